Context: an optimization exercise on an open-source flow, tuned for small area, a short achievable clock period and few clock cycles. The choices shown serve that exercise and are no tape-out recipe. RTL that was checked went through simulation tests only; none was proved equivalent to the original. Runs are listed by start time; runs that overlapped did not see each other's results, and the first one shown may already differ from the original design. Not every run is shown, and edits may drop behaviour that the tests do not exercise. Only the layout flow was run in runs 2 to 6, 10, 16 to 18 and 20 to 22; the RTL was not checked for function there. Power figures rest on the tool's default switching activity, not on a simulated workload.

### design.v
module aes_sbox (
    input  wire [7:0] a,
    output reg  [7:0] y
);
    always @(*) begin
        case (a)
            8'h00: y = 8'h63;
            8'h01: y = 8'h7c;
            8'h02: y = 8'h77;
            8'h03: y = 8'h7b;
            8'h04: y = 8'hf2;
            8'h05: y = 8'h6b;
            8'h06: y = 8'h6f;
            8'h07: y = 8'hc5;
            8'h08: y = 8'h30;
            8'h09: y = 8'h01;
            8'h0a: y = 8'h67;
            8'h0b: y = 8'h2b;
            8'h0c: y = 8'hfe;
            8'h0d: y = 8'hd7;
            8'h0e: y = 8'hab;
            8'h0f: y = 8'h76;
            8'h10: y = 8'hca;
            8'h11: y = 8'h82;
            8'h12: y = 8'hc9;
            8'h13: y = 8'h7d;
            8'h14: y = 8'hfa;
            8'h15: y = 8'h59;
            8'h16: y = 8'h47;
            8'h17: y = 8'hf0;
            8'h18: y = 8'had;
            8'h19: y = 8'hd4;
            8'h1a: y = 8'ha2;
            8'h1b: y = 8'haf;
            8'h1c: y = 8'h9c;
            8'h1d: y = 8'ha4;
            8'h1e: y = 8'h72;
            8'h1f: y = 8'hc0;
            8'h20: y = 8'hb7;
            8'h21: y = 8'hfd;
            8'h22: y = 8'h93;
            8'h23: y = 8'h26;
            8'h24: y = 8'h36;
            8'h25: y = 8'h3f;
            8'h26: y = 8'hf7;
            8'h27: y = 8'hcc;
            8'h28: y = 8'h34;
            8'h29: y = 8'ha5;
            8'h2a: y = 8'he5;
            8'h2b: y = 8'hf1;
            8'h2c: y = 8'h71;
            8'h2d: y = 8'hd8;
            8'h2e: y = 8'h31;
            8'h2f: y = 8'h15;
            8'h30: y = 8'h04;
            8'h31: y = 8'hc7;
            8'h32: y = 8'h23;
            8'h33: y = 8'hc3;
            8'h34: y = 8'h18;
            8'h35: y = 8'h96;
            8'h36: y = 8'h05;
            8'h37: y = 8'h9a;
            8'h38: y = 8'h07;
            8'h39: y = 8'h12;
            8'h3a: y = 8'h80;
            8'h3b: y = 8'he2;
            8'h3c: y = 8'heb;
            8'h3d: y = 8'h27;
            8'h3e: y = 8'hb2;
            8'h3f: y = 8'h75;
            8'h40: y = 8'h09;
            8'h41: y = 8'h83;
            8'h42: y = 8'h2c;
            8'h43: y = 8'h1a;
            8'h44: y = 8'h1b;
            8'h45: y = 8'h6e;
            8'h46: y = 8'h5a;
            8'h47: y = 8'ha0;
            8'h48: y = 8'h52;
            8'h49: y = 8'h3b;
            8'h4a: y = 8'hd6;
            8'h4b: y = 8'hb3;
            8'h4c: y = 8'h29;
            8'h4d: y = 8'he3;
            8'h4e: y = 8'h2f;
            8'h4f: y = 8'h84;
            8'h50: y = 8'h53;
            8'h51: y = 8'hd1;
            8'h52: y = 8'h00;
            8'h53: y = 8'hed;
            8'h54: y = 8'h20;
            8'h55: y = 8'hfc;
            8'h56: y = 8'hb1;
            8'h57: y = 8'h5b;
            8'h58: y = 8'h6a;
            8'h59: y = 8'hcb;
            8'h5a: y = 8'hbe;
            8'h5b: y = 8'h39;
            8'h5c: y = 8'h4a;
            8'h5d: y = 8'h4c;
            8'h5e: y = 8'h58;
            8'h5f: y = 8'hcf;
            8'h60: y = 8'hd0;
            8'h61: y = 8'hef;
            8'h62: y = 8'haa;
            8'h63: y = 8'hfb;
            8'h64: y = 8'h43;
            8'h65: y = 8'h4d;
            8'h66: y = 8'h33;
            8'h67: y = 8'h85;
            8'h68: y = 8'h45;
            8'h69: y = 8'hf9;
            8'h6a: y = 8'h02;
            8'h6b: y = 8'h7f;
            8'h6c: y = 8'h50;
            8'h6d: y = 8'h3c;
            8'h6e: y = 8'h9f;
            8'h6f: y = 8'ha8;
            8'h70: y = 8'h51;
            8'h71: y = 8'ha3;
            8'h72: y = 8'h40;
            8'h73: y = 8'h8f;
            8'h74: y = 8'h92;
            8'h75: y = 8'h9d;
            8'h76: y = 8'h38;
            8'h77: y = 8'hf5;
            8'h78: y = 8'hbc;
            8'h79: y = 8'hb6;
            8'h7a: y = 8'hda;
            8'h7b: y = 8'h21;
            8'h7c: y = 8'h10;
            8'h7d: y = 8'hff;
            8'h7e: y = 8'hf3;
            8'h7f: y = 8'hd2;
            8'h80: y = 8'hcd;
            8'h81: y = 8'h0c;
            8'h82: y = 8'h13;
            8'h83: y = 8'hec;
            8'h84: y = 8'h5f;
            8'h85: y = 8'h97;
            8'h86: y = 8'h44;
            8'h87: y = 8'h17;
            8'h88: y = 8'hc4;
            8'h89: y = 8'ha7;
            8'h8a: y = 8'h7e;
            8'h8b: y = 8'h3d;
            8'h8c: y = 8'h64;
            8'h8d: y = 8'h5d;
            8'h8e: y = 8'h19;
            8'h8f: y = 8'h73;
            8'h90: y = 8'h60;
            8'h91: y = 8'h81;
            8'h92: y = 8'h4f;
            8'h93: y = 8'hdc;
            8'h94: y = 8'h22;
            8'h95: y = 8'h2a;
            8'h96: y = 8'h90;
            8'h97: y = 8'h88;
            8'h98: y = 8'h46;
            8'h99: y = 8'hee;
            8'h9a: y = 8'hb8;
            8'h9b: y = 8'h14;
            8'h9c: y = 8'hde;
            8'h9d: y = 8'h5e;
            8'h9e: y = 8'h0b;
            8'h9f: y = 8'hdb;
            8'ha0: y = 8'he0;
            8'ha1: y = 8'h32;
            8'ha2: y = 8'h3a;
            8'ha3: y = 8'h0a;
            8'ha4: y = 8'h49;
            8'ha5: y = 8'h06;
            8'ha6: y = 8'h24;
            8'ha7: y = 8'h5c;
            8'ha8: y = 8'hc2;
            8'ha9: y = 8'hd3;
            8'haa: y = 8'hac;
            8'hab: y = 8'h62;
            8'hac: y = 8'h91;
            8'had: y = 8'h95;
            8'hae: y = 8'he4;
            8'haf: y = 8'h79;
            8'hb0: y = 8'he7;
            8'hb1: y = 8'hc8;
            8'hb2: y = 8'h37;
            8'hb3: y = 8'h6d;
            8'hb4: y = 8'h8d;
            8'hb5: y = 8'hd5;
            8'hb6: y = 8'h4e;
            8'hb7: y = 8'ha9;
            8'hb8: y = 8'h6c;
            8'hb9: y = 8'h56;
            8'hba: y = 8'hf4;
            8'hbb: y = 8'hea;
            8'hbc: y = 8'h65;
            8'hbd: y = 8'h7a;
            8'hbe: y = 8'hae;
            8'hbf: y = 8'h08;
            8'hc0: y = 8'hba;
            8'hc1: y = 8'h78;
            8'hc2: y = 8'h25;
            8'hc3: y = 8'h2e;
            8'hc4: y = 8'h1c;
            8'hc5: y = 8'ha6;
            8'hc6: y = 8'hb4;
            8'hc7: y = 8'hc6;
            8'hc8: y = 8'he8;
            8'hc9: y = 8'hdd;
            8'hca: y = 8'h74;
            8'hcb: y = 8'h1f;
            8'hcc: y = 8'h4b;
            8'hcd: y = 8'hbd;
            8'hce: y = 8'h8b;
            8'hcf: y = 8'h8a;
            8'hd0: y = 8'h70;
            8'hd1: y = 8'h3e;
            8'hd2: y = 8'hb5;
            8'hd3: y = 8'h66;
            8'hd4: y = 8'h48;
            8'hd5: y = 8'h03;
            8'hd6: y = 8'hf6;
            8'hd7: y = 8'h0e;
            8'hd8: y = 8'h61;
            8'hd9: y = 8'h35;
            8'hda: y = 8'h57;
            8'hdb: y = 8'hb9;
            8'hdc: y = 8'h86;
            8'hdd: y = 8'hc1;
            8'hde: y = 8'h1d;
            8'hdf: y = 8'h9e;
            8'he0: y = 8'he1;
            8'he1: y = 8'hf8;
            8'he2: y = 8'h98;
            8'he3: y = 8'h11;
            8'he4: y = 8'h69;
            8'he5: y = 8'hd9;
            8'he6: y = 8'h8e;
            8'he7: y = 8'h94;
            8'he8: y = 8'h9b;
            8'he9: y = 8'h1e;
            8'hea: y = 8'h87;
            8'heb: y = 8'he9;
            8'hec: y = 8'hce;
            8'hed: y = 8'h55;
            8'hee: y = 8'h28;
            8'hef: y = 8'hdf;
            8'hf0: y = 8'h8c;
            8'hf1: y = 8'ha1;
            8'hf2: y = 8'h89;
            8'hf3: y = 8'h0d;
            8'hf4: y = 8'hbf;
            8'hf5: y = 8'he6;
            8'hf6: y = 8'h42;
            8'hf7: y = 8'h68;
            8'hf8: y = 8'h41;
            8'hf9: y = 8'h99;
            8'hfa: y = 8'h2d;
            8'hfb: y = 8'h0f;
            8'hfc: y = 8'hb0;
            8'hfd: y = 8'h54;
            8'hfe: y = 8'hbb;
            8'hff: y = 8'h16;
        endcase
    end
endmodule
module ite_cmac (
    input  wire         clk,
    input  wire         rst,
    output wire         ready,
    input  wire         key_load,
    input  wire [255:0] key,
    output reg          kcv_valid,
    output reg  [23:0]  kcv,
    input  wire         msg_start,
    input  wire [15:0]  tenant,
    input  wire [15:0]  ns,
    input  wire [63:0]  lba,
    input  wire [31:0]  zgen,
    input  wire [31:0]  key_id,
    input  wire         blk_valid,
    output wire         blk_ready,
    input  wire [127:0] blk_data,
    output reg          tag_valid,
    output reg  [127:0] tag
);
    localparam [2:0] S_IDLE = 3'd0,
                     S_KEXP = 3'd1,    
                     S_KL   = 3'd2,    
                     S_KCV  = 3'd3,    
                     S_MSG  = 3'd4;    
    reg  [2:0]   mode;
    reg          running;      
    reg  [3:0]   rnd;          
    reg  [8:0]   blk;          
    reg  [127:0] state;        
    reg  [127:0] k1;           
    reg  [255:0] kx;           
    reg  [7:0]   rcon;
    reg  [15:0]  h_tenant, h_ns;
    reg  [63:0]  h_lba;
    reg  [31:0]  h_zgen, h_key_id;
    integer i;
    function [7:0] xtime;
        input [7:0] b;
        xtime = {b[6:0], 1'b0} ^ (b[7] ? 8'h1b : 8'h00);
    endfunction
    function [15:0] le16;
        input [15:0] v;
        le16 = {v[7:0], v[15:8]};
    endfunction
    function [31:0] le32;
        input [31:0] v;
        le32 = {v[7:0], v[15:8], v[23:16], v[31:24]};
    endfunction
    function [63:0] le64;
        input [63:0] v;
        le64 = {le32(v[31:0]), le32(v[63:32])};
    endfunction
    wire [128*15-1:0] rk_flat;
    reg  [127:0]      rk_cur;
    wire [31:0] kw_last = kx[31:0];
    wire [31:0] kw_sel  = rnd[0] ? kw_last : {kw_last[23:0], kw_last[31:24]};
    wire [31:0] kw_sub;
    aes_sbox u_ks0 (.a(kw_sel[31:24]), .y(kw_sub[31:24]));
    aes_sbox u_ks1 (.a(kw_sel[23:16]), .y(kw_sub[23:16]));
    aes_sbox u_ks2 (.a(kw_sel[15:8]),  .y(kw_sub[15:8]));
    aes_sbox u_ks3 (.a(kw_sel[7:0]),   .y(kw_sub[7:0]));
    wire [31:0] kt   = rnd[0] ? kw_sub : (kw_sub ^ {rcon, 24'h0});
    wire [31:0] nw0  = kx[255:224] ^ kt;
    wire [31:0] nw1  = kx[223:192] ^ nw0;
    wire [31:0] nw2  = kx[191:160] ^ nw1;
    wire [31:0] nw3  = kx[159:128] ^ nw2;
    wire [127:0] kexp_new = {nw0, nw1, nw2, nw3};
    wire do_key_load = (mode == S_IDLE) && key_load;
    genvar g;
    generate
        for (g = 0; g < 15; g = g + 1) begin : g_rk
            reg [127:0] q;
            always @(posedge clk) begin
                if (g == 0) begin
                    if (do_key_load) q <= key[255:128];
                end else if (g == 1) begin
                    if (do_key_load) q <= key[127:0];
                end else begin
                    if (mode == S_KEXP && rnd == g) q <= kexp_new;
                end
            end
            assign rk_flat[g*128 +: 128] = q;
        end
    endgenerate
    always @(*) begin
        rk_cur = 128'h0;
        for (i = 0; i < 15; i = i + 1)
            if (rnd == i) rk_cur = rk_flat[i*128 +: 128];
    end
    wire [127:0] rk0 = rk_flat[127:0];
    wire [127:0] sb;
    generate
        for (g = 0; g < 16; g = g + 1) begin : g_sb
            aes_sbox u_sb (.a(state[127-8*g -: 8]), .y(sb[127-8*g -: 8]));
        end
    endgenerate
    reg [127:0] sr;
    reg [127:0] mc;
    reg [7:0]   a0, a1, a2, a3, t;
    integer c, r;
    always @(*) begin
        for (c = 0; c < 4; c = c + 1)
            for (r = 0; r < 4; r = r + 1)
                sr[127-8*(4*c+r) -: 8] = sb[127-8*(4*(((c+r)%4))+r) -: 8];
        for (c = 0; c < 4; c = c + 1) begin
            a0 = sr[127-32*c    -: 8];
            a1 = sr[127-32*c-8  -: 8];
            a2 = sr[127-32*c-16 -: 8];
            a3 = sr[127-32*c-24 -: 8];
            t  = a0 ^ a1 ^ a2 ^ a3;
            mc[127-32*c    -: 8] = a0 ^ t ^ xtime(a0 ^ a1);
            mc[127-32*c-8  -: 8] = a1 ^ t ^ xtime(a1 ^ a2);
            mc[127-32*c-16 -: 8] = a2 ^ t ^ xtime(a2 ^ a3);
            mc[127-32*c-24 -: 8] = a3 ^ t ^ xtime(a3 ^ a0);
        end
    end
    wire [127:0] round_out = ((rnd == 4'd14) ? sr : mc) ^ rk_cur;
    wire         last_rnd  = (rnd == 4'd14);
    wire [127:0] hdr0 = {le16(h_tenant), le16(h_ns), le64(h_lba), le32(h_zgen)};
    wire [127:0] hdr1 = {le32(h_key_id), 96'h0};
    wire         need_data = (mode == S_MSG) && !running && (blk >= 9'd2);
    assign blk_ready = need_data;
    wire         blk_go    = (mode == S_MSG) && !running && ((blk < 9'd2) || blk_valid);
    wire [127:0] msg_in    = (blk == 9'd0) ? hdr0 : (blk == 9'd1) ? hdr1 : blk_data;
    wire [127:0] chain     = (blk == 9'd0) ? 128'h0 : state;
    wire [127:0] last_mask = (blk == 9'd257) ? k1 : 128'h0;
    wire [127:0] L_dbl = {round_out[126:0], 1'b0} ^ (round_out[127] ? 128'h87 : 128'h0);
    assign ready = (mode == S_IDLE);
    always @(posedge clk) begin
        if (rst) begin
            mode      <= S_IDLE;
            running   <= 1'b0;
            rnd       <= 4'd0;
            blk       <= 9'd0;
            kcv_valid <= 1'b0;
            tag_valid <= 1'b0;
        end else begin
            kcv_valid <= 1'b0;
            tag_valid <= 1'b0;
            case (mode)
                S_IDLE: begin
                    if (key_load) begin
                        kx   <= key;
                        rcon <= 8'h01;
                        rnd  <= 4'd2;
                        mode <= S_KEXP;
                    end else if (msg_start) begin
                        h_tenant <= tenant;
                        h_ns     <= ns;
                        h_lba    <= lba;
                        h_zgen   <= zgen;
                        h_key_id <= key_id;
                        blk      <= 9'd0;
                        running  <= 1'b0;
                        mode     <= S_MSG;
                    end
                end
                S_KEXP: begin
                    kx <= {kx[127:0], kexp_new};
                    if (!rnd[0]) rcon <= xtime(rcon);
                    if (rnd == 4'd14) begin
                        rnd     <= 4'd0;
                        running <= 1'b0;
                        mode    <= S_KL;
                    end else begin
                        rnd <= rnd + 4'd1;
                    end
                end
                S_KL, S_KCV: begin
                    if (!running) begin
                        state   <= ((mode == S_KL) ? 128'h0 : k1) ^ rk0;
                        rnd     <= 4'd1;
                        running <= 1'b1;
                    end else begin
                        state <= round_out;
                        if (last_rnd) begin
                            running <= 1'b0;
                            if (mode == S_KL) begin
                                k1   <= L_dbl;
                                mode <= S_KCV;
                            end else begin
                                kcv       <= {round_out[111:104], round_out[119:112], round_out[127:120]};
                                kcv_valid <= 1'b1;
                                mode      <= S_IDLE;
                            end
                        end else begin
                            rnd <= rnd + 4'd1;
                        end
                    end
                end
                S_MSG: begin
                    if (!running) begin
                        if (blk_go) begin
                            state   <= msg_in ^ chain ^ last_mask ^ rk0;
                            rnd     <= 4'd1;
                            running <= 1'b1;
                        end
                    end else begin
                        state <= round_out;
                        if (last_rnd) begin
                            running <= 1'b0;
                            if (blk == 9'd257) begin
                                tag       <= round_out;
                                tag_valid <= 1'b1;
                                mode      <= S_IDLE;
                            end else begin
                                blk <= blk + 9'd1;
                            end
                        end else begin
                            rnd <= rnd + 4'd1;
                        end
                    end
                end
                default: mode <= S_IDLE;
            endcase
        end
    end
endmodule
### run.sh
#!/bin/bash
# synth_recipe.tcl (not shown) runs the flow's synth.tcl, then flattens the netlist and writes it again
# the make line also repeats each setting of config.mk as NAME=value (left out here)
make -C /OpenROAD-flow-scripts/flow DESIGN_CONFIG=/design/flow/config.mk WORK_HOME=/design/flow/orfs CLKGATE_MAP_FILE= SYNTH_SCRIPT=/design/flow/synth_recipe.tcl finish
### config.mk
export PLATFORM = sky130hd
export DESIGN_NAME = ite_cmac
export DESIGN_NICKNAME = ite_cmac
export VERILOG_FILES = /design/flow/design.v
export SDC_FILE = /design/flow/constraint.sdc
export NUM_CORES = 4
export LEC_CHECK = 0
export CAP_MARGIN = 20
export CELL_PAD_IN_SITES_DETAIL_PLACEMENT = 2
export CELL_PAD_IN_SITES_GLOBAL_PLACEMENT = 3
export CORE_MARGIN = 2
export CORE_UTILIZATION = 25
export PLACE_DENSITY = 0.35
export SLEW_MARGIN = 20
### constraint.sdc
create_clock -name core_clock -period 10.0 [get_ports {clk}]
set_input_delay 2.0000 -clock core_clock [delete_from_list [all_inputs] [get_ports {clk}]]
set_output_delay 2.0000 -clock core_clock [all_outputs]
set_load 0.01 [all_outputs]
==> results of run 1 <==
## how the worst min path moves through the flow
stage,end,cells after the start
3_5_place_dp,kx[215],2
5_1_grt,kx[167],2
4_1_cts,kx[167],2
3_3_place_gp,kx[187],2
6_report,kx[167],2
2_1_floorplan,kx[160],2
## flip-flops by register name, indices dropped and copies added, names as in the netlist
register     cells
g_rk.q        1920
kx             256
k1             128
state          128
tag            128
g_sb.u_sb.y     96
h_lba           64
h_key_id        32
h_zgen          32
kcv             24
h_ns            16
h_tenant        16
blk              9
a0               8
a1               8
a2               8
a3               8
rcon             8
rnd              4
mode             3
kcv_valid        1
running          1
tag_valid        1
## final cells by class
class                   count  area share (%)
multi-input cells       16745            44.6
flip-flops and latches   2899            36.1
repair buffers           2148            7.99
well taps               10528            5.56
clock buffers             465            4.17
clock inverters           229            1.01
inverters                 279           0.458
diodes                     54          0.0570
## worst max-delay path, cell delays in order, from the launching register on
cell,delay (ps)
dfxtp_2,800
nor3b_2,320
buf_4,520
a21oi_1,90
buf_4,260
a211o_4,620
inv_8,580
buf_12,410
mux2i_2,960
buf_4,360
ha_1,760
nand2b_1,550
a311oi_1,190
o41ai_1,530
a311oi_1,170
a311oi_1,480
## metal layers
metal,up-vias,part of all wire (%),global-route usage [%]
li1,85014,-,-
met1,111656,42,49.7
met2,8869,44,58.9
met3,1885,6.0,4.79
met4,22,8.3,25.3
met5,-,0.0087,0
## placed cells by master (no fill, tap or decap), types with 138 or more instances in the layout
cell / n
a21oi_1: 2027
ha_1: 272
nand2b_1: 244
clkbuf_16: 382
nand2_1: 2613
a21o_1: 165
nor3_1: 572
a211oi_1: 408
and3_1: 138
buf_4: 1356
nand3b_1: 162
nand3_1: 626
o21a_1: 189
xnor2_1: 580
xor2_1: 298
nor2b_1: 186
o21ai_0: 1693
a311oi_1: 249
a31oi_1: 399
o22ai_1: 308
o211ai_1: 418
inv_1: 230
clkdlybuf4s50_1: 703
o311ai_0: 174
o221ai_1: 247
edfxtp_1: 2752
a221oi_1: 266
nor2_1: 1587
and2_1: 170
## cells by family after synthesis
kind of cell | synth area share [%]
mux | 1.65
fa+ha+maj | 1.73
buf+inv | 5.26
flops | 43.0
xor+xnor | 4.95
simple gates | 16.2
compound gates | 27.2
## metrics by stage
stage          area, sq um  utilization, %
2_1_floorplan       199000               -
6_report            237000            29.9
3_5_place_dp        225000            28.3
3_3_place_gp        224000            28.3
4_1_cts             237000            29.9
5_1_grt             237000            29.9
## power groups by stage
stage | sequential (mW) | combinational [mW] | clock, mW
final | 16.5 | 23.5 | 14.3
after detailed placement | 16.8 | 23.0 | 0
after global placement | 16.8 | 22.9 | 0
after CTS | 16.5 | 23.1 | 14.5
after global routing | 16.5 | 23.8 | 14.9
after floorplan | 16.1 | 9.40 | 0
## Yosys cell counts (all sizes together), types with 146 or more instances
| master | count | area share, % |
|---|---|---|
| edfxtp | 2752 | 42 |
| nand2 | 2623 | 4.9 |
| a21oi | 2054 | 5.2 |
| o21ai | 1767 | 4.5 |
| nor2 | 1628 | 3.1 |
| buf | 1148 | 2.9 |
| clkbuf | 971 | 1.8 |
| xnor2 | 637 | 2.8 |
| nand3 | 631 | 1.6 |
| nor3 | 587 | 1.5 |
| o211ai | 419 | 1.6 |
| a211oi | 416 | 1.6 |
| a31oi | 413 | 1.3 |
| xor2 | 338 | 1.5 |
| o22ai | 311 | 0.98 |
| a221oi | 279 | 1.3 |
| ha | 276 | 1.7 |
| inv | 266 | 0.50 |
| o221ai | 256 | 1.1 |
| a311oi | 254 | 1.1 |
| nand2b | 248 | 0.78 |
| o21a | 197 | 0.74 |
| nor2b | 191 | 0.60 |
| o311ai | 187 | 0.82 |
| and2 | 183 | 0.58 |
| mux2i | 172 | 0.88 |
| a21o | 169 | 0.64 |
| nand3b | 162 | 0.61 |
| dfxtp | 147 | 1.5 |
| o31ai | 146 | 0.56 |
==> flow_summary.html, run 1 <==
<table>
<tr><th>Metric</th><th>Value</th></tr>
<tr><th colspan="2">Synth</th></tr>
<tr><td>Primary flip-flop cell chosen by synthesis mapping</td><td>edfxtp_1</td></tr>
<tr><td>Synthesized instance count</td><td>approximately 22,000</td></tr>
<tr><td>Async set or reset register ratio after synthesis</td><td>0%</td></tr>
<tr><td>Share of the yosys chip area belonging to registers</td><td>around 43%</td></tr>
<tr><td>Synthesized net count</td><td>~23,000</td></tr>
<tr><td>Post-synthesis register bit count</td><td>a little under 3,000</td></tr>
<tr><td>Number of synthesized flops with an enable pin</td><td>2,752</td></tr>
<tr><td>Synthesized area divided by synthesized cell count</td><td>around 9 sq um</td></tr>
<tr><td>Yosys cell types</td><td>128</td></tr>
<tr><td>Number of synthesis warnings</td><td>2</td></tr>
<tr><td>Area of the mapped netlist</td><td>approximately 200,000 sq um</td></tr>
<tr><th colspan="2">Worst setup path</th></tr>
<tr><td>Worst setup path end</td><td>g_sb[0].u_sb.y[2]</td></tr>
<tr><td>Type of the worst setup path</td><td>flip-flop to flip-flop</td></tr>
<tr><td>Startpoint kind of the worst setup timing path</td><td>flip-flop</td></tr>
<tr><td>Register-to-register setup slack</td><td>1850 ps</td></tr>
<tr><td>Worst R2R Start</td><td>mode[2]</td></tr>
<tr><td>Logic depth of the worst register-to-register path</td><td>15</td></tr>
<tr><td>Required time of the critical path</td><td>between 10,000 and 15,000 ps</td></tr>
<tr><td>Max Fanout on Critical Path</td><td>65</td></tr>
<tr><td>Element type at the critical path end</td><td>flip-flop</td></tr>
<tr><td>Worst reg2reg path endpoint</td><td>g_sb[0].u_sb.y[2]</td></tr>
<tr><td>CP Data Arrival Time</td><td>9000 ps</td></tr>
<tr><td>Crit path from</td><td>mode[2]</td></tr>
<tr><th colspan="2">Global route</th></tr>
<tr><td>Antenna violations before repair</td><td>~150</td></tr>
<tr><td>All-layer global routing usage</td><td>between 30% and 40%</td></tr>
<tr><td>Wire length of the first global-routing pass</td><td>approximately 2,100,000 um</td></tr>
<tr><td>Via count of the first global-routing pass</td><td>approximately 210k</td></tr>
<tr><td>Maximum number of pins on one net before global-route repair</td><td>136</td></tr>
<tr><td>Total congestion overflow</td><td>0</td></tr>
<tr><th colspan="2">Clock tree</th></tr>
<tr><td>Cts bufs inserted</td><td>379</td></tr>
<tr><td>Root Buffer</td><td>clkbuf_16</td></tr>
<tr><td>Post-CTS setup buffers</td><td>0</td></tr>
<tr><td>Clk sinks</td><td>2,899</td></tr>
<tr><td>Level count of the clock H-tree</td><td>5</td></tr>
<tr><td>Post_cts resized</td><td>0</td></tr>
<tr><td>Clock Tree Buf Depth</td><td>4</td></tr>
<tr><td>Clock Latency Late Sink</td><td>about 1100 ps</td></tr>
<tr><td>Clock input transition at the sequential cells of the worst setup and hold paths</td><td>60 ps</td></tr>
<tr><td>TritonCTS clock tree</td><td>built</td></tr>
<tr><td>Number of hold-repair buffers added at the cts stage</td><td>0</td></tr>
<tr><th colspan="2">Power</th></tr>
<tr><td>Comb pwr share</td><td>between 40% and 50%</td></tr>
<tr><td>Switching fraction of total power</td><td>45.9%</td></tr>
<tr><td>Power per standard cell area</td><td>around 230 nW/um^2</td></tr>
<tr><td>Total chip power</td><td>~54 mW</td></tr>
<tr><td>Clock network fraction of design power</td><td>a little over a quarter</td></tr>
<tr><td>Worst IR drop on VDD</td><td>161 uV</td></tr>
<tr><td>Cell internal power dissipation</td><td>between 20 and 30 mW</td></tr>
<tr><td>Power share of the sequential group</td><td>30.4%</td></tr>
<tr><td>Switch Pwr</td><td>roughly 25 mW</td></tr>
<tr><td>Static leakage</td><td>slightly below 80 nW</td></tr>
<tr><th colspan="2">Min path</th></tr>
<tr><td>Worst min path class</td><td>flip-flop to flip-flop</td></tr>
<tr><td>Hold_sp</td><td>kx[39]</td></tr>
<tr><th colspan="2">STA</th></tr>
<tr><td>Sum of negative setup slack</td><td>0 ps</td></tr>
<tr><td>Final critical path time including I/O delays and setup</td><td>a little over 8000 ps</td></tr>
<tr><td>Hold Slack</td><td>roughly 490 ps</td></tr>
<tr><td>Worst Max-Slew Pin Slew</td><td>1330 ps</td></tr>
<tr><td>Final hold violation count</td><td>0</td></tr>
<tr><td>Final setup slack of the worst path</td><td>1850 ps</td></tr>
<tr><td>Fmax</td><td>between 100 and 150 MHz</td></tr>
<tr><td>Number of pins exceeding their max-slew limit in the final report</td><td>0</td></tr>
<tr><td>Worst slew margin relative to its limit</td><td>a little under an eighth</td></tr>
<tr><td>RSZ-0062 raised after global routing</td><td>no</td></tr>
<tr><td>Worst clock skew</td><td>98.7 ps</td></tr>
<tr><td>Final number of setup-violating endpoints</td><td>0</td></tr>
<tr><td>Final clock period utilization by the worst path</td><td>around 81%</td></tr>
<tr><th colspan="2">Detailed routing</th></tr>
<tr><td>Via count</td><td>~210k</td></tr>
<tr><td>Remaining DRCs</td><td>0</td></tr>
<tr><td>Routed WL per cell</td><td>47.7 um</td></tr>
<tr><td>Starting DRT DRC Count</td><td>approximately 25,000</td></tr>
<tr><td>Post-detailed-route via-to-cell ratio</td><td>6.22</td></tr>
<tr><td>Detailed Routing Iterations Pass 1</td><td>6</td></tr>
<tr><td>Total detailed-routing wirelength</td><td>around 1,600,000 um</td></tr>
<tr><td>Antenna viol nets, final</td><td>0</td></tr>
<tr><th colspan="2">Placement</th></tr>
<tr><td>RD Place Congestion</td><td>approximately 0.98</td></tr>
<tr><td>Inst Count DP</td><td>~33,000</td></tr>
<tr><td>Total half-perimeter wirelength after legalization and detailed placement</td><td>roughly 1,200,000 um</td></tr>
<tr><td>Pre-CTS WS</td><td>between 1000 and 1500 ps</td></tr>
<tr><td>Number of port buffers</td><td>approximately 700</td></tr>
<tr><th colspan="2">Status</th></tr>
<tr><td>Status</td><td>no timing/DRC/antenna violations</td></tr>
<tr><th colspan="2">Floorplanning</th></tr>
<tr><td>Die boundary width</td><td>896 um</td></tr>
<tr><td>Chip Height</td><td>between 800 and 900 um</td></tr>
<tr><td>Starting density of the core</td><td>25.1%</td></tr>
<tr><td>Core ar.</td><td>slightly below 800,000 sq um</td></tr>
<tr><td>Ports</td><td>around 700</td></tr>
<tr><td>Std-Cell Rows</td><td>about 330</td></tr>
<tr><td>Die Area</td><td>about 800,000 sq um</td></tr>
<tr><th colspan="2">Finish</th></tr>
<tr><td>Number of cells in the finished layout apart from fillers</td><td>around 33,000</td></tr>
<tr><td>FILL cells</td><td>around 90,000</td></tr>
<tr><td>Area Growth Syn to Fin</td><td>19.1%</td></tr>
<tr><td>Combined flip-flop and latch cell area</td><td>85,600 sq um</td></tr>
<tr><td>Layout Nets</td><td>23,277</td></tr>
<tr><td>Fraction of layout instances using a drive strength above 1</td><td>about an eighth</td></tr>
<tr><td>Combined area of the multi-input logic cells</td><td>between 100,000 and 150,000 sq um</td></tr>
<tr><th colspan="2">Job</th></tr>
<tr><td>Number of max-cap violations</td><td>0</td></tr>
</table>
Testbench counts, summed over its fixed seeds: cycles 124,224.
==> inputs of run 2 (changes only) <==
==> design.v (replaced) <==
module aes_sbox (
    input  wire [7:0] a,
    output wire [7:0] y
);
    wire U0 = a[7], U1 = a[6], U2 = a[5], U3 = a[4];
    wire U4 = a[3], U5 = a[2], U6 = a[1], U7 = a[0];
    wire T1, T2, T3, T4, T5, T6, T7, T8, T9, T10, T11, T12;
    wire T13, T14, T15, T16, T17, T18, T19, T20, T21, T22, T23, T24;
    wire T25, T26, T27, M1, M2, M3, M4, M5, M6, M7, M8, M9;
    wire M10, M11, M12, M13, M14, M15, M16, M17, M18, M19, M20, M21;
    wire M22, M23, M24, M25, M26, M27, M28, M29, M30, M31, M32, M33;
    wire M34, M35, M36, M37, M38, M39, M40, M41, M42, M43, M44, M45;
    wire M46, M47, M48, M49, M50, M51, M52, M53, M54, M55, M56, M57;
    wire M58, M59, M60, M61, M62, M63, L0, L1, L2, L3, L4, L5;
    wire L6, L7, L8, L9, L10, L11, L12, L13, L14, L15, L16, L17;
    wire L18, L19, L20, L21, L22, L23, L24, L25, L26, L27, L28, L29;
    sbg_xor2 g_T1 (.a(U0), .b(U3), .y(T1));
    sbg_xor2 g_T2 (.a(U0), .b(U5), .y(T2));
    sbg_xor2 g_T3 (.a(U0), .b(U6), .y(T3));
    sbg_xor2 g_T4 (.a(U3), .b(U5), .y(T4));
    sbg_xor2 g_T5 (.a(U4), .b(U6), .y(T5));
    sbg_xor2 g_T6 (.a(T1), .b(T5), .y(T6));
    sbg_xor2 g_T7 (.a(U1), .b(U2), .y(T7));
    sbg_xor2 g_T8 (.a(U7), .b(T6), .y(T8));
    sbg_xor2 g_T9 (.a(U7), .b(T7), .y(T9));
    sbg_xor2 g_T10 (.a(T6), .b(T7), .y(T10));
    sbg_xor2 g_T11 (.a(U1), .b(U5), .y(T11));
    sbg_xor2 g_T12 (.a(U2), .b(U5), .y(T12));
    sbg_xor2 g_T13 (.a(T3), .b(T4), .y(T13));
    sbg_xor2 g_T14 (.a(T6), .b(T11), .y(T14));
    sbg_xor2 g_T15 (.a(T5), .b(T11), .y(T15));
    sbg_xor2 g_T16 (.a(T5), .b(T12), .y(T16));
    sbg_xor2 g_T17 (.a(T9), .b(T16), .y(T17));
    sbg_xor2 g_T18 (.a(U3), .b(U7), .y(T18));
    sbg_xor2 g_T19 (.a(T7), .b(T18), .y(T19));
    sbg_xor2 g_T20 (.a(T1), .b(T19), .y(T20));
    sbg_xor2 g_T21 (.a(U6), .b(U7), .y(T21));
    sbg_xor2 g_T22 (.a(T7), .b(T21), .y(T22));
    sbg_xor2 g_T23 (.a(T2), .b(T22), .y(T23));
    sbg_xor2 g_T24 (.a(T2), .b(T10), .y(T24));
    sbg_xor2 g_T25 (.a(T20), .b(T17), .y(T25));
    sbg_xor2 g_T26 (.a(T3), .b(T16), .y(T26));
    sbg_xor2 g_T27 (.a(T1), .b(T12), .y(T27));
    sbg_nand2 g_M1 (.a(T13), .b(T6), .y(M1));
    sbg_nand2 g_M2 (.a(T23), .b(T8), .y(M2));
    sbg_xnor2 g_M3 (.a(T14), .b(M1), .y(M3));
    sbg_nand2 g_M4 (.a(T19), .b(U7), .y(M4));
    sbg_xor2 g_M5 (.a(M4), .b(M1), .y(M5));
    sbg_nand2 g_M6 (.a(T3), .b(T16), .y(M6));
    sbg_nand2 g_M7 (.a(T22), .b(T9), .y(M7));
    sbg_xnor2 g_M8 (.a(T26), .b(M6), .y(M8));
    sbg_nand2 g_M9 (.a(T20), .b(T17), .y(M9));
    sbg_xor2 g_M10 (.a(M9), .b(M6), .y(M10));
    sbg_nand2 g_M11 (.a(T1), .b(T15), .y(M11));
    sbg_nand2 g_M12 (.a(T4), .b(T27), .y(M12));
    sbg_xor2 g_M13 (.a(M12), .b(M11), .y(M13));
    sbg_nand2 g_M14 (.a(T2), .b(T10), .y(M14));
    sbg_xor2 g_M15 (.a(M14), .b(M11), .y(M15));
    sbg_xnor2 g_M16 (.a(M3), .b(M2), .y(M16));
    sbg_xor2 g_M17 (.a(M5), .b(T24), .y(M17));
    sbg_xnor2 g_M18 (.a(M8), .b(M7), .y(M18));
    sbg_xor2 g_M19 (.a(M10), .b(M15), .y(M19));
    sbg_xor2 g_M20 (.a(M16), .b(M13), .y(M20));
    sbg_xor2 g_M21 (.a(M17), .b(M15), .y(M21));
    sbg_xor2 g_M22 (.a(M18), .b(M13), .y(M22));
    sbg_xor2 g_M23 (.a(M19), .b(T25), .y(M23));
    sbg_xor2 g_M24 (.a(M22), .b(M23), .y(M24));
    sbg_nand2 g_M25 (.a(M22), .b(M20), .y(M25));
    sbg_xnor2 g_M26 (.a(M21), .b(M25), .y(M26));
    sbg_xor2 g_M27 (.a(M20), .b(M21), .y(M27));
    sbg_xnor2 g_M28 (.a(M23), .b(M25), .y(M28));
    sbg_nand2 g_M29 (.a(M28), .b(M27), .y(M29));
    sbg_nand2 g_M30 (.a(M26), .b(M24), .y(M30));
    sbg_nand2 g_M31 (.a(M20), .b(M23), .y(M31));
    sbg_nand2b g_M32 (.an(M31), .b(M27), .y(M32));
    sbg_xnor2 g_M33 (.a(M27), .b(M25), .y(M33));
    sbg_nand2 g_M34 (.a(M21), .b(M22), .y(M34));
    sbg_nand2b g_M35 (.an(M34), .b(M24), .y(M35));
    sbg_xnor2 g_M36 (.a(M24), .b(M25), .y(M36));
    sbg_xnor2 g_M37 (.a(M21), .b(M29), .y(M37));
    sbg_xnor2 g_M38 (.a(M32), .b(M33), .y(M38));
    sbg_xnor2 g_M39 (.a(M23), .b(M30), .y(M39));
    sbg_xnor2 g_M40 (.a(M35), .b(M36), .y(M40));
    sbg_xor2 g_M41 (.a(M38), .b(M40), .y(M41));
    sbg_xor2 g_M42 (.a(M37), .b(M39), .y(M42));
    sbg_xor2 g_M43 (.a(M37), .b(M38), .y(M43));
    sbg_xor2 g_M44 (.a(M39), .b(M40), .y(M44));
    sbg_xor2 g_M45 (.a(M42), .b(M41), .y(M45));
    sbg_nand2 g_M46 (.a(M44), .b(T6), .y(M46));
    sbg_nand2 g_M47 (.a(M40), .b(T8), .y(M47));
    sbg_nand2 g_M48 (.a(M39), .b(U7), .y(M48));
    sbg_nand2 g_M49 (.a(M43), .b(T16), .y(M49));
    sbg_nand2 g_M50 (.a(M38), .b(T9), .y(M50));
    sbg_nand2 g_M51 (.a(M37), .b(T17), .y(M51));
    sbg_nand2 g_M52 (.a(M42), .b(T15), .y(M52));
    sbg_nand2 g_M53 (.a(M45), .b(T27), .y(M53));
    sbg_nand2 g_M54 (.a(M41), .b(T10), .y(M54));
    sbg_nand2 g_M55 (.a(M44), .b(T13), .y(M55));
    sbg_nand2 g_M56 (.a(M40), .b(T23), .y(M56));
    sbg_nand2 g_M57 (.a(M39), .b(T19), .y(M57));
    sbg_nand2 g_M58 (.a(M43), .b(T3), .y(M58));
    sbg_nand2 g_M59 (.a(M38), .b(T22), .y(M59));
    sbg_nand2 g_M60 (.a(M37), .b(T20), .y(M60));
    sbg_nand2 g_M61 (.a(M42), .b(T1), .y(M61));
    sbg_nand2 g_M62 (.a(M45), .b(T4), .y(M62));
    sbg_nand2 g_M63 (.a(M41), .b(T2), .y(M63));
    sbg_xor2 g_L0 (.a(M61), .b(M62), .y(L0));
    sbg_xor2 g_L1 (.a(M50), .b(M56), .y(L1));
    sbg_xor2 g_L2 (.a(M46), .b(M48), .y(L2));
    sbg_xor2 g_L3 (.a(M47), .b(M55), .y(L3));
    sbg_xor2 g_L4 (.a(M54), .b(M58), .y(L4));
    sbg_xor2 g_L5 (.a(M49), .b(M61), .y(L5));
    sbg_xnor2 g_L6 (.a(M62), .b(L5), .y(L6));
    sbg_xnor2 g_L7 (.a(M46), .b(L3), .y(L7));
    sbg_xor2 g_L8 (.a(M51), .b(M59), .y(L8));
    sbg_xor2 g_L9 (.a(M52), .b(M53), .y(L9));
    sbg_xnor2 g_L10 (.a(M53), .b(L4), .y(L10));
    sbg_xnor2 g_L11 (.a(M60), .b(L2), .y(L11));
    sbg_xor2 g_L12 (.a(M48), .b(M51), .y(L12));
    sbg_xnor2 g_L13 (.a(M50), .b(L0), .y(L13));
    sbg_xor2 g_L14 (.a(M52), .b(M61), .y(L14));
    sbg_xnor2 g_L15 (.a(M55), .b(L1), .y(L15));
    sbg_xnor2 g_L16 (.a(M56), .b(L0), .y(L16));
    sbg_xnor2 g_L17 (.a(M57), .b(L1), .y(L17));
    sbg_xnor2 g_L18 (.a(M58), .b(L8), .y(L18));
    sbg_xnor2 g_L19 (.a(M63), .b(L4), .y(L19));
    sbg_xor2 g_L20 (.a(L0), .b(L1), .y(L20));
    sbg_xor2 g_L21 (.a(L1), .b(L7), .y(L21));
    sbg_xor2 g_L22 (.a(L3), .b(L12), .y(L22));
    sbg_xor2 g_L23 (.a(L18), .b(L2), .y(L23));
    sbg_xor2 g_L24 (.a(L15), .b(L9), .y(L24));
    sbg_xor2 g_L25 (.a(L6), .b(L10), .y(L25));
    sbg_xor2 g_L26 (.a(L7), .b(L9), .y(L26));
    sbg_xor2 g_L27 (.a(L8), .b(L10), .y(L27));
    sbg_xor2 g_L28 (.a(L11), .b(L14), .y(L28));
    sbg_xor2 g_L29 (.a(L11), .b(L17), .y(L29));
    sbg_xor2 g_y7 (.a(L6), .b(L24), .y(y[7]));
    sbg_xnor2 g_y6 (.a(L16), .b(L26), .y(y[6]));
    sbg_xnor2 g_y5 (.a(L19), .b(L28), .y(y[5]));
    sbg_xor2 g_y4 (.a(L6), .b(L21), .y(y[4]));
    sbg_xor2 g_y3 (.a(L20), .b(L22), .y(y[3]));
    sbg_xor2 g_y2 (.a(L25), .b(L29), .y(y[2]));
    sbg_xnor2 g_y1 (.a(L13), .b(L27), .y(y[1]));
    sbg_xnor2 g_y0 (.a(L6), .b(L23), .y(y[0]));
endmodule
module sbg_xor2 (input wire a, input wire b, output wire y);
    assign y = a ^ b;
endmodule
module sbg_xnor2 (input wire a, input wire b, output wire y);
    assign y = ~(a ^ b);
endmodule
module sbg_nand2 (input wire a, input wire b, output wire y);
    assign y = ~(a & b);
endmodule
module sbg_nand2b (input wire an, input wire b, output wire y);
    assign y = ~(~an & b);
endmodule
module ite_cmac (
    input  wire         clk,
    input  wire         rst,
    output reg          ready,
    input  wire         key_load,
    input  wire [255:0] key,
    output reg          kcv_valid,
    output wire [23:0]  kcv,
    input  wire         msg_start,
    input  wire [15:0]  tenant,
    input  wire [15:0]  ns,
    input  wire [63:0]  lba,
    input  wire [31:0]  zgen,
    input  wire [31:0]  key_id,
    input  wire         blk_valid,
    output reg          blk_ready,
    input  wire [127:0] blk_data,
    output reg          tag_valid,
    output wire [127:0] tag
);
    localparam [1:0] K_L   = 2'd0,     
                     K_KCV = 2'd1,     
                     K_MSG = 2'd2;     
    reg          busy;         
    reg          waiting;      
    reg          kstart;       
    reg          k1start;      
    reg  [1:0]   kind;
    reg  [3:0]   rnd;          
    reg          last;         
    reg  [8:0]   blk;          
    reg  [127:0] state;        
    reg  [255:0] key_r;        
    reg  [255:0] kw;           
    reg  [127:0] k1;           
    reg  [31:0]  kid;          
    function [7:0] xtime;
        input [7:0] b;
        xtime = {b[6:0], 1'b0} ^ (b[7] ? 8'h1b : 8'h00);
    endfunction
    function [15:0] le16;
        input [15:0] v;
        le16 = {v[7:0], v[15:8]};
    endfunction
    function [31:0] le32;
        input [31:0] v;
        le32 = {v[7:0], v[15:8], v[23:16], v[31:24]};
    endfunction
    function [63:0] le64;
        input [63:0] v;
        le64 = {le32(v[31:0]), le32(v[63:32])};
    endfunction
    wire [31:0] kw_last = kw[31:0];
    wire [31:0] kw_sub;
    aes_sbox u_ks0 (.a(kw_last[31:24]), .y(kw_sub[31:24]));
    aes_sbox u_ks1 (.a(kw_last[23:16]), .y(kw_sub[23:16]));
    aes_sbox u_ks2 (.a(kw_last[15:8]),  .y(kw_sub[15:8]));
    aes_sbox u_ks3 (.a(kw_last[7:0]),   .y(kw_sub[7:0]));
    reg [7:0] rcon;
    always @(*) begin
        case (rnd[3:1])
            3'd0:    rcon = 8'h01;    
            3'd1:    rcon = 8'h02;    
            3'd2:    rcon = 8'h04;
            3'd3:    rcon = 8'h08;
            3'd4:    rcon = 8'h10;
            3'd5:    rcon = 8'h20;
            default: rcon = 8'h40;    
        endcase
    end
    wire [31:0] kt  = rnd[0] ? ({kw_sub[23:0], kw_sub[31:24]} ^ {rcon, 24'h0}) : kw_sub;
    wire [31:0] nw0 = kw[255:224] ^ kt;
    wire [31:0] nw1 = kw[223:192] ^ nw0;
    wire [31:0] nw2 = kw[191:160] ^ nw1;
    wire [31:0] nw3 = kw[159:128] ^ nw2;
    wire [127:0] rk_cur = kw[127:0];
    wire [127:0] rk0    = key_r[255:128];
    wire [127:0] sb;
    genvar g;
    generate
        for (g = 0; g < 16; g = g + 1) begin : g_sb
            aes_sbox u_sb (.a(state[127-8*g -: 8]), .y(sb[127-8*g -: 8]));
        end
    endgenerate
    reg [127:0] sr;
    reg [127:0] mc;
    reg [7:0]   a0, a1, a2, a3, t;
    integer c, r;
    always @(*) begin
        for (c = 0; c < 4; c = c + 1)
            for (r = 0; r < 4; r = r + 1)
                sr[127-8*(4*c+r) -: 8] = sb[127-8*(4*(((c+r)%4))+r) -: 8];
        for (c = 0; c < 4; c = c + 1) begin
            a0 = sr[127-32*c    -: 8];
            a1 = sr[127-32*c-8  -: 8];
            a2 = sr[127-32*c-16 -: 8];
            a3 = sr[127-32*c-24 -: 8];
            t  = a0 ^ a1 ^ a2 ^ a3;
            mc[127-32*c    -: 8] = a0 ^ t ^ xtime(a0 ^ a1);
            mc[127-32*c-8  -: 8] = a1 ^ t ^ xtime(a1 ^ a2);
            mc[127-32*c-16 -: 8] = a2 ^ t ^ xtime(a2 ^ a3);
            mc[127-32*c-24 -: 8] = a3 ^ t ^ xtime(a3 ^ a0);
        end
    end
    wire [127:0] hdr0 = {le16(tenant), le16(ns), le64(lba), le32(zgen)};
    wire [127:0] hdr1 = {le32(kid), 96'h0};
    wire msg_blk_end = busy && last && (kind == K_MSG);
    wire want_data   = waiting || (msg_blk_end && (blk != 9'd0) && (blk != 9'd257));
    wire take_data   = want_data && blk_valid;
    wire take_hdr1   = msg_blk_end && (blk == 9'd0);
    wire take_hdr0   = ready && !key_load && msg_start;
    wire last_data   = (blk == 9'd256);    
    reg  [127:0] xin;
    always @(*) begin
        xin = 128'h0;
        if (take_hdr0)   xin = hdr0;
        if (take_hdr1)   xin = hdr1;
        if (take_data)   xin = blk_data ^ (last_data ? k1 : 128'h0);
        if (k1start)     xin = k1;
    end
    wire         x_en  = take_hdr0 || take_hdr1 || take_data || kstart || k1start;
    wire [127:0] x_add = x_en ? (xin ^ rk0) : 128'h0;
    wire [127:0] r_out = last ? sr : mc;
    wire [127:0] y_sel = busy ? r_out : (waiting ? state : 128'h0);
    wire [127:0] z_add = (busy ? rk_cur : 128'h0) ^ x_add;
    wire [127:0] state_nx = y_sel ^ z_add;
    wire kw_reload = !busy || last;
    wire [127:0] c_out = sr ^ rk_cur;      
    wire [127:0] L_dbl = {c_out[126:0], 1'b0} ^ (c_out[127] ? 128'h87 : 128'h0);
    assign tag = state;
    assign kcv = {state[111:104], state[119:112], state[127:120]};
    always @(posedge clk) begin
        state <= state_nx;
        kw    <= kw_reload ? key_r : {kw[127:0], nw0, nw1, nw2, nw3};
        if (ready && key_load) key_r <= key;
        if (take_hdr0) kid <= key_id;
        if (busy && last && kind == K_L) k1 <= L_dbl;
    end
    always @(posedge clk) begin
        if (rst) begin
            ready     <= 1'b1;
            busy      <= 1'b0;
            waiting   <= 1'b0;
            kstart    <= 1'b0;
            k1start   <= 1'b0;
            kind      <= K_L;
            rnd       <= 4'd1;
            last      <= 1'b0;
            blk       <= 9'd0;
            blk_ready <= 1'b0;
            kcv_valid <= 1'b0;
            tag_valid <= 1'b0;
        end else begin
            kcv_valid <= 1'b0;
            tag_valid <= 1'b0;
            kstart    <= 1'b0;
            k1start   <= 1'b0;
            if (ready && key_load) begin
                ready  <= 1'b0;
                kstart <= 1'b1;
            end else if (take_hdr0) begin
                ready <= 1'b0;
                busy  <= 1'b1;
                kind  <= K_MSG;
                blk   <= 9'd0;
                rnd   <= 4'd1;
                last  <= 1'b0;
            end
            if (kstart || k1start) begin
                busy <= 1'b1;
                kind <= kstart ? K_L : K_KCV;
                rnd  <= 4'd1;
                last <= 1'b0;
            end
            if (waiting && blk_valid) begin
                waiting   <= 1'b0;
                blk       <= blk + 9'd1;
                blk_ready <= 1'b0;
                busy      <= 1'b1;
                rnd       <= 4'd1;
                last      <= 1'b0;
            end
            if (busy) begin
                if (!last) begin
                    rnd  <= rnd + 4'd1;
                    last <= (rnd == 4'd13);
                    if (rnd == 4'd13 && kind == K_MSG && blk != 9'd0 && blk != 9'd257)
                        blk_ready <= 1'b1;
                end else begin
                    rnd  <= 4'd1;
                    last <= 1'b0;
                    case (kind)
                        K_L: begin
                            busy    <= 1'b0;
                            k1start <= 1'b1;
                        end
                        K_KCV: begin
                            busy      <= 1'b0;
                            kcv_valid <= 1'b1;
                            ready     <= 1'b1;
                        end
                        default: begin
                            if (blk == 9'd257) begin
                                busy      <= 1'b0;
                                tag_valid <= 1'b1;
                                ready     <= 1'b1;
                            end else begin
                                if (blk == 9'd0) begin
                                    blk <= 9'd1;
                                end else if (blk_valid) begin
                                    blk       <= blk + 9'd1;
                                    blk_ready <= 1'b0;
                                end else begin
                                    busy    <= 1'b0;
                                    waiting <= 1'b1;
                                end
                            end
                        end
                    endcase
                end
            end
        end
    end
endmodule
--- a/config.mk
+++ b/config.mk
@@ -13,2 +13,3 @@
 export PLACE_DENSITY = 0.35
 export SLEW_MARGIN = 20
+export SYNTH_HIERARCHICAL = 1
==> flow_summary.html, run 2 <==
<table>
<tr><th>Metric</th><th>Value</th></tr>
<tr><th colspan="2">Worst setup path</th></tr>
<tr><td>CP Data Arrival Time</td><td>9490 ps (+490 ps)</td></tr>
<tr><td>Register-to-register setup slack</td><td>1170 ps (-680 ps)</td></tr>
<tr><td>Type of the worst setup path</td><td>flip-flop to flip-flop</td></tr>
<tr><td>Element type at the critical path end</td><td>flip-flop</td></tr>
<tr><td>CP peak stage delay</td><td>900 ps (-60 ps)</td></tr>
<tr><td>Worst path cell trace</td><td>xor2_1 -&gt; xor2_1 -&gt; xor2_1 -&gt; nand2_1 -&gt; xor2_1 -&gt; xor2_1 -&gt; xor2_1 -&gt; xor2_1 -&gt; xnor2_1 -&gt; xnor2_1 -&gt; xor2_1 -&gt; xor2_1 -&gt; nand2_1 -&gt; xnor2_1 -&gt; xor2_1 -&gt; xnor2_1 -&gt; xnor2_1 -&gt; xor2_1 -&gt; a222oi_1 -&gt; xor2_1 -&gt; o22ai_1 -&gt; a2111o_1</td></tr>
<tr><td>Most used cell along the critical path</td><td>xor2_1</td></tr>
<tr><td>Max Fanout on Critical Path</td><td>6 (-91%)</td></tr>
<tr><td>Slowest library cell on the worst path</td><td>dfxtp_1</td></tr>
<tr><td>Startpoint kind of the worst setup timing path</td><td>flip-flop</td></tr>
<tr><td>Required time of the critical path</td><td>10,670 ps (-190 ps)</td></tr>
<tr><th colspan="2">Synth</th></tr>
<tr><td>Number of synthesis warnings</td><td>7 (+5)</td></tr>
<tr><td>Area of the mapped netlist</td><td>62,300 sq um (-69%)</td></tr>
<tr><td>Synthesized net count</td><td>7,442 (-67%)</td></tr>
<tr><td>Share of the yosys chip area belonging to registers</td><td>33.2% (-9.8 points)</td></tr>
<tr><td>Simple-gate portion of the synthesized area</td><td>12.6% (-3.6 points)</td></tr>
<tr><td>Combinational family with the most area after synthesis</td><td>XOR/XNOR gates</td></tr>
<tr><td>Synthesized instance count</td><td>6,888 (-69%)</td></tr>
<tr><td>Commonest cells in the synthesized netlist</td><td>1,795 x xor2_1, 1,405 x nand2_1, 1,190 x xnor2_1, 416 x edfxtp_1, 408 x dfxtp_1</td></tr>
<tr><td>Most used standard cell by instance count after synthesis</td><td>xor2_1</td></tr>
<tr><td>Yosys cell types</td><td>73 (-43%)</td></tr>
<tr><td>Share of the synthesized area in the top cell type</td><td>25.2% (-16 points)</td></tr>
<tr><td>Number of synthesized flops with an enable pin</td><td>416 (-85%)</td></tr>
<tr><td>Share of synthesized area spent on multiplexers</td><td>0.713% (-0.93 points)</td></tr>
<tr><td>Post-synthesis share of cell area spent on full adders, half adders and majority gates</td><td>0.100% (-1.6 points)</td></tr>
<tr><td>Synth top area cells</td><td>xor2_1 25%, edfxtp_1 20%, xnor2_1 17%, dfxtp_1 13%, nand2_1 8.5%</td></tr>
<tr><td>Async set or reset register ratio after synthesis</td><td>0% (unchanged)</td></tr>
<tr><td>Primary flip-flop cell chosen by synthesis mapping</td><td>edfxtp_1</td></tr>
<tr><td>Post-synthesis register bit count</td><td>824 (-72%)</td></tr>
<tr><td>Compound-cell area share of the yosys netlist</td><td>8.55% (-19 points)</td></tr>
<tr><td>Synthesized area divided by synthesized cell count</td><td>9.04 sq um (about the same)</td></tr>
<tr><td>Area share of xor/xnor cells in the synthesized design</td><td>42.2% (+37 points)</td></tr>
<tr><td>Cell accounting for the most synthesized area</td><td>xor2_1</td></tr>
<tr><th colspan="2">STA</th></tr>
<tr><td>Final clock period utilization by the worst path</td><td>88.3% (+6.8 points)</td></tr>
<tr><td>Final critical path time including I/O delays and setup</td><td>8830 ps (+679 ps)</td></tr>
<tr><td>Final number of setup-violating endpoints</td><td>0 (unchanged)</td></tr>
<tr><td>Number of pins exceeding their max-slew limit in the final report</td><td>0 (unchanged)</td></tr>
<tr><td>Worst Max-Slew Pin Slew</td><td>1240 ps (-85.6 ps)</td></tr>
<tr><td>RSZ-0062 raised after global routing</td><td>no</td></tr>
<tr><td>Worst slew margin relative to its limit</td><td>16.8% (+5.4 points)</td></tr>
<tr><td>Sum of negative setup slack</td><td>0 ps (unchanged)</td></tr>
<tr><td>Worst clock skew</td><td>66.7 ps (-32.0 ps)</td></tr>
<tr><td>Fmax</td><td>113 MHz (-7.7%)</td></tr>
<tr><td>Final hold violation count</td><td>0 (unchanged)</td></tr>
<tr><td>Hold Slack</td><td>440 ps (-53.6 ps)</td></tr>
<tr><th colspan="2">Placement</th></tr>
<tr><td>Total half-perimeter wirelength after legalization and detailed placement</td><td>287,000 um (-76%)</td></tr>
<tr><td>Number of port buffers</td><td>704 (unchanged)</td></tr>
<tr><td>RD Place Congestion</td><td>0.856 (-13%)</td></tr>
<tr><td>Inst Count DP</td><td>10,800 (-67%)</td></tr>
<tr><th colspan="2">Floorplanning</th></tr>
<tr><td>Chip Height</td><td>503 um (-44%)</td></tr>
<tr><td>Starting density of the core</td><td>25.1% (about the same)</td></tr>
<tr><td>Ports</td><td>705 (unchanged)</td></tr>
<tr><td>Die boundary width</td><td>503 um (-44%)</td></tr>
<tr><td>Std-Cell Rows</td><td>183 (-44%)</td></tr>
<tr><td>Core ar.</td><td>248,000 sq um (-69%)</td></tr>
<tr><td>Die Area</td><td>253,000 sq um (-68%)</td></tr>
<tr><th colspan="2">Detailed routing</th></tr>
<tr><td>Met2 wire length</td><td>171,000 um (-76%)</td></tr>
<tr><td>Detailed Routing Iterations Pass 1</td><td>5 (-1)</td></tr>
<tr><td>Remaining DRCs</td><td>0 (unchanged)</td></tr>
<tr><td>Routed WL per cell</td><td>32.2 um (-32%)</td></tr>
<tr><td>DR top layer</td><td>met5</td></tr>
<tr><td>Total detailed-routing wirelength</td><td>355,000 um (-78%)</td></tr>
<tr><td>Met3 wire len</td><td>10,600 um (-89%)</td></tr>
<tr><td>Post-detailed-route via-to-cell ratio</td><td>4.70 (-24%)</td></tr>
<tr><td>Starting DRT DRC Count</td><td>3,001 (-88%)</td></tr>
<tr><td>Routed metal-1 wirelength</td><td>165,000 um (-75%)</td></tr>
<tr><td>Antenna viol nets, final</td><td>0 (unchanged)</td></tr>
<tr><td>Via count</td><td>51,820 (-75%)</td></tr>
<tr><th colspan="2">Finish</th></tr>
<tr><td>Fraction of layout instances using a drive strength above 1</td><td>6.22% (-5.6 points)</td></tr>
<tr><td>Layout Nets</td><td>8,139 (-65%)</td></tr>
<tr><td>Top library cells by usage in the layout, fill and taps aside</td><td>1,782 x xor2_1, 1,403 x nand2_1, 1,186 x xnor2_1</td></tr>
<tr><td>FILL cells</td><td>27,647 (-68%)</td></tr>
<tr><td>Commonest non-fill, non-tap cell in the layout</td><td>xor2_1</td></tr>
<tr><td>Largest registers</td><td>key_r: 256 flops, kw: 256 flops</td></tr>
<tr><td>Area Growth Syn to Fin</td><td>25.2%</td></tr>
<tr><td>Number of cells in the finished layout apart from fillers</td><td>11,022 (-67%)</td></tr>
<tr><th colspan="2">Global route</th></tr>
<tr><td>Wire length of the first global-routing pass</td><td>481,000 um (-77%)</td></tr>
<tr><td>Via count of the first global-routing pass</td><td>56,446 (-73%)</td></tr>
<tr><td>Total congestion overflow</td><td>0 (unchanged)</td></tr>
<tr><td>Antenna violations before repair</td><td>33 (-78%)</td></tr>
<tr><td>Maximum number of pins on one net before global-route repair</td><td>126 (-7.4%)</td></tr>
<tr><td>All-layer global routing usage</td><td>27.4% (-11 points)</td></tr>
<tr><th colspan="2">Status</th></tr>
<tr><td>Status</td><td>no timing/DRC/antenna violations</td></tr>
<tr><th colspan="2">Min path</th></tr>
<tr><td>Worst min path class</td><td>flip-flop to flip-flop</td></tr>
<tr><th colspan="2">Clock tree</th></tr>
<tr><td>Root Buffer</td><td>clkbuf_16</td></tr>
<tr><td>Post-CTS setup buffers</td><td>0 (unchanged)</td></tr>
<tr><td>Cts bufs inserted</td><td>113 (-70%)</td></tr>
<tr><td>Clk sinks</td><td>824 (-72%)</td></tr>
<tr><td>TritonCTS clock tree</td><td>built</td></tr>
<tr><td>Clock Latency Late Sink</td><td>810 ps (-290 ps)</td></tr>
<tr><td>Number of hold-repair buffers added at the cts stage</td><td>0 (unchanged)</td></tr>
<tr><td>Clock Tree Buf Depth</td><td>3 (-1)</td></tr>
<tr><td>Post_cts resized</td><td>0 (unchanged)</td></tr>
<tr><td>Level count of the clock H-tree</td><td>3 (-2)</td></tr>
<tr><td>Clock input transition at the sequential cells of the worst setup and hold paths</td><td>60 ps (about the same)</td></tr>
<tr><th colspan="2">Job</th></tr>
<tr><td>Number of max-cap violations</td><td>0 (unchanged)</td></tr>
</table>
==> run 2: path summary, 6_finish.rpt <==
check | startpoint | to | depth (start not counted)
setup / recovery | state[108] | state[49] | 22
hold / removal | kw[40] | kw[168] | 2
setup reg to reg | state[108] | state[49] | 22
hold reg to reg | kw[40] | kw[168] | 2
==> run 2: per-module statistics from Yosys (local to each module, per instance), excerpt <==
module,flip-flops and latches,copies in the design
ite_cmac,824,1
sbg_xnor2,0,520
sbg_xor2,0,1360
sbg_nand2b,0,40
sbg_nand2,0,640
==> run 2: critical path, delay by kind of cell, from the launching register on <==
family,cells,cell delay (ps)
flops,1,900
compound gates,3,1100
simple gates,2,270
xor+xnor,17,6410
==> run 2: layout make-up <==
type,count,area (sq um),share of cell area [%]
Clock buffer,147,3170,4.07
Multi-Input combinational cell,5680,40200,51.5
Sequential cell,824,20700,26.5
Antenna cell,6,15.0,0.0193
Tap cell,3330,4170,5.34
Timing Repair Buffer,880,8480,10.9
Clock inverter,69,966,1.24
Inverter,86,323,0.414
==> run 2: cell families (layout without fill, tap and decap cells) <==
kind of cell / after synthesis / count (layout)
adder cells (fa/ha/maj): 5 / 5
flip-flops: 824 / 824
AND/OR/NAND/NOR: 1900 / 1900
multiplexers: 44 / 44
XOR/XNOR: 2992 / 2992
AO/OA/AOI/OAI: 739 / 739
other: 0 / 6
buffers and inverters: 384 / 1182
==> run 2: per-layer routing <==
layer | track usage [%] | up-vias
met4 | 6.43 | 4
met5 | 0 | -
met1 | 36.9 | 26630
met3 | 2.62 | 278
met2 | 47.0 | 992
li1 | - | 23916
==> run 2: stage by stage <==
step                util (%)  instance area [sq um]  worst slack, ps
global placement        29.7                  73700             1190
floorplan                  -                  62300             1550
detailed placement      29.7                  73800             1320
CTS                     31.4                  77900             1270
finish                  31.4                  78000             1170
global route            31.4                  78000              678
Power of run 2 is not shown: default switching activity piles up to over one toggle a cycle in this logic, so the estimate is an artifact.
==> inputs of run 3 (changes only) <==
==> config.mk (replaced) <==
export PLATFORM = sky130hd
export DESIGN_NAME = ite_cmac
export DESIGN_NICKNAME = ite_cmac
export VERILOG_FILES = /design/flow/design.v
export SDC_FILE = /design/flow/constraint.sdc
export NUM_CORES = 4
export LEC_CHECK = 0
export CAP_MARGIN = 20
export CELL_PAD_IN_SITES_DETAIL_PLACEMENT = 0
export CELL_PAD_IN_SITES_GLOBAL_PLACEMENT = 0
export CORE_MARGIN = 2
export CORE_UTILIZATION = 50
export PLACE_DENSITY = 0.65
export SLEW_MARGIN = 20
export SYNTH_HIERARCHICAL = 1
==> flow_summary.html, run 3 <==
<table>
<tr><th>Metric</th><th>Value</th></tr>
<tr><th colspan="2">Synth</th></tr>
<tr><td>Synthesized area divided by synthesized cell count</td><td>9.04 sq um (unchanged)</td></tr>
<tr><td>Number of synthesis warnings</td><td>7 (unchanged)</td></tr>
<tr><td>Commonest cells in the synthesized netlist</td><td>1,795 x xor2_1, 1,405 x nand2_1, 1,190 x xnor2_1, 416 x edfxtp_1, 408 x dfxtp_1</td></tr>
<tr><td>Share of the synthesized area in the top cell type</td><td>25.2% (unchanged)</td></tr>
<tr><td>Synthesized instance count</td><td>6,888 (unchanged)</td></tr>
<tr><td>Cell accounting for the most synthesized area</td><td>xor2_1</td></tr>
<tr><td>Most used standard cell by instance count after synthesis</td><td>xor2_1</td></tr>
<tr><td>Yosys cell types</td><td>73 (unchanged)</td></tr>
<tr><td>Number of synthesized flops with an enable pin</td><td>416 (unchanged)</td></tr>
<tr><td>Synth top area cells</td><td>xor2_1 25%, edfxtp_1 20%, xnor2_1 17%, dfxtp_1 13%, nand2_1 8.5%</td></tr>
<tr><td>Post-synthesis register bit count</td><td>824 (unchanged)</td></tr>
<tr><td>Share of the yosys chip area belonging to registers</td><td>33.2% (unchanged)</td></tr>
<tr><td>Area of the mapped netlist</td><td>62,300 sq um (unchanged)</td></tr>
<tr><td>Async set or reset register ratio after synthesis</td><td>0% (unchanged)</td></tr>
<tr><td>Primary flip-flop cell chosen by synthesis mapping</td><td>edfxtp_1</td></tr>
<tr><td>Synthesized net count</td><td>7,442 (unchanged)</td></tr>
<tr><th colspan="2">Placement</th></tr>
<tr><td>Post-detailed-placement cell area</td><td>70,800 sq um (-4.1%)</td></tr>
<tr><td>Pre-CTS WS</td><td>1870 ps (+544 ps)</td></tr>
<tr><td>RD Place Congestion</td><td>1.01 (+19%)</td></tr>
<tr><td>Total half-perimeter wirelength after legalization and detailed placement</td><td>204,000 um (-29%)</td></tr>
<tr><td>Number of port buffers</td><td>704 (unchanged)</td></tr>
<tr><th colspan="2">Worst setup path</th></tr>
<tr><td>Register-to-register setup slack</td><td>1460 ps (+290 ps)</td></tr>
<tr><td>CP Data Arrival Time</td><td>9180 ps (-310 ps)</td></tr>
<tr><td>Worst R2R Start</td><td>state[111]</td></tr>
<tr><td>Element type at the critical path end</td><td>flip-flop</td></tr>
<tr><td>Max Fanout on Critical Path</td><td>6 (unchanged)</td></tr>
<tr><td>Worst reg2reg path endpoint</td><td>state[49]</td></tr>
<tr><td>Startpoint kind of the worst setup timing path</td><td>flip-flop</td></tr>
<tr><td>Type of the worst setup path</td><td>flip-flop to flip-flop</td></tr>
<tr><td>Logic depth of the worst register-to-register path</td><td>22 (unchanged)</td></tr>
<tr><td>Required time of the critical path</td><td>10,640 ps (-30 ps)</td></tr>
<tr><th colspan="2">Finish</th></tr>
<tr><td>Commonest non-fill, non-tap cell in the layout</td><td>xor2_1</td></tr>
<tr><td>Post-layout util</td><td>60.0% (+29 points)</td></tr>
<tr><td>Largest registers</td><td>key_r: 256 flops, kw: 256 flops</td></tr>
<tr><td>Top library cells by usage in the layout, fill and taps aside</td><td>1,795 x xor2_1, 1,404 x nand2_1, 1,188 x xnor2_1</td></tr>
<tr><td>Combined area of the multi-input logic cells</td><td>40,000 sq um (-0.36%)</td></tr>
<tr><td>Combined flip-flop and latch cell area</td><td>20,700 sq um (about the same)</td></tr>
<tr><td>Fraction of layout instances using a drive strength above 1</td><td>4.16% (-2.1 points)</td></tr>
<tr><td>Design area</td><td>74,100 sq um (-4.9%)</td></tr>
<tr><td>FILL cells</td><td>10,933 (-60%)</td></tr>
<tr><td>Layout Nets</td><td>8,019 (-1.5%)</td></tr>
<tr><td>Area Growth Syn to Fin</td><td>19.0%</td></tr>
<tr><th colspan="2">Floorplanning</th></tr>
<tr><td>Ports</td><td>705 (unchanged)</td></tr>
<tr><td>Std-Cell Rows</td><td>129 (-30%)</td></tr>
<tr><td>Chip Height</td><td>357 um (-29%)</td></tr>
<tr><td>Starting density of the core</td><td>50.4% (+25 points)</td></tr>
<tr><td>Die Area</td><td>127,000 sq um (-50%)</td></tr>
<tr><td>Die boundary width</td><td>357 um (-29%)</td></tr>
<tr><td>Core ar.</td><td>124,000 sq um (-50%)</td></tr>
<tr><th colspan="2">STA</th></tr>
<tr><td>Worst Max-Slew Pin Slew</td><td>1190 ps (-50.8 ps)</td></tr>
<tr><td>Fmax</td><td>117 MHz (+3.4%)</td></tr>
<tr><td>Final clock period utilization by the worst path</td><td>85.4% (-2.9 points)</td></tr>
<tr><td>Worst clock skew</td><td>39.7 ps (-27.0 ps)</td></tr>
<tr><td>Final setup slack of the worst path</td><td>1460 ps (+289 ps)</td></tr>
<tr><td>Final critical path time including I/O delays and setup</td><td>8540 ps (-289 ps)</td></tr>
<tr><td>Sum of negative setup slack</td><td>0 ps (unchanged)</td></tr>
<tr><td>Worst slew margin relative to its limit</td><td>19.9% (+3.1 points)</td></tr>
<tr><td>Final hold violation count</td><td>0 (unchanged)</td></tr>
<tr><td>RSZ-0062 raised after global routing</td><td>no</td></tr>
<tr><td>Number of pins exceeding their max-slew limit in the final report</td><td>0 (unchanged)</td></tr>
<tr><td>Final number of setup-violating endpoints</td><td>0 (unchanged)</td></tr>
<tr><th colspan="2">Job</th></tr>
<tr><td>Number of max-cap violations</td><td>0 (unchanged)</td></tr>
<tr><th colspan="2">Clock tree</th></tr>
<tr><td>Cts bufs inserted</td><td>95 (-16%)</td></tr>
<tr><td>Root Buffer</td><td>clkbuf_16</td></tr>
<tr><td>TritonCTS clock tree</td><td>built</td></tr>
<tr><td>Number of hold-repair buffers added at the cts stage</td><td>0 (unchanged)</td></tr>
<tr><td>Clk sinks</td><td>824 (unchanged)</td></tr>
<tr><td>Level count of the clock H-tree</td><td>3 (unchanged)</td></tr>
<tr><td>Post_cts resized</td><td>0 (unchanged)</td></tr>
<tr><td>Post-CTS setup buffers</td><td>0 (unchanged)</td></tr>
<tr><td>Clock Latency Late Sink</td><td>760 ps (-50 ps)</td></tr>
<tr><td>Clock Tree Buf Depth</td><td>3 (unchanged)</td></tr>
<tr><td>Clock input transition at the sequential cells of the worst setup and hold paths</td><td>60 ps (about the same)</td></tr>
<tr><th colspan="2">Min path</th></tr>
<tr><td>Worst min path class</td><td>flip-flop to flip-flop</td></tr>
<tr><td>Depth of the worst hold-timing path</td><td>2 (unchanged)</td></tr>
<tr><td>Hold_sp</td><td>key_r[122]</td></tr>
<tr><td>Sink of the worst hold path</td><td>kw[122]</td></tr>
<tr><th colspan="2">Global route</th></tr>
<tr><td>Via count of the first global-routing pass</td><td>50,606 (-10%)</td></tr>
<tr><td>Total congestion overflow</td><td>0 (unchanged)</td></tr>
<tr><td>Maximum number of pins on one net before global-route repair</td><td>129 (+2.4%)</td></tr>
<tr><td>Wire length of the first global-routing pass</td><td>361,000 um (-25%)</td></tr>
<tr><td>Antenna violations before repair</td><td>15 (-55%)</td></tr>
<tr><td>All-layer global routing usage</td><td>39.5% (+12 points)</td></tr>
<tr><th colspan="2">Detailed routing</th></tr>
<tr><td>Remaining DRCs</td><td>0 (unchanged)</td></tr>
<tr><td>Routed WL per cell</td><td>28.3 um (-12%)</td></tr>
<tr><td>Via count</td><td>52,176 (+0.69%)</td></tr>
<tr><td>Antenna viol nets, final</td><td>0 (unchanged)</td></tr>
<tr><td>Total detailed-routing wirelength</td><td>260,000 um (-27%)</td></tr>
<tr><td>Starting DRT DRC Count</td><td>6,027 (+100%)</td></tr>
<tr><td>Detailed Routing Iterations Pass 1</td><td>7 (+2)</td></tr>
<tr><td>Post-detailed-route via-to-cell ratio</td><td>5.68 (+21%)</td></tr>
<tr><th colspan="2">Status</th></tr>
<tr><td>Status</td><td>no timing/DRC/antenna violations</td></tr>
</table>
[run 3: cell counts after synthesis]
No cell type changed its count.
[run 3: critical path, stage by stage (launching register included)]
cell and delay [ps]:
dfxtp_1 810, xor2_1 530, xor2_1 530, xor2_1 330, nand2_1 110, xor2_1 270, xor2_1 230, xor2_1 470
xor2_1 310, nand2_1 110, xnor2_1 460, xor2_1 350, xor2_1 270, nand2_1 130, xor2_1 340, xor2_1 230
xor2_1 730, xnor2_1 430, xnor2_1 250, xor2_1 180, a222oi_1 730, o22ai_1 150, a2111o_1 450
[run 3: area by class of cell]
class | count | area share, %
clock buffers | 130 | 3.75
clock inverters | 50 | 0.780
inverters | 86 | 0.437
repair buffers | 778 | 10.4
well taps | 1637 | 2.76
diodes | 7 | 0.0236
multi-input cells | 5680 | 54.0
flip-flops and latches | 824 | 27.9
[run 3: cells by family after synthesis]
kind of cell / Yosys count / synth area share [%]
flops: 824 / 33.2
mux: 44 / 0.713
buf+inv: 384 / 2.69
fa+ha+maj: 5 / 0.100
xor+xnor: 2992 / 42.2
simple gates: 1900 / 12.6
compound gates: 739 / 8.55
[run 3: metal layers]
layer | track usage [%] | vias up | routed length [um]
met3 | 6.15 | 522 | 21900
li1 | - | 23697 | -
met4 | 20.1 | 6 | 14800
met5 | 0 | - | 51
met1 | 52.2 | 25309 | 106000
met2 | 62.7 | 2642 | 117000
[run 3: per-stage QoR]
stage / hold slack [ps] / std cells
2_1_floorplan: 415 / 6888
3_3_place_gp: 422 / 9005
3_5_place_dp: 429 / 9005
4_1_cts: 439 / 9185
5_1_grt: 467 / 9190
6_report: 439 / 9192
[run 3: worst max-delay path by stage]
stage                           from         to  slack (ps)  cells past startpoint
after floorplan             key_load   key_r[0]        1550                      1
after CTS                 state[111]  state[49]        1760                     22
final                     state[111]  state[49]        1460                     22
after global placement    state[111]  state[49]        1680                     23
after global routing      state[111]  state[49]        1290                     23
after detailed placement  state[111]  state[49]        1870                     22
[run 3: modules after synthesis (local to each module, per instance), excerpt]
module      flops+latches  cells inside  times used
sbg_nand2b              0             1          40
sbg_nand2               0             1         640
ite_cmac              824          4328           1
sbg_xor2                0             1        1360
sbg_xnor2               0             1         520
Power of run 3 is left out for the same reason.
==> inputs of run 4 (changes only) <==
--- a/config.mk
+++ b/config.mk
@@ -12,4 +12,5 @@
 export CORE_UTILIZATION = 50
 export PLACE_DENSITY = 0.65
+export SETUP_SLACK_MARGIN = 3.5
 export SLEW_MARGIN = 20
 export SYNTH_HIERARCHICAL = 1
==> flow_summary.html, run 4 <==
<table>
<tr><th>Metric</th><th>Value</th></tr>
<tr><th colspan="2">Min path</th></tr>
<tr><td>Depth of the worst hold-timing path</td><td>2 (unchanged)</td></tr>
<tr><td>Hold_sp</td><td>key_r[73]</td></tr>
<tr><td>Worst min path class</td><td>flip-flop to flip-flop</td></tr>
<tr><td>Sink of the worst hold path</td><td>kw[73]</td></tr>
<tr><th colspan="2">Synth</th></tr>
<tr><td>Number of synthesis warnings</td><td>7 (unchanged)</td></tr>
<tr><td>Synthesized net count</td><td>7,442 (unchanged)</td></tr>
<tr><td>Async set or reset register ratio after synthesis</td><td>0% (unchanged)</td></tr>
<tr><td>Cell accounting for the most synthesized area</td><td>xor2_1</td></tr>
<tr><td>Post-synthesis register bit count</td><td>824 (unchanged)</td></tr>
<tr><td>Share of the yosys chip area belonging to registers</td><td>33.2% (unchanged)</td></tr>
<tr><td>Most used standard cell by instance count after synthesis</td><td>xor2_1</td></tr>
<tr><td>Synthesized instance count</td><td>6,888 (unchanged)</td></tr>
<tr><td>Synthesized area divided by synthesized cell count</td><td>9.04 sq um (unchanged)</td></tr>
<tr><td>Synth top area cells</td><td>xor2_1 25%, edfxtp_1 20%, xnor2_1 17%, dfxtp_1 13%, nand2_1 8.5%</td></tr>
<tr><td>Primary flip-flop cell chosen by synthesis mapping</td><td>edfxtp_1</td></tr>
<tr><td>Number of synthesized flops with an enable pin</td><td>416 (unchanged)</td></tr>
<tr><td>Yosys cell types</td><td>73 (unchanged)</td></tr>
<tr><td>Commonest cells in the synthesized netlist</td><td>1,795 x xor2_1, 1,405 x nand2_1, 1,190 x xnor2_1, 416 x edfxtp_1, 408 x dfxtp_1</td></tr>
<tr><td>Area of the mapped netlist</td><td>62,300 sq um (unchanged)</td></tr>
<tr><td>Share of the synthesized area in the top cell type</td><td>25.2% (unchanged)</td></tr>
<tr><th colspan="2">STA</th></tr>
<tr><td>Sum of negative setup slack</td><td>0 ps (unchanged)</td></tr>
<tr><td>Final setup slack of the worst path</td><td>3510 ps (+2050 ps)</td></tr>
<tr><td>RSZ-0062 raised after global routing</td><td>yes</td></tr>
<tr><td>Worst clock skew</td><td>41.5 ps (+1.82 ps)</td></tr>
<tr><td>Fmax</td><td>154 MHz (+32%)</td></tr>
<tr><td>Number of pins exceeding their max-slew limit in the final report</td><td>0 (unchanged)</td></tr>
<tr><td>Final clock period utilization by the worst path</td><td>64.9% (-20 points)</td></tr>
<tr><td>Final hold violation count</td><td>0 (unchanged)</td></tr>
<tr><td>Worst Max-Slew Pin Slew</td><td>1190 ps (-5.71 ps)</td></tr>
<tr><td>Worst slew margin relative to its limit</td><td>20.9% (+0.95 points)</td></tr>
<tr><td>Final critical path time including I/O delays and setup</td><td>6490 ps (-2050 ps)</td></tr>
<tr><td>Final number of setup-violating endpoints</td><td>0 (unchanged)</td></tr>
<tr><th colspan="2">Finish</th></tr>
<tr><td>Area Growth Syn to Fin</td><td>35.3%</td></tr>
<tr><td>Fraction of layout instances using a drive strength above 1</td><td>19.2% (+15 points)</td></tr>
<tr><td>Layout Nets</td><td>8,319 (+3.7%)</td></tr>
<tr><td>Largest registers</td><td>key_r: 256 flops, kw: 256 flops</td></tr>
<tr><td>Post-layout util</td><td>68.2% (+8.2 points)</td></tr>
<tr><td>Number of cells in the finished layout apart from fillers</td><td>9,488 (+3.2%)</td></tr>
<tr><td>Commonest non-fill, non-tap cell in the layout</td><td>nand2_1</td></tr>
<tr><td>Top library cells by usage in the layout, fill and taps aside</td><td>1,401 x nand2_1, 1,306 x xor2_1, 962 x xnor2_1</td></tr>
<tr><th colspan="2">Placement</th></tr>
<tr><td>Number of port buffers</td><td>704 (unchanged)</td></tr>
<tr><td>Total half-perimeter wirelength after legalization and detailed placement</td><td>204,000 um (+0.24%)</td></tr>
<tr><td>Inst Count DP</td><td>9,013 (+0.089%)</td></tr>
<tr><td>Pre-CTS WS</td><td>1750 ps (-119 ps)</td></tr>
<tr><td>RD Place Congestion</td><td>1.03 (+1.1%)</td></tr>
<tr><th colspan="2">Floorplanning</th></tr>
<tr><td>Die Area</td><td>127,000 sq um (unchanged)</td></tr>
<tr><td>Starting density of the core</td><td>50.4% (unchanged)</td></tr>
<tr><td>Std-Cell Rows</td><td>129 (unchanged)</td></tr>
<tr><td>Die boundary width</td><td>357 um (unchanged)</td></tr>
<tr><td>Ports</td><td>705 (unchanged)</td></tr>
<tr><td>Core ar.</td><td>124,000 sq um (unchanged)</td></tr>
<tr><td>Chip Height</td><td>357 um (unchanged)</td></tr>
<tr><th colspan="2">Clock tree</th></tr>
<tr><td>Level count of the clock H-tree</td><td>3 (unchanged)</td></tr>
<tr><td>Cts bufs inserted</td><td>95 (unchanged)</td></tr>
<tr><td>TritonCTS clock tree</td><td>built</td></tr>
<tr><td>Clock Latency Late Sink</td><td>740 ps (-20 ps)</td></tr>
<tr><td>Clk sinks</td><td>824 (unchanged)</td></tr>
<tr><td>Clock Tree Buf Depth</td><td>3 (unchanged)</td></tr>
<tr><td>Clock input transition at the sequential cells of the worst setup and hold paths</td><td>70 ps (about the same)</td></tr>
<tr><td>Root Buffer</td><td>clkbuf_16</td></tr>
<tr><th colspan="2">Global route</th></tr>
<tr><td>Total congestion overflow</td><td>0 (unchanged)</td></tr>
<tr><td>Antenna violations before repair</td><td>18 (+3)</td></tr>
<tr><td>All-layer global routing usage</td><td>39.9% (+0.39 points)</td></tr>
<tr><td>Maximum number of pins on one net before global-route repair</td><td>129 (unchanged)</td></tr>
<tr><td>Via count of the first global-routing pass</td><td>51,436 (+1.6%)</td></tr>
<tr><td>Wire length of the first global-routing pass</td><td>365,000 um (+1.3%)</td></tr>
<tr><th colspan="2">Worst setup path</th></tr>
<tr><td>Element type at the critical path end</td><td>flip-flop</td></tr>
<tr><td>Startpoint kind of the worst setup timing path</td><td>flip-flop</td></tr>
<tr><td>Logic depth of the worst register-to-register path</td><td>27 (+23%)</td></tr>
<tr><td>CP Data Arrival Time</td><td>7100 ps (-2080 ps)</td></tr>
<tr><td>Required time of the critical path</td><td>10,610 ps (-30 ps)</td></tr>
<tr><td>Worst reg2reg path endpoint</td><td>state[65]</td></tr>
<tr><td>Max Fanout on Critical Path</td><td>4 (-2)</td></tr>
<tr><td>Worst R2R Start</td><td>state[53]</td></tr>
<tr><td>Type of the worst setup path</td><td>flip-flop to flip-flop</td></tr>
<tr><td>Register-to-register setup slack</td><td>3510 ps (+2050 ps)</td></tr>
<tr><th colspan="2">Detailed routing</th></tr>
<tr><td>Routed WL per cell</td><td>28.2 um (-0.26%)</td></tr>
<tr><td>Remaining DRCs</td><td>0 (unchanged)</td></tr>
<tr><td>Via count</td><td>54,108 (+3.7%)</td></tr>
<tr><td>Detailed Routing Iterations Pass 1</td><td>7 (unchanged)</td></tr>
<tr><td>Starting DRT DRC Count</td><td>6,673 (+11%)</td></tr>
<tr><td>Post-detailed-route via-to-cell ratio</td><td>5.70 (+0.47%)</td></tr>
<tr><td>Total detailed-routing wirelength</td><td>267,000 um (+2.9%)</td></tr>
<tr><td>Antenna viol nets, final</td><td>0 (unchanged)</td></tr>
<tr><th colspan="2">Status</th></tr>
<tr><td>Status</td><td>no timing/DRC/antenna violations</td></tr>
<tr><th colspan="2">Job</th></tr>
<tr><td>Number of max-cap violations</td><td>0 (unchanged)</td></tr>
</table>
==> run 4: changes by cell type in the layout (fill, tap and decap cells not counted), moves of 13 or more <==
cell	previous run	this run
buf_12	7	20
buf_4	67	352
dfxtp_1	404	269
dfxtp_2	2	101
dfxtp_4	2	38
o21ai_0	158	144
xnor2_1	1188	962
xnor2_2	3	178
xnor2_4	0	51
xor2_1	1795	1306
xor2_2	3	366
xor2_4	0	126
==> run 4: cell type report <==
type                    count  area (sq um)
multi-input cells        5680         47500
fillers                  9820         39400
flip-flops and latches    824         20900
repair buffers           1078         10100
clock buffers             129          2770
well taps                1637          2050
clock inverters            48           571
inverters                  86           324
diodes                      6          15.0
==> run 4: how the worst max path moves through the flow <==
stage                     cells past startpoint  startpoint         to
after floorplan                              23   state[92]  state[65]
after global placement                       22  state[111]  state[49]
after detailed placement                     22  state[111]  state[49]
after CTS                                    25   state[70]  state[49]
after global routing                         27   state[49]  state[65]
final                                        27   state[53]  state[65]
==> run 4: kinds of logic (layout without fill, tap and decap cells) <==
kind of cell	count (synthesis)	count (layout)	share of synthesized area, %
adders and majority gates	5	5	0.100
and+or+nand+nor	1900	1900	12.6
other	0	6	0
buffers and inverters	384	1341	2.69
xor gates and xnor gates	2992	2992	42.2
AOI/OAI and AO/OA	739	739	8.55
muxes	44	44	0.713
DFF	824	824	33.2
==> run 4: modules after synthesis, one instance, submodules excluded, a selection <==
module,cells inside,times used,area [sq um],flops+latches
ite_cmac,4328,1,43200,824
sbg_xnor2,1,520,8.76,0
sbg_xor2,1,1360,8.76,0
sbg_nand2b,1,40,6.26,0
sbg_nand2,1,640,3.75,0
==> run 4: timing repair <==
item,CTS,global route
gates resized for setup,552,558
setup endpoints to repair,230,200
hold buffers,0,0
setup buffers,133,159
pin swaps,93,143
==> run 4: per-layer routing <==
layer | wire length [um] | up-vias | share of wire, % | global-route usage (%)
li1 | - | 23876 | - | -
met1 | 106000 | 26480 | 39 | 52.6
met2 | 120000 | 3068 | 45 | 62.1
met3 | 24800 | 672 | 9.3 | 7.76
met4 | 17400 | 12 | 6.5 | 20.8
met5 | 87 | - | 0.033 | 0
==> run 4: worst max-delay path: stages, from the launching register on <==
cell	delay [ps]
dfxtp_1	310
buf_4	250
xor2_2	260
xor2_2	320
nand2_1	160
xnor2_1	250
xnor2_1	200
xor2_1	390
nand2_1	280
xnor2_1	240
nand2_1	150
xnor2_4	300
xor2_2	250
xor2_1	220
nand2_1	210
xor2_4	240
xnor2_2	240
xnor2_2	90
buf_4	160
xnor2_2	240
xnor2_2	130
xnor2_1	240
xnor2_1	90
a222oi_1	350
buf_4	200
or4bb_1	400
o21ai_0	90
nor3_1	70
==> run 4: metrics by stage <==
| stage | hold WS (ps) | area (sq um) |
|---|---|---|
| after floorplan | 415 | 62300 |
| after global placement | 423 | 70800 |
| after detailed placement | 423 | 70800 |
| after CTS | 441 | 79000 |
| after global routing | 459 | 84300 |
| final | 437 | 84300 |
Power of run 4 is left out for the same reason.
==> inputs of run 5 (changes only) <==
--- a/config.mk
+++ b/config.mk
@@ -12,5 +12,5 @@
 export CORE_UTILIZATION = 50
 export PLACE_DENSITY = 0.65
-export SETUP_SLACK_MARGIN = 3.5
+export SETUP_SLACK_MARGIN = 5
 export SLEW_MARGIN = 20
 export SYNTH_HIERARCHICAL = 1
==> flow_summary.html, run 5 <==
<table>
<tr><th>Metric</th><th>Value</th></tr>
<tr><th colspan="2">Placement</th></tr>
<tr><td>RD Place Congestion</td><td>1.02 (-0.24%)</td></tr>
<tr><td>Number of port buffers</td><td>704 (unchanged)</td></tr>
<tr><td>Total half-perimeter wirelength after legalization and detailed placement</td><td>205,000 um (+0.28%)</td></tr>
<tr><th colspan="2">Synth</th></tr>
<tr><td>Share of the synthesized area in the top cell type</td><td>25.2% (unchanged)</td></tr>
<tr><td>Post-synthesis register bit count</td><td>824 (unchanged)</td></tr>
<tr><td>Area of the mapped netlist</td><td>62,300 sq um (unchanged)</td></tr>
<tr><td>Synthesized area divided by synthesized cell count</td><td>9.04 sq um (unchanged)</td></tr>
<tr><td>Share of the yosys chip area belonging to registers</td><td>33.2% (unchanged)</td></tr>
<tr><td>Synthesized net count</td><td>7,442 (unchanged)</td></tr>
<tr><td>Synthesized instance count</td><td>6,888 (unchanged)</td></tr>
<tr><td>Yosys cell types</td><td>73 (unchanged)</td></tr>
<tr><td>Number of synthesized flops with an enable pin</td><td>416 (unchanged)</td></tr>
<tr><td>Cell accounting for the most synthesized area</td><td>xor2_1</td></tr>
<tr><td>Most used standard cell by instance count after synthesis</td><td>xor2_1</td></tr>
<tr><td>Async set or reset register ratio after synthesis</td><td>0% (unchanged)</td></tr>
<tr><td>Synth top area cells</td><td>xor2_1 25%, edfxtp_1 20%, xnor2_1 17%, dfxtp_1 13%, nand2_1 8.5%</td></tr>
<tr><td>Commonest cells in the synthesized netlist</td><td>1,795 x xor2_1, 1,405 x nand2_1, 1,190 x xnor2_1, 416 x edfxtp_1, 408 x dfxtp_1</td></tr>
<tr><td>Primary flip-flop cell chosen by synthesis mapping</td><td>edfxtp_1</td></tr>
<tr><td>Number of synthesis warnings</td><td>7 (unchanged)</td></tr>
<tr><th colspan="2">STA</th></tr>
<tr><td>Pin type at the end of the worst path</td><td>register input</td></tr>
<tr><td>Crit. endpoint post-GRT repair</td><td>state[65]$_DFF_P_/D</td></tr>
<tr><th colspan="2">Clock tree</th></tr>
<tr><td>Number of hold-repair buffers added at the cts stage</td><td>0 (unchanged)</td></tr>
<tr><td>Root Buffer</td><td>clkbuf_16</td></tr>
<tr><td>Clock Tree Buf Depth</td><td>3 (unchanged)</td></tr>
<tr><td>Clk sinks</td><td>824 (unchanged)</td></tr>
<tr><td>Level count of the clock H-tree</td><td>3 (unchanged)</td></tr>
<tr><td>Cts bufs inserted</td><td>97 (+2.1%)</td></tr>
<tr><th colspan="2">Floorplanning</th></tr>
<tr><td>Chip Height</td><td>357 um (unchanged)</td></tr>
<tr><td>Ports</td><td>705 (unchanged)</td></tr>
<tr><td>Std-Cell Rows</td><td>129 (unchanged)</td></tr>
<tr><td>Die boundary width</td><td>357 um (unchanged)</td></tr>
<tr><td>Starting density of the core</td><td>50.4% (unchanged)</td></tr>
<tr><th colspan="2">Global route</th></tr>
<tr><td>All-layer global routing usage</td><td>between 70% and 80%</td></tr>
<tr><td>Maximum number of pins on one net before global-route repair</td><td>around 130</td></tr>
<tr><td>Total congestion overflow</td><td>32</td></tr>
<tr><th colspan="2">Status</th></tr>
<tr><td>Last stage</td><td>5_1_grt</td></tr>
<tr><td>Status</td><td>did not finish</td></tr>
<tr><td>Halt Reason</td><td>[ERROR GRT-0232] Routing congestion too high. Check the congestion heatmap in the GUI.</td></tr>
</table>
## run 5: cell counts after synthesis
No cell type changed its count.
## run 5: cell families after synthesis
| kind of cell | count (synthesis) | synth area share, % |
|---|---|---|
| flops | 824 | 33.2 |
| fa+ha+maj | 5 | 0.100 |
| compound gates | 739 | 8.55 |
| mux | 44 | 0.713 |
| buf+inv | 384 | 2.69 |
| xor+xnor | 2992 | 42.2 |
| simple gates | 1900 | 12.6 |
## run 5: how the worst min path moves through the flow
stage / startpoint / end / slack (ps) / cells after the start
2_1_floorplan: key_r[100] / kw[100] / 420 / 2
3_3_place_gp: key_r[101] / kw[101] / 430 / 2
3_5_place_dp: key_r[56] / kw[56] / 430 / 2
4_1_cts: key_r[74] / kw[74] / 440 / 2
## run 5: layer usage
| layer | GRT usage [%] | GRT overflow |
|---|---|---|
| met2 | 93.9 | 15 |
| met4 | 80.7 | 15 |
| met5 | 34.4 | 0 |
| met1 | 74.8 | 2 |
| met3 | 62.6 | 0 |
## run 5: timing repair
| action | CTS |
|---|---|
| cloned | 1 |
| gates resized for setup | 2321 |
| setup buffers | 1128 |
| pin swaps | 1036 |
| setup endpoints to repair | 381 |
## run 5: per-module statistics from Yosys, one instance, submodules excluded, excerpt
| module | cells | flip-flops and latches | cell area, sq um |
|---|---|---|---|
| ite_cmac | 4328 | 824 | 43200 |
| sbg_nand2 | 1 | 0 | 3.75 |
| sbg_nand2b | 1 | 0 | 6.26 |
| sbg_xnor2 | 1 | 0 | 8.76 |
| sbg_xor2 | 1 | 0 | 8.76 |
## run 5: through the flow
step                      util, %  area (sq um)  setup slack [ps]  cells
after CTS                    82.0        101000              4200  10322
after global placement       59.0         72900              2040   9009
after floorplan                 -         64500              4120   6888
after detailed placement     59.0         72900              2030   9009
==> inputs of run 6 (changes only) <==
--- a/config.mk
+++ b/config.mk
@@ -10,7 +10,7 @@
 export CELL_PAD_IN_SITES_GLOBAL_PLACEMENT = 0
 export CORE_MARGIN = 2
-export CORE_UTILIZATION = 50
-export PLACE_DENSITY = 0.65
-export SETUP_SLACK_MARGIN = 5
+export CORE_UTILIZATION = 65
+export PLACE_DENSITY = 0.8
+export SETUP_SLACK_MARGIN = 4.5
 export SLEW_MARGIN = 20
 export SYNTH_HIERARCHICAL = 1
==> flow_summary.html, run 6 <==
<table>
<tr><th>Metric</th><th>Value</th></tr>
<tr><th colspan="2">Synth</th></tr>
<tr><td>Async set or reset register ratio after synthesis</td><td>0% (unchanged)</td></tr>
<tr><td>Post-synthesis register bit count</td><td>824 (unchanged)</td></tr>
<tr><td>Commonest cells in the synthesized netlist</td><td>1,795 x xor2_1, 1,405 x nand2_1, 1,190 x xnor2_1, 416 x edfxtp_1, 408 x dfxtp_1</td></tr>
<tr><td>Area of the mapped netlist</td><td>62,300 sq um (unchanged)</td></tr>
<tr><td>Synthesized net count</td><td>7,442 (unchanged)</td></tr>
<tr><td>Most used standard cell by instance count after synthesis</td><td>xor2_1</td></tr>
<tr><td>Share of the synthesized area in the top cell type</td><td>25.2% (unchanged)</td></tr>
<tr><td>Number of synthesis warnings</td><td>7 (unchanged)</td></tr>
<tr><td>Cell accounting for the most synthesized area</td><td>xor2_1</td></tr>
<tr><td>Synth top area cells</td><td>xor2_1 25%, edfxtp_1 20%, xnor2_1 17%, dfxtp_1 13%, nand2_1 8.5%</td></tr>
<tr><td>Synthesized instance count</td><td>6,888 (unchanged)</td></tr>
<tr><td>Synthesized area divided by synthesized cell count</td><td>9.04 sq um (unchanged)</td></tr>
<tr><td>Share of the yosys chip area belonging to registers</td><td>33.2% (unchanged)</td></tr>
<tr><td>Number of synthesized flops with an enable pin</td><td>416 (unchanged)</td></tr>
<tr><td>Yosys cell types</td><td>73 (unchanged)</td></tr>
<tr><td>Primary flip-flop cell chosen by synthesis mapping</td><td>edfxtp_1</td></tr>
<tr><th colspan="2">Clock tree</th></tr>
<tr><td>Clock Tree Buf Depth</td><td>3 (unchanged)</td></tr>
<tr><td>Post-CTS setup buffers</td><td>909 (-19%)</td></tr>
<tr><td>Number of hold-repair buffers added at the cts stage</td><td>0 (unchanged)</td></tr>
<tr><td>Cts bufs inserted</td><td>91 (-6.2%)</td></tr>
<tr><td>Root Buffer</td><td>clkbuf_16</td></tr>
<tr><td>Post_cts resized</td><td>1,731 (-25%)</td></tr>
<tr><td>Clk sinks</td><td>824 (unchanged)</td></tr>
<tr><td>Level count of the clock H-tree</td><td>3 (unchanged)</td></tr>
<tr><th colspan="2">Floorplanning</th></tr>
<tr><td>Chip Height</td><td>314 um (-12%)</td></tr>
<tr><td>Starting density of the core</td><td>65.5% (+15 points)</td></tr>
<tr><td>Std-Cell Rows</td><td>113 (-12%)</td></tr>
<tr><td>Ports</td><td>705 (unchanged)</td></tr>
<tr><td>Die boundary width</td><td>314 um (-12%)</td></tr>
<tr><th colspan="2">Status</th></tr>
<tr><td>Last stage</td><td>4_1_cts</td></tr>
<tr><td>Halt Reason</td><td>[ERROR DPL-0038] Utilization greater than 100%, impossible to legalize</td></tr>
<tr><td>Status</td><td>did not finish</td></tr>
<tr><th colspan="2">Placement</th></tr>
<tr><td>RD Place Congestion</td><td>1.08 (+5.0%)</td></tr>
<tr><td>Number of port buffers</td><td>704 (unchanged)</td></tr>
<tr><td>Inst Count DP</td><td>8,613 (-4.4%)</td></tr>
<tr><td>Total half-perimeter wirelength after legalization and detailed placement</td><td>192,000 um (-6.3%)</td></tr>
</table>
-- run 6: logic make-up after synthesis --
logic type                 share of synthesized area, %
and+or+nand+nor                                    12.6
buffers and inverters                              2.69
muxes                                             0.713
DFF                                                33.2
AOI/OAI and AO/OA                                  8.55
xor gates and xnor gates                           42.2
adders and majority gates                         0.100
-- run 6: per-module statistics from Yosys (local to each module, per instance), excerpt --
module,area [sq um],copies in the design
sbg_nand2,3.75,640
sbg_nand2b,6.26,40
sbg_xnor2,8.76,520
ite_cmac,43200,1
sbg_xor2,8.76,1360
-- run 6: worst min path at each step --
stage / to / slack (ps) / depth (start not counted)
after detailed placement: kw[73] / 430 / 2
after floorplan: kw[100] / 420 / 2
after global placement: kw[75] / 430 / 2
-- run 6: stage by stage --
| stage | cell area (sq um) | setup slack, ps | hold slack [ps] | utilization, % |
|---|---|---|---|---|
| after global placement | 72200 | 2500 | 431 | 76.0 |
| after floorplan | 64500 | 4130 | 415 | - |
| after detailed placement | 72300 | 2390 | 429 | 76.1 |
==> inputs of run 7 (changes only) <==
--- a/design.v
+++ b/design.v
@@ -156,4 +156,30 @@
     assign y = ~(~an & b);
 endmodule
+module sbg_aoi222 (input wire a, input wire b, input wire c, input wire d,
+                   input wire e, input wire f, output wire y);
+    assign y = ~((a & b) | (c & d) | (e & f));
+endmodule
+module xor8 (input wire [7:0] a, input wire [7:0] b, output wire [7:0] y);
+    genvar i;
+    generate
+        for (i = 0; i < 8; i = i + 1) begin : g
+            sbg_xor2 u (.a(a[i]), .b(b[i]), .y(y[i]));
+        end
+    endgenerate
+endmodule
+module xtime8 (input wire [7:0] a, output wire [7:0] y);
+    assign y[0] = a[7];
+    sbg_xor2 u1 (.a(a[0]), .b(a[7]), .y(y[1]));
+    assign y[2] = a[1];
+    sbg_xor2 u3 (.a(a[2]), .b(a[7]), .y(y[3]));
+    sbg_xor2 u4 (.a(a[3]), .b(a[7]), .y(y[4]));
+    assign y[7:5] = a[6:4];
+endmodule
+module sbg_aoi22 (input wire a, input wire b, input wire c, input wire d, output wire y);
+    assign y = ~((a & b) | (c & d));
+endmodule
+module sbg_mux2 (input wire a, input wire b, input wire s, output wire y);
+    assign y = s ? b : a;
+endmodule
 module ite_cmac (
     input  wire         clk,
@@ -182,4 +208,5 @@
     reg          waiting;      
     reg          kstart;       
+    reg          kcap;         
     reg          k1start;      
     reg  [1:0]   kind;
@@ -208,4 +235,5 @@
         le64 = {le32(v[31:0]), le32(v[63:32])};
     endfunction
+    genvar g;
     wire [31:0] kw_last = kw[31:0];
     wire [31:0] kw_sub;
@@ -227,12 +255,19 @@
     end
     wire [31:0] kt  = rnd[0] ? ({kw_sub[23:0], kw_sub[31:24]} ^ {rcon, 24'h0}) : kw_sub;
-    wire [31:0] nw0 = kw[255:224] ^ kt;
-    wire [31:0] nw1 = kw[223:192] ^ nw0;
-    wire [31:0] nw2 = kw[191:160] ^ nw1;
-    wire [31:0] nw3 = kw[159:128] ^ nw2;
+    wire [31:0] p1  = kw[255:224] ^ kw[223:192];
+    wire [31:0] p2  = p1 ^ kw[191:160];
+    wire [31:0] p3  = p2 ^ kw[159:128];
+    wire [127:0] kw_nx;
+    generate
+        for (g = 0; g < 32; g = g + 1) begin : g_nw
+            sbg_xor2 u_n0 (.a(kw[224+g]), .b(kt[g]), .y(kw_nx[96+g]));
+            sbg_xor2 u_n1 (.a(p1[g]),     .b(kt[g]), .y(kw_nx[64+g]));
+            sbg_xor2 u_n2 (.a(p2[g]),     .b(kt[g]), .y(kw_nx[32+g]));
+            sbg_xor2 u_n3 (.a(p3[g]),     .b(kt[g]), .y(kw_nx[g]));
+        end
+    endgenerate
     wire [127:0] rk_cur = kw[127:0];
     wire [127:0] rk0    = key_r[255:128];
     wire [127:0] sb;
-    genvar g;
     generate
         for (g = 0; g < 16; g = g + 1) begin : g_sb
@@ -240,24 +275,39 @@
         end
     endgenerate
-    reg [127:0] sr;
-    reg [127:0] mc;
-    reg [7:0]   a0, a1, a2, a3, t;
-    integer c, r;
-    always @(*) begin
-        for (c = 0; c < 4; c = c + 1)
-            for (r = 0; r < 4; r = r + 1)
-                sr[127-8*(4*c+r) -: 8] = sb[127-8*(4*(((c+r)%4))+r) -: 8];
-        for (c = 0; c < 4; c = c + 1) begin
-            a0 = sr[127-32*c    -: 8];
-            a1 = sr[127-32*c-8  -: 8];
-            a2 = sr[127-32*c-16 -: 8];
-            a3 = sr[127-32*c-24 -: 8];
-            t  = a0 ^ a1 ^ a2 ^ a3;
-            mc[127-32*c    -: 8] = a0 ^ t ^ xtime(a0 ^ a1);
-            mc[127-32*c-8  -: 8] = a1 ^ t ^ xtime(a1 ^ a2);
-            mc[127-32*c-16 -: 8] = a2 ^ t ^ xtime(a2 ^ a3);
-            mc[127-32*c-24 -: 8] = a3 ^ t ^ xtime(a3 ^ a0);
+    wire [127:0] sr;
+    genvar c, r;
+    generate
+        for (c = 0; c < 4; c = c + 1) begin : g_sr_c
+            for (r = 0; r < 4; r = r + 1) begin : g_sr_r
+                assign sr[127-8*(4*c+r) -: 8] = sb[127-8*(4*((c+r)%4)+r) -: 8];
+            end
         end
-    end
+    endgenerate
+    wire [127:0] mc;
+    generate
+        for (c = 0; c < 4; c = c + 1) begin : g_mc
+            wire [7:0] a0 = sr[127-32*c    -: 8];
+            wire [7:0] a1 = sr[127-32*c-8  -: 8];
+            wire [7:0] a2 = sr[127-32*c-16 -: 8];
+            wire [7:0] a3 = sr[127-32*c-24 -: 8];
+            wire [7:0] s01, s12, s23, s30, u0, u1, u2, u3, x0, x1, x2, x3;
+            xor8   u_s01 (.a(a0), .b(a1), .y(s01));
+            xor8   u_s12 (.a(a1), .b(a2), .y(s12));
+            xor8   u_s23 (.a(a2), .b(a3), .y(s23));
+            xor8   u_s30 (.a(a3), .b(a0), .y(s30));
+            xor8   u_u0  (.a(a1), .b(s23), .y(u0));
+            xor8   u_u1  (.a(a2), .b(s30), .y(u1));
+            xor8   u_u2  (.a(a3), .b(s01), .y(u2));
+            xor8   u_u3  (.a(a0), .b(s12), .y(u3));
+            xtime8 u_x0  (.a(s01), .y(x0));
+            xtime8 u_x1  (.a(s12), .y(x1));
+            xtime8 u_x2  (.a(s23), .y(x2));
+            xtime8 u_x3  (.a(s30), .y(x3));
+            xor8   u_m0  (.a(u0), .b(x0), .y(mc[127-32*c    -: 8]));
+            xor8   u_m1  (.a(u1), .b(x1), .y(mc[127-32*c-8  -: 8]));
+            xor8   u_m2  (.a(u2), .b(x2), .y(mc[127-32*c-16 -: 8]));
+            xor8   u_m3  (.a(u3), .b(x3), .y(mc[127-32*c-24 -: 8]));
+        end
+    endgenerate
     wire [127:0] hdr0 = {le16(tenant), le16(ns), le64(lba), le32(zgen)};
     wire [127:0] hdr1 = {le32(kid), 96'h0};
@@ -268,29 +318,47 @@
     wire take_hdr0   = ready && !key_load && msg_start;
     wire last_data   = (blk == 9'd256);    
-    reg  [127:0] xin;
-    always @(*) begin
-        xin = 128'h0;
-        if (take_hdr0)   xin = hdr0;
-        if (take_hdr1)   xin = hdr1;
-        if (take_data)   xin = blk_data ^ (last_data ? k1 : 128'h0);
-        if (k1start)     xin = k1;
-    end
-    wire         x_en  = take_hdr0 || take_hdr1 || take_data || kstart || k1start;
-    wire [127:0] x_add = x_en ? (xin ^ rk0) : 128'h0;
-    wire [127:0] r_out = last ? sr : mc;
-    wire [127:0] y_sel = busy ? r_out : (waiting ? state : 128'h0);
-    wire [127:0] z_add = (busy ? rk_cur : 128'h0) ^ x_add;
-    wire [127:0] state_nx = y_sel ^ z_add;
+    wire         x_en   = take_hdr0 || take_hdr1 || take_data || kstart || k1start;
+    wire         k1_sel = k1start || (take_data && last_data);
+    wire         sel_mc = busy && !last;
+    wire         sel_sr = busy && last;
+    wire [127:0] n_rk, n_rk0, n_k1, n_in, z_1, z_2, z_add;
+    wire [127:0] y_n, state_nx;
+    generate
+        for (g = 0; g < 128; g = g + 1) begin : g_nx
+            sbg_nand2 u_a (.a(busy),   .b(rk_cur[g]), .y(n_rk[g]));
+            sbg_nand2 u_b (.a(x_en),   .b(rk0[g]),    .y(n_rk0[g]));
+            sbg_nand2 u_c (.a(k1_sel), .b(k1[g]),     .y(n_k1[g]));
+            if (g >= 96) begin : g_h1
+                sbg_aoi222 u_d (.a(take_hdr0), .b(hdr0[g]), .c(take_data), .d(blk_data[g]),
+                                .e(take_hdr1), .f(hdr1[g]), .y(n_in[g]));
+            end else begin : g_h0
+                sbg_aoi22 u_d (.a(take_hdr0), .b(hdr0[g]), .c(take_data), .d(blk_data[g]),
+                               .y(n_in[g]));
+            end
+            sbg_xor2 u_z1 (.a(n_rk[g]), .b(n_rk0[g]), .y(z_1[g]));
+            sbg_xor2 u_z2 (.a(z_1[g]),  .b(n_k1[g]),  .y(z_2[g]));
+            sbg_xor2  u_z3 (.a(z_2[g]),  .b(n_in[g]),  .y(z_add[g]));
+            sbg_aoi222 u_y (.a(sel_mc), .b(mc[g]), .c(sel_sr), .d(sr[g]),
+                            .e(waiting), .f(state[g]), .y(y_n[g]));
+            sbg_xnor2  u_z (.a(y_n[g]), .b(z_add[g]), .y(state_nx[g]));
+        end
+    endgenerate
     wire kw_reload = !busy || last;
-    wire [127:0] c_out = sr ^ rk_cur;      
-    wire [127:0] L_dbl = {c_out[126:0], 1'b0} ^ (c_out[127] ? 128'h87 : 128'h0);
+    wire [127:0] L_dbl = {state[126:0], 1'b0} ^ (state[127] ? 128'h87 : 128'h0);
+    wire [255:0] kw_in = {kw[127:0], kw_nx};
+    wire [255:0] kw_d;
+    generate
+        for (g = 0; g < 256; g = g + 1) begin : g_kw
+            sbg_mux2 u_m (.a(kw_in[g]), .b(key_r[g]), .s(kw_reload), .y(kw_d[g]));
+        end
+    endgenerate
     assign tag = state;
     assign kcv = {state[111:104], state[119:112], state[127:120]};
     always @(posedge clk) begin
         state <= state_nx;
-        kw    <= kw_reload ? key_r : {kw[127:0], nw0, nw1, nw2, nw3};
+        kw    <= kw_d;
         if (ready && key_load) key_r <= key;
         if (take_hdr0) kid <= key_id;
-        if (busy && last && kind == K_L) k1 <= L_dbl;
+        if (kcap) k1 <= L_dbl;
     end
     always @(posedge clk) begin
@@ -300,4 +368,5 @@
             waiting   <= 1'b0;
             kstart    <= 1'b0;
+            kcap      <= 1'b0;
             k1start   <= 1'b0;
             kind      <= K_L;
@@ -312,5 +381,6 @@
             tag_valid <= 1'b0;
             kstart    <= 1'b0;
-            k1start   <= 1'b0;
+            kcap      <= 1'b0;
+            k1start   <= kcap;
             if (ready && key_load) begin
                 ready  <= 1'b0;
@@ -349,6 +419,6 @@
                     case (kind)
                         K_L: begin
-                            busy    <= 1'b0;
-                            k1start <= 1'b1;
+                            busy <= 1'b0;
+                            kcap <= 1'b1;
                         end
                         K_KCV: begin
--- a/config.mk
+++ b/config.mk
@@ -10,7 +10,7 @@
 export CELL_PAD_IN_SITES_GLOBAL_PLACEMENT = 0
 export CORE_MARGIN = 2
-export CORE_UTILIZATION = 65
-export PLACE_DENSITY = 0.8
-export SETUP_SLACK_MARGIN = 4.5
+export CORE_UTILIZATION = 50
+export PLACE_DENSITY = 0.65
+export SETUP_SLACK_MARGIN = 3.5
 export SLEW_MARGIN = 20
 export SYNTH_HIERARCHICAL = 1
==> flow_summary.html, run 7 <==
<table>
<tr><th>Metric</th><th>Value</th></tr>
<tr><th colspan="2">Synth</th></tr>
<tr><td>Synthesized area divided by synthesized cell count</td><td>10.4 sq um (+15%)</td></tr>
<tr><td>Primary flip-flop cell chosen by synthesis mapping</td><td>edfxtp_1</td></tr>
<tr><td>Async set or reset register ratio after synthesis</td><td>0% (unchanged)</td></tr>
<tr><td>Area of the mapped netlist</td><td>61,200 sq um (-1.7%)</td></tr>
<tr><td>Synthesized instance count</td><td>5,891 (-14%)</td></tr>
<tr><td>Most used standard cell by instance count after synthesis</td><td>xor2_1</td></tr>
<tr><td>Share of the synthesized area in the top cell type</td><td>34.5% (+9.2 points)</td></tr>
<tr><td>Synthesized net count</td><td>6,445 (-13%)</td></tr>
<tr><td>Cell accounting for the most synthesized area</td><td>xor2_1</td></tr>
<tr><td>Number of synthesis warnings</td><td>7 (unchanged)</td></tr>
<tr><td>Number of synthesized flops with an enable pin</td><td>416 (unchanged)</td></tr>
<tr><td>Share of the yosys chip area belonging to registers</td><td>33.8% (+0.60 points)</td></tr>
<tr><td>Yosys cell types</td><td>51 (-30%)</td></tr>
<tr><td>Post-synthesis register bit count</td><td>825 (+0.12%)</td></tr>
<tr><td>Commonest cells in the synthesized netlist</td><td>2,409 x xor2_1, 1,039 x nand2_1, 651 x xnor2_1, 416 x edfxtp_1, 409 x dfxtp_1</td></tr>
<tr><td>Synth top area cells</td><td>xor2_1 34%, edfxtp_1 20%, dfxtp_1 13%, xnor2_1 9.3%, nand2_1 6.4%</td></tr>
<tr><th colspan="2">Min path</th></tr>
<tr><td>Depth of the worst hold-timing path</td><td>1</td></tr>
<tr><td>Worst min path class</td><td>flip-flop to flip-flop</td></tr>
<tr><th colspan="2">Clock tree</th></tr>
<tr><td>Clock Latency Late Sink</td><td>roughly 740 ps</td></tr>
<tr><td>Cts bufs inserted</td><td>94 (+3.3%)</td></tr>
<tr><td>Clock Tree Buf Depth</td><td>3 (unchanged)</td></tr>
<tr><td>TritonCTS clock tree</td><td>built</td></tr>
<tr><td>Number of hold-repair buffers added at the cts stage</td><td>0 (unchanged)</td></tr>
<tr><td>Clk sinks</td><td>825 (+0.12%)</td></tr>
<tr><td>Root Buffer</td><td>clkbuf_16</td></tr>
<tr><td>Clock input transition at the sequential cells of the worst setup and hold paths</td><td>60 ps</td></tr>
<tr><td>Level count of the clock H-tree</td><td>3 (unchanged)</td></tr>
<tr><th colspan="2">Floorplanning</th></tr>
<tr><td>Ports</td><td>705 (unchanged)</td></tr>
<tr><td>Die Area</td><td>roughly 130,000 sq um</td></tr>
<tr><td>Die boundary width</td><td>354 um (+13%)</td></tr>
<tr><td>Starting density of the core</td><td>50.3% (-15 points)</td></tr>
<tr><td>Std-Cell Rows</td><td>128 (+13%)</td></tr>
<tr><td>Chip Height</td><td>354 um (+13%)</td></tr>
<tr><td>Core ar.</td><td>between 100,000 and 150,000 sq um</td></tr>
<tr><th colspan="2">Finish</th></tr>
<tr><td>Commonest non-fill, non-tap cell in the layout</td><td>xor2_1</td></tr>
<tr><td>Largest registers</td><td>key_r: 256 flops, kw: 256 flops</td></tr>
<tr><td>Area Growth Syn to Fin</td><td>24.5%</td></tr>
<tr><td>Post-layout util</td><td>about 63%</td></tr>
<tr><td>Design area</td><td>76,300 sq um</td></tr>
<tr><td>Top library cells by usage in the layout, fill and taps aside</td><td>2,169 x xor2_1, 1,039 x nand2_1, 704 x clkdlybuf4s50_1</td></tr>
<tr><td>Layout Nets</td><td>between 7,000 and 8,000</td></tr>
<tr><td>Fraction of layout instances using a drive strength above 1</td><td>about 16%</td></tr>
<tr><th colspan="2">STA</th></tr>
<tr><td>Final setup slack of the worst path</td><td>3720 ps</td></tr>
<tr><td>Fmax</td><td>159 MHz</td></tr>
<tr><td>Number of pins exceeding their max-slew limit in the final report</td><td>0</td></tr>
<tr><td>Worst slew margin relative to its limit</td><td>18.1%</td></tr>
<tr><td>Final number of setup-violating endpoints</td><td>0</td></tr>
<tr><td>Worst clock skew</td><td>around 76 ps</td></tr>
<tr><td>Final hold violation count</td><td>0</td></tr>
<tr><td>Final clock period utilization by the worst path</td><td>a little over three fifths</td></tr>
<tr><td>Final critical path time including I/O delays and setup</td><td>between 6000 and 7000 ps</td></tr>
<tr><td>RSZ-0062 raised after global routing</td><td>yes</td></tr>
<tr><td>Sum of negative setup slack</td><td>0 ps</td></tr>
<tr><td>Worst Max-Slew Pin Slew</td><td>~1200 ps</td></tr>
<tr><th colspan="2">Global route</th></tr>
<tr><td>Maximum number of pins on one net before global-route repair</td><td>roughly 130</td></tr>
<tr><td>Wire length of the first global-routing pass</td><td>~290,000 um</td></tr>
<tr><td>Total congestion overflow</td><td>0</td></tr>
<tr><td>Antenna violations before repair</td><td>3</td></tr>
<tr><td>All-layer global routing usage</td><td>31.2%</td></tr>
<tr><td>Via count of the first global-routing pass</td><td>43,310</td></tr>
<tr><th colspan="2">Job</th></tr>
<tr><td>Number of max-cap violations</td><td>0</td></tr>
<tr><th colspan="2">Detailed routing</th></tr>
<tr><td>Routed WL per cell</td><td>between 20 and 25 um</td></tr>
<tr><td>Starting DRT DRC Count</td><td>slightly below 4,000</td></tr>
<tr><td>Via count</td><td>approximately 44,000</td></tr>
<tr><td>Antenna viol nets, final</td><td>0</td></tr>
<tr><td>Post-detailed-route via-to-cell ratio</td><td>~5.3</td></tr>
<tr><td>Total detailed-routing wirelength</td><td>slightly above 200,000 um</td></tr>
<tr><td>Remaining DRCs</td><td>0</td></tr>
<tr><td>Detailed Routing Iterations Pass 1</td><td>10</td></tr>
<tr><th colspan="2">Worst setup path</th></tr>
<tr><td>Max Fanout on Critical Path</td><td>6</td></tr>
<tr><td>Register-to-register setup slack</td><td>3720 ps</td></tr>
<tr><td>Required time of the critical path</td><td>10,610 ps</td></tr>
<tr><td>CP Data Arrival Time</td><td>slightly below 7000 ps</td></tr>
<tr><td>Logic depth of the worst register-to-register path</td><td>21</td></tr>
<tr><td>Element type at the critical path end</td><td>flip-flop</td></tr>
<tr><td>Type of the worst setup path</td><td>flip-flop to flip-flop</td></tr>
<tr><td>Startpoint kind of the worst setup timing path</td><td>flip-flop</td></tr>
<tr><th colspan="2">Placement</th></tr>
<tr><td>Pre-CTS WS</td><td>2800 ps (+412 ps)</td></tr>
<tr><td>Total half-perimeter wirelength after legalization and detailed placement</td><td>160,000 um (-17%)</td></tr>
<tr><td>Number of port buffers</td><td>704 (unchanged)</td></tr>
<tr><td>Post-detailed-placement cell area</td><td>68,900 sq um (-4.7%)</td></tr>
<tr><td>RD Place Congestion</td><td>0.974 (-9.4%)</td></tr>
<tr><th colspan="2">Status</th></tr>
<tr><td>Status</td><td>no timing/DRC/antenna violations</td></tr>
</table>
==> run 7: cell types whose count changed after synthesis, moves of 160 or more <==
| cell | change |
|---|---|
| nand2_1 | -366 |
| clkbuf_1 | -196 |
| xor2_1 | +614 |
| a21oi_1 | -160 |
| buf_4 | +198 |
| xnor2_1 | -539 |
| nor2_1 | -183 |
| mux2_4 | +256 |
==> run 7: critical path, cell delays in order (launching register included) <==
cell	delay (ps)
dfxtp_1	550
xor2_2	310
xor2_1	430
xor2_1	320
nand2_1	110
xor2_1	170
xor2_1	240
xor2_2	300
xor2_1	290
nand2_1	140
xnor2_2	320
xor2_1	330
xor2_1	220
nand2_1	150
xor2_1	370
xor2_1	260
xor2_2	360
xor2_1	400
xor2_1	240
xor2_1	100
a222oi_1	450
xnor2_1	160
==> run 7: what timing repair did <==
item,CTS,global route
pin swaps,7,49
endpoints found under the setup margin,136,189
setup buffers,4,77
gates resized for setup,153,338
==> run 7: layout make-up <==
| type | count | area (sq um) |
|---|---|---|
| Clock inverter | 52 | 581 |
| Sequential cell | 825 | 20800 |
| Fill cell | 10034 | 45500 |
| Tap cell | 1625 | 2030 |
| Inverter | 6 | 33.8 |
| Multi-Input combinational cell | 4814 | 42100 |
| Clock buffer | 126 | 2600 |
| Antenna cell | 1 | 2.50 |
| Timing Repair Buffer | 823 | 8090 |
==> run 7: layer usage <==
layer	vias to the layer above	wire (um)	GRT usage [%]	share of wire, %
li1	20441	-	-	-
met1	21406	86400	41.4	42
met2	1474	95000	51.1	47
met3	216	14100	5.38	6.9
met4	2	8190	11.4	4.0
met5	-	11	0	0.0054
==> run 7: logic make-up after synthesis <==
logic type               share of synthesized area, %
XOR/XNOR                                         43.8
AND/OR/NAND/NOR                                  7.51
flip-flops                                       33.8
AO/OA/AOI/OAI                                    5.08
multiplexers                                     6.79
buffers and inverters                            2.97
adder cells (fa/ha/maj)                         0.102
==> run 7: metrics by stage <==
stage	instances	hold slack, ps
2_1_floorplan	5891	440
3_3_place_gp	8010	454
4_1_cts	8193	445
6_report	8272	454
3_5_place_dp	8011	459
5_1_grt	8271	457
==> run 7: Yosys stat by module (local to each module, per instance), a selection <==
module / cells / flops+latches / copies in the design
ite_cmac: 1283 / 825 / 1
sbg_aoi22: 1 / 0 / 96
sbg_aoi222: 1 / 0 / 160
sbg_mux2: 1 / 0 / 256
sbg_nand2: 1 / 0 / 1024
sbg_nand2b: 1 / 0 / 40
sbg_xnor2: 1 / 0 / 648
sbg_xor2: 1 / 0 / 2304
xtime8: 5 / 0 / 16
==> run 7: final timing paths <==
path	from	to
worst max-delay path	state[41]	state[123]
worst min-delay path	key_r[33]	kw[33]
worst max register to register	state[41]	state[123]
worst min register to register	key_r[33]	kw[33]
Testbench counts for the RTL of run 7, summed over its fixed seeds: cycles 115,872.
Power of run 7 is left out for the same reason.
==> inputs of run 8 (changes only) <==
--- a/design.v
+++ b/design.v
@@ -182,4 +182,7 @@
     assign y = s ? b : a;
 endmodule
+module sbg_ao22 (input wire a, input wire b, input wire c, input wire d, output wire y);
+    assign y = (a & b) | (c & d);
+endmodule
 module ite_cmac (
     input  wire         clk,
@@ -329,20 +332,23 @@
             sbg_nand2 u_b (.a(x_en),   .b(rk0[g]),    .y(n_rk0[g]));
             sbg_nand2 u_c (.a(k1_sel), .b(k1[g]),     .y(n_k1[g]));
+            sbg_xor2 u_z1 (.a(n_rk[g]), .b(n_rk0[g]), .y(z_1[g]));
+            sbg_xor2 u_z2 (.a(z_1[g]),  .b(n_k1[g]),  .y(z_2[g]));
+            sbg_aoi222 u_y (.a(sel_mc), .b(mc[g]), .c(sel_sr), .d(sr[g]),
+                            .e(waiting), .f(state[g]), .y(y_n[g]));
             if (g >= 96) begin : g_h1
                 sbg_aoi222 u_d (.a(take_hdr0), .b(hdr0[g]), .c(take_data), .d(blk_data[g]),
                                 .e(take_hdr1), .f(hdr1[g]), .y(n_in[g]));
+                sbg_xor2   u_z3 (.a(z_2[g]),  .b(n_in[g]),  .y(z_add[g]));
+                sbg_xnor2  u_z  (.a(y_n[g]), .b(z_add[g]), .y(state_nx[g]));
             end else begin : g_h0
-                sbg_aoi22 u_d (.a(take_hdr0), .b(hdr0[g]), .c(take_data), .d(blk_data[g]),
-                               .y(n_in[g]));
+                sbg_ao22   u_d (.a(take_hdr0), .b(hdr0[g]), .c(take_data), .d(blk_data[g]),
+                                .y(n_in[g]));
+                sbg_xor2   u_z3 (.a(z_2[g]),  .b(n_in[g]),  .y(z_add[g]));
+                sbg_xor2   u_z  (.a(y_n[g]), .b(z_add[g]), .y(state_nx[g]));
             end
-            sbg_xor2 u_z1 (.a(n_rk[g]), .b(n_rk0[g]), .y(z_1[g]));
-            sbg_xor2 u_z2 (.a(z_1[g]),  .b(n_k1[g]),  .y(z_2[g]));
-            sbg_xor2  u_z3 (.a(z_2[g]),  .b(n_in[g]),  .y(z_add[g]));
-            sbg_aoi222 u_y (.a(sel_mc), .b(mc[g]), .c(sel_sr), .d(sr[g]),
-                            .e(waiting), .f(state[g]), .y(y_n[g]));
-            sbg_xnor2  u_z (.a(y_n[g]), .b(z_add[g]), .y(state_nx[g]));
         end
     endgenerate
     wire kw_reload = !busy || last;
+    wire kw_keep   = !kw_reload;
     wire [127:0] L_dbl = {state[126:0], 1'b0} ^ (state[127] ? 128'h87 : 128'h0);
     wire [255:0] kw_in = {kw[127:0], kw_nx};
@@ -350,5 +356,5 @@
     generate
         for (g = 0; g < 256; g = g + 1) begin : g_kw
-            sbg_mux2 u_m (.a(kw_in[g]), .b(key_r[g]), .s(kw_reload), .y(kw_d[g]));
+            sbg_ao22 u_m (.a(kw_in[g]), .b(kw_keep), .c(key_r[g]), .d(kw_reload), .y(kw_d[g]));
         end
     endgenerate
==> flow_summary.html, run 8 <==
<table>
<tr><th>Metric</th><th>Value</th></tr>
<tr><th colspan="2">Worst setup path</th></tr>
<tr><td>Max Fanout on Critical Path</td><td>6 (unchanged)</td></tr>
<tr><td>Most used cell along the critical path</td><td>xor2_1</td></tr>
<tr><td>CP top delay family</td><td>XOR/XNOR gates</td></tr>
<tr><td>WP buf/inv</td><td>0 (unchanged)</td></tr>
<tr><td>Required time of the critical path</td><td>10,540 ps (-70 ps)</td></tr>
<tr><td>CP peak stage delay</td><td>480 ps (-70 ps)</td></tr>
<tr><td>Worst path cell trace</td><td>xor2_4 -&gt; xor2_2 -&gt; xor2_1 -&gt; nand2_1 -&gt; xor2_1 -&gt; xor2_1 -&gt; xor2_2 -&gt; xor2_1 -&gt; nand2_1 -&gt; xnor2_2 -&gt; xor2_1 -&gt; xor2_1 -&gt; nand2_1 -&gt; xnor2_2 -&gt; xor2_1 -&gt; xor2_2 -&gt; xor2_1 -&gt; xor2_1 -&gt; xor2_1 -&gt; a222oi_1 -&gt; xor2_1</td></tr>
<tr><td>Type of the worst setup path</td><td>flip-flop to flip-flop</td></tr>
<tr><td>CP Data Arrival Time</td><td>6770 ps (-110 ps)</td></tr>
<tr><td>Element type at the critical path end</td><td>flip-flop</td></tr>
<tr><td>Slowest library cell on the worst path</td><td>dfxtp_2</td></tr>
<tr><td>Startpoint kind of the worst setup timing path</td><td>flip-flop</td></tr>
<tr><th colspan="2">STA</th></tr>
<tr><td>Final clock period utilization by the worst path</td><td>62.4% (-0.41 points)</td></tr>
<tr><td>Final hold violation count</td><td>0 (unchanged)</td></tr>
<tr><td>RSZ-0062 raised after global routing</td><td>yes</td></tr>
<tr><td>Worst slew margin relative to its limit</td><td>15.7% (-2.5 points)</td></tr>
<tr><td>Final critical path time including I/O delays and setup</td><td>6240 ps (-40.6 ps)</td></tr>
<tr><td>Worst Max-Slew Pin Slew</td><td>1260 ps (+36.8 ps)</td></tr>
<tr><td>Number of pins exceeding their max-slew limit in the final report</td><td>0 (unchanged)</td></tr>
<tr><td>Sum of negative setup slack</td><td>0 ps (unchanged)</td></tr>
<tr><td>Final number of setup-violating endpoints</td><td>0 (unchanged)</td></tr>
<tr><td>Worst clock skew</td><td>59.5 ps (-16.7 ps)</td></tr>
<tr><td>Fmax</td><td>160 MHz (+0.65%)</td></tr>
<tr><td>Hold Slack</td><td>421 ps (-33.3 ps)</td></tr>
<tr><th colspan="2">Synth</th></tr>
<tr><td>Commonest cells in the synthesized netlist</td><td>2,505 x xor2_1, 1,039 x nand2_1, 555 x xnor2_1, 416 x edfxtp_1, 409 x dfxtp_1</td></tr>
<tr><td>Combinational family with the most area after synthesis</td><td>XOR/XNOR gates</td></tr>
<tr><td>Area share of xor/xnor cells in the synthesized design</td><td>45.2% (+1.4 points)</td></tr>
<tr><td>Share of synthesized area spent on multiplexers</td><td>0.528% (-6.3 points)</td></tr>
<tr><td>Post-synthesis share of cell area spent on full adders, half adders and majority gates</td><td>0.106% (+0.0034 points)</td></tr>
<tr><td>Simple-gate portion of the synthesized area</td><td>7.76% (+0.25 points)</td></tr>
<tr><td>Primary flip-flop cell chosen by synthesis mapping</td><td>edfxtp_1</td></tr>
<tr><td>Synth top area cells</td><td>xor2_1 37%, edfxtp_1 21%, dfxtp_1 14%, xnor2_1 8.2%, nand2_1 6.6%</td></tr>
<tr><td>Share of the yosys chip area belonging to registers</td><td>34.9% (+1.1 points)</td></tr>
<tr><td>Share of the synthesized area in the top cell type</td><td>37.0% (+2.6 points)</td></tr>
<tr><td>Synthesized area divided by synthesized cell count</td><td>10.1 sq um (-3.2%)</td></tr>
<tr><td>Number of synthesis warnings</td><td>7 (unchanged)</td></tr>
<tr><td>Number of synthesized flops with an enable pin</td><td>416 (unchanged)</td></tr>
<tr><td>Synthesized instance count</td><td>5,891 (unchanged)</td></tr>
<tr><td>Post-synthesis register bit count</td><td>825 (unchanged)</td></tr>
<tr><td>Area of the mapped netlist</td><td>59,300 sq um (-3.2%)</td></tr>
<tr><td>Synthesized net count</td><td>6,445 (unchanged)</td></tr>
<tr><td>Compound-cell area share of the yosys netlist</td><td>8.42% (+3.3 points)</td></tr>
<tr><td>Cell accounting for the most synthesized area</td><td>xor2_1</td></tr>
<tr><td>Most used standard cell by instance count after synthesis</td><td>xor2_1</td></tr>
<tr><td>Async set or reset register ratio after synthesis</td><td>0% (unchanged)</td></tr>
<tr><td>Yosys cell types</td><td>50 (-2.0%)</td></tr>
<tr><th colspan="2">Global route</th></tr>
<tr><td>Total congestion overflow</td><td>0 (unchanged)</td></tr>
<tr><td>All-layer global routing usage</td><td>32.3% (+1.1 points)</td></tr>
<tr><td>Antenna violations before repair</td><td>5 (+2)</td></tr>
<tr><td>Wire length of the first global-routing pass</td><td>290,000 um (+0.12%)</td></tr>
<tr><td>Maximum number of pins on one net before global-route repair</td><td>182 (+42%)</td></tr>
<tr><td>Via count of the first global-routing pass</td><td>43,302 (-0.018%)</td></tr>
<tr><th colspan="2">Floorplanning</th></tr>
<tr><td>Die Area</td><td>121,000 sq um (-3.2%)</td></tr>
<tr><td>Ports</td><td>705 (unchanged)</td></tr>
<tr><td>Chip Height</td><td>348 um (-1.6%)</td></tr>
<tr><td>Core ar.</td><td>118,000 sq um (-3.2%)</td></tr>
<tr><td>Starting density of the core</td><td>50.3% (about the same)</td></tr>
<tr><td>Std-Cell Rows</td><td>126 (-1.6%)</td></tr>
<tr><td>Die boundary width</td><td>348 um (-1.6%)</td></tr>
<tr><th colspan="2">Clock tree</th></tr>
<tr><td>Root Buffer</td><td>clkbuf_16</td></tr>
<tr><td>Clock input transition at the sequential cells of the worst setup and hold paths</td><td>70 ps (about the same)</td></tr>
<tr><td>Level count of the clock H-tree</td><td>3 (unchanged)</td></tr>
<tr><td>Clock Latency Late Sink</td><td>730 ps (about the same)</td></tr>
<tr><td>TritonCTS clock tree</td><td>built</td></tr>
<tr><td>Clk sinks</td><td>825 (unchanged)</td></tr>
<tr><td>Cts bufs inserted</td><td>93 (-1.1%)</td></tr>
<tr><td>Clock Tree Buf Depth</td><td>3 (unchanged)</td></tr>
<tr><th colspan="2">Finish</th></tr>
<tr><td>FILL cells</td><td>9,762 (-2.7%)</td></tr>
<tr><td>Post-layout util</td><td>63.1% (+0.46 points)</td></tr>
<tr><td>Top library cells by usage in the layout, fill and taps aside</td><td>2,256 x xor2_1, 1,039 x nand2_1, 704 x clkdlybuf4s50_1</td></tr>
<tr><td>Largest registers</td><td>key_r: 256 flops, kw: 256 flops</td></tr>
<tr><td>Layout Nets</td><td>7,140 (+0.31%)</td></tr>
<tr><td>Area Growth Syn to Fin</td><td>25.4%</td></tr>
<tr><td>Commonest non-fill, non-tap cell in the layout</td><td>xor2_1</td></tr>
<tr><td>Fraction of layout instances using a drive strength above 1</td><td>11.7% (-4.7 points)</td></tr>
<tr><td>Number of cells in the finished layout apart from fillers</td><td>8,204 (-0.82%)</td></tr>
<tr><th colspan="2">Detailed routing</th></tr>
<tr><td>Detailed Routing Iterations Pass 1</td><td>10 (unchanged)</td></tr>
<tr><td>Via count</td><td>44,516 (+2.2%)</td></tr>
<tr><td>Antenna viol nets, final</td><td>0 (unchanged)</td></tr>
<tr><td>Routed WL per cell</td><td>25.0 um (+1.6%)</td></tr>
<tr><td>Post-detailed-route via-to-cell ratio</td><td>5.43 (+3.1%)</td></tr>
<tr><td>Remaining DRCs</td><td>0 (unchanged)</td></tr>
<tr><td>Starting DRT DRC Count</td><td>4,463 (+14%)</td></tr>
<tr><td>Total detailed-routing wirelength</td><td>205,000 um (+0.81%)</td></tr>
<tr><th colspan="2">Placement</th></tr>
<tr><td>Inst Count DP</td><td>7,926 (-1.1%)</td></tr>
<tr><td>Total half-perimeter wirelength after legalization and detailed placement</td><td>160,000 um (about the same)</td></tr>
<tr><td>Number of port buffers</td><td>704 (unchanged)</td></tr>
<tr><td>RD Place Congestion</td><td>0.997 (+2.4%)</td></tr>
<tr><th colspan="2">Status</th></tr>
<tr><td>Status</td><td>no timing/DRC/antenna violations</td></tr>
<tr><th colspan="2">Min path</th></tr>
<tr><td>Worst min path class</td><td>flip-flop to flip-flop</td></tr>
<tr><th colspan="2">Job</th></tr>
<tr><td>Number of max-cap violations</td><td>0 (unchanged)</td></tr>
</table>
-- run 8: cell count changes in the layout (fill, tap and decap cells not counted), sizes merged, moves of 12 or more --
cell	previous run	this run
a22o	0	352
mux2	282	26
a22oi	96	0
xnor2	651	555
xor2	2409	2505
buf	119	142
clkinvlp	15	3
-- run 8: worst paths after layout --
check | start | end | slack (ps) | cells after the start
setup reg to reg | state[95] | state[67] | 3760 | 21
setup / recovery | state[95] | state[67] | 3760 | 21
hold / removal | key_r[75] | kw[75] | 420 | 1
hold reg to reg | key_r[75] | kw[75] | 420 | 1
-- run 8: area by class of cell --
type / count / area, sq um / share of cell area (%)
Antenna cell: 2 / 5.00 / 0.00673
Clock buffer: 131 / 2600 / 3.50
Clock inverter: 44 / 596 / 0.801
Inverter: 6 / 37.5 / 0.0505
Multi-Input combinational cell: 4814 / 40100 / 54.0
Sequential cell: 825 / 20800 / 28.0
Tap cell: 1536 / 1920 / 2.59
Timing Repair Buffer: 846 / 8200 / 11.0
-- run 8: metal layers --
metal  wire length (um)  GRT usage [%]  part of all wire [%]  vias up
met2              95800           52.6                    47     1679
li1                   -              -                     -    20731
met5                 43              0                 0.021        -
met3              15700           5.95                   7.6      225
met4               7860           11.6                   3.8        6
met1              85900           42.9                    42    21875
-- run 8: what timing repair did --
| item | CTS | global route |
|---|---|---|
| setup buffers | 9 | 92 |
| endpoints found under the setup margin | 142 | 211 |
| endpoints found under the hold margin | 0 | 0 |
| gates resized for setup | 148 | 360 |
| gates cloned | 0 | 0 |
| hold buffers | 0 | 0 |
| pin swaps | 8 | 44 |
-- run 8: worst register-to-register path: cells and delay by family (launching register included) --
family | cells | cell delay [ps]
AND/OR/NAND/NOR | 3 | 430
XOR/XNOR | 17 | 4700
AO/OA/AOI/OAI | 1 | 450
flip-flops | 1 | 480
-- run 8: per-stage QoR --
step	setup WS, ps	area (sq um)
3_5_place_dp	2710	66900
6_report	3760	74300
5_1_grt	3370	74300
4_1_cts	3440	71200
2_1_floorplan	880	59300
3_3_place_gp	2740	66900
-- run 8: cells by family after synthesis --
| group | after synthesis |
|---|---|
| fa+ha+maj | 5 |
| buf+inv | 252 |
| simple gates | 1160 |
| flops | 825 |
| compound gates | 561 |
| mux | 28 |
| xor+xnor | 3060 |
-- run 8: per-module statistics from Yosys (local to each module, per instance), excerpt --
module	area (sq um)	cells inside	flip-flops and latches	times used
xtime8	37.5	5	0	16
sbg_xor2	8.76	1	0	2400
sbg_nand2	3.75	1	0	1024
ite_cmac	24000	1283	825	1
sbg_nand2b	6.26	1	0	40
sbg_aoi222	10.0	1	0	160
sbg_ao22	8.76	1	0	352
sbg_xnor2	8.76	1	0	552
Testbench counts for the RTL of run 8, summed over its fixed seeds: cycles 115,872.
Power of run 8 is left out for the same reason.
==> inputs of run 9 (changes only) <==
--- a/config.mk
+++ b/config.mk
@@ -11,4 +11,5 @@
 export CORE_MARGIN = 2
 export CORE_UTILIZATION = 50
+export CTS_BUF_LIST = sky130_fd_sc_hd__clkbuf_8 sky130_fd_sc_hd__clkbuf_4
 export PLACE_DENSITY = 0.65
 export SETUP_SLACK_MARGIN = 3.5
==> flow_summary.html, run 9 <==
<table>
<tr><th>Metric</th><th>Value</th></tr>
<tr><th colspan="2">STA</th></tr>
<tr><td>RSZ-0062 raised after global routing</td><td>yes</td></tr>
<tr><td>Final clock period utilization by the worst path</td><td>63.3% (+0.88 points)</td></tr>
<tr><td>Final critical path time including I/O delays and setup</td><td>6330 ps (+88.2 ps)</td></tr>
<tr><td>Number of pins exceeding their max-slew limit in the final report</td><td>0 (unchanged)</td></tr>
<tr><td>Worst clock skew</td><td>46.2 ps (-13.3 ps)</td></tr>
<tr><td>Worst Max-Slew Pin Slew</td><td>1100 ps (-162 ps)</td></tr>
<tr><td>Hold Slack</td><td>428 ps (+6.38 ps)</td></tr>
<tr><td>Final number of setup-violating endpoints</td><td>0 (unchanged)</td></tr>
<tr><td>Fmax</td><td>158 MHz (-1.4%)</td></tr>
<tr><td>Final hold violation count</td><td>0 (unchanged)</td></tr>
<tr><td>Sum of negative setup slack</td><td>0 ps (unchanged)</td></tr>
<tr><td>Worst slew margin relative to its limit</td><td>26.5% (+11 points)</td></tr>
<tr><th colspan="2">Floorplanning</th></tr>
<tr><td>Die Area</td><td>121,000 sq um (unchanged)</td></tr>
<tr><td>Chip Height</td><td>348 um (unchanged)</td></tr>
<tr><td>Core ar.</td><td>118,000 sq um (unchanged)</td></tr>
<tr><td>Std-Cell Rows</td><td>126 (unchanged)</td></tr>
<tr><td>Starting density of the core</td><td>50.3% (unchanged)</td></tr>
<tr><td>Die boundary width</td><td>348 um (unchanged)</td></tr>
<tr><td>Ports</td><td>705 (unchanged)</td></tr>
<tr><th colspan="2">Placement</th></tr>
<tr><td>Number of port buffers</td><td>704 (unchanged)</td></tr>
<tr><td>Total half-perimeter wirelength after legalization and detailed placement</td><td>160,000 um (unchanged)</td></tr>
<tr><td>Post-detailed-placement cell area</td><td>66,900 sq um (unchanged)</td></tr>
<tr><td>RD Place Congestion</td><td>0.997 (unchanged)</td></tr>
<tr><th colspan="2">Clock tree</th></tr>
<tr><td>Level count of the clock H-tree</td><td>4 (+1)</td></tr>
<tr><td>Clk sinks</td><td>825 (unchanged)</td></tr>
<tr><td>Cts bufs inserted</td><td>145 (+56%)</td></tr>
<tr><td>Number of hold-repair buffers added at the cts stage</td><td>0 (unchanged)</td></tr>
<tr><td>TritonCTS clock tree</td><td>built</td></tr>
<tr><td>Clock Latency Late Sink</td><td>880 ps (+150 ps)</td></tr>
<tr><td>Clock Tree Buf Depth</td><td>3 (unchanged)</td></tr>
<tr><td>Clock input transition at the sequential cells of the worst setup and hold paths</td><td>70 ps (about the same)</td></tr>
<tr><td>Root Buffer</td><td>clkbuf_8</td></tr>
<tr><th colspan="2">Synth</th></tr>
<tr><td>Number of synthesized flops with an enable pin</td><td>416 (unchanged)</td></tr>
<tr><td>Synthesized area divided by synthesized cell count</td><td>10.1 sq um (unchanged)</td></tr>
<tr><td>Primary flip-flop cell chosen by synthesis mapping</td><td>edfxtp_1</td></tr>
<tr><td>Synthesized net count</td><td>6,445 (unchanged)</td></tr>
<tr><td>Async set or reset register ratio after synthesis</td><td>0% (unchanged)</td></tr>
<tr><td>Yosys cell types</td><td>50 (unchanged)</td></tr>
<tr><td>Most used standard cell by instance count after synthesis</td><td>xor2_1</td></tr>
<tr><td>Synth top area cells</td><td>xor2_1 37%, edfxtp_1 21%, dfxtp_1 14%, xnor2_1 8.2%, nand2_1 6.6%</td></tr>
<tr><td>Share of the synthesized area in the top cell type</td><td>37.0% (unchanged)</td></tr>
<tr><td>Synthesized instance count</td><td>5,891 (unchanged)</td></tr>
<tr><td>Post-synthesis register bit count</td><td>825 (unchanged)</td></tr>
<tr><td>Commonest cells in the synthesized netlist</td><td>2,505 x xor2_1, 1,039 x nand2_1, 555 x xnor2_1, 416 x edfxtp_1, 409 x dfxtp_1</td></tr>
<tr><td>Area of the mapped netlist</td><td>59,300 sq um (unchanged)</td></tr>
<tr><td>Number of synthesis warnings</td><td>7 (unchanged)</td></tr>
<tr><td>Cell accounting for the most synthesized area</td><td>xor2_1</td></tr>
<tr><td>Share of the yosys chip area belonging to registers</td><td>34.9% (unchanged)</td></tr>
<tr><th colspan="2">Worst setup path</th></tr>
<tr><td>Worst R2R Start</td><td>state[42]</td></tr>
<tr><td>Register-to-register setup slack</td><td>3670 ps (-90 ps)</td></tr>
<tr><td>Element type at the critical path end</td><td>flip-flop</td></tr>
<tr><td>CP Data Arrival Time</td><td>7130 ps (+360 ps)</td></tr>
<tr><td>Startpoint kind of the worst setup timing path</td><td>flip-flop</td></tr>
<tr><td>Logic depth of the worst register-to-register path</td><td>21 (unchanged)</td></tr>
<tr><td>Worst reg2reg path endpoint</td><td>state[102]</td></tr>
<tr><td>Max Fanout on Critical Path</td><td>7 (+1)</td></tr>
<tr><td>Required time of the critical path</td><td>10,800 ps (+260 ps)</td></tr>
<tr><td>Type of the worst setup path</td><td>flip-flop to flip-flop</td></tr>
<tr><td>Worst setup path end</td><td>state[102]</td></tr>
<tr><td>Crit path from</td><td>state[42]</td></tr>
<tr><th colspan="2">Global route</th></tr>
<tr><td>Maximum number of pins on one net before global-route repair</td><td>182 (unchanged)</td></tr>
<tr><td>All-layer global routing usage</td><td>32.5% (+0.20 points)</td></tr>
<tr><td>Total congestion overflow</td><td>0 (unchanged)</td></tr>
<tr><td>Antenna violations before repair</td><td>8 (+3)</td></tr>
<tr><td>Wire length of the first global-routing pass</td><td>291,000 um (+0.39%)</td></tr>
<tr><td>Via count of the first global-routing pass</td><td>43,812 (+1.2%)</td></tr>
<tr><th colspan="2">Detailed routing</th></tr>
<tr><td>Via count</td><td>44,804 (+0.65%)</td></tr>
<tr><td>Antenna viol nets, final</td><td>0 (unchanged)</td></tr>
<tr><td>Routed WL per cell</td><td>24.8 um (-0.84%)</td></tr>
<tr><td>Post-detailed-route via-to-cell ratio</td><td>5.40 (-0.51%)</td></tr>
<tr><td>Total detailed-routing wirelength</td><td>206,000 um (+0.31%)</td></tr>
<tr><td>Detailed Routing Iterations Pass 1</td><td>10 (unchanged)</td></tr>
<tr><td>Remaining DRCs</td><td>0 (unchanged)</td></tr>
<tr><td>Starting DRT DRC Count</td><td>4,440 (-0.52%)</td></tr>
<tr><th colspan="2">Min path</th></tr>
<tr><td>Worst min path class</td><td>flip-flop to flip-flop</td></tr>
<tr><td>Depth of the worst hold-timing path</td><td>1 (unchanged)</td></tr>
<tr><td>Hold_sp</td><td>key_r[37]</td></tr>
<tr><th colspan="2">Finish</th></tr>
<tr><td>Commonest non-fill, non-tap cell in the layout</td><td>xor2_1</td></tr>
<tr><td>Largest registers</td><td>key_r: 256 flops, kw: 256 flops</td></tr>
<tr><td>Area Growth Syn to Fin</td><td>25.2%</td></tr>
<tr><td>Fraction of layout instances using a drive strength above 1</td><td>13.0% (+1.3 points)</td></tr>
<tr><td>Top library cells by usage in the layout, fill and taps aside</td><td>2,259 x xor2_1, 1,039 x nand2_1, 704 x clkdlybuf4s50_1</td></tr>
<tr><td>Design area</td><td>74,200 sq um (-0.13%)</td></tr>
<tr><td>Post-layout util</td><td>63.0% (-0.083 points)</td></tr>
<tr><td>FILL cells</td><td>9,810 (+0.49%)</td></tr>
<tr><td>Layout Nets</td><td>7,189 (+0.69%)</td></tr>
<tr><th colspan="2">Status</th></tr>
<tr><td>Status</td><td>no timing/DRC/antenna violations</td></tr>
<tr><th colspan="2">Job</th></tr>
<tr><td>Number of max-cap violations</td><td>0 (unchanged)</td></tr>
</table>
## run 9: what timing repair did
item,4_1_cts,5_1_grt
endpoints found under the hold margin,0,0
pin swaps,8,42
setup endpoints to repair,143,204
resized for setup,153,338
setup buffers,13,85
## run 9: cells by family (layout without fill, tap and decap cells)
logic type | Yosys count | in the layout | share of synthesized area, %
xor+xnor | 3060 | 3060 | 45.2
other cells | 0 | 4 | 0
compound gates | 561 | 561 | 8.42
simple gates | 1160 | 1160 | 7.76
fa+ha+maj | 5 | 5 | 0.106
buf+inv | 252 | 1120 | 3.06
flops | 825 | 825 | 34.9
mux | 28 | 28 | 0.528
## run 9: per-module statistics from Yosys, one instance, submodules excluded, excerpt
module      cell area (sq um)  copies in the design
sbg_xnor2                8.76                   552
sbg_ao22                 8.76                   352
sbg_nand2b               6.26                    40
sbg_aoi222               10.0                   160
sbg_xor2                 8.76                  2400
xtime8                   37.5                    16
sbg_nand2                3.75                  1024
ite_cmac                24000                     1
## run 9: worst min path at each step
stage	slack, ps	to
2_1_floorplan	440	kw[0]
3_3_place_gp	440	kw[50]
3_5_place_dp	440	kw[5]
4_1_cts	430	kw[124]
5_1_grt	430	kw[124]
6_report	430	kw[37]
## run 9: through the flow
step           worst slack (ps)  cells
2_1_floorplan               880   5891
3_3_place_gp               2740   7926
3_5_place_dp               2710   7926
4_1_cts                    3400   8210
5_1_grt                    3380   8299
6_report                   3670   8299
## run 9: final cells by class
| cell class | instances | area (sq um) | area share [%] |
|---|---|---|---|
| clock inverter | 44 | 515 | 0.695 |
| timing repair buffer | 843 | 8200 | 11.1 |
| multi-input combinational | 4814 | 40000 | 53.9 |
| antenna | 4 | 10.0 | 0.0135 |
| clock buffer | 227 | 2710 | 3.64 |
| sequential | 825 | 20800 | 28.0 |
| inverter | 6 | 37.5 | 0.0506 |
| tap | 1536 | 1920 | 2.59 |
## run 9: worst max-delay path, stage by stage, from the launching register on
cell      delay (ps)
dfxtp_1          550
xor2_1           380
xor2_2           310
xor2_1           310
nand2_1          110
xor2_1           180
xor2_1           260
xor2_2           320
xor2_1           280
xnor2_1          150
xnor2_2          270
xor2_1           340
xor2_1           220
nand2_1          210
xor2_2           340
xnor2_1          160
xnor2_2          330
xor2_1           330
xor2_1           210
xor2_1           100
a222oi_1         680
xnor2_1          190
## run 9: layer usage
metal,vias up,wire [um],track usage (%)
met5,-,27,0
met4,4,7410,11.7
met3,239,16600,7.35
met2,1716,96500,52.8
met1,21981,85300,42.4
li1,20864,-,-
Power of run 9 is left out for the same reason.
==> inputs of run 10 (changes only) <==
--- a/design.v
+++ b/design.v
@@ -287,30 +287,4 @@
         end
     endgenerate
-    wire [127:0] mc;
-    generate
-        for (c = 0; c < 4; c = c + 1) begin : g_mc
-            wire [7:0] a0 = sr[127-32*c    -: 8];
-            wire [7:0] a1 = sr[127-32*c-8  -: 8];
-            wire [7:0] a2 = sr[127-32*c-16 -: 8];
-            wire [7:0] a3 = sr[127-32*c-24 -: 8];
-            wire [7:0] s01, s12, s23, s30, u0, u1, u2, u3, x0, x1, x2, x3;
-            xor8   u_s01 (.a(a0), .b(a1), .y(s01));
-            xor8   u_s12 (.a(a1), .b(a2), .y(s12));
-            xor8   u_s23 (.a(a2), .b(a3), .y(s23));
-            xor8   u_s30 (.a(a3), .b(a0), .y(s30));
-            xor8   u_u0  (.a(a1), .b(s23), .y(u0));
-            xor8   u_u1  (.a(a2), .b(s30), .y(u1));
-            xor8   u_u2  (.a(a3), .b(s01), .y(u2));
-            xor8   u_u3  (.a(a0), .b(s12), .y(u3));
-            xtime8 u_x0  (.a(s01), .y(x0));
-            xtime8 u_x1  (.a(s12), .y(x1));
-            xtime8 u_x2  (.a(s23), .y(x2));
-            xtime8 u_x3  (.a(s30), .y(x3));
-            xor8   u_m0  (.a(u0), .b(x0), .y(mc[127-32*c    -: 8]));
-            xor8   u_m1  (.a(u1), .b(x1), .y(mc[127-32*c-8  -: 8]));
-            xor8   u_m2  (.a(u2), .b(x2), .y(mc[127-32*c-16 -: 8]));
-            xor8   u_m3  (.a(u3), .b(x3), .y(mc[127-32*c-24 -: 8]));
-        end
-    endgenerate
     wire [127:0] hdr0 = {le16(tenant), le16(ns), le64(lba), le32(zgen)};
     wire [127:0] hdr1 = {le32(kid), 96'h0};
@@ -326,5 +300,6 @@
     wire         sel_sr = busy && last;
     wire [127:0] n_rk, n_rk0, n_k1, n_in, z_1, z_2, z_add;
-    wire [127:0] y_n, state_nx;
+    wire         sel_nmc = !sel_mc;
+    wire [127:0] alt_n, alt, mcz, state_nx;
     generate
         for (g = 0; g < 128; g = g + 1) begin : g_nx
@@ -333,18 +308,50 @@
             sbg_nand2 u_c (.a(k1_sel), .b(k1[g]),     .y(n_k1[g]));
             sbg_xor2 u_z1 (.a(n_rk[g]), .b(n_rk0[g]), .y(z_1[g]));
-            sbg_xor2 u_z2 (.a(z_1[g]),  .b(n_k1[g]),  .y(z_2[g]));
-            sbg_aoi222 u_y (.a(sel_mc), .b(mc[g]), .c(sel_sr), .d(sr[g]),
-                            .e(waiting), .f(state[g]), .y(y_n[g]));
+            sbg_xor2 u_z2 (.a(z_1[g]),  .b(n_k1[g]),  .y(z_2[g]));    
             if (g >= 96) begin : g_h1
                 sbg_aoi222 u_d (.a(take_hdr0), .b(hdr0[g]), .c(take_data), .d(blk_data[g]),
                                 .e(take_hdr1), .f(hdr1[g]), .y(n_in[g]));
                 sbg_xor2   u_z3 (.a(z_2[g]),  .b(n_in[g]),  .y(z_add[g]));
-                sbg_xnor2  u_z  (.a(y_n[g]), .b(z_add[g]), .y(state_nx[g]));
             end else begin : g_h0
                 sbg_ao22   u_d (.a(take_hdr0), .b(hdr0[g]), .c(take_data), .d(blk_data[g]),
                                 .y(n_in[g]));
-                sbg_xor2   u_z3 (.a(z_2[g]),  .b(n_in[g]),  .y(z_add[g]));
-                sbg_xor2   u_z  (.a(y_n[g]), .b(z_add[g]), .y(state_nx[g]));
+                sbg_xnor2  u_z3 (.a(z_2[g]),  .b(n_in[g]),  .y(z_add[g]));
             end
+            sbg_aoi22  u_y (.a(sel_sr), .b(sr[g]), .c(waiting), .d(state[g]), .y(alt_n[g]));
+            sbg_xnor2  u_w (.a(alt_n[g]), .b(z_add[g]), .y(alt[g]));
+            sbg_ao22   u_o (.a(sel_mc), .b(mcz[g]), .c(sel_nmc), .d(alt[g]), .y(state_nx[g]));
+        end
+    endgenerate
+    generate
+        for (c = 0; c < 4; c = c + 1) begin : g_mc
+            wire [7:0] a0 = sr[127-32*c    -: 8];
+            wire [7:0] a1 = sr[127-32*c-8  -: 8];
+            wire [7:0] a2 = sr[127-32*c-16 -: 8];
+            wire [7:0] a3 = sr[127-32*c-24 -: 8];
+            wire [7:0] z0 = z_add[127-32*c    -: 8];
+            wire [7:0] z1 = z_add[127-32*c-8  -: 8];
+            wire [7:0] z2 = z_add[127-32*c-16 -: 8];
+            wire [7:0] z3 = z_add[127-32*c-24 -: 8];
+            wire [7:0] s01, s12, s23, s30, v0, v1, v2, v3, u0, u1, u2, u3, x0, x1, x2, x3;
+            xor8   u_s01 (.a(a0), .b(a1), .y(s01));
+            xor8   u_s12 (.a(a1), .b(a2), .y(s12));
+            xor8   u_s23 (.a(a2), .b(a3), .y(s23));
+            xor8   u_s30 (.a(a3), .b(a0), .y(s30));
+            xor8   u_v0  (.a(a1), .b(z0), .y(v0));
+            xor8   u_v1  (.a(a2), .b(z1), .y(v1));
+            xor8   u_v2  (.a(a3), .b(z2), .y(v2));
+            xor8   u_v3  (.a(a0), .b(z3), .y(v3));
+            xor8   u_u0  (.a(v0), .b(s23), .y(u0));
+            xor8   u_u1  (.a(v1), .b(s30), .y(u1));
+            xor8   u_u2  (.a(v2), .b(s01), .y(u2));
+            xor8   u_u3  (.a(v3), .b(s12), .y(u3));
+            xtime8 u_x0  (.a(s01), .y(x0));
+            xtime8 u_x1  (.a(s12), .y(x1));
+            xtime8 u_x2  (.a(s23), .y(x2));
+            xtime8 u_x3  (.a(s30), .y(x3));
+            xor8   u_m0  (.a(u0), .b(x0), .y(mcz[127-32*c    -: 8]));
+            xor8   u_m1  (.a(u1), .b(x1), .y(mcz[127-32*c-8  -: 8]));
+            xor8   u_m2  (.a(u2), .b(x2), .y(mcz[127-32*c-16 -: 8]));
+            xor8   u_m3  (.a(u3), .b(x3), .y(mcz[127-32*c-24 -: 8]));
         end
     endgenerate
--- a/config.mk
+++ b/config.mk
@@ -11,5 +11,4 @@
 export CORE_MARGIN = 2
 export CORE_UTILIZATION = 50
-export CTS_BUF_LIST = sky130_fd_sc_hd__clkbuf_8 sky130_fd_sc_hd__clkbuf_4
 export PLACE_DENSITY = 0.65
 export SETUP_SLACK_MARGIN = 3.5
==> flow_summary.html, run 10 <==
<table>
<tr><th>Metric</th><th>Value</th></tr>
<tr><th colspan="2">Status</th></tr>
<tr><td>Status</td><td>no timing/DRC/antenna violations</td></tr>
<tr><th colspan="2">Worst setup path</th></tr>
<tr><td>CP Data Arrival Time</td><td>6970 ps (-160 ps)</td></tr>
<tr><td>Element type at the critical path end</td><td>flip-flop</td></tr>
<tr><td>Worst path cell trace</td><td>clkdlybuf4s50_1 -&gt; nand3b_1 -&gt; inv_6 -&gt; or3_1 -&gt; or3_4 -&gt; buf_4 -&gt; nand2_1 -&gt; xor2_1 -&gt; xor2_1 -&gt; xnor2_1 -&gt; xor2_1 -&gt; xor2_1 -&gt; xor2_1 -&gt; a22o_1</td></tr>
<tr><td>Max Fanout on Critical Path</td><td>47 (+40)</td></tr>
<tr><td>Required time of the critical path</td><td>10,550 ps (-250 ps)</td></tr>
<tr><td>Startpoint kind of the worst setup timing path</td><td>input pin</td></tr>
<tr><td>Logic depth of the worst register-to-register path</td><td>19 (-9.5%)</td></tr>
<tr><td>CP top delay family</td><td>XOR/XNOR gates</td></tr>
<tr><td>CP peak stage delay</td><td>660 ps (-20 ps)</td></tr>
<tr><td>Slowest library cell on the worst path</td><td>xor2_1</td></tr>
<tr><td>Worst path depth</td><td>14 (-33%)</td></tr>
<tr><td>Worst R2R Start</td><td>kw[1]</td></tr>
<tr><td>Worst reg2reg path endpoint</td><td>kw[73]</td></tr>
<tr><td>WP buf/inv</td><td>3 (+3)</td></tr>
<tr><td>Type of the worst setup path</td><td>input pin to flip-flop</td></tr>
<tr><td>Most used cell along the critical path</td><td>xor2_1</td></tr>
<tr><td>Register-to-register setup slack</td><td>3770 ps (+100 ps)</td></tr>
<tr><th colspan="2">Synth</th></tr>
<tr><td>Compound-cell area share of the yosys netlist</td><td>10.4% (+2.0 points)</td></tr>
<tr><td>Async set or reset register ratio after synthesis</td><td>0% (unchanged)</td></tr>
<tr><td>Synthesized instance count</td><td>6,150 (+4.4%)</td></tr>
<tr><td>Post-synthesis register bit count</td><td>825 (unchanged)</td></tr>
<tr><td>Simple-gate portion of the synthesized area</td><td>7.45% (-0.31 points)</td></tr>
<tr><td>Combinational family with the most area after synthesis</td><td>XOR/XNOR gates</td></tr>
<tr><td>Synthesized area divided by synthesized cell count</td><td>10.1 sq um (about the same)</td></tr>
<tr><td>Number of synthesized flops with an enable pin</td><td>416 (unchanged)</td></tr>
<tr><td>Most used standard cell by instance count after synthesis</td><td>xor2_1</td></tr>
<tr><td>Share of the synthesized area in the top cell type</td><td>34.6% (-2.5 points)</td></tr>
<tr><td>Commonest cells in the synthesized netlist</td><td>2,441 x xor2_1, 1,044 x nand2_1, 748 x xnor2_1, 480 x a22o_1, 416 x edfxtp_1</td></tr>
<tr><td>Area share of xor/xnor cells in the synthesized design</td><td>45.2% (-0.068 points)</td></tr>
<tr><td>Share of synthesized area spent on multiplexers</td><td>0.496% (-0.032 points)</td></tr>
<tr><td>Synth top area cells</td><td>xor2_1 35%, edfxtp_1 20%, dfxtp_1 13%, xnor2_1 11%, a22o_1 6.8%</td></tr>
<tr><td>Synthesized net count</td><td>6,704 (+4.0%)</td></tr>
<tr><td>Number of synthesis warnings</td><td>7 (unchanged)</td></tr>
<tr><td>Share of the yosys chip area belonging to registers</td><td>33.4% (-1.5 points)</td></tr>
<tr><td>Post-synthesis share of cell area spent on full adders, half adders and majority gates</td><td>0.101% (-0.0044 points)</td></tr>
<tr><td>Primary flip-flop cell chosen by synthesis mapping</td><td>edfxtp_1</td></tr>
<tr><td>Yosys cell types</td><td>51 (+2.0%)</td></tr>
<tr><td>Area of the mapped netlist</td><td>61,900 sq um (+4.4%)</td></tr>
<tr><td>Cell accounting for the most synthesized area</td><td>xor2_1</td></tr>
<tr><th colspan="2">Floorplanning</th></tr>
<tr><td>Die Area</td><td>127,000 sq um (+4.3%)</td></tr>
<tr><td>Ports</td><td>705 (unchanged)</td></tr>
<tr><td>Chip Height</td><td>356 um (+2.1%)</td></tr>
<tr><td>Std-Cell Rows</td><td>129 (+2.4%)</td></tr>
<tr><td>Die boundary width</td><td>356 um (+2.1%)</td></tr>
<tr><td>Starting density of the core</td><td>50.2% (-0.097 points)</td></tr>
<tr><td>Core ar.</td><td>123,000 sq um (+4.6%)</td></tr>
<tr><th colspan="2">Global route</th></tr>
<tr><td>All-layer global routing usage</td><td>33.9% (+1.4 points)</td></tr>
<tr><td>Via count of the first global-routing pass</td><td>45,683 (+4.3%)</td></tr>
<tr><td>Antenna violations before repair</td><td>3 (-5)</td></tr>
<tr><td>Maximum number of pins on one net before global-route repair</td><td>175 (-3.8%)</td></tr>
<tr><td>Wire length of the first global-routing pass</td><td>314,000 um (+8.0%)</td></tr>
<tr><td>Total congestion overflow</td><td>0 (unchanged)</td></tr>
<tr><th colspan="2">Finish</th></tr>
<tr><td>Fraction of layout instances using a drive strength above 1</td><td>11.3% (-1.7 points)</td></tr>
<tr><td>Combined flip-flop and latch cell area</td><td>20,800 sq um (-0.19%)</td></tr>
<tr><td>Combined area of the multi-input logic cells</td><td>42,100 sq um (+5.1%)</td></tr>
<tr><td>Area Growth Syn to Fin</td><td>22.9%</td></tr>
<tr><td>Top library cells by usage in the layout, fill and taps aside</td><td>2,235 x xor2_1, 1,044 x nand2_1, 704 x clkdlybuf4s50_1</td></tr>
<tr><td>Commonest non-fill, non-tap cell in the layout</td><td>xor2_1</td></tr>
<tr><td>Layout Nets</td><td>7,358 (+2.4%)</td></tr>
<tr><td>Largest registers</td><td>key_r: 256 flops, kw: 256 flops</td></tr>
<tr><td>FILL cells</td><td>10,398 (+6.0%)</td></tr>
<tr><th colspan="2">Detailed routing</th></tr>
<tr><td>Total detailed-routing wirelength</td><td>223,000 um (+8.6%)</td></tr>
<tr><td>Remaining DRCs</td><td>0 (unchanged)</td></tr>
<tr><td>Detailed Routing Iterations Pass 1</td><td>6 (-4)</td></tr>
<tr><td>Post-detailed-route via-to-cell ratio</td><td>5.48 (+1.4%)</td></tr>
<tr><td>Via count</td><td>46,680 (+4.2%)</td></tr>
<tr><td>Starting DRT DRC Count</td><td>4,366 (-1.7%)</td></tr>
<tr><td>Routed WL per cell</td><td>26.2 um (+5.7%)</td></tr>
<tr><td>Antenna viol nets, final</td><td>0 (unchanged)</td></tr>
<tr><th colspan="2">STA</th></tr>
<tr><td>Final clock period utilization by the worst path</td><td>64.2% (+0.89 points)</td></tr>
<tr><td>RSZ-0062 raised after global routing</td><td>yes</td></tr>
<tr><td>Worst slew margin relative to its limit</td><td>25.4% (-1.1 points)</td></tr>
<tr><td>Worst Max-Slew Pin Slew</td><td>1120 ps (+21.0 ps)</td></tr>
<tr><td>Fmax</td><td>156 MHz (-1.4%)</td></tr>
<tr><td>Final hold violation count</td><td>0 (unchanged)</td></tr>
<tr><td>Final number of setup-violating endpoints</td><td>0 (unchanged)</td></tr>
<tr><td>Number of pins exceeding their max-slew limit in the final report</td><td>0 (unchanged)</td></tr>
<tr><td>Sum of negative setup slack</td><td>0 ps (unchanged)</td></tr>
<tr><td>Final critical path time including I/O delays and setup</td><td>6420 ps (+89.3 ps)</td></tr>
<tr><td>Worst clock skew</td><td>23.2 ps (-23.0 ps)</td></tr>
<tr><th colspan="2">Min path</th></tr>
<tr><td>Worst min path class</td><td>flip-flop to flip-flop</td></tr>
<tr><td>Depth of the worst hold-timing path</td><td>0 (-1)</td></tr>
<tr><td>Hold_sp</td><td>state[87]</td></tr>
<tr><td>Sink of the worst hold path</td><td>k1[88]</td></tr>
<tr><th colspan="2">Clock tree</th></tr>
<tr><td>Clock Tree Buf Depth</td><td>3 (unchanged)</td></tr>
<tr><td>Cts bufs inserted</td><td>93 (-36%)</td></tr>
<tr><td>Clk sinks</td><td>825 (unchanged)</td></tr>
<tr><td>Root Buffer</td><td>clkbuf_16</td></tr>
<tr><td>TritonCTS clock tree</td><td>built</td></tr>
<tr><td>Level count of the clock H-tree</td><td>3 (-1)</td></tr>
<tr><td>Clock Latency Late Sink</td><td>680 ps (-200 ps)</td></tr>
<tr><td>Clock input transition at the sequential cells of the worst setup and hold paths</td><td>60 ps (about the same)</td></tr>
<tr><th colspan="2">Job</th></tr>
<tr><td>Number of max-cap violations</td><td>0 (unchanged)</td></tr>
<tr><th colspan="2">Placement</th></tr>
<tr><td>Number of port buffers</td><td>704 (unchanged)</td></tr>
<tr><td>Total half-perimeter wirelength after legalization and detailed placement</td><td>173,000 um (+8.5%)</td></tr>
<tr><td>RD Place Congestion</td><td>0.961 (-3.7%)</td></tr>
</table>
## run 10: cell types whose count changed after synthesis, moves of 4 or more
cell      before   now
nor2_1        28    24
nor4_1         7     2
nor2b_1        3     7
a22o_1       352   480
a222oi_1     160    32
nand2_1     1039  1044
a211oi_1       4     0
xnor2_1      555   748
xor2_1      2505  2441
a22oi_2        0   128
## run 10: per-layer routing
| layer | share of wire (%) | vias up | track usage, % |
|---|---|---|---|
| li1 | - | 21464 | - |
| met1 | 42 | 23060 | 45.2 |
| met2 | 46 | 1815 | 54.1 |
| met3 | 7.5 | 341 | 5.78 |
| met4 | 5.0 | 0 | 14.8 |
| met5 | 0 | - | 0 |
## run 10: worst max-delay path by stage
stage,start,to,slack [ps]
6_report,key_load,state[37],3580
5_1_grt,state[87],state[116],3440
4_1_cts,state[39],state[23],3390
3_5_place_dp,blk_valid,state[121],2440
3_3_place_gp,blk_valid,state[124],2100
2_1_floorplan,busy,blk_ready,110
## run 10: worst register-to-register path: cells and delay by family (launching register included)
family	cells	cell delay, ps
xor+xnor	15	4690
flops	1	610
mux	1	400
simple gates	2	250
compound gates	1	230
## run 10: cells by family (layout without fill, tap and decap cells)
| logic type | count (synthesis) | count (layout) |
|---|---|---|
| AOI/OAI and AO/OA | 692 | 692 |
| xor gates and xnor gates | 3189 | 3189 |
| adders and majority gates | 5 | 5 |
| buffers and inverters | 252 | 985 |
| DFF | 825 | 825 |
| muxes | 27 | 27 |
| other | 0 | 3 |
| and+or+nand+nor | 1160 | 1162 |
## run 10: stage by stage
stage | cells | setup WS, ps | hold slack [ps] | cell area [sq um] | util, %
floorplan | 6150 | 114 | 436 | 61900 | -
global placement | 8290 | 2100 | 418 | 69600 | 56.5
detailed placement | 8293 | 2440 | 418 | 69700 | 56.6
CTS | 8470 | 3390 | 436 | 73700 | 59.8
global route | 8522 | 3440 | 464 | 76000 | 61.7
finish | 8525 | 3580 | 436 | 76000 | 61.7
## run 10: modules after synthesis, one instance, submodules excluded, a selection
module | flops+latches | cell area [sq um] | copies in the design | cells inside
ite_cmac | 825 | 24100 | 1 | 1286
sbg_ao22 | 0 | 8.76 | 480 | 1
sbg_aoi22 | 0 | 12.5 | 128 | 1
sbg_aoi222 | 0 | 10.0 | 32 | 1
sbg_nand2b | 0 | 6.26 | 40 | 1
sbg_xor2 | 0 | 8.76 | 2336 | 1
xtime8 | 0 | 37.5 | 16 | 5
## run 10: repair_timing
| item | in CTS | in global routing |
|---|---|---|
| setup buffers | 0 | 51 |
| setup endpoints to repair | 133 | 241 |
| pin swaps | 2 | 33 |
| gates resized for setup | 98 | 288 |
| gates cloned | 1 | 1 |
| hold buffers | 0 | 0 |
## run 10: final cells by class
cell class | count | area share, %
clock buffers | 126 | 3.36
diodes | 3 | 0.00988
well taps | 1637 | 2.69
flip-flops and latches | 825 | 27.3
repair buffers | 801 | 10.3
inverters | 8 | 0.0626
multi-input cells | 5075 | 55.3
clock inverters | 50 | 0.889
Power of run 10 is left out for the same reason.
==> inputs of run 11 (changes only) <==
==> design.v: back to that of run 8 <==
--- a/config.mk
+++ b/config.mk
@@ -12,5 +12,5 @@
 export CORE_UTILIZATION = 50
 export PLACE_DENSITY = 0.65
-export SETUP_SLACK_MARGIN = 3.5
+export SETUP_SLACK_MARGIN = 4.0
 export SLEW_MARGIN = 20
 export SYNTH_HIERARCHICAL = 1
==> flow_summary.html, run 11 <==
<table>
<tr><th>Metric</th><th>Value</th></tr>
<tr><th colspan="2">STA</th></tr>
<tr><td>Worst slew margin relative to its limit</td><td>20.6% (-4.8 points)</td></tr>
<tr><td>Final critical path time including I/O delays and setup</td><td>5920 ps (-494 ps)</td></tr>
<tr><td>Fmax</td><td>169 MHz (+8.3%)</td></tr>
<tr><td>RSZ-0062 raised after global routing</td><td>yes</td></tr>
<tr><td>Worst clock skew</td><td>57.7 ps (+34.5 ps)</td></tr>
<tr><td>Worst Max-Slew Pin Slew</td><td>1190 ps (+67.8 ps)</td></tr>
<tr><td>Sum of negative setup slack</td><td>0 ps (unchanged)</td></tr>
<tr><td>Number of pins exceeding their max-slew limit in the final report</td><td>0 (unchanged)</td></tr>
<tr><td>Final hold violation count</td><td>0 (unchanged)</td></tr>
<tr><td>Final number of setup-violating endpoints</td><td>0 (unchanged)</td></tr>
<tr><td>Final clock period utilization by the worst path</td><td>59.2% (-4.9 points)</td></tr>
<tr><th colspan="2">Worst setup path</th></tr>
<tr><td>Max Fanout on Critical Path</td><td>6 (-87%)</td></tr>
<tr><td>Slowest library cell on the worst path</td><td>dfxtp_2</td></tr>
<tr><td>Required time of the critical path</td><td>10,600 ps (+50 ps)</td></tr>
<tr><td>CP peak stage delay</td><td>480 ps (-180 ps)</td></tr>
<tr><td>Register-to-register setup slack</td><td>4080 ps (+310 ps)</td></tr>
<tr><td>CP Data Arrival Time</td><td>6520 ps (-450 ps)</td></tr>
<tr><td>Startpoint kind of the worst setup timing path</td><td>flip-flop</td></tr>
<tr><td>Most used cell along the critical path</td><td>xor2_1</td></tr>
<tr><td>Worst path cell trace</td><td>xor2_4 -&gt; xor2_2 -&gt; buf_4 -&gt; xor2_1 -&gt; nand2_1 -&gt; xnor2_1 -&gt; xor2_1 -&gt; buf_4 -&gt; xor2_1 -&gt; nand2_1 -&gt; xnor2_2 -&gt; xor2_2 -&gt; xor2_1 -&gt; nand2_1 -&gt; xor2_2 -&gt; xor2_1 -&gt; xor2_2 -&gt; buf_4 -&gt; buf_12 -&gt; xor2_4 -&gt; xor2_1 -&gt; xor2_1 -&gt; a222oi_1 -&gt; xor2_1</td></tr>
<tr><td>Element type at the critical path end</td><td>flip-flop</td></tr>
<tr><td>Type of the worst setup path</td><td>flip-flop to flip-flop</td></tr>
<tr><th colspan="2">Clock tree</th></tr>
<tr><td>Cts bufs inserted</td><td>93 (unchanged)</td></tr>
<tr><td>Clock Latency Late Sink</td><td>730 ps (+50 ps)</td></tr>
<tr><td>TritonCTS clock tree</td><td>built</td></tr>
<tr><td>Clock input transition at the sequential cells of the worst setup and hold paths</td><td>70 ps (about the same)</td></tr>
<tr><td>Clk sinks</td><td>825 (unchanged)</td></tr>
<tr><td>Root Buffer</td><td>clkbuf_16</td></tr>
<tr><td>Clock Tree Buf Depth</td><td>3 (unchanged)</td></tr>
<tr><td>Level count of the clock H-tree</td><td>3 (unchanged)</td></tr>
<tr><th colspan="2">Floorplanning</th></tr>
<tr><td>Core ar.</td><td>118,000 sq um (-4.4%)</td></tr>
<tr><td>Std-Cell Rows</td><td>126 (-2.3%)</td></tr>
<tr><td>Starting density of the core</td><td>50.3% (+0.097 points)</td></tr>
<tr><td>Die boundary width</td><td>348 um (-2.1%)</td></tr>
<tr><td>Chip Height</td><td>348 um (-2.1%)</td></tr>
<tr><td>Ports</td><td>705 (unchanged)</td></tr>
<tr><td>Die Area</td><td>121,000 sq um (-4.1%)</td></tr>
<tr><th colspan="2">Synth</th></tr>
<tr><td>Commonest cells in the synthesized netlist</td><td>2,505 x xor2_1, 1,039 x nand2_1, 555 x xnor2_1, 416 x edfxtp_1, 409 x dfxtp_1</td></tr>
<tr><td>Synthesized instance count</td><td>5,891 (-4.2%)</td></tr>
<tr><td>Share of synthesized area spent on multiplexers</td><td>0.528% (+0.032 points)</td></tr>
<tr><td>Async set or reset register ratio after synthesis</td><td>0% (unchanged)</td></tr>
<tr><td>Synth top area cells</td><td>xor2_1 37%, edfxtp_1 21%, dfxtp_1 14%, xnor2_1 8.2%, nand2_1 6.6%</td></tr>
<tr><td>Area share of xor/xnor cells in the synthesized design</td><td>45.2% (+0.068 points)</td></tr>
<tr><td>Combinational family with the most area after synthesis</td><td>XOR/XNOR gates</td></tr>
<tr><td>Post-synthesis share of cell area spent on full adders, half adders and majority gates</td><td>0.106% (+0.0044 points)</td></tr>
<tr><td>Area of the mapped netlist</td><td>59,300 sq um (-4.2%)</td></tr>
<tr><td>Simple-gate portion of the synthesized area</td><td>7.76% (+0.31 points)</td></tr>
<tr><td>Synthesized area divided by synthesized cell count</td><td>10.1 sq um (about the same)</td></tr>
<tr><td>Number of synthesis warnings</td><td>7 (unchanged)</td></tr>
<tr><td>Cell accounting for the most synthesized area</td><td>xor2_1</td></tr>
<tr><td>Primary flip-flop cell chosen by synthesis mapping</td><td>edfxtp_1</td></tr>
<tr><td>Share of the yosys chip area belonging to registers</td><td>34.9% (+1.5 points)</td></tr>
<tr><td>Number of synthesized flops with an enable pin</td><td>416 (unchanged)</td></tr>
<tr><td>Synthesized net count</td><td>6,445 (-3.9%)</td></tr>
<tr><td>Compound-cell area share of the yosys netlist</td><td>8.42% (-2.0 points)</td></tr>
<tr><td>Yosys cell types</td><td>50 (-2.0%)</td></tr>
<tr><td>Post-synthesis register bit count</td><td>825 (unchanged)</td></tr>
<tr><td>Most used standard cell by instance count after synthesis</td><td>xor2_1</td></tr>
<tr><td>Share of the synthesized area in the top cell type</td><td>37.0% (+2.5 points)</td></tr>
<tr><th colspan="2">Finish</th></tr>
<tr><td>Area Growth Syn to Fin</td><td>34.3%</td></tr>
<tr><td>Post-layout util</td><td>67.6% (+5.9 points)</td></tr>
<tr><td>Largest registers</td><td>key_r: 256 flops, kw: 256 flops</td></tr>
<tr><td>Fraction of layout instances using a drive strength above 1</td><td>19.8% (+8.5 points)</td></tr>
<tr><td>Commonest non-fill, non-tap cell in the layout</td><td>xor2_1</td></tr>
<tr><td>Antenna fix cells</td><td>0 (-3)</td></tr>
<tr><td>Layout Nets</td><td>7,334 (-0.33%)</td></tr>
<tr><td>Top library cells by usage in the layout, fill and taps aside</td><td>1,989 x xor2_1, 1,026 x nand2_1, 704 x clkdlybuf4s50_1</td></tr>
<tr><th colspan="2">Detailed routing</th></tr>
<tr><td>Met2 wire length</td><td>98,400 um (-3.4%)</td></tr>
<tr><td>Via count</td><td>45,523 (-2.5%)</td></tr>
<tr><td>Post-detailed-route via-to-cell ratio</td><td>5.42 (-0.98%)</td></tr>
<tr><td>Total detailed-routing wirelength</td><td>211,000 um (-5.6%)</td></tr>
<tr><td>Starting DRT DRC Count</td><td>4,486 (+2.7%)</td></tr>
<tr><td>Antenna viol nets, final</td><td>0 (unchanged)</td></tr>
<tr><td>Detailed Routing Iterations Pass 1</td><td>11 (+5)</td></tr>
<tr><td>Routed WL per cell</td><td>25.1 um (-4.2%)</td></tr>
<tr><td>Remaining DRCs</td><td>0 (unchanged)</td></tr>
<tr><td>DR top layer</td><td>met5</td></tr>
<tr><td>Met3 wire len</td><td>16,800 um (+0.93%)</td></tr>
<tr><td>Routed metal-1 wirelength</td><td>85,300 um (-9.1%)</td></tr>
<tr><th colspan="2">Global route</th></tr>
<tr><td>Total congestion overflow</td><td>0 (unchanged)</td></tr>
<tr><td>Wire length of the first global-routing pass</td><td>295,000 um (-6.1%)</td></tr>
<tr><td>Maximum number of pins on one net before global-route repair</td><td>182 (+4.0%)</td></tr>
<tr><td>All-layer global routing usage</td><td>32.9% (-1.0 points)</td></tr>
<tr><td>Antenna violations before repair</td><td>3 (unchanged)</td></tr>
<tr><td>Via count of the first global-routing pass</td><td>44,346 (-2.9%)</td></tr>
<tr><th colspan="2">Placement</th></tr>
<tr><td>RD Place Congestion</td><td>0.997 (+3.8%)</td></tr>
<tr><td>Number of port buffers</td><td>704 (unchanged)</td></tr>
<tr><td>Total half-perimeter wirelength after legalization and detailed placement</td><td>160,000 um (-7.9%)</td></tr>
<tr><th colspan="2">Job</th></tr>
<tr><td>Number of max-cap violations</td><td>0 (unchanged)</td></tr>
<tr><th colspan="2">Status</th></tr>
<tr><td>Status</td><td>no timing/DRC/antenna violations</td></tr>
<tr><th colspan="2">Min path</th></tr>
<tr><td>Worst min path class</td><td>flip-flop to flip-flop</td></tr>
</table>
## run 11: area by class of cell
| cell class | count | area, sq um |
|---|---|---|
| clock inverters | 44 | 596 |
| repair buffers | 1040 | 9790 |
| flip-flops and latches | 825 | 21000 |
| well taps | 1536 | 1920 |
| fillers | 9063 | 38100 |
| inverters | 6 | 37.5 |
| clock buffers | 131 | 2600 |
| multi-input cells | 4814 | 43700 |
## run 11: final timing paths
kind | depth (start not counted) | to | from
setup reg to reg | 24 | state[65] | state[89]
setup / recovery | 24 | state[65] | state[89]
hold reg to reg | 1 | kw[75] | key_r[75]
hold / removal | 1 | kw[75] | key_r[75]
## run 11: repair_timing
item	in CTS	in global routing
hold buffers	0	0
gates cloned	0	0
pin swaps	72	176
endpoints found under the setup margin	206	255
setup buffers	120	175
resized for setup	491	537
## run 11: cell families (layout without fill, tap and decap cells)
family / count (synthesis) / after routing
XOR/XNOR: 3060 / 3060
AND/OR/NAND/NOR: 1160 / 1160
flip-flops: 825 / 825
AO/OA/AOI/OAI: 561 / 561
buffers and inverters: 252 / 1221
multiplexers: 28 / 28
adder cells (fa/ha/maj): 5 / 5
## run 11: stage by stage
stage	instances	hold WS (ps)	cell area, sq um	setup WS, ps
after floorplan	5891	436	59300	880
after global placement	7926	438	66900	2740
after detailed placement	7926	442	66900	2710
after CTS	8221	408	74300	3950
after global routing	8396	436	79600	3820
final	8396	418	79600	4080
## run 11: per-module statistics from Yosys (local to each module, per instance), a selection
| module | area [sq um] | times used | cells |
|---|---|---|---|
| sbg_xnor2 | 8.76 | 552 | 1 |
| sbg_aoi222 | 10.0 | 160 | 1 |
| sbg_xor2 | 8.76 | 2400 | 1 |
| sbg_ao22 | 8.76 | 352 | 1 |
| ite_cmac | 24000 | 1 | 1283 |
| sbg_nand2b | 6.26 | 40 | 1 |
| xtime8 | 37.5 | 16 | 5 |
| sbg_nand2 | 3.75 | 1024 | 1 |
## run 11: per-layer routing
metal	up-vias	global-route usage, %
met5	-	0
met4	4	14.6
met3	304	6.72
met2	1798	52.8
met1	22513	42.9
li1	20904	-
## run 11: critical path, delay by kind of cell (launching register included)
family          cells  cell delay [ps]
compound gates      1              420
xor+xnor           16             3810
buf+inv             4              670
flops               1              480
simple gates        3              460
Testbench counts for the RTL of run 11, summed over its fixed seeds: cycles 115,872.
Power of run 11 is left out for the same reason.
==> inputs of run 12 (changes only) <==
==> flow/run.sh (new file) <==
#!/bin/bash
set -o pipefail
export BUFFER_PORTS_ARGS="-buffer_cell sky130_fd_sc_hd__buf_1"
bash standard.sh finish > standard_flow.log 2>&1
status=$?
echo "standard.sh exit status $status"
exit $status
==> standard.sh (new file) <==
#!/bin/bash
# synth_recipe.tcl (not shown) runs the flow's synth.tcl, then flattens the netlist and writes it again
# the make line also repeats each setting of config.mk as NAME=value (left out here)
make -C /OpenROAD-flow-scripts/flow DESIGN_CONFIG=/design/flow/config.mk WORK_HOME=/design/flow/orfs CLKGATE_MAP_FILE= SYNTH_SCRIPT=/design/flow/synth_recipe.tcl "${@:-finish}"
--- a/config.mk
+++ b/config.mk
@@ -12,5 +12,5 @@
 export CORE_UTILIZATION = 50
 export PLACE_DENSITY = 0.65
-export SETUP_SLACK_MARGIN = 4.0
+export SETUP_SLACK_MARGIN = 3.5
 export SLEW_MARGIN = 20
 export SYNTH_HIERARCHICAL = 1
removed: run.sh
==> flow_summary.html, run 12 <==
<table>
<tr><th>Metric</th><th>Value</th></tr>
<tr><th colspan="2">Worst setup path</th></tr>
<tr><td>Max Fanout on Critical Path</td><td>5 (-1)</td></tr>
<tr><td>Required time of the critical path</td><td>10,630 ps (+30 ps)</td></tr>
<tr><td>Logic depth of the worst register-to-register path</td><td>21 (-13%)</td></tr>
<tr><td>Type of the worst setup path</td><td>flip-flop to flip-flop</td></tr>
<tr><td>Element type at the critical path end</td><td>flip-flop</td></tr>
<tr><td>Most used cell along the critical path</td><td>xor2_1</td></tr>
<tr><td>Startpoint kind of the worst setup timing path</td><td>flip-flop</td></tr>
<tr><td>Worst path cell trace</td><td>xor2_4 -&gt; xor2_2 -&gt; xor2_1 -&gt; nand2_1 -&gt; xor2_1 -&gt; xor2_1 -&gt; xor2_2 -&gt; xor2_1 -&gt; xnor2_1 -&gt; xnor2_2 -&gt; xor2_2 -&gt; xor2_1 -&gt; nand2_1 -&gt; xor2_2 -&gt; xnor2_1 -&gt; xnor2_2 -&gt; xor2_2 -&gt; xor2_1 -&gt; xor2_1 -&gt; a222oi_1 -&gt; xnor2_1</td></tr>
<tr><td>Worst setup path end</td><td>state[102]</td></tr>
<tr><td>Crit path from</td><td>state[45]</td></tr>
<tr><td>Register-to-register setup slack</td><td>3610 ps (-470 ps)</td></tr>
<tr><td>WP buf/inv</td><td>0 (-4)</td></tr>
<tr><td>Worst R2R Start</td><td>state[45]</td></tr>
<tr><td>Worst path depth</td><td>21 (-13%)</td></tr>
<tr><td>CP top delay family</td><td>XOR/XNOR gates</td></tr>
<tr><td>CP Data Arrival Time</td><td>7020 ps (+500 ps)</td></tr>
<tr><td>Slowest library cell on the worst path</td><td>a222oi_1</td></tr>
<tr><td>Worst reg2reg path endpoint</td><td>state[102]</td></tr>
<tr><td>CP peak stage delay</td><td>790 ps (+310 ps)</td></tr>
<tr><th colspan="2">Clock tree</th></tr>
<tr><td>Number of hold-repair buffers added at the cts stage</td><td>0 (unchanged)</td></tr>
<tr><td>Root Buffer</td><td>clkbuf_16</td></tr>
<tr><td>Clk sinks</td><td>825 (unchanged)</td></tr>
<tr><td>Clock input transition at the sequential cells of the worst setup and hold paths</td><td>60 ps (about the same)</td></tr>
<tr><td>TritonCTS clock tree</td><td>built</td></tr>
<tr><td>Level count of the clock H-tree</td><td>3 (unchanged)</td></tr>
<tr><td>Cts bufs inserted</td><td>93 (unchanged)</td></tr>
<tr><td>Clock Latency Late Sink</td><td>710 ps (-20 ps)</td></tr>
<tr><td>Clock Tree Buf Depth</td><td>3 (unchanged)</td></tr>
<tr><th colspan="2">Detailed routing</th></tr>
<tr><td>Detailed Routing Iterations Pass 1</td><td>10 (-1)</td></tr>
<tr><td>Remaining DRCs</td><td>0 (unchanged)</td></tr>
<tr><td>Routed WL per cell</td><td>24.7 um (-1.7%)</td></tr>
<tr><td>Total detailed-routing wirelength</td><td>203,000 um (-3.9%)</td></tr>
<tr><td>Via count</td><td>44,507 (-2.2%)</td></tr>
<tr><td>Antenna viol nets, final</td><td>0 (unchanged)</td></tr>
<tr><td>Starting DRT DRC Count</td><td>4,622 (+3.0%)</td></tr>
<tr><td>Post-detailed-route via-to-cell ratio</td><td>5.43 (about the same)</td></tr>
<tr><th colspan="2">Synth</th></tr>
<tr><td>Commonest cells in the synthesized netlist</td><td>2,505 x xor2_1, 1,039 x nand2_1, 555 x xnor2_1, 416 x edfxtp_1, 409 x dfxtp_1</td></tr>
<tr><td>Synthesized area divided by synthesized cell count</td><td>10.1 sq um (unchanged)</td></tr>
<tr><td>Post-synthesis register bit count</td><td>825 (unchanged)</td></tr>
<tr><td>Area of the mapped netlist</td><td>59,300 sq um (unchanged)</td></tr>
<tr><td>Share of the yosys chip area belonging to registers</td><td>34.9% (unchanged)</td></tr>
<tr><td>Synth top area cells</td><td>xor2_1 37%, edfxtp_1 21%, dfxtp_1 14%, xnor2_1 8.2%, nand2_1 6.6%</td></tr>
<tr><td>Cell accounting for the most synthesized area</td><td>xor2_1</td></tr>
<tr><td>Synthesized net count</td><td>6,445 (unchanged)</td></tr>
<tr><td>Most used standard cell by instance count after synthesis</td><td>xor2_1</td></tr>
<tr><td>Number of synthesized flops with an enable pin</td><td>416 (unchanged)</td></tr>
<tr><td>Area share of xor/xnor cells in the synthesized design</td><td>45.2% (unchanged)</td></tr>
<tr><td>Share of synthesized area spent on multiplexers</td><td>0.528% (unchanged)</td></tr>
<tr><td>Simple-gate portion of the synthesized area</td><td>7.76% (unchanged)</td></tr>
<tr><td>Compound-cell area share of the yosys netlist</td><td>8.42% (unchanged)</td></tr>
<tr><td>Synthesized instance count</td><td>5,891 (unchanged)</td></tr>
<tr><td>Combinational family with the most area after synthesis</td><td>XOR/XNOR gates</td></tr>
<tr><td>Yosys cell types</td><td>50 (unchanged)</td></tr>
<tr><td>Async set or reset register ratio after synthesis</td><td>0% (unchanged)</td></tr>
<tr><td>Primary flip-flop cell chosen by synthesis mapping</td><td>edfxtp_1</td></tr>
<tr><td>Number of synthesis warnings</td><td>7 (unchanged)</td></tr>
<tr><td>Post-synthesis share of cell area spent on full adders, half adders and majority gates</td><td>0.106% (unchanged)</td></tr>
<tr><td>Share of the synthesized area in the top cell type</td><td>37.0% (unchanged)</td></tr>
<tr><th colspan="2">STA</th></tr>
<tr><td>Final clock period utilization by the worst path</td><td>63.9% (+4.7 points)</td></tr>
<tr><td>Worst slew margin relative to its limit</td><td>20.4% (-0.15 points)</td></tr>
<tr><td>Sum of negative setup slack</td><td>0 ps (unchanged)</td></tr>
<tr><td>Worst clock skew</td><td>54.5 ps (-3.12 ps)</td></tr>
<tr><td>Final hold violation count</td><td>0 (unchanged)</td></tr>
<tr><td>Fmax</td><td>156 MHz (-7.4%)</td></tr>
<tr><td>Final critical path time including I/O delays and setup</td><td>6390 ps (+472 ps)</td></tr>
<tr><td>Number of pins exceeding their max-slew limit in the final report</td><td>0 (unchanged)</td></tr>
<tr><td>RSZ-0062 raised after global routing</td><td>yes</td></tr>
<tr><td>Worst Max-Slew Pin Slew</td><td>1190 ps (+2.29 ps)</td></tr>
<tr><td>Final number of setup-violating endpoints</td><td>0 (unchanged)</td></tr>
<tr><th colspan="2">Finish</th></tr>
<tr><td>Top library cells by usage in the layout, fill and taps aside</td><td>2,263 x xor2_1, 1,039 x nand2_1, 704 x buf_1</td></tr>
<tr><td>Commonest non-fill, non-tap cell in the layout</td><td>xor2_1</td></tr>
<tr><td>Layout Nets</td><td>7,139 (-2.7%)</td></tr>
<tr><td>Largest registers</td><td>key_r: 256 flops, kw: 256 flops</td></tr>
<tr><td>Fraction of layout instances using a drive strength above 1</td><td>11.6% (-8.2 points)</td></tr>
<tr><td>Area Growth Syn to Fin</td><td>17.8%</td></tr>
<tr><th colspan="2">Floorplanning</th></tr>
<tr><td>Ports</td><td>705 (unchanged)</td></tr>
<tr><td>Die Area</td><td>121,000 sq um (unchanged)</td></tr>
<tr><td>Core ar.</td><td>118,000 sq um (unchanged)</td></tr>
<tr><td>Die boundary width</td><td>348 um (unchanged)</td></tr>
<tr><td>Chip Height</td><td>348 um (unchanged)</td></tr>
<tr><td>Starting density of the core</td><td>50.3% (unchanged)</td></tr>
<tr><td>Std-Cell Rows</td><td>126 (unchanged)</td></tr>
<tr><th colspan="2">Global route</th></tr>
<tr><td>Wire length of the first global-routing pass</td><td>285,000 um (-3.2%)</td></tr>
<tr><td>Maximum number of pins on one net before global-route repair</td><td>186 (+2.2%)</td></tr>
<tr><td>Antenna violations before repair</td><td>5 (+2)</td></tr>
<tr><td>Total congestion overflow</td><td>0 (unchanged)</td></tr>
<tr><td>All-layer global routing usage</td><td>31.9% (-1.0 points)</td></tr>
<tr><td>Via count of the first global-routing pass</td><td>42,670 (-3.8%)</td></tr>
<tr><th colspan="2">Placement</th></tr>
<tr><td>Number of port buffers</td><td>704 (unchanged)</td></tr>
<tr><td>Total half-perimeter wirelength after legalization and detailed placement</td><td>157,000 um (-1.9%)</td></tr>
<tr><td>RD Place Congestion</td><td>0.987 (-1.0%)</td></tr>
<tr><th colspan="2">Job</th></tr>
<tr><td>Number of max-cap violations</td><td>0 (unchanged)</td></tr>
<tr><th colspan="2">Status</th></tr>
<tr><td>Status</td><td>no timing/DRC/antenna violations</td></tr>
<tr><th colspan="2">Min path</th></tr>
<tr><td>Worst min path class</td><td>flip-flop to flip-flop</td></tr>
</table>
[run 12: cell counts after synthesis]
Identical to the previous run, type by type.
[run 12: modules after synthesis, one instance, submodules excluded, a selection]
module      cells inside  area, sq um  copies in the design
sbg_xnor2              1         8.76                   552
sbg_aoi222             1         10.0                   160
sbg_xor2               1         8.76                  2400
sbg_nand2b             1         6.26                    40
sbg_ao22               1         8.76                   352
ite_cmac            1283        24000                     1
sbg_nand2              1         3.75                  1024
xtime8                 5         37.5                    16
[run 12: per-layer routing]
layer  GRT usage [%]  part of all wire, %
met5               0                0.013
met4            13.6                  4.9
met1            42.2                   42
met3            6.20                  7.8
met2            50.8                   46
[run 12: worst register-to-register path, delay by kind of cell, from the launching register on]
kind | cells | cell delay (ps)
AND/OR/NAND/NOR | 2 | 300
AO/OA/AOI/OAI | 1 | 790
XOR/XNOR | 18 | 4650
flip-flops | 1 | 590
[run 12: logic make-up after synthesis]
| logic type | count (synthesis) |
|---|---|
| buffers and inverters | 252 |
| adders and majority gates | 5 |
| muxes | 28 |
| AOI/OAI and AO/OA | 561 |
| and+or+nand+nor | 1160 |
| DFF | 825 |
| xor gates and xnor gates | 3060 |
[run 12: how the worst min path moves through the flow]
stage,end,from,cells past startpoint,slack (ps)
4_1_cts,kw[122],key_r[122],1,450
5_1_grt,kw[122],key_r[122],1,460
3_5_place_dp,kw[43],key_r[43],1,440
3_3_place_gp,kw[85],key_r[85],1,440
2_1_floorplan,kw[0],key_r[0],1,440
6_report,kw[122],key_r[122],1,450
[run 12: layout make-up]
| type | instances | area [sq um] |
|---|---|---|
| Fill cell | 10142 | 48000 |
| Multi-Input combinational cell | 4814 | 40100 |
| Sequential cell | 825 | 20800 |
| Timing Repair Buffer | 845 | 3800 |
| Clock buffer | 116 | 2530 |
| Tap cell | 1536 | 1920 |
| Clock inverter | 60 | 648 |
| Inverter | 6 | 37.5 |
| Antenna cell | 1 | 2.50 |
[run 12: stage by stage]
stage               util (%)  area, sq um  setup slack (ps)  hold slack (ps)  cells
floorplan                  -        59300               880              436   5891
global placement        53.0        62400              2810              442   7923
detailed placement      53.0        62500              2800              441   7923
CTS                     56.7        66700              3420              454   8100
global route            59.3        69800              3410              461   8202
finish                  59.3        69800              3610              454   8203
[run 12: timing repair]
item	CTS	global route
endpoints found under the setup margin	148	234
pin swaps	6	59
cloned	0	0
setup buffers	1	102
gates resized for setup	156	341
hold endpoints to repair	0	0
Power of run 12 is left out for the same reason.
==> inputs of run 13 (changes only) <==
==> run.sh (new file) <==
#!/bin/bash
# synth_recipe.tcl (not shown) runs the flow's synth.tcl, then flattens the netlist and writes it again
# the make line also repeats each setting of config.mk as NAME=value (left out here)
make -C /OpenROAD-flow-scripts/flow DESIGN_CONFIG=/design/flow/config.mk WORK_HOME=/design/flow/orfs CLKGATE_MAP_FILE= SYNTH_SCRIPT=/design/flow/synth_recipe.tcl finish
--- a/config.mk
+++ b/config.mk
@@ -12,5 +12,5 @@
 export CORE_UTILIZATION = 50
 export PLACE_DENSITY = 0.65
-export SETUP_SLACK_MARGIN = 3.5
+export SETUP_SLACK_MARGIN = 3.0
 export SLEW_MARGIN = 20
 export SYNTH_HIERARCHICAL = 1
removed: flow/run.sh
removed: standard.sh
==> flow_summary.html, run 13 <==
<table>
<tr><th>Metric</th><th>Value</th></tr>
<tr><th colspan="2">Status</th></tr>
<tr><td>Status</td><td>no timing/DRC/antenna violations</td></tr>
<tr><th colspan="2">STA</th></tr>
<tr><td>RSZ-0062 raised after global routing</td><td>no</td></tr>
<tr><td>Final number of setup-violating endpoints</td><td>0 (unchanged)</td></tr>
<tr><td>Worst clock skew</td><td>63.1 ps (+8.57 ps)</td></tr>
<tr><td>Hold Slack</td><td>421 ps (-33.4 ps)</td></tr>
<tr><td>Final critical path time including I/O delays and setup</td><td>6700 ps (+302 ps)</td></tr>
<tr><td>Sum of negative setup slack</td><td>0 ps (unchanged)</td></tr>
<tr><td>Worst slew margin relative to its limit</td><td>25.4% (+5.0 points)</td></tr>
<tr><td>Fmax</td><td>149 MHz (-4.5%)</td></tr>
<tr><td>Number of pins exceeding their max-slew limit in the final report</td><td>0 (unchanged)</td></tr>
<tr><td>Final clock period utilization by the worst path</td><td>67.0% (+3.0 points)</td></tr>
<tr><td>Final hold violation count</td><td>0 (unchanged)</td></tr>
<tr><td>Worst Max-Slew Pin Slew</td><td>1110 ps (-74.6 ps)</td></tr>
<tr><th colspan="2">Global route</th></tr>
<tr><td>Maximum number of pins on one net before global-route repair</td><td>182 (-2.2%)</td></tr>
<tr><td>Antenna violations before repair</td><td>4 (-1)</td></tr>
<tr><td>Wire length of the first global-routing pass</td><td>288,000 um (+1.0%)</td></tr>
<tr><td>Via count of the first global-routing pass</td><td>42,975 (+0.71%)</td></tr>
<tr><td>Total congestion overflow</td><td>0 (unchanged)</td></tr>
<tr><td>All-layer global routing usage</td><td>32.2% (+0.27 points)</td></tr>
<tr><th colspan="2">Finish</th></tr>
<tr><td>Fraction of layout instances using a drive strength above 1</td><td>6.07% (-5.6 points)</td></tr>
<tr><td>Antenna fix cells</td><td>0 (-1)</td></tr>
<tr><td>Layout Nets</td><td>7,043 (-1.3%)</td></tr>
<tr><td>Area Growth Syn to Fin</td><td>20.4%</td></tr>
<tr><td>Commonest non-fill, non-tap cell in the layout</td><td>xor2_1</td></tr>
<tr><td>FILL cells</td><td>10,072 (-0.69%)</td></tr>
<tr><td>Post-layout util</td><td>60.6% (+1.3 points)</td></tr>
<tr><td>Largest registers</td><td>key_r: 256 flops, kw: 256 flops</td></tr>
<tr><td>Top library cells by usage in the layout, fill and taps aside</td><td>2,393 x xor2_1, 1,039 x nand2_1, 704 x clkdlybuf4s50_1</td></tr>
<tr><th colspan="2">Synth</th></tr>
<tr><td>Async set or reset register ratio after synthesis</td><td>0% (unchanged)</td></tr>
<tr><td>Area of the mapped netlist</td><td>59,300 sq um (unchanged)</td></tr>
<tr><td>Commonest cells in the synthesized netlist</td><td>2,505 x xor2_1, 1,039 x nand2_1, 555 x xnor2_1, 416 x edfxtp_1, 409 x dfxtp_1</td></tr>
<tr><td>Cell accounting for the most synthesized area</td><td>xor2_1</td></tr>
<tr><td>Post-synthesis register bit count</td><td>825 (unchanged)</td></tr>
<tr><td>Number of synthesized flops with an enable pin</td><td>416 (unchanged)</td></tr>
<tr><td>Yosys cell types</td><td>50 (unchanged)</td></tr>
<tr><td>Synth top area cells</td><td>xor2_1 37%, edfxtp_1 21%, dfxtp_1 14%, xnor2_1 8.2%, nand2_1 6.6%</td></tr>
<tr><td>Synthesized instance count</td><td>5,891 (unchanged)</td></tr>
<tr><td>Most used standard cell by instance count after synthesis</td><td>xor2_1</td></tr>
<tr><td>Synthesized net count</td><td>6,445 (unchanged)</td></tr>
<tr><td>Number of synthesis warnings</td><td>7 (unchanged)</td></tr>
<tr><td>Share of the synthesized area in the top cell type</td><td>37.0% (unchanged)</td></tr>
<tr><td>Share of the yosys chip area belonging to registers</td><td>34.9% (unchanged)</td></tr>
<tr><td>Synthesized area divided by synthesized cell count</td><td>10.1 sq um (unchanged)</td></tr>
<tr><td>Primary flip-flop cell chosen by synthesis mapping</td><td>edfxtp_1</td></tr>
<tr><th colspan="2">Detailed routing</th></tr>
<tr><td>Routed WL per cell</td><td>25.0 um (+1.4%)</td></tr>
<tr><td>Antenna viol nets, final</td><td>0 (unchanged)</td></tr>
<tr><td>Detailed Routing Iterations Pass 1</td><td>10 (unchanged)</td></tr>
<tr><td>Post-detailed-route via-to-cell ratio</td><td>5.41 (-0.20%)</td></tr>
<tr><td>Total detailed-routing wirelength</td><td>203,000 um (+0.18%)</td></tr>
<tr><td>Starting DRT DRC Count</td><td>4,458 (-3.5%)</td></tr>
<tr><td>Remaining DRCs</td><td>0 (unchanged)</td></tr>
<tr><td>Via count</td><td>43,888 (-1.4%)</td></tr>
<tr><th colspan="2">Clock tree</th></tr>
<tr><td>Clock Latency Late Sink</td><td>720 ps (about the same)</td></tr>
<tr><td>Clk sinks</td><td>825 (unchanged)</td></tr>
<tr><td>Number of hold-repair buffers added at the cts stage</td><td>0 (unchanged)</td></tr>
<tr><td>Clock input transition at the sequential cells of the worst setup and hold paths</td><td>70 ps (about the same)</td></tr>
<tr><td>Root Buffer</td><td>clkbuf_16</td></tr>
<tr><td>Cts bufs inserted</td><td>93 (unchanged)</td></tr>
<tr><td>TritonCTS clock tree</td><td>built</td></tr>
<tr><td>Level count of the clock H-tree</td><td>3 (unchanged)</td></tr>
<tr><td>Clock Tree Buf Depth</td><td>3 (unchanged)</td></tr>
<tr><th colspan="2">Floorplanning</th></tr>
<tr><td>Die Area</td><td>121,000 sq um (unchanged)</td></tr>
<tr><td>Ports</td><td>705 (unchanged)</td></tr>
<tr><td>Die boundary width</td><td>348 um (unchanged)</td></tr>
<tr><td>Core ar.</td><td>118,000 sq um (unchanged)</td></tr>
<tr><td>Starting density of the core</td><td>50.3% (unchanged)</td></tr>
<tr><td>Chip Height</td><td>348 um (unchanged)</td></tr>
<tr><td>Std-Cell Rows</td><td>126 (unchanged)</td></tr>
<tr><th colspan="2">Worst setup path</th></tr>
<tr><td>CP Data Arrival Time</td><td>7300 ps (+280 ps)</td></tr>
<tr><td>CP top delay family</td><td>XOR/XNOR gates</td></tr>
<tr><td>WP buf/inv</td><td>0 (unchanged)</td></tr>
<tr><td>Worst path cell trace</td><td>xor2_2 -&gt; xor2_1 -&gt; xor2_1 -&gt; nand2_1 -&gt; xor2_1 -&gt; xor2_1 -&gt; xor2_1 -&gt; xor2_1 -&gt; xnor2_1 -&gt; xnor2_1 -&gt; xor2_1 -&gt; xor2_1 -&gt; nand2_1 -&gt; xor2_1 -&gt; xor2_1 -&gt; xor2_2 -&gt; xor2_2 -&gt; xor2_1 -&gt; xor2_1 -&gt; a222oi_1 -&gt; xnor2_1</td></tr>
<tr><td>Required time of the critical path</td><td>10,610 ps (-20 ps)</td></tr>
<tr><td>Slowest library cell on the worst path</td><td>a222oi_1</td></tr>
<tr><td>Startpoint kind of the worst setup timing path</td><td>flip-flop</td></tr>
<tr><td>CP peak stage delay</td><td>630 ps (-160 ps)</td></tr>
<tr><td>Most used cell along the critical path</td><td>xor2_1</td></tr>
<tr><td>Type of the worst setup path</td><td>flip-flop to flip-flop</td></tr>
<tr><td>Max Fanout on Critical Path</td><td>6 (+1)</td></tr>
<tr><td>Element type at the critical path end</td><td>flip-flop</td></tr>
<tr><th colspan="2">Min path</th></tr>
<tr><td>Worst min path class</td><td>flip-flop to flip-flop</td></tr>
<tr><th colspan="2">Placement</th></tr>
<tr><td>Number of port buffers</td><td>704 (unchanged)</td></tr>
<tr><td>RD Place Congestion</td><td>0.997 (+1.0%)</td></tr>
<tr><td>Total half-perimeter wirelength after legalization and detailed placement</td><td>160,000 um (+1.9%)</td></tr>
<tr><th colspan="2">Job</th></tr>
<tr><td>Number of max-cap violations</td><td>0 (unchanged)</td></tr>
</table>
==> run 13: cell types whose count changed in the layout (fill, tap and decap cells not counted), sizes merged, moves of 4 or more <==
cell,delta
buf,-800
clkbuf,+15
clkdlybuf4s50,+704
clkinv,-4
clkinvlp,-7
inv,-6
==> run 13: timing repair <==
item,in CTS,in global routing
pin swaps,0,5
resized for setup,11,157
setup buffers,0,4
endpoints found under the setup margin,34,136
endpoints found under the hold margin,0,0
==> run 13: cell families after synthesis <==
group / share of synthesized area [%]
compound gates: 8.42
xor+xnor: 45.2
fa+ha+maj: 0.106
buf+inv: 3.06
flops: 34.9
mux: 0.528
simple gates: 7.76
==> run 13: worst reg2reg max path, stage by stage (launching register included) <==
cell	delay (ps)
dfxtp_1	600
xor2_2	320
xor2_1	430
xor2_1	320
nand2_1	110
xor2_1	170
xor2_1	190
xor2_1	410
xor2_1	290
xnor2_1	120
xnor2_1	360
xor2_1	350
xor2_1	230
nand2_1	120
xor2_1	320
xor2_1	270
xor2_2	400
xor2_2	390
xor2_1	230
xor2_1	140
a222oi_1	630
xnor2_1	190
==> run 13: area by class of cell <==
class | count | area [sq um] | share of cell area [%]
inverter | 6 | 37.5 | 0.0526
tap | 1536 | 1920 | 2.69
clock inverter | 44 | 596 | 0.835
timing repair buffer | 749 | 7450 | 10.4
multi-input combinational | 4814 | 38000 | 53.3
sequential | 825 | 20700 | 29.0
clock buffer | 131 | 2600 | 3.65
==> run 13: per-layer routing <==
metal,global-route usage [%],up-vias,wire [um]
met3,6.09,209,15700
met2,52.3,1631,94100
met5,0,-,12
met1,42.5,21416,85400
li1,-,20630,-
met4,11.8,2,7820
==> run 13: through the flow <==
stage,std cells,instance area (sq um),setup WS (ps)
after floorplan,5891,59300,880
after global placement,7926,66900,2740
after detailed placement,7926,66900,2710
after CTS,8101,70200,2970
after global routing,8105,71300,2980
final,8105,71300,3300
==> run 13: path summary, 6_finish.rpt <==
check / from / endpoint / slack (ps) / cells after the start
worst min register to register: key_r[75] / kw[75] / 420 / 1
worst max-delay path: state[41] / state[113] / 3300 / 21
worst max register to register: state[41] / state[113] / 3300 / 21
worst min-delay path: key_r[75] / kw[75] / 420 / 1
==> run 13: per-module statistics from Yosys, one instance, submodules excluded, excerpt <==
module / cells / flip-flops and latches / area [sq um] / times used
sbg_xor2: 1 / 0 / 8.76 / 2400
ite_cmac: 1283 / 825 / 24000 / 1
sbg_aoi222: 1 / 0 / 10.0 / 160
sbg_nand2: 1 / 0 / 3.75 / 1024
sbg_nand2b: 1 / 0 / 6.26 / 40
sbg_xnor2: 1 / 0 / 8.76 / 552
sbg_ao22: 1 / 0 / 8.76 / 352
xtime8: 5 / 0 / 37.5 / 16
Power of run 13 is left out for the same reason.
==> inputs of run 14 (changes only) <==
==> flow/run.sh (new file) <==
#!/bin/bash
set -o pipefail
export BUFFER_PORTS_ARGS="-buffer_cell sky130_fd_sc_hd__buf_1"
bash standard.sh finish > standard_flow.log 2>&1
status=$?
echo "standard.sh exit status $status"
exit $status
==> standard.sh (new file) <==
#!/bin/bash
# synth_recipe.tcl (not shown) runs the flow's synth.tcl, then flattens the netlist and writes it again
# the make line also repeats each setting of config.mk as NAME=value (left out here)
make -C /OpenROAD-flow-scripts/flow DESIGN_CONFIG=/design/flow/config.mk WORK_HOME=/design/flow/orfs CLKGATE_MAP_FILE= SYNTH_SCRIPT=/design/flow/synth_recipe.tcl "${@:-finish}"
--- a/config.mk
+++ b/config.mk
@@ -10,7 +10,7 @@
 export CELL_PAD_IN_SITES_GLOBAL_PLACEMENT = 0
 export CORE_MARGIN = 2
-export CORE_UTILIZATION = 50
-export PLACE_DENSITY = 0.65
-export SETUP_SLACK_MARGIN = 3.0
+export CORE_UTILIZATION = 65
+export PLACE_DENSITY = 0.78
+export SETUP_SLACK_MARGIN = 3.5
 export SLEW_MARGIN = 20
 export SYNTH_HIERARCHICAL = 1
removed: run.sh
==> flow_summary.html, run 14 <==
<table>
<tr><th>Metric</th><th>Value</th></tr>
<tr><th colspan="2">STA</th></tr>
<tr><td>Number of pins exceeding their max-slew limit in the final report</td><td>0 (unchanged)</td></tr>
<tr><td>RSZ-0062 raised after global routing</td><td>yes</td></tr>
<tr><td>Worst clock skew</td><td>29.1 ps (-34.1 ps)</td></tr>
<tr><td>Worst slew margin relative to its limit</td><td>20.6% (-4.8 points)</td></tr>
<tr><td>Final clock period utilization by the worst path</td><td>64.2% (-2.8 points)</td></tr>
<tr><td>Final critical path time including I/O delays and setup</td><td>6420 ps (-279 ps)</td></tr>
<tr><td>Worst Max-Slew Pin Slew</td><td>1190 ps (+72.4 ps)</td></tr>
<tr><td>Final hold violation count</td><td>0 (unchanged)</td></tr>
<tr><td>Fmax</td><td>156 MHz (+4.3%)</td></tr>
<tr><td>Sum of negative setup slack</td><td>0 ps (unchanged)</td></tr>
<tr><td>Final number of setup-violating endpoints</td><td>0 (unchanged)</td></tr>
<tr><th colspan="2">Floorplanning</th></tr>
<tr><td>Die Area</td><td>93,600 sq um (-23%)</td></tr>
<tr><td>Core ar.</td><td>90,100 sq um (-23%)</td></tr>
<tr><td>Chip Height</td><td>306 um (-12%)</td></tr>
<tr><td>Ports</td><td>705 (unchanged)</td></tr>
<tr><td>Std-Cell Rows</td><td>110 (-13%)</td></tr>
<tr><td>Starting density of the core</td><td>65.7% (+15 points)</td></tr>
<tr><td>Die boundary width</td><td>306 um (-12%)</td></tr>
<tr><th colspan="2">Synth</th></tr>
<tr><td>Commonest cells in the synthesized netlist</td><td>2,505 x xor2_1, 1,039 x nand2_1, 555 x xnor2_1, 416 x edfxtp_1, 409 x dfxtp_1</td></tr>
<tr><td>Number of synthesis warnings</td><td>7 (unchanged)</td></tr>
<tr><td>Synth top area cells</td><td>xor2_1 37%, edfxtp_1 21%, dfxtp_1 14%, xnor2_1 8.2%, nand2_1 6.6%</td></tr>
<tr><td>Synthesized net count</td><td>6,445 (unchanged)</td></tr>
<tr><td>Area of the mapped netlist</td><td>59,300 sq um (unchanged)</td></tr>
<tr><td>Async set or reset register ratio after synthesis</td><td>0% (unchanged)</td></tr>
<tr><td>Post-synthesis register bit count</td><td>825 (unchanged)</td></tr>
<tr><td>Primary flip-flop cell chosen by synthesis mapping</td><td>edfxtp_1</td></tr>
<tr><td>Most used standard cell by instance count after synthesis</td><td>xor2_1</td></tr>
<tr><td>Synthesized area divided by synthesized cell count</td><td>10.1 sq um (unchanged)</td></tr>
<tr><td>Number of synthesized flops with an enable pin</td><td>416 (unchanged)</td></tr>
<tr><td>Yosys cell types</td><td>50 (unchanged)</td></tr>
<tr><td>Cell accounting for the most synthesized area</td><td>xor2_1</td></tr>
<tr><td>Share of the synthesized area in the top cell type</td><td>37.0% (unchanged)</td></tr>
<tr><td>Synthesized instance count</td><td>5,891 (unchanged)</td></tr>
<tr><td>Share of the yosys chip area belonging to registers</td><td>34.9% (unchanged)</td></tr>
<tr><th colspan="2">Detailed routing</th></tr>
<tr><td>Remaining DRCs</td><td>0 (unchanged)</td></tr>
<tr><td>Detailed Routing Iterations Pass 1</td><td>10 (unchanged)</td></tr>
<tr><td>Total detailed-routing wirelength</td><td>201,000 um (-1.1%)</td></tr>
<tr><td>Via count</td><td>46,349 (+5.6%)</td></tr>
<tr><td>Antenna viol nets, final</td><td>0 (unchanged)</td></tr>
<tr><td>Starting DRT DRC Count</td><td>5,936 (+33%)</td></tr>
<tr><td>Post-detailed-route via-to-cell ratio</td><td>5.92 (+9.4%)</td></tr>
<tr><td>Routed WL per cell</td><td>25.7 um (+2.4%)</td></tr>
<tr><th colspan="2">Worst setup path</th></tr>
<tr><td>Register-to-register setup slack</td><td>3580 ps (+280 ps)</td></tr>
<tr><td>Worst setup path end</td><td>state[100]</td></tr>
<tr><td>CP peak stage delay</td><td>570 ps (-60 ps)</td></tr>
<tr><td>Startpoint kind of the worst setup timing path</td><td>flip-flop</td></tr>
<tr><td>Worst path cell trace</td><td>xor2_2 -&gt; xor2_1 -&gt; xor2_1 -&gt; nand2_1 -&gt; xor2_1 -&gt; xor2_1 -&gt; xor2_2 -&gt; xor2_1 -&gt; xnor2_1 -&gt; xnor2_2 -&gt; xor2_1 -&gt; nand2_1 -&gt; xor2_1 -&gt; xnor2_1 -&gt; xor2_1 -&gt; xor2_1 -&gt; xor2_1 -&gt; xor2_1 -&gt; xor2_1 -&gt; a222oi_1 -&gt; xnor2_1</td></tr>
<tr><td>Max Fanout on Critical Path</td><td>5 (-1)</td></tr>
<tr><td>Element type at the critical path end</td><td>flip-flop</td></tr>
<tr><td>Most used cell along the critical path</td><td>xor2_1</td></tr>
<tr><td>Required time of the critical path</td><td>10,600 ps (about the same)</td></tr>
<tr><td>Crit path from</td><td>state[45]</td></tr>
<tr><td>Worst R2R Start</td><td>state[45]</td></tr>
<tr><td>Worst reg2reg path endpoint</td><td>state[100]</td></tr>
<tr><td>Slowest library cell on the worst path</td><td>dfxtp_1</td></tr>
<tr><td>CP Data Arrival Time</td><td>7020 ps (-280 ps)</td></tr>
<tr><td>Logic depth of the worst register-to-register path</td><td>21 (unchanged)</td></tr>
<tr><td>Type of the worst setup path</td><td>flip-flop to flip-flop</td></tr>
<tr><th colspan="2">Clock tree</th></tr>
<tr><td>Clock Latency Late Sink</td><td>700 ps (-20 ps)</td></tr>
<tr><td>Root Buffer</td><td>clkbuf_16</td></tr>
<tr><td>Clock input transition at the sequential cells of the worst setup and hold paths</td><td>60 ps (about the same)</td></tr>
<tr><td>Cts bufs inserted</td><td>89 (-4.3%)</td></tr>
<tr><td>Clock Tree Buf Depth</td><td>3 (unchanged)</td></tr>
<tr><td>Clk sinks</td><td>825 (unchanged)</td></tr>
<tr><td>TritonCTS clock tree</td><td>built</td></tr>
<tr><td>Level count of the clock H-tree</td><td>3 (unchanged)</td></tr>
<tr><th colspan="2">Job</th></tr>
<tr><td>Number of max-cap violations</td><td>0 (unchanged)</td></tr>
<tr><th colspan="2">Status</th></tr>
<tr><td>Status</td><td>no timing/DRC/antenna violations</td></tr>
<tr><th colspan="2">Min path</th></tr>
<tr><td>Worst min path class</td><td>flip-flop to flip-flop</td></tr>
<tr><th colspan="2">Global route</th></tr>
<tr><td>All-layer global routing usage</td><td>40.7% (+8.5 points)</td></tr>
<tr><td>Global routing met1 resource utilization</td><td>53.6% (+11 points)</td></tr>
<tr><td>GR met2 Demand/Resource</td><td>63.3% (+11 points)</td></tr>
<tr><td>Wire length of the first global-routing pass</td><td>285,000 um (-1.2%)</td></tr>
<tr><td>Antenna violations before repair</td><td>6 (+2)</td></tr>
<tr><td>Peak-usage layer in the global routing report</td><td>met2</td></tr>
<tr><td>Total congestion overflow</td><td>0 (unchanged)</td></tr>
<tr><td>Maximum number of pins on one net before global-route repair</td><td>153 (-16%)</td></tr>
<tr><td>Via count of the first global-routing pass</td><td>44,572 (+3.7%)</td></tr>
<tr><td>M3 GR Usage</td><td>8.09% (+2.0 points)</td></tr>
<tr><th colspan="2">Finish</th></tr>
<tr><td>Largest registers</td><td>key_r: 256 flops, kw: 256 flops</td></tr>
<tr><td>Commonest non-fill, non-tap cell in the layout</td><td>xor2_1</td></tr>
<tr><td>Area Growth Syn to Fin</td><td>16.6%</td></tr>
<tr><td>FILL cells</td><td>6,226 (-38%)</td></tr>
<tr><td>Top library cells by usage in the layout, fill and taps aside</td><td>2,261 x xor2_1, 1,039 x nand2_1, 704 x buf_1</td></tr>
<tr><td>Fraction of layout instances using a drive strength above 1</td><td>11.4% (+5.3 points)</td></tr>
<tr><td>Layout Nets</td><td>7,126 (+1.2%)</td></tr>
<tr><th colspan="2">Placement</th></tr>
<tr><td>RD Place Congestion</td><td>1.03 (+3.7%)</td></tr>
<tr><td>Total half-perimeter wirelength after legalization and detailed placement</td><td>150,000 um (-6.1%)</td></tr>
<tr><td>Number of port buffers</td><td>704 (unchanged)</td></tr>
</table>
## run 14: layer usage
layer / wire (um) / vias up / part of all wire, %
met4: 12800 / 4 / 6.4
met5: 29 / - / 0.014
met2: 89900 / 2694 / 45
li1: - / 20723 / -
met3: 20900 / 460 / 10
met1: 77000 / 22468 / 38
## run 14: how the worst min path moves through the flow
stage,start,endpoint,slack [ps],cells past startpoint
2_1_floorplan,key_r[0],kw[0],440,1
3_3_place_gp,key_r[21],kw[21],440,1
3_5_place_dp,key_r[58],kw[58],440,1
4_1_cts,key_r[51],kw[51],440,1
5_1_grt,key_r[58],kw[58],470,1
6_report,key_r[51],kw[51],440,1
## run 14: Yosys stat by module, one instance, submodules excluded, excerpt
| module | area [sq um] | cells inside | flip-flops and latches | times used |
|---|---|---|---|---|
| ite_cmac | 24000 | 1283 | 825 | 1 |
| xtime8 | 37.5 | 5 | 0 | 16 |
| sbg_aoi222 | 10.0 | 1 | 0 | 160 |
| sbg_ao22 | 8.76 | 1 | 0 | 352 |
| sbg_xnor2 | 8.76 | 1 | 0 | 552 |
| sbg_xor2 | 8.76 | 1 | 0 | 2400 |
| sbg_nand2b | 6.26 | 1 | 0 | 40 |
| sbg_nand2 | 3.75 | 1 | 0 | 1024 |
## run 14: stage by stage
stage / instance area (sq um) / setup WS, ps / instances / utilization [%] / hold slack, ps
6_report: 69100 / 3580 / 7824 / 76.6 / 444
5_1_grt: 69100 / 3320 / 7823 / 76.6 / 466
4_1_cts: 66100 / 3430 / 7729 / 73.3 / 443
3_5_place_dp: 61900 / 2660 / 7555 / 68.7 / 441
3_3_place_gp: 61900 / 2660 / 7555 / 68.7 / 439
2_1_floorplan: 59300 / 880 / 5891 / - / 436
## run 14: timing repair
action                     CTS  global route
cloned                       0             0
resized for setup          149           359
hold buffers                 0             0
pin swaps                    7            51
setup endpoints to repair  142           206
setup buffers                8            93
## run 14: cells by family (layout without fill, tap and decap cells)
logic type | after synthesis | after routing | share of synthesized area (%)
XOR/XNOR | 3060 | 3060 | 45.2
AND/OR/NAND/NOR | 1160 | 1160 | 7.76
flip-flops | 825 | 825 | 34.9
AO/OA/AOI/OAI | 561 | 561 | 8.42
buffers and inverters | 252 | 1008 | 3.06
multiplexers | 28 | 28 | 0.528
adder cells (fa/ha/maj) | 5 | 5 | 0.106
other | 0 | 1 | 0
## run 14: layout make-up
type	count	area (sq um)	area share, %
Sequential cell	825	20800	30.2
Tap cell	1176	1470	2.13
Antenna cell	1	2.50	0.00362
Clock buffer	129	2560	3.71
Timing Repair Buffer	836	3720	5.38
Clock inverter	37	445	0.645
Multi-Input combinational cell	4814	40000	57.9
Inverter	6	37.5	0.0543
## run 14: worst max-delay path, delay by kind of cell (launching register included)
kind / cells / cell delay [ps]
xor gates and xnor gates: 18 / 4990
DFF: 1 / 570
AOI/OAI and AO/OA: 1 / 500
and+or+nand+nor: 2 / 250
Power of run 14 is left out for the same reason.
==> inputs of run 15 (changes only) <==
--- a/design.v
+++ b/design.v
@@ -185,4 +185,177 @@
     assign y = (a & b) | (c & d);
 endmodule
+module aes_sbox_fast (
+    input  wire [7:0] a,
+    output wire [7:0] y
+);
+    wire U0 = a[7], U1 = a[6], U2 = a[5], U3 = a[4];
+    wire U4 = a[3], U5 = a[2], U6 = a[1], U7 = a[0];
+    wire T1, T2, T3, T4, T5, T6, T7, T8, T9, T10, T11, T12;
+    wire T13, T14, T15, T16, T17, T18, T19, T20, T21, T22, T23, T24;
+    wire T25, T26, T27, M1, M2, M3, M4, M5, M6, M7, M8, M9;
+    wire M10, M11, M12, M13, M14, M15, M16, M17, M18, M19, M20, M21;
+    wire M22, M23, M24, M25, M26, M27, M28, M29, M30, M31, M32, M33;
+    wire M34, M35, M36, M37, M38, M39, M40, F1, F2, F3, F4, F5;
+    wire F6, F7, F8, F9, F10, F11, F12, F13, F14, F15, F16, F17;
+    wire F18, F19, F20, F21, F22, F23, F24, F25, F26, F27, F28, F29;
+    wire F30, P0_0, P0_1, P0_2, P0_3, Q0_0, Q0_1, P1_0, P1_1, P1_2, P1_3, Q1_0;
+    wire Q1_1, P2_0, P2_1, P2_2, P2_3, Q2_0, Q2_1, P3_0, P3_1, P3_2, P3_3, Q3_0;
+    wire Q3_1, P4_0, P4_1, P4_2, P4_3, Q4_0, Q4_1, P5_0, P5_1, P5_2, P5_3, Q5_0;
+    wire Q5_1, P6_0, P6_1, P6_2, P6_3, Q6_0, Q6_1, P7_0, P7_1, P7_2, P7_3, Q7_0;
+    wire Q7_1;
+    sbg_xor2 g_T1 (.a(U0), .b(U3), .y(T1));
+    sbg_xor2 g_T2 (.a(U0), .b(U5), .y(T2));
+    sbg_xor2 g_T3 (.a(U0), .b(U6), .y(T3));
+    sbg_xor2 g_T4 (.a(U3), .b(U5), .y(T4));
+    sbg_xor2 g_T5 (.a(U4), .b(U6), .y(T5));
+    sbg_xor2 g_T6 (.a(T1), .b(T5), .y(T6));
+    sbg_xor2 g_T7 (.a(U1), .b(U2), .y(T7));
+    sbg_xor2 g_T8 (.a(U7), .b(T6), .y(T8));
+    sbg_xor2 g_T9 (.a(U7), .b(T7), .y(T9));
+    sbg_xor2 g_T10 (.a(T6), .b(T7), .y(T10));
+    sbg_xor2 g_T11 (.a(U1), .b(U5), .y(T11));
+    sbg_xor2 g_T12 (.a(U2), .b(U5), .y(T12));
+    sbg_xor2 g_T13 (.a(T3), .b(T4), .y(T13));
+    sbg_xor2 g_T14 (.a(T6), .b(T11), .y(T14));
+    sbg_xor2 g_T15 (.a(T5), .b(T11), .y(T15));
+    sbg_xor2 g_T16 (.a(T5), .b(T12), .y(T16));
+    sbg_xor2 g_T17 (.a(T9), .b(T16), .y(T17));
+    sbg_xor2 g_T18 (.a(U3), .b(U7), .y(T18));
+    sbg_xor2 g_T19 (.a(T7), .b(T18), .y(T19));
+    sbg_xor2 g_T20 (.a(T1), .b(T19), .y(T20));
+    sbg_xor2 g_T21 (.a(U6), .b(U7), .y(T21));
+    sbg_xor2 g_T22 (.a(T7), .b(T21), .y(T22));
+    sbg_xor2 g_T23 (.a(T2), .b(T22), .y(T23));
+    sbg_xor2 g_T24 (.a(T2), .b(T10), .y(T24));
+    sbg_xor2 g_T25 (.a(T20), .b(T17), .y(T25));
+    sbg_xor2 g_T26 (.a(T3), .b(T16), .y(T26));
+    sbg_xor2 g_T27 (.a(T1), .b(T12), .y(T27));
+    sbg_nand2 g_M1 (.a(T13), .b(T6), .y(M1));
+    sbg_nand2 g_M2 (.a(T23), .b(T8), .y(M2));
+    sbg_xnor2 g_M3 (.a(T14), .b(M1), .y(M3));
+    sbg_nand2 g_M4 (.a(T19), .b(U7), .y(M4));
+    sbg_xor2 g_M5 (.a(M4), .b(M1), .y(M5));
+    sbg_nand2 g_M6 (.a(T3), .b(T16), .y(M6));
+    sbg_nand2 g_M7 (.a(T22), .b(T9), .y(M7));
+    sbg_xnor2 g_M8 (.a(T26), .b(M6), .y(M8));
+    sbg_nand2 g_M9 (.a(T20), .b(T17), .y(M9));
+    sbg_xor2 g_M10 (.a(M9), .b(M6), .y(M10));
+    sbg_nand2 g_M11 (.a(T1), .b(T15), .y(M11));
+    sbg_nand2 g_M12 (.a(T4), .b(T27), .y(M12));
+    sbg_xor2 g_M13 (.a(M12), .b(M11), .y(M13));
+    sbg_nand2 g_M14 (.a(T2), .b(T10), .y(M14));
+    sbg_xor2 g_M15 (.a(M14), .b(M11), .y(M15));
+    sbg_xnor2 g_M16 (.a(M3), .b(M2), .y(M16));
+    sbg_xor2 g_M17 (.a(M5), .b(T24), .y(M17));
+    sbg_xnor2 g_M18 (.a(M8), .b(M7), .y(M18));
+    sbg_xor2 g_M19 (.a(M10), .b(M15), .y(M19));
+    sbg_xor2 g_M20 (.a(M16), .b(M13), .y(M20));
+    sbg_xor2 g_M21 (.a(M17), .b(M15), .y(M21));
+    sbg_xor2 g_M22 (.a(M18), .b(M13), .y(M22));
+    sbg_xor2 g_M23 (.a(M19), .b(T25), .y(M23));
+    sbg_xor2 g_M24 (.a(M22), .b(M23), .y(M24));
+    sbg_nand2 g_M25 (.a(M22), .b(M20), .y(M25));
+    sbg_xnor2 g_M26 (.a(M21), .b(M25), .y(M26));
+    sbg_xor2 g_M27 (.a(M20), .b(M21), .y(M27));
+    sbg_xnor2 g_M28 (.a(M23), .b(M25), .y(M28));
+    sbg_nand2 g_M29 (.a(M28), .b(M27), .y(M29));
+    sbg_nand2 g_M30 (.a(M26), .b(M24), .y(M30));
+    sbg_nand2 g_M31 (.a(M20), .b(M23), .y(M31));
+    sbg_nand2b g_M32 (.an(M31), .b(M27), .y(M32));
+    sbg_xnor2 g_M33 (.a(M27), .b(M25), .y(M33));
+    sbg_nand2 g_M34 (.a(M21), .b(M22), .y(M34));
+    sbg_nand2b g_M35 (.an(M34), .b(M24), .y(M35));
+    sbg_xnor2 g_M36 (.a(M24), .b(M25), .y(M36));
+    sbg_xnor2 g_M37 (.a(M21), .b(M29), .y(M37));
+    sbg_xnor2 g_M38 (.a(M32), .b(M33), .y(M38));
+    sbg_xnor2 g_M39 (.a(M23), .b(M30), .y(M39));
+    sbg_xnor2 g_M40 (.a(M35), .b(M36), .y(M40));
+    sbg_xor2 g_F1 (.a(U0), .b(U2), .y(F1));
+    sbg_xor2 g_F2 (.a(U1), .b(U3), .y(F2));
+    sbg_xor2 g_F3 (.a(U2), .b(U3), .y(F3));
+    sbg_xor2 g_F4 (.a(U0), .b(U4), .y(F4));
+    sbg_xor2 g_F5 (.a(U0), .b(F2), .y(F5));
+    sbg_xor2 g_F6 (.a(T7), .b(F4), .y(F6));
+    sbg_xor2 g_F7 (.a(U1), .b(T12), .y(F7));
+    sbg_xor2 g_F8 (.a(T2), .b(T7), .y(F8));
+    sbg_xor2 g_F9 (.a(T5), .b(F1), .y(F9));
+    sbg_xor2 g_F10 (.a(T5), .b(F2), .y(F10));
+    sbg_xor2 g_F11 (.a(T2), .b(T5), .y(F11));
+    sbg_xor2 g_F12 (.a(U7), .b(T11), .y(F12));
+    sbg_xor2 g_F13 (.a(U3), .b(T21), .y(F13));
+    sbg_xor2 g_F14 (.a(T12), .b(T21), .y(F14));
+    sbg_xor2 g_F15 (.a(T4), .b(F6), .y(F15));
+    sbg_xor2 g_F16 (.a(T6), .b(F6), .y(F16));
+    sbg_xor2 g_F17 (.a(U0), .b(F10), .y(F17));
+    sbg_xor2 g_F18 (.a(T6), .b(F7), .y(F18));
+    sbg_xor2 g_F19 (.a(U7), .b(F5), .y(F19));
+    sbg_xor2 g_F20 (.a(U5), .b(T19), .y(F20));
+    sbg_xor2 g_F21 (.a(T6), .b(F14), .y(F21));
+    sbg_xor2 g_F22 (.a(F10), .b(F14), .y(F22));
+    sbg_xor2 g_F23 (.a(T9), .b(F9), .y(F23));
+    sbg_xor2 g_F24 (.a(U7), .b(F10), .y(F24));
+    sbg_xor2 g_F25 (.a(T19), .b(F9), .y(F25));
+    sbg_xor2 g_F26 (.a(U1), .b(F14), .y(F26));
+    sbg_xor2 g_F27 (.a(U7), .b(T13), .y(F27));
+    sbg_xor2 g_F28 (.a(T9), .b(F11), .y(F28));
+    sbg_xor2 g_F29 (.a(F10), .b(F12), .y(F29));
+    sbg_xor2 g_F30 (.a(U0), .b(F22), .y(F30));
+    sbg_nand2 g_P0_0 (.a(M37), .b(F26), .y(P0_0));
+    sbg_nand2 g_P0_1 (.a(M38), .b(F25), .y(P0_1));
+    sbg_nand2 g_P0_2 (.a(M39), .b(F29), .y(P0_2));
+    sbg_nand2 g_P0_3 (.a(M40), .b(F11), .y(P0_3));
+    sbg_xor2 g_Q0_0 (.a(P0_0), .b(P0_1), .y(Q0_0));
+    sbg_xor2 g_Q0_1 (.a(P0_2), .b(P0_3), .y(Q0_1));
+    sbg_xnor2 g_y0 (.a(Q0_0), .b(Q0_1), .y(y[0]));
+    sbg_nand2 g_P1_0 (.a(M37), .b(F30), .y(P1_0));
+    sbg_nand2 g_P1_1 (.a(M38), .b(F17), .y(P1_1));
+    sbg_nand2 g_P1_2 (.a(M39), .b(F3), .y(P1_2));
+    sbg_nand2 g_P1_3 (.a(M40), .b(F10), .y(P1_3));
+    sbg_xor2 g_Q1_0 (.a(P1_0), .b(P1_1), .y(Q1_0));
+    sbg_xor2 g_Q1_1 (.a(P1_2), .b(P1_3), .y(Q1_1));
+    sbg_xnor2 g_y1 (.a(Q1_0), .b(Q1_1), .y(y[1]));
+    sbg_nand2 g_P2_0 (.a(M37), .b(F22), .y(P2_0));
+    sbg_nand2 g_P2_1 (.a(M38), .b(F27), .y(P2_1));
+    sbg_nand2 g_P2_2 (.a(M39), .b(F17), .y(P2_2));
+    sbg_nand2 g_P2_3 (.a(M40), .b(F14), .y(P2_3));
+    sbg_xor2 g_Q2_0 (.a(P2_0), .b(P2_1), .y(Q2_0));
+    sbg_xor2 g_Q2_1 (.a(P2_2), .b(P2_3), .y(Q2_1));
+    sbg_xor2 g_y2 (.a(Q2_0), .b(Q2_1), .y(y[2]));
+    sbg_nand2 g_P3_0 (.a(M37), .b(F23), .y(P3_0));
+    sbg_nand2 g_P3_1 (.a(M38), .b(F20), .y(P3_1));
+    sbg_nand2 g_P3_2 (.a(M39), .b(F13), .y(P3_2));
+    sbg_nand2 g_P3_3 (.a(M40), .b(F18), .y(P3_3));
+    sbg_xor2 g_Q3_0 (.a(P3_0), .b(P3_1), .y(Q3_0));
+    sbg_xor2 g_Q3_1 (.a(P3_2), .b(P3_3), .y(Q3_1));
+    sbg_xor2 g_y3 (.a(Q3_0), .b(Q3_1), .y(y[3]));
+    sbg_nand2 g_P4_0 (.a(M37), .b(F9), .y(P4_0));
+    sbg_nand2 g_P4_1 (.a(M38), .b(F24), .y(P4_1));
+    sbg_nand2 g_P4_2 (.a(M39), .b(F4), .y(P4_2));
+    sbg_nand2 g_P4_3 (.a(M40), .b(F7), .y(P4_3));
+    sbg_xor2 g_Q4_0 (.a(P4_0), .b(P4_1), .y(Q4_0));
+    sbg_xor2 g_Q4_1 (.a(P4_2), .b(P4_3), .y(Q4_1));
+    sbg_xor2 g_y4 (.a(Q4_0), .b(Q4_1), .y(y[4]));
+    sbg_nand2 g_P5_0 (.a(M37), .b(F21), .y(P5_0));
+    sbg_nand2 g_P5_1 (.a(M38), .b(F15), .y(P5_1));
+    sbg_nand2 g_P5_2 (.a(M39), .b(F12), .y(P5_2));
+    sbg_nand2 g_P5_3 (.a(M40), .b(F8), .y(P5_3));
+    sbg_xor2 g_Q5_0 (.a(P5_0), .b(P5_1), .y(Q5_0));
+    sbg_xor2 g_Q5_1 (.a(P5_2), .b(P5_3), .y(Q5_1));
+    sbg_xnor2 g_y5 (.a(Q5_0), .b(Q5_1), .y(y[5]));
+    sbg_nand2 g_P6_0 (.a(M37), .b(T24), .y(P6_0));
+    sbg_nand2 g_P6_1 (.a(M38), .b(F1), .y(P6_1));
+    sbg_nand2 g_P6_2 (.a(M39), .b(F16), .y(P6_2));
+    sbg_nand2 g_P6_3 (.a(M40), .b(F5), .y(P6_3));
+    sbg_xor2 g_Q6_0 (.a(P6_0), .b(P6_1), .y(Q6_0));
+    sbg_xor2 g_Q6_1 (.a(P6_2), .b(P6_3), .y(Q6_1));
+    sbg_xnor2 g_y6 (.a(Q6_0), .b(Q6_1), .y(y[6]));
+    sbg_nand2 g_P7_0 (.a(M37), .b(F2), .y(P7_0));
+    sbg_nand2 g_P7_1 (.a(M38), .b(F28), .y(P7_1));
+    sbg_nand2 g_P7_2 (.a(M39), .b(F6), .y(P7_2));
+    sbg_nand2 g_P7_3 (.a(M40), .b(F19), .y(P7_3));
+    sbg_xor2 g_Q7_0 (.a(P7_0), .b(P7_1), .y(Q7_0));
+    sbg_xor2 g_Q7_1 (.a(P7_2), .b(P7_3), .y(Q7_1));
+    sbg_xor2 g_y7 (.a(Q7_0), .b(Q7_1), .y(y[7]));
+endmodule
 module ite_cmac (
     input  wire         clk,
@@ -275,5 +448,5 @@
     generate
         for (g = 0; g < 16; g = g + 1) begin : g_sb
-            aes_sbox u_sb (.a(state[127-8*g -: 8]), .y(sb[127-8*g -: 8]));
+            aes_sbox_fast u_sb (.a(state[127-8*g -: 8]), .y(sb[127-8*g -: 8]));
         end
     endgenerate
--- a/config.mk
+++ b/config.mk
@@ -10,6 +10,6 @@
 export CELL_PAD_IN_SITES_GLOBAL_PLACEMENT = 0
 export CORE_MARGIN = 2
-export CORE_UTILIZATION = 65
-export PLACE_DENSITY = 0.78
+export CORE_UTILIZATION = 50
+export PLACE_DENSITY = 0.65
 export SETUP_SLACK_MARGIN = 3.5
 export SLEW_MARGIN = 20
==> flow_summary.html, run 15 <==
<table>
<tr><th>Metric</th><th>Value</th></tr>
<tr><th colspan="2">STA</th></tr>
<tr><td>Final number of setup-violating endpoints</td><td>0 (unchanged)</td></tr>
<tr><td>Final critical path time including I/O delays and setup</td><td>6250 ps (-162 ps)</td></tr>
<tr><td>Sum of negative setup slack</td><td>0 ps (unchanged)</td></tr>
<tr><td>Fmax</td><td>160 MHz (+2.6%)</td></tr>
<tr><td>Final hold violation count</td><td>0 (unchanged)</td></tr>
<tr><td>Worst clock skew</td><td>39.3 ps (+10.2 ps)</td></tr>
<tr><td>RSZ-0062 raised after global routing</td><td>no</td></tr>
<tr><td>Number of pins exceeding their max-slew limit in the final report</td><td>0 (unchanged)</td></tr>
<tr><td>Hold Slack</td><td>455 ps (+11.4 ps)</td></tr>
<tr><td>Worst Max-Slew Pin Slew</td><td>1210 ps (+20.2 ps)</td></tr>
<tr><td>Worst slew margin relative to its limit</td><td>19.2% (-1.4 points)</td></tr>
<tr><td>Final clock period utilization by the worst path</td><td>62.5% (-1.6 points)</td></tr>
<tr><th colspan="2">Worst setup path</th></tr>
<tr><td>CP Data Arrival Time</td><td>6810 ps (-210 ps)</td></tr>
<tr><td>Max Fanout on Critical Path</td><td>9 (+4)</td></tr>
<tr><td>Crit path from</td><td>state[60]</td></tr>
<tr><td>Element type at the critical path end</td><td>flip-flop</td></tr>
<tr><td>Type of the worst setup path</td><td>flip-flop to flip-flop</td></tr>
<tr><td>Worst R2R Start</td><td>state[60]</td></tr>
<tr><td>Required time of the critical path</td><td>10,550 ps (-50 ps)</td></tr>
<tr><td>Startpoint kind of the worst setup timing path</td><td>flip-flop</td></tr>
<tr><th colspan="2">Finish</th></tr>
<tr><td>Largest registers</td><td>key_r: 256 flops, kw: 256 flops</td></tr>
<tr><td>Combined area of the multi-input logic cells</td><td>40,500 sq um (+1.3%)</td></tr>
<tr><td>Commonest non-fill, non-tap cell in the layout</td><td>xor2_1</td></tr>
<tr><td>Layout Nets</td><td>7,452 (+4.6%)</td></tr>
<tr><td>Design area</td><td>69,600 sq um (+0.67%)</td></tr>
<tr><td>Fraction of layout instances using a drive strength above 1</td><td>6.28% (-5.1 points)</td></tr>
<tr><td>Area Growth Syn to Fin</td><td>12.8%</td></tr>
<tr><td>Top library cells by usage in the layout, fill and taps aside</td><td>2,748 x xor2_1, 1,263 x nand2_1, 704 x buf_1</td></tr>
<tr><td>Combined flip-flop and latch cell area</td><td>20,700 sq um (-0.53%)</td></tr>
<tr><td>Post-layout util</td><td>57.0% (-20 points)</td></tr>
<tr><td>FILL cells</td><td>10,904 (+75%)</td></tr>
<tr><th colspan="2">Global route</th></tr>
<tr><td>All-layer global routing usage</td><td>32.1% (-8.6 points)</td></tr>
<tr><td>Antenna violations before repair</td><td>1 (-5)</td></tr>
<tr><td>Maximum number of pins on one net before global-route repair</td><td>202 (+32%)</td></tr>
<tr><td>Total congestion overflow</td><td>0 (unchanged)</td></tr>
<tr><td>Via count of the first global-routing pass</td><td>45,169 (+1.3%)</td></tr>
<tr><td>Wire length of the first global-routing pass</td><td>301,000 um (+5.6%)</td></tr>
<tr><th colspan="2">Floorplanning</th></tr>
<tr><td>Starting density of the core</td><td>50.5% (-15 points)</td></tr>
<tr><td>Core ar.</td><td>122,000 sq um (+35%)</td></tr>
<tr><td>Std-Cell Rows</td><td>128 (+16%)</td></tr>
<tr><td>Die Area</td><td>126,000 sq um (+35%)</td></tr>
<tr><td>Chip Height</td><td>355 um (+16%)</td></tr>
<tr><td>Die boundary width</td><td>355 um (+16%)</td></tr>
<tr><td>Ports</td><td>705 (unchanged)</td></tr>
<tr><th colspan="2">Detailed routing</th></tr>
<tr><td>Met3 wire len</td><td>14,800 um (-30%)</td></tr>
<tr><td>Post-detailed-route via-to-cell ratio</td><td>5.44 (-8.2%)</td></tr>
<tr><td>Total detailed-routing wirelength</td><td>211,000 um (+4.9%)</td></tr>
<tr><td>Via count</td><td>46,767 (+0.90%)</td></tr>
<tr><td>Routed WL per cell</td><td>24.5 um (-4.6%)</td></tr>
<tr><td>Starting DRT DRC Count</td><td>5,205 (-12%)</td></tr>
<tr><td>Routed metal-1 wirelength</td><td>91,200 um (+18%)</td></tr>
<tr><td>Met2 wire length</td><td>95,600 um (+6.3%)</td></tr>
<tr><td>Detailed Routing Iterations Pass 1</td><td>10 (unchanged)</td></tr>
<tr><td>DR top layer</td><td>met4</td></tr>
<tr><td>Remaining DRCs</td><td>0 (unchanged)</td></tr>
<tr><td>Antenna viol nets, final</td><td>0 (unchanged)</td></tr>
<tr><th colspan="2">Placement</th></tr>
<tr><td>Total half-perimeter wirelength after legalization and detailed placement</td><td>162,000 um (+8.0%)</td></tr>
<tr><td>Post-detailed-placement cell area</td><td>65,100 sq um (+5.0%)</td></tr>
<tr><td>RD Place Congestion</td><td>0.978 (-5.5%)</td></tr>
<tr><td>Number of port buffers</td><td>704 (unchanged)</td></tr>
<tr><th colspan="2">Synth</th></tr>
<tr><td>Synthesized instance count</td><td>6,291 (+6.8%)</td></tr>
<tr><td>Most used standard cell by instance count after synthesis</td><td>xor2_1</td></tr>
<tr><td>Share of the synthesized area in the top cell type</td><td>40.4% (+3.3 points)</td></tr>
<tr><td>Commonest cells in the synthesized netlist</td><td>2,841 x xor2_1, 1,263 x nand2_1, 416 x edfxtp_1, 409 x dfxtp_1, 395 x xnor2_1</td></tr>
<tr><td>Synthesized area divided by synthesized cell count</td><td>9.80 sq um (-2.6%)</td></tr>
<tr><td>Number of synthesis warnings</td><td>7 (unchanged)</td></tr>
<tr><td>Synth top area cells</td><td>xor2_1 40%, edfxtp_1 20%, dfxtp_1 13%, nand2_1 7.7%, xnor2_1 5.6%</td></tr>
<tr><td>Primary flip-flop cell chosen by synthesis mapping</td><td>edfxtp_1</td></tr>
<tr><td>Synthesized net count</td><td>6,845 (+6.2%)</td></tr>
<tr><td>Yosys cell types</td><td>50 (unchanged)</td></tr>
<tr><td>Async set or reset register ratio after synthesis</td><td>0% (unchanged)</td></tr>
<tr><td>Share of the yosys chip area belonging to registers</td><td>33.5% (-1.3 points)</td></tr>
<tr><td>Area of the mapped netlist</td><td>61,600 sq um (+4.0%)</td></tr>
<tr><td>Post-synthesis register bit count</td><td>825 (unchanged)</td></tr>
<tr><td>Cell accounting for the most synthesized area</td><td>xor2_1</td></tr>
<tr><td>Number of synthesized flops with an enable pin</td><td>416 (unchanged)</td></tr>
<tr><th colspan="2">Clock tree</th></tr>
<tr><td>Root Buffer</td><td>clkbuf_16</td></tr>
<tr><td>Clock Latency Late Sink</td><td>710 ps (about the same)</td></tr>
<tr><td>Clock Tree Buf Depth</td><td>3 (unchanged)</td></tr>
<tr><td>Clock input transition at the sequential cells of the worst setup and hold paths</td><td>60 ps (about the same)</td></tr>
<tr><td>TritonCTS clock tree</td><td>built</td></tr>
<tr><td>Clk sinks</td><td>825 (unchanged)</td></tr>
<tr><td>Cts bufs inserted</td><td>93 (+4.5%)</td></tr>
<tr><td>Number of hold-repair buffers added at the cts stage</td><td>0 (unchanged)</td></tr>
<tr><td>Level count of the clock H-tree</td><td>3 (unchanged)</td></tr>
<tr><th colspan="2">Status</th></tr>
<tr><td>Status</td><td>no timing/DRC/antenna violations</td></tr>
<tr><th colspan="2">Min path</th></tr>
<tr><td>Hold_sp</td><td>key_r[9]</td></tr>
<tr><td>Worst min path class</td><td>flip-flop to flip-flop</td></tr>
<tr><th colspan="2">Job</th></tr>
<tr><td>Number of max-cap violations</td><td>0 (unchanged)</td></tr>
</table>
[run 15: final cells by class]
class | count | area share, %
Antenna cell | 1 | 0.00360
Clock buffer | 124 | 3.67
Clock inverter | 51 | 0.840
Inverter | 6 | 0.0540
Multi-Input combinational cell | 5214 | 58.3
Sequential cell | 825 | 29.8
Tap cell | 1625 | 2.92
Timing Repair Buffer | 758 | 4.44
[run 15: worst paths after layout]
check             slack (ps)  cells past startpoint   endpoint
hold / removal           450                      1      kw[9]
hold reg to reg          450                      1      kw[9]
setup reg to reg        3750                     18  state[42]
setup / recovery        3750                     18  state[42]
[run 15: critical path, stage by stage, from the launching register on]
cell and delay, ps:
dfxtp_1 610, xor2_1 480, xor2_2 450, xor2_1 250, nand2_1 90, xor2_1 260
xor2_1 210, xor2_1 440, xnor2_1 190, nand2_1 90, xnor2_1 660, nand2_1 160
xor2_1 200, xor2_1 640, xor2_1 360, xor2_1 220, xor2_1 360, a222oi_1 220
xor2_1 210
[run 15: repair_timing]
action,CTS,global route
pin swaps,0,2
gates resized for setup,50,149
setup buffers,0,0
setup endpoints to repair,113,172
[run 15: kinds of logic (layout without fill, tap and decap cells)]
group                    Yosys count  count (layout)  synth area share [%]
multiplexers                      28              28                 0.507
buffers and inverters            252             939                  2.95
XOR/XNOR                        3236            3236                  46.0
flip-flops                       825             825                  33.5
adder cells (fa/ha/maj)            5               5                 0.101
AO/OA/AOI/OAI                    561             561                  8.10
other                              0               1                     0
AND/OR/NAND/NOR                 1384            1384                  8.83
[run 15: Yosys stat by module, one instance, submodules excluded, excerpt]
module      flops+latches  cell area, sq um
sbg_xnor2               0              8.76
sbg_ao22                0              8.76
xtime8                  0              37.5
sbg_aoi222              0              10.0
sbg_nand2b              0              6.26
sbg_nand2               0              3.75
ite_cmac              825             24000
sbg_xor2                0              8.76
[run 15: per-layer routing]
metal / GRT usage [%] / up-vias
met5: 0 / -
met4: 12.5 / 0
met3: 4.70 / 289
met2: 50.6 / 1784
met1: 44.2 / 22794
li1: - / 21900
[run 15: per-stage QoR]
| stage | worst slack (ps) | std cells |
|---|---|---|
| floorplan | 880 | 6291 |
| global placement | 2720 | 8428 |
| finish | 3750 | 8604 |
| detailed placement | 2800 | 8428 |
| global route | 3470 | 8603 |
| CTS | 3480 | 8603 |
Testbench counts for the RTL of run 15, summed over its fixed seeds: cycles 115,872.
Power of run 15 is left out for the same reason.
==> inputs of run 16 (changes only) <==
--- a/design.v
+++ b/design.v
@@ -1,147 +1,2 @@
-module aes_sbox (
-    input  wire [7:0] a,
-    output wire [7:0] y
-);
-    wire U0 = a[7], U1 = a[6], U2 = a[5], U3 = a[4];
-    wire U4 = a[3], U5 = a[2], U6 = a[1], U7 = a[0];
-    wire T1, T2, T3, T4, T5, T6, T7, T8, T9, T10, T11, T12;
-    wire T13, T14, T15, T16, T17, T18, T19, T20, T21, T22, T23, T24;
-    wire T25, T26, T27, M1, M2, M3, M4, M5, M6, M7, M8, M9;
-    wire M10, M11, M12, M13, M14, M15, M16, M17, M18, M19, M20, M21;
-    wire M22, M23, M24, M25, M26, M27, M28, M29, M30, M31, M32, M33;
-    wire M34, M35, M36, M37, M38, M39, M40, M41, M42, M43, M44, M45;
-    wire M46, M47, M48, M49, M50, M51, M52, M53, M54, M55, M56, M57;
-    wire M58, M59, M60, M61, M62, M63, L0, L1, L2, L3, L4, L5;
-    wire L6, L7, L8, L9, L10, L11, L12, L13, L14, L15, L16, L17;
-    wire L18, L19, L20, L21, L22, L23, L24, L25, L26, L27, L28, L29;
-    sbg_xor2 g_T1 (.a(U0), .b(U3), .y(T1));
-    sbg_xor2 g_T2 (.a(U0), .b(U5), .y(T2));
-    sbg_xor2 g_T3 (.a(U0), .b(U6), .y(T3));
-    sbg_xor2 g_T4 (.a(U3), .b(U5), .y(T4));
-    sbg_xor2 g_T5 (.a(U4), .b(U6), .y(T5));
-    sbg_xor2 g_T6 (.a(T1), .b(T5), .y(T6));
-    sbg_xor2 g_T7 (.a(U1), .b(U2), .y(T7));
-    sbg_xor2 g_T8 (.a(U7), .b(T6), .y(T8));
-    sbg_xor2 g_T9 (.a(U7), .b(T7), .y(T9));
-    sbg_xor2 g_T10 (.a(T6), .b(T7), .y(T10));
-    sbg_xor2 g_T11 (.a(U1), .b(U5), .y(T11));
-    sbg_xor2 g_T12 (.a(U2), .b(U5), .y(T12));
-    sbg_xor2 g_T13 (.a(T3), .b(T4), .y(T13));
-    sbg_xor2 g_T14 (.a(T6), .b(T11), .y(T14));
-    sbg_xor2 g_T15 (.a(T5), .b(T11), .y(T15));
-    sbg_xor2 g_T16 (.a(T5), .b(T12), .y(T16));
-    sbg_xor2 g_T17 (.a(T9), .b(T16), .y(T17));
-    sbg_xor2 g_T18 (.a(U3), .b(U7), .y(T18));
-    sbg_xor2 g_T19 (.a(T7), .b(T18), .y(T19));
-    sbg_xor2 g_T20 (.a(T1), .b(T19), .y(T20));
-    sbg_xor2 g_T21 (.a(U6), .b(U7), .y(T21));
-    sbg_xor2 g_T22 (.a(T7), .b(T21), .y(T22));
-    sbg_xor2 g_T23 (.a(T2), .b(T22), .y(T23));
-    sbg_xor2 g_T24 (.a(T2), .b(T10), .y(T24));
-    sbg_xor2 g_T25 (.a(T20), .b(T17), .y(T25));
-    sbg_xor2 g_T26 (.a(T3), .b(T16), .y(T26));
-    sbg_xor2 g_T27 (.a(T1), .b(T12), .y(T27));
-    sbg_nand2 g_M1 (.a(T13), .b(T6), .y(M1));
-    sbg_nand2 g_M2 (.a(T23), .b(T8), .y(M2));
-    sbg_xnor2 g_M3 (.a(T14), .b(M1), .y(M3));
-    sbg_nand2 g_M4 (.a(T19), .b(U7), .y(M4));
-    sbg_xor2 g_M5 (.a(M4), .b(M1), .y(M5));
-    sbg_nand2 g_M6 (.a(T3), .b(T16), .y(M6));
-    sbg_nand2 g_M7 (.a(T22), .b(T9), .y(M7));
-    sbg_xnor2 g_M8 (.a(T26), .b(M6), .y(M8));
-    sbg_nand2 g_M9 (.a(T20), .b(T17), .y(M9));
-    sbg_xor2 g_M10 (.a(M9), .b(M6), .y(M10));
-    sbg_nand2 g_M11 (.a(T1), .b(T15), .y(M11));
-    sbg_nand2 g_M12 (.a(T4), .b(T27), .y(M12));
-    sbg_xor2 g_M13 (.a(M12), .b(M11), .y(M13));
-    sbg_nand2 g_M14 (.a(T2), .b(T10), .y(M14));
-    sbg_xor2 g_M15 (.a(M14), .b(M11), .y(M15));
-    sbg_xnor2 g_M16 (.a(M3), .b(M2), .y(M16));
-    sbg_xor2 g_M17 (.a(M5), .b(T24), .y(M17));
-    sbg_xnor2 g_M18 (.a(M8), .b(M7), .y(M18));
-    sbg_xor2 g_M19 (.a(M10), .b(M15), .y(M19));
-    sbg_xor2 g_M20 (.a(M16), .b(M13), .y(M20));
-    sbg_xor2 g_M21 (.a(M17), .b(M15), .y(M21));
-    sbg_xor2 g_M22 (.a(M18), .b(M13), .y(M22));
-    sbg_xor2 g_M23 (.a(M19), .b(T25), .y(M23));
-    sbg_xor2 g_M24 (.a(M22), .b(M23), .y(M24));
-    sbg_nand2 g_M25 (.a(M22), .b(M20), .y(M25));
-    sbg_xnor2 g_M26 (.a(M21), .b(M25), .y(M26));
-    sbg_xor2 g_M27 (.a(M20), .b(M21), .y(M27));
-    sbg_xnor2 g_M28 (.a(M23), .b(M25), .y(M28));
-    sbg_nand2 g_M29 (.a(M28), .b(M27), .y(M29));
-    sbg_nand2 g_M30 (.a(M26), .b(M24), .y(M30));
-    sbg_nand2 g_M31 (.a(M20), .b(M23), .y(M31));
-    sbg_nand2b g_M32 (.an(M31), .b(M27), .y(M32));
-    sbg_xnor2 g_M33 (.a(M27), .b(M25), .y(M33));
-    sbg_nand2 g_M34 (.a(M21), .b(M22), .y(M34));
-    sbg_nand2b g_M35 (.an(M34), .b(M24), .y(M35));
-    sbg_xnor2 g_M36 (.a(M24), .b(M25), .y(M36));
-    sbg_xnor2 g_M37 (.a(M21), .b(M29), .y(M37));
-    sbg_xnor2 g_M38 (.a(M32), .b(M33), .y(M38));
-    sbg_xnor2 g_M39 (.a(M23), .b(M30), .y(M39));
-    sbg_xnor2 g_M40 (.a(M35), .b(M36), .y(M40));
-    sbg_xor2 g_M41 (.a(M38), .b(M40), .y(M41));
-    sbg_xor2 g_M42 (.a(M37), .b(M39), .y(M42));
-    sbg_xor2 g_M43 (.a(M37), .b(M38), .y(M43));
-    sbg_xor2 g_M44 (.a(M39), .b(M40), .y(M44));
-    sbg_xor2 g_M45 (.a(M42), .b(M41), .y(M45));
-    sbg_nand2 g_M46 (.a(M44), .b(T6), .y(M46));
-    sbg_nand2 g_M47 (.a(M40), .b(T8), .y(M47));
-    sbg_nand2 g_M48 (.a(M39), .b(U7), .y(M48));
-    sbg_nand2 g_M49 (.a(M43), .b(T16), .y(M49));
-    sbg_nand2 g_M50 (.a(M38), .b(T9), .y(M50));
-    sbg_nand2 g_M51 (.a(M37), .b(T17), .y(M51));
-    sbg_nand2 g_M52 (.a(M42), .b(T15), .y(M52));
-    sbg_nand2 g_M53 (.a(M45), .b(T27), .y(M53));
-    sbg_nand2 g_M54 (.a(M41), .b(T10), .y(M54));
-    sbg_nand2 g_M55 (.a(M44), .b(T13), .y(M55));
-    sbg_nand2 g_M56 (.a(M40), .b(T23), .y(M56));
-    sbg_nand2 g_M57 (.a(M39), .b(T19), .y(M57));
-    sbg_nand2 g_M58 (.a(M43), .b(T3), .y(M58));
-    sbg_nand2 g_M59 (.a(M38), .b(T22), .y(M59));
-    sbg_nand2 g_M60 (.a(M37), .b(T20), .y(M60));
-    sbg_nand2 g_M61 (.a(M42), .b(T1), .y(M61));
-    sbg_nand2 g_M62 (.a(M45), .b(T4), .y(M62));
-    sbg_nand2 g_M63 (.a(M41), .b(T2), .y(M63));
-    sbg_xor2 g_L0 (.a(M61), .b(M62), .y(L0));
-    sbg_xor2 g_L1 (.a(M50), .b(M56), .y(L1));
-    sbg_xor2 g_L2 (.a(M46), .b(M48), .y(L2));
-    sbg_xor2 g_L3 (.a(M47), .b(M55), .y(L3));
-    sbg_xor2 g_L4 (.a(M54), .b(M58), .y(L4));
-    sbg_xor2 g_L5 (.a(M49), .b(M61), .y(L5));
-    sbg_xnor2 g_L6 (.a(M62), .b(L5), .y(L6));
-    sbg_xnor2 g_L7 (.a(M46), .b(L3), .y(L7));
-    sbg_xor2 g_L8 (.a(M51), .b(M59), .y(L8));
-    sbg_xor2 g_L9 (.a(M52), .b(M53), .y(L9));
-    sbg_xnor2 g_L10 (.a(M53), .b(L4), .y(L10));
-    sbg_xnor2 g_L11 (.a(M60), .b(L2), .y(L11));
-    sbg_xor2 g_L12 (.a(M48), .b(M51), .y(L12));
-    sbg_xnor2 g_L13 (.a(M50), .b(L0), .y(L13));
-    sbg_xor2 g_L14 (.a(M52), .b(M61), .y(L14));
-    sbg_xnor2 g_L15 (.a(M55), .b(L1), .y(L15));
-    sbg_xnor2 g_L16 (.a(M56), .b(L0), .y(L16));
-    sbg_xnor2 g_L17 (.a(M57), .b(L1), .y(L17));
-    sbg_xnor2 g_L18 (.a(M58), .b(L8), .y(L18));
-    sbg_xnor2 g_L19 (.a(M63), .b(L4), .y(L19));
-    sbg_xor2 g_L20 (.a(L0), .b(L1), .y(L20));
-    sbg_xor2 g_L21 (.a(L1), .b(L7), .y(L21));
-    sbg_xor2 g_L22 (.a(L3), .b(L12), .y(L22));
-    sbg_xor2 g_L23 (.a(L18), .b(L2), .y(L23));
-    sbg_xor2 g_L24 (.a(L15), .b(L9), .y(L24));
-    sbg_xor2 g_L25 (.a(L6), .b(L10), .y(L25));
-    sbg_xor2 g_L26 (.a(L7), .b(L9), .y(L26));
-    sbg_xor2 g_L27 (.a(L8), .b(L10), .y(L27));
-    sbg_xor2 g_L28 (.a(L11), .b(L14), .y(L28));
-    sbg_xor2 g_L29 (.a(L11), .b(L17), .y(L29));
-    sbg_xor2 g_y7 (.a(L6), .b(L24), .y(y[7]));
-    sbg_xnor2 g_y6 (.a(L16), .b(L26), .y(y[6]));
-    sbg_xnor2 g_y5 (.a(L19), .b(L28), .y(y[5]));
-    sbg_xor2 g_y4 (.a(L6), .b(L21), .y(y[4]));
-    sbg_xor2 g_y3 (.a(L20), .b(L22), .y(y[3]));
-    sbg_xor2 g_y2 (.a(L25), .b(L29), .y(y[2]));
-    sbg_xnor2 g_y1 (.a(L13), .b(L27), .y(y[1]));
-    sbg_xnor2 g_y0 (.a(L6), .b(L23), .y(y[0]));
-endmodule
 module sbg_xor2 (input wire a, input wire b, output wire y);
     assign y = a ^ b;
@@ -185,5 +40,5 @@
     assign y = (a & b) | (c & d);
 endmodule
-module aes_sbox_fast (
+module aes_sbox (
     input  wire [7:0] a,
     output wire [7:0] y
@@ -448,5 +303,5 @@
     generate
         for (g = 0; g < 16; g = g + 1) begin : g_sb
-            aes_sbox_fast u_sb (.a(state[127-8*g -: 8]), .y(sb[127-8*g -: 8]));
+            aes_sbox u_sb (.a(state[127-8*g -: 8]), .y(sb[127-8*g -: 8]));
         end
     endgenerate
--- a/config.mk
+++ b/config.mk
@@ -12,5 +12,5 @@
 export CORE_UTILIZATION = 50
 export PLACE_DENSITY = 0.65
-export SETUP_SLACK_MARGIN = 3.5
+export SETUP_SLACK_MARGIN = 4.0
 export SLEW_MARGIN = 20
 export SYNTH_HIERARCHICAL = 1
==> flow_summary.html, run 16 <==
<table>
<tr><th>Metric</th><th>Value</th></tr>
<tr><th colspan="2">Synth</th></tr>
<tr><td>Number of synthesized flops with an enable pin</td><td>416 (unchanged)</td></tr>
<tr><td>Simple-gate portion of the synthesized area</td><td>9.08% (+0.25 points)</td></tr>
<tr><td>Cell accounting for the most synthesized area</td><td>xor2_1</td></tr>
<tr><td>Share of the synthesized area in the top cell type</td><td>41.2% (+0.80 points)</td></tr>
<tr><td>Area share of xor/xnor cells in the synthesized design</td><td>46.2% (+0.18 points)</td></tr>
<tr><td>Combinational family with the most area after synthesis</td><td>XOR/XNOR gates</td></tr>
<tr><td>Area of the mapped netlist</td><td>62,200 sq um (+0.97%)</td></tr>
<tr><td>Synthesized net count</td><td>6,945 (+1.5%)</td></tr>
<tr><td>Most used standard cell by instance count after synthesis</td><td>xor2_1</td></tr>
<tr><td>Share of the yosys chip area belonging to registers</td><td>33.2% (-0.32 points)</td></tr>
<tr><td>Async set or reset register ratio after synthesis</td><td>0% (unchanged)</td></tr>
<tr><td>Share of synthesized area spent on multiplexers</td><td>0.503% (-0.0049 points)</td></tr>
<tr><td>Synthesized instance count</td><td>6,391 (+1.6%)</td></tr>
<tr><td>Primary flip-flop cell chosen by synthesis mapping</td><td>edfxtp_1</td></tr>
<tr><td>Number of synthesis warnings</td><td>7 (unchanged)</td></tr>
<tr><td>Post-synthesis share of cell area spent on full adders, half adders and majority gates</td><td>0.101% (-0.00097 points)</td></tr>
<tr><td>Commonest cells in the synthesized netlist</td><td>2,925 x xor2_1, 1,319 x nand2_1, 416 x edfxtp_1, 409 x dfxtp_1, 355 x xnor2_1</td></tr>
<tr><td>Synthesized area divided by synthesized cell count</td><td>9.74 sq um (-0.61%)</td></tr>
<tr><td>Post-synthesis register bit count</td><td>825 (unchanged)</td></tr>
<tr><td>Yosys cell types</td><td>50 (unchanged)</td></tr>
<tr><td>Synth top area cells</td><td>xor2_1 41%, edfxtp_1 20%, dfxtp_1 13%, nand2_1 8.0%, xnor2_1 5.0%</td></tr>
<tr><td>Compound-cell area share of the yosys netlist</td><td>8.02% (-0.077 points)</td></tr>
<tr><th colspan="2">Placement</th></tr>
<tr><td>Total half-perimeter wirelength after legalization and detailed placement</td><td>162,000 um (+0.18%)</td></tr>
<tr><td>Inst Count DP</td><td>8,533 (+1.2%)</td></tr>
<tr><td>Number of port buffers</td><td>704 (unchanged)</td></tr>
<tr><td>RD Place Congestion</td><td>0.964 (-1.5%)</td></tr>
<tr><th colspan="2">STA</th></tr>
<tr><td>Final hold violation count</td><td>0 (unchanged)</td></tr>
<tr><td>RSZ-0062 raised after global routing</td><td>no</td></tr>
<tr><td>Number of pins exceeding their max-slew limit in the final report</td><td>0 (unchanged)</td></tr>
<tr><td>Final clock period utilization by the worst path</td><td>59.3% (-3.2 points)</td></tr>
<tr><td>Sum of negative setup slack</td><td>0 ps (unchanged)</td></tr>
<tr><td>Worst slew margin relative to its limit</td><td>24.5% (+5.3 points)</td></tr>
<tr><td>Worst Max-Slew Pin Slew</td><td>1130 ps (-79.5 ps)</td></tr>
<tr><td>Final number of setup-violating endpoints</td><td>0 (unchanged)</td></tr>
<tr><td>Final critical path time including I/O delays and setup</td><td>5930 ps (-321 ps)</td></tr>
<tr><td>Fmax</td><td>169 MHz (+5.4%)</td></tr>
<tr><td>Hold Slack</td><td>456 ps (+1.01 ps)</td></tr>
<tr><td>Worst clock skew</td><td>46.4 ps (+7.12 ps)</td></tr>
<tr><th colspan="2">Status</th></tr>
<tr><td>Status</td><td>no timing/DRC/antenna violations</td></tr>
<tr><th colspan="2">Min path</th></tr>
<tr><td>Worst min path class</td><td>flip-flop to flip-flop</td></tr>
<tr><th colspan="2">Clock tree</th></tr>
<tr><td>Clock Latency Late Sink</td><td>740 ps (+30 ps)</td></tr>
<tr><td>Number of hold-repair buffers added at the cts stage</td><td>0 (unchanged)</td></tr>
<tr><td>Root Buffer</td><td>clkbuf_16</td></tr>
<tr><td>Clock input transition at the sequential cells of the worst setup and hold paths</td><td>60 ps (about the same)</td></tr>
<tr><td>Clk sinks</td><td>825 (unchanged)</td></tr>
<tr><td>Level count of the clock H-tree</td><td>3 (unchanged)</td></tr>
<tr><td>Cts bufs inserted</td><td>91 (-2.2%)</td></tr>
<tr><td>TritonCTS clock tree</td><td>built</td></tr>
<tr><td>Clock Tree Buf Depth</td><td>3 (unchanged)</td></tr>
<tr><th colspan="2">Worst setup path</th></tr>
<tr><td>Max Fanout on Critical Path</td><td>60 (+51)</td></tr>
<tr><td>Crit path from</td><td>blk_valid</td></tr>
<tr><td>Worst setup path end</td><td>state[72]</td></tr>
<tr><td>Required time of the critical path</td><td>10,640 ps (+90 ps)</td></tr>
<tr><td>Logic depth of the worst register-to-register path</td><td>18 (unchanged)</td></tr>
<tr><td>Startpoint kind of the worst setup timing path</td><td>input pin</td></tr>
<tr><td>Worst R2R Start</td><td>state[71]</td></tr>
<tr><td>Worst reg2reg path endpoint</td><td>state[41]</td></tr>
<tr><td>Type of the worst setup path</td><td>input pin to flip-flop</td></tr>
<tr><td>Register-to-register setup slack</td><td>4180 ps (+430 ps)</td></tr>
<tr><td>CP Data Arrival Time</td><td>6570 ps (-240 ps)</td></tr>
<tr><td>Element type at the critical path end</td><td>flip-flop</td></tr>
<tr><th colspan="2">Finish</th></tr>
<tr><td>Number of cells in the finished layout apart from fillers</td><td>8,720 (+1.3%)</td></tr>
<tr><td>Commonest non-fill, non-tap cell in the layout</td><td>xor2_1</td></tr>
<tr><td>Top library cells by usage in the layout, fill and taps aside</td><td>2,732 x xor2_1, 1,319 x nand2_1, 704 x buf_1</td></tr>
<tr><td>Combined flip-flop and latch cell area</td><td>20,800 sq um (+0.42%)</td></tr>
<tr><td>FILL cells</td><td>10,932 (+0.26%)</td></tr>
<tr><td>Layout Nets</td><td>7,557 (+1.4%)</td></tr>
<tr><td>Largest registers</td><td>key_r: 256 flops, kw: 256 flops</td></tr>
<tr><td>Fraction of layout instances using a drive strength above 1</td><td>9.02% (+2.7 points)</td></tr>
<tr><td>Area Growth Syn to Fin</td><td>15.7%</td></tr>
<tr><td>Combined area of the multi-input logic cells</td><td>42,800 sq um (+5.6%)</td></tr>
<tr><th colspan="2">Global route</th></tr>
<tr><td>Maximum number of pins on one net before global-route repair</td><td>204 (+0.99%)</td></tr>
<tr><td>Antenna violations before repair</td><td>2 (+1)</td></tr>
<tr><td>Wire length of the first global-routing pass</td><td>303,000 um (+0.77%)</td></tr>
<tr><td>All-layer global routing usage</td><td>32.1% (+0.045 points)</td></tr>
<tr><td>Via count of the first global-routing pass</td><td>46,083 (+2.0%)</td></tr>
<tr><td>Total congestion overflow</td><td>0 (unchanged)</td></tr>
<tr><th colspan="2">Detailed routing</th></tr>
<tr><td>Remaining DRCs</td><td>0 (unchanged)</td></tr>
<tr><td>Routed WL per cell</td><td>24.4 um (-0.28%)</td></tr>
<tr><td>Starting DRT DRC Count</td><td>5,640 (+8.4%)</td></tr>
<tr><td>Detailed Routing Iterations Pass 1</td><td>9 (-1)</td></tr>
<tr><td>Post-detailed-route via-to-cell ratio</td><td>5.47 (+0.69%)</td></tr>
<tr><td>Antenna viol nets, final</td><td>0 (unchanged)</td></tr>
<tr><td>Total detailed-routing wirelength</td><td>213,000 um (+1.1%)</td></tr>
<tr><td>Via count</td><td>47,724 (+2.0%)</td></tr>
<tr><th colspan="2">Floorplanning</th></tr>
<tr><td>Starting density of the core</td><td>50.3% (-0.17 points)</td></tr>
<tr><td>Core ar.</td><td>124,000 sq um (+1.3%)</td></tr>
<tr><td>Chip Height</td><td>357 um (+0.48%)</td></tr>
<tr><td>Std-Cell Rows</td><td>129 (+0.78%)</td></tr>
<tr><td>Die boundary width</td><td>357 um (+0.48%)</td></tr>
<tr><td>Ports</td><td>705 (unchanged)</td></tr>
<tr><td>Die Area</td><td>127,000 sq um (+0.96%)</td></tr>
<tr><th colspan="2">Job</th></tr>
<tr><td>Number of max-cap violations</td><td>0 (unchanged)</td></tr>
</table>
run 16: cell types whose count changed after synthesis, sizes merged:
cell   before   now
xor2     2841  2925
nand2    1263  1319
xnor2     395   355
run 16: critical path, cell delays in order:
cell and delay [ps]:
buf_1 300, nand2_1 400, o21ai_4 160, buf_4 570, or3_4 600, buf_4 700
nand2_1 150, xor2_1 800, xor2_1 270, xor2_1 320, xor2_1 200
run 16: how the worst min path moves through the flow:
stage	start	to	slack, ps	depth (start not counted)
final	key_r[120]	kw[120]	460	1
after global routing	key_r[116]	kw[116]	470	1
after CTS	key_r[120]	kw[120]	460	1
after detailed placement	key_r[116]	kw[116]	440	1
after global placement	key_r[74]	kw[74]	440	1
after floorplan	key_r[0]	kw[0]	440	1
run 16: final cells by class:
class,instances,share of cell area (%)
Clock buffer,123,3.50
Inverter,6,0.0521
Multi-Input combinational cell,5315,59.5
Tap cell,1637,2.85
Sequential cell,825,28.9
Clock inverter,49,0.850
Timing Repair Buffer,764,4.37
Antenna cell,1,0.00348
run 16: stage by stage:
| stage | utilization (%) | setup WS [ps] | instance area (sq um) |
|---|---|---|---|
| CTS | 56.7 | 3890 | 70100 |
| global route | 58.2 | 3910 | 72000 |
| floorplan | - | 880 | 62300 |
| detailed placement | 53.1 | 2760 | 65600 |
| global placement | 53.1 | 2850 | 65600 |
| finish | 58.2 | 4070 | 72000 |
run 16: what timing repair did:
item	CTS	global route
gates cloned	1	0
setup endpoints to repair	156	220
pin swaps	1	29
setup buffers	0	13
resized for setup	211	252
run 16: kinds of logic after synthesis:
logic type | count (synthesis)
AOI/OAI and AO/OA | 561
xor gates and xnor gates | 3280
adders and majority gates | 5
buffers and inverters | 252
DFF | 825
muxes | 28
and+or+nand+nor | 1440
run 16: per-module statistics from Yosys, one instance, submodules excluded, excerpt:
module | cells inside | copies in the design
sbg_ao22 | 1 | 352
sbg_aoi222 | 1 | 160
sbg_nand2b | 1 | 40
sbg_xor2 | 1 | 2820
sbg_xnor2 | 1 | 352
ite_cmac | 1283 | 1
xtime8 | 5 | 16
sbg_nand2 | 1 | 1304
run 16: metal layers:
| metal | vias up | wire length (um) | track usage (%) |
|---|---|---|---|
| li1 | 22132 | - | - |
| met1 | 23263 | 87900 | 42.6 |
| met2 | 1970 | 98500 | 51.8 |
| met3 | 359 | 16100 | 4.92 |
| met4 | 0 | 10400 | 14.3 |
| met5 | - | 0 | 0 |
Power of run 16 is left out for the same reason.
==> inputs of run 17 (changes only) <==
--- a/config.mk
+++ b/config.mk
@@ -12,5 +12,5 @@
 export CORE_UTILIZATION = 50
 export PLACE_DENSITY = 0.65
-export SETUP_SLACK_MARGIN = 4.0
+export SETUP_SLACK_MARGIN = 3.5
 export SLEW_MARGIN = 20
 export SYNTH_HIERARCHICAL = 1
==> flow_summary.html, run 17 <==
<table>
<tr><th>Metric</th><th>Value</th></tr>
<tr><th colspan="2">Status</th></tr>
<tr><td>Status</td><td>no timing/DRC/antenna violations</td></tr>
<tr><th colspan="2">Finish</th></tr>
<tr><td>Area Growth Syn to Fin</td><td>12.5%</td></tr>
<tr><td>Fraction of layout instances using a drive strength above 1</td><td>5.91% (-3.1 points)</td></tr>
<tr><td>Top library cells by usage in the layout, fill and taps aside</td><td>2,835 x xor2_1, 1,319 x nand2_1, 704 x buf_1</td></tr>
<tr><td>Commonest non-fill, non-tap cell in the layout</td><td>xor2_1</td></tr>
<tr><td>Largest registers</td><td>key_r: 256 flops, kw: 256 flops</td></tr>
<tr><td>Antenna fix cells</td><td>0 (-1)</td></tr>
<tr><td>Layout Nets</td><td>7,543 (-0.19%)</td></tr>
<tr><th colspan="2">Clock tree</th></tr>
<tr><td>Post-CTS setup buffers</td><td>0 (unchanged)</td></tr>
<tr><td>Cts bufs inserted</td><td>91 (unchanged)</td></tr>
<tr><td>Clock Latency Late Sink</td><td>730 ps (about the same)</td></tr>
<tr><td>Clk sinks</td><td>825 (unchanged)</td></tr>
<tr><td>Level count of the clock H-tree</td><td>3 (unchanged)</td></tr>
<tr><td>Root Buffer</td><td>clkbuf_16</td></tr>
<tr><td>Clock Tree Buf Depth</td><td>3 (unchanged)</td></tr>
<tr><td>Clock input transition at the sequential cells of the worst setup and hold paths</td><td>60 ps (about the same)</td></tr>
<tr><td>TritonCTS clock tree</td><td>built</td></tr>
<tr><th colspan="2">Detailed routing</th></tr>
<tr><td>Via count</td><td>47,555 (-0.35%)</td></tr>
<tr><td>Detailed Routing Iterations Pass 1</td><td>10 (+1)</td></tr>
<tr><td>Remaining DRCs</td><td>0 (unchanged)</td></tr>
<tr><td>Antenna viol nets, final</td><td>0 (unchanged)</td></tr>
<tr><td>Starting DRT DRC Count</td><td>5,512 (-2.3%)</td></tr>
<tr><td>Total detailed-routing wirelength</td><td>211,000 um (-0.89%)</td></tr>
<tr><td>Post-detailed-route via-to-cell ratio</td><td>5.46 (-0.18%)</td></tr>
<tr><td>Routed WL per cell</td><td>24.2 um (-0.72%)</td></tr>
<tr><th colspan="2">Synth</th></tr>
<tr><td>Share of the synthesized area in the top cell type</td><td>41.2% (unchanged)</td></tr>
<tr><td>Primary flip-flop cell chosen by synthesis mapping</td><td>edfxtp_1</td></tr>
<tr><td>Number of synthesized flops with an enable pin</td><td>416 (unchanged)</td></tr>
<tr><td>Commonest cells in the synthesized netlist</td><td>2,925 x xor2_1, 1,319 x nand2_1, 416 x edfxtp_1, 409 x dfxtp_1, 355 x xnor2_1</td></tr>
<tr><td>Share of synthesized area spent on multiplexers</td><td>0.503% (unchanged)</td></tr>
<tr><td>Yosys cell types</td><td>50 (unchanged)</td></tr>
<tr><td>Cell accounting for the most synthesized area</td><td>xor2_1</td></tr>
<tr><td>Synthesized instance count</td><td>6,391 (unchanged)</td></tr>
<tr><td>Area of the mapped netlist</td><td>62,200 sq um (unchanged)</td></tr>
<tr><td>Share of the yosys chip area belonging to registers</td><td>33.2% (unchanged)</td></tr>
<tr><td>Synthesized area divided by synthesized cell count</td><td>9.74 sq um (unchanged)</td></tr>
<tr><td>Area share of xor/xnor cells in the synthesized design</td><td>46.2% (unchanged)</td></tr>
<tr><td>Number of synthesis warnings</td><td>7 (unchanged)</td></tr>
<tr><td>Most used standard cell by instance count after synthesis</td><td>xor2_1</td></tr>
<tr><td>Simple-gate portion of the synthesized area</td><td>9.08% (unchanged)</td></tr>
<tr><td>Post-synthesis register bit count</td><td>825 (unchanged)</td></tr>
<tr><td>Async set or reset register ratio after synthesis</td><td>0% (unchanged)</td></tr>
<tr><td>Synthesized net count</td><td>6,945 (unchanged)</td></tr>
<tr><td>Compound-cell area share of the yosys netlist</td><td>8.02% (unchanged)</td></tr>
<tr><td>Post-synthesis share of cell area spent on full adders, half adders and majority gates</td><td>0.101% (unchanged)</td></tr>
<tr><td>Synth top area cells</td><td>xor2_1 41%, edfxtp_1 20%, dfxtp_1 13%, nand2_1 8.0%, xnor2_1 5.0%</td></tr>
<tr><td>Combinational family with the most area after synthesis</td><td>XOR/XNOR gates</td></tr>
<tr><th colspan="2">Min path</th></tr>
<tr><td>Hold_sp</td><td>key_r[120]</td></tr>
<tr><td>Worst min path class</td><td>flip-flop to flip-flop</td></tr>
<tr><th colspan="2">Global route</th></tr>
<tr><td>Total congestion overflow</td><td>0 (unchanged)</td></tr>
<tr><td>All-layer global routing usage</td><td>31.9% (-0.23 points)</td></tr>
<tr><td>Maximum number of pins on one net before global-route repair</td><td>204 (unchanged)</td></tr>
<tr><td>Via count of the first global-routing pass</td><td>45,642 (-0.96%)</td></tr>
<tr><td>Wire length of the first global-routing pass</td><td>301,000 um (-0.61%)</td></tr>
<tr><td>Antenna violations before repair</td><td>2 (unchanged)</td></tr>
<tr><th colspan="2">Worst setup path</th></tr>
<tr><td>Worst reg2reg path endpoint</td><td>state[43]</td></tr>
<tr><td>Crit path from</td><td>state[70]</td></tr>
<tr><td>Type of the worst setup path</td><td>flip-flop to flip-flop</td></tr>
<tr><td>Element type at the critical path end</td><td>flip-flop</td></tr>
<tr><td>Register-to-register setup slack</td><td>3740 ps (-440 ps)</td></tr>
<tr><td>Worst setup path end</td><td>state[43]</td></tr>
<tr><td>Startpoint kind of the worst setup timing path</td><td>flip-flop</td></tr>
<tr><td>Max Fanout on Critical Path</td><td>8 (-87%)</td></tr>
<tr><td>Logic depth of the worst register-to-register path</td><td>18 (unchanged)</td></tr>
<tr><td>Required time of the critical path</td><td>10,600 ps (-40 ps)</td></tr>
<tr><td>Worst R2R Start</td><td>state[70]</td></tr>
<tr><td>CP Data Arrival Time</td><td>6860 ps (+290 ps)</td></tr>
<tr><th colspan="2">Floorplanning</th></tr>
<tr><td>Std-Cell Rows</td><td>129 (unchanged)</td></tr>
<tr><td>Die Area</td><td>127,000 sq um (unchanged)</td></tr>
<tr><td>Die boundary width</td><td>357 um (unchanged)</td></tr>
<tr><td>Starting density of the core</td><td>50.3% (unchanged)</td></tr>
<tr><td>Core ar.</td><td>124,000 sq um (unchanged)</td></tr>
<tr><td>Chip Height</td><td>357 um (unchanged)</td></tr>
<tr><td>Ports</td><td>705 (unchanged)</td></tr>
<tr><th colspan="2">STA</th></tr>
<tr><td>RSZ-0062 raised after global routing</td><td>yes</td></tr>
<tr><td>Final clock period utilization by the worst path</td><td>62.6% (+3.3 points)</td></tr>
<tr><td>Final critical path time including I/O delays and setup</td><td>6260 ps (+330 ps)</td></tr>
<tr><td>Number of pins exceeding their max-slew limit in the final report</td><td>0 (unchanged)</td></tr>
<tr><td>Worst clock skew</td><td>46.1 ps (-0.315 ps)</td></tr>
<tr><td>Final hold violation count</td><td>0 (unchanged)</td></tr>
<tr><td>Fmax</td><td>160 MHz (-5.3%)</td></tr>
<tr><td>Final number of setup-violating endpoints</td><td>0 (unchanged)</td></tr>
<tr><td>Worst slew margin relative to its limit</td><td>22.8% (-1.8 points)</td></tr>
<tr><td>Sum of negative setup slack</td><td>0 ps (unchanged)</td></tr>
<tr><td>Worst Max-Slew Pin Slew</td><td>1150 ps (+26.2 ps)</td></tr>
<tr><th colspan="2">Placement</th></tr>
<tr><td>RD Place Congestion</td><td>0.964 (unchanged)</td></tr>
<tr><td>Total half-perimeter wirelength after legalization and detailed placement</td><td>162,000 um (unchanged)</td></tr>
<tr><td>Number of port buffers</td><td>704 (unchanged)</td></tr>
<tr><th colspan="2">Job</th></tr>
<tr><td>Number of max-cap violations</td><td>0 (unchanged)</td></tr>
</table>
==> run 17: logic make-up after synthesis <==
| group | after synthesis |
|---|---|
| XOR/XNOR | 3280 |
| flip-flops | 825 |
| AND/OR/NAND/NOR | 1440 |
| AO/OA/AOI/OAI | 561 |
| multiplexers | 28 |
| adder cells (fa/ha/maj) | 5 |
| buffers and inverters | 252 |
==> run 17: cell type report <==
cell class	instances	area, sq um
inverters	6	37.5
clock inverters	49	612
repair buffers	751	3020
fillers	11181	53600
flip-flops and latches	825	20700
well taps	1637	2050
clock buffers	123	2520
multi-input cells	5314	41000
==> run 17: Yosys stat by module (local to each module, per instance), a selection <==
module | copies in the design | cells | area, sq um
sbg_nand2 | 1304 | 1 | 3.75
sbg_xor2 | 2820 | 1 | 8.76
sbg_xnor2 | 352 | 1 | 8.76
ite_cmac | 1 | 1283 | 24000
sbg_nand2b | 40 | 1 | 6.26
sbg_aoi222 | 160 | 1 | 10.0
xtime8 | 16 | 5 | 37.5
sbg_ao22 | 352 | 1 | 8.76
==> run 17: worst min-delay path by stage <==
stage / depth (start not counted) / endpoint
4_1_cts: 1 / kw[120]
3_5_place_dp: 1 / kw[116]
5_1_grt: 1 / kw[116]
6_report: 1 / kw[120]
3_3_place_gp: 1 / kw[74]
2_1_floorplan: 1 / kw[0]
==> run 17: repair_timing <==
item / 4_1_cts / 5_1_grt
hold buffers: 0 / 0
pin swaps: 0 / 1
resized for setup: 40 / 150
setup endpoints to repair: 94 / 148
==> run 17: per-stage QoR <==
step                      hold WS, ps  cell area [sq um]  worst slack, ps  utilization [%]  cells
final                             457              70000             3740             56.6   8705
after global routing              473              70000             3450             56.6   8705
after CTS                         457              69000             3470             55.8   8705
after detailed placement          440              65600             2760             53.1   8533
after global placement            439              65600             2850             53.1   8533
after floorplan                   436              62300              880                -   6391
==> run 17: critical path: stages (launching register included) <==
cell and delay (ps):
dfxtp_1 680, xor2_2 440, xor2_1 480, xor2_1 300, nand2_1 100, xor2_1 190
xor2_1 210, xor2_1 450, xor2_1 310, nand2_1 140, xnor2_2 450, nand2_1 140
xor2_1 270, xor2_2 420, xor2_2 410, xor2_1 210, xor2_1 480, a222oi_1 240
xor2_1 210
==> run 17: routing by layer <==
metal	track usage [%]	vias to the layer above	part of all wire [%]
li1	-	22182	-
met1	42.6	23132	42
met2	51.7	1938	47
met3	4.60	303	7.1
met4	13.1	0	4.3
met5	0	-	0
Power of run 17 is left out for the same reason.
==> inputs of run 18 (changes only) <==
--- a/config.mk
+++ b/config.mk
@@ -12,5 +12,5 @@
 export CORE_UTILIZATION = 50
 export PLACE_DENSITY = 0.65
-export SETUP_SLACK_MARGIN = 3.5
+export SETUP_SLACK_MARGIN = 4.5
 export SLEW_MARGIN = 20
 export SYNTH_HIERARCHICAL = 1
==> flow_summary.html, run 18 <==
<table>
<tr><th>Metric</th><th>Value</th></tr>
<tr><th colspan="2">Floorplanning</th></tr>
<tr><td>Chip Height</td><td>357 um (unchanged)</td></tr>
<tr><td>Ports</td><td>705 (unchanged)</td></tr>
<tr><td>Std-Cell Rows</td><td>129 (unchanged)</td></tr>
<tr><td>Die boundary width</td><td>357 um (unchanged)</td></tr>
<tr><td>Die Area</td><td>127,000 sq um (unchanged)</td></tr>
<tr><td>Core ar.</td><td>124,000 sq um (unchanged)</td></tr>
<tr><td>Starting density of the core</td><td>50.3% (unchanged)</td></tr>
<tr><th colspan="2">Worst setup path</th></tr>
<tr><td>Type of the worst setup path</td><td>input pin to flip-flop</td></tr>
<tr><td>CP Data Arrival Time</td><td>6110 ps (-750 ps)</td></tr>
<tr><td>Element type at the critical path end</td><td>flip-flop</td></tr>
<tr><td>Required time of the critical path</td><td>10,590 ps (about the same)</td></tr>
<tr><td>Startpoint kind of the worst setup timing path</td><td>input pin</td></tr>
<tr><td>Max Fanout on Critical Path</td><td>79 (+71)</td></tr>
<tr><th colspan="2">Synth</th></tr>
<tr><td>Most used standard cell by instance count after synthesis</td><td>xor2_1</td></tr>
<tr><td>Yosys cell types</td><td>50 (unchanged)</td></tr>
<tr><td>Combinational family with the most area after synthesis</td><td>XOR/XNOR gates</td></tr>
<tr><td>Cell accounting for the most synthesized area</td><td>xor2_1</td></tr>
<tr><td>Primary flip-flop cell chosen by synthesis mapping</td><td>edfxtp_1</td></tr>
<tr><td>Share of the synthesized area in the top cell type</td><td>41.2% (unchanged)</td></tr>
<tr><td>Async set or reset register ratio after synthesis</td><td>0% (unchanged)</td></tr>
<tr><td>Synthesized area divided by synthesized cell count</td><td>9.74 sq um (unchanged)</td></tr>
<tr><td>Compound-cell area share of the yosys netlist</td><td>8.02% (unchanged)</td></tr>
<tr><td>Area share of xor/xnor cells in the synthesized design</td><td>46.2% (unchanged)</td></tr>
<tr><td>Area of the mapped netlist</td><td>62,200 sq um (unchanged)</td></tr>
<tr><td>Synth top area cells</td><td>xor2_1 41%, edfxtp_1 20%, dfxtp_1 13%, nand2_1 8.0%, xnor2_1 5.0%</td></tr>
<tr><td>Commonest cells in the synthesized netlist</td><td>2,925 x xor2_1, 1,319 x nand2_1, 416 x edfxtp_1, 409 x dfxtp_1, 355 x xnor2_1</td></tr>
<tr><td>Post-synthesis share of cell area spent on full adders, half adders and majority gates</td><td>0.101% (unchanged)</td></tr>
<tr><td>Number of synthesized flops with an enable pin</td><td>416 (unchanged)</td></tr>
<tr><td>Share of the yosys chip area belonging to registers</td><td>33.2% (unchanged)</td></tr>
<tr><td>Synthesized net count</td><td>6,945 (unchanged)</td></tr>
<tr><td>Simple-gate portion of the synthesized area</td><td>9.08% (unchanged)</td></tr>
<tr><td>Synthesized instance count</td><td>6,391 (unchanged)</td></tr>
<tr><td>Share of synthesized area spent on multiplexers</td><td>0.503% (unchanged)</td></tr>
<tr><td>Number of synthesis warnings</td><td>7 (unchanged)</td></tr>
<tr><td>Post-synthesis register bit count</td><td>825 (unchanged)</td></tr>
<tr><th colspan="2">Min path</th></tr>
<tr><td>Worst min path class</td><td>flip-flop to flip-flop</td></tr>
<tr><th colspan="2">Placement</th></tr>
<tr><td>RD Place Congestion</td><td>0.994 (+3.1%)</td></tr>
<tr><td>Pre-CTS WS</td><td>2840 ps (+88.2 ps)</td></tr>
<tr><td>Total half-perimeter wirelength after legalization and detailed placement</td><td>163,000 um (+0.16%)</td></tr>
<tr><td>Post-detailed-placement cell area</td><td>65,600 sq um (about the same)</td></tr>
<tr><td>Number of port buffers</td><td>704 (unchanged)</td></tr>
<tr><th colspan="2">Global route</th></tr>
<tr><td>All-layer global routing usage</td><td>32.6% (+0.68 points)</td></tr>
<tr><td>Total congestion overflow</td><td>0 (unchanged)</td></tr>
<tr><td>Via count of the first global-routing pass</td><td>46,709 (+2.3%)</td></tr>
<tr><td>Antenna violations before repair</td><td>2 (unchanged)</td></tr>
<tr><td>Maximum number of pins on one net before global-route repair</td><td>135 (-34%)</td></tr>
<tr><td>Wire length of the first global-routing pass</td><td>307,000 um (+1.8%)</td></tr>
<tr><th colspan="2">STA</th></tr>
<tr><td>Worst slew margin relative to its limit</td><td>23.4% (+0.66 points)</td></tr>
<tr><td>Sum of negative setup slack</td><td>0 ps (unchanged)</td></tr>
<tr><td>Final number of setup-violating endpoints</td><td>0 (unchanged)</td></tr>
<tr><td>Final clock period utilization by the worst path</td><td>55.1% (-7.5 points)</td></tr>
<tr><td>Fmax</td><td>181 MHz (+14%)</td></tr>
<tr><td>Final critical path time including I/O delays and setup</td><td>5510 ps (-749 ps)</td></tr>
<tr><td>Number of pins exceeding their max-slew limit in the final report</td><td>0 (unchanged)</td></tr>
<tr><td>Worst clock skew</td><td>36.4 ps (-9.67 ps)</td></tr>
<tr><td>Final hold violation count</td><td>0 (unchanged)</td></tr>
<tr><td>Worst Max-Slew Pin Slew</td><td>1150 ps (-6.05 ps)</td></tr>
<tr><td>Final setup slack of the worst path</td><td>4490 ps (+749 ps)</td></tr>
<tr><td>RSZ-0062 raised after global routing</td><td>yes</td></tr>
<tr><th colspan="2">Detailed routing</th></tr>
<tr><td>Detailed Routing Iterations Pass 1</td><td>13 (+3)</td></tr>
<tr><td>Remaining DRCs</td><td>0 (unchanged)</td></tr>
<tr><td>Post-detailed-route via-to-cell ratio</td><td>5.49 (+0.51%)</td></tr>
<tr><td>Routed WL per cell</td><td>24.5 um (+1.1%)</td></tr>
<tr><td>Starting DRT DRC Count</td><td>5,391 (-2.2%)</td></tr>
<tr><td>Antenna viol nets, final</td><td>0 (unchanged)</td></tr>
<tr><td>Via count</td><td>49,265 (+3.6%)</td></tr>
<tr><td>Total detailed-routing wirelength</td><td>220,000 um (+4.2%)</td></tr>
<tr><th colspan="2">Finish</th></tr>
<tr><td>Combined flip-flop and latch cell area</td><td>20,900 sq um (+1.1%)</td></tr>
<tr><td>Design area</td><td>76,300 sq um (+9.0%)</td></tr>
<tr><td>Area Growth Syn to Fin</td><td>22.6%</td></tr>
<tr><td>Fraction of layout instances using a drive strength above 1</td><td>14.7% (+8.8 points)</td></tr>
<tr><td>Layout Nets</td><td>7,807 (+3.5%)</td></tr>
<tr><td>Commonest non-fill, non-tap cell in the layout</td><td>xor2_1</td></tr>
<tr><td>Top library cells by usage in the layout, fill and taps aside</td><td>2,613 x xor2_1, 1,319 x nand2_1, 704 x buf_1</td></tr>
<tr><td>Largest registers</td><td>key_r: 256 flops, kw: 256 flops</td></tr>
<tr><td>Post-layout util</td><td>61.7% (+5.1 points)</td></tr>
<tr><td>FILL cells</td><td>10,340 (-7.5%)</td></tr>
<tr><td>Combined area of the multi-input logic cells</td><td>44,900 sq um (+9.5%)</td></tr>
<tr><th colspan="2">Clock tree</th></tr>
<tr><td>Number of hold-repair buffers added at the cts stage</td><td>0 (unchanged)</td></tr>
<tr><td>Clk sinks</td><td>825 (unchanged)</td></tr>
<tr><td>Cts bufs inserted</td><td>93 (+2.2%)</td></tr>
<tr><td>Clock Latency Late Sink</td><td>730 ps (about the same)</td></tr>
<tr><td>Root Buffer</td><td>clkbuf_16</td></tr>
<tr><td>Level count of the clock H-tree</td><td>3 (unchanged)</td></tr>
<tr><td>Clock input transition at the sequential cells of the worst setup and hold paths</td><td>60 ps (about the same)</td></tr>
<tr><td>TritonCTS clock tree</td><td>built</td></tr>
<tr><td>Clock Tree Buf Depth</td><td>3 (unchanged)</td></tr>
<tr><th colspan="2">Job</th></tr>
<tr><td>Number of max-cap violations</td><td>0 (unchanged)</td></tr>
<tr><th colspan="2">Status</th></tr>
<tr><td>Status</td><td>no timing/DRC/antenna violations</td></tr>
</table>
[run 18: final cells by class]
cell class | count | area share (%)
multi-input cells | 5316 | 58.9
flip-flops and latches | 825 | 27.5
repair buffers | 1011 | 6.74
clock buffers | 129 | 3.46
well taps | 1637 | 2.68
clock inverters | 47 | 0.694
inverters | 6 | 0.0492
diodes | 1 | 0.00328
[run 18: stage by stage]
| step | hold WS, ps | std cells |
|---|---|---|
| CTS | 448 | 8765 |
| global route | 471 | 8971 |
| finish | 448 | 8972 |
| detailed placement | 444 | 8535 |
| floorplan | 436 | 6391 |
| global placement | 439 | 8535 |
[run 18: Yosys stat by module (local to each module, per instance), excerpt]
module,times used,cells inside
ite_cmac,1,1283
xtime8,16,5
sbg_aoi222,160,1
sbg_ao22,352,1
sbg_xnor2,352,1
sbg_xor2,2820,1
sbg_nand2b,40,1
sbg_nand2,1304,1
[run 18: worst max-delay path, stage by stage]
cell and delay [ps]:
buf_1 320, nand2_1 410, o21ai_4 150, buf_6 450, or3_4 420, buf_12 370
nand2_1 130, xor2_1 580, xor2_1 590, xor2_1 390, xnor2_1 120
[run 18: what timing repair did]
action,in CTS,in global routing
cloned,1,1
setup buffers,53,204
hold endpoints to repair,0,0
pin swaps,47,125
resized for setup,479,297
setup endpoints to repair,252,256
[run 18: final timing paths]
kind | from | slack, ps | endpoint | cells after the start
worst max register to register | state[121] | 4600 | state[116] | 19
worst min register to register | key_r[74] | 450 | kw[74] | 1
worst min-delay path | key_r[74] | 450 | kw[74] | 1
worst max-delay path | blk_valid | 4490 | state[96] | 11
[run 18: kinds of logic (layout without fill, tap and decap cells)]
| logic type | after synthesis | count (layout) |
|---|---|---|
| compound gates | 561 | 561 |
| mux | 28 | 28 |
| simple gates | 1440 | 1442 |
| fa+ha+maj | 5 | 5 |
| flops | 825 | 825 |
| other cells | 0 | 1 |
| buf+inv | 252 | 1193 |
| xor+xnor | 3280 | 3280 |
[run 18: metal layers]
metal | vias up | routed length (um) | track usage, %
met5 | - | 13 | 0
met4 | 2 | 12600 | 16.5
met3 | 437 | 17800 | 5.55
met2 | 2157 | 101000 | 51.7
met1 | 24112 | 88100 | 42.8
li1 | 22557 | - | -
Power of run 18 is left out for the same reason.
==> inputs of run 19 (changes only) <==
==> design.v: back to that of run 15 <==
--- a/config.mk
+++ b/config.mk
@@ -12,5 +12,5 @@
 export CORE_UTILIZATION = 50
 export PLACE_DENSITY = 0.65
-export SETUP_SLACK_MARGIN = 4.5
+export SETUP_SLACK_MARGIN = 4.0
 export SLEW_MARGIN = 20
 export SYNTH_HIERARCHICAL = 1
==> flow_summary.html, run 19 <==
<table>
<tr><th>Metric</th><th>Value</th></tr>
<tr><th colspan="2">Status</th></tr>
<tr><td>Status</td><td>no timing/DRC/antenna violations</td></tr>
<tr><th colspan="2">Synth</th></tr>
<tr><td>Simple-gate portion of the synthesized area</td><td>8.83% (-0.25 points)</td></tr>
<tr><td>Most used standard cell by instance count after synthesis</td><td>xor2_1</td></tr>
<tr><td>Combinational family with the most area after synthesis</td><td>XOR/XNOR gates</td></tr>
<tr><td>Synthesized area divided by synthesized cell count</td><td>9.80 sq um (+0.62%)</td></tr>
<tr><td>Number of synthesized flops with an enable pin</td><td>416 (unchanged)</td></tr>
<tr><td>Async set or reset register ratio after synthesis</td><td>0% (unchanged)</td></tr>
<tr><td>Share of the synthesized area in the top cell type</td><td>40.4% (-0.80 points)</td></tr>
<tr><td>Commonest cells in the synthesized netlist</td><td>2,841 x xor2_1, 1,263 x nand2_1, 416 x edfxtp_1, 409 x dfxtp_1, 395 x xnor2_1</td></tr>
<tr><td>Synth top area cells</td><td>xor2_1 40%, edfxtp_1 20%, dfxtp_1 13%, nand2_1 7.7%, xnor2_1 5.6%</td></tr>
<tr><td>Share of synthesized area spent on multiplexers</td><td>0.507% (+0.0049 points)</td></tr>
<tr><td>Area of the mapped netlist</td><td>61,600 sq um (-0.96%)</td></tr>
<tr><td>Synthesized instance count</td><td>6,291 (-1.6%)</td></tr>
<tr><td>Synthesized net count</td><td>6,845 (-1.4%)</td></tr>
<tr><td>Post-synthesis share of cell area spent on full adders, half adders and majority gates</td><td>0.101% (+0.00097 points)</td></tr>
<tr><td>Number of synthesis warnings</td><td>7 (unchanged)</td></tr>
<tr><td>Share of the yosys chip area belonging to registers</td><td>33.5% (+0.32 points)</td></tr>
<tr><td>Yosys cell types</td><td>50 (unchanged)</td></tr>
<tr><td>Cell accounting for the most synthesized area</td><td>xor2_1</td></tr>
<tr><td>Primary flip-flop cell chosen by synthesis mapping</td><td>edfxtp_1</td></tr>
<tr><td>Post-synthesis register bit count</td><td>825 (unchanged)</td></tr>
<tr><td>Compound-cell area share of the yosys netlist</td><td>8.10% (+0.077 points)</td></tr>
<tr><td>Area share of xor/xnor cells in the synthesized design</td><td>46.0% (-0.18 points)</td></tr>
<tr><th colspan="2">STA</th></tr>
<tr><td>Final hold violation count</td><td>0 (unchanged)</td></tr>
<tr><td>Sum of negative setup slack</td><td>0 ps (unchanged)</td></tr>
<tr><td>Final critical path time including I/O delays and setup</td><td>5890 ps (+376 ps)</td></tr>
<tr><td>RSZ-0062 raised after global routing</td><td>yes</td></tr>
<tr><td>Worst clock skew</td><td>37.5 ps (+1.06 ps)</td></tr>
<tr><td>Final clock period utilization by the worst path</td><td>58.9% (+3.8 points)</td></tr>
<tr><td>Fmax</td><td>170 MHz (-6.4%)</td></tr>
<tr><td>Number of pins exceeding their max-slew limit in the final report</td><td>0 (unchanged)</td></tr>
<tr><td>Worst Max-Slew Pin Slew</td><td>1070 ps (-82.5 ps)</td></tr>
<tr><td>Final number of setup-violating endpoints</td><td>0 (unchanged)</td></tr>
<tr><td>Worst slew margin relative to its limit</td><td>29.0% (+5.5 points)</td></tr>
<tr><th colspan="2">Global route</th></tr>
<tr><td>Maximum number of pins on one net before global-route repair</td><td>202 (+50%)</td></tr>
<tr><td>All-layer global routing usage</td><td>32.3% (-0.29 points)</td></tr>
<tr><td>Via count of the first global-routing pass</td><td>45,527 (-2.5%)</td></tr>
<tr><td>Total congestion overflow</td><td>0 (unchanged)</td></tr>
<tr><td>Antenna violations before repair</td><td>3 (+1)</td></tr>
<tr><td>Wire length of the first global-routing pass</td><td>302,000 um (-1.4%)</td></tr>
<tr><th colspan="2">Detailed routing</th></tr>
<tr><td>Detailed Routing Iterations Pass 1</td><td>8 (-5)</td></tr>
<tr><td>Routed WL per cell</td><td>24.6 um (+0.34%)</td></tr>
<tr><td>Total detailed-routing wirelength</td><td>212,000 um (-3.4%)</td></tr>
<tr><td>Post-detailed-route via-to-cell ratio</td><td>5.45 (-0.78%)</td></tr>
<tr><td>Remaining DRCs</td><td>0 (unchanged)</td></tr>
<tr><td>Via count</td><td>47,081 (-4.4%)</td></tr>
<tr><td>Starting DRT DRC Count</td><td>5,335 (-1.0%)</td></tr>
<tr><td>Antenna viol nets, final</td><td>0 (unchanged)</td></tr>
<tr><th colspan="2">Clock tree</th></tr>
<tr><td>Number of hold-repair buffers added at the cts stage</td><td>0 (unchanged)</td></tr>
<tr><td>Clock Tree Buf Depth</td><td>3 (unchanged)</td></tr>
<tr><td>Cts bufs inserted</td><td>93 (unchanged)</td></tr>
<tr><td>Clock Latency Late Sink</td><td>710 ps (-20 ps)</td></tr>
<tr><td>Clk sinks</td><td>825 (unchanged)</td></tr>
<tr><td>Level count of the clock H-tree</td><td>3 (unchanged)</td></tr>
<tr><td>TritonCTS clock tree</td><td>built</td></tr>
<tr><td>Clock input transition at the sequential cells of the worst setup and hold paths</td><td>60 ps (about the same)</td></tr>
<tr><td>Root Buffer</td><td>clkbuf_16</td></tr>
<tr><th colspan="2">Min path</th></tr>
<tr><td>Sink of the worst hold path</td><td>kw[114]</td></tr>
<tr><td>Depth of the worst hold-timing path</td><td>1 (unchanged)</td></tr>
<tr><td>Hold_sp</td><td>key_r[114]</td></tr>
<tr><td>Worst min path class</td><td>flip-flop to flip-flop</td></tr>
<tr><th colspan="2">Floorplanning</th></tr>
<tr><td>Die boundary width</td><td>355 um (-0.48%)</td></tr>
<tr><td>Starting density of the core</td><td>50.5% (+0.17 points)</td></tr>
<tr><td>Die Area</td><td>126,000 sq um (-0.95%)</td></tr>
<tr><td>Core ar.</td><td>122,000 sq um (-1.3%)</td></tr>
<tr><td>Ports</td><td>705 (unchanged)</td></tr>
<tr><td>Std-Cell Rows</td><td>128 (-0.78%)</td></tr>
<tr><td>Chip Height</td><td>355 um (-0.48%)</td></tr>
<tr><th colspan="2">Worst setup path</th></tr>
<tr><td>WP buf/inv</td><td>3 (unchanged)</td></tr>
<tr><td>Logic depth of the worst register-to-register path</td><td>18 (-1)</td></tr>
<tr><td>Startpoint kind of the worst setup timing path</td><td>input pin</td></tr>
<tr><td>Crit path from</td><td>blk_valid</td></tr>
<tr><td>CP peak stage delay</td><td>860 ps (+270 ps)</td></tr>
<tr><td>Element type at the critical path end</td><td>flip-flop</td></tr>
<tr><td>Most used cell along the critical path</td><td>xor2_1</td></tr>
<tr><td>CP top delay family</td><td>buffers and inverters</td></tr>
<tr><td>Worst path cell trace</td><td>buf_1 -&gt; nand2_1 -&gt; o21ai_4 -&gt; buf_4 -&gt; or3_4 -&gt; buf_4 -&gt; nand2_1 -&gt; xor2_1 -&gt; xor2_1 -&gt; xor2_1 -&gt; xor2_1</td></tr>
<tr><td>CP Data Arrival Time</td><td>6450 ps (+340 ps)</td></tr>
<tr><td>Max Fanout on Critical Path</td><td>57 (-28%)</td></tr>
<tr><td>Type of the worst setup path</td><td>input pin to flip-flop</td></tr>
<tr><td>Worst reg2reg path endpoint</td><td>state[21]</td></tr>
<tr><td>Register-to-register setup slack</td><td>4190 ps (-410 ps)</td></tr>
<tr><td>Slowest library cell on the worst path</td><td>xor2_1</td></tr>
<tr><td>Worst R2R Start</td><td>state[37]</td></tr>
<tr><td>Required time of the critical path</td><td>10,560 ps (-30 ps)</td></tr>
<tr><th colspan="2">Finish</th></tr>
<tr><td>Layout Nets</td><td>7,489 (-4.1%)</td></tr>
<tr><td>Top library cells by usage in the layout, fill and taps aside</td><td>2,620 x xor2_1, 1,263 x nand2_1, 704 x buf_1</td></tr>
<tr><td>Fraction of layout instances using a drive strength above 1</td><td>10.0% (-4.7 points)</td></tr>
<tr><td>Combined area of the multi-input logic cells</td><td>42,600 sq um (-5.2%)</td></tr>
<tr><td>Commonest non-fill, non-tap cell in the layout</td><td>xor2_1</td></tr>
<tr><td>Combined flip-flop and latch cell area</td><td>20,800 sq um (-0.69%)</td></tr>
<tr><td>FILL cells</td><td>10,672 (+3.2%)</td></tr>
<tr><td>Largest registers</td><td>key_r: 256 flops, kw: 256 flops</td></tr>
<tr><td>Area Growth Syn to Fin</td><td>16.8%</td></tr>
<tr><th colspan="2">Placement</th></tr>
<tr><td>Total half-perimeter wirelength after legalization and detailed placement</td><td>162,000 um (-0.35%)</td></tr>
<tr><td>Number of port buffers</td><td>704 (unchanged)</td></tr>
<tr><td>RD Place Congestion</td><td>0.978 (-1.6%)</td></tr>
<tr><th colspan="2">Job</th></tr>
<tr><td>Number of max-cap violations</td><td>0 (unchanged)</td></tr>
</table>
run 19: per-stage QoR:
step	util (%)	cell area [sq um]	setup WS, ps	hold WS (ps)	cells
after floorplan	-	61700	880	436	6291
after global placement	53.3	65000	2720	441	8428
after detailed placement	53.3	65100	2800	443	8428
after CTS	57.1	69700	3970	455	8605
after global routing	59.0	72000	3920	467	8640
final	59.0	72000	4110	454	8642
run 19: repair_timing:
| action | CTS | global route |
|---|---|---|
| pin swaps | 4 | 37 |
| gates resized for setup | 217 | 282 |
| endpoints found under the setup margin | 194 | 256 |
| setup buffers | 2 | 35 |
run 19: final cells by class:
class                           instances  share of cell area, %
Timing Repair Buffer                  795                   4.72
Tap cell                             1625                   2.82
Clock buffer                          124                   3.55
Multi-Input combinational cell       5214                   59.2
Sequential cell                       825                   28.9
Inverter                                6                 0.0521
Clock inverter                         51                  0.811
Antenna cell                            2                0.00695
run 19: how the worst max path moves through the flow:
stage                  to  slack, ps  cells past startpoint
2_1_floorplan    state[0]        880                      4
3_3_place_gp    state[43]       2720                     17
3_5_place_dp    state[43]       2800                     18
4_1_cts         state[43]       3970                     18
5_1_grt        state[113]       3920                     19
6_report        state[84]       4110                     11
run 19: metal layers:
metal  wire (um)  GRT usage, %  up-vias
met4        9450          13.1        2
met5          13             0        -
li1            -             -    21894
met1       90800          44.2    23116
met3       15100          5.04      309
met2       97100          50.9     1760
run 19: kinds of logic after synthesis:
family                     after synthesis
DFF                                    825
xor gates and xnor gates              3236
adders and majority gates                5
muxes                                   28
and+or+nand+nor                       1384
buffers and inverters                  252
AOI/OAI and AO/OA                      561
run 19: modules after synthesis (local to each module, per instance), a selection:
module      times used  flip-flops and latches  cells  area (sq um)
ite_cmac             1                     825   1283         24000
xtime8              16                       0      5          37.5
sbg_aoi222         160                       0      1          10.0
sbg_xnor2          392                       0      1          8.76
sbg_xor2          2736                       0      1          8.76
sbg_ao22           352                       0      1          8.76
sbg_nand2b          40                       0      1          6.26
Testbench counts for the RTL of run 19, summed over its fixed seeds: cycles 115,872.
Power of run 19 is left out for the same reason.
==> inputs of run 20 (changes only) <==
--- a/design.v
+++ b/design.v
@@ -1,147 +1,2 @@
-module aes_sbox (
-    input  wire [7:0] a,
-    output wire [7:0] y
-);
-    wire U0 = a[7], U1 = a[6], U2 = a[5], U3 = a[4];
-    wire U4 = a[3], U5 = a[2], U6 = a[1], U7 = a[0];
-    wire T1, T2, T3, T4, T5, T6, T7, T8, T9, T10, T11, T12;
-    wire T13, T14, T15, T16, T17, T18, T19, T20, T21, T22, T23, T24;
-    wire T25, T26, T27, M1, M2, M3, M4, M5, M6, M7, M8, M9;
-    wire M10, M11, M12, M13, M14, M15, M16, M17, M18, M19, M20, M21;
-    wire M22, M23, M24, M25, M26, M27, M28, M29, M30, M31, M32, M33;
-    wire M34, M35, M36, M37, M38, M39, M40, M41, M42, M43, M44, M45;
-    wire M46, M47, M48, M49, M50, M51, M52, M53, M54, M55, M56, M57;
-    wire M58, M59, M60, M61, M62, M63, L0, L1, L2, L3, L4, L5;
-    wire L6, L7, L8, L9, L10, L11, L12, L13, L14, L15, L16, L17;
-    wire L18, L19, L20, L21, L22, L23, L24, L25, L26, L27, L28, L29;
-    sbg_xor2 g_T1 (.a(U0), .b(U3), .y(T1));
-    sbg_xor2 g_T2 (.a(U0), .b(U5), .y(T2));
-    sbg_xor2 g_T3 (.a(U0), .b(U6), .y(T3));
-    sbg_xor2 g_T4 (.a(U3), .b(U5), .y(T4));
-    sbg_xor2 g_T5 (.a(U4), .b(U6), .y(T5));
-    sbg_xor2 g_T6 (.a(T1), .b(T5), .y(T6));
-    sbg_xor2 g_T7 (.a(U1), .b(U2), .y(T7));
-    sbg_xor2 g_T8 (.a(U7), .b(T6), .y(T8));
-    sbg_xor2 g_T9 (.a(U7), .b(T7), .y(T9));
-    sbg_xor2 g_T10 (.a(T6), .b(T7), .y(T10));
-    sbg_xor2 g_T11 (.a(U1), .b(U5), .y(T11));
-    sbg_xor2 g_T12 (.a(U2), .b(U5), .y(T12));
-    sbg_xor2 g_T13 (.a(T3), .b(T4), .y(T13));
-    sbg_xor2 g_T14 (.a(T6), .b(T11), .y(T14));
-    sbg_xor2 g_T15 (.a(T5), .b(T11), .y(T15));
-    sbg_xor2 g_T16 (.a(T5), .b(T12), .y(T16));
-    sbg_xor2 g_T17 (.a(T9), .b(T16), .y(T17));
-    sbg_xor2 g_T18 (.a(U3), .b(U7), .y(T18));
-    sbg_xor2 g_T19 (.a(T7), .b(T18), .y(T19));
-    sbg_xor2 g_T20 (.a(T1), .b(T19), .y(T20));
-    sbg_xor2 g_T21 (.a(U6), .b(U7), .y(T21));
-    sbg_xor2 g_T22 (.a(T7), .b(T21), .y(T22));
-    sbg_xor2 g_T23 (.a(T2), .b(T22), .y(T23));
-    sbg_xor2 g_T24 (.a(T2), .b(T10), .y(T24));
-    sbg_xor2 g_T25 (.a(T20), .b(T17), .y(T25));
-    sbg_xor2 g_T26 (.a(T3), .b(T16), .y(T26));
-    sbg_xor2 g_T27 (.a(T1), .b(T12), .y(T27));
-    sbg_nand2 g_M1 (.a(T13), .b(T6), .y(M1));
-    sbg_nand2 g_M2 (.a(T23), .b(T8), .y(M2));
-    sbg_xnor2 g_M3 (.a(T14), .b(M1), .y(M3));
-    sbg_nand2 g_M4 (.a(T19), .b(U7), .y(M4));
-    sbg_xor2 g_M5 (.a(M4), .b(M1), .y(M5));
-    sbg_nand2 g_M6 (.a(T3), .b(T16), .y(M6));
-    sbg_nand2 g_M7 (.a(T22), .b(T9), .y(M7));
-    sbg_xnor2 g_M8 (.a(T26), .b(M6), .y(M8));
-    sbg_nand2 g_M9 (.a(T20), .b(T17), .y(M9));
-    sbg_xor2 g_M10 (.a(M9), .b(M6), .y(M10));
-    sbg_nand2 g_M11 (.a(T1), .b(T15), .y(M11));
-    sbg_nand2 g_M12 (.a(T4), .b(T27), .y(M12));
-    sbg_xor2 g_M13 (.a(M12), .b(M11), .y(M13));
-    sbg_nand2 g_M14 (.a(T2), .b(T10), .y(M14));
-    sbg_xor2 g_M15 (.a(M14), .b(M11), .y(M15));
-    sbg_xnor2 g_M16 (.a(M3), .b(M2), .y(M16));
-    sbg_xor2 g_M17 (.a(M5), .b(T24), .y(M17));
-    sbg_xnor2 g_M18 (.a(M8), .b(M7), .y(M18));
-    sbg_xor2 g_M19 (.a(M10), .b(M15), .y(M19));
-    sbg_xor2 g_M20 (.a(M16), .b(M13), .y(M20));
-    sbg_xor2 g_M21 (.a(M17), .b(M15), .y(M21));
-    sbg_xor2 g_M22 (.a(M18), .b(M13), .y(M22));
-    sbg_xor2 g_M23 (.a(M19), .b(T25), .y(M23));
-    sbg_xor2 g_M24 (.a(M22), .b(M23), .y(M24));
-    sbg_nand2 g_M25 (.a(M22), .b(M20), .y(M25));
-    sbg_xnor2 g_M26 (.a(M21), .b(M25), .y(M26));
-    sbg_xor2 g_M27 (.a(M20), .b(M21), .y(M27));
-    sbg_xnor2 g_M28 (.a(M23), .b(M25), .y(M28));
-    sbg_nand2 g_M29 (.a(M28), .b(M27), .y(M29));
-    sbg_nand2 g_M30 (.a(M26), .b(M24), .y(M30));
-    sbg_nand2 g_M31 (.a(M20), .b(M23), .y(M31));
-    sbg_nand2b g_M32 (.an(M31), .b(M27), .y(M32));
-    sbg_xnor2 g_M33 (.a(M27), .b(M25), .y(M33));
-    sbg_nand2 g_M34 (.a(M21), .b(M22), .y(M34));
-    sbg_nand2b g_M35 (.an(M34), .b(M24), .y(M35));
-    sbg_xnor2 g_M36 (.a(M24), .b(M25), .y(M36));
-    sbg_xnor2 g_M37 (.a(M21), .b(M29), .y(M37));
-    sbg_xnor2 g_M38 (.a(M32), .b(M33), .y(M38));
-    sbg_xnor2 g_M39 (.a(M23), .b(M30), .y(M39));
-    sbg_xnor2 g_M40 (.a(M35), .b(M36), .y(M40));
-    sbg_xor2 g_M41 (.a(M38), .b(M40), .y(M41));
-    sbg_xor2 g_M42 (.a(M37), .b(M39), .y(M42));
-    sbg_xor2 g_M43 (.a(M37), .b(M38), .y(M43));
-    sbg_xor2 g_M44 (.a(M39), .b(M40), .y(M44));
-    sbg_xor2 g_M45 (.a(M42), .b(M41), .y(M45));
-    sbg_nand2 g_M46 (.a(M44), .b(T6), .y(M46));
-    sbg_nand2 g_M47 (.a(M40), .b(T8), .y(M47));
-    sbg_nand2 g_M48 (.a(M39), .b(U7), .y(M48));
-    sbg_nand2 g_M49 (.a(M43), .b(T16), .y(M49));
-    sbg_nand2 g_M50 (.a(M38), .b(T9), .y(M50));
-    sbg_nand2 g_M51 (.a(M37), .b(T17), .y(M51));
-    sbg_nand2 g_M52 (.a(M42), .b(T15), .y(M52));
-    sbg_nand2 g_M53 (.a(M45), .b(T27), .y(M53));
-    sbg_nand2 g_M54 (.a(M41), .b(T10), .y(M54));
-    sbg_nand2 g_M55 (.a(M44), .b(T13), .y(M55));
-    sbg_nand2 g_M56 (.a(M40), .b(T23), .y(M56));
-    sbg_nand2 g_M57 (.a(M39), .b(T19), .y(M57));
-    sbg_nand2 g_M58 (.a(M43), .b(T3), .y(M58));
-    sbg_nand2 g_M59 (.a(M38), .b(T22), .y(M59));
-    sbg_nand2 g_M60 (.a(M37), .b(T20), .y(M60));
-    sbg_nand2 g_M61 (.a(M42), .b(T1), .y(M61));
-    sbg_nand2 g_M62 (.a(M45), .b(T4), .y(M62));
-    sbg_nand2 g_M63 (.a(M41), .b(T2), .y(M63));
-    sbg_xor2 g_L0 (.a(M61), .b(M62), .y(L0));
-    sbg_xor2 g_L1 (.a(M50), .b(M56), .y(L1));
-    sbg_xor2 g_L2 (.a(M46), .b(M48), .y(L2));
-    sbg_xor2 g_L3 (.a(M47), .b(M55), .y(L3));
-    sbg_xor2 g_L4 (.a(M54), .b(M58), .y(L4));
-    sbg_xor2 g_L5 (.a(M49), .b(M61), .y(L5));
-    sbg_xnor2 g_L6 (.a(M62), .b(L5), .y(L6));
-    sbg_xnor2 g_L7 (.a(M46), .b(L3), .y(L7));
-    sbg_xor2 g_L8 (.a(M51), .b(M59), .y(L8));
-    sbg_xor2 g_L9 (.a(M52), .b(M53), .y(L9));
-    sbg_xnor2 g_L10 (.a(M53), .b(L4), .y(L10));
-    sbg_xnor2 g_L11 (.a(M60), .b(L2), .y(L11));
-    sbg_xor2 g_L12 (.a(M48), .b(M51), .y(L12));
-    sbg_xnor2 g_L13 (.a(M50), .b(L0), .y(L13));
-    sbg_xor2 g_L14 (.a(M52), .b(M61), .y(L14));
-    sbg_xnor2 g_L15 (.a(M55), .b(L1), .y(L15));
-    sbg_xnor2 g_L16 (.a(M56), .b(L0), .y(L16));
-    sbg_xnor2 g_L17 (.a(M57), .b(L1), .y(L17));
-    sbg_xnor2 g_L18 (.a(M58), .b(L8), .y(L18));
-    sbg_xnor2 g_L19 (.a(M63), .b(L4), .y(L19));
-    sbg_xor2 g_L20 (.a(L0), .b(L1), .y(L20));
-    sbg_xor2 g_L21 (.a(L1), .b(L7), .y(L21));
-    sbg_xor2 g_L22 (.a(L3), .b(L12), .y(L22));
-    sbg_xor2 g_L23 (.a(L18), .b(L2), .y(L23));
-    sbg_xor2 g_L24 (.a(L15), .b(L9), .y(L24));
-    sbg_xor2 g_L25 (.a(L6), .b(L10), .y(L25));
-    sbg_xor2 g_L26 (.a(L7), .b(L9), .y(L26));
-    sbg_xor2 g_L27 (.a(L8), .b(L10), .y(L27));
-    sbg_xor2 g_L28 (.a(L11), .b(L14), .y(L28));
-    sbg_xor2 g_L29 (.a(L11), .b(L17), .y(L29));
-    sbg_xor2 g_y7 (.a(L6), .b(L24), .y(y[7]));
-    sbg_xnor2 g_y6 (.a(L16), .b(L26), .y(y[6]));
-    sbg_xnor2 g_y5 (.a(L19), .b(L28), .y(y[5]));
-    sbg_xor2 g_y4 (.a(L6), .b(L21), .y(y[4]));
-    sbg_xor2 g_y3 (.a(L20), .b(L22), .y(y[3]));
-    sbg_xor2 g_y2 (.a(L25), .b(L29), .y(y[2]));
-    sbg_xnor2 g_y1 (.a(L13), .b(L27), .y(y[1]));
-    sbg_xnor2 g_y0 (.a(L6), .b(L23), .y(y[0]));
-endmodule
 module sbg_xor2 (input wire a, input wire b, output wire y);
     assign y = a ^ b;
@@ -185,5 +40,5 @@
     assign y = (a & b) | (c & d);
 endmodule
-module aes_sbox_fast (
+module aes_sbox (
     input  wire [7:0] a,
     output wire [7:0] y
@@ -448,5 +303,5 @@
     generate
         for (g = 0; g < 16; g = g + 1) begin : g_sb
-            aes_sbox_fast u_sb (.a(state[127-8*g -: 8]), .y(sb[127-8*g -: 8]));
+            aes_sbox u_sb (.a(state[127-8*g -: 8]), .y(sb[127-8*g -: 8]));
         end
     endgenerate
@@ -494,9 +349,10 @@
     wire take_hdr0   = ready && !key_load && msg_start;
     wire last_data   = (blk == 9'd256);    
-    wire         x_en   = take_hdr0 || take_hdr1 || take_data || kstart || k1start;
-    wire         k1_sel = k1start || (take_data && last_data);
+    wire         x_en   = ready || take_hdr1 || want_data || kstart || k1start;
+    wire         k1_sel = k1start || (want_data && last_data);
+    wire         w_en   = !want_data || blk_valid;
     wire         sel_mc = busy && !last;
     wire         sel_sr = busy && last;
-    wire [127:0] n_rk, n_rk0, n_k1, n_in, z_1, z_2, z_add;
+    wire [127:0] n_rk, n_rk0, n_k1, n_in, w_1, w_x, n_w, z_add;
     wire [127:0] y_n, state_nx;
     generate
@@ -505,19 +361,19 @@
             sbg_nand2 u_b (.a(x_en),   .b(rk0[g]),    .y(n_rk0[g]));
             sbg_nand2 u_c (.a(k1_sel), .b(k1[g]),     .y(n_k1[g]));
-            sbg_xor2 u_z1 (.a(n_rk[g]), .b(n_rk0[g]), .y(z_1[g]));
-            sbg_xor2 u_z2 (.a(z_1[g]),  .b(n_k1[g]),  .y(z_2[g]));
-            sbg_aoi222 u_y (.a(sel_mc), .b(mc[g]), .c(sel_sr), .d(sr[g]),
-                            .e(waiting), .f(state[g]), .y(y_n[g]));
+            sbg_xor2  u_w1 (.a(n_rk0[g]), .b(n_k1[g]), .y(w_1[g]));
             if (g >= 96) begin : g_h1
-                sbg_aoi222 u_d (.a(take_hdr0), .b(hdr0[g]), .c(take_data), .d(blk_data[g]),
+                sbg_aoi222 u_d (.a(ready), .b(hdr0[g]), .c(want_data), .d(blk_data[g]),
                                 .e(take_hdr1), .f(hdr1[g]), .y(n_in[g]));
-                sbg_xor2   u_z3 (.a(z_2[g]),  .b(n_in[g]),  .y(z_add[g]));
-                sbg_xnor2  u_z  (.a(y_n[g]), .b(z_add[g]), .y(state_nx[g]));
+                sbg_xnor2  u_w2 (.a(w_1[g]), .b(n_in[g]), .y(w_x[g]));
             end else begin : g_h0
-                sbg_ao22   u_d (.a(take_hdr0), .b(hdr0[g]), .c(take_data), .d(blk_data[g]),
+                sbg_ao22   u_d (.a(ready), .b(hdr0[g]), .c(want_data), .d(blk_data[g]),
                                 .y(n_in[g]));
-                sbg_xor2   u_z3 (.a(z_2[g]),  .b(n_in[g]),  .y(z_add[g]));
-                sbg_xor2   u_z  (.a(y_n[g]), .b(z_add[g]), .y(state_nx[g]));
+                sbg_xor2   u_w2 (.a(w_1[g]), .b(n_in[g]), .y(w_x[g]));
             end
+            sbg_nand2  u_g (.a(w_en), .b(w_x[g]), .y(n_w[g]));
+            sbg_xor2   u_z (.a(n_rk[g]), .b(n_w[g]), .y(z_add[g]));
+            sbg_aoi222 u_y (.a(sel_mc), .b(mc[g]), .c(sel_sr), .d(sr[g]),
+                            .e(waiting), .f(state[g]), .y(y_n[g]));
+            sbg_xnor2  u_n (.a(y_n[g]), .b(z_add[g]), .y(state_nx[g]));
         end
     endgenerate
@@ -538,5 +394,5 @@
         kw    <= kw_d;
         if (ready && key_load) key_r <= key;
-        if (take_hdr0) kid <= key_id;
+        if (ready) kid <= key_id;
         if (kcap) k1 <= L_dbl;
     end
--- a/config.mk
+++ b/config.mk
@@ -12,5 +12,5 @@
 export CORE_UTILIZATION = 50
 export PLACE_DENSITY = 0.65
-export SETUP_SLACK_MARGIN = 4.0
+export SETUP_SLACK_MARGIN = 4.5
 export SLEW_MARGIN = 20
 export SYNTH_HIERARCHICAL = 1
==> flow_summary.html, run 20 <==
<table>
<tr><th>Metric</th><th>Value</th></tr>
<tr><th colspan="2">Floorplanning</th></tr>
<tr><td>Die boundary width</td><td>358 um (+0.89%)</td></tr>
<tr><td>Std-Cell Rows</td><td>129 (+0.78%)</td></tr>
<tr><td>Starting density of the core</td><td>50.6% (about the same)</td></tr>
<tr><td>Die Area</td><td>128,000 sq um (+1.8%)</td></tr>
<tr><td>Ports</td><td>705 (unchanged)</td></tr>
<tr><td>Chip Height</td><td>358 um (+0.89%)</td></tr>
<tr><td>Core ar.</td><td>124,000 sq um (+1.7%)</td></tr>
<tr><th colspan="2">Synth</th></tr>
<tr><td>Commonest cells in the synthesized netlist</td><td>2,796 x xor2_1, 1,447 x nand2_1, 487 x xnor2_1, 416 x edfxtp_1, 409 x dfxtp_1</td></tr>
<tr><td>Async set or reset register ratio after synthesis</td><td>0% (unchanged)</td></tr>
<tr><td>Share of the yosys chip area belonging to registers</td><td>33.0% (-0.59 points)</td></tr>
<tr><td>Share of the synthesized area in the top cell type</td><td>39.0% (-1.3 points)</td></tr>
<tr><td>Cell accounting for the most synthesized area</td><td>xor2_1</td></tr>
<tr><td>Number of synthesized flops with an enable pin</td><td>416 (unchanged)</td></tr>
<tr><td>Synthesized net count</td><td>7,073 (+3.3%)</td></tr>
<tr><td>Yosys cell types</td><td>53 (+6.0%)</td></tr>
<tr><td>Post-synthesis register bit count</td><td>825 (unchanged)</td></tr>
<tr><td>Synthesized instance count</td><td>6,519 (+3.6%)</td></tr>
<tr><td>Synth top area cells</td><td>xor2_1 39%, edfxtp_1 20%, dfxtp_1 13%, nand2_1 8.7%, xnor2_1 6.8%</td></tr>
<tr><td>Most used standard cell by instance count after synthesis</td><td>xor2_1</td></tr>
<tr><td>Primary flip-flop cell chosen by synthesis mapping</td><td>edfxtp_1</td></tr>
<tr><td>Synthesized area divided by synthesized cell count</td><td>9.63 sq um (-1.8%)</td></tr>
<tr><td>Number of synthesis warnings</td><td>7 (unchanged)</td></tr>
<tr><td>Area of the mapped netlist</td><td>62,800 sq um (+1.8%)</td></tr>
<tr><th colspan="2">STA</th></tr>
<tr><td>Fmax</td><td>184 MHz (+8.2%)</td></tr>
<tr><td>Final clock period utilization by the worst path</td><td>54.5% (-4.4 points)</td></tr>
<tr><td>Worst slew margin relative to its limit</td><td>19.3% (-9.6 points)</td></tr>
<tr><td>Number of pins exceeding their max-slew limit in the final report</td><td>0 (unchanged)</td></tr>
<tr><td>Final number of setup-violating endpoints</td><td>0 (unchanged)</td></tr>
<tr><td>Final critical path time including I/O delays and setup</td><td>5450 ps (-444 ps)</td></tr>
<tr><td>Sum of negative setup slack</td><td>0 ps (unchanged)</td></tr>
<tr><td>Worst Max-Slew Pin Slew</td><td>1210 ps (+140 ps)</td></tr>
<tr><td>RSZ-0062 raised after global routing</td><td>yes</td></tr>
<tr><td>Final hold violation count</td><td>0 (unchanged)</td></tr>
<tr><td>Worst clock skew</td><td>52.4 ps (+15.0 ps)</td></tr>
<tr><th colspan="2">Placement</th></tr>
<tr><td>Total half-perimeter wirelength after legalization and detailed placement</td><td>173,000 um (+6.7%)</td></tr>
<tr><td>Number of port buffers</td><td>704 (unchanged)</td></tr>
<tr><td>RD Place Congestion</td><td>0.973 (-0.48%)</td></tr>
<tr><th colspan="2">Worst setup path</th></tr>
<tr><td>Startpoint kind of the worst setup timing path</td><td>flip-flop</td></tr>
<tr><td>Logic depth of the worst register-to-register path</td><td>18 (unchanged)</td></tr>
<tr><td>Required time of the critical path</td><td>10,630 ps (+70 ps)</td></tr>
<tr><td>Element type at the critical path end</td><td>flip-flop</td></tr>
<tr><td>Worst R2R Start</td><td>state[103]</td></tr>
<tr><td>Max Fanout on Critical Path</td><td>11 (-81%)</td></tr>
<tr><td>Type of the worst setup path</td><td>flip-flop to flip-flop</td></tr>
<tr><td>Worst reg2reg path endpoint</td><td>state[69]</td></tr>
<tr><td>Register-to-register setup slack</td><td>4550 ps (+360 ps)</td></tr>
<tr><td>CP Data Arrival Time</td><td>6080 ps (-370 ps)</td></tr>
<tr><td>Crit path from</td><td>state[103]</td></tr>
<tr><th colspan="2">Clock tree</th></tr>
<tr><td>Clock input transition at the sequential cells of the worst setup and hold paths</td><td>60 ps (about the same)</td></tr>
<tr><td>Clock Tree Buf Depth</td><td>3 (unchanged)</td></tr>
<tr><td>Level count of the clock H-tree</td><td>3 (unchanged)</td></tr>
<tr><td>Root Buffer</td><td>clkbuf_16</td></tr>
<tr><td>Clock Latency Late Sink</td><td>750 ps (+40 ps)</td></tr>
<tr><td>TritonCTS clock tree</td><td>built</td></tr>
<tr><td>Cts bufs inserted</td><td>94 (+1.1%)</td></tr>
<tr><td>Clk sinks</td><td>825 (unchanged)</td></tr>
<tr><th colspan="2">Detailed routing</th></tr>
<tr><td>Remaining DRCs</td><td>0 (unchanged)</td></tr>
<tr><td>Antenna viol nets, final</td><td>0 (unchanged)</td></tr>
<tr><td>Detailed Routing Iterations Pass 1</td><td>9 (+1)</td></tr>
<tr><td>Total detailed-routing wirelength</td><td>233,000 um (+9.8%)</td></tr>
<tr><td>Starting DRT DRC Count</td><td>6,045 (+13%)</td></tr>
<tr><td>Via count</td><td>50,614 (+7.5%)</td></tr>
<tr><td>Routed WL per cell</td><td>25.6 um (+4.1%)</td></tr>
<tr><td>Post-detailed-route via-to-cell ratio</td><td>5.55 (+1.9%)</td></tr>
<tr><th colspan="2">Job</th></tr>
<tr><td>Number of max-cap violations</td><td>0 (unchanged)</td></tr>
<tr><th colspan="2">Min path</th></tr>
<tr><td>Sink of the worst hold path</td><td>kw[118]</td></tr>
<tr><td>Hold_sp</td><td>key_r[118]</td></tr>
<tr><td>Depth of the worst hold-timing path</td><td>1 (unchanged)</td></tr>
<tr><td>Worst min path class</td><td>flip-flop to flip-flop</td></tr>
<tr><th colspan="2">Global route</th></tr>
<tr><td>All-layer global routing usage</td><td>34.6% (+2.4 points)</td></tr>
<tr><td>Total congestion overflow</td><td>0 (unchanged)</td></tr>
<tr><td>Maximum number of pins on one net before global-route repair</td><td>133 (-34%)</td></tr>
<tr><td>Wire length of the first global-routing pass</td><td>327,000 um (+8.1%)</td></tr>
<tr><td>Antenna violations before repair</td><td>11 (+8)</td></tr>
<tr><td>Via count of the first global-routing pass</td><td>48,139 (+5.7%)</td></tr>
<tr><th colspan="2">Finish</th></tr>
<tr><td>Area Growth Syn to Fin</td><td>22.9%</td></tr>
<tr><td>Fraction of layout instances using a drive strength above 1</td><td>14.7% (+4.7 points)</td></tr>
<tr><td>Top library cells by usage in the layout, fill and taps aside</td><td>2,471 x xor2_1, 1,445 x nand2_1, 704 x buf_1</td></tr>
<tr><td>FILL cells</td><td>10,463 (-2.0%)</td></tr>
<tr><td>Largest registers</td><td>key_r: 256 flops, kw: 256 flops</td></tr>
<tr><td>Layout Nets</td><td>7,953 (+6.2%)</td></tr>
<tr><td>Commonest non-fill, non-tap cell in the layout</td><td>xor2_1</td></tr>
<tr><th colspan="2">Status</th></tr>
<tr><td>Status</td><td>no timing/DRC/antenna violations</td></tr>
</table>
-- run 20: cell count changes in the layout (fill, tap and decap cells not counted), moves of 16 or more --
cell,delta
xor2_2,+71
dfxtp_4,+52
xnor2_4,+42
xor2_1,-149
nand2_1,+182
xnor2_1,+61
dfxtp_1,-38
buf_12,+16
buf_4,+210
xor2_4,+33
-- run 20: how the worst max path moves through the flow --
stage	to	slack, ps	cells past startpoint
2_1_floorplan	state[99]	4650	18
3_3_place_gp	state[81]	2890	18
4_1_cts	state[81]	4460	18
3_5_place_dp	state[69]	2940	18
6_report	state[69]	4550	18
5_1_grt	state[108]	4360	18
-- run 20: per-module statistics from Yosys (local to each module, per instance), a selection --
| module | flops+latches | times used |
|---|---|---|
| ite_cmac | 825 | 1 |
| sbg_aoi222 | 0 | 160 |
| sbg_xnor2 | 0 | 480 |
| sbg_ao22 | 0 | 352 |
| sbg_xor2 | 0 | 2692 |
| sbg_nand2b | 0 | 40 |
-- run 20: repair_timing --
item,in CTS,in global routing
pin swaps,57,124
resized for setup,526,275
hold buffers,0,0
setup endpoints to repair,256,254
setup buffers,58,197
gates cloned,0,0
-- run 20: stage by stage --
| step | hold WS, ps | cell area [sq um] | std cells | utilization [%] | worst slack, ps |
|---|---|---|---|---|---|
| floorplan | 436 | 62800 | 6519 | - | 4650 |
| global placement | 437 | 66300 | 8684 | 53.4 | 2890 |
| detailed placement | 443 | 66300 | 8684 | 53.4 | 2940 |
| CTS | 434 | 73500 | 8918 | 59.2 | 4460 |
| global route | 462 | 77100 | 9117 | 62.1 | 4360 |
| finish | 447 | 77100 | 9118 | 62.2 | 4550 |
-- run 20: area by class of cell --
| class | count | area, sq um | share of cell area (%) |
|---|---|---|---|
| Tap cell | 1637 | 2050 | 2.66 |
| Antenna cell | 2 | 5.00 | 0.00649 |
| Multi-Input combinational cell | 5441 | 45600 | 59.1 |
| Clock inverter | 46 | 515 | 0.668 |
| Timing Repair Buffer | 1025 | 5340 | 6.93 |
| Sequential cell | 825 | 21000 | 27.2 |
| Clock buffer | 130 | 2590 | 3.36 |
| Inverter | 12 | 60.1 | 0.0779 |
-- run 20: critical path, cell delays in order, from the launching register on --
cell and delay, ps:
dfxtp_4 520, xor2_4 280, xor2_4 330, xor2_1 250, xor2_1 270, xor2_1 260, xor2_2 180, buf_4 170
xor2_1 250, xnor2_1 200, xnor2_4 340, buf_4 180, nand2_1 60, xor2_1 240, xor2_2 340, xor2_1 420
xor2_1 150, a222oi_1 690, xnor2_1 180
-- run 20: per-layer routing --
metal	vias to the layer above	global-route usage (%)	part of all wire, %
met1	24907	47.7	41
met4	6	16.0	5.1
met5	-	0	0.019
met3	372	6.90	9.3
met2	2376	52.3	44
li1	22953	-	-
-- run 20: cell families after synthesis --
group	share of synthesized area [%]
XOR/XNOR	45.8
AND/OR/NAND/NOR	9.78
flip-flops	33.0
AO/OA/AOI/OAI	7.97
buffers and inverters	2.90
multiplexers	0.480
adder cells (fa/ha/maj)	0.0997
Power of run 20 is left out for the same reason.
==> inputs of run 21 (changes only) <==
--- a/config.mk
+++ b/config.mk
@@ -12,5 +12,5 @@
 export CORE_UTILIZATION = 50
 export PLACE_DENSITY = 0.65
-export SETUP_SLACK_MARGIN = 4.5
+export SETUP_SLACK_MARGIN = 5.0
 export SLEW_MARGIN = 20
 export SYNTH_HIERARCHICAL = 1
==> flow_summary.html, run 21 <==
<table>
<tr><th>Metric</th><th>Value</th></tr>
<tr><th colspan="2">Status</th></tr>
<tr><td>Status</td><td>no timing/DRC/antenna violations</td></tr>
<tr><th colspan="2">Worst setup path</th></tr>
<tr><td>Worst path cell trace</td><td>xor2_1 -&gt; xor2_1 -&gt; nand2_1 -&gt; xnor2_1 -&gt; xnor2_1 -&gt; xor2_1 -&gt; buf_4 -&gt; xor2_2 -&gt; buf_4 -&gt; xnor2_2 -&gt; xnor2_4 -&gt; nand2_1 -&gt; xor2_2 -&gt; xor2_2 -&gt; xor2_2 -&gt; xor2_1 -&gt; xor2_1 -&gt; a222oi_1 -&gt; xnor2_1</td></tr>
<tr><td>Type of the worst setup path</td><td>flip-flop to flip-flop</td></tr>
<tr><td>CP peak stage delay</td><td>480 ps (-210 ps)</td></tr>
<tr><td>Max Fanout on Critical Path</td><td>8 (-3)</td></tr>
<tr><td>CP Data Arrival Time</td><td>6330 ps (+250 ps)</td></tr>
<tr><td>Most used cell along the critical path</td><td>xor2_1</td></tr>
<tr><td>Slowest library cell on the worst path</td><td>dfxtp_4</td></tr>
<tr><td>Element type at the critical path end</td><td>flip-flop</td></tr>
<tr><td>Required time of the critical path</td><td>10,670 ps (+40 ps)</td></tr>
<tr><td>Startpoint kind of the worst setup timing path</td><td>flip-flop</td></tr>
<tr><td>Worst R2R Start</td><td>state[98]</td></tr>
<tr><td>Crit path from</td><td>state[98]</td></tr>
<tr><td>WP buf/inv</td><td>2 (unchanged)</td></tr>
<tr><td>Register-to-register setup slack</td><td>4340 ps (-210 ps)</td></tr>
<tr><td>CP top delay family</td><td>XOR/XNOR gates</td></tr>
<tr><th colspan="2">Synth</th></tr>
<tr><td>Async set or reset register ratio after synthesis</td><td>0% (unchanged)</td></tr>
<tr><td>Post-synthesis register bit count</td><td>825 (unchanged)</td></tr>
<tr><td>Primary flip-flop cell chosen by synthesis mapping</td><td>edfxtp_1</td></tr>
<tr><td>Share of the yosys chip area belonging to registers</td><td>33.0% (unchanged)</td></tr>
<tr><td>Synthesized area divided by synthesized cell count</td><td>9.63 sq um (unchanged)</td></tr>
<tr><td>Synthesized net count</td><td>7,073 (unchanged)</td></tr>
<tr><td>Area of the mapped netlist</td><td>62,800 sq um (unchanged)</td></tr>
<tr><td>Number of synthesized flops with an enable pin</td><td>416 (unchanged)</td></tr>
<tr><td>Share of the synthesized area in the top cell type</td><td>39.0% (unchanged)</td></tr>
<tr><td>Yosys cell types</td><td>53 (unchanged)</td></tr>
<tr><td>Number of synthesis warnings</td><td>7 (unchanged)</td></tr>
<tr><td>Commonest cells in the synthesized netlist</td><td>2,796 x xor2_1, 1,447 x nand2_1, 487 x xnor2_1, 416 x edfxtp_1, 409 x dfxtp_1</td></tr>
<tr><td>Cell accounting for the most synthesized area</td><td>xor2_1</td></tr>
<tr><td>Synth top area cells</td><td>xor2_1 39%, edfxtp_1 20%, dfxtp_1 13%, nand2_1 8.7%, xnor2_1 6.8%</td></tr>
<tr><td>Most used standard cell by instance count after synthesis</td><td>xor2_1</td></tr>
<tr><td>Synthesized instance count</td><td>6,519 (unchanged)</td></tr>
<tr><th colspan="2">Detailed routing</th></tr>
<tr><td>Starting DRT DRC Count</td><td>8,102 (+34%)</td></tr>
<tr><td>Detailed Routing Iterations Pass 1</td><td>13 (+4)</td></tr>
<tr><td>Antenna viol nets, final</td><td>0 (unchanged)</td></tr>
<tr><td>Via count</td><td>56,617 (+12%)</td></tr>
<tr><td>Total detailed-routing wirelength</td><td>268,000 um (+15%)</td></tr>
<tr><td>Post-detailed-route via-to-cell ratio</td><td>5.71 (+2.9%)</td></tr>
<tr><td>Routed WL per cell</td><td>27.0 um (+5.5%)</td></tr>
<tr><td>Remaining DRCs</td><td>0 (unchanged)</td></tr>
<tr><th colspan="2">Finish</th></tr>
<tr><td>Layout Nets</td><td>8,737 (+9.9%)</td></tr>
<tr><td>Area Growth Syn to Fin</td><td>45.2%</td></tr>
<tr><td>Combined area of the multi-input logic cells</td><td>52,500 sq um (+15%)</td></tr>
<tr><td>Design area</td><td>91,100 sq um (+18%)</td></tr>
<tr><td>Fraction of layout instances using a drive strength above 1</td><td>31.6% (+17 points)</td></tr>
<tr><td>Commonest non-fill, non-tap cell in the layout</td><td>xor2_1</td></tr>
<tr><td>Largest registers</td><td>key_r: 256 flops, kw: 256 flops</td></tr>
<tr><td>FILL cells</td><td>8,198 (-22%)</td></tr>
<tr><td>Combined flip-flop and latch cell area</td><td>21,200 sq um (+0.84%)</td></tr>
<tr><td>Top library cells by usage in the layout, fill and taps aside</td><td>1,976 x xor2_1, 1,332 x nand2_1, 949 x buf_4</td></tr>
<tr><th colspan="2">Floorplanning</th></tr>
<tr><td>Std-Cell Rows</td><td>129 (unchanged)</td></tr>
<tr><td>Starting density of the core</td><td>50.6% (unchanged)</td></tr>
<tr><td>Die boundary width</td><td>358 um (unchanged)</td></tr>
<tr><td>Ports</td><td>705 (unchanged)</td></tr>
<tr><td>Core ar.</td><td>124,000 sq um (unchanged)</td></tr>
<tr><td>Die Area</td><td>128,000 sq um (unchanged)</td></tr>
<tr><td>Chip Height</td><td>358 um (unchanged)</td></tr>
<tr><th colspan="2">Clock tree</th></tr>
<tr><td>Cts bufs inserted</td><td>99 (+5.3%)</td></tr>
<tr><td>Clock Latency Late Sink</td><td>790 ps (+40 ps)</td></tr>
<tr><td>Root Buffer</td><td>clkbuf_16</td></tr>
<tr><td>Clock Tree Buf Depth</td><td>3 (unchanged)</td></tr>
<tr><td>Level count of the clock H-tree</td><td>3 (unchanged)</td></tr>
<tr><td>TritonCTS clock tree</td><td>built</td></tr>
<tr><td>Clock input transition at the sequential cells of the worst setup and hold paths</td><td>60 ps (about the same)</td></tr>
<tr><td>Clk sinks</td><td>825 (unchanged)</td></tr>
<tr><th colspan="2">STA</th></tr>
<tr><td>RSZ-0062 raised after global routing</td><td>yes</td></tr>
<tr><td>Worst Max-Slew Pin Slew</td><td>1310 ps (+99.8 ps)</td></tr>
<tr><td>Fmax</td><td>177 MHz (-3.7%)</td></tr>
<tr><td>Number of pins exceeding their max-slew limit in the final report</td><td>0 (unchanged)</td></tr>
<tr><td>Final critical path time including I/O delays and setup</td><td>5660 ps (+208 ps)</td></tr>
<tr><td>Final hold violation count</td><td>0 (unchanged)</td></tr>
<tr><td>Sum of negative setup slack</td><td>0 ps (unchanged)</td></tr>
<tr><td>Final setup slack of the worst path</td><td>4340 ps (-208 ps)</td></tr>
<tr><td>Final clock period utilization by the worst path</td><td>56.6% (+2.1 points)</td></tr>
<tr><td>Worst clock skew</td><td>49.4 ps (-3.07 ps)</td></tr>
<tr><td>Final number of setup-violating endpoints</td><td>0 (unchanged)</td></tr>
<tr><td>Worst slew margin relative to its limit</td><td>12.6% (-6.7 points)</td></tr>
<tr><th colspan="2">Global route</th></tr>
<tr><td>Antenna violations before repair</td><td>11 (unchanged)</td></tr>
<tr><td>All-layer global routing usage</td><td>36.1% (+1.5 points)</td></tr>
<tr><td>Total congestion overflow</td><td>0 (unchanged)</td></tr>
<tr><td>Via count of the first global-routing pass</td><td>50,462 (+4.8%)</td></tr>
<tr><td>Maximum number of pins on one net before global-route repair</td><td>182 (+37%)</td></tr>
<tr><td>Wire length of the first global-routing pass</td><td>340,000 um (+4.1%)</td></tr>
<tr><th colspan="2">Placement</th></tr>
<tr><td>Pre-CTS WS</td><td>3290 ps (+341 ps)</td></tr>
<tr><td>Post-detailed-placement cell area</td><td>67,000 sq um (+0.96%)</td></tr>
<tr><td>Total half-perimeter wirelength after legalization and detailed placement</td><td>174,000 um (+0.65%)</td></tr>
<tr><td>RD Place Congestion</td><td>0.986 (+1.3%)</td></tr>
<tr><td>Number of port buffers</td><td>704 (unchanged)</td></tr>
<tr><th colspan="2">Min path</th></tr>
<tr><td>Hold_sp</td><td>key_r[82]</td></tr>
<tr><td>Worst min path class</td><td>flip-flop to flip-flop</td></tr>
<tr><th colspan="2">Job</th></tr>
<tr><td>Number of max-cap violations</td><td>0 (unchanged)</td></tr>
</table>
-- run 21: modules after synthesis, one instance, submodules excluded, excerpt --
module	area, sq um	times used	flops+latches
ite_cmac	24100	1	825
sbg_aoi222	10.0	160	0
sbg_xnor2	8.76	480	0
sbg_nand2	3.75	1432	0
sbg_nand2b	6.26	40	0
sbg_xor2	8.76	2692	0
sbg_ao22	8.76	352	0
xtime8	37.5	16	0
-- run 21: cell type report --
type | count | share of cell area, %
clock inverters | 47 | 0.492
inverters | 12 | 0.0659
well taps | 1637 | 2.25
multi-input cells | 5441 | 57.6
flip-flops and latches | 825 | 23.2
diodes | 3 | 0.00824
clock buffers | 140 | 3.06
repair buffers | 1804 | 13.3
-- run 21: what timing repair did --
item	4_1_cts	5_1_grt
hold buffers	0	0
pin swaps	210	587
cloned	0	0
endpoints found under the setup margin	256	256
gates resized for setup	833	990
setup buffers	360	678
-- run 21: worst register-to-register path, stage by stage (launching register included) --
cell and delay [ps]:
dfxtp_4 480, xor2_1 460, xor2_1 280, nand2_1 160
xnor2_1 300, xnor2_1 200, xor2_1 200, buf_4 170
xor2_2 200, buf_4 160, xnor2_2 100, xnor2_4 370
nand2_1 340, xor2_2 360, xor2_2 400, xor2_2 280
xor2_1 350, xor2_1 120, a222oi_1 410, xnor2_1 220
-- run 21: worst paths after layout --
kind | depth (start not counted) | to
hold / removal | 1 | kw[82]
hold reg to reg | 1 | kw[82]
setup / recovery | 19 | state[92]
setup reg to reg | 19 | state[92]
-- run 21: routing by layer --
layer / vias to the layer above / global-route usage (%) / part of all wire (%)
li1: 24106 / - / -
met1: 27873 / 50.0 / 38
met2: 3806 / 55.4 / 45
met3: 830 / 5.94 / 11
met4: 2 / 16.1 / 6.9
met5: - / 0 / 0.0041
-- run 21: logic make-up after synthesis --
group | count (synthesis) | share of synthesized area [%]
xor gates and xnor gates | 3283 | 45.8
and+or+nand+nor | 1563 | 9.78
DFF | 825 | 33.0
AOI/OAI and AO/OA | 563 | 7.97
buffers and inverters | 253 | 2.90
muxes | 27 | 0.480
adders and majority gates | 5 | 0.0997
-- run 21: metrics by stage --
step	instances	util (%)	hold WS (ps)
final	9909	73.4	453
after global routing	9907	73.4	464
after CTS	9228	63.5	446
after detailed placement	8681	53.9	432
after global placement	8681	53.9	438
after floorplan	6519	-	436
Power of run 21 is left out for the same reason.
==> inputs of run 22 (changes only) <==
--- a/design.v
+++ b/design.v
@@ -126,73 +126,73 @@
     sbg_xnor2 g_M39 (.a(M23), .b(M30), .y(M39));
     sbg_xnor2 g_M40 (.a(M35), .b(M36), .y(M40));
-    sbg_xor2 g_F1 (.a(U0), .b(U2), .y(F1));
-    sbg_xor2 g_F2 (.a(U1), .b(U3), .y(F2));
-    sbg_xor2 g_F3 (.a(U2), .b(U3), .y(F3));
-    sbg_xor2 g_F4 (.a(U0), .b(U4), .y(F4));
-    sbg_xor2 g_F5 (.a(U0), .b(F2), .y(F5));
-    sbg_xor2 g_F6 (.a(T7), .b(F4), .y(F6));
-    sbg_xor2 g_F7 (.a(U1), .b(T12), .y(F7));
-    sbg_xor2 g_F8 (.a(T2), .b(T7), .y(F8));
-    sbg_xor2 g_F9 (.a(T5), .b(F1), .y(F9));
-    sbg_xor2 g_F10 (.a(T5), .b(F2), .y(F10));
-    sbg_xor2 g_F11 (.a(T2), .b(T5), .y(F11));
-    sbg_xor2 g_F12 (.a(U7), .b(T11), .y(F12));
-    sbg_xor2 g_F13 (.a(U3), .b(T21), .y(F13));
-    sbg_xor2 g_F14 (.a(T12), .b(T21), .y(F14));
-    sbg_xor2 g_F15 (.a(T4), .b(F6), .y(F15));
-    sbg_xor2 g_F16 (.a(T6), .b(F6), .y(F16));
-    sbg_xor2 g_F17 (.a(U0), .b(F10), .y(F17));
-    sbg_xor2 g_F18 (.a(T6), .b(F7), .y(F18));
-    sbg_xor2 g_F19 (.a(U7), .b(F5), .y(F19));
-    sbg_xor2 g_F20 (.a(U5), .b(T19), .y(F20));
-    sbg_xor2 g_F21 (.a(T6), .b(F14), .y(F21));
-    sbg_xor2 g_F22 (.a(F10), .b(F14), .y(F22));
-    sbg_xor2 g_F23 (.a(T9), .b(F9), .y(F23));
-    sbg_xor2 g_F24 (.a(U7), .b(F10), .y(F24));
-    sbg_xor2 g_F25 (.a(T19), .b(F9), .y(F25));
-    sbg_xor2 g_F26 (.a(U1), .b(F14), .y(F26));
-    sbg_xor2 g_F27 (.a(U7), .b(T13), .y(F27));
-    sbg_xor2 g_F28 (.a(T9), .b(F11), .y(F28));
-    sbg_xor2 g_F29 (.a(F10), .b(F12), .y(F29));
-    sbg_xor2 g_F30 (.a(U0), .b(F22), .y(F30));
-    sbg_nand2 g_P0_0 (.a(M37), .b(F26), .y(P0_0));
-    sbg_nand2 g_P0_1 (.a(M38), .b(F25), .y(P0_1));
-    sbg_nand2 g_P0_2 (.a(M39), .b(F29), .y(P0_2));
-    sbg_nand2 g_P0_3 (.a(M40), .b(F11), .y(P0_3));
+    sbg_xor2 g_F1 (.a(T12), .b(T2), .y(F1));
+    sbg_xor2 g_F2 (.a(F1), .b(T1), .y(F2));
+    sbg_xor2 g_F3 (.a(F2), .b(T7), .y(F3));
+    sbg_xor2 g_F4 (.a(F3), .b(T27), .y(F4));
+    sbg_xor2 g_F5 (.a(F4), .b(T13), .y(F5));
+    sbg_xor2 g_F6 (.a(F5), .b(T10), .y(F6));
+    sbg_xor2 g_F7 (.a(F6), .b(T8), .y(F7));
+    sbg_xor2 g_F8 (.a(F1), .b(T5), .y(F8));
+    sbg_xor2 g_F9 (.a(F8), .b(T9), .y(F9));
+    sbg_xor2 g_F10 (.a(F9), .b(T18), .y(F10));
+    sbg_xor2 g_F11 (.a(F2), .b(T20), .y(F11));
+    sbg_xor2 g_F12 (.a(F11), .b(T26), .y(F12));
+    sbg_xor2 g_F13 (.a(F8), .b(T19), .y(F13));
+    sbg_xor2 g_F14 (.a(F13), .b(T25), .y(F14));
+    sbg_xor2 g_F15 (.a(F14), .b(F6), .y(F15));
+    sbg_xor2 g_F16 (.a(F14), .b(F2), .y(F16));
+    sbg_xor2 g_F17 (.a(F16), .b(F9), .y(F17));
+    sbg_xor2 g_F18 (.a(F17), .b(F5), .y(F18));
+    sbg_xor2 g_F19 (.a(F16), .b(F8), .y(F19));
+    sbg_xor2 g_F20 (.a(F19), .b(F6), .y(F20));
+    sbg_xor2 g_F21 (.a(F3), .b(T17), .y(F21));
+    sbg_xor2 g_F22 (.a(F16), .b(F21), .y(F22));
+    sbg_xor2 g_F23 (.a(F12), .b(F22), .y(F23));
+    sbg_xor2 g_F24 (.a(F21), .b(T11), .y(F24));
+    sbg_xor2 g_F25 (.a(F22), .b(T23), .y(F25));
+    sbg_xor2 g_F26 (.a(F5), .b(T6), .y(F26));
+    sbg_xor2 g_F27 (.a(F10), .b(T5), .y(F27));
+    sbg_xor2 g_F28 (.a(F27), .b(T16), .y(F28));
+    sbg_xor2 g_F29 (.a(F28), .b(T6), .y(F29));
+    sbg_xor2 g_F30 (.a(F21), .b(F6), .y(F30));
+    sbg_nand2 g_P0_0 (.a(M37), .b(F20), .y(P0_0));
+    sbg_nand2 g_P0_1 (.a(M38), .b(F13), .y(P0_1));
+    sbg_nand2 g_P0_2 (.a(M39), .b(F21), .y(P0_2));
+    sbg_nand2 g_P0_3 (.a(M40), .b(F17), .y(P0_3));
     sbg_xor2 g_Q0_0 (.a(P0_0), .b(P0_1), .y(Q0_0));
     sbg_xor2 g_Q0_1 (.a(P0_2), .b(P0_3), .y(Q0_1));
     sbg_xnor2 g_y0 (.a(Q0_0), .b(Q0_1), .y(y[0]));
-    sbg_nand2 g_P1_0 (.a(M37), .b(F30), .y(P1_0));
-    sbg_nand2 g_P1_1 (.a(M38), .b(F17), .y(P1_1));
-    sbg_nand2 g_P1_2 (.a(M39), .b(F3), .y(P1_2));
-    sbg_nand2 g_P1_3 (.a(M40), .b(F10), .y(P1_3));
+    sbg_nand2 g_P1_0 (.a(M37), .b(F15), .y(P1_0));
+    sbg_nand2 g_P1_1 (.a(M38), .b(F10), .y(P1_1));
+    sbg_nand2 g_P1_2 (.a(M39), .b(F2), .y(P1_2));
+    sbg_nand2 g_P1_3 (.a(M40), .b(F22), .y(P1_3));
     sbg_xor2 g_Q1_0 (.a(P1_0), .b(P1_1), .y(Q1_0));
     sbg_xor2 g_Q1_1 (.a(P1_2), .b(P1_3), .y(Q1_1));
     sbg_xnor2 g_y1 (.a(Q1_0), .b(Q1_1), .y(y[1]));
-    sbg_nand2 g_P2_0 (.a(M37), .b(F22), .y(P2_0));
-    sbg_nand2 g_P2_1 (.a(M38), .b(F27), .y(P2_1));
-    sbg_nand2 g_P2_2 (.a(M39), .b(F17), .y(P2_2));
-    sbg_nand2 g_P2_3 (.a(M40), .b(F14), .y(P2_3));
+    sbg_nand2 g_P2_0 (.a(M37), .b(F12), .y(P2_0));
+    sbg_nand2 g_P2_1 (.a(M38), .b(F30), .y(P2_1));
+    sbg_nand2 g_P2_2 (.a(M39), .b(F10), .y(P2_2));
+    sbg_nand2 g_P2_3 (.a(M40), .b(F23), .y(P2_3));
     sbg_xor2 g_Q2_0 (.a(P2_0), .b(P2_1), .y(Q2_0));
     sbg_xor2 g_Q2_1 (.a(P2_2), .b(P2_3), .y(Q2_1));
     sbg_xor2 g_y2 (.a(Q2_0), .b(Q2_1), .y(y[2]));
-    sbg_nand2 g_P3_0 (.a(M37), .b(F23), .y(P3_0));
-    sbg_nand2 g_P3_1 (.a(M38), .b(F20), .y(P3_1));
-    sbg_nand2 g_P3_2 (.a(M39), .b(F13), .y(P3_2));
-    sbg_nand2 g_P3_3 (.a(M40), .b(F18), .y(P3_3));
+    sbg_nand2 g_P3_0 (.a(M37), .b(F9), .y(P3_0));
+    sbg_nand2 g_P3_1 (.a(M38), .b(F14), .y(P3_1));
+    sbg_nand2 g_P3_2 (.a(M39), .b(F7), .y(P3_2));
+    sbg_nand2 g_P3_3 (.a(M40), .b(F28), .y(P3_3));
     sbg_xor2 g_Q3_0 (.a(P3_0), .b(P3_1), .y(Q3_0));
     sbg_xor2 g_Q3_1 (.a(P3_2), .b(P3_3), .y(Q3_1));
     sbg_xor2 g_y3 (.a(Q3_0), .b(Q3_1), .y(y[3]));
-    sbg_nand2 g_P4_0 (.a(M37), .b(F9), .y(P4_0));
+    sbg_nand2 g_P4_0 (.a(M37), .b(F8), .y(P4_0));
     sbg_nand2 g_P4_1 (.a(M38), .b(F24), .y(P4_1));
-    sbg_nand2 g_P4_2 (.a(M39), .b(F4), .y(P4_2));
-    sbg_nand2 g_P4_3 (.a(M40), .b(F7), .y(P4_3));
+    sbg_nand2 g_P4_2 (.a(M39), .b(F6), .y(P4_2));
+    sbg_nand2 g_P4_3 (.a(M40), .b(F29), .y(P4_3));
     sbg_xor2 g_Q4_0 (.a(P4_0), .b(P4_1), .y(Q4_0));
     sbg_xor2 g_Q4_1 (.a(P4_2), .b(P4_3), .y(Q4_1));
     sbg_xor2 g_y4 (.a(Q4_0), .b(Q4_1), .y(y[4]));
-    sbg_nand2 g_P5_0 (.a(M37), .b(F21), .y(P5_0));
-    sbg_nand2 g_P5_1 (.a(M38), .b(F15), .y(P5_1));
-    sbg_nand2 g_P5_2 (.a(M39), .b(F12), .y(P5_2));
-    sbg_nand2 g_P5_3 (.a(M40), .b(F8), .y(P5_3));
+    sbg_nand2 g_P5_0 (.a(M37), .b(F25), .y(P5_0));
+    sbg_nand2 g_P5_1 (.a(M38), .b(F18), .y(P5_1));
+    sbg_nand2 g_P5_2 (.a(M39), .b(F16), .y(P5_2));
+    sbg_nand2 g_P5_3 (.a(M40), .b(F4), .y(P5_3));
     sbg_xor2 g_Q5_0 (.a(P5_0), .b(P5_1), .y(Q5_0));
     sbg_xor2 g_Q5_1 (.a(P5_2), .b(P5_3), .y(Q5_1));
@@ -200,17 +200,20 @@
     sbg_nand2 g_P6_0 (.a(M37), .b(T24), .y(P6_0));
     sbg_nand2 g_P6_1 (.a(M38), .b(F1), .y(P6_1));
-    sbg_nand2 g_P6_2 (.a(M39), .b(F16), .y(P6_2));
-    sbg_nand2 g_P6_3 (.a(M40), .b(F5), .y(P6_3));
+    sbg_nand2 g_P6_2 (.a(M39), .b(F5), .y(P6_2));
+    sbg_nand2 g_P6_3 (.a(M40), .b(F27), .y(P6_3));
     sbg_xor2 g_Q6_0 (.a(P6_0), .b(P6_1), .y(Q6_0));
     sbg_xor2 g_Q6_1 (.a(P6_2), .b(P6_3), .y(Q6_1));
     sbg_xnor2 g_y6 (.a(Q6_0), .b(Q6_1), .y(y[6]));
-    sbg_nand2 g_P7_0 (.a(M37), .b(F2), .y(P7_0));
-    sbg_nand2 g_P7_1 (.a(M38), .b(F28), .y(P7_1));
-    sbg_nand2 g_P7_2 (.a(M39), .b(F6), .y(P7_2));
-    sbg_nand2 g_P7_3 (.a(M40), .b(F19), .y(P7_3));
+    sbg_nand2 g_P7_0 (.a(M37), .b(F3), .y(P7_0));
+    sbg_nand2 g_P7_1 (.a(M38), .b(F19), .y(P7_1));
+    sbg_nand2 g_P7_2 (.a(M39), .b(F26), .y(P7_2));
+    sbg_nand2 g_P7_3 (.a(M40), .b(F11), .y(P7_3));
     sbg_xor2 g_Q7_0 (.a(P7_0), .b(P7_1), .y(Q7_0));
     sbg_xor2 g_Q7_1 (.a(P7_2), .b(P7_3), .y(Q7_1));
     sbg_xor2 g_y7 (.a(Q7_0), .b(Q7_1), .y(y[7]));
 endmodule
+module sbg_a21oi (input wire a, input wire b, input wire c, output wire y);
+    assign y = ~((a & b) | c);
+endmodule
 module ite_cmac (
     input  wire         clk,
@@ -355,5 +358,5 @@
     wire         sel_sr = busy && last;
     wire [127:0] n_rk, n_rk0, n_k1, n_in, w_1, w_x, n_w, z_add;
-    wire [127:0] y_n, state_nx;
+    wire [127:0] y_t, y_n, state_nx;
     generate
         for (g = 0; g < 128; g = g + 1) begin : g_nx
@@ -373,6 +376,6 @@
             sbg_nand2  u_g (.a(w_en), .b(w_x[g]), .y(n_w[g]));
             sbg_xor2   u_z (.a(n_rk[g]), .b(n_w[g]), .y(z_add[g]));
-            sbg_aoi222 u_y (.a(sel_mc), .b(mc[g]), .c(sel_sr), .d(sr[g]),
-                            .e(waiting), .f(state[g]), .y(y_n[g]));
+            sbg_ao22   u_t (.a(sel_sr), .b(sr[g]), .c(waiting), .d(state[g]), .y(y_t[g]));
+            sbg_a21oi  u_y (.a(sel_mc), .b(mc[g]), .c(y_t[g]), .y(y_n[g]));
             sbg_xnor2  u_n (.a(y_n[g]), .b(z_add[g]), .y(state_nx[g]));
         end
--- a/config.mk
+++ b/config.mk
@@ -12,5 +12,5 @@
 export CORE_UTILIZATION = 50
 export PLACE_DENSITY = 0.65
-export SETUP_SLACK_MARGIN = 5.0
+export SETUP_SLACK_MARGIN = 4.5
 export SLEW_MARGIN = 20
 export SYNTH_HIERARCHICAL = 1
==> flow_summary.html, run 22 <==
<table>
<tr><th>Metric</th><th>Value</th></tr>
<tr><th colspan="2">Status</th></tr>
<tr><td>Status</td><td>no timing/DRC/antenna violations</td></tr>
<tr><th colspan="2">Synth</th></tr>
<tr><td>Most used standard cell by instance count after synthesis</td><td>xor2_1</td></tr>
<tr><td>Synthesized area divided by synthesized cell count</td><td>9.59 sq um (-0.42%)</td></tr>
<tr><td>Commonest cells in the synthesized netlist</td><td>2,796 x xor2_1, 1,447 x nand2_1, 487 x xnor2_1, 480 x a22o_1, 416 x edfxtp_1</td></tr>
<tr><td>Synthesized instance count</td><td>6,647 (+2.0%)</td></tr>
<tr><td>Yosys cell types</td><td>54 (+1.9%)</td></tr>
<tr><td>Synthesized net count</td><td>7,201 (+1.8%)</td></tr>
<tr><td>Share of the synthesized area in the top cell type</td><td>38.4% (-0.59 points)</td></tr>
<tr><td>Cell accounting for the most synthesized area</td><td>xor2_1</td></tr>
<tr><td>Share of the yosys chip area belonging to registers</td><td>32.5% (-0.50 points)</td></tr>
<tr><td>Number of synthesized flops with an enable pin</td><td>416 (unchanged)</td></tr>
<tr><td>Synth top area cells</td><td>xor2_1 38%, edfxtp_1 20%, dfxtp_1 13%, nand2_1 8.5%, xnor2_1 6.7%</td></tr>
<tr><td>Number of synthesis warnings</td><td>7 (unchanged)</td></tr>
<tr><td>Primary flip-flop cell chosen by synthesis mapping</td><td>edfxtp_1</td></tr>
<tr><td>Async set or reset register ratio after synthesis</td><td>0% (unchanged)</td></tr>
<tr><td>Post-synthesis register bit count</td><td>825 (unchanged)</td></tr>
<tr><td>Area of the mapped netlist</td><td>63,700 sq um (+1.5%)</td></tr>
<tr><th colspan="2">STA</th></tr>
<tr><td>Worst Max-Slew Pin Slew</td><td>1200 ps (-110 ps)</td></tr>
<tr><td>Worst clock skew</td><td>42.4 ps (-6.93 ps)</td></tr>
<tr><td>Worst slew margin relative to its limit</td><td>20.0% (+7.4 points)</td></tr>
<tr><td>Final hold violation count</td><td>0 (unchanged)</td></tr>
<tr><td>Final clock period utilization by the worst path</td><td>54.3% (-2.2 points)</td></tr>
<tr><td>Sum of negative setup slack</td><td>0 ps (unchanged)</td></tr>
<tr><td>Final setup slack of the worst path</td><td>4570 ps (+222 ps)</td></tr>
<tr><td>Final critical path time including I/O delays and setup</td><td>5430 ps (-222 ps)</td></tr>
<tr><td>Number of pins exceeding their max-slew limit in the final report</td><td>0 (unchanged)</td></tr>
<tr><td>Final number of setup-violating endpoints</td><td>0 (unchanged)</td></tr>
<tr><td>Fmax</td><td>184 MHz (+4.1%)</td></tr>
<tr><td>RSZ-0062 raised after global routing</td><td>yes</td></tr>
<tr><th colspan="2">Clock tree</th></tr>
<tr><td>Clock Tree Buf Depth</td><td>3 (unchanged)</td></tr>
<tr><td>Clock Latency Late Sink</td><td>750 ps (-40 ps)</td></tr>
<tr><td>Clock input transition at the sequential cells of the worst setup and hold paths</td><td>60 ps (about the same)</td></tr>
<tr><td>Cts bufs inserted</td><td>97 (-2.0%)</td></tr>
<tr><td>Clk sinks</td><td>825 (unchanged)</td></tr>
<tr><td>Level count of the clock H-tree</td><td>3 (unchanged)</td></tr>
<tr><td>TritonCTS clock tree</td><td>built</td></tr>
<tr><td>Root Buffer</td><td>clkbuf_16</td></tr>
<tr><th colspan="2">Worst setup path</th></tr>
<tr><td>Worst R2R Start</td><td>state[97]</td></tr>
<tr><td>Worst path cell trace</td><td>xor2_4 -&gt; xor2_2 -&gt; xor2_1 -&gt; xnor2_1 -&gt; xnor2_1 -&gt; xor2_1 -&gt; nand2_1 -&gt; xnor2_1 -&gt; nand2_1 -&gt; xnor2_4 -&gt; nand2_1 -&gt; xor2_1 -&gt; xor2_2 -&gt; xor2_1 -&gt; xor2_1 -&gt; xor2_1 -&gt; a21oi_2 -&gt; xnor2_1</td></tr>
<tr><td>Startpoint kind of the worst setup timing path</td><td>flip-flop</td></tr>
<tr><td>Worst reg2reg path endpoint</td><td>state[91]</td></tr>
<tr><td>Slowest library cell on the worst path</td><td>dfxtp_2</td></tr>
<tr><td>Most used cell along the critical path</td><td>xor2_1</td></tr>
<tr><td>Worst setup path end</td><td>state[91]</td></tr>
<tr><td>Type of the worst setup path</td><td>flip-flop to flip-flop</td></tr>
<tr><td>Register-to-register setup slack</td><td>4570 ps (+220 ps)</td></tr>
<tr><td>Logic depth of the worst register-to-register path</td><td>18 (-1)</td></tr>
<tr><td>Required time of the critical path</td><td>10,610 ps (-60 ps)</td></tr>
<tr><td>Crit path from</td><td>state[97]</td></tr>
<tr><td>CP peak stage delay</td><td>490 ps (about the same)</td></tr>
<tr><td>Max Fanout on Critical Path</td><td>8 (unchanged)</td></tr>
<tr><td>Element type at the critical path end</td><td>flip-flop</td></tr>
<tr><td>CP Data Arrival Time</td><td>6050 ps (-280 ps)</td></tr>
<tr><th colspan="2">Placement</th></tr>
<tr><td>Number of port buffers</td><td>704 (unchanged)</td></tr>
<tr><td>Post-detailed-placement cell area</td><td>67,200 sq um (+0.40%)</td></tr>
<tr><td>Pre-CTS WS</td><td>2890 ps (-394 ps)</td></tr>
<tr><td>Total half-perimeter wirelength after legalization and detailed placement</td><td>186,000 um (+6.6%)</td></tr>
<tr><td>RD Place Congestion</td><td>1.01 (+2.3%)</td></tr>
<tr><th colspan="2">Detailed routing</th></tr>
<tr><td>Antenna viol nets, final</td><td>0 (unchanged)</td></tr>
<tr><td>Remaining DRCs</td><td>0 (unchanged)</td></tr>
<tr><td>Post-detailed-route via-to-cell ratio</td><td>5.53 (-3.2%)</td></tr>
<tr><td>Detailed Routing Iterations Pass 1</td><td>7 (-6)</td></tr>
<tr><td>Routed WL per cell</td><td>26.8 um (-0.77%)</td></tr>
<tr><td>Total detailed-routing wirelength</td><td>246,000 um (-8.0%)</td></tr>
<tr><td>Starting DRT DRC Count</td><td>5,257 (-35%)</td></tr>
<tr><td>Via count</td><td>50,816 (-10%)</td></tr>
<tr><th colspan="2">Finish</th></tr>
<tr><td>FILL cells</td><td>10,636 (+30%)</td></tr>
<tr><td>Combined flip-flop and latch cell area</td><td>20,800 sq um (-1.5%)</td></tr>
<tr><td>Fraction of layout instances using a drive strength above 1</td><td>16.6% (-15 points)</td></tr>
<tr><td>Post-layout util</td><td>62.2% (-11 points)</td></tr>
<tr><td>Design area</td><td>78,400 sq um (-14%)</td></tr>
<tr><td>Commonest non-fill, non-tap cell in the layout</td><td>xor2_1</td></tr>
<tr><td>Area Growth Syn to Fin</td><td>23.1%</td></tr>
<tr><td>Largest registers</td><td>key_r: 256 flops, kw: 256 flops</td></tr>
<tr><td>Combined area of the multi-input logic cells</td><td>47,400 sq um (-9.5%)</td></tr>
<tr><td>Layout Nets</td><td>8,005 (-8.4%)</td></tr>
<tr><td>Top library cells by usage in the layout, fill and taps aside</td><td>2,372 x xor2_1, 1,446 x nand2_1, 704 x buf_1</td></tr>
<tr><th colspan="2">Global route</th></tr>
<tr><td>Maximum number of pins on one net before global-route repair</td><td>124 (-32%)</td></tr>
<tr><td>Via count of the first global-routing pass</td><td>48,924 (-3.0%)</td></tr>
<tr><td>Antenna violations before repair</td><td>12 (+1)</td></tr>
<tr><td>Wire length of the first global-routing pass</td><td>343,000 um (+0.92%)</td></tr>
<tr><td>Total congestion overflow</td><td>0 (unchanged)</td></tr>
<tr><td>All-layer global routing usage</td><td>36.1% (about the same)</td></tr>
<tr><th colspan="2">Floorplanning</th></tr>
<tr><td>Die boundary width</td><td>361 um (+0.76%)</td></tr>
<tr><td>Ports</td><td>705 (unchanged)</td></tr>
<tr><td>Die Area</td><td>130,000 sq um (+1.5%)</td></tr>
<tr><td>Starting density of the core</td><td>50.5% (about the same)</td></tr>
<tr><td>Core ar.</td><td>126,000 sq um (+1.6%)</td></tr>
<tr><td>Std-Cell Rows</td><td>130 (+0.78%)</td></tr>
<tr><td>Chip Height</td><td>361 um (+0.76%)</td></tr>
<tr><th colspan="2">Min path</th></tr>
<tr><td>Worst min path class</td><td>flip-flop to flip-flop</td></tr>
<tr><th colspan="2">Job</th></tr>
<tr><td>Number of max-cap violations</td><td>0 (unchanged)</td></tr>
</table>
-- run 22: changes by cell type after synthesis --
| cell | previous run | this run |
|---|---|---|
| a21oi_2 | 0 | 128 |
| a22o_1 | 352 | 480 |
| a222oi_1 | 160 | 32 |
-- run 22: Yosys stat by module, one instance, submodules excluded, excerpt --
module | flip-flops and latches | cells inside | cell area, sq um | copies in the design
sbg_a21oi | 0 | 1 | 8.76 | 128
ite_cmac | 825 | 1283 | 24100 | 1
sbg_nand2 | 0 | 1 | 3.75 | 1432
sbg_xor2 | 0 | 1 | 8.76 | 2692
xtime8 | 0 | 5 | 37.5 | 16
sbg_xnor2 | 0 | 1 | 8.76 | 480
sbg_aoi222 | 0 | 1 | 10.0 | 32
sbg_nand2b | 0 | 1 | 6.26 | 40
-- run 22: cell families after synthesis --
group                      after synthesis  share of synthesized area [%]
buffers and inverters                  253                           2.86
muxes                                   27                          0.473
AOI/OAI and AO/OA                      691                           9.36
adders and majority gates                5                         0.0982
DFF                                    825                           32.5
and+or+nand+nor                       1563                           9.63
xor gates and xnor gates              3283                           45.1
-- run 22: how the worst min path moves through the flow --
stage | from | end | slack [ps] | cells after the start
detailed placement | state[112] | k1[113] | 440 | 0
floorplan | key_r[0] | kw[0] | 440 | 1
global placement | state[112] | k1[113] | 420 | 0
CTS | key_r[65] | kw[65] | 460 | 1
global route | key_r[42] | kw[42] | 460 | 1
finish | key_r[108] | kw[108] | 450 | 1
-- run 22: through the flow --
step | hold slack (ps) | instances
3_3_place_gp | 419 | 8815
5_1_grt | 465 | 9187
3_5_place_dp | 440 | 8815
6_report | 454 | 9189
2_1_floorplan | 436 | 6647
4_1_cts | 457 | 9036
-- run 22: critical path: cells and delay by family (launching register included) --
kind	cells	cell delay, ps
AND/OR/NAND/NOR	3	480
flip-flops	1	490
AO/OA/AOI/OAI	1	120
XOR/XNOR	14	4190
-- run 22: area by class of cell --
class	count	area share, %
inverters	12	0.0814
repair buffers	946	5.93
clock buffers	122	3.40
flip-flops and latches	825	26.6
multi-input cells	5569	60.5
clock inverters	62	0.854
well taps	1650	2.63
diodes	3	0.00957
-- run 22: repair_timing --
action | in CTS | in global routing
cloned | 0 | 0
hold endpoints to repair | 0 | 0
resized for setup | 496 | 360
hold buffers | 0 | 0
setup buffers | 37 | 150
endpoints found under the setup margin | 253 | 241
pin swaps | 32 | 94
-- run 22: per-layer routing --
layer  part of all wire (%)  vias up  track usage (%)
met5                  0.029        -                0
met4                    4.9       12             15.2
met3                    8.3      395             6.68
met2                     45     2342             56.8
met1                     41    25098             48.6
li1                       -    22969                -
Power of run 22 is left out for the same reason.
==> inputs of run 23 (changes only) <==
--- a/design.v
+++ b/design.v
@@ -126,73 +126,73 @@
     sbg_xnor2 g_M39 (.a(M23), .b(M30), .y(M39));
     sbg_xnor2 g_M40 (.a(M35), .b(M36), .y(M40));
-    sbg_xor2 g_F1 (.a(T12), .b(T2), .y(F1));
-    sbg_xor2 g_F2 (.a(F1), .b(T1), .y(F2));
-    sbg_xor2 g_F3 (.a(F2), .b(T7), .y(F3));
-    sbg_xor2 g_F4 (.a(F3), .b(T27), .y(F4));
-    sbg_xor2 g_F5 (.a(F4), .b(T13), .y(F5));
-    sbg_xor2 g_F6 (.a(F5), .b(T10), .y(F6));
-    sbg_xor2 g_F7 (.a(F6), .b(T8), .y(F7));
-    sbg_xor2 g_F8 (.a(F1), .b(T5), .y(F8));
-    sbg_xor2 g_F9 (.a(F8), .b(T9), .y(F9));
-    sbg_xor2 g_F10 (.a(F9), .b(T18), .y(F10));
-    sbg_xor2 g_F11 (.a(F2), .b(T20), .y(F11));
-    sbg_xor2 g_F12 (.a(F11), .b(T26), .y(F12));
-    sbg_xor2 g_F13 (.a(F8), .b(T19), .y(F13));
-    sbg_xor2 g_F14 (.a(F13), .b(T25), .y(F14));
-    sbg_xor2 g_F15 (.a(F14), .b(F6), .y(F15));
-    sbg_xor2 g_F16 (.a(F14), .b(F2), .y(F16));
-    sbg_xor2 g_F17 (.a(F16), .b(F9), .y(F17));
-    sbg_xor2 g_F18 (.a(F17), .b(F5), .y(F18));
-    sbg_xor2 g_F19 (.a(F16), .b(F8), .y(F19));
-    sbg_xor2 g_F20 (.a(F19), .b(F6), .y(F20));
-    sbg_xor2 g_F21 (.a(F3), .b(T17), .y(F21));
-    sbg_xor2 g_F22 (.a(F16), .b(F21), .y(F22));
-    sbg_xor2 g_F23 (.a(F12), .b(F22), .y(F23));
-    sbg_xor2 g_F24 (.a(F21), .b(T11), .y(F24));
-    sbg_xor2 g_F25 (.a(F22), .b(T23), .y(F25));
-    sbg_xor2 g_F26 (.a(F5), .b(T6), .y(F26));
-    sbg_xor2 g_F27 (.a(F10), .b(T5), .y(F27));
-    sbg_xor2 g_F28 (.a(F27), .b(T16), .y(F28));
-    sbg_xor2 g_F29 (.a(F28), .b(T6), .y(F29));
-    sbg_xor2 g_F30 (.a(F21), .b(F6), .y(F30));
-    sbg_nand2 g_P0_0 (.a(M37), .b(F20), .y(P0_0));
-    sbg_nand2 g_P0_1 (.a(M38), .b(F13), .y(P0_1));
-    sbg_nand2 g_P0_2 (.a(M39), .b(F21), .y(P0_2));
-    sbg_nand2 g_P0_3 (.a(M40), .b(F17), .y(P0_3));
+    sbg_xor2 g_F1 (.a(U0), .b(U2), .y(F1));
+    sbg_xor2 g_F2 (.a(U1), .b(U3), .y(F2));
+    sbg_xor2 g_F3 (.a(U2), .b(U3), .y(F3));
+    sbg_xor2 g_F4 (.a(U0), .b(U4), .y(F4));
+    sbg_xor2 g_F5 (.a(U0), .b(F2), .y(F5));
+    sbg_xor2 g_F6 (.a(T7), .b(F4), .y(F6));
+    sbg_xor2 g_F7 (.a(U1), .b(T12), .y(F7));
+    sbg_xor2 g_F8 (.a(T2), .b(T7), .y(F8));
+    sbg_xor2 g_F9 (.a(T5), .b(F1), .y(F9));
+    sbg_xor2 g_F10 (.a(T5), .b(F2), .y(F10));
+    sbg_xor2 g_F11 (.a(T2), .b(T5), .y(F11));
+    sbg_xor2 g_F12 (.a(U7), .b(T11), .y(F12));
+    sbg_xor2 g_F13 (.a(U3), .b(T21), .y(F13));
+    sbg_xor2 g_F14 (.a(T12), .b(T21), .y(F14));
+    sbg_xor2 g_F15 (.a(T4), .b(F6), .y(F15));
+    sbg_xor2 g_F16 (.a(T6), .b(F6), .y(F16));
+    sbg_xor2 g_F17 (.a(U0), .b(F10), .y(F17));
+    sbg_xor2 g_F18 (.a(T6), .b(F7), .y(F18));
+    sbg_xor2 g_F19 (.a(U7), .b(F5), .y(F19));
+    sbg_xor2 g_F20 (.a(U5), .b(T19), .y(F20));
+    sbg_xor2 g_F21 (.a(T6), .b(F14), .y(F21));
+    sbg_xor2 g_F22 (.a(F10), .b(F14), .y(F22));
+    sbg_xor2 g_F23 (.a(T9), .b(F9), .y(F23));
+    sbg_xor2 g_F24 (.a(U7), .b(F10), .y(F24));
+    sbg_xor2 g_F25 (.a(T19), .b(F9), .y(F25));
+    sbg_xor2 g_F26 (.a(U1), .b(F14), .y(F26));
+    sbg_xor2 g_F27 (.a(U7), .b(T13), .y(F27));
+    sbg_xor2 g_F28 (.a(T9), .b(F11), .y(F28));
+    sbg_xor2 g_F29 (.a(F10), .b(F12), .y(F29));
+    sbg_xor2 g_F30 (.a(U0), .b(F22), .y(F30));
+    sbg_nand2 g_P0_0 (.a(M37), .b(F26), .y(P0_0));
+    sbg_nand2 g_P0_1 (.a(M38), .b(F25), .y(P0_1));
+    sbg_nand2 g_P0_2 (.a(M39), .b(F29), .y(P0_2));
+    sbg_nand2 g_P0_3 (.a(M40), .b(F11), .y(P0_3));
     sbg_xor2 g_Q0_0 (.a(P0_0), .b(P0_1), .y(Q0_0));
     sbg_xor2 g_Q0_1 (.a(P0_2), .b(P0_3), .y(Q0_1));
     sbg_xnor2 g_y0 (.a(Q0_0), .b(Q0_1), .y(y[0]));
-    sbg_nand2 g_P1_0 (.a(M37), .b(F15), .y(P1_0));
-    sbg_nand2 g_P1_1 (.a(M38), .b(F10), .y(P1_1));
-    sbg_nand2 g_P1_2 (.a(M39), .b(F2), .y(P1_2));
-    sbg_nand2 g_P1_3 (.a(M40), .b(F22), .y(P1_3));
+    sbg_nand2 g_P1_0 (.a(M37), .b(F30), .y(P1_0));
+    sbg_nand2 g_P1_1 (.a(M38), .b(F17), .y(P1_1));
+    sbg_nand2 g_P1_2 (.a(M39), .b(F3), .y(P1_2));
+    sbg_nand2 g_P1_3 (.a(M40), .b(F10), .y(P1_3));
     sbg_xor2 g_Q1_0 (.a(P1_0), .b(P1_1), .y(Q1_0));
     sbg_xor2 g_Q1_1 (.a(P1_2), .b(P1_3), .y(Q1_1));
     sbg_xnor2 g_y1 (.a(Q1_0), .b(Q1_1), .y(y[1]));
-    sbg_nand2 g_P2_0 (.a(M37), .b(F12), .y(P2_0));
-    sbg_nand2 g_P2_1 (.a(M38), .b(F30), .y(P2_1));
-    sbg_nand2 g_P2_2 (.a(M39), .b(F10), .y(P2_2));
-    sbg_nand2 g_P2_3 (.a(M40), .b(F23), .y(P2_3));
+    sbg_nand2 g_P2_0 (.a(M37), .b(F22), .y(P2_0));
+    sbg_nand2 g_P2_1 (.a(M38), .b(F27), .y(P2_1));
+    sbg_nand2 g_P2_2 (.a(M39), .b(F17), .y(P2_2));
+    sbg_nand2 g_P2_3 (.a(M40), .b(F14), .y(P2_3));
     sbg_xor2 g_Q2_0 (.a(P2_0), .b(P2_1), .y(Q2_0));
     sbg_xor2 g_Q2_1 (.a(P2_2), .b(P2_3), .y(Q2_1));
     sbg_xor2 g_y2 (.a(Q2_0), .b(Q2_1), .y(y[2]));
-    sbg_nand2 g_P3_0 (.a(M37), .b(F9), .y(P3_0));
-    sbg_nand2 g_P3_1 (.a(M38), .b(F14), .y(P3_1));
-    sbg_nand2 g_P3_2 (.a(M39), .b(F7), .y(P3_2));
-    sbg_nand2 g_P3_3 (.a(M40), .b(F28), .y(P3_3));
+    sbg_nand2 g_P3_0 (.a(M37), .b(F23), .y(P3_0));
+    sbg_nand2 g_P3_1 (.a(M38), .b(F20), .y(P3_1));
+    sbg_nand2 g_P3_2 (.a(M39), .b(F13), .y(P3_2));
+    sbg_nand2 g_P3_3 (.a(M40), .b(F18), .y(P3_3));
     sbg_xor2 g_Q3_0 (.a(P3_0), .b(P3_1), .y(Q3_0));
     sbg_xor2 g_Q3_1 (.a(P3_2), .b(P3_3), .y(Q3_1));
     sbg_xor2 g_y3 (.a(Q3_0), .b(Q3_1), .y(y[3]));
-    sbg_nand2 g_P4_0 (.a(M37), .b(F8), .y(P4_0));
+    sbg_nand2 g_P4_0 (.a(M37), .b(F9), .y(P4_0));
     sbg_nand2 g_P4_1 (.a(M38), .b(F24), .y(P4_1));
-    sbg_nand2 g_P4_2 (.a(M39), .b(F6), .y(P4_2));
-    sbg_nand2 g_P4_3 (.a(M40), .b(F29), .y(P4_3));
+    sbg_nand2 g_P4_2 (.a(M39), .b(F4), .y(P4_2));
+    sbg_nand2 g_P4_3 (.a(M40), .b(F7), .y(P4_3));
     sbg_xor2 g_Q4_0 (.a(P4_0), .b(P4_1), .y(Q4_0));
     sbg_xor2 g_Q4_1 (.a(P4_2), .b(P4_3), .y(Q4_1));
     sbg_xor2 g_y4 (.a(Q4_0), .b(Q4_1), .y(y[4]));
-    sbg_nand2 g_P5_0 (.a(M37), .b(F25), .y(P5_0));
-    sbg_nand2 g_P5_1 (.a(M38), .b(F18), .y(P5_1));
-    sbg_nand2 g_P5_2 (.a(M39), .b(F16), .y(P5_2));
-    sbg_nand2 g_P5_3 (.a(M40), .b(F4), .y(P5_3));
+    sbg_nand2 g_P5_0 (.a(M37), .b(F21), .y(P5_0));
+    sbg_nand2 g_P5_1 (.a(M38), .b(F15), .y(P5_1));
+    sbg_nand2 g_P5_2 (.a(M39), .b(F12), .y(P5_2));
+    sbg_nand2 g_P5_3 (.a(M40), .b(F8), .y(P5_3));
     sbg_xor2 g_Q5_0 (.a(P5_0), .b(P5_1), .y(Q5_0));
     sbg_xor2 g_Q5_1 (.a(P5_2), .b(P5_3), .y(Q5_1));
@@ -200,13 +200,13 @@
     sbg_nand2 g_P6_0 (.a(M37), .b(T24), .y(P6_0));
     sbg_nand2 g_P6_1 (.a(M38), .b(F1), .y(P6_1));
-    sbg_nand2 g_P6_2 (.a(M39), .b(F5), .y(P6_2));
-    sbg_nand2 g_P6_3 (.a(M40), .b(F27), .y(P6_3));
+    sbg_nand2 g_P6_2 (.a(M39), .b(F16), .y(P6_2));
+    sbg_nand2 g_P6_3 (.a(M40), .b(F5), .y(P6_3));
     sbg_xor2 g_Q6_0 (.a(P6_0), .b(P6_1), .y(Q6_0));
     sbg_xor2 g_Q6_1 (.a(P6_2), .b(P6_3), .y(Q6_1));
     sbg_xnor2 g_y6 (.a(Q6_0), .b(Q6_1), .y(y[6]));
-    sbg_nand2 g_P7_0 (.a(M37), .b(F3), .y(P7_0));
-    sbg_nand2 g_P7_1 (.a(M38), .b(F19), .y(P7_1));
-    sbg_nand2 g_P7_2 (.a(M39), .b(F26), .y(P7_2));
-    sbg_nand2 g_P7_3 (.a(M40), .b(F11), .y(P7_3));
+    sbg_nand2 g_P7_0 (.a(M37), .b(F2), .y(P7_0));
+    sbg_nand2 g_P7_1 (.a(M38), .b(F28), .y(P7_1));
+    sbg_nand2 g_P7_2 (.a(M39), .b(F6), .y(P7_2));
+    sbg_nand2 g_P7_3 (.a(M40), .b(F19), .y(P7_3));
     sbg_xor2 g_Q7_0 (.a(P7_0), .b(P7_1), .y(Q7_0));
     sbg_xor2 g_Q7_1 (.a(P7_2), .b(P7_3), .y(Q7_1));
--- a/config.mk
+++ b/config.mk
@@ -12,5 +12,5 @@
 export CORE_UTILIZATION = 50
 export PLACE_DENSITY = 0.65
-export SETUP_SLACK_MARGIN = 4.5
+export SETUP_SLACK_MARGIN = 4.7
 export SLEW_MARGIN = 20
 export SYNTH_HIERARCHICAL = 1
==> flow_summary.html, run 23 <==
<table>
<tr><th>Metric</th><th>Value</th></tr>
<tr><th colspan="2">Status</th></tr>
<tr><td>Status</td><td>no timing/DRC/antenna violations</td></tr>
<tr><th colspan="2">Worst setup path</th></tr>
<tr><td>Required time of the critical path</td><td>10,610 ps (about the same)</td></tr>
<tr><td>Logic depth of the worst register-to-register path</td><td>18 (unchanged)</td></tr>
<tr><td>Slowest library cell on the worst path</td><td>dfxtp_4</td></tr>
<tr><td>Element type at the critical path end</td><td>flip-flop</td></tr>
<tr><td>Startpoint kind of the worst setup timing path</td><td>flip-flop</td></tr>
<tr><td>Most used cell along the critical path</td><td>xor2_1</td></tr>
<tr><td>Worst path cell trace</td><td>xor2_1 -&gt; xor2_2 -&gt; xor2_1 -&gt; nand2_1 -&gt; xor2_1 -&gt; xor2_1 -&gt; xor2_2 -&gt; xor2_2 -&gt; xnor2_1 -&gt; xnor2_4 -&gt; nand2_1 -&gt; xor2_1 -&gt; xor2_2 -&gt; xor2_1 -&gt; xor2_1 -&gt; xor2_1 -&gt; a21oi_2 -&gt; xnor2_1</td></tr>
<tr><td>Max Fanout on Critical Path</td><td>12 (+4)</td></tr>
<tr><td>CP Data Arrival Time</td><td>5900 ps (-150 ps)</td></tr>
<tr><td>CP peak stage delay</td><td>510 ps (+20 ps)</td></tr>
<tr><td>Type of the worst setup path</td><td>flip-flop to flip-flop</td></tr>
<tr><th colspan="2">STA</th></tr>
<tr><td>RSZ-0062 raised after global routing</td><td>yes</td></tr>
<tr><td>Hold Slack</td><td>453 ps (-1.34 ps)</td></tr>
<tr><td>Worst slew margin relative to its limit</td><td>27.4% (+7.4 points)</td></tr>
<tr><td>Final number of setup-violating endpoints</td><td>0 (unchanged)</td></tr>
<tr><td>Number of pins exceeding their max-slew limit in the final report</td><td>0 (unchanged)</td></tr>
<tr><td>Worst Max-Slew Pin Slew</td><td>1090 ps (-107 ps)</td></tr>
<tr><td>Final clock period utilization by the worst path</td><td>52.8% (-1.5 points)</td></tr>
<tr><td>Worst clock skew</td><td>32.1 ps (-10.3 ps)</td></tr>
<tr><td>Final hold violation count</td><td>0 (unchanged)</td></tr>
<tr><td>Fmax</td><td>189 MHz (+2.8%)</td></tr>
<tr><td>Final critical path time including I/O delays and setup</td><td>5280 ps (-150 ps)</td></tr>
<tr><td>Sum of negative setup slack</td><td>0 ps (unchanged)</td></tr>
<tr><th colspan="2">Finish</th></tr>
<tr><td>FILL cells</td><td>10,465 (-1.6%)</td></tr>
<tr><td>Area Growth Syn to Fin</td><td>24.3%</td></tr>
<tr><td>Largest registers</td><td>key_r: 256 flops, kw: 256 flops</td></tr>
<tr><td>Layout Nets</td><td>8,139 (+1.7%)</td></tr>
<tr><td>Commonest non-fill, non-tap cell in the layout</td><td>xor2_1</td></tr>
<tr><td>Fraction of layout instances using a drive strength above 1</td><td>17.3% (+0.67 points)</td></tr>
<tr><td>Top library cells by usage in the layout, fill and taps aside</td><td>2,434 x xor2_1, 1,444 x nand2_1, 704 x buf_1</td></tr>
<tr><th colspan="2">Synth</th></tr>
<tr><td>Number of synthesis warnings</td><td>7 (unchanged)</td></tr>
<tr><td>Synthesized net count</td><td>7,201 (unchanged)</td></tr>
<tr><td>Most used standard cell by instance count after synthesis</td><td>xor2_1</td></tr>
<tr><td>Number of synthesized flops with an enable pin</td><td>416 (unchanged)</td></tr>
<tr><td>Primary flip-flop cell chosen by synthesis mapping</td><td>edfxtp_1</td></tr>
<tr><td>Synthesized instance count</td><td>6,647 (unchanged)</td></tr>
<tr><td>Share of the yosys chip area belonging to registers</td><td>32.5% (unchanged)</td></tr>
<tr><td>Commonest cells in the synthesized netlist</td><td>2,796 x xor2_1, 1,447 x nand2_1, 487 x xnor2_1, 480 x a22o_1, 416 x edfxtp_1</td></tr>
<tr><td>Area of the mapped netlist</td><td>63,700 sq um (unchanged)</td></tr>
<tr><td>Synth top area cells</td><td>xor2_1 38%, edfxtp_1 20%, dfxtp_1 13%, nand2_1 8.5%, xnor2_1 6.7%</td></tr>
<tr><td>Async set or reset register ratio after synthesis</td><td>0% (unchanged)</td></tr>
<tr><td>Yosys cell types</td><td>54 (unchanged)</td></tr>
<tr><td>Post-synthesis register bit count</td><td>825 (unchanged)</td></tr>
<tr><td>Cell accounting for the most synthesized area</td><td>xor2_1</td></tr>
<tr><td>Synthesized area divided by synthesized cell count</td><td>9.59 sq um (unchanged)</td></tr>
<tr><td>Share of the synthesized area in the top cell type</td><td>38.4% (unchanged)</td></tr>
<tr><th colspan="2">Global route</th></tr>
<tr><td>Maximum number of pins on one net before global-route repair</td><td>202 (+63%)</td></tr>
<tr><td>All-layer global routing usage</td><td>35.0% (-1.1 points)</td></tr>
<tr><td>Antenna violations before repair</td><td>10 (-2)</td></tr>
<tr><td>Total congestion overflow</td><td>0 (unchanged)</td></tr>
<tr><td>Wire length of the first global-routing pass</td><td>336,000 um (-2.2%)</td></tr>
<tr><td>Via count of the first global-routing pass</td><td>48,652 (-0.56%)</td></tr>
<tr><th colspan="2">Clock tree</th></tr>
<tr><td>Number of hold-repair buffers added at the cts stage</td><td>0 (unchanged)</td></tr>
<tr><td>Root Buffer</td><td>clkbuf_16</td></tr>
<tr><td>Clk sinks</td><td>825 (unchanged)</td></tr>
<tr><td>Level count of the clock H-tree</td><td>3 (unchanged)</td></tr>
<tr><td>TritonCTS clock tree</td><td>built</td></tr>
<tr><td>Clock input transition at the sequential cells of the worst setup and hold paths</td><td>60 ps (about the same)</td></tr>
<tr><td>Clock Latency Late Sink</td><td>750 ps (about the same)</td></tr>
<tr><td>Clock Tree Buf Depth</td><td>3 (unchanged)</td></tr>
<tr><td>Cts bufs inserted</td><td>95 (-2.1%)</td></tr>
<tr><th colspan="2">Floorplanning</th></tr>
<tr><td>Chip Height</td><td>361 um (unchanged)</td></tr>
<tr><td>Ports</td><td>705 (unchanged)</td></tr>
<tr><td>Starting density of the core</td><td>50.5% (unchanged)</td></tr>
<tr><td>Core ar.</td><td>126,000 sq um (unchanged)</td></tr>
<tr><td>Die boundary width</td><td>361 um (unchanged)</td></tr>
<tr><td>Die Area</td><td>130,000 sq um (unchanged)</td></tr>
<tr><td>Std-Cell Rows</td><td>130 (unchanged)</td></tr>
<tr><th colspan="2">Min path</th></tr>
<tr><td>Depth of the worst hold-timing path</td><td>1 (unchanged)</td></tr>
<tr><td>Worst min path class</td><td>flip-flop to flip-flop</td></tr>
<tr><th colspan="2">Detailed routing</th></tr>
<tr><td>Via count</td><td>51,432 (+1.2%)</td></tr>
<tr><td>Total detailed-routing wirelength</td><td>239,000 um (-2.9%)</td></tr>
<tr><td>Detailed Routing Iterations Pass 1</td><td>7 (unchanged)</td></tr>
<tr><td>Remaining DRCs</td><td>0 (unchanged)</td></tr>
<tr><td>Routed WL per cell</td><td>25.7 um (-4.2%)</td></tr>
<tr><td>Post-detailed-route via-to-cell ratio</td><td>5.52 (-0.21%)</td></tr>
<tr><td>Starting DRT DRC Count</td><td>4,969 (-5.5%)</td></tr>
<tr><td>Antenna viol nets, final</td><td>0 (unchanged)</td></tr>
<tr><th colspan="2">Placement</th></tr>
<tr><td>RD Place Congestion</td><td>0.972 (-3.7%)</td></tr>
<tr><td>Total half-perimeter wirelength after legalization and detailed placement</td><td>174,000 um (-6.2%)</td></tr>
<tr><td>Number of port buffers</td><td>704 (unchanged)</td></tr>
<tr><th colspan="2">Job</th></tr>
<tr><td>Number of max-cap violations</td><td>0 (unchanged)</td></tr>
</table>
[run 23: cell counts after synthesis]
No cell type changed its count.
[run 23: repair_timing]
item | CTS | global route
gates resized for setup | 565 | 306
setup endpoints to repair | 256 | 255
setup buffers | 74 | 222
pin swaps | 59 | 132
hold endpoints to repair | 0 | 0
cloned | 0 | 1
[run 23: kinds of logic after synthesis]
| group | count (synthesis) | synth area share [%] |
|---|---|---|
| AOI/OAI and AO/OA | 691 | 9.36 |
| buffers and inverters | 253 | 2.86 |
| xor gates and xnor gates | 3283 | 45.1 |
| DFF | 825 | 32.5 |
| and+or+nand+nor | 1563 | 9.63 |
| muxes | 27 | 0.473 |
| adders and majority gates | 5 | 0.0982 |
[run 23: stage by stage]
stage | util [%] | worst slack, ps | cell area [sq um] | cells
2_1_floorplan | - | 4770 | 63800 | 6647
3_3_place_gp | 53.5 | 2490 | 67400 | 8840
3_5_place_dp | 53.5 | 2720 | 67400 | 8840
4_1_cts | 59.6 | 4600 | 75100 | 9094
5_1_grt | 62.8 | 4560 | 79200 | 9318
6_report | 62.8 | 4720 | 79200 | 9320
[run 23: cell type report]
cell class,instances,area [sq um],area share [%]
well taps,1650,2060,2.61
diodes,2,5.00,0.00632
inverters,12,73.8,0.0932
flip-flops and latches,825,21000,26.5
repair buffers,1081,5770,7.28
clock inverters,52,543,0.686
multi-input cells,5570,47100,59.5
clock buffers,128,2640,3.34
[run 23: routing by layer]
layer	share of wire (%)	global-route usage [%]
met4	5.3	15.7
met5	0.0092	0
met2	44	52.6
met3	8.7	6.40
met1	42	48.8
[run 23: path summary, 6_finish.rpt]
path | from | endpoint | slack (ps)
worst min-delay path | key_r[55] | kw[55] | 450
worst min register to register | key_r[55] | kw[55] | 450
worst max-delay path | state[56] | state[42] | 4720
worst max register to register | state[56] | state[42] | 4720
[run 23: worst max-delay path: cells and delay by family, from the launching register on]
kind,cells,cell delay (ps)
and+or+nand+nor,2,220
AOI/OAI and AO/OA,1,100
DFF,1,510
xor gates and xnor gates,15,4300
[run 23: Yosys stat by module (local to each module, per instance), excerpt]
module / cell area (sq um) / flops+latches
ite_cmac: 24100 / 825
sbg_a21oi: 8.76 / 0
sbg_ao22: 8.76 / 0
sbg_aoi222: 10.0 / 0
sbg_nand2: 3.75 / 0
sbg_nand2b: 6.26 / 0
sbg_xnor2: 8.76 / 0
sbg_xor2: 8.76 / 0
xtime8: 37.5 / 0
Testbench counts for the RTL of run 23, summed over its fixed seeds: cycles 115,872.
Power of run 23 is left out for the same reason.
==> inputs of run 24 (changes only) <==
--- a/config.mk
+++ b/config.mk
@@ -12,5 +12,6 @@
 export CORE_UTILIZATION = 50
 export PLACE_DENSITY = 0.65
-export SETUP_SLACK_MARGIN = 4.7
+export SETUP_SLACK_MARGIN = 4.5
 export SLEW_MARGIN = 20
 export SYNTH_HIERARCHICAL = 1
+export TNS_END_PERCENT = 10
==> flow_summary.html, run 24 <==
<table>
<tr><th>Metric</th><th>Value</th></tr>
<tr><th colspan="2">STA</th></tr>
<tr><td>Final number of setup-violating endpoints</td><td>0 (unchanged)</td></tr>
<tr><td>Final critical path time including I/O delays and setup</td><td>5510 ps (+230 ps)</td></tr>
<tr><td>Worst slew margin relative to its limit</td><td>24.2% (-3.2 points)</td></tr>
<tr><td>Sum of negative setup slack</td><td>0 ps (unchanged)</td></tr>
<tr><td>Final hold violation count</td><td>0 (unchanged)</td></tr>
<tr><td>Number of pins exceeding their max-slew limit in the final report</td><td>0 (unchanged)</td></tr>
<tr><td>Fmax</td><td>181 MHz (-4.2%)</td></tr>
<tr><td>RSZ-0062 raised after global routing</td><td>yes</td></tr>
<tr><td>Final clock period utilization by the worst path</td><td>55.1% (+2.3 points)</td></tr>
<tr><td>Worst Max-Slew Pin Slew</td><td>1140 ps (+47.9 ps)</td></tr>
<tr><td>Worst clock skew</td><td>29.6 ps (-2.48 ps)</td></tr>
<tr><th colspan="2">Clock tree</th></tr>
<tr><td>Level count of the clock H-tree</td><td>3 (unchanged)</td></tr>
<tr><td>Clock input transition at the sequential cells of the worst setup and hold paths</td><td>60 ps (about the same)</td></tr>
<tr><td>Number of hold-repair buffers added at the cts stage</td><td>0 (unchanged)</td></tr>
<tr><td>Clock Tree Buf Depth</td><td>3 (unchanged)</td></tr>
<tr><td>Clock Latency Late Sink</td><td>730 ps (-20 ps)</td></tr>
<tr><td>Cts bufs inserted</td><td>95 (unchanged)</td></tr>
<tr><td>Clk sinks</td><td>825 (unchanged)</td></tr>
<tr><td>TritonCTS clock tree</td><td>built</td></tr>
<tr><td>Root Buffer</td><td>clkbuf_16</td></tr>
<tr><th colspan="2">Synth</th></tr>
<tr><td>Share of the yosys chip area belonging to registers</td><td>32.5% (unchanged)</td></tr>
<tr><td>Share of the synthesized area in the top cell type</td><td>38.4% (unchanged)</td></tr>
<tr><td>Combinational family with the most area after synthesis</td><td>XOR/XNOR gates</td></tr>
<tr><td>Synth top area cells</td><td>xor2_1 38%, edfxtp_1 20%, dfxtp_1 13%, nand2_1 8.5%, xnor2_1 6.7%</td></tr>
<tr><td>Simple-gate portion of the synthesized area</td><td>9.63% (unchanged)</td></tr>
<tr><td>Primary flip-flop cell chosen by synthesis mapping</td><td>edfxtp_1</td></tr>
<tr><td>Async set or reset register ratio after synthesis</td><td>0% (unchanged)</td></tr>
<tr><td>Commonest cells in the synthesized netlist</td><td>2,796 x xor2_1, 1,447 x nand2_1, 487 x xnor2_1, 480 x a22o_1, 416 x edfxtp_1</td></tr>
<tr><td>Number of synthesized flops with an enable pin</td><td>416 (unchanged)</td></tr>
<tr><td>Most used standard cell by instance count after synthesis</td><td>xor2_1</td></tr>
<tr><td>Area of the mapped netlist</td><td>63,700 sq um (unchanged)</td></tr>
<tr><td>Synthesized instance count</td><td>6,647 (unchanged)</td></tr>
<tr><td>Post-synthesis register bit count</td><td>825 (unchanged)</td></tr>
<tr><td>Synthesized area divided by synthesized cell count</td><td>9.59 sq um (unchanged)</td></tr>
<tr><td>Area share of xor/xnor cells in the synthesized design</td><td>45.1% (unchanged)</td></tr>
<tr><td>Compound-cell area share of the yosys netlist</td><td>9.36% (unchanged)</td></tr>
<tr><td>Cell accounting for the most synthesized area</td><td>xor2_1</td></tr>
<tr><td>Post-synthesis share of cell area spent on full adders, half adders and majority gates</td><td>0.0982% (unchanged)</td></tr>
<tr><td>Synthesized net count</td><td>7,201 (unchanged)</td></tr>
<tr><td>Yosys cell types</td><td>54 (unchanged)</td></tr>
<tr><td>Share of synthesized area spent on multiplexers</td><td>0.473% (unchanged)</td></tr>
<tr><td>Number of synthesis warnings</td><td>7 (unchanged)</td></tr>
<tr><th colspan="2">Floorplanning</th></tr>
<tr><td>Chip Height</td><td>361 um (unchanged)</td></tr>
<tr><td>Std-Cell Rows</td><td>130 (unchanged)</td></tr>
<tr><td>Starting density of the core</td><td>50.5% (unchanged)</td></tr>
<tr><td>Die boundary width</td><td>361 um (unchanged)</td></tr>
<tr><td>Core ar.</td><td>126,000 sq um (unchanged)</td></tr>
<tr><td>Die Area</td><td>130,000 sq um (unchanged)</td></tr>
<tr><td>Ports</td><td>705 (unchanged)</td></tr>
<tr><th colspan="2">Worst setup path</th></tr>
<tr><td>Element type at the critical path end</td><td>flip-flop</td></tr>
<tr><td>CP Data Arrival Time</td><td>6100 ps (+200 ps)</td></tr>
<tr><td>Startpoint kind of the worst setup timing path</td><td>flip-flop</td></tr>
<tr><td>Required time of the critical path</td><td>10,580 ps (-30 ps)</td></tr>
<tr><td>Max Fanout on Critical Path</td><td>11 (-1)</td></tr>
<tr><td>Type of the worst setup path</td><td>flip-flop to flip-flop</td></tr>
<tr><th colspan="2">Detailed routing</th></tr>
<tr><td>Remaining DRCs</td><td>0 (unchanged)</td></tr>
<tr><td>Detailed Routing Iterations Pass 1</td><td>8 (+1)</td></tr>
<tr><td>Post-detailed-route via-to-cell ratio</td><td>5.52 (about the same)</td></tr>
<tr><td>Starting DRT DRC Count</td><td>4,628 (-6.9%)</td></tr>
<tr><td>Antenna viol nets, final</td><td>0 (unchanged)</td></tr>
<tr><td>Total detailed-routing wirelength</td><td>234,000 um (-2.0%)</td></tr>
<tr><td>Routed WL per cell</td><td>25.7 um (+0.35%)</td></tr>
<tr><td>Via count</td><td>50,294 (-2.2%)</td></tr>
<tr><th colspan="2">Finish</th></tr>
<tr><td>Fraction of layout instances using a drive strength above 1</td><td>13.1% (-4.2 points)</td></tr>
<tr><td>Top library cells by usage in the layout, fill and taps aside</td><td>2,531 x xor2_1, 1,446 x nand2_1, 704 x buf_1</td></tr>
<tr><td>Largest registers</td><td>key_r: 256 flops, kw: 256 flops</td></tr>
<tr><td>Design area</td><td>75,800 sq um (-4.3%)</td></tr>
<tr><td>Layout Nets</td><td>7,924 (-2.6%)</td></tr>
<tr><td>FILL cells</td><td>10,858 (+3.8%)</td></tr>
<tr><td>Commonest non-fill, non-tap cell in the layout</td><td>xor2_1</td></tr>
<tr><td>Area Growth Syn to Fin</td><td>18.9%</td></tr>
<tr><th colspan="2">Placement</th></tr>
<tr><td>Total half-perimeter wirelength after legalization and detailed placement</td><td>176,000 um (+0.76%)</td></tr>
<tr><td>Number of port buffers</td><td>704 (unchanged)</td></tr>
<tr><td>Post-detailed-placement cell area</td><td>67,300 sq um (about the same)</td></tr>
<tr><td>RD Place Congestion</td><td>0.962 (-1.0%)</td></tr>
<tr><th colspan="2">Status</th></tr>
<tr><td>Status</td><td>no timing/DRC/antenna violations</td></tr>
<tr><th colspan="2">Global route</th></tr>
<tr><td>Antenna violations before repair</td><td>8 (-2)</td></tr>
<tr><td>Via count of the first global-routing pass</td><td>48,639 (-0.027%)</td></tr>
<tr><td>Wire length of the first global-routing pass</td><td>333,000 um (-0.91%)</td></tr>
<tr><td>Total congestion overflow</td><td>0 (unchanged)</td></tr>
<tr><td>All-layer global routing usage</td><td>34.6% (-0.38 points)</td></tr>
<tr><td>Maximum number of pins on one net before global-route repair</td><td>138 (-32%)</td></tr>
<tr><th colspan="2">Min path</th></tr>
<tr><td>Worst min path class</td><td>flip-flop to flip-flop</td></tr>
<tr><th colspan="2">Job</th></tr>
<tr><td>Number of max-cap violations</td><td>0 (unchanged)</td></tr>
</table>
run 24: final timing paths:
check,startpoint,cells past startpoint,end,slack (ps)
max reg2reg,state[63],19,state[46],4490
max,state[63],19,state[46],4490
min reg2reg,key_r[46],1,kw[46],450
min,key_r[46],1,kw[46],450
run 24: metrics by stage:
stage	setup WS (ps)	hold slack, ps	cells	util, %
after global placement	2470	438	8827	53.4
after detailed placement	2610	441	8828	53.4
after CTS	4290	449	9031	58.0
after floorplan	4400	436	6647	-
after global routing	4290	470	9102	60.1
final	4490	449	9105	60.1
run 24: per-module statistics from Yosys, one instance, submodules excluded, excerpt:
module      area [sq um]  times used  cells
sbg_a21oi           8.76         128      1
sbg_nand2           3.75        1432      1
sbg_xor2            8.76        2692      1
sbg_nand2b          6.26          40      1
xtime8              37.5          16      5
sbg_ao22            8.76         480      1
run 24: repair_timing:
item                                    4_1_cts  5_1_grt
pin swaps                                    19       56
setup buffers                                24       71
gates cloned                                  0        0
gates resized for setup                     362      268
endpoints found under the setup margin      256      255
endpoints found under the hold margin         0        0
run 24: final cells by class:
type                       count  area [sq um]  area share (%)
sequential                   825         20800            27.5
clock buffer                 135          2700            3.57
multi-input combinational   5569         45600            60.2
tap                         1650          2060            2.73
clock inverter                44           464           0.613
inverter                      12          63.8          0.0842
antenna                        3          7.51         0.00991
timing repair buffer         867          3990            5.26
run 24: logic make-up after synthesis:
| group | Yosys count |
|---|---|
| buffers and inverters | 253 |
| AOI/OAI and AO/OA | 691 |
| adders and majority gates | 5 |
| muxes | 27 |
| xor gates and xnor gates | 3283 |
| DFF | 825 |
| and+or+nand+nor | 1563 |
run 24: worst max-delay path, cell delays in order (launching register included):
cell     delay (ps)
dfxtp_2         570
xor2_2          330
xor2_2          280
buf_4           180
xor2_1          170
xnor2_1         150
xnor2_1         170
xor2_1          360
nand2_1         240
xnor2_1         230
nand2_1         120
xnor2_2         440
nand2_1         160
xor2_1          180
xnor2_1         540
xor2_1          310
xor2_1          270
xor2_2          410
a21oi_2         110
xnor2_1         150
run 24: layer usage:
metal  track usage, %  share of wire (%)  vias up
met2             53.5                 44     2181
met5                0              0.012        -
li1                 -                  -    22936
met4             15.1                5.1        4
met3             6.29                8.0      392
met1             47.3                 43    24781
Power of run 24 is left out for the same reason.
==> inputs of run 25 (changes only) <==
--- a/config.mk
+++ b/config.mk
@@ -11,7 +11,8 @@
 export CORE_MARGIN = 2
 export CORE_UTILIZATION = 50
+export CTS_CLUSTER_DIAMETER = 80
+export CTS_CLUSTER_SIZE = 30
 export PLACE_DENSITY = 0.65
 export SETUP_SLACK_MARGIN = 4.5
 export SLEW_MARGIN = 20
 export SYNTH_HIERARCHICAL = 1
-export TNS_END_PERCENT = 10
==> flow_summary.html, run 25 <==
<table>
<tr><th>Metric</th><th>Value</th></tr>
<tr><th colspan="2">STA</th></tr>
<tr><td>Worst clock skew</td><td>49.1 ps (+19.5 ps)</td></tr>
<tr><td>Final hold violation count</td><td>0 (unchanged)</td></tr>
<tr><td>Hold Slack</td><td>462 ps (+13.6 ps)</td></tr>
<tr><td>RSZ-0062 raised after global routing</td><td>yes</td></tr>
<tr><td>Worst slew margin relative to its limit</td><td>23.9% (-0.33 points)</td></tr>
<tr><td>Final number of setup-violating endpoints</td><td>0 (unchanged)</td></tr>
<tr><td>Final clock period utilization by the worst path</td><td>53.5% (-1.7 points)</td></tr>
<tr><td>Fmax</td><td>187 MHz (+3.1%)</td></tr>
<tr><td>Final critical path time including I/O delays and setup</td><td>5350 ps (-166 ps)</td></tr>
<tr><td>Worst Max-Slew Pin Slew</td><td>1140 ps (+4.99 ps)</td></tr>
<tr><td>Sum of negative setup slack</td><td>0 ps (unchanged)</td></tr>
<tr><td>Number of pins exceeding their max-slew limit in the final report</td><td>0 (unchanged)</td></tr>
<tr><th colspan="2">Synth</th></tr>
<tr><td>Number of synthesis warnings</td><td>7 (unchanged)</td></tr>
<tr><td>Yosys cell types</td><td>54 (unchanged)</td></tr>
<tr><td>Area of the mapped netlist</td><td>63,700 sq um (unchanged)</td></tr>
<tr><td>Most used standard cell by instance count after synthesis</td><td>xor2_1</td></tr>
<tr><td>Number of synthesized flops with an enable pin</td><td>416 (unchanged)</td></tr>
<tr><td>Cell accounting for the most synthesized area</td><td>xor2_1</td></tr>
<tr><td>Primary flip-flop cell chosen by synthesis mapping</td><td>edfxtp_1</td></tr>
<tr><td>Share of the synthesized area in the top cell type</td><td>38.4% (unchanged)</td></tr>
<tr><td>Commonest cells in the synthesized netlist</td><td>2,796 x xor2_1, 1,447 x nand2_1, 487 x xnor2_1, 480 x a22o_1, 416 x edfxtp_1</td></tr>
<tr><td>Async set or reset register ratio after synthesis</td><td>0% (unchanged)</td></tr>
<tr><td>Synthesized net count</td><td>7,201 (unchanged)</td></tr>
<tr><td>Synthesized instance count</td><td>6,647 (unchanged)</td></tr>
<tr><td>Synthesized area divided by synthesized cell count</td><td>9.59 sq um (unchanged)</td></tr>
<tr><td>Synth top area cells</td><td>xor2_1 38%, edfxtp_1 20%, dfxtp_1 13%, nand2_1 8.5%, xnor2_1 6.7%</td></tr>
<tr><td>Share of the yosys chip area belonging to registers</td><td>32.5% (unchanged)</td></tr>
<tr><td>Post-synthesis register bit count</td><td>825 (unchanged)</td></tr>
<tr><th colspan="2">Status</th></tr>
<tr><td>Status</td><td>no timing/DRC/antenna violations</td></tr>
<tr><th colspan="2">Global route</th></tr>
<tr><td>All-layer global routing usage</td><td>34.4% (-0.15 points)</td></tr>
<tr><td>Total congestion overflow</td><td>0 (unchanged)</td></tr>
<tr><td>Wire length of the first global-routing pass</td><td>332,000 um (-0.30%)</td></tr>
<tr><td>Antenna violations before repair</td><td>12 (+4)</td></tr>
<tr><td>Maximum number of pins on one net before global-route repair</td><td>202 (+46%)</td></tr>
<tr><td>Via count of the first global-routing pass</td><td>47,931 (-1.5%)</td></tr>
<tr><th colspan="2">Worst setup path</th></tr>
<tr><td>Startpoint kind of the worst setup timing path</td><td>flip-flop</td></tr>
<tr><td>Element type at the critical path end</td><td>flip-flop</td></tr>
<tr><td>Max Fanout on Critical Path</td><td>8 (-3)</td></tr>
<tr><td>Type of the worst setup path</td><td>flip-flop to flip-flop</td></tr>
<tr><td>Required time of the critical path</td><td>10,590 ps (about the same)</td></tr>
<tr><td>CP Data Arrival Time</td><td>5940 ps (-160 ps)</td></tr>
<tr><th colspan="2">Detailed routing</th></tr>
<tr><td>Total detailed-routing wirelength</td><td>233,000 um (-0.63%)</td></tr>
<tr><td>Remaining DRCs</td><td>0 (unchanged)</td></tr>
<tr><td>Routed WL per cell</td><td>25.6 um (-0.51%)</td></tr>
<tr><td>Post-detailed-route via-to-cell ratio</td><td>5.50 (-0.50%)</td></tr>
<tr><td>Detailed Routing Iterations Pass 1</td><td>6 (-2)</td></tr>
<tr><td>Antenna viol nets, final</td><td>0 (unchanged)</td></tr>
<tr><td>Via count</td><td>49,983 (-0.62%)</td></tr>
<tr><td>Starting DRT DRC Count</td><td>5,128 (+11%)</td></tr>
<tr><th colspan="2">Finish</th></tr>
<tr><td>Fraction of layout instances using a drive strength above 1</td><td>14.0% (+0.90 points)</td></tr>
<tr><td>Top library cells by usage in the layout, fill and taps aside</td><td>2,499 x xor2_1, 1,446 x nand2_1, 704 x buf_1</td></tr>
<tr><td>Largest registers</td><td>key_r: 256 flops, kw: 256 flops</td></tr>
<tr><td>FILL cells</td><td>10,810 (-0.44%)</td></tr>
<tr><td>Commonest non-fill, non-tap cell in the layout</td><td>xor2_1</td></tr>
<tr><td>Combined flip-flop and latch cell area</td><td>20,900 sq um (+0.25%)</td></tr>
<tr><td>Post-layout util</td><td>60.3% (+0.23 points)</td></tr>
<tr><td>Area Growth Syn to Fin</td><td>19.3%</td></tr>
<tr><td>Combined area of the multi-input logic cells</td><td>46,100 sq um (+1.0%)</td></tr>
<tr><td>Layout Nets</td><td>7,948 (+0.30%)</td></tr>
<tr><th colspan="2">Floorplanning</th></tr>
<tr><td>Starting density of the core</td><td>50.5% (unchanged)</td></tr>
<tr><td>Die boundary width</td><td>361 um (unchanged)</td></tr>
<tr><td>Chip Height</td><td>361 um (unchanged)</td></tr>
<tr><td>Die Area</td><td>130,000 sq um (unchanged)</td></tr>
<tr><td>Ports</td><td>705 (unchanged)</td></tr>
<tr><td>Core ar.</td><td>126,000 sq um (unchanged)</td></tr>
<tr><td>Std-Cell Rows</td><td>130 (unchanged)</td></tr>
<tr><th colspan="2">Clock tree</th></tr>
<tr><td>Cts bufs inserted</td><td>56 (-41%)</td></tr>
<tr><td>Clk sinks</td><td>825 (unchanged)</td></tr>
<tr><td>Root Buffer</td><td>clkbuf_16</td></tr>
<tr><td>Clock input transition at the sequential cells of the worst setup and hold paths</td><td>100 ps (+40 ps)</td></tr>
<tr><td>Clock Tree Buf Depth</td><td>3 (unchanged)</td></tr>
<tr><td>Level count of the clock H-tree</td><td>2 (-1)</td></tr>
<tr><td>TritonCTS clock tree</td><td>built</td></tr>
<tr><td>Clock Latency Late Sink</td><td>720 ps (about the same)</td></tr>
<tr><th colspan="2">Job</th></tr>
<tr><td>Number of max-cap violations</td><td>0 (unchanged)</td></tr>
<tr><th colspan="2">Placement</th></tr>
<tr><td>Total half-perimeter wirelength after legalization and detailed placement</td><td>174,000 um (-0.75%)</td></tr>
<tr><td>Number of port buffers</td><td>704 (unchanged)</td></tr>
<tr><td>RD Place Congestion</td><td>0.972 (+1.0%)</td></tr>
<tr><th colspan="2">Min path</th></tr>
<tr><td>Worst min path class</td><td>flip-flop to flip-flop</td></tr>
</table>
## run 25: cell counts after synthesis
Identical to the previous run, type by type.
## run 25: cell type report
cell class	instances	area share, %
timing repair buffer	930	5.91
inverter	12	0.0971
tap	1650	2.71
multi-input combinational	5569	60.6
sequential	825	27.5
clock buffer	61	1.96
antenna	2	0.00658
clock inverter	45	1.21
## run 25: Yosys stat by module, one instance, submodules excluded, excerpt
| module | flops+latches | copies in the design | cell area, sq um |
|---|---|---|---|
| xtime8 | 0 | 16 | 37.5 |
| sbg_ao22 | 0 | 480 | 8.76 |
| sbg_a21oi | 0 | 128 | 8.76 |
| ite_cmac | 825 | 1 | 24100 |
| sbg_nand2b | 0 | 40 | 6.26 |
| sbg_xnor2 | 0 | 480 | 8.76 |
## run 25: logic make-up (layout without fill, tap and decap cells)
group                      after synthesis  in the layout  synth area share [%]
xor gates and xnor gates              3283           3283                  45.1
and+or+nand+nor                       1563           1563                  9.63
muxes                                   27             27                 0.473
buffers and inverters                  253           1048                  2.86
AOI/OAI and AO/OA                      691            691                  9.36
other                                    0              2                     0
DFF                                    825            825                  32.5
adders and majority gates                5              5                0.0982
## run 25: per-layer routing
| metal | GRT usage (%) | wire length (um) |
|---|---|---|
| met1 | 48.5 | 101000 |
| met2 | 52.1 | 102000 |
| met3 | 5.51 | 18100 |
| met4 | 15.0 | 11800 |
| met5 | 0 | 27 |
## run 25: timing repair
item / in CTS / in global routing
gates resized for setup: 442 / 268
hold buffers: 0 / 0
setup buffers: 32 / 114
setup endpoints to repair: 256 / 253
pin swaps: 29 / 82
## run 25: worst paths after layout
kind,cells past startpoint,to,from,slack [ps]
worst max-delay path,18,state[44],state[62],4650
worst min-delay path,1,kw[42],key_r[42],460
worst min register to register,1,kw[42],key_r[42],460
worst max register to register,18,state[44],state[62],4650
## run 25: metrics by stage
step	area (sq um)	worst slack, ps	instances
after CTS	73100	4430	8978
after global placement	67400	2490	8840
final	76000	4650	9094
after floorplan	63800	4770	6647
after detailed placement	67400	2720	8840
after global routing	76000	4440	9092
## run 25: worst max-delay path: stages (launching register included)
cell	delay, ps
dfxtp_2	560
xor2_4	280
xor2_2	350
xor2_1	280
nand2_1	100
xor2_1	230
xor2_1	290
xor2_2	290
xor2_1	300
nand2b_1	190
xnor2_4	350
nand2_1	110
xor2_1	240
xor2_2	340
xor2_1	280
xor2_1	320
xor2_2	410
a21oi_2	120
xnor2_1	150
Power of run 25 is left out for the same reason.
==> inputs of run 26 (changes only) <==
--- a/config.mk
+++ b/config.mk
@@ -11,6 +11,4 @@
 export CORE_MARGIN = 2
 export CORE_UTILIZATION = 50
-export CTS_CLUSTER_DIAMETER = 80
-export CTS_CLUSTER_SIZE = 30
 export PLACE_DENSITY = 0.65
 export SETUP_SLACK_MARGIN = 4.5
==> flow_summary.html, run 26 <==
<table>
<tr><th>Metric</th><th>Value</th></tr>
<tr><th colspan="2">Synth</th></tr>
<tr><td>Post-synthesis register bit count</td><td>825 (unchanged)</td></tr>
<tr><td>Yosys cell types</td><td>54 (unchanged)</td></tr>
<tr><td>Number of synthesized flops with an enable pin</td><td>416 (unchanged)</td></tr>
<tr><td>Post-synthesis share of cell area spent on full adders, half adders and majority gates</td><td>0.0982% (unchanged)</td></tr>
<tr><td>Async set or reset register ratio after synthesis</td><td>0% (unchanged)</td></tr>
<tr><td>Simple-gate portion of the synthesized area</td><td>9.63% (unchanged)</td></tr>
<tr><td>Cell accounting for the most synthesized area</td><td>xor2_1</td></tr>
<tr><td>Area of the mapped netlist</td><td>63,700 sq um (unchanged)</td></tr>
<tr><td>Synth top area cells</td><td>xor2_1 38%, edfxtp_1 20%, dfxtp_1 13%, nand2_1 8.5%, xnor2_1 6.7%</td></tr>
<tr><td>Primary flip-flop cell chosen by synthesis mapping</td><td>edfxtp_1</td></tr>
<tr><td>Combinational family with the most area after synthesis</td><td>XOR/XNOR gates</td></tr>
<tr><td>Compound-cell area share of the yosys netlist</td><td>9.36% (unchanged)</td></tr>
<tr><td>Share of synthesized area spent on multiplexers</td><td>0.473% (unchanged)</td></tr>
<tr><td>Share of the yosys chip area belonging to registers</td><td>32.5% (unchanged)</td></tr>
<tr><td>Synthesized instance count</td><td>6,647 (unchanged)</td></tr>
<tr><td>Synthesized area divided by synthesized cell count</td><td>9.59 sq um (unchanged)</td></tr>
<tr><td>Synthesized net count</td><td>7,201 (unchanged)</td></tr>
<tr><td>Most used standard cell by instance count after synthesis</td><td>xor2_1</td></tr>
<tr><td>Share of the synthesized area in the top cell type</td><td>38.4% (unchanged)</td></tr>
<tr><td>Commonest cells in the synthesized netlist</td><td>2,796 x xor2_1, 1,447 x nand2_1, 487 x xnor2_1, 480 x a22o_1, 416 x edfxtp_1</td></tr>
<tr><td>Area share of xor/xnor cells in the synthesized design</td><td>45.1% (unchanged)</td></tr>
<tr><td>Number of synthesis warnings</td><td>7 (unchanged)</td></tr>
<tr><th colspan="2">Worst setup path</th></tr>
<tr><td>WP buf/inv</td><td>0 (unchanged)</td></tr>
<tr><td>Worst reg2reg path endpoint</td><td>state[44]</td></tr>
<tr><td>Element type at the critical path end</td><td>flip-flop</td></tr>
<tr><td>Worst R2R Start</td><td>state[23]</td></tr>
<tr><td>Slowest library cell on the worst path</td><td>dfxtp_4</td></tr>
<tr><td>Startpoint kind of the worst setup timing path</td><td>flip-flop</td></tr>
<tr><td>CP Data Arrival Time</td><td>6000 ps (+60 ps)</td></tr>
<tr><td>Worst path cell trace</td><td>xor2_4 -&gt; xor2_4 -&gt; xor2_1 -&gt; nand2_1 -&gt; xor2_2 -&gt; xor2_1 -&gt; xor2_2 -&gt; xor2_1 -&gt; nand2b_1 -&gt; xnor2_4 -&gt; nand2_1 -&gt; xor2_1 -&gt; xor2_2 -&gt; xor2_1 -&gt; xor2_1 -&gt; xor2_2 -&gt; a21oi_2 -&gt; xnor2_1</td></tr>
<tr><td>Register-to-register setup slack</td><td>4600 ps (-50 ps)</td></tr>
<tr><td>CP peak stage delay</td><td>530 ps (-30 ps)</td></tr>
<tr><td>Worst path depth</td><td>18 (unchanged)</td></tr>
<tr><td>Most used cell along the critical path</td><td>xor2_1</td></tr>
<tr><td>Type of the worst setup path</td><td>flip-flop to flip-flop</td></tr>
<tr><td>Required time of the critical path</td><td>10,600 ps (about the same)</td></tr>
<tr><td>Max Fanout on Critical Path</td><td>11 (+3)</td></tr>
<tr><td>Logic depth of the worst register-to-register path</td><td>18 (unchanged)</td></tr>
<tr><td>CP top delay family</td><td>XOR/XNOR gates</td></tr>
<tr><th colspan="2">Floorplanning</th></tr>
<tr><td>Starting density of the core</td><td>50.5% (unchanged)</td></tr>
<tr><td>Die Area</td><td>130,000 sq um (unchanged)</td></tr>
<tr><td>Ports</td><td>705 (unchanged)</td></tr>
<tr><td>Std-Cell Rows</td><td>130 (unchanged)</td></tr>
<tr><td>Core ar.</td><td>126,000 sq um (unchanged)</td></tr>
<tr><td>Die boundary width</td><td>361 um (unchanged)</td></tr>
<tr><td>Chip Height</td><td>361 um (unchanged)</td></tr>
<tr><th colspan="2">Finish</th></tr>
<tr><td>Area Growth Syn to Fin</td><td>20.4%</td></tr>
<tr><td>Layout Nets</td><td>7,988 (+0.50%)</td></tr>
<tr><td>Fraction of layout instances using a drive strength above 1</td><td>14.3% (+0.30 points)</td></tr>
<tr><td>Top library cells by usage in the layout, fill and taps aside</td><td>2,510 x xor2_1, 1,446 x nand2_1, 704 x buf_1</td></tr>
<tr><td>Commonest non-fill, non-tap cell in the layout</td><td>xor2_1</td></tr>
<tr><td>Design area</td><td>76,700 sq um (+0.90%)</td></tr>
<tr><td>Largest registers</td><td>key_r: 256 flops, kw: 256 flops</td></tr>
<tr><th colspan="2">Global route</th></tr>
<tr><td>Wire length of the first global-routing pass</td><td>334,000 um (+0.78%)</td></tr>
<tr><td>Via count of the first global-routing pass</td><td>48,416 (+1.0%)</td></tr>
<tr><td>Maximum number of pins on one net before global-route repair</td><td>202 (unchanged)</td></tr>
<tr><td>Antenna violations before repair</td><td>11 (-1)</td></tr>
<tr><td>All-layer global routing usage</td><td>34.8% (+0.33 points)</td></tr>
<tr><td>Total congestion overflow</td><td>0 (unchanged)</td></tr>
<tr><th colspan="2">Detailed routing</th></tr>
<tr><td>Routed WL per cell</td><td>25.6 um (-0.12%)</td></tr>
<tr><td>Detailed Routing Iterations Pass 1</td><td>9 (+3)</td></tr>
<tr><td>Via count</td><td>50,494 (+1.0%)</td></tr>
<tr><td>Remaining DRCs</td><td>0 (unchanged)</td></tr>
<tr><td>Total detailed-routing wirelength</td><td>235,000 um (+0.70%)</td></tr>
<tr><td>Starting DRT DRC Count</td><td>4,838 (-5.7%)</td></tr>
<tr><td>Post-detailed-route via-to-cell ratio</td><td>5.51 (+0.20%)</td></tr>
<tr><td>Antenna viol nets, final</td><td>0 (unchanged)</td></tr>
<tr><th colspan="2">Clock tree</th></tr>
<tr><td>Clock input transition at the sequential cells of the worst setup and hold paths</td><td>60 ps (-40 ps)</td></tr>
<tr><td>Clk sinks</td><td>825 (unchanged)</td></tr>
<tr><td>Clock Tree Buf Depth</td><td>3 (unchanged)</td></tr>
<tr><td>Number of hold-repair buffers added at the cts stage</td><td>0 (unchanged)</td></tr>
<tr><td>TritonCTS clock tree</td><td>built</td></tr>
<tr><td>Clock Latency Late Sink</td><td>740 ps (+20 ps)</td></tr>
<tr><td>Level count of the clock H-tree</td><td>3 (+1)</td></tr>
<tr><td>Cts bufs inserted</td><td>95 (+70%)</td></tr>
<tr><td>Root Buffer</td><td>clkbuf_16</td></tr>
<tr><th colspan="2">STA</th></tr>
<tr><td>Final number of setup-violating endpoints</td><td>0 (unchanged)</td></tr>
<tr><td>Final hold violation count</td><td>0 (unchanged)</td></tr>
<tr><td>Worst Max-Slew Pin Slew</td><td>1250 ps (+112 ps)</td></tr>
<tr><td>Worst clock skew</td><td>34.1 ps (-15.0 ps)</td></tr>
<tr><td>Final clock period utilization by the worst path</td><td>54.0% (+0.51 points)</td></tr>
<tr><td>Number of pins exceeding their max-slew limit in the final report</td><td>0 (unchanged)</td></tr>
<tr><td>Final critical path time including I/O delays and setup</td><td>5400 ps (+51.4 ps)</td></tr>
<tr><td>Final setup slack of the worst path</td><td>4600 ps (-51.4 ps)</td></tr>
<tr><td>Worst slew margin relative to its limit</td><td>16.5% (-7.4 points)</td></tr>
<tr><td>Sum of negative setup slack</td><td>0 ps (unchanged)</td></tr>
<tr><td>Fmax</td><td>185 MHz (-0.95%)</td></tr>
<tr><td>Hold Slack</td><td>451 ps (-11.3 ps)</td></tr>
<tr><td>RSZ-0062 raised after global routing</td><td>yes</td></tr>
<tr><th colspan="2">Status</th></tr>
<tr><td>Status</td><td>no timing/DRC/antenna violations</td></tr>
<tr><th colspan="2">Placement</th></tr>
<tr><td>Pre-CTS WS</td><td>2720 ps (unchanged)</td></tr>
<tr><td>Post-detailed-placement cell area</td><td>67,400 sq um (unchanged)</td></tr>
<tr><td>Total half-perimeter wirelength after legalization and detailed placement</td><td>174,000 um (unchanged)</td></tr>
<tr><td>Number of port buffers</td><td>704 (unchanged)</td></tr>
<tr><td>RD Place Congestion</td><td>0.972 (unchanged)</td></tr>
<tr><th colspan="2">Job</th></tr>
<tr><td>Number of max-cap violations</td><td>0 (unchanged)</td></tr>
<tr><th colspan="2">Min path</th></tr>
<tr><td>Depth of the worst hold-timing path</td><td>1 (unchanged)</td></tr>
<tr><td>Sink of the worst hold path</td><td>kw[55]</td></tr>
<tr><td>Worst min path class</td><td>flip-flop to flip-flop</td></tr>
<tr><td>Hold_sp</td><td>key_r[55]</td></tr>
</table>
-- run 26: changes by cell type in the layout (fill, tap and decap cells not counted), moves of 6 or more --
| cell | previous run | this run |
|---|---|---|
| clkbuf_16 | 59 | 97 |
| clkbuf_1 | 1 | 21 |
| clkinv_2 | 0 | 18 |
| clkinv_16 | 15 | 1 |
| xor2_1 | 2499 | 2510 |
| xor2_2 | 214 | 203 |
| clkbuf_8 | 1 | 10 |
| clkinv_1 | 1 | 9 |
| bufinv_16 | 1 | 8 |
| inv_16 | 8 | 1 |
| clkinv_8 | 10 | 4 |
| clkinvlp_4 | 1 | 7 |
| inv_12 | 6 | 0 |
-- run 26: worst max path at each step --
stage	from	to	slack, ps
2_1_floorplan	state[127]	state[119]	4770
3_5_place_dp	state[9]	state[76]	2720
4_1_cts	state[14]	state[76]	4470
6_report	state[23]	state[44]	4600
3_3_place_gp	state[9]	state[76]	2490
5_1_grt	state[47]	state[100]	4380
-- run 26: logic make-up (layout without fill, tap and decap cells) --
family | after synthesis | count (layout)
XOR/XNOR | 3283 | 3283
AND/OR/NAND/NOR | 1563 | 1563
flip-flops | 825 | 825
AO/OA/AOI/OAI | 691 | 691
buffers and inverters | 253 | 1123
multiplexers | 27 | 27
adder cells (fa/ha/maj) | 5 | 5
other | 0 | 2
-- run 26: per-module statistics from Yosys (local to each module, per instance), excerpt --
module      times used  flip-flops and latches  area [sq um]
ite_cmac             1                     825         24100
sbg_a21oi          128                       0          8.76
sbg_ao22           480                       0          8.76
sbg_aoi222          32                       0          10.0
sbg_nand2         1432                       0          3.75
sbg_nand2b          40                       0          6.26
sbg_xnor2          480                       0          8.76
sbg_xor2          2692                       0          8.76
xtime8              16                       0          37.5
-- run 26: repair_timing --
| item | in CTS | in global routing |
|---|---|---|
| pin swaps | 29 | 75 |
| setup endpoints to repair | 256 | 251 |
| setup buffers | 28 | 119 |
| gates resized for setup | 439 | 253 |
-- run 26: final cells by class --
| class | instances | area [sq um] |
|---|---|---|
| fill | 10767 | 49300 |
| multi-input combinational | 5569 | 46000 |
| sequential | 825 | 20900 |
| timing repair buffer | 931 | 4500 |
| clock buffer | 128 | 2640 |
| tap | 1650 | 2060 |
| clock inverter | 52 | 543 |
| inverter | 12 | 73.8 |
| antenna | 2 | 5.00 |
-- run 26: per-stage QoR --
| step | utilization [%] | std cells |
|---|---|---|
| detailed placement | 53.5 | 8840 |
| finish | 60.9 | 9169 |
| global placement | 53.5 | 8840 |
| floorplan | - | 6647 |
| global route | 60.9 | 9167 |
| CTS | 58.5 | 9048 |
-- run 26: routing by layer --
metal  share of wire (%)  track usage, %
met1                  43            48.7
met2                  44            52.6
met3                 8.4            6.14
met4                 4.8            14.8
met5              0.0094               0
Power of run 26 is left out for the same reason.
==> inputs of run 27 (changes only) <==
--- a/config.mk
+++ b/config.mk
@@ -11,4 +11,5 @@
 export CORE_MARGIN = 2
 export CORE_UTILIZATION = 50
+export GPL_TIMING_DRIVEN = 1
 export PLACE_DENSITY = 0.65
 export SETUP_SLACK_MARGIN = 4.5
==> flow_summary.html, run 27 <==
<table>
<tr><th>Metric</th><th>Value</th></tr>
<tr><th colspan="2">Status</th></tr>
<tr><td>Status</td><td>no timing/DRC/antenna violations</td></tr>
<tr><th colspan="2">Finish</th></tr>
<tr><td>Combined area of the multi-input logic cells</td><td>46,000 sq um (unchanged)</td></tr>
<tr><td>Top library cells by usage in the layout, fill and taps aside</td><td>2,510 x xor2_1, 1,446 x nand2_1, 704 x buf_1</td></tr>
<tr><td>Commonest non-fill, non-tap cell in the layout</td><td>xor2_1</td></tr>
<tr><td>Combined flip-flop and latch cell area</td><td>20,900 sq um (unchanged)</td></tr>
<tr><td>Largest registers</td><td>key_r: 256 flops, kw: 256 flops</td></tr>
<tr><td>Fraction of layout instances using a drive strength above 1</td><td>14.3% (unchanged)</td></tr>
<tr><td>Layout Nets</td><td>7,988 (unchanged)</td></tr>
<tr><td>Area Growth Syn to Fin</td><td>20.4% (unchanged)</td></tr>
<tr><td>FILL cells</td><td>10,767 (unchanged)</td></tr>
<tr><th colspan="2">Clock tree</th></tr>
<tr><td>Clk sinks</td><td>825 (unchanged)</td></tr>
<tr><td>Clock Latency Late Sink</td><td>740 ps (about the same)</td></tr>
<tr><td>Clock input transition at the sequential cells of the worst setup and hold paths</td><td>60 ps (about the same)</td></tr>
<tr><td>Clock Tree Buf Depth</td><td>3 (unchanged)</td></tr>
<tr><td>TritonCTS clock tree</td><td>built</td></tr>
<tr><td>Cts bufs inserted</td><td>95 (unchanged)</td></tr>
<tr><td>Root Buffer</td><td>clkbuf_16</td></tr>
<tr><td>Level count of the clock H-tree</td><td>3 (unchanged)</td></tr>
<tr><th colspan="2">Floorplanning</th></tr>
<tr><td>Die Area</td><td>130,000 sq um (unchanged)</td></tr>
<tr><td>Std-Cell Rows</td><td>130 (unchanged)</td></tr>
<tr><td>Starting density of the core</td><td>50.5% (unchanged)</td></tr>
<tr><td>Chip Height</td><td>361 um (unchanged)</td></tr>
<tr><td>Die boundary width</td><td>361 um (unchanged)</td></tr>
<tr><td>Ports</td><td>705 (unchanged)</td></tr>
<tr><td>Core ar.</td><td>126,000 sq um (unchanged)</td></tr>
<tr><th colspan="2">STA</th></tr>
<tr><td>Final clock period utilization by the worst path</td><td>54.0% (unchanged)</td></tr>
<tr><td>Hold Slack</td><td>451 ps (unchanged)</td></tr>
<tr><td>Final hold violation count</td><td>0 (unchanged)</td></tr>
<tr><td>Fmax</td><td>185 MHz (unchanged)</td></tr>
<tr><td>Worst Max-Slew Pin Slew</td><td>1250 ps (unchanged)</td></tr>
<tr><td>Sum of negative setup slack</td><td>0 ps (unchanged)</td></tr>
<tr><td>Number of pins exceeding their max-slew limit in the final report</td><td>0 (unchanged)</td></tr>
<tr><td>Final critical path time including I/O delays and setup</td><td>5400 ps (unchanged)</td></tr>
<tr><td>RSZ-0062 raised after global routing</td><td>yes</td></tr>
<tr><td>Final number of setup-violating endpoints</td><td>0 (unchanged)</td></tr>
<tr><td>Worst slew margin relative to its limit</td><td>16.5% (unchanged)</td></tr>
<tr><td>Worst clock skew</td><td>34.1 ps (unchanged)</td></tr>
<tr><th colspan="2">Detailed routing</th></tr>
<tr><td>Post-detailed-route via-to-cell ratio</td><td>5.51 (unchanged)</td></tr>
<tr><td>Routed WL per cell</td><td>25.6 um (unchanged)</td></tr>
<tr><td>Starting DRT DRC Count</td><td>4,838 (unchanged)</td></tr>
<tr><td>Remaining DRCs</td><td>0 (unchanged)</td></tr>
<tr><td>Antenna viol nets, final</td><td>0 (unchanged)</td></tr>
<tr><td>Total detailed-routing wirelength</td><td>235,000 um (unchanged)</td></tr>
<tr><td>Via count</td><td>50,494 (unchanged)</td></tr>
<tr><td>Detailed Routing Iterations Pass 1</td><td>9 (unchanged)</td></tr>
<tr><th colspan="2">Synth</th></tr>
<tr><td>Commonest cells in the synthesized netlist</td><td>2,796 x xor2_1, 1,447 x nand2_1, 487 x xnor2_1, 480 x a22o_1, 416 x edfxtp_1</td></tr>
<tr><td>Synth top area cells</td><td>xor2_1 38%, edfxtp_1 20%, dfxtp_1 13%, nand2_1 8.5%, xnor2_1 6.7%</td></tr>
<tr><td>Synthesized net count</td><td>7,201 (unchanged)</td></tr>
<tr><td>Yosys cell types</td><td>54 (unchanged)</td></tr>
<tr><td>Post-synthesis register bit count</td><td>825 (unchanged)</td></tr>
<tr><td>Cell accounting for the most synthesized area</td><td>xor2_1</td></tr>
<tr><td>Number of synthesis warnings</td><td>7 (unchanged)</td></tr>
<tr><td>Area of the mapped netlist</td><td>63,700 sq um (unchanged)</td></tr>
<tr><td>Async set or reset register ratio after synthesis</td><td>0% (unchanged)</td></tr>
<tr><td>Most used standard cell by instance count after synthesis</td><td>xor2_1</td></tr>
<tr><td>Share of the yosys chip area belonging to registers</td><td>32.5% (unchanged)</td></tr>
<tr><td>Synthesized instance count</td><td>6,647 (unchanged)</td></tr>
<tr><td>Synthesized area divided by synthesized cell count</td><td>9.59 sq um (unchanged)</td></tr>
<tr><td>Share of the synthesized area in the top cell type</td><td>38.4% (unchanged)</td></tr>
<tr><td>Primary flip-flop cell chosen by synthesis mapping</td><td>edfxtp_1</td></tr>
<tr><td>Number of synthesized flops with an enable pin</td><td>416 (unchanged)</td></tr>
<tr><th colspan="2">Global route</th></tr>
<tr><td>Via count of the first global-routing pass</td><td>48,416 (unchanged)</td></tr>
<tr><td>Antenna violations before repair</td><td>11 (unchanged)</td></tr>
<tr><td>All-layer global routing usage</td><td>34.8% (unchanged)</td></tr>
<tr><td>Wire length of the first global-routing pass</td><td>334,000 um (unchanged)</td></tr>
<tr><td>Maximum number of pins on one net before global-route repair</td><td>202 (unchanged)</td></tr>
<tr><td>Total congestion overflow</td><td>0 (unchanged)</td></tr>
<tr><th colspan="2">Worst setup path</th></tr>
<tr><td>Max Fanout on Critical Path</td><td>11 (unchanged)</td></tr>
<tr><td>Most used cell along the critical path</td><td>xor2_1</td></tr>
<tr><td>Startpoint kind of the worst setup timing path</td><td>flip-flop</td></tr>
<tr><td>Worst path cell trace</td><td>xor2_4 -&gt; xor2_4 -&gt; xor2_1 -&gt; nand2_1 -&gt; xor2_2 -&gt; xor2_1 -&gt; xor2_2 -&gt; xor2_1 -&gt; nand2b_1 -&gt; xnor2_4 -&gt; nand2_1 -&gt; xor2_1 -&gt; xor2_2 -&gt; xor2_1 -&gt; xor2_1 -&gt; xor2_2 -&gt; a21oi_2 -&gt; xnor2_1</td></tr>
<tr><td>Type of the worst setup path</td><td>flip-flop to flip-flop</td></tr>
<tr><td>Slowest library cell on the worst path</td><td>dfxtp_4</td></tr>
<tr><td>CP peak stage delay</td><td>530 ps (about the same)</td></tr>
<tr><td>Required time of the critical path</td><td>10,600 ps (about the same)</td></tr>
<tr><td>Element type at the critical path end</td><td>flip-flop</td></tr>
<tr><td>CP Data Arrival Time</td><td>6000 ps (about the same)</td></tr>
<tr><th colspan="2">Min path</th></tr>
<tr><td>Worst min path class</td><td>flip-flop to flip-flop</td></tr>
<tr><th colspan="2">Job</th></tr>
<tr><td>Number of max-cap violations</td><td>0 (unchanged)</td></tr>
<tr><th colspan="2">Placement</th></tr>
<tr><td>Number of port buffers</td><td>704 (unchanged)</td></tr>
<tr><td>RD Place Congestion</td><td>0.972 (unchanged)</td></tr>
<tr><td>Total half-perimeter wirelength after legalization and detailed placement</td><td>174,000 um (unchanged)</td></tr>
</table>
==> run 27: final cells by class <==
class / count / share of cell area [%]
clock buffers: 128 / 3.45
inverters: 12 / 0.0962
flip-flops and latches: 825 / 27.2
repair buffers: 931 / 5.87
well taps: 1650 / 2.69
clock inverters: 52 / 0.708
multi-input cells: 5569 / 60.0
diodes: 2 / 0.00652
==> run 27: path summary, 6_finish.rpt <==
kind / startpoint / endpoint / slack, ps / cells after the start
worst max-delay path: state[23] / state[44] / 4600 / 18
worst min-delay path: key_r[55] / kw[55] / 450 / 1
worst max register to register: state[23] / state[44] / 4600 / 18
worst min register to register: key_r[55] / kw[55] / 450 / 1
==> run 27: metrics by stage <==
step                      util, %  instance area, sq um  setup WS (ps)  std cells
after detailed placement     53.5                 67400           2720       8840
after global routing         60.9                 76700           4380       9167
final                        60.9                 76700           4600       9169
after global placement       53.5                 67400           2490       8840
after CTS                    58.5                 73800           4470       9048
after floorplan                 -                 63800           4770       6647
==> run 27: cell families (layout without fill, tap and decap cells) <==
group	after synthesis	in the layout	share of synthesized area, %
fa+ha+maj	5	5	0.0982
mux	27	27	0.473
xor+xnor	3283	3283	45.1
flops	825	825	32.5
other cells	0	2	0
simple gates	1563	1563	9.63
buf+inv	253	1123	2.86
compound gates	691	691	9.36
==> run 27: critical path, delay by kind of cell, from the launching register on <==
family | cells | cell delay (ps)
AOI/OAI and AO/OA | 1 | 120
DFF | 1 | 530
xor gates and xnor gates | 14 | 4130
and+or+nand+nor | 3 | 450
==> run 27: repair_timing <==
item,in CTS,in global routing
setup buffers,28,119
pin swaps,29,75
resized for setup,439,253
endpoints found under the setup margin,256,251
hold buffers,0,0
==> run 27: layer usage <==
metal / track usage (%) / up-vias / wire length (um)
met3: 6.14 / 358 / 19700
li1: - / 23053 / -
met4: 14.8 / 4 / 11200
met2: 52.6 / 2280 / 103000
met1: 48.7 / 24799 / 100000
met5: 0 / - / 22
==> run 27: modules after synthesis (local to each module, per instance), excerpt <==
module | cells inside | area, sq um | flip-flops and latches
sbg_xnor2 | 1 | 8.76 | 0
sbg_nand2b | 1 | 6.26 | 0
sbg_nand2 | 1 | 3.75 | 0
sbg_a21oi | 1 | 8.76 | 0
sbg_ao22 | 1 | 8.76 | 0
ite_cmac | 1283 | 24100 | 825
sbg_xor2 | 1 | 8.76 | 0
sbg_aoi222 | 1 | 10.0 | 0
xtime8 | 5 | 37.5 | 0
Power of run 27 is left out for the same reason.
==> inputs of run 28 (changes only) <==
--- a/config.mk
+++ b/config.mk
@@ -11,5 +11,6 @@
 export CORE_MARGIN = 2
 export CORE_UTILIZATION = 50
-export GPL_TIMING_DRIVEN = 1
+export CTS_CLUSTER_DIAMETER = 60
+export CTS_CLUSTER_SIZE = 20
 export PLACE_DENSITY = 0.65
 export SETUP_SLACK_MARGIN = 4.5
==> flow_summary.html, run 28 <==
<table>
<tr><th>Metric</th><th>Value</th></tr>
<tr><th colspan="2">Status</th></tr>
<tr><td>Status</td><td>no timing/DRC/antenna violations</td></tr>
<tr><th colspan="2">Worst setup path</th></tr>
<tr><td>Required time of the critical path</td><td>10,580 ps (-20 ps)</td></tr>
<tr><td>Logic depth of the worst register-to-register path</td><td>19 (+1)</td></tr>
<tr><td>Worst R2R Start</td><td>state[23]</td></tr>
<tr><td>Worst reg2reg path endpoint</td><td>state[47]</td></tr>
<tr><td>Element type at the critical path end</td><td>flip-flop</td></tr>
<tr><td>Register-to-register setup slack</td><td>4670 ps (+70 ps)</td></tr>
<tr><td>Startpoint kind of the worst setup timing path</td><td>flip-flop</td></tr>
<tr><td>Max Fanout on Critical Path</td><td>11 (unchanged)</td></tr>
<tr><td>CP Data Arrival Time</td><td>5910 ps (-90 ps)</td></tr>
<tr><td>Type of the worst setup path</td><td>flip-flop to flip-flop</td></tr>
<tr><th colspan="2">Synth</th></tr>
<tr><td>Primary flip-flop cell chosen by synthesis mapping</td><td>edfxtp_1</td></tr>
<tr><td>Async set or reset register ratio after synthesis</td><td>0% (unchanged)</td></tr>
<tr><td>Most used standard cell by instance count after synthesis</td><td>xor2_1</td></tr>
<tr><td>Commonest cells in the synthesized netlist</td><td>2,796 x xor2_1, 1,447 x nand2_1, 487 x xnor2_1, 480 x a22o_1, 416 x edfxtp_1</td></tr>
<tr><td>Area share of xor/xnor cells in the synthesized design</td><td>45.1% (unchanged)</td></tr>
<tr><td>Synth top area cells</td><td>xor2_1 38%, edfxtp_1 20%, dfxtp_1 13%, nand2_1 8.5%, xnor2_1 6.7%</td></tr>
<tr><td>Post-synthesis share of cell area spent on full adders, half adders and majority gates</td><td>0.0982% (unchanged)</td></tr>
<tr><td>Combinational family with the most area after synthesis</td><td>XOR/XNOR gates</td></tr>
<tr><td>Number of synthesis warnings</td><td>7 (unchanged)</td></tr>
<tr><td>Yosys cell types</td><td>54 (unchanged)</td></tr>
<tr><td>Number of synthesized flops with an enable pin</td><td>416 (unchanged)</td></tr>
<tr><td>Synthesized area divided by synthesized cell count</td><td>9.59 sq um (unchanged)</td></tr>
<tr><td>Compound-cell area share of the yosys netlist</td><td>9.36% (unchanged)</td></tr>
<tr><td>Synthesized net count</td><td>7,201 (unchanged)</td></tr>
<tr><td>Share of synthesized area spent on multiplexers</td><td>0.473% (unchanged)</td></tr>
<tr><td>Area of the mapped netlist</td><td>63,700 sq um (unchanged)</td></tr>
<tr><td>Post-synthesis register bit count</td><td>825 (unchanged)</td></tr>
<tr><td>Cell accounting for the most synthesized area</td><td>xor2_1</td></tr>
<tr><td>Simple-gate portion of the synthesized area</td><td>9.63% (unchanged)</td></tr>
<tr><td>Share of the synthesized area in the top cell type</td><td>38.4% (unchanged)</td></tr>
<tr><td>Share of the yosys chip area belonging to registers</td><td>32.5% (unchanged)</td></tr>
<tr><td>Synthesized instance count</td><td>6,647 (unchanged)</td></tr>
<tr><th colspan="2">Floorplanning</th></tr>
<tr><td>Std-Cell Rows</td><td>130 (unchanged)</td></tr>
<tr><td>Die boundary width</td><td>361 um (unchanged)</td></tr>
<tr><td>Die Area</td><td>130,000 sq um (unchanged)</td></tr>
<tr><td>Core ar.</td><td>126,000 sq um (unchanged)</td></tr>
<tr><td>Starting density of the core</td><td>50.5% (unchanged)</td></tr>
<tr><td>Chip Height</td><td>361 um (unchanged)</td></tr>
<tr><td>Ports</td><td>705 (unchanged)</td></tr>
<tr><th colspan="2">Detailed routing</th></tr>
<tr><td>Via count</td><td>50,605 (+0.22%)</td></tr>
<tr><td>Antenna viol nets, final</td><td>0 (unchanged)</td></tr>
<tr><td>Remaining DRCs</td><td>0 (unchanged)</td></tr>
<tr><td>Routed WL per cell</td><td>25.4 um (-0.52%)</td></tr>
<tr><td>Detailed Routing Iterations Pass 1</td><td>8 (-1)</td></tr>
<tr><td>Post-detailed-route via-to-cell ratio</td><td>5.51 (about the same)</td></tr>
<tr><td>Starting DRT DRC Count</td><td>4,924 (+1.8%)</td></tr>
<tr><td>Total detailed-routing wirelength</td><td>234,000 um (-0.32%)</td></tr>
<tr><th colspan="2">STA</th></tr>
<tr><td>Worst clock skew</td><td>32.8 ps (-1.27 ps)</td></tr>
<tr><td>Fmax</td><td>187 MHz (+1.2%)</td></tr>
<tr><td>Final critical path time including I/O delays and setup</td><td>5330 ps (-65.3 ps)</td></tr>
<tr><td>Final number of setup-violating endpoints</td><td>0 (unchanged)</td></tr>
<tr><td>Worst Max-Slew Pin Slew</td><td>1100 ps (-154 ps)</td></tr>
<tr><td>Sum of negative setup slack</td><td>0 ps (unchanged)</td></tr>
<tr><td>Final setup slack of the worst path</td><td>4670 ps (+65.3 ps)</td></tr>
<tr><td>Number of pins exceeding their max-slew limit in the final report</td><td>0 (unchanged)</td></tr>
<tr><td>Final clock period utilization by the worst path</td><td>53.3% (-0.65 points)</td></tr>
<tr><td>Final hold violation count</td><td>0 (unchanged)</td></tr>
<tr><td>RSZ-0062 raised after global routing</td><td>yes</td></tr>
<tr><td>Worst slew margin relative to its limit</td><td>26.7% (+10 points)</td></tr>
<tr><th colspan="2">Global route</th></tr>
<tr><td>Via count of the first global-routing pass</td><td>48,247 (-0.35%)</td></tr>
<tr><td>Maximum number of pins on one net before global-route repair</td><td>202 (unchanged)</td></tr>
<tr><td>Antenna violations before repair</td><td>12 (+1)</td></tr>
<tr><td>Total congestion overflow</td><td>0 (unchanged)</td></tr>
<tr><td>Wire length of the first global-routing pass</td><td>333,000 um (-0.36%)</td></tr>
<tr><td>All-layer global routing usage</td><td>34.6% (-0.16 points)</td></tr>
<tr><th colspan="2">Clock tree</th></tr>
<tr><td>TritonCTS clock tree</td><td>built</td></tr>
<tr><td>Root Buffer</td><td>clkbuf_16</td></tr>
<tr><td>Number of hold-repair buffers added at the cts stage</td><td>0 (unchanged)</td></tr>
<tr><td>Level count of the clock H-tree</td><td>3 (unchanged)</td></tr>
<tr><td>Clock Tree Buf Depth</td><td>3 (unchanged)</td></tr>
<tr><td>Cts bufs inserted</td><td>91 (-4.2%)</td></tr>
<tr><td>Clk sinks</td><td>825 (unchanged)</td></tr>
<tr><td>Clock Latency Late Sink</td><td>720 ps (-20 ps)</td></tr>
<tr><td>Clock input transition at the sequential cells of the worst setup and hold paths</td><td>70 ps (about the same)</td></tr>
<tr><th colspan="2">Min path</th></tr>
<tr><td>Hold_sp</td><td>key_r[113]</td></tr>
<tr><td>Depth of the worst hold-timing path</td><td>1 (unchanged)</td></tr>
<tr><td>Sink of the worst hold path</td><td>kw[113]</td></tr>
<tr><td>Worst min path class</td><td>flip-flop to flip-flop</td></tr>
<tr><th colspan="2">Finish</th></tr>
<tr><td>Fraction of layout instances using a drive strength above 1</td><td>14.8% (+0.49 points)</td></tr>
<tr><td>Top library cells by usage in the layout, fill and taps aside</td><td>2,512 x xor2_1, 1,446 x nand2_1, 704 x buf_1</td></tr>
<tr><td>Combined area of the multi-input logic cells</td><td>45,900 sq um (-0.20%)</td></tr>
<tr><td>FILL cells</td><td>10,743 (-0.22%)</td></tr>
<tr><td>Commonest non-fill, non-tap cell in the layout</td><td>xor2_1</td></tr>
<tr><td>Layout Nets</td><td>8,012 (+0.30%)</td></tr>
<tr><td>Post-layout util</td><td>61.1% (+0.26 points)</td></tr>
<tr><td>Combined flip-flop and latch cell area</td><td>20,900 sq um (about the same)</td></tr>
<tr><td>Design area</td><td>77,100 sq um (+0.43%)</td></tr>
<tr><td>Largest registers</td><td>key_r: 256 flops, kw: 256 flops</td></tr>
<tr><td>Area Growth Syn to Fin</td><td>20.9%</td></tr>
<tr><th colspan="2">Placement</th></tr>
<tr><td>Post-detailed-placement cell area</td><td>67,400 sq um (unchanged)</td></tr>
<tr><td>Number of port buffers</td><td>704 (unchanged)</td></tr>
<tr><td>Total half-perimeter wirelength after legalization and detailed placement</td><td>174,000 um (unchanged)</td></tr>
<tr><td>Pre-CTS WS</td><td>2720 ps (unchanged)</td></tr>
<tr><td>RD Place Congestion</td><td>0.972 (unchanged)</td></tr>
<tr><th colspan="2">Job</th></tr>
<tr><td>Number of max-cap violations</td><td>0 (unchanged)</td></tr>
</table>
## run 28: worst max path at each step
| stage | startpoint | endpoint | slack [ps] | depth (start not counted) |
|---|---|---|---|---|
| 5_1_grt | state[114] | state[13] | 4420 | 19 |
| 3_5_place_dp | state[9] | state[76] | 2720 | 18 |
| 2_1_floorplan | state[127] | state[119] | 4770 | 18 |
| 3_3_place_gp | state[9] | state[76] | 2490 | 17 |
| 6_report | state[23] | state[47] | 4670 | 19 |
| 4_1_cts | state[105] | state[44] | 4430 | 18 |
## run 28: what timing repair did
item                                    CTS  global route
setup buffers                            28           145
pin swaps                                26            88
resized for setup                       442           240
endpoints found under the setup margin  256           247
cloned                                    0             0
## run 28: stage by stage
stage                     cells  hold WS, ps
after floorplan            6647          436
final                      9187          459
after detailed placement   8840          440
after global routing       9186          451
after global placement     8840          440
after CTS                  9039          444
## run 28: logic make-up (layout without fill, tap and decap cells)
family | count (synthesis) | count (layout)
xor+xnor | 3283 | 3283
mux | 27 | 27
other cells | 0 | 1
buf+inv | 253 | 1142
compound gates | 691 | 691
flops | 825 | 825
simple gates | 1563 | 1563
fa+ha+maj | 5 | 5
## run 28: area by class of cell
| type | instances | share of cell area [%] |
|---|---|---|
| Timing Repair Buffer | 959 | 6.15 |
| Antenna cell | 1 | 0.00325 |
| Sequential cell | 825 | 27.1 |
| Clock buffer | 100 | 3.11 |
| Inverter | 12 | 0.0958 |
| Clock inverter | 71 | 1.28 |
| Tap cell | 1650 | 2.68 |
| Multi-Input combinational cell | 5569 | 59.6 |
## run 28: per-layer routing
layer	up-vias	part of all wire [%]	track usage, %
li1	23108	-	-
met1	24995	43	48.9
met2	2184	44	52.6
met3	316	8.3	5.66
met4	2	4.7	14.0
met5	-	0.0034	0
## run 28: per-module statistics from Yosys, one instance, submodules excluded, a selection
module	copies in the design	cells	flops+latches
ite_cmac	1	1283	825
sbg_a21oi	128	1	0
sbg_ao22	480	1	0
sbg_aoi222	32	1	0
sbg_nand2	1432	1	0
sbg_nand2b	40	1	0
sbg_xnor2	480	1	0
sbg_xor2	2692	1	0
xtime8	16	5	0
## run 28: critical path: stages, from the launching register on
cell	delay, ps
dfxtp_4	540
xor2_4	290
xor2_4	340
xor2_1	250
nand2_1	130
xor2_2	260
xor2_1	280
xor2_2	310
buf_4	180
xnor2_1	120
nand2_1	160
xnor2_4	350
nand2_1	120
xor2_1	250
xor2_2	280
xor2_2	340
xor2_1	270
xor2_2	410
a21oi_2	120
xnor2_1	160
Power of run 28 is left out for the same reason.
==> inputs of run 29 (changes only) <==
--- a/config.mk
+++ b/config.mk
@@ -13,5 +13,5 @@
 export CTS_CLUSTER_DIAMETER = 60
 export CTS_CLUSTER_SIZE = 20
-export PLACE_DENSITY = 0.65
+export PLACE_DENSITY = 0.75
 export SETUP_SLACK_MARGIN = 4.5
 export SLEW_MARGIN = 20
==> flow_summary.html, run 29 <==
<table>
<tr><th>Metric</th><th>Value</th></tr>
<tr><th colspan="2">Status</th></tr>
<tr><td>Status</td><td>no timing/DRC/antenna violations</td></tr>
<tr><th colspan="2">Global route</th></tr>
<tr><td>All-layer global routing usage</td><td>34.4% (-0.19 points)</td></tr>
<tr><td>Maximum number of pins on one net before global-route repair</td><td>165 (-18%)</td></tr>
<tr><td>Total congestion overflow</td><td>0 (unchanged)</td></tr>
<tr><td>Via count of the first global-routing pass</td><td>49,018 (+1.6%)</td></tr>
<tr><td>Wire length of the first global-routing pass</td><td>332,000 um (-0.30%)</td></tr>
<tr><td>Antenna violations before repair</td><td>7 (-5)</td></tr>
<tr><th colspan="2">STA</th></tr>
<tr><td>Number of pins exceeding their max-slew limit in the final report</td><td>0 (unchanged)</td></tr>
<tr><td>Final number of setup-violating endpoints</td><td>0 (unchanged)</td></tr>
<tr><td>Final hold violation count</td><td>0 (unchanged)</td></tr>
<tr><td>Hold Slack</td><td>450 ps (-8.35 ps)</td></tr>
<tr><td>Final clock period utilization by the worst path</td><td>54.0% (+0.70 points)</td></tr>
<tr><td>RSZ-0062 raised after global routing</td><td>yes</td></tr>
<tr><td>Final critical path time including I/O delays and setup</td><td>5400 ps (+69.5 ps)</td></tr>
<tr><td>Worst slew margin relative to its limit</td><td>21.4% (-5.3 points)</td></tr>
<tr><td>Sum of negative setup slack</td><td>0 ps (unchanged)</td></tr>
<tr><td>Worst Max-Slew Pin Slew</td><td>1180 ps (+79.3 ps)</td></tr>
<tr><td>Worst clock skew</td><td>47.1 ps (+14.3 ps)</td></tr>
<tr><td>Fmax</td><td>185 MHz (-1.3%)</td></tr>
<tr><th colspan="2">Synth</th></tr>
<tr><td>Most used standard cell by instance count after synthesis</td><td>xor2_1</td></tr>
<tr><td>Synthesized area divided by synthesized cell count</td><td>9.59 sq um (unchanged)</td></tr>
<tr><td>Cell accounting for the most synthesized area</td><td>xor2_1</td></tr>
<tr><td>Synthesized net count</td><td>7,201 (unchanged)</td></tr>
<tr><td>Async set or reset register ratio after synthesis</td><td>0% (unchanged)</td></tr>
<tr><td>Synth top area cells</td><td>xor2_1 38%, edfxtp_1 20%, dfxtp_1 13%, nand2_1 8.5%, xnor2_1 6.7%</td></tr>
<tr><td>Yosys cell types</td><td>54 (unchanged)</td></tr>
<tr><td>Primary flip-flop cell chosen by synthesis mapping</td><td>edfxtp_1</td></tr>
<tr><td>Commonest cells in the synthesized netlist</td><td>2,796 x xor2_1, 1,447 x nand2_1, 487 x xnor2_1, 480 x a22o_1, 416 x edfxtp_1</td></tr>
<tr><td>Number of synthesis warnings</td><td>7 (unchanged)</td></tr>
<tr><td>Post-synthesis register bit count</td><td>825 (unchanged)</td></tr>
<tr><td>Share of the yosys chip area belonging to registers</td><td>32.5% (unchanged)</td></tr>
<tr><td>Share of the synthesized area in the top cell type</td><td>38.4% (unchanged)</td></tr>
<tr><td>Synthesized instance count</td><td>6,647 (unchanged)</td></tr>
<tr><td>Area of the mapped netlist</td><td>63,700 sq um (unchanged)</td></tr>
<tr><td>Number of synthesized flops with an enable pin</td><td>416 (unchanged)</td></tr>
<tr><th colspan="2">Finish</th></tr>
<tr><td>Design area</td><td>76,800 sq um (-0.30%)</td></tr>
<tr><td>Area Growth Syn to Fin</td><td>20.6%</td></tr>
<tr><td>Layout Nets</td><td>7,963 (-0.61%)</td></tr>
<tr><td>Combined area of the multi-input logic cells</td><td>46,000 sq um (+0.26%)</td></tr>
<tr><td>Top library cells by usage in the layout, fill and taps aside</td><td>2,519 x xor2_1, 1,446 x nand2_1, 704 x buf_1</td></tr>
<tr><td>Largest registers</td><td>key_r: 256 flops, kw: 256 flops</td></tr>
<tr><td>FILL cells</td><td>10,488 (-2.4%)</td></tr>
<tr><td>Commonest non-fill, non-tap cell in the layout</td><td>xor2_1</td></tr>
<tr><td>Fraction of layout instances using a drive strength above 1</td><td>14.2% (-0.57 points)</td></tr>
<tr><td>Combined flip-flop and latch cell area</td><td>20,900 sq um (-0.11%)</td></tr>
<tr><th colspan="2">Placement</th></tr>
<tr><td>RD Place Congestion</td><td>0.976 (+0.48%)</td></tr>
<tr><td>Total half-perimeter wirelength after legalization and detailed placement</td><td>173,000 um (-0.75%)</td></tr>
<tr><td>Post-detailed-placement cell area</td><td>67,300 sq um (-0.11%)</td></tr>
<tr><td>Number of port buffers</td><td>704 (unchanged)</td></tr>
<tr><th colspan="2">Floorplanning</th></tr>
<tr><td>Core ar.</td><td>126,000 sq um (unchanged)</td></tr>
<tr><td>Std-Cell Rows</td><td>130 (unchanged)</td></tr>
<tr><td>Ports</td><td>705 (unchanged)</td></tr>
<tr><td>Starting density of the core</td><td>50.5% (unchanged)</td></tr>
<tr><td>Die boundary width</td><td>361 um (unchanged)</td></tr>
<tr><td>Die Area</td><td>130,000 sq um (unchanged)</td></tr>
<tr><td>Chip Height</td><td>361 um (unchanged)</td></tr>
<tr><th colspan="2">Worst setup path</th></tr>
<tr><td>Element type at the critical path end</td><td>flip-flop</td></tr>
<tr><td>Startpoint kind of the worst setup timing path</td><td>flip-flop</td></tr>
<tr><td>CP Data Arrival Time</td><td>6080 ps (+170 ps)</td></tr>
<tr><td>WP buf/inv</td><td>0 (-1)</td></tr>
<tr><td>Worst R2R Start</td><td>kw[14]</td></tr>
<tr><td>Slowest library cell on the worst path</td><td>dfxtp_1</td></tr>
<tr><td>Register-to-register setup slack</td><td>4600 ps (-70 ps)</td></tr>
<tr><td>CP top delay family</td><td>XOR/XNOR gates</td></tr>
<tr><td>Most used cell along the critical path</td><td>xor2_1</td></tr>
<tr><td>Logic depth of the worst register-to-register path</td><td>16 (-3)</td></tr>
<tr><td>Max Fanout on Critical Path</td><td>8 (-3)</td></tr>
<tr><td>Type of the worst setup path</td><td>flip-flop to flip-flop</td></tr>
<tr><td>Worst path cell trace</td><td>xor2_2 -&gt; xor2_2 -&gt; xor2_1 -&gt; nand2_1 -&gt; xor2_1 -&gt; xor2_1 -&gt; xor2_2 -&gt; xor2_1 -&gt; nand2b_1 -&gt; xnor2_2 -&gt; nand2_1 -&gt; xor2_1 -&gt; xnor2_2 -&gt; mux2_2 -&gt; xor2_2 -&gt; a22o_1</td></tr>
<tr><td>CP peak stage delay</td><td>610 ps (+70 ps)</td></tr>
<tr><td>Required time of the critical path</td><td>10,680 ps (+100 ps)</td></tr>
<tr><td>Worst reg2reg path endpoint</td><td>kw[118]</td></tr>
<tr><th colspan="2">Detailed routing</th></tr>
<tr><td>Routed metal-1 wirelength</td><td>95,200 um (-5.6%)</td></tr>
<tr><td>Starting DRT DRC Count</td><td>5,225 (+6.1%)</td></tr>
<tr><td>Post-detailed-route via-to-cell ratio</td><td>5.59 (+1.5%)</td></tr>
<tr><td>Routed WL per cell</td><td>25.7 um (+1.2%)</td></tr>
<tr><td>Remaining DRCs</td><td>0 (unchanged)</td></tr>
<tr><td>DR top layer</td><td>met5</td></tr>
<tr><td>Total detailed-routing wirelength</td><td>235,000 um (+0.69%)</td></tr>
<tr><td>Met2 wire length</td><td>104,000 um (+1.2%)</td></tr>
<tr><td>Detailed Routing Iterations Pass 1</td><td>8 (unchanged)</td></tr>
<tr><td>Met3 wire len</td><td>23,600 um (+22%)</td></tr>
<tr><td>Via count</td><td>51,139 (+1.1%)</td></tr>
<tr><td>Antenna viol nets, final</td><td>0 (unchanged)</td></tr>
<tr><th colspan="2">Clock tree</th></tr>
<tr><td>Root Buffer</td><td>clkbuf_16</td></tr>
<tr><td>Cts bufs inserted</td><td>92 (+1.1%)</td></tr>
<tr><td>TritonCTS clock tree</td><td>built</td></tr>
<tr><td>Clock input transition at the sequential cells of the worst setup and hold paths</td><td>80 ps (about the same)</td></tr>
<tr><td>Number of hold-repair buffers added at the cts stage</td><td>0 (unchanged)</td></tr>
<tr><td>Clock Latency Late Sink</td><td>760 ps (+40 ps)</td></tr>
<tr><td>Clk sinks</td><td>825 (unchanged)</td></tr>
<tr><td>Level count of the clock H-tree</td><td>3 (unchanged)</td></tr>
<tr><td>Clock Tree Buf Depth</td><td>3 (unchanged)</td></tr>
<tr><th colspan="2">Min path</th></tr>
<tr><td>Worst min path class</td><td>flip-flop to flip-flop</td></tr>
<tr><td>Sink of the worst hold path</td><td>kw[32]</td></tr>
<tr><td>Hold_sp</td><td>key_r[32]</td></tr>
<tr><td>Depth of the worst hold-timing path</td><td>1 (unchanged)</td></tr>
<tr><th colspan="2">Job</th></tr>
<tr><td>Number of max-cap violations</td><td>0 (unchanged)</td></tr>
</table>
## run 29: cell counts after synthesis
No cell type changed its count.
## run 29: worst max-delay path by stage
stage	start	endpoint	slack [ps]	cells after the start
6_report	kw[14]	kw[118]	4600	16
3_3_place_gp	state[9]	state[84]	2830	17
5_1_grt	state[127]	state[100]	4350	19
4_1_cts	state[17]	state[57]	4380	18
3_5_place_dp	state[111]	state[41]	2900	18
2_1_floorplan	state[127]	state[119]	4770	18
## run 29: metal layers
metal	vias up	global-route usage [%]
li1	23036	-
met1	25017	46.7
met2	2614	52.6
met3	464	7.30
met4	8	15.5
met5	-	0
## run 29: through the flow
stage          utilization [%]  cells  worst slack (ps)
2_1_floorplan                -   6647              4770
3_3_place_gp              53.4   8829              2830
3_5_place_dp              53.4   8830              2900
5_1_grt                   60.9   9140              4350
6_report                  60.9   9144              4600
4_1_cts                   58.5   9027              4380
## run 29: cell type report
cell class	instances	area share, %
Antenna cell	5	0.0163
Clock buffer	99	3.13
Clock inverter	75	1.35
Inverter	12	0.0831
Multi-Input combinational cell	5570	59.9
Sequential cell	825	27.2
Tap cell	1650	2.69
Timing Repair Buffer	908	5.68
## run 29: worst reg2reg max path, stage by stage, from the launching register on
cell and delay (ps):
dfxtp_1 610, xor2_2 490, xor2_2 350, xor2_1 270
nand2_1 100, xor2_1 160, xor2_1 250, xor2_2 360
xor2_1 300, nand2b_1 140, xnor2_2 450, nand2_1 130
xor2_1 200, xnor2_2 420, mux2_2 480, xor2_2 410
a22o_1 220
## run 29: repair_timing
item,in CTS,in global routing
endpoints found under the setup margin,256,256
gates resized for setup,427,255
gates cloned,0,1
setup buffers,23,111
endpoints found under the hold margin,0,0
pin swaps,14,72
## run 29: per-module statistics from Yosys, one instance, submodules excluded, a selection
module	cells inside	flip-flops and latches
ite_cmac	1283	825
sbg_nand2b	1	0
sbg_xor2	1	0
sbg_nand2	1	0
sbg_aoi222	1	0
sbg_a21oi	1	0
sbg_ao22	1	0
sbg_xnor2	1	0
xtime8	5	0
## run 29: logic make-up after synthesis
group / after synthesis / share of synthesized area, %
buffers and inverters: 253 / 2.86
adders and majority gates: 5 / 0.0982
and+or+nand+nor: 1563 / 9.63
xor gates and xnor gates: 3283 / 45.1
AOI/OAI and AO/OA: 691 / 9.36
DFF: 825 / 32.5
muxes: 27 / 0.473
Power of run 29 is left out for the same reason.
==> inputs of run 30 (changes only) <==
--- a/config.mk
+++ b/config.mk
@@ -10,8 +10,8 @@
 export CELL_PAD_IN_SITES_GLOBAL_PLACEMENT = 0
 export CORE_MARGIN = 2
-export CORE_UTILIZATION = 50
+export CORE_UTILIZATION = 40
 export CTS_CLUSTER_DIAMETER = 60
 export CTS_CLUSTER_SIZE = 20
-export PLACE_DENSITY = 0.75
+export PLACE_DENSITY = 0.55
 export SETUP_SLACK_MARGIN = 4.5
 export SLEW_MARGIN = 20
==> flow_summary.html, run 30 <==
<table>
<tr><th>Metric</th><th>Value</th></tr>
<tr><th colspan="2">Placement</th></tr>
<tr><td>Total half-perimeter wirelength after legalization and detailed placement</td><td>188,000 um (+8.7%)</td></tr>
<tr><td>Pre-CTS WS</td><td>2740 ps (-157 ps)</td></tr>
<tr><td>Number of port buffers</td><td>704 (unchanged)</td></tr>
<tr><td>Inst Count DP</td><td>9,255 (+4.8%)</td></tr>
<tr><td>RD Place Congestion</td><td>0.935 (-4.3%)</td></tr>
<tr><th colspan="2">Detailed routing</th></tr>
<tr><td>Antenna viol nets, final</td><td>0 (unchanged)</td></tr>
<tr><td>Remaining DRCs</td><td>0 (unchanged)</td></tr>
<tr><td>Post-detailed-route via-to-cell ratio</td><td>5.18 (-7.4%)</td></tr>
<tr><td>Routed WL per cell</td><td>25.9 um (+0.62%)</td></tr>
<tr><td>Starting DRT DRC Count</td><td>4,240 (-19%)</td></tr>
<tr><td>Detailed Routing Iterations Pass 1</td><td>8 (unchanged)</td></tr>
<tr><td>Via count</td><td>49,774 (-2.7%)</td></tr>
<tr><td>Total detailed-routing wirelength</td><td>249,000 um (+5.7%)</td></tr>
<tr><th colspan="2">Global route</th></tr>
<tr><td>Maximum number of pins on one net before global-route repair</td><td>211 (+28%)</td></tr>
<tr><td>Global routing met1 resource utilization</td><td>40.9% (-5.8 points)</td></tr>
<tr><td>All-layer global routing usage</td><td>29.4% (-5.0 points)</td></tr>
<tr><td>Peak-usage layer in the global routing report</td><td>met2</td></tr>
<tr><td>Via count of the first global-routing pass</td><td>48,447 (-1.2%)</td></tr>
<tr><td>Antenna violations before repair</td><td>11 (+4)</td></tr>
<tr><td>Wire length of the first global-routing pass</td><td>347,000 um (+4.6%)</td></tr>
<tr><td>Total congestion overflow</td><td>0 (unchanged)</td></tr>
<tr><td>M3 GR Usage</td><td>4.53% (-2.8 points)</td></tr>
<tr><td>GR met2 Demand/Resource</td><td>46.1% (-6.5 points)</td></tr>
<tr><th colspan="2">STA</th></tr>
<tr><td>Worst Max-Slew Pin Slew</td><td>1080 ps (-94.9 ps)</td></tr>
<tr><td>Worst slew margin relative to its limit</td><td>27.5% (+6.1 points)</td></tr>
<tr><td>Final critical path time including I/O delays and setup</td><td>5350 ps (-54.3 ps)</td></tr>
<tr><td>Hold Slack</td><td>451 ps (+0.892 ps)</td></tr>
<tr><td>Final setup slack of the worst path</td><td>4650 ps (+54.3 ps)</td></tr>
<tr><td>Fmax</td><td>187 MHz (+1.0%)</td></tr>
<tr><td>Final clock period utilization by the worst path</td><td>53.5% (-0.54 points)</td></tr>
<tr><td>Final hold violation count</td><td>0 (unchanged)</td></tr>
<tr><td>Final number of setup-violating endpoints</td><td>0 (unchanged)</td></tr>
<tr><td>Sum of negative setup slack</td><td>0 ps (unchanged)</td></tr>
<tr><td>Worst clock skew</td><td>55.3 ps (+8.20 ps)</td></tr>
<tr><td>RSZ-0062 raised after global routing</td><td>yes</td></tr>
<tr><td>Number of pins exceeding their max-slew limit in the final report</td><td>0 (unchanged)</td></tr>
<tr><th colspan="2">Synth</th></tr>
<tr><td>Post-synthesis register bit count</td><td>825 (unchanged)</td></tr>
<tr><td>Cell accounting for the most synthesized area</td><td>xor2_1</td></tr>
<tr><td>Primary flip-flop cell chosen by synthesis mapping</td><td>edfxtp_1</td></tr>
<tr><td>Synth top area cells</td><td>xor2_1 38%, edfxtp_1 20%, dfxtp_1 13%, nand2_1 8.5%, xnor2_1 6.7%</td></tr>
<tr><td>Share of the yosys chip area belonging to registers</td><td>32.5% (unchanged)</td></tr>
<tr><td>Synthesized area divided by synthesized cell count</td><td>9.59 sq um (unchanged)</td></tr>
<tr><td>Synthesized net count</td><td>7,201 (unchanged)</td></tr>
<tr><td>Share of the synthesized area in the top cell type</td><td>38.4% (unchanged)</td></tr>
<tr><td>Area of the mapped netlist</td><td>63,700 sq um (unchanged)</td></tr>
<tr><td>Number of synthesis warnings</td><td>7 (unchanged)</td></tr>
<tr><td>Number of synthesized flops with an enable pin</td><td>416 (unchanged)</td></tr>
<tr><td>Commonest cells in the synthesized netlist</td><td>2,796 x xor2_1, 1,447 x nand2_1, 487 x xnor2_1, 480 x a22o_1, 416 x edfxtp_1</td></tr>
<tr><td>Most used standard cell by instance count after synthesis</td><td>xor2_1</td></tr>
<tr><td>Synthesized instance count</td><td>6,647 (unchanged)</td></tr>
<tr><td>Async set or reset register ratio after synthesis</td><td>0% (unchanged)</td></tr>
<tr><td>Yosys cell types</td><td>54 (unchanged)</td></tr>
<tr><th colspan="2">Worst setup path</th></tr>
<tr><td>Max Fanout on Critical Path</td><td>11 (+3)</td></tr>
<tr><td>CP Data Arrival Time</td><td>5970 ps (-110 ps)</td></tr>
<tr><td>Startpoint kind of the worst setup timing path</td><td>flip-flop</td></tr>
<tr><td>Element type at the critical path end</td><td>flip-flop</td></tr>
<tr><td>Type of the worst setup path</td><td>flip-flop to flip-flop</td></tr>
<tr><td>Required time of the critical path</td><td>10,620 ps (-60 ps)</td></tr>
<tr><th colspan="2">Clock tree</th></tr>
<tr><td>Clk sinks</td><td>825 (unchanged)</td></tr>
<tr><td>Clock input transition at the sequential cells of the worst setup and hold paths</td><td>70 ps (about the same)</td></tr>
<tr><td>Clock Tree Buf Depth</td><td>3 (unchanged)</td></tr>
<tr><td>Cts bufs inserted</td><td>102 (+11%)</td></tr>
<tr><td>Root Buffer</td><td>clkbuf_16</td></tr>
<tr><td>Clock Latency Late Sink</td><td>800 ps (+40 ps)</td></tr>
<tr><td>Number of hold-repair buffers added at the cts stage</td><td>0 (unchanged)</td></tr>
<tr><td>Level count of the clock H-tree</td><td>3 (unchanged)</td></tr>
<tr><td>TritonCTS clock tree</td><td>built</td></tr>
<tr><th colspan="2">Finish</th></tr>
<tr><td>Layout Nets</td><td>7,997 (+0.43%)</td></tr>
<tr><td>Area Growth Syn to Fin</td><td>22.4%</td></tr>
<tr><td>Largest registers</td><td>key_r: 256 flops, kw: 256 flops</td></tr>
<tr><td>Number of cells in the finished layout apart from fillers</td><td>9,609 (+5.1%)</td></tr>
<tr><td>Commonest non-fill, non-tap cell in the layout</td><td>xor2_1</td></tr>
<tr><td>Fraction of layout instances using a drive strength above 1</td><td>15.1% (+0.86 points)</td></tr>
<tr><td>Top library cells by usage in the layout, fill and taps aside</td><td>2,505 x xor2_1, 1,446 x nand2_1, 704 x buf_1</td></tr>
<tr><th colspan="2">Floorplanning</th></tr>
<tr><td>Std-Cell Rows</td><td>146 (+12%)</td></tr>
<tr><td>Die boundary width</td><td>403 um (+12%)</td></tr>
<tr><td>Chip Height</td><td>403 um (+12%)</td></tr>
<tr><td>Starting density of the core</td><td>40.3% (-10 points)</td></tr>
<tr><td>Die Area</td><td>163,000 sq um (+25%)</td></tr>
<tr><td>Ports</td><td>705 (unchanged)</td></tr>
<tr><td>Core ar.</td><td>158,000 sq um (+25%)</td></tr>
<tr><th colspan="2">Job</th></tr>
<tr><td>Number of max-cap violations</td><td>0 (unchanged)</td></tr>
<tr><th colspan="2">Min path</th></tr>
<tr><td>Worst min path class</td><td>flip-flop to flip-flop</td></tr>
<tr><th colspan="2">Status</th></tr>
<tr><td>Status</td><td>no timing/DRC/antenna violations</td></tr>
</table>
run 30: worst max-delay path, stage by stage, from the launching register on:
cell and delay [ps]:
dfxtp_1 310, buf_4 260, xor2_2 320, xor2_2 220
xor2_1 240, nand2_1 100, xor2_1 330, xor2_1 260
xor2_2 270, xor2_1 310, nand2_1 200, xnor2_4 370
nand2_1 110, xor2_1 330, xor2_4 200, buf_12 160
xor2_4 270, xor2_1 210, xor2_1 410, a21oi_2 100
xnor2_1 140
run 30: metrics by stage:
stage / util (%) / cell area [sq um]
5_1_grt: 49.3 / 78000
6_report: 49.3 / 78000
2_1_floorplan: - / 63800
3_5_place_dp: 42.9 / 67900
4_1_cts: 47.4 / 75000
3_3_place_gp: 42.9 / 67900
run 30: what timing repair did:
action,4_1_cts,5_1_grt
cloned,0,0
setup endpoints to repair,256,253
setup buffers,29,127
pin swaps,32,81
gates resized for setup,462,257
run 30: per-layer routing:
metal	routed length [um]	up-vias
li1	-	23096
met1	111000	24645
met2	112000	1724
met3	15600	301
met4	10300	8
met5	54	-
run 30: modules after synthesis (local to each module, per instance), excerpt:
| module | flip-flops and latches | cell area [sq um] | copies in the design | cells inside |
|---|---|---|---|---|
| xtime8 | 0 | 37.5 | 16 | 5 |
| sbg_xor2 | 0 | 8.76 | 2692 | 1 |
| sbg_nand2b | 0 | 6.26 | 40 | 1 |
| sbg_ao22 | 0 | 8.76 | 480 | 1 |
| sbg_nand2 | 0 | 3.75 | 1432 | 1 |
| sbg_aoi222 | 0 | 10.0 | 32 | 1 |
run 30: area by class of cell:
cell class | count | area [sq um]
flip-flops and latches | 825 | 20900
well taps | 2072 | 2590
multi-input cells | 5569 | 46200
inverters | 12 | 73.8
clock inverters | 84 | 1030
fillers | 14903 | 80200
diodes | 4 | 10.0
repair buffers | 933 | 4490
clock buffers | 110 | 2690
run 30: cells by family after synthesis:
group,count (synthesis),share of synthesized area (%)
buffers and inverters,253,2.86
DFF,825,32.5
xor gates and xnor gates,3283,45.1
muxes,27,0.473
AOI/OAI and AO/OA,691,9.36
and+or+nand+nor,1563,9.63
adders and majority gates,5,0.0982
run 30: worst paths after layout:
kind,end,slack [ps],cells after the start,from
setup / recovery,state[92],4650,20,state[95]
hold / removal,kw[74],450,1,key_r[74]
setup reg to reg,state[92],4650,20,state[95]
hold reg to reg,kw[74],450,1,key_r[74]
Power of run 30 is left out for the same reason.
==> inputs of run 31 (changes only) <==
--- a/design.v
+++ b/design.v
@@ -1,43 +1,2 @@
-module sbg_xor2 (input wire a, input wire b, output wire y);
-    assign y = a ^ b;
-endmodule
-module sbg_xnor2 (input wire a, input wire b, output wire y);
-    assign y = ~(a ^ b);
-endmodule
-module sbg_nand2 (input wire a, input wire b, output wire y);
-    assign y = ~(a & b);
-endmodule
-module sbg_nand2b (input wire an, input wire b, output wire y);
-    assign y = ~(~an & b);
-endmodule
-module sbg_aoi222 (input wire a, input wire b, input wire c, input wire d,
-                   input wire e, input wire f, output wire y);
-    assign y = ~((a & b) | (c & d) | (e & f));
-endmodule
-module xor8 (input wire [7:0] a, input wire [7:0] b, output wire [7:0] y);
-    genvar i;
-    generate
-        for (i = 0; i < 8; i = i + 1) begin : g
-            sbg_xor2 u (.a(a[i]), .b(b[i]), .y(y[i]));
-        end
-    endgenerate
-endmodule
-module xtime8 (input wire [7:0] a, output wire [7:0] y);
-    assign y[0] = a[7];
-    sbg_xor2 u1 (.a(a[0]), .b(a[7]), .y(y[1]));
-    assign y[2] = a[1];
-    sbg_xor2 u3 (.a(a[2]), .b(a[7]), .y(y[3]));
-    sbg_xor2 u4 (.a(a[3]), .b(a[7]), .y(y[4]));
-    assign y[7:5] = a[6:4];
-endmodule
-module sbg_aoi22 (input wire a, input wire b, input wire c, input wire d, output wire y);
-    assign y = ~((a & b) | (c & d));
-endmodule
-module sbg_mux2 (input wire a, input wire b, input wire s, output wire y);
-    assign y = s ? b : a;
-endmodule
-module sbg_ao22 (input wire a, input wire b, input wire c, input wire d, output wire y);
-    assign y = (a & b) | (c & d);
-endmodule
 module aes_sbox (
     input  wire [7:0] a,
@@ -213,7 +172,42 @@
     sbg_xor2 g_y7 (.a(Q7_0), .b(Q7_1), .y(y[7]));
 endmodule
+module sbg_xor2 (input wire a, input wire b, output wire y);
+    assign y = a ^ b;
+endmodule
+module sbg_xnor2 (input wire a, input wire b, output wire y);
+    assign y = ~(a ^ b);
+endmodule
+module sbg_nand2 (input wire a, input wire b, output wire y);
+    assign y = ~(a & b);
+endmodule
+module sbg_nand2b (input wire an, input wire b, output wire y);
+    assign y = ~(~an & b);
+endmodule
 module sbg_a21oi (input wire a, input wire b, input wire c, output wire y);
     assign y = ~((a & b) | c);
 endmodule
+module sbg_ao22 (input wire a, input wire b, input wire c, input wire d, output wire y);
+    assign y = (a & b) | (c & d);
+endmodule
+module sbg_aoi222 (input wire a, input wire b, input wire c, input wire d,
+                   input wire e, input wire f, output wire y);
+    assign y = ~((a & b) | (c & d) | (e & f));
+endmodule
+module xor8 (input wire [7:0] a, input wire [7:0] b, output wire [7:0] y);
+    genvar i;
+    generate
+        for (i = 0; i < 8; i = i + 1) begin : g
+            sbg_xor2 u (.a(a[i]), .b(b[i]), .y(y[i]));
+        end
+    endgenerate
+endmodule
+module xtime8 (input wire [7:0] a, output wire [7:0] y);
+    assign y[0] = a[7];
+    sbg_xor2 u1 (.a(a[0]), .b(a[7]), .y(y[1]));
+    assign y[2] = a[1];
+    sbg_xor2 u3 (.a(a[2]), .b(a[7]), .y(y[3]));
+    sbg_xor2 u4 (.a(a[3]), .b(a[7]), .y(y[4]));
+    assign y[7:5] = a[6:4];
+endmodule
 module ite_cmac (
     input  wire         clk,
--- a/config.mk
+++ b/config.mk
@@ -10,8 +10,8 @@
 export CELL_PAD_IN_SITES_GLOBAL_PLACEMENT = 0
 export CORE_MARGIN = 2
-export CORE_UTILIZATION = 40
+export CORE_UTILIZATION = 50
 export CTS_CLUSTER_DIAMETER = 60
 export CTS_CLUSTER_SIZE = 20
-export PLACE_DENSITY = 0.55
+export PLACE_DENSITY = 0.65
 export SETUP_SLACK_MARGIN = 4.5
 export SLEW_MARGIN = 20
==> flow_summary.html, run 31 <==
<table>
<tr><th>Metric</th><th>Value</th></tr>
<tr><th colspan="2">Worst setup path</th></tr>
<tr><td>Required time of the critical path</td><td>10,580 ps (-40 ps)</td></tr>
<tr><td>CP peak stage delay</td><td>540 ps (+130 ps)</td></tr>
<tr><td>Max Fanout on Critical Path</td><td>11 (unchanged)</td></tr>
<tr><td>Worst setup path end</td><td>state[47]</td></tr>
<tr><td>Worst path cell trace</td><td>xor2_4 -&gt; xor2_4 -&gt; xor2_1 -&gt; nand2_1 -&gt; xor2_2 -&gt; xor2_1 -&gt; xor2_2 -&gt; buf_4 -&gt; xnor2_1 -&gt; nand2_1 -&gt; xnor2_4 -&gt; nand2_1 -&gt; xor2_1 -&gt; xor2_2 -&gt; xor2_2 -&gt; xor2_1 -&gt; xor2_2 -&gt; a21oi_2 -&gt; xnor2_1</td></tr>
<tr><td>Slowest library cell on the worst path</td><td>dfxtp_4</td></tr>
<tr><td>Register-to-register setup slack</td><td>4670 ps (+20 ps)</td></tr>
<tr><td>Element type at the critical path end</td><td>flip-flop</td></tr>
<tr><td>Most used cell along the critical path</td><td>xor2_2</td></tr>
<tr><td>Type of the worst setup path</td><td>flip-flop to flip-flop</td></tr>
<tr><td>Logic depth of the worst register-to-register path</td><td>19 (-5.0%)</td></tr>
<tr><td>Worst reg2reg path endpoint</td><td>state[47]</td></tr>
<tr><td>WP buf/inv</td><td>1 (-1)</td></tr>
<tr><td>Worst R2R Start</td><td>state[23]</td></tr>
<tr><td>Crit path from</td><td>state[23]</td></tr>
<tr><td>CP top delay family</td><td>XOR/XNOR gates</td></tr>
<tr><td>CP Data Arrival Time</td><td>5910 ps (-60 ps)</td></tr>
<tr><td>Startpoint kind of the worst setup timing path</td><td>flip-flop</td></tr>
<tr><td>Worst path depth</td><td>19 (-5.0%)</td></tr>
<tr><th colspan="2">STA</th></tr>
<tr><td>Worst Max-Slew Pin Slew</td><td>1100 ps (+15.6 ps)</td></tr>
<tr><td>Final hold violation count</td><td>0 (unchanged)</td></tr>
<tr><td>Final clock period utilization by the worst path</td><td>53.3% (-0.15 points)</td></tr>
<tr><td>Final critical path time including I/O delays and setup</td><td>5330 ps (-15.2 ps)</td></tr>
<tr><td>Sum of negative setup slack</td><td>0 ps (unchanged)</td></tr>
<tr><td>Worst slew margin relative to its limit</td><td>26.7% (-0.80 points)</td></tr>
<tr><td>Fmax</td><td>187 MHz (+0.28%)</td></tr>
<tr><td>Number of pins exceeding their max-slew limit in the final report</td><td>0 (unchanged)</td></tr>
<tr><td>Worst clock skew</td><td>32.8 ps (-22.5 ps)</td></tr>
<tr><td>Final number of setup-violating endpoints</td><td>0 (unchanged)</td></tr>
<tr><td>Final setup slack of the worst path</td><td>4670 ps (+15.2 ps)</td></tr>
<tr><td>RSZ-0062 raised after global routing</td><td>yes</td></tr>
<tr><th colspan="2">Floorplanning</th></tr>
<tr><td>Die Area</td><td>130,000 sq um (-20%)</td></tr>
<tr><td>Chip Height</td><td>361 um (-10%)</td></tr>
<tr><td>Core ar.</td><td>126,000 sq um (-20%)</td></tr>
<tr><td>Die boundary width</td><td>361 um (-10%)</td></tr>
<tr><td>Std-Cell Rows</td><td>130 (-11%)</td></tr>
<tr><td>Ports</td><td>705 (unchanged)</td></tr>
<tr><td>Starting density of the core</td><td>50.5% (+10 points)</td></tr>
<tr><th colspan="2">Synth</th></tr>
<tr><td>Commonest cells in the synthesized netlist</td><td>2,796 x xor2_1, 1,447 x nand2_1, 487 x xnor2_1, 480 x a22o_1, 416 x edfxtp_1</td></tr>
<tr><td>Synthesized net count</td><td>7,201 (unchanged)</td></tr>
<tr><td>Share of the yosys chip area belonging to registers</td><td>32.5% (unchanged)</td></tr>
<tr><td>Cell accounting for the most synthesized area</td><td>xor2_1</td></tr>
<tr><td>Yosys cell types</td><td>54 (unchanged)</td></tr>
<tr><td>Share of the synthesized area in the top cell type</td><td>38.4% (unchanged)</td></tr>
<tr><td>Number of synthesized flops with an enable pin</td><td>416 (unchanged)</td></tr>
<tr><td>Most used standard cell by instance count after synthesis</td><td>xor2_1</td></tr>
<tr><td>Primary flip-flop cell chosen by synthesis mapping</td><td>edfxtp_1</td></tr>
<tr><td>Number of synthesis warnings</td><td>7 (unchanged)</td></tr>
<tr><td>Synthesized area divided by synthesized cell count</td><td>9.59 sq um (unchanged)</td></tr>
<tr><td>Area of the mapped netlist</td><td>63,700 sq um (unchanged)</td></tr>
<tr><td>Synth top area cells</td><td>xor2_1 38%, edfxtp_1 20%, dfxtp_1 13%, nand2_1 8.5%, xnor2_1 6.7%</td></tr>
<tr><td>Async set or reset register ratio after synthesis</td><td>0% (unchanged)</td></tr>
<tr><td>Post-synthesis register bit count</td><td>825 (unchanged)</td></tr>
<tr><td>Synthesized instance count</td><td>6,647 (unchanged)</td></tr>
<tr><th colspan="2">Detailed routing</th></tr>
<tr><td>Routed WL per cell</td><td>25.4 um (-1.8%)</td></tr>
<tr><td>Post-detailed-route via-to-cell ratio</td><td>5.51 (+6.3%)</td></tr>
<tr><td>Detailed Routing Iterations Pass 1</td><td>8 (unchanged)</td></tr>
<tr><td>Total detailed-routing wirelength</td><td>234,000 um (-6.1%)</td></tr>
<tr><td>Via count</td><td>50,605 (+1.7%)</td></tr>
<tr><td>Starting DRT DRC Count</td><td>4,924 (+16%)</td></tr>
<tr><td>Remaining DRCs</td><td>0 (unchanged)</td></tr>
<tr><td>Antenna viol nets, final</td><td>0 (unchanged)</td></tr>
<tr><th colspan="2">Min path</th></tr>
<tr><td>Worst min path class</td><td>flip-flop to flip-flop</td></tr>
<tr><th colspan="2">Finish</th></tr>
<tr><td>Area Growth Syn to Fin</td><td>20.9%</td></tr>
<tr><td>Largest registers</td><td>key_r: 256 flops, kw: 256 flops</td></tr>
<tr><td>Post-layout util</td><td>61.1% (+12 points)</td></tr>
<tr><td>Commonest non-fill, non-tap cell in the layout</td><td>xor2_1</td></tr>
<tr><td>Number of cells in the finished layout apart from fillers</td><td>9,187 (-4.4%)</td></tr>
<tr><td>FILL cells</td><td>10,743 (-28%)</td></tr>
<tr><td>Fraction of layout instances using a drive strength above 1</td><td>14.8% (-0.28 points)</td></tr>
<tr><td>Layout Nets</td><td>8,012 (+0.19%)</td></tr>
<tr><td>Top library cells by usage in the layout, fill and taps aside</td><td>2,512 x xor2_1, 1,446 x nand2_1, 704 x buf_1</td></tr>
<tr><th colspan="2">Global route</th></tr>
<tr><td>Maximum number of pins on one net before global-route repair</td><td>202 (-4.3%)</td></tr>
<tr><td>Total congestion overflow</td><td>0 (unchanged)</td></tr>
<tr><td>All-layer global routing usage</td><td>34.6% (+5.2 points)</td></tr>
<tr><td>Antenna violations before repair</td><td>12 (+1)</td></tr>
<tr><td>Wire length of the first global-routing pass</td><td>333,000 um (-4.1%)</td></tr>
<tr><td>Via count of the first global-routing pass</td><td>48,247 (-0.41%)</td></tr>
<tr><th colspan="2">Clock tree</th></tr>
<tr><td>Clk sinks</td><td>825 (unchanged)</td></tr>
<tr><td>Root Buffer</td><td>clkbuf_16</td></tr>
<tr><td>Clock input transition at the sequential cells of the worst setup and hold paths</td><td>70 ps (about the same)</td></tr>
<tr><td>Level count of the clock H-tree</td><td>3 (unchanged)</td></tr>
<tr><td>TritonCTS clock tree</td><td>built</td></tr>
<tr><td>Number of hold-repair buffers added at the cts stage</td><td>0 (unchanged)</td></tr>
<tr><td>Clock Latency Late Sink</td><td>720 ps (-80 ps)</td></tr>
<tr><td>Clock Tree Buf Depth</td><td>3 (unchanged)</td></tr>
<tr><td>Cts bufs inserted</td><td>91 (-11%)</td></tr>
<tr><th colspan="2">Placement</th></tr>
<tr><td>Pre-CTS WS</td><td>2720 ps (-24.4 ps)</td></tr>
<tr><td>Number of port buffers</td><td>704 (unchanged)</td></tr>
<tr><td>Total half-perimeter wirelength after legalization and detailed placement</td><td>174,000 um (-7.3%)</td></tr>
<tr><td>RD Place Congestion</td><td>0.972 (+3.9%)</td></tr>
<tr><td>Inst Count DP</td><td>8,840 (-4.5%)</td></tr>
<tr><th colspan="2">Job</th></tr>
<tr><td>Number of max-cap violations</td><td>0 (unchanged)</td></tr>
<tr><th colspan="2">Status</th></tr>
<tr><td>Status</td><td>no timing/DRC/antenna violations</td></tr>
</table>
## run 31: changes by cell type in the layout (fill, tap and decap cells not counted), moves of 5 or more
cell	change
xnor2_4	-10
buf_4	+20
xnor2_1	+11
inv_12	+5
mux2_4	-5
inv_6	-15
mux2_2	+5
clkinvlp_4	-5
clkinv_8	+6
xor2_1	+7
clkbuf_16	-12
## run 31: worst reg2reg max path: stages, from the launching register on
cell	delay [ps]
dfxtp_4	540
xor2_4	300
xor2_4	350
xor2_1	250
nand2_1	130
xor2_2	260
xor2_1	290
xor2_2	310
buf_4	180
xnor2_1	120
nand2_1	160
xnor2_4	350
nand2_1	120
xor2_1	250
xor2_2	280
xor2_2	340
xor2_1	270
xor2_2	410
a21oi_2	130
xnor2_1	160
## run 31: per-layer routing
metal | up-vias | part of all wire (%) | track usage, % | routed length, um
met3 | 316 | 8.3 | 5.66 | 19300
met1 | 24995 | 43 | 48.9 | 101000
met5 | - | 0.0034 | 0 | 8
met2 | 2184 | 44 | 52.6 | 103000
li1 | 23108 | - | - | -
met4 | 2 | 4.7 | 14.0 | 10900
## run 31: worst min-delay path by stage
stage,cells after the start,startpoint,to
detailed placement,1,key_r[67],kw[67]
floorplan,1,key_r[0],kw[0]
CTS,1,key_r[26],kw[26]
global route,1,key_r[26],kw[26]
finish,1,key_r[113],kw[113]
global placement,1,key_r[55],kw[55]
## run 31: repair_timing
action	CTS	global route
setup endpoints to repair	256	247
resized for setup	442	240
setup buffers	28	145
pin swaps	26	88
## run 31: kinds of logic (layout without fill, tap and decap cells)
| group | after synthesis | count (layout) | share of synthesized area (%) |
|---|---|---|---|
| compound gates | 691 | 691 | 9.36 |
| buf+inv | 253 | 1142 | 2.86 |
| fa+ha+maj | 5 | 5 | 0.0982 |
| other cells | 0 | 1 | 0 |
| simple gates | 1563 | 1563 | 9.63 |
| xor+xnor | 3283 | 3283 | 45.1 |
| flops | 825 | 825 | 32.5 |
| mux | 27 | 27 | 0.473 |
## run 31: area by class of cell
type / instances / area, sq um / area share (%)
clock buffer: 100 / 2390 / 3.11
timing repair buffer: 959 / 4740 / 6.15
inverter: 12 / 73.8 / 0.0958
tap: 1650 / 2060 / 2.68
antenna: 1 / 2.50 / 0.00325
sequential: 825 / 20900 / 27.1
clock inverter: 71 / 986 / 1.28
multi-input combinational: 5569 / 45900 / 59.6
## run 31: through the flow
step                      cell area (sq um)  hold WS (ps)
after global routing                  77100           451
final                                 77100           459
after CTS                             74000           444
after detailed placement              67400           440
after floorplan                       63800           436
after global placement                67400           440
## run 31: per-module statistics from Yosys, one instance, submodules excluded, excerpt
module / cells / area (sq um)
sbg_aoi222: 1 / 10.0
sbg_a21oi: 1 / 8.76
sbg_xnor2: 1 / 8.76
ite_cmac: 1283 / 24100
sbg_nand2b: 1 / 6.26
sbg_xor2: 1 / 8.76
sbg_ao22: 1 / 8.76
xtime8: 5 / 37.5
Testbench counts for the RTL of run 31, summed over its fixed seeds: cycles 115,872.
Power of run 31 is left out for the same reason.
==> inputs of run 32 (changes only) <==
==> design.v: back to that of run 23 <==
--- a/config.mk
+++ b/config.mk
@@ -6,5 +6,5 @@
 export NUM_CORES = 4
 export LEC_CHECK = 0
-export CAP_MARGIN = 20
+export CAP_MARGIN = 5
 export CELL_PAD_IN_SITES_DETAIL_PLACEMENT = 0
 export CELL_PAD_IN_SITES_GLOBAL_PLACEMENT = 0
@@ -15,4 +15,4 @@
 export PLACE_DENSITY = 0.65
 export SETUP_SLACK_MARGIN = 4.5
-export SLEW_MARGIN = 20
+export SLEW_MARGIN = 5
 export SYNTH_HIERARCHICAL = 1
==> flow_summary.html, run 32 <==
<table>
<tr><th>Metric</th><th>Value</th></tr>
<tr><th colspan="2">Detailed routing</th></tr>
<tr><td>Routed WL per cell</td><td>25.5 um (about the same)</td></tr>
<tr><td>Starting DRT DRC Count</td><td>4,946 (+0.45%)</td></tr>
<tr><td>Total detailed-routing wirelength</td><td>234,000 um (+0.11%)</td></tr>
<tr><td>Remaining DRCs</td><td>0 (unchanged)</td></tr>
<tr><td>Post-detailed-route via-to-cell ratio</td><td>5.51 (about the same)</td></tr>
<tr><td>Detailed Routing Iterations Pass 1</td><td>6 (-2)</td></tr>
<tr><td>Via count</td><td>50,652 (+0.093%)</td></tr>
<tr><td>Antenna viol nets, final</td><td>0 (unchanged)</td></tr>
<tr><th colspan="2">Finish</th></tr>
<tr><td>Post-layout util</td><td>61.2% (about the same)</td></tr>
<tr><td>Commonest non-fill, non-tap cell in the layout</td><td>xor2_1</td></tr>
<tr><td>FILL cells</td><td>10,743 (unchanged)</td></tr>
<tr><td>Combined area of the multi-input logic cells</td><td>45,900 sq um (about the same)</td></tr>
<tr><td>Top library cells by usage in the layout, fill and taps aside</td><td>2,511 x xor2_1, 1,446 x nand2_1, 704 x buf_1</td></tr>
<tr><td>Layout Nets</td><td>8,015 (+0.037%)</td></tr>
<tr><td>Largest registers</td><td>key_r: 256 flops, kw: 256 flops</td></tr>
<tr><td>Combined flip-flop and latch cell area</td><td>20,900 sq um (unchanged)</td></tr>
<tr><td>Area Growth Syn to Fin</td><td>21.0% (about the same)</td></tr>
<tr><td>Fraction of layout instances using a drive strength above 1</td><td>14.9% (+0.047 points)</td></tr>
<tr><th colspan="2">Status</th></tr>
<tr><td>Status</td><td>no timing/DRC/antenna violations</td></tr>
<tr><th colspan="2">Placement</th></tr>
<tr><td>RD Place Congestion</td><td>0.972 (unchanged)</td></tr>
<tr><td>Total half-perimeter wirelength after legalization and detailed placement</td><td>174,000 um (unchanged)</td></tr>
<tr><td>Pre-CTS WS</td><td>2720 ps (unchanged)</td></tr>
<tr><td>Number of port buffers</td><td>704 (unchanged)</td></tr>
<tr><th colspan="2">STA</th></tr>
<tr><td>Final number of setup-violating endpoints</td><td>0 (unchanged)</td></tr>
<tr><td>Sum of negative setup slack</td><td>0 ps (unchanged)</td></tr>
<tr><td>Worst clock skew</td><td>36.4 ps (+3.57 ps)</td></tr>
<tr><td>Final hold violation count</td><td>0 (unchanged)</td></tr>
<tr><td>RSZ-0062 raised after global routing</td><td>yes</td></tr>
<tr><td>Final setup slack of the worst path</td><td>4690 ps (+23.8 ps)</td></tr>
<tr><td>Worst slew margin relative to its limit</td><td>22.2% (-4.5 points)</td></tr>
<tr><td>Fmax</td><td>188 MHz (+0.45%)</td></tr>
<tr><td>Final critical path time including I/O delays and setup</td><td>5310 ps (-23.8 ps)</td></tr>
<tr><td>Worst Max-Slew Pin Slew</td><td>1160 ps (+63.9 ps)</td></tr>
<tr><td>Final clock period utilization by the worst path</td><td>53.1% (-0.24 points)</td></tr>
<tr><td>Number of pins exceeding their max-slew limit in the final report</td><td>0 (unchanged)</td></tr>
<tr><td>Hold Slack</td><td>459 ps (-0.111 ps)</td></tr>
<tr><th colspan="2">Floorplanning</th></tr>
<tr><td>Die boundary width</td><td>361 um (unchanged)</td></tr>
<tr><td>Die Area</td><td>130,000 sq um (unchanged)</td></tr>
<tr><td>Starting density of the core</td><td>50.5% (unchanged)</td></tr>
<tr><td>Core ar.</td><td>126,000 sq um (unchanged)</td></tr>
<tr><td>Ports</td><td>705 (unchanged)</td></tr>
<tr><td>Chip Height</td><td>361 um (unchanged)</td></tr>
<tr><td>Std-Cell Rows</td><td>130 (unchanged)</td></tr>
<tr><th colspan="2">Worst setup path</th></tr>
<tr><td>Type of the worst setup path</td><td>flip-flop to flip-flop</td></tr>
<tr><td>Required time of the critical path</td><td>10,580 ps (about the same)</td></tr>
<tr><td>CP Data Arrival Time</td><td>5890 ps (-20 ps)</td></tr>
<tr><td>Element type at the critical path end</td><td>flip-flop</td></tr>
<tr><td>Max Fanout on Critical Path</td><td>11 (unchanged)</td></tr>
<tr><td>Startpoint kind of the worst setup timing path</td><td>flip-flop</td></tr>
<tr><th colspan="2">Global route</th></tr>
<tr><td>Total congestion overflow</td><td>0 (unchanged)</td></tr>
<tr><td>Via count of the first global-routing pass</td><td>48,247 (unchanged)</td></tr>
<tr><td>Wire length of the first global-routing pass</td><td>333,000 um (unchanged)</td></tr>
<tr><td>Maximum number of pins on one net before global-route repair</td><td>202 (unchanged)</td></tr>
<tr><td>Antenna violations before repair</td><td>13 (+1)</td></tr>
<tr><td>All-layer global routing usage</td><td>34.6% (unchanged)</td></tr>
<tr><th colspan="2">Synth</th></tr>
<tr><td>Most used standard cell by instance count after synthesis</td><td>xor2_1</td></tr>
<tr><td>Synthesized area divided by synthesized cell count</td><td>9.59 sq um (unchanged)</td></tr>
<tr><td>Number of synthesized flops with an enable pin</td><td>416 (unchanged)</td></tr>
<tr><td>Share of the synthesized area in the top cell type</td><td>38.4% (unchanged)</td></tr>
<tr><td>Synth top area cells</td><td>xor2_1 38%, edfxtp_1 20%, dfxtp_1 13%, nand2_1 8.5%, xnor2_1 6.7%</td></tr>
<tr><td>Area of the mapped netlist</td><td>63,700 sq um (unchanged)</td></tr>
<tr><td>Cell accounting for the most synthesized area</td><td>xor2_1</td></tr>
<tr><td>Async set or reset register ratio after synthesis</td><td>0% (unchanged)</td></tr>
<tr><td>Yosys cell types</td><td>54 (unchanged)</td></tr>
<tr><td>Primary flip-flop cell chosen by synthesis mapping</td><td>edfxtp_1</td></tr>
<tr><td>Synthesized net count</td><td>7,201 (unchanged)</td></tr>
<tr><td>Synthesized instance count</td><td>6,647 (unchanged)</td></tr>
<tr><td>Share of the yosys chip area belonging to registers</td><td>32.5% (unchanged)</td></tr>
<tr><td>Number of synthesis warnings</td><td>7 (unchanged)</td></tr>
<tr><td>Commonest cells in the synthesized netlist</td><td>2,796 x xor2_1, 1,447 x nand2_1, 487 x xnor2_1, 480 x a22o_1, 416 x edfxtp_1</td></tr>
<tr><td>Post-synthesis register bit count</td><td>825 (unchanged)</td></tr>
<tr><th colspan="2">Clock tree</th></tr>
<tr><td>Level count of the clock H-tree</td><td>3 (unchanged)</td></tr>
<tr><td>Clock Latency Late Sink</td><td>730 ps (about the same)</td></tr>
<tr><td>Clock Tree Buf Depth</td><td>3 (unchanged)</td></tr>
<tr><td>Clk sinks</td><td>825 (unchanged)</td></tr>
<tr><td>Number of hold-repair buffers added at the cts stage</td><td>0 (unchanged)</td></tr>
<tr><td>Root Buffer</td><td>clkbuf_16</td></tr>
<tr><td>Clock input transition at the sequential cells of the worst setup and hold paths</td><td>80 ps (about the same)</td></tr>
<tr><td>TritonCTS clock tree</td><td>built</td></tr>
<tr><td>Cts bufs inserted</td><td>91 (unchanged)</td></tr>
<tr><th colspan="2">Min path</th></tr>
<tr><td>Worst min path class</td><td>flip-flop to flip-flop</td></tr>
<tr><th colspan="2">Job</th></tr>
<tr><td>Number of max-cap violations</td><td>0 (unchanged)</td></tr>
</table>
## run 32: cell counts after synthesis
No cell type changed its count.
## run 32: logic make-up after synthesis
family | share of synthesized area, %
adder cells (fa/ha/maj) | 0.0982
flip-flops | 32.5
XOR/XNOR | 45.1
AO/OA/AOI/OAI | 9.36
AND/OR/NAND/NOR | 9.63
multiplexers | 0.473
buffers and inverters | 2.86
## run 32: timing repair
action	CTS	global route
gates resized for setup	442	242
setup buffers	28	150
hold endpoints to repair	0	0
pin swaps	26	89
endpoints found under the setup margin	256	249
## run 32: final timing paths
kind	startpoint	end	slack [ps]	cells past startpoint
worst max register to register	state[23]	state[44]	4690	19
worst min-delay path	key_r[26]	kw[26]	460	1
worst min register to register	key_r[26]	kw[26]	460	1
worst max-delay path	state[23]	state[44]	4690	19
## run 32: final cells by class
cell class                 count  area share, %
multi-input combinational   5569           59.6
sequential                   825           27.1
timing repair buffer         962           6.16
clock buffer                 100           3.11
tap                         1650           2.68
clock inverter                71           1.28
inverter                      12         0.0958
antenna                        1        0.00325
## run 32: per-module statistics from Yosys (local to each module, per instance), a selection
module | area [sq um] | flip-flops and latches | copies in the design | cells inside
sbg_xor2 | 8.76 | 0 | 2692 | 1
sbg_ao22 | 8.76 | 0 | 480 | 1
ite_cmac | 24100 | 825 | 1 | 1283
sbg_a21oi | 8.76 | 0 | 128 | 1
sbg_aoi222 | 10.0 | 0 | 32 | 1
sbg_xnor2 | 8.76 | 0 | 480 | 1
sbg_nand2 | 3.75 | 0 | 1432 | 1
xtime8 | 37.5 | 0 | 16 | 5
sbg_nand2b | 6.26 | 0 | 40 | 1
## run 32: routing by layer
metal | vias to the layer above | wire, um | share of wire, % | track usage, %
met5 | - | 21 | 0.0090 | 0
met4 | 4 | 11100 | 4.8 | 14.0
met3 | 327 | 19100 | 8.2 | 5.66
met2 | 2149 | 103000 | 44 | 52.6
met1 | 25053 | 101000 | 43 | 48.9
li1 | 23119 | - | - | -
## run 32: worst max-delay path: stages, from the launching register on
cell and delay, ps:
dfxtp_4 540, xor2_4 290, xor2_4 340, xor2_1 250
nand2_1 130, xor2_2 250, xor2_1 280, xor2_2 310
buf_4 180, xnor2_1 120, nand2_1 160, xnor2_4 350
nand2_1 110, xor2_1 240, xor2_2 310, xor2_1 290
xor2_1 320, xor2_2 390, a21oi_2 120, xnor2_1 150
## run 32: metrics by stage
step	std cells	cell area (sq um)
5_1_grt	9189	77100
2_1_floorplan	6647	63800
3_3_place_gp	8840	67400
3_5_place_dp	8840	67400
4_1_cts	9039	74000
6_report	9190	77100
Testbench counts for the RTL of run 32, summed over its fixed seeds: cycles 115,872.
Power of run 32 is left out for the same reason.
==> inputs of run 33 (changes only) <==
==> design.v: back to that of run 31 <==
--- a/config.mk
+++ b/config.mk
@@ -6,5 +6,5 @@
 export NUM_CORES = 4
 export LEC_CHECK = 0
-export CAP_MARGIN = 5
+export CAP_MARGIN = 20
 export CELL_PAD_IN_SITES_DETAIL_PLACEMENT = 0
 export CELL_PAD_IN_SITES_GLOBAL_PLACEMENT = 0
@@ -14,5 +14,5 @@
 export CTS_CLUSTER_SIZE = 20
 export PLACE_DENSITY = 0.65
-export SETUP_SLACK_MARGIN = 4.5
-export SLEW_MARGIN = 5
+export SETUP_SLACK_MARGIN = 4.4
+export SLEW_MARGIN = 20
 export SYNTH_HIERARCHICAL = 1
==> flow_summary.html, run 33 <==
<table>
<tr><th>Metric</th><th>Value</th></tr>
<tr><th colspan="2">Worst setup path</th></tr>
<tr><td>Worst reg2reg path endpoint</td><td>state[44]</td></tr>
<tr><td>Crit path from</td><td>state[17]</td></tr>
<tr><td>Worst setup path end</td><td>state[44]</td></tr>
<tr><td>Startpoint kind of the worst setup timing path</td><td>flip-flop</td></tr>
<tr><td>Required time of the critical path</td><td>10,590 ps (about the same)</td></tr>
<tr><td>Register-to-register setup slack</td><td>4500 ps (-190 ps)</td></tr>
<tr><td>Logic depth of the worst register-to-register path</td><td>18 (-1)</td></tr>
<tr><td>Worst R2R Start</td><td>state[17]</td></tr>
<tr><td>Element type at the critical path end</td><td>flip-flop</td></tr>
<tr><td>Type of the worst setup path</td><td>flip-flop to flip-flop</td></tr>
<tr><td>CP Data Arrival Time</td><td>6090 ps (+200 ps)</td></tr>
<tr><td>Max Fanout on Critical Path</td><td>8 (-3)</td></tr>
<tr><th colspan="2">Detailed routing</th></tr>
<tr><td>Met3 wire len</td><td>18,400 um (-3.9%)</td></tr>
<tr><td>Detailed Routing Iterations Pass 1</td><td>6 (unchanged)</td></tr>
<tr><td>Via count</td><td>50,020 (-1.2%)</td></tr>
<tr><td>Remaining DRCs</td><td>0 (unchanged)</td></tr>
<tr><td>Antenna viol nets, final</td><td>0 (unchanged)</td></tr>
<tr><td>Routed metal-1 wirelength</td><td>99,800 um (-1.3%)</td></tr>
<tr><td>Routed WL per cell</td><td>25.7 um (+0.82%)</td></tr>
<tr><td>Met2 wire length</td><td>103,000 um (+0.69%)</td></tr>
<tr><td>Total detailed-routing wirelength</td><td>233,000 um (-0.28%)</td></tr>
<tr><td>Starting DRT DRC Count</td><td>4,844 (-2.1%)</td></tr>
<tr><td>DR top layer</td><td>met5</td></tr>
<tr><td>Post-detailed-route via-to-cell ratio</td><td>5.50 (-0.16%)</td></tr>
<tr><th colspan="2">Floorplanning</th></tr>
<tr><td>Die boundary width</td><td>361 um (unchanged)</td></tr>
<tr><td>Std-Cell Rows</td><td>130 (unchanged)</td></tr>
<tr><td>Ports</td><td>705 (unchanged)</td></tr>
<tr><td>Chip Height</td><td>361 um (unchanged)</td></tr>
<tr><td>Die Area</td><td>130,000 sq um (unchanged)</td></tr>
<tr><td>Core ar.</td><td>126,000 sq um (unchanged)</td></tr>
<tr><td>Starting density of the core</td><td>50.5% (unchanged)</td></tr>
<tr><th colspan="2">Finish</th></tr>
<tr><td>Area Growth Syn to Fin</td><td>18.7%</td></tr>
<tr><td>Combined area of the multi-input logic cells</td><td>45,400 sq um (-1.1%)</td></tr>
<tr><td>FILL cells</td><td>10,850 (+1.0%)</td></tr>
<tr><td>Top library cells by usage in the layout, fill and taps aside</td><td>2,544 x xor2_1, 1,446 x nand2_1, 704 x buf_1</td></tr>
<tr><td>Fraction of layout instances using a drive strength above 1</td><td>13.1% (-1.7 points)</td></tr>
<tr><td>Largest registers</td><td>key_r: 256 flops, kw: 256 flops</td></tr>
<tr><td>Layout Nets</td><td>7,918 (-1.2%)</td></tr>
<tr><td>Combined flip-flop and latch cell area</td><td>20,900 sq um (-0.11%)</td></tr>
<tr><td>Commonest non-fill, non-tap cell in the layout</td><td>xor2_1</td></tr>
<tr><th colspan="2">STA</th></tr>
<tr><td>RSZ-0062 raised after global routing</td><td>yes</td></tr>
<tr><td>Fmax</td><td>182 MHz (-3.4%)</td></tr>
<tr><td>Final clock period utilization by the worst path</td><td>55.0% (+1.9 points)</td></tr>
<tr><td>Worst slew margin relative to its limit</td><td>24.2% (+2.1 points)</td></tr>
<tr><td>Final critical path time including I/O delays and setup</td><td>5500 ps (+189 ps)</td></tr>
<tr><td>Worst Max-Slew Pin Slew</td><td>1140 ps (-27.0 ps)</td></tr>
<tr><td>Sum of negative setup slack</td><td>0 ps (unchanged)</td></tr>
<tr><td>Worst clock skew</td><td>42.7 ps (+6.34 ps)</td></tr>
<tr><td>Final hold violation count</td><td>0 (unchanged)</td></tr>
<tr><td>Number of pins exceeding their max-slew limit in the final report</td><td>0 (unchanged)</td></tr>
<tr><td>Final number of setup-violating endpoints</td><td>0 (unchanged)</td></tr>
<tr><th colspan="2">Placement</th></tr>
<tr><td>RD Place Congestion</td><td>0.962 (-1.0%)</td></tr>
<tr><td>Total half-perimeter wirelength after legalization and detailed placement</td><td>176,000 um (+0.76%)</td></tr>
<tr><td>Number of port buffers</td><td>704 (unchanged)</td></tr>
<tr><th colspan="2">Synth</th></tr>
<tr><td>Synth top area cells</td><td>xor2_1 38%, edfxtp_1 20%, dfxtp_1 13%, nand2_1 8.5%, xnor2_1 6.7%</td></tr>
<tr><td>Cell accounting for the most synthesized area</td><td>xor2_1</td></tr>
<tr><td>Most used standard cell by instance count after synthesis</td><td>xor2_1</td></tr>
<tr><td>Synthesized net count</td><td>7,201 (unchanged)</td></tr>
<tr><td>Synthesized instance count</td><td>6,647 (unchanged)</td></tr>
<tr><td>Number of synthesized flops with an enable pin</td><td>416 (unchanged)</td></tr>
<tr><td>Synthesized area divided by synthesized cell count</td><td>9.59 sq um (unchanged)</td></tr>
<tr><td>Primary flip-flop cell chosen by synthesis mapping</td><td>edfxtp_1</td></tr>
<tr><td>Number of synthesis warnings</td><td>7 (unchanged)</td></tr>
<tr><td>Async set or reset register ratio after synthesis</td><td>0% (unchanged)</td></tr>
<tr><td>Share of the synthesized area in the top cell type</td><td>38.4% (unchanged)</td></tr>
<tr><td>Area of the mapped netlist</td><td>63,700 sq um (unchanged)</td></tr>
<tr><td>Yosys cell types</td><td>54 (unchanged)</td></tr>
<tr><td>Post-synthesis register bit count</td><td>825 (unchanged)</td></tr>
<tr><td>Share of the yosys chip area belonging to registers</td><td>32.5% (unchanged)</td></tr>
<tr><td>Commonest cells in the synthesized netlist</td><td>2,796 x xor2_1, 1,447 x nand2_1, 487 x xnor2_1, 480 x a22o_1, 416 x edfxtp_1</td></tr>
<tr><th colspan="2">Job</th></tr>
<tr><td>Number of max-cap violations</td><td>0 (unchanged)</td></tr>
<tr><th colspan="2">Global route</th></tr>
<tr><td>All-layer global routing usage</td><td>34.5% (-0.087 points)</td></tr>
<tr><td>Wire length of the first global-routing pass</td><td>332,000 um (-0.35%)</td></tr>
<tr><td>Total congestion overflow</td><td>0 (unchanged)</td></tr>
<tr><td>Via count of the first global-routing pass</td><td>48,430 (+0.38%)</td></tr>
<tr><td>Antenna violations before repair</td><td>8 (-5)</td></tr>
<tr><td>Maximum number of pins on one net before global-route repair</td><td>138 (-32%)</td></tr>
<tr><th colspan="2">Clock tree</th></tr>
<tr><td>Clock Latency Late Sink</td><td>720 ps (about the same)</td></tr>
<tr><td>Clock Tree Buf Depth</td><td>3 (unchanged)</td></tr>
<tr><td>TritonCTS clock tree</td><td>built</td></tr>
<tr><td>Root Buffer</td><td>clkbuf_16</td></tr>
<tr><td>Cts bufs inserted</td><td>89 (-2.2%)</td></tr>
<tr><td>Level count of the clock H-tree</td><td>3 (unchanged)</td></tr>
<tr><td>Clk sinks</td><td>825 (unchanged)</td></tr>
<tr><td>Clock input transition at the sequential cells of the worst setup and hold paths</td><td>80 ps (about the same)</td></tr>
<tr><th colspan="2">Min path</th></tr>
<tr><td>Worst min path class</td><td>flip-flop to flip-flop</td></tr>
<tr><td>Depth of the worst hold-timing path</td><td>1 (unchanged)</td></tr>
<tr><th colspan="2">Status</th></tr>
<tr><td>Status</td><td>no timing/DRC/antenna violations</td></tr>
</table>
[run 33: cell counts after synthesis]
Identical to the previous run, type by type.
[run 33: metrics by stage]
stage               cells  utilization, %  area [sq um]  hold WS, ps  setup slack [ps]
finish               9090            60.0         75600          448              4500
global route         9088            60.0         75600          474              4230
CTS                  9022            58.0         73200          452              4350
detailed placement   8828            53.4         67300          441              2610
global placement     8827            53.4         67300          438              2470
floorplan            6647               -         63700          436              4400
[run 33: timing repair]
action | CTS | global route
hold buffers | 0 | 0
pin swaps | 19 | 57
setup buffers | 29 | 66
endpoints found under the setup margin | 256 | 251
resized for setup | 362 | 252
[run 33: layout make-up]
cell class	instances	share of cell area, %
diodes	2	0.00662
clock buffers	97	3.11
clock inverters	68	1.13
inverters	12	0.0844
multi-input cells	5569	60.1
flip-flops and latches	825	27.6
well taps	1650	2.73
repair buffers	867	5.27
[run 33: how the worst min path moves through the flow]
stage	from	endpoint	slack, ps
after detailed placement	key_r[13]	kw[13]	440
after global routing	key_r[8]	kw[8]	470
final	key_r[120]	kw[120]	450
after CTS	key_r[120]	kw[120]	450
after floorplan	key_r[0]	kw[0]	440
after global placement	key_r[19]	kw[19]	440
[run 33: kinds of logic after synthesis]
family | synth area share, %
mux | 0.473
compound gates | 9.36
buf+inv | 2.86
fa+ha+maj | 0.0982
simple gates | 9.63
flops | 32.5
xor+xnor | 45.1
[run 33: routing by layer]
layer  vias to the layer above  track usage [%]
met3                       390             5.96
met1                     24530             47.4
met2                      2156             53.5
li1                      22936                -
met5                         -                0
met4                         8             14.7
[run 33: worst max-delay path: stages, from the launching register on]
cell      delay, ps
dfxtp_2         530
xor2_4          360
xor2_2          300
xor2_1          250
nand2_1          90
xor2_1          380
xor2_1          270
xor2_2          230
xor2_1          290
nand2b_1        190
xnor2_4         340
nand2_1         120
xor2_1          310
xor2_2          350
xor2_1          370
xor2_2          290
xor2_2          410
a21oi_2         130
xnor2_1         160
[run 33: per-module statistics from Yosys, one instance, submodules excluded, a selection]
| module | flip-flops and latches | cells | area [sq um] |
|---|---|---|---|
| sbg_a21oi | 0 | 1 | 8.76 |
| sbg_ao22 | 0 | 1 | 8.76 |
| sbg_aoi222 | 0 | 1 | 10.0 |
| sbg_nand2b | 0 | 1 | 6.26 |
| sbg_xnor2 | 0 | 1 | 8.76 |
| sbg_xor2 | 0 | 1 | 8.76 |
Testbench counts for the RTL of run 33, summed over its fixed seeds: cycles 115,872.
Power of run 33 is left out for the same reason.
==> inputs of run 34 (changes only) <==
--- a/config.mk
+++ b/config.mk
@@ -14,5 +14,5 @@
 export CTS_CLUSTER_SIZE = 20
 export PLACE_DENSITY = 0.65
-export SETUP_SLACK_MARGIN = 4.4
+export SETUP_SLACK_MARGIN = 4.6
 export SLEW_MARGIN = 20
 export SYNTH_HIERARCHICAL = 1
==> flow_summary.html, run 34 <==
<table>
<tr><th>Metric</th><th>Value</th></tr>
<tr><th colspan="2">Synth</th></tr>
<tr><td>Synthesized area divided by synthesized cell count</td><td>9.59 sq um (unchanged)</td></tr>
<tr><td>Simple-gate portion of the synthesized area</td><td>9.63% (unchanged)</td></tr>
<tr><td>Area of the mapped netlist</td><td>63,700 sq um (unchanged)</td></tr>
<tr><td>Most used standard cell by instance count after synthesis</td><td>xor2_1</td></tr>
<tr><td>Commonest cells in the synthesized netlist</td><td>2,796 x xor2_1, 1,447 x nand2_1, 487 x xnor2_1, 480 x a22o_1, 416 x edfxtp_1</td></tr>
<tr><td>Yosys cell types</td><td>54 (unchanged)</td></tr>
<tr><td>Share of the synthesized area in the top cell type</td><td>38.4% (unchanged)</td></tr>
<tr><td>Cell accounting for the most synthesized area</td><td>xor2_1</td></tr>
<tr><td>Share of the yosys chip area belonging to registers</td><td>32.5% (unchanged)</td></tr>
<tr><td>Area share of xor/xnor cells in the synthesized design</td><td>45.1% (unchanged)</td></tr>
<tr><td>Async set or reset register ratio after synthesis</td><td>0% (unchanged)</td></tr>
<tr><td>Compound-cell area share of the yosys netlist</td><td>9.36% (unchanged)</td></tr>
<tr><td>Share of synthesized area spent on multiplexers</td><td>0.473% (unchanged)</td></tr>
<tr><td>Synthesized net count</td><td>7,201 (unchanged)</td></tr>
<tr><td>Synthesized instance count</td><td>6,647 (unchanged)</td></tr>
<tr><td>Number of synthesized flops with an enable pin</td><td>416 (unchanged)</td></tr>
<tr><td>Primary flip-flop cell chosen by synthesis mapping</td><td>edfxtp_1</td></tr>
<tr><td>Synth top area cells</td><td>xor2_1 38%, edfxtp_1 20%, dfxtp_1 13%, nand2_1 8.5%, xnor2_1 6.7%</td></tr>
<tr><td>Combinational family with the most area after synthesis</td><td>XOR/XNOR gates</td></tr>
<tr><td>Post-synthesis register bit count</td><td>825 (unchanged)</td></tr>
<tr><td>Post-synthesis share of cell area spent on full adders, half adders and majority gates</td><td>0.0982% (unchanged)</td></tr>
<tr><td>Number of synthesis warnings</td><td>7 (unchanged)</td></tr>
<tr><th colspan="2">Worst setup path</th></tr>
<tr><td>Type of the worst setup path</td><td>flip-flop to flip-flop</td></tr>
<tr><td>Required time of the critical path</td><td>10,580 ps (about the same)</td></tr>
<tr><td>Startpoint kind of the worst setup timing path</td><td>flip-flop</td></tr>
<tr><td>Max Fanout on Critical Path</td><td>8 (unchanged)</td></tr>
<tr><td>Element type at the critical path end</td><td>flip-flop</td></tr>
<tr><td>CP Data Arrival Time</td><td>5890 ps (-200 ps)</td></tr>
<tr><td>Logic depth of the worst register-to-register path</td><td>18 (unchanged)</td></tr>
<tr><th colspan="2">STA</th></tr>
<tr><td>RSZ-0062 raised after global routing</td><td>yes</td></tr>
<tr><td>Sum of negative setup slack</td><td>0 ps (unchanged)</td></tr>
<tr><td>Final critical path time including I/O delays and setup</td><td>5310 ps (-187 ps)</td></tr>
<tr><td>Final hold violation count</td><td>0 (unchanged)</td></tr>
<tr><td>Worst Max-Slew Pin Slew</td><td>1090 ps (-46.0 ps)</td></tr>
<tr><td>Final number of setup-violating endpoints</td><td>0 (unchanged)</td></tr>
<tr><td>Final clock period utilization by the worst path</td><td>53.1% (-1.9 points)</td></tr>
<tr><td>Number of pins exceeding their max-slew limit in the final report</td><td>0 (unchanged)</td></tr>
<tr><td>Worst slew margin relative to its limit</td><td>27.3% (+3.1 points)</td></tr>
<tr><td>Worst clock skew</td><td>34.3 ps (-8.42 ps)</td></tr>
<tr><td>Fmax</td><td>188 MHz (+3.5%)</td></tr>
<tr><th colspan="2">Finish</th></tr>
<tr><td>Area Growth Syn to Fin</td><td>22.0%</td></tr>
<tr><td>Largest registers</td><td>key_r: 256 flops, kw: 256 flops</td></tr>
<tr><td>Top library cells by usage in the layout, fill and taps aside</td><td>2,479 x xor2_1, 1,445 x nand2_1, 704 x buf_1</td></tr>
<tr><td>Fraction of layout instances using a drive strength above 1</td><td>15.6% (+2.4 points)</td></tr>
<tr><td>Layout Nets</td><td>8,018 (+1.3%)</td></tr>
<tr><td>Commonest non-fill, non-tap cell in the layout</td><td>xor2_1</td></tr>
<tr><th colspan="2">Clock tree</th></tr>
<tr><td>TritonCTS clock tree</td><td>built</td></tr>
<tr><td>Level count of the clock H-tree</td><td>3 (unchanged)</td></tr>
<tr><td>Clock input transition at the sequential cells of the worst setup and hold paths</td><td>80 ps (about the same)</td></tr>
<tr><td>Cts bufs inserted</td><td>91 (+2.2%)</td></tr>
<tr><td>Clk sinks</td><td>825 (unchanged)</td></tr>
<tr><td>Number of hold-repair buffers added at the cts stage</td><td>0 (unchanged)</td></tr>
<tr><td>Clock Latency Late Sink</td><td>730 ps (about the same)</td></tr>
<tr><td>Clock Tree Buf Depth</td><td>3 (unchanged)</td></tr>
<tr><td>Root Buffer</td><td>clkbuf_16</td></tr>
<tr><th colspan="2">Detailed routing</th></tr>
<tr><td>Detailed Routing Iterations Pass 1</td><td>6 (unchanged)</td></tr>
<tr><td>Post-detailed-route via-to-cell ratio</td><td>5.52 (+0.25%)</td></tr>
<tr><td>Total detailed-routing wirelength</td><td>236,000 um (+1.1%)</td></tr>
<tr><td>Routed WL per cell</td><td>25.7 um (about the same)</td></tr>
<tr><td>Antenna viol nets, final</td><td>0 (unchanged)</td></tr>
<tr><td>Remaining DRCs</td><td>0 (unchanged)</td></tr>
<tr><td>Via count</td><td>50,712 (+1.4%)</td></tr>
<tr><td>Starting DRT DRC Count</td><td>4,953 (+2.3%)</td></tr>
<tr><th colspan="2">Global route</th></tr>
<tr><td>Antenna violations before repair</td><td>9 (+1)</td></tr>
<tr><td>Total congestion overflow</td><td>0 (unchanged)</td></tr>
<tr><td>Wire length of the first global-routing pass</td><td>334,000 um (+0.67%)</td></tr>
<tr><td>Maximum number of pins on one net before global-route repair</td><td>202 (+46%)</td></tr>
<tr><td>All-layer global routing usage</td><td>34.7% (+0.21 points)</td></tr>
<tr><td>Via count of the first global-routing pass</td><td>48,460 (+0.062%)</td></tr>
<tr><th colspan="2">Placement</th></tr>
<tr><td>RD Place Congestion</td><td>0.972 (+1.0%)</td></tr>
<tr><td>Total half-perimeter wirelength after legalization and detailed placement</td><td>174,000 um (-0.75%)</td></tr>
<tr><td>Number of port buffers</td><td>704 (unchanged)</td></tr>
<tr><th colspan="2">Floorplanning</th></tr>
<tr><td>Core ar.</td><td>126,000 sq um (unchanged)</td></tr>
<tr><td>Die boundary width</td><td>361 um (unchanged)</td></tr>
<tr><td>Std-Cell Rows</td><td>130 (unchanged)</td></tr>
<tr><td>Ports</td><td>705 (unchanged)</td></tr>
<tr><td>Chip Height</td><td>361 um (unchanged)</td></tr>
<tr><td>Die Area</td><td>130,000 sq um (unchanged)</td></tr>
<tr><td>Starting density of the core</td><td>50.5% (unchanged)</td></tr>
<tr><th colspan="2">Min path</th></tr>
<tr><td>Worst min path class</td><td>flip-flop to flip-flop</td></tr>
<tr><td>Depth of the worst hold-timing path</td><td>1 (unchanged)</td></tr>
<tr><th colspan="2">Status</th></tr>
<tr><td>Status</td><td>no timing/DRC/antenna violations</td></tr>
<tr><th colspan="2">Job</th></tr>
<tr><td>Number of max-cap violations</td><td>0 (unchanged)</td></tr>
</table>
[run 34: cell counts after synthesis]
Identical to the previous run, type by type.
[run 34: worst paths after layout]
kind	start	to	slack, ps
setup / recovery	state[61]	state[44]	4690
hold / removal	key_r[26]	kw[26]	460
setup reg to reg	state[61]	state[44]	4690
hold reg to reg	key_r[26]	kw[26]	460
[run 34: repair_timing]
| item | 4_1_cts | 5_1_grt |
|---|---|---|
| setup endpoints to repair | 256 | 250 |
| pin swaps | 47 | 83 |
| resized for setup | 504 | 274 |
| gates cloned | 0 | 1 |
| setup buffers | 56 | 124 |
[run 34: routing by layer]
metal	wire length (um)	part of all wire (%)	global-route usage, %
met5	37	0.016	0
met4	10900	4.6	13.4
met3	18900	8.0	5.69
met2	104000	44	53.3
met1	102000	43	48.9
[run 34: per-stage QoR]
step	utilization, %	instances	area, sq um	setup WS [ps]	hold WS (ps)
2_1_floorplan	-	6647	63800	4770	436
3_3_place_gp	53.5	8840	67400	2490	440
3_5_place_dp	53.5	8840	67400	2720	440
4_1_cts	59.3	9067	74700	4490	444
5_1_grt	61.7	9192	77700	4520	448
6_report	61.7	9193	77700	4690	458
[run 34: Yosys stat by module, one instance, submodules excluded, a selection]
module / area, sq um / flops+latches / cells inside
sbg_xnor2: 8.76 / 0 / 1
sbg_nand2: 3.75 / 0 / 1
sbg_xor2: 8.76 / 0 / 1
sbg_nand2b: 6.26 / 0 / 1
sbg_aoi222: 10.0 / 0 / 1
xtime8: 37.5 / 0 / 5
sbg_ao22: 8.76 / 0 / 1
ite_cmac: 24100 / 825 / 1283
[run 34: cells by family (layout without fill, tap and decap cells)]
kind of cell | count (synthesis) | after routing
compound gates | 691 | 692
other cells | 0 | 1
buf+inv | 253 | 1147
fa+ha+maj | 5 | 5
xor+xnor | 3283 | 3283
flops | 825 | 825
simple gates | 1563 | 1563
mux | 27 | 27
[run 34: worst max-delay path, cell delays in order (launching register included)]
cell and delay (ps):
dfxtp_4 470, xor2_4 300, xor2_2 360, xor2_1 280
nand2_1 100, xor2_1 210, xor2_1 290, xor2_2 320
xor2_1 310, nand2_1 200, xnor2_4 350, nand2_1 120
xor2_1 230, xor2_2 300, xor2_1 290, xor2_1 300
xor2_2 420, a21oi_2 130, xnor2_1 150
[run 34: cell type report]
class                           instances  area, sq um
Antenna cell                            1         2.50
Clock buffer                          100         2390
Clock inverter                         71          986
Fill cell                           10682        48300
Inverter                               12         73.8
Multi-Input combinational cell       5570        46500
Sequential cell                       825        20900
Tap cell                             1650         2060
Timing Repair Buffer                  964         4790
Power of run 34 is left out for the same reason.

==> re-timing with driven ports <==
The flow's constraints put no driver on any port. The routed layouts listed below were extracted and timed again, unchanged, in two steps.
Step 1, drivers: a clkbuf_16 drives clk and a buf_2 each remaining input, both assumed.
Step 2 adds t to the input delays and takes it off the output delays; t is the mean of the earliest and latest rising clock arrival at the registers after step 1. Input paths then give back, and output paths get back, about the clock's delay inside the block.
Slacks: no drivers / after step 1 / after step 2; pairs: no drivers / after step 1.
run | shift t [ns] | slack for setup (ns) | pins driven straight from the clock port
run 1 | 1.179 | 1.853 / 1.853 / 1.134 | 1
run 2 | 0.882 | 1.173 / 1.173 / 1.173 | 1
run 3 | 0.821 | 1.463 / 1.463 / 1.463 | 1
run 4 | 0.807 | 3.509 / 3.509 / 3.509 | 1
run 7 | 0.778 | 3.721 / 3.721 / 3.343 | 1
run 8 | 0.772 | 3.762 / 3.762 / 3.162 | 1
run 9 | 0.938 | 3.673 / 3.673 / 3.170 | 1
run 10 | 0.760 | 3.584 / 3.644 / 2.884 | 1
run 11 | 0.774 | 4.078 / 4.078 / 3.392 | 1
run 12 | 0.762 | 3.606 / 3.606 / 3.606 | 1
run 13 | 0.769 | 3.304 / 3.304 / 3.162 | 1
run 14 | 0.756 | 3.583 / 3.583 / 3.583 | 1
run 15 | 0.766 | 3.746 / 3.746 / 3.235 | 1
run 16 | 0.789 | 4.067 / 4.117 / 3.328 | 1
run 17 | 0.784 | 3.737 / 3.737 / 3.136 | 1
run 18 | 0.788 | 4.485 / 4.540 / 3.753 | 1
run 19 | 0.766 | 4.109 / 4.164 / 3.398 | 1
run 20 | 0.797 | 4.553 / 4.553 / 4.553 | 1
run 21 | 0.838 | 4.345 / 4.345 / 4.345 | 1
run 22 | 0.816 | 4.566 / 4.566 / 4.566 | 1
run 23 | 0.814 | 4.716 / 4.716 / 4.716 | 1
run 24 | 0.795 | 4.486 / 4.486 / 4.486 | 1
run 25 | 0.782 | 4.652 / 4.652 / 4.652 | 1
run 26 | 0.810 | 4.600 / 4.600 / 4.600 | 1
run 27 | 0.810 | 4.600 / 4.600 / 4.600 | 1
run 28 | 0.792 | 4.666 / 4.666 / 4.666 | 1
run 29 | 0.818 | 4.596 / 4.596 / 4.596 | 1
run 30 | 0.855 | 4.650 / 4.650 / 4.650 | 1
run 31 | 0.792 | 4.666 / 4.666 / 4.666 | 1
run 32 | 0.793 | 4.689 / 4.689 / 4.689 | 1
run 33 | 0.780 | 4.500 / 4.500 / 4.500 | 1
run 34 | 0.796 | 4.687 / 4.687 / 4.687 | 1
After both steps setup and hold are still met in every run listed. The setup slack of run 16, which loses most, moves by +0.050 ns with the drivers and by -0.739 ns with both steps.
